This is an optimization exercise on Yosys and OpenROAD, whose aim is a short achievable clock period and few clock cycles per item, not a production implementation. At most, simulation tests tie the RTL to the original design; equivalence was not proved. The runs stand in the order in which they began. Some may have run side by side, so a run need not build on the results above it, and the first need not be the original design. Some runs may be left out. An edit can pass the tests and still lose a function that they never use. Only the layout flow was run in runs 2 to 4, 7 and 9 to 11; the RTL was not checked for function there.

<file path="flow/config.mk">
export PLATFORM = sky130hd
export DESIGN_NAME = patina_lane
export DESIGN_NICKNAME = patina_lane
export VERILOG_FILES = /design/flow/design.v
export SDC_FILE = /design/flow/constraint.sdc
export NUM_CORES = 4
export LEC_CHECK = 0
export CAP_MARGIN = 20
export CORE_MARGIN = 2
export CORE_UTILIZATION = 40
export SLEW_MARGIN = 20
</file>
<file path="flow/constraint.sdc">
create_clock -name core_clock -period 20.0 [get_ports {clk}]
set_input_delay 4.0000 -clock core_clock [delete_from_list [all_inputs] [get_ports {clk}]]
set_output_delay 4.0000 -clock core_clock [all_outputs]
set_load 0.01 [all_outputs]
</file>
<file path="flow/design.v">
module patina_lane (
    input  wire               clk,
    input  wire               rst,
    input  wire        [17:0] clamp_c,
    input  wire               lin_bypass,
    input  wire signed [31:0] k1,
    input  wire signed [31:0] k2,
    input  wire signed [31:0] k3,
    input  wire               patina_en,
    input  wire signed [11:0] dp,
    input  wire         [2:0] es,
    input  wire         [2:0] eq,
    input  wire        [15:0] out_offset,
    input  wire               in_valid,
    output wire               in_ready,
    input  wire        [13:0] in_code,
    input  wire        [31:0] in_entry,
    output wire               out_valid,
    input  wire               out_ready,
    output wire        [15:0] out_pix,
    output wire               out_hi,
    output wire               out_lo,
    output wire               out_defect
);
    wire adv = !v6 || out_ready;
    assign in_ready = adv;
    wire take = in_valid && in_ready;
    reg               v1;
    reg signed [19:0] x1;
    reg               hi1, lo1;
    reg        [31:0] ent1;
    reg        [20:0] w1;
    reg signed [33:0] t2_1;
    wire signed [19:0] x_in  = $signed({2'b00, in_code, 4'b0000}) - $signed({2'b00, clamp_c});
    wire signed [39:0] xx    = x_in * x_in;
    wire signed [39:0] xx_r  = (xx + 40'sd131072) >>> 18;
    wire signed [51:0] k2x   = k2 * x_in;
    wire signed [51:0] k2x_r = (k2x + 52'sd131072) >>> 18;
    always @(posedge clk) begin
        if (rst) begin
            v1 <= 1'b0;
        end else if (adv) begin
            v1   <= take;
            x1   <= x_in;
            hi1  <= (in_code == 14'h3FFF);
            lo1  <= (in_code == 14'h0000);
            ent1 <= in_entry;
            w1   <= xx_r[20:0];
            t2_1 <= k2x_r[33:0];
        end
    end
    reg               v2;
    reg signed [19:0] x2;
    reg               hi2, lo2;
    reg        [31:0] ent2;
    reg signed [36:0] m2;
    wire signed [52:0] k3w   = k3 * $signed({1'b0, w1});
    wire signed [52:0] k3w_r = (k3w + 53'sd131072) >>> 18;
    wire signed [36:0] m_sum = 37'sd536870912 + k1 + t2_1 + $signed(k3w_r[34:0]);
    always @(posedge clk) begin
        if (rst) begin
            v2 <= 1'b0;
        end else if (adv) begin
            v2   <= v1;
            x2   <= x1;
            hi2  <= hi1;
            lo2  <= lo1;
            ent2 <= ent1;
            m2   <= m_sum;
        end
    end
    reg               v3;
    reg signed [21:0] y3;
    reg               hi3, lo3;
    reg        [31:0] ent3;
    wire signed [56:0] xm   = x2 * m2;
    wire signed [56:0] xm_r = (xm + 57'sd268435456) >>> 29;
    reg  signed [21:0] y_lin;
    always @(*) begin
        if (lin_bypass)
            y_lin = x2;
        else if (xm_r < -57'sd2097152)
            y_lin = -22'sd2097152;
        else if (xm_r > 57'sd2097151)
            y_lin = 22'sd2097151;
        else
            y_lin = xm_r[21:0];
    end
    always @(posedge clk) begin
        if (rst) begin
            v3 <= 1'b0;
        end else if (adv) begin
            v3   <= v2;
            y3   <= y_lin;
            hi3  <= hi2;
            lo3  <= lo2;
            ent3 <= ent2;
        end
    end
    reg               v4;
    reg signed [21:0] y4;
    reg signed [22:0] d4;
    reg        [44:0] dd4;
    reg               hi4, lo4;
    reg        [31:0] ent4;
    wire signed  [9:0] dark  = ent3[17:8];
    wire signed  [4:0] slope = ent3[7:3];
    wire signed [16:0] sdp   = slope * dp;
    wire signed [23:0] sdp_e = sdp <<< es;
    wire signed [23:0] sdp_r = (sdp_e + 24'sd512) >>> 10;
    wire signed [22:0] d_in  = y3 - (dark <<< 2) - sdp_r;
    wire signed [45:0] dd_in = d_in * d_in;
    always @(posedge clk) begin
        if (rst) begin
            v4 <= 1'b0;
        end else if (adv) begin
            v4   <= v3;
            y4   <= y3;
            d4   <= d_in;
            dd4  <= dd_in[44:0];
            hi4  <= hi3;
            lo4  <= lo3;
            ent4 <= ent3;
        end
    end
    reg               v5;
    reg signed [21:0] y5;
    reg signed [29:0] e5;
    reg               hi5, lo5;
    reg        [13:0] gain5;
    wire signed  [2:0] quad  = ent4[2:0];
    wire signed [10:0] qe    = quad <<< eq;
    wire signed [56:0] qdd   = qe * $signed({1'b0, dd4});
    wire signed [56:0] qdd_r = (qdd + 57'sd33554432) >>> 26;
    wire signed [29:0] e_in  = d4 + $signed(qdd_r[29:0]);
    always @(posedge clk) begin
        if (rst) begin
            v5 <= 1'b0;
        end else if (adv) begin
            v5    <= v4;
            y5    <= y4;
            e5    <= e_in;
            hi5   <= hi4;
            lo5   <= lo4;
            gain5 <= ent4[31:18];
        end
    end
    reg               v6;
    reg        [15:0] pix6;
    reg               hi6, lo6, def6;
    wire signed [44:0] eg    = e5 * $signed({1'b0, gain5});
    wire signed [44:0] eg_r  = (eg + 45'sd16384) >>> 15;
    wire signed [44:0] corr  = eg_r + $signed({1'b0, out_offset});
    wire signed [22:0] y_r   = ($signed({y5[21], y5}) + 23'sd2) >>> 2;
    wire               defect = patina_en && (gain5 == 14'd0);
    reg         [15:0] val;
    always @(*) begin
        if (patina_en) begin
            if (defect)
                val = 16'd0;
            else if (corr < 0)
                val = 16'd0;
            else if (corr > 45'sd65535)
                val = 16'hFFFF;
            else
                val = corr[15:0];
        end else begin
            if (y_r < 0)
                val = 16'd0;
            else if (y_r > 23'sd65535)
                val = 16'hFFFF;
            else
                val = y_r[15:0];
        end
        if (hi5)
            val = 16'hFFFF;
        else if (lo5)
            val = 16'd0;
    end
    always @(posedge clk) begin
        if (rst) begin
            v6 <= 1'b0;
        end else if (adv) begin
            v6   <= v5;
            pix6 <= val;
            hi6  <= hi5;
            lo6  <= lo5;
            def6 <= defect && !hi5 && !lo5;
        end
    end
    assign out_valid  = v6;
    assign out_pix    = pix6;
    assign out_hi     = hi6;
    assign out_lo     = lo6;
    assign out_defect = def6;
endmodule
</file>
<file path="flow/run.sh">
#!/bin/bash
# synth_recipe.tcl (not shown) runs the flow's synth.tcl, then flattens the netlist and writes it again
# the make line also repeats each setting of config.mk as NAME=value (left out here)
make -C /OpenROAD-flow-scripts/flow DESIGN_CONFIG=/design/flow/config.mk WORK_HOME=/design/flow/orfs CLKGATE_MAP_FILE= SYNTH_SCRIPT=/design/flow/synth_recipe.tcl finish
</file>
==> impl_metrics.env, run 1 <==
export IMPL_grt_first_pass_wirelength_um=633200
export IMPL_synth_area_um2=149300
export IMPL_cts_sinks=451
export IMPL_path_class="input port to flip-flop"
export IMPL_drc=0
export IMPL_syn_to_final_growth_pct=6.477
export IMPL_pre_cts_slack_ns=0.2897
export IMPL_critPathCaptureType="flip-flop"
export IMPL_critPathMaxFanout=16
export IMPL_nFillCells=36400
export IMPL_design_die_area_um2=378200
export IMPL_avgSynthCellArea_um2=9.522
export IMPL_grt_pass1_vias=111700
export IMPL_vias_per_cell=4.985
export IMPL_rows=224
export IMPL_wire_per_inst_um=19.15
export IMPL_grt_overflow=0
export IMPL_h_tree_depth=2
export IMPL_die_x_um=615.0
export IMPL_crit_arrival_ns=19.43
export IMPL_ios=221
export IMPL_initial_core_util_pct=40.15
export IMPL_post_route_min_period_ns=18.95
export IMPL_hold_path_class="flip-flop to flip-flop"
export IMPL_maxSlewViolCount=0
export IMPL_synth_edf_count=445
export IMPL_die_y_um=615.0
export IMPL_clkTransAtPathRegs_ns=0.06
export IMPL_drt_iter0_markers=5827
export IMPL_ctsHoldBuffers=0
export IMPL_fin_worst_skew_ns=0.03527
export IMPL_hold_violations=0
export IMPL_fin_crit_sh_pct=94.76
export IMPL_final_common_cell="inv_1"
export IMPL_ys_warn_count=1
export IMPL_syn_instance_count=15680
export IMPL_clk_latency_ns=0.75
export IMPL_crit_path_top_delay_cell="fa_1"
export IMPL_antenna_found_initial=20
export IMPL_maxCapViolations=0
export IMPL_crit_top_cell="fa_1"
export IMPL_gr_usage_all_layers_pct=21.38
export IMPL_cts_root_buf="clkbuf_16"
export IMPL_synth_async_reset_ratio_pct=0
export IMPL_rsz0062_at_grt="no"
export IMPL_hpwl_um=312400
export IMPL_setup_slack_ns=1.049
export IMPL_cp_required_ns=20.48
export IMPL_synthFlopType="edfxtp_1"
export IMPL_synth_seq_cells=451
export IMPL_outcome="timing/DRC/antenna clean"
export IMPL_routabilityCongestion=0.8980
export IMPL_final_cell_mix="inv_1, fa_1, nand2_1"
export IMPL_tritoncts="built"
export IMPL_final_layout_size_suffix_gt1_share_pct=2.697
export IMPL_dr_total_vias=102400
export IMPL_yosysSeqAreaShare_pct=9.030
export IMPL_totalWireLength_um=393400
export IMPL_cts_made_buffers=57
export IMPL_postCtsSetupRepairBufs=0
export IMPL_coreArea_um2=371900
export IMPL_final_nets=20470
export IMPL_drtPass1Iterations=6
export IMPL_fmax_mhz=52.77
export IMPL_tightest_slew_ns=1.152
export IMPL_ant_nets=0
export IMPL_fin_tns_setup_ns=0
export IMPL_io_buffer_count=220
export IMPL_worstSetupStartpointType="input port"
export IMPL_cts_resized=0
export IMPL_yosysUniqueCellTypes=96
export IMPL_grt_max_degree=121
export IMPL_cpPeakStageDelay_ns=0.59
export IMPL_relSlewSlack_pct=22.62
export IMPL_finalSetupViolCount=0
export IMPL_clockBufferDepth=3
## metal layers
metal	track usage, %	up-vias	share of wire, %
li1	-	45990	-
met1	28.04	53020	42
met2	36.27	2849	48
met3	2.389	546	5.5
met4	8.287	0	4.7
met5	0	-	0
## flip-flops by register name (all words and copies together) (netlist names), 14 cells and up
signal  count
ent1       32
y5         21
t2_1       34
gain5      14
dd4        44
y4         21
d4         22
x2         19
ent3       32
w1         21
m2         36
ent4       17
e5         30
ent2       32
x1         19
pix6       16
y3         22
## cell usage after synthesis, types with 150 or more instances
cell type	n	area share, %
edfxtp_1	445	8.9
a21oi_1	294	0.99
nand2_1	2270	5.7
and2_1	1002	4.2
nor2_1	462	1.2
nand2b_1	159	0.67
ha_1	1143	9.6
inv_1	3863	9.7
o21ai_0	150	0.50
fa_1	3636	49
clkbuf_1	643	1.6
xnor2_1	309	1.8
## kinds of logic (layout without fill, tap and decap cells)
group	count (synthesis)	count (layout)	synth area share, %
fa+ha+maj	4780	4780	58.33
buf+inv	4572	4420	11.50
flops	451	451	9.030
simple gates	4407	4407	13.83
xor+xnor	421	421	2.475
compound gates	1018	1018	4.563
mux	30	30	0.2556
other cells	2	42	0.005030
## worst paths after layout
| check | from | endpoint | slack [ns] | cells after the start |
|---|---|---|---|---|
| setup / recovery | dp[2] | dd4[44]$_DFFE_PP_ | 1.05 | 55 |
| hold / removal | x1[11]$_DFFE_PP_ | x2[11]$_DFFE_PP_ | 0.40 | 0 |
| setup reg to reg | ent3[7]$_DFFE_PP_ | dd4[44]$_DFFE_PP_ | 4.21 | 54 |
| hold reg to reg | x1[11]$_DFFE_PP_ | x2[11]$_DFFE_PP_ | 0.40 | 0 |
## worst max-delay path: cells and delay by family
| kind | cells | cell delay, ns |
|---|---|---|
| buffers and inverters | 10 | 1.74 |
| AND/OR/NAND/NOR | 10 | 2.25 |
| multiplexers | 3 | 0.88 |
| AO/OA/AOI/OAI | 15 | 3.30 |
| adder cells (fa/ha/maj) | 14 | 6.73 |
| XOR/XNOR | 3 | 0.49 |
## cell type report
type / instances / area, um^2 / share of cell area [%]
multi-input combinational: 10670 / 118900 / 74.80
tap: 4972 / 6221 / 3.913
timing repair buffer: 437 / 3841 / 2.416
sequential: 451 / 13480 / 8.481
inverter: 3878 / 14560 / 9.157
clock buffer: 58 / 1430 / 0.8995
antenna: 33 / 82.58 / 0.05194
clock inverter: 47 / 454.2 / 0.2857
## metrics by stage
step | hold slack, ns | instance area (um^2) | instances | utilization (%)
finish | 0.3994 | 159000 | 20540 | 42.75
global route | 0.4136 | 159000 | 20540 | 42.75
CTS | 0.4084 | 158900 | 20510 | 42.72
detailed placement | 0.4045 | 157000 | 20400 | 42.22
global placement | 0.4005 | 157000 | 20400 | 42.22
floorplan | 0.4003 | 149300 | 15690 | -
Testbench counts, summed over its fixed seeds: cycles 37,579, items 35,275.
Power of run 1 is left out: the tool's default activity adds up to more than one toggle a clock period on the data nets, which glitch-free logic cannot reach.
==> run 2, diff against run 1 <==
==> flow/design.v (replaced) <==
module patina_lane (
    input  wire               clk,
    input  wire               rst,
    input  wire        [17:0] clamp_c,
    input  wire               lin_bypass,
    input  wire signed [31:0] k1,
    input  wire signed [31:0] k2,
    input  wire signed [31:0] k3,
    input  wire               patina_en,
    input  wire signed [11:0] dp,
    input  wire         [2:0] es,
    input  wire         [2:0] eq,
    input  wire        [15:0] out_offset,
    input  wire               in_valid,
    output wire               in_ready,
    input  wire        [13:0] in_code,
    input  wire        [31:0] in_entry,
    output wire               out_valid,
    input  wire               out_ready,
    output wire        [15:0] out_pix,
    output wire               out_hi,
    output wire               out_lo,
    output wire               out_defect
);
    localparam QD = 16;
    reg        in_rdy_r;
    reg  [4:0] cred;
    reg        ov;                  
    wire       take    = in_valid && in_rdy_r;
    wire       deliver = ov && out_ready;
    wire [5:0] cred_up = cred + 6'd1;
    wire [5:0] cred_dn = cred - 6'd1;
    always @(posedge clk) begin
        if (rst) begin
            cred     <= 6'd0;
            in_rdy_r <= 1'b1;
        end else begin
            if (take && !deliver)
                cred <= cred_up;
            else if (deliver && !take)
                cred <= cred_dn;
            in_rdy_r <= (cred <= QD - 1);
        end
    end
    assign in_ready = in_rdy_r;
    reg        [17:0] c_clamp;
    reg               c_byp;
    reg signed [31:0] c_k1, c_k2, c_k3;
    reg               c_pen;
    reg signed [11:0] c_dp;
    reg         [2:0] c_es, c_eq;
    reg        [15:0] c_off;
    reg signed [33:0] d_k1p;         
    reg               d_byp, d_pen;
    reg         [2:0] d_eq;
    reg        [15:0] d_off;
    always @(posedge clk) begin
        c_clamp <= clamp_c;
        c_byp   <= lin_bypass;
        c_k1    <= k1;
        c_k2    <= k2;
        c_k3    <= k3;
        c_pen   <= patina_en;
        c_dp    <= dp;
        c_es    <= es;
        c_eq    <= eq;
        c_off   <= out_offset;
        d_k1p   <= 34'sd536870912 + c_k1;
        d_byp   <= c_byp;
        d_pen   <= c_pen;
        d_eq    <= c_eq;
        d_off   <= c_off;
    end
    reg        v1;
    reg [13:0] code1;
    reg [31:0] ent1;
    always @(posedge clk) begin
        v1    <= !rst && take;
        code1 <= in_code;
        ent1  <= in_entry;
    end
    reg signed [19:0] x_2;
    reg [0:0] hi_2;
    reg [0:0] lo_2;
    reg [31:0] ent_2;
    reg signed [16:0] sdp_2;
    reg [35:0] sq_r_110;
    reg [35:0] sq_r_111;
    reg [35:0] sq_r_112;
    reg [35:0] sq_r_113;
    reg [35:0] sq_r_114;
    reg [54:0] ka_r_115;
    reg [54:0] ka_r_116;
    reg [54:0] ka_r_117;
    reg [54:0] ka_r_118;
    reg [54:0] ka_r_119;
    reg signed [19:0] x_3;
    reg [0:0] hi_3;
    reg [0:0] lo_3;
    reg [31:0] ent_3;
    reg signed [15:0] ds_3;
    reg signed [19:0] x_4;
    reg [0:0] hi_4;
    reg [0:0] lo_4;
    reg signed [15:0] ds_4;
    reg [17:0] w_4;
    reg signed [36:0] a_4;
    reg signed [22:0] db_4;
    reg signed [22:0] dl_4;
    reg signed [22:0] dh_4;
    reg signed [2:0] q_4;
    reg [13:0] g_4;
    reg [54:0] mm_r_180;
    reg [54:0] mm_r_181;
    reg [54:0] mm_r_182;
    reg [54:0] mm_r_183;
    reg [54:0] mm_r_184;
    reg [54:0] mm_r_185;
    reg [54:0] mm_r_186;
    reg signed [19:0] x_5;
    reg [0:0] hi_5;
    reg [0:0] lo_5;
    reg signed [15:0] ds_5;
    reg signed [22:0] db_5;
    reg signed [22:0] dl_5;
    reg signed [22:0] dh_5;
    reg signed [2:0] q_5;
    reg [13:0] g_5;
    reg [56:0] xm_r_241;
    reg [56:0] xm_r_242;
    reg [56:0] xm_r_243;
    reg [56:0] xm_r_244;
    reg [56:0] xm_r_245;
    reg [56:0] xm_r_246;
    reg [56:0] xm_r_247;
    reg [56:0] xm_r_248;
    reg [56:0] xm_r_249;
    reg [56:0] xm_r_250;
    reg signed [19:0] x_6;
    reg [0:0] hi_6;
    reg [0:0] lo_6;
    reg signed [15:0] ds_6;
    reg signed [22:0] db_6;
    reg signed [22:0] dl_6;
    reg signed [22:0] dh_6;
    reg signed [2:0] q_6;
    reg [13:0] g_6;
    reg [56:0] xm_r_267;
    reg [56:0] xm_r_268;
    reg signed [19:0] x_7;
    reg [0:0] hi_7;
    reg [0:0] lo_7;
    reg signed [15:0] ds_7;
    reg signed [22:0] db_7;
    reg signed [22:0] dl_7;
    reg signed [22:0] dh_7;
    reg signed [2:0] q_7;
    reg [13:0] g_7;
    reg [0:0] hi_8;
    reg [0:0] lo_8;
    reg signed [2:0] q_8;
    reg [13:0] g_8;
    reg signed [22:0] d_8;
    reg signed [21:0] y_8;
    reg [45:0] dd_r_342;
    reg [45:0] dd_r_343;
    reg [0:0] hi_9;
    reg [0:0] lo_9;
    reg signed [2:0] q_9;
    reg [13:0] g_9;
    reg signed [22:0] d_9;
    reg signed [20:0] r_9;
    reg [0:0] hi_10;
    reg [0:0] lo_10;
    reg signed [2:0] q_10;
    reg [13:0] g_10;
    reg signed [22:0] d_10;
    reg signed [20:0] r_10;
    reg [51:0] dds_10;
    reg [57:0] ee_r_356;
    reg [57:0] ee_r_357;
    reg [0:0] hi_11;
    reg [0:0] lo_11;
    reg [13:0] g_11;
    reg signed [20:0] r_11;
    reg [45:0] eg_r_391;
    reg [45:0] eg_r_392;
    reg [45:0] eg_r_393;
    reg [45:0] eg_r_394;
    reg [45:0] eg_r_395;
    reg [45:0] eg_r_396;
    reg [45:0] eg_r_397;
    reg [45:0] eg_r_398;
    reg [0:0] hi_12;
    reg [0:0] lo_12;
    reg signed [20:0] r_12;
    reg [0:0] z_12;
    reg [45:0] eg_r_411;
    reg [45:0] eg_r_412;
    reg [0:0] hi_13;
    reg [0:0] lo_13;
    reg signed [20:0] r_13;
    reg [0:0] z_13;
    reg v2;
    reg v3;
    reg v4;
    reg v5;
    reg v6;
    reg v7;
    reg v8;
    reg v9;
    reg v10;
    reg v11;
    reg v12;
    reg v13;
    wire signed [19:0] xw = $signed({2'b00, code1, 4'b0000}) - $signed({2'b00, c_clamp});
    wire signed [16:0] sdpw = $signed(ent1[7:3]) * c_dp;
    wire [35:0] sq_a_1 = {{16{x_2[19]}}, x_2};
    wire [35:0] sq_p_2 = ({36{x_2[0]}} & (sq_a_1 << 0));
    wire [35:0] sq_p_3 = ({36{x_2[1]}} & (sq_a_1 << 1));
    wire [35:0] sq_p_4 = ({36{x_2[2]}} & (sq_a_1 << 2));
    wire [35:0] sq_p_5 = ({36{x_2[3]}} & (sq_a_1 << 3));
    wire [35:0] sq_p_6 = ({36{x_2[4]}} & (sq_a_1 << 4));
    wire [35:0] sq_p_7 = ({36{x_2[5]}} & (sq_a_1 << 5));
    wire [35:0] sq_p_8 = ({36{x_2[6]}} & (sq_a_1 << 6));
    wire [35:0] sq_p_9 = ({36{x_2[7]}} & (sq_a_1 << 7));
    wire [35:0] sq_p_10 = ({36{x_2[8]}} & (sq_a_1 << 8));
    wire [35:0] sq_p_11 = ({36{x_2[9]}} & (sq_a_1 << 9));
    wire [35:0] sq_p_12 = ({36{x_2[10]}} & (sq_a_1 << 10));
    wire [35:0] sq_p_13 = ({36{x_2[11]}} & (sq_a_1 << 11));
    wire [35:0] sq_p_14 = ({36{x_2[12]}} & (sq_a_1 << 12));
    wire [35:0] sq_p_15 = ({36{x_2[13]}} & (sq_a_1 << 13));
    wire [35:0] sq_p_16 = ({36{x_2[14]}} & (sq_a_1 << 14));
    wire [35:0] sq_p_17 = ({36{x_2[15]}} & (sq_a_1 << 15));
    wire [35:0] sq_p_18 = ({36{x_2[16]}} & (sq_a_1 << 16));
    wire [35:0] sq_p_19 = ({36{x_2[17]}} & (sq_a_1 << 17));
    wire [35:0] sq_p_20 = ({36{x_2[18]}} & (sq_a_1 << 18));
    wire [35:0] sq_p_21 = ~({36{x_2[19]}} & (sq_a_1 << 19));
    wire [54:0] ka_a_22 = {{23{c_k2[31]}}, c_k2};
    wire [54:0] ka_p_23 = ({55{x_2[0]}} & (ka_a_22 << 0));
    wire [54:0] ka_p_24 = ({55{x_2[1]}} & (ka_a_22 << 1));
    wire [54:0] ka_p_25 = ({55{x_2[2]}} & (ka_a_22 << 2));
    wire [54:0] ka_p_26 = ({55{x_2[3]}} & (ka_a_22 << 3));
    wire [54:0] ka_p_27 = ({55{x_2[4]}} & (ka_a_22 << 4));
    wire [54:0] ka_p_28 = ({55{x_2[5]}} & (ka_a_22 << 5));
    wire [54:0] ka_p_29 = ({55{x_2[6]}} & (ka_a_22 << 6));
    wire [54:0] ka_p_30 = ({55{x_2[7]}} & (ka_a_22 << 7));
    wire [54:0] ka_p_31 = ({55{x_2[8]}} & (ka_a_22 << 8));
    wire [54:0] ka_p_32 = ({55{x_2[9]}} & (ka_a_22 << 9));
    wire [54:0] ka_p_33 = ({55{x_2[10]}} & (ka_a_22 << 10));
    wire [54:0] ka_p_34 = ({55{x_2[11]}} & (ka_a_22 << 11));
    wire [54:0] ka_p_35 = ({55{x_2[12]}} & (ka_a_22 << 12));
    wire [54:0] ka_p_36 = ({55{x_2[13]}} & (ka_a_22 << 13));
    wire [54:0] ka_p_37 = ({55{x_2[14]}} & (ka_a_22 << 14));
    wire [54:0] ka_p_38 = ({55{x_2[15]}} & (ka_a_22 << 15));
    wire [54:0] ka_p_39 = ({55{x_2[16]}} & (ka_a_22 << 16));
    wire [54:0] ka_p_40 = ({55{x_2[17]}} & (ka_a_22 << 17));
    wire [54:0] ka_p_41 = ({55{x_2[18]}} & (ka_a_22 << 18));
    wire [54:0] ka_p_42 = ~({55{x_2[19]}} & (ka_a_22 << 19));
    wire [54:0] ka_v_43 = {{21{d_k1p[33]}}, d_k1p};
    wire signed [23:0] sdp_e = sdp_2 <<< c_es;
    wire signed [23:0] sdp_r = (sdp_e + 24'sd512) >>> 10;
    wire signed [14:0] dsw = ($signed(ent_2[17:8]) <<< 2) + $signed(sdp_r[14:0]);
    wire [35:0] sq_s_44 = sq_p_2 ^ sq_p_3 ^ sq_p_4;
    wire [35:0] sq_c_45 = ((sq_p_2 & sq_p_3) | (sq_p_2 & sq_p_4) | (sq_p_3 & sq_p_4)) << 1;
    wire [35:0] sq_s_46 = sq_p_5 ^ sq_p_6 ^ sq_p_7;
    wire [35:0] sq_c_47 = ((sq_p_5 & sq_p_6) | (sq_p_5 & sq_p_7) | (sq_p_6 & sq_p_7)) << 1;
    wire [35:0] sq_s_48 = sq_p_8 ^ sq_p_9 ^ sq_p_10;
    wire [35:0] sq_c_49 = ((sq_p_8 & sq_p_9) | (sq_p_8 & sq_p_10) | (sq_p_9 & sq_p_10)) << 1;
    wire [35:0] sq_s_50 = sq_p_11 ^ sq_p_12 ^ sq_p_13;
    wire [35:0] sq_c_51 = ((sq_p_11 & sq_p_12) | (sq_p_11 & sq_p_13) | (sq_p_12 & sq_p_13)) << 1;
    wire [35:0] sq_s_52 = sq_p_14 ^ sq_p_15 ^ sq_p_16;
    wire [35:0] sq_c_53 = ((sq_p_14 & sq_p_15) | (sq_p_14 & sq_p_16) | (sq_p_15 & sq_p_16)) << 1;
    wire [35:0] sq_s_54 = sq_p_17 ^ sq_p_18 ^ sq_p_19;
    wire [35:0] sq_c_55 = ((sq_p_17 & sq_p_18) | (sq_p_17 & sq_p_19) | (sq_p_18 & sq_p_19)) << 1;
    wire [35:0] sq_s_56 = sq_p_20 ^ sq_p_21 ^ 36'd131073;
    wire [35:0] sq_c_57 = ((sq_p_20 & sq_p_21) | (sq_p_20 & 36'd131073) | (sq_p_21 & 36'd131073)) << 1;
    wire [35:0] sq_s_58 = sq_s_44 ^ sq_c_45 ^ sq_s_46;
    wire [35:0] sq_c_59 = ((sq_s_44 & sq_c_45) | (sq_s_44 & sq_s_46) | (sq_c_45 & sq_s_46)) << 1;
    wire [35:0] sq_s_60 = sq_c_47 ^ sq_s_48 ^ sq_c_49;
    wire [35:0] sq_c_61 = ((sq_c_47 & sq_s_48) | (sq_c_47 & sq_c_49) | (sq_s_48 & sq_c_49)) << 1;
    wire [35:0] sq_s_62 = sq_s_50 ^ sq_c_51 ^ sq_s_52;
    wire [35:0] sq_c_63 = ((sq_s_50 & sq_c_51) | (sq_s_50 & sq_s_52) | (sq_c_51 & sq_s_52)) << 1;
    wire [35:0] sq_s_64 = sq_c_53 ^ sq_s_54 ^ sq_c_55;
    wire [35:0] sq_c_65 = ((sq_c_53 & sq_s_54) | (sq_c_53 & sq_c_55) | (sq_s_54 & sq_c_55)) << 1;
    wire [35:0] sq_s_66 = sq_s_58 ^ sq_c_59 ^ sq_s_60;
    wire [35:0] sq_c_67 = ((sq_s_58 & sq_c_59) | (sq_s_58 & sq_s_60) | (sq_c_59 & sq_s_60)) << 1;
    wire [35:0] sq_s_68 = sq_c_61 ^ sq_s_62 ^ sq_c_63;
    wire [35:0] sq_c_69 = ((sq_c_61 & sq_s_62) | (sq_c_61 & sq_c_63) | (sq_s_62 & sq_c_63)) << 1;
    wire [35:0] sq_s_70 = sq_s_64 ^ sq_c_65 ^ sq_s_56;
    wire [35:0] sq_c_71 = ((sq_s_64 & sq_c_65) | (sq_s_64 & sq_s_56) | (sq_c_65 & sq_s_56)) << 1;
    wire [35:0] sq_s_72 = sq_s_66 ^ sq_c_67 ^ sq_s_68;
    wire [35:0] sq_c_73 = ((sq_s_66 & sq_c_67) | (sq_s_66 & sq_s_68) | (sq_c_67 & sq_s_68)) << 1;
    wire [35:0] sq_s_74 = sq_c_69 ^ sq_s_70 ^ sq_c_71;
    wire [35:0] sq_c_75 = ((sq_c_69 & sq_s_70) | (sq_c_69 & sq_c_71) | (sq_s_70 & sq_c_71)) << 1;
    wire [54:0] ka_s_76 = ka_p_23 ^ ka_p_24 ^ ka_p_25;
    wire [54:0] ka_c_77 = ((ka_p_23 & ka_p_24) | (ka_p_23 & ka_p_25) | (ka_p_24 & ka_p_25)) << 1;
    wire [54:0] ka_s_78 = ka_p_26 ^ ka_p_27 ^ ka_p_28;
    wire [54:0] ka_c_79 = ((ka_p_26 & ka_p_27) | (ka_p_26 & ka_p_28) | (ka_p_27 & ka_p_28)) << 1;
    wire [54:0] ka_s_80 = ka_p_29 ^ ka_p_30 ^ ka_p_31;
    wire [54:0] ka_c_81 = ((ka_p_29 & ka_p_30) | (ka_p_29 & ka_p_31) | (ka_p_30 & ka_p_31)) << 1;
    wire [54:0] ka_s_82 = ka_p_32 ^ ka_p_33 ^ ka_p_34;
    wire [54:0] ka_c_83 = ((ka_p_32 & ka_p_33) | (ka_p_32 & ka_p_34) | (ka_p_33 & ka_p_34)) << 1;
    wire [54:0] ka_s_84 = ka_p_35 ^ ka_p_36 ^ ka_p_37;
    wire [54:0] ka_c_85 = ((ka_p_35 & ka_p_36) | (ka_p_35 & ka_p_37) | (ka_p_36 & ka_p_37)) << 1;
    wire [54:0] ka_s_86 = ka_p_38 ^ ka_p_39 ^ ka_p_40;
    wire [54:0] ka_c_87 = ((ka_p_38 & ka_p_39) | (ka_p_38 & ka_p_40) | (ka_p_39 & ka_p_40)) << 1;
    wire [54:0] ka_s_88 = ka_p_41 ^ ka_p_42 ^ (ka_v_43 << 18);
    wire [54:0] ka_c_89 = ((ka_p_41 & ka_p_42) | (ka_p_41 & (ka_v_43 << 18)) | (ka_p_42 & (ka_v_43 << 18))) << 1;
    wire [54:0] ka_s_90 = ka_s_76 ^ ka_c_77 ^ ka_s_78;
    wire [54:0] ka_c_91 = ((ka_s_76 & ka_c_77) | (ka_s_76 & ka_s_78) | (ka_c_77 & ka_s_78)) << 1;
    wire [54:0] ka_s_92 = ka_c_79 ^ ka_s_80 ^ ka_c_81;
    wire [54:0] ka_c_93 = ((ka_c_79 & ka_s_80) | (ka_c_79 & ka_c_81) | (ka_s_80 & ka_c_81)) << 1;
    wire [54:0] ka_s_94 = ka_s_82 ^ ka_c_83 ^ ka_s_84;
    wire [54:0] ka_c_95 = ((ka_s_82 & ka_c_83) | (ka_s_82 & ka_s_84) | (ka_c_83 & ka_s_84)) << 1;
    wire [54:0] ka_s_96 = ka_c_85 ^ ka_s_86 ^ ka_c_87;
    wire [54:0] ka_c_97 = ((ka_c_85 & ka_s_86) | (ka_c_85 & ka_c_87) | (ka_s_86 & ka_c_87)) << 1;
    wire [54:0] ka_s_98 = ka_s_88 ^ ka_c_89 ^ 55'd131073;
    wire [54:0] ka_c_99 = ((ka_s_88 & ka_c_89) | (ka_s_88 & 55'd131073) | (ka_c_89 & 55'd131073)) << 1;
    wire [54:0] ka_s_100 = ka_s_90 ^ ka_c_91 ^ ka_s_92;
    wire [54:0] ka_c_101 = ((ka_s_90 & ka_c_91) | (ka_s_90 & ka_s_92) | (ka_c_91 & ka_s_92)) << 1;
    wire [54:0] ka_s_102 = ka_c_93 ^ ka_s_94 ^ ka_c_95;
    wire [54:0] ka_c_103 = ((ka_c_93 & ka_s_94) | (ka_c_93 & ka_c_95) | (ka_s_94 & ka_c_95)) << 1;
    wire [54:0] ka_s_104 = ka_s_96 ^ ka_c_97 ^ ka_s_98;
    wire [54:0] ka_c_105 = ((ka_s_96 & ka_c_97) | (ka_s_96 & ka_s_98) | (ka_c_97 & ka_s_98)) << 1;
    wire [54:0] ka_s_106 = ka_s_100 ^ ka_c_101 ^ ka_s_102;
    wire [54:0] ka_c_107 = ((ka_s_100 & ka_c_101) | (ka_s_100 & ka_s_102) | (ka_c_101 & ka_s_102)) << 1;
    wire [54:0] ka_s_108 = ka_c_103 ^ ka_s_104 ^ ka_c_105;
    wire [54:0] ka_c_109 = ((ka_c_103 & ka_s_104) | (ka_c_103 & ka_c_105) | (ka_s_104 & ka_c_105)) << 1;
    wire signed [15:0] ndsw = -dsw;
    wire [35:0] sq_s_120 = sq_r_110 ^ sq_r_111 ^ sq_r_112;
    wire [35:0] sq_c_121 = ((sq_r_110 & sq_r_111) | (sq_r_110 & sq_r_112) | (sq_r_111 & sq_r_112)) << 1;
    wire [35:0] sq_s_122 = sq_s_120 ^ sq_c_121 ^ sq_r_113;
    wire [35:0] sq_c_123 = ((sq_s_120 & sq_c_121) | (sq_s_120 & sq_r_113) | (sq_c_121 & sq_r_113)) << 1;
    wire [35:0] sq_s_124 = sq_s_122 ^ sq_c_123 ^ sq_r_114;
    wire [35:0] sq_c_125 = ((sq_s_122 & sq_c_123) | (sq_s_122 & sq_r_114) | (sq_c_123 & sq_r_114)) << 1;
    wire [54:0] ka_s_126 = ka_r_115 ^ ka_r_116 ^ ka_r_117;
    wire [54:0] ka_c_127 = ((ka_r_115 & ka_r_116) | (ka_r_115 & ka_r_117) | (ka_r_116 & ka_r_117)) << 1;
    wire [54:0] ka_s_128 = ka_s_126 ^ ka_c_127 ^ ka_r_118;
    wire [54:0] ka_c_129 = ((ka_s_126 & ka_c_127) | (ka_s_126 & ka_r_118) | (ka_c_127 & ka_r_118)) << 1;
    wire [54:0] ka_s_130 = ka_s_128 ^ ka_c_129 ^ ka_r_119;
    wire [54:0] ka_c_131 = ((ka_s_128 & ka_c_129) | (ka_s_128 & ka_r_119) | (ka_c_129 & ka_r_119)) << 1;
    wire [35:0] sq_t_132 = sq_s_124 + sq_c_125;
    wire [54:0] ka_t_133 = ka_s_130 + ka_c_131;
    wire signed [22:0] dbw = x_3 + ds_3;
    wire signed [22:0] dlw = -23'sd2097152 + ds_3;
    wire signed [22:0] dhw = 23'sd2097151 + ds_3;
    wire signed [10:0] qew = $signed(ent_3[2:0]);
    wire [54:0] mm_a_134 = {{23{c_k3[31]}}, c_k3};
    wire [54:0] mm_p_135 = ({55{w_4[0]}} & (mm_a_134 << 0));
    wire [54:0] mm_p_136 = ({55{w_4[1]}} & (mm_a_134 << 1));
    wire [54:0] mm_p_137 = ({55{w_4[2]}} & (mm_a_134 << 2));
    wire [54:0] mm_p_138 = ({55{w_4[3]}} & (mm_a_134 << 3));
    wire [54:0] mm_p_139 = ({55{w_4[4]}} & (mm_a_134 << 4));
    wire [54:0] mm_p_140 = ({55{w_4[5]}} & (mm_a_134 << 5));
    wire [54:0] mm_p_141 = ({55{w_4[6]}} & (mm_a_134 << 6));
    wire [54:0] mm_p_142 = ({55{w_4[7]}} & (mm_a_134 << 7));
    wire [54:0] mm_p_143 = ({55{w_4[8]}} & (mm_a_134 << 8));
    wire [54:0] mm_p_144 = ({55{w_4[9]}} & (mm_a_134 << 9));
    wire [54:0] mm_p_145 = ({55{w_4[10]}} & (mm_a_134 << 10));
    wire [54:0] mm_p_146 = ({55{w_4[11]}} & (mm_a_134 << 11));
    wire [54:0] mm_p_147 = ({55{w_4[12]}} & (mm_a_134 << 12));
    wire [54:0] mm_p_148 = ({55{w_4[13]}} & (mm_a_134 << 13));
    wire [54:0] mm_p_149 = ({55{w_4[14]}} & (mm_a_134 << 14));
    wire [54:0] mm_p_150 = ({55{w_4[15]}} & (mm_a_134 << 15));
    wire [54:0] mm_p_151 = ({55{w_4[16]}} & (mm_a_134 << 16));
    wire [54:0] mm_p_152 = ({55{w_4[17]}} & (mm_a_134 << 17));
    wire [54:0] mm_v_153 = {{18{a_4[36]}}, a_4};
    wire [54:0] mm_s_154 = mm_p_135 ^ mm_p_136 ^ mm_p_137;
    wire [54:0] mm_c_155 = ((mm_p_135 & mm_p_136) | (mm_p_135 & mm_p_137) | (mm_p_136 & mm_p_137)) << 1;
    wire [54:0] mm_s_156 = mm_p_138 ^ mm_p_139 ^ mm_p_140;
    wire [54:0] mm_c_157 = ((mm_p_138 & mm_p_139) | (mm_p_138 & mm_p_140) | (mm_p_139 & mm_p_140)) << 1;
    wire [54:0] mm_s_158 = mm_p_141 ^ mm_p_142 ^ mm_p_143;
    wire [54:0] mm_c_159 = ((mm_p_141 & mm_p_142) | (mm_p_141 & mm_p_143) | (mm_p_142 & mm_p_143)) << 1;
    wire [54:0] mm_s_160 = mm_p_144 ^ mm_p_145 ^ mm_p_146;
    wire [54:0] mm_c_161 = ((mm_p_144 & mm_p_145) | (mm_p_144 & mm_p_146) | (mm_p_145 & mm_p_146)) << 1;
    wire [54:0] mm_s_162 = mm_p_147 ^ mm_p_148 ^ mm_p_149;
    wire [54:0] mm_c_163 = ((mm_p_147 & mm_p_148) | (mm_p_147 & mm_p_149) | (mm_p_148 & mm_p_149)) << 1;
    wire [54:0] mm_s_164 = mm_p_150 ^ mm_p_151 ^ mm_p_152;
    wire [54:0] mm_c_165 = ((mm_p_150 & mm_p_151) | (mm_p_150 & mm_p_152) | (mm_p_151 & mm_p_152)) << 1;
    wire [54:0] mm_s_166 = mm_s_154 ^ mm_c_155 ^ mm_s_156;
    wire [54:0] mm_c_167 = ((mm_s_154 & mm_c_155) | (mm_s_154 & mm_s_156) | (mm_c_155 & mm_s_156)) << 1;
    wire [54:0] mm_s_168 = mm_c_157 ^ mm_s_158 ^ mm_c_159;
    wire [54:0] mm_c_169 = ((mm_c_157 & mm_s_158) | (mm_c_157 & mm_c_159) | (mm_s_158 & mm_c_159)) << 1;
    wire [54:0] mm_s_170 = mm_s_160 ^ mm_c_161 ^ mm_s_162;
    wire [54:0] mm_c_171 = ((mm_s_160 & mm_c_161) | (mm_s_160 & mm_s_162) | (mm_c_161 & mm_s_162)) << 1;
    wire [54:0] mm_s_172 = mm_c_163 ^ mm_s_164 ^ mm_c_165;
    wire [54:0] mm_c_173 = ((mm_c_163 & mm_s_164) | (mm_c_163 & mm_c_165) | (mm_s_164 & mm_c_165)) << 1;
    wire [54:0] mm_s_174 = mm_s_166 ^ mm_c_167 ^ mm_s_168;
    wire [54:0] mm_c_175 = ((mm_s_166 & mm_c_167) | (mm_s_166 & mm_s_168) | (mm_c_167 & mm_s_168)) << 1;
    wire [54:0] mm_s_176 = mm_c_169 ^ mm_s_170 ^ mm_c_171;
    wire [54:0] mm_c_177 = ((mm_c_169 & mm_s_170) | (mm_c_169 & mm_c_171) | (mm_s_170 & mm_c_171)) << 1;
    wire [54:0] mm_s_178 = mm_s_172 ^ mm_c_173 ^ (mm_v_153 << 18);
    wire [54:0] mm_c_179 = ((mm_s_172 & mm_c_173) | (mm_s_172 & (mm_v_153 << 18)) | (mm_c_173 & (mm_v_153 << 18))) << 1;
    wire [54:0] mm_s_187 = mm_r_180 ^ mm_r_181 ^ mm_r_182;
    wire [54:0] mm_c_188 = ((mm_r_180 & mm_r_181) | (mm_r_180 & mm_r_182) | (mm_r_181 & mm_r_182)) << 1;
    wire [54:0] mm_s_189 = mm_r_183 ^ mm_r_184 ^ mm_r_185;
    wire [54:0] mm_c_190 = ((mm_r_183 & mm_r_184) | (mm_r_183 & mm_r_185) | (mm_r_184 & mm_r_185)) << 1;
    wire [54:0] mm_s_191 = mm_s_187 ^ mm_c_188 ^ mm_s_189;
    wire [54:0] mm_c_192 = ((mm_s_187 & mm_c_188) | (mm_s_187 & mm_s_189) | (mm_c_188 & mm_s_189)) << 1;
    wire [54:0] mm_s_193 = mm_s_191 ^ mm_c_192 ^ mm_c_190;
    wire [54:0] mm_c_194 = ((mm_s_191 & mm_c_192) | (mm_s_191 & mm_c_190) | (mm_c_192 & mm_c_190)) << 1;
    wire [54:0] mm_s_195 = mm_s_193 ^ mm_c_194 ^ mm_r_186;
    wire [54:0] mm_c_196 = ((mm_s_193 & mm_c_194) | (mm_s_193 & mm_r_186) | (mm_c_194 & mm_r_186)) << 1;
    wire [54:0] mm_t_197 = mm_s_195 + mm_c_196;
    wire signed [36:0] mw = mm_t_197[54:18];
    wire [56:0] xm_a_198 = {{20{mw[36]}}, mw};
    wire [56:0] xm_p_199 = ({57{x_5[0]}} & (xm_a_198 << 0));
    wire [56:0] xm_p_200 = ({57{x_5[1]}} & (xm_a_198 << 1));
    wire [56:0] xm_p_201 = ({57{x_5[2]}} & (xm_a_198 << 2));
    wire [56:0] xm_p_202 = ({57{x_5[3]}} & (xm_a_198 << 3));
    wire [56:0] xm_p_203 = ({57{x_5[4]}} & (xm_a_198 << 4));
    wire [56:0] xm_p_204 = ({57{x_5[5]}} & (xm_a_198 << 5));
    wire [56:0] xm_p_205 = ({57{x_5[6]}} & (xm_a_198 << 6));
    wire [56:0] xm_p_206 = ({57{x_5[7]}} & (xm_a_198 << 7));
    wire [56:0] xm_p_207 = ({57{x_5[8]}} & (xm_a_198 << 8));
    wire [56:0] xm_p_208 = ({57{x_5[9]}} & (xm_a_198 << 9));
    wire [56:0] xm_p_209 = ({57{x_5[10]}} & (xm_a_198 << 10));
    wire [56:0] xm_p_210 = ({57{x_5[11]}} & (xm_a_198 << 11));
    wire [56:0] xm_p_211 = ({57{x_5[12]}} & (xm_a_198 << 12));
    wire [56:0] xm_p_212 = ({57{x_5[13]}} & (xm_a_198 << 13));
    wire [56:0] xm_p_213 = ({57{x_5[14]}} & (xm_a_198 << 14));
    wire [56:0] xm_p_214 = ({57{x_5[15]}} & (xm_a_198 << 15));
    wire [56:0] xm_p_215 = ({57{x_5[16]}} & (xm_a_198 << 16));
    wire [56:0] xm_p_216 = ({57{x_5[17]}} & (xm_a_198 << 17));
    wire [56:0] xm_p_217 = ({57{x_5[18]}} & (xm_a_198 << 18));
    wire [56:0] xm_p_218 = ~({57{x_5[19]}} & (xm_a_198 << 19));
    wire [56:0] xm_s_219 = xm_p_199 ^ xm_p_200 ^ xm_p_201;
    wire [56:0] xm_c_220 = ((xm_p_199 & xm_p_200) | (xm_p_199 & xm_p_201) | (xm_p_200 & xm_p_201)) << 1;
    wire [56:0] xm_s_221 = xm_p_202 ^ xm_p_203 ^ xm_p_204;
    wire [56:0] xm_c_222 = ((xm_p_202 & xm_p_203) | (xm_p_202 & xm_p_204) | (xm_p_203 & xm_p_204)) << 1;
    wire [56:0] xm_s_223 = xm_p_205 ^ xm_p_206 ^ xm_p_207;
    wire [56:0] xm_c_224 = ((xm_p_205 & xm_p_206) | (xm_p_205 & xm_p_207) | (xm_p_206 & xm_p_207)) << 1;
    wire [56:0] xm_s_225 = xm_p_208 ^ xm_p_209 ^ xm_p_210;
    wire [56:0] xm_c_226 = ((xm_p_208 & xm_p_209) | (xm_p_208 & xm_p_210) | (xm_p_209 & xm_p_210)) << 1;
    wire [56:0] xm_s_227 = xm_p_211 ^ xm_p_212 ^ xm_p_213;
    wire [56:0] xm_c_228 = ((xm_p_211 & xm_p_212) | (xm_p_211 & xm_p_213) | (xm_p_212 & xm_p_213)) << 1;
    wire [56:0] xm_s_229 = xm_p_214 ^ xm_p_215 ^ xm_p_216;
    wire [56:0] xm_c_230 = ((xm_p_214 & xm_p_215) | (xm_p_214 & xm_p_216) | (xm_p_215 & xm_p_216)) << 1;
    wire [56:0] xm_s_231 = xm_p_217 ^ xm_p_218 ^ 57'd268435457;
    wire [56:0] xm_c_232 = ((xm_p_217 & xm_p_218) | (xm_p_217 & 57'd268435457) | (xm_p_218 & 57'd268435457)) << 1;
    wire [56:0] xm_s_233 = xm_s_219 ^ xm_c_220 ^ xm_s_221;
    wire [56:0] xm_c_234 = ((xm_s_219 & xm_c_220) | (xm_s_219 & xm_s_221) | (xm_c_220 & xm_s_221)) << 1;
    wire [56:0] xm_s_235 = xm_c_222 ^ xm_s_223 ^ xm_c_224;
    wire [56:0] xm_c_236 = ((xm_c_222 & xm_s_223) | (xm_c_222 & xm_c_224) | (xm_s_223 & xm_c_224)) << 1;
    wire [56:0] xm_s_237 = xm_s_225 ^ xm_c_226 ^ xm_s_227;
    wire [56:0] xm_c_238 = ((xm_s_225 & xm_c_226) | (xm_s_225 & xm_s_227) | (xm_c_226 & xm_s_227)) << 1;
    wire [56:0] xm_s_239 = xm_c_228 ^ xm_s_229 ^ xm_c_230;
    wire [56:0] xm_c_240 = ((xm_c_228 & xm_s_229) | (xm_c_228 & xm_c_230) | (xm_s_229 & xm_c_230)) << 1;
    wire [56:0] xm_s_251 = xm_r_241 ^ xm_r_242 ^ xm_r_243;
    wire [56:0] xm_c_252 = ((xm_r_241 & xm_r_242) | (xm_r_241 & xm_r_243) | (xm_r_242 & xm_r_243)) << 1;
    wire [56:0] xm_s_253 = xm_r_244 ^ xm_r_245 ^ xm_r_246;
    wire [56:0] xm_c_254 = ((xm_r_244 & xm_r_245) | (xm_r_244 & xm_r_246) | (xm_r_245 & xm_r_246)) << 1;
    wire [56:0] xm_s_255 = xm_r_247 ^ xm_r_248 ^ xm_r_249;
    wire [56:0] xm_c_256 = ((xm_r_247 & xm_r_248) | (xm_r_247 & xm_r_249) | (xm_r_248 & xm_r_249)) << 1;
    wire [56:0] xm_s_257 = xm_s_251 ^ xm_c_252 ^ xm_s_253;
    wire [56:0] xm_c_258 = ((xm_s_251 & xm_c_252) | (xm_s_251 & xm_s_253) | (xm_c_252 & xm_s_253)) << 1;
    wire [56:0] xm_s_259 = xm_c_254 ^ xm_s_255 ^ xm_c_256;
    wire [56:0] xm_c_260 = ((xm_c_254 & xm_s_255) | (xm_c_254 & xm_c_256) | (xm_s_255 & xm_c_256)) << 1;
    wire [56:0] xm_s_261 = xm_s_257 ^ xm_c_258 ^ xm_s_259;
    wire [56:0] xm_c_262 = ((xm_s_257 & xm_c_258) | (xm_s_257 & xm_s_259) | (xm_c_258 & xm_s_259)) << 1;
    wire [56:0] xm_s_263 = xm_s_261 ^ xm_c_262 ^ xm_c_260;
    wire [56:0] xm_c_264 = ((xm_s_261 & xm_c_262) | (xm_s_261 & xm_c_260) | (xm_c_262 & xm_c_260)) << 1;
    wire [56:0] xm_s_265 = xm_s_263 ^ xm_c_264 ^ xm_r_250;
    wire [56:0] xm_c_266 = ((xm_s_263 & xm_c_264) | (xm_s_263 & xm_r_250) | (xm_c_264 & xm_r_250)) << 1;
    wire [56:0] xd_v_269 = {{41{ds_7[15]}}, ds_7};
    wire [56:0] xd_s_270 = xm_r_267 ^ xm_r_268 ^ (xd_v_269 << 29);
    wire [56:0] xd_c_271 = ((xm_r_267 & xm_r_268) | (xm_r_267 & (xd_v_269 << 29)) | (xm_r_268 & (xd_v_269 << 29))) << 1;
    wire [56:0] xm_t_272 = xm_r_267 + xm_r_268;
    wire [56:0] xd_t_273 = xd_s_270 + xd_c_271;
    wire signed [27:0] pw = xm_t_272[56:29];
    wire p_lo = (pw < -28'sd2097152);
    wire p_hi = (pw > 28'sd2097151);
    reg signed [22:0] dw;
    reg signed [21:0] yw;
    always @(*) begin
        if (d_byp) begin dw = db_7; yw = x_7; end
        else if (p_lo) begin dw = dl_7; yw = -22'sd2097152; end
        else if (p_hi) begin dw = dh_7; yw = 22'sd2097151; end
        else begin dw = xd_t_273[51:29]; yw = pw[21:0]; end
    end
    wire [45:0] dd_a_274 = {{23{d_8[22]}}, d_8};
    wire [45:0] dd_p_275 = ({46{d_8[0]}} & (dd_a_274 << 0));
    wire [45:0] dd_p_276 = ({46{d_8[1]}} & (dd_a_274 << 1));
    wire [45:0] dd_p_277 = ({46{d_8[2]}} & (dd_a_274 << 2));
    wire [45:0] dd_p_278 = ({46{d_8[3]}} & (dd_a_274 << 3));
    wire [45:0] dd_p_279 = ({46{d_8[4]}} & (dd_a_274 << 4));
    wire [45:0] dd_p_280 = ({46{d_8[5]}} & (dd_a_274 << 5));
    wire [45:0] dd_p_281 = ({46{d_8[6]}} & (dd_a_274 << 6));
    wire [45:0] dd_p_282 = ({46{d_8[7]}} & (dd_a_274 << 7));
    wire [45:0] dd_p_283 = ({46{d_8[8]}} & (dd_a_274 << 8));
    wire [45:0] dd_p_284 = ({46{d_8[9]}} & (dd_a_274 << 9));
    wire [45:0] dd_p_285 = ({46{d_8[10]}} & (dd_a_274 << 10));
    wire [45:0] dd_p_286 = ({46{d_8[11]}} & (dd_a_274 << 11));
    wire [45:0] dd_p_287 = ({46{d_8[12]}} & (dd_a_274 << 12));
    wire [45:0] dd_p_288 = ({46{d_8[13]}} & (dd_a_274 << 13));
    wire [45:0] dd_p_289 = ({46{d_8[14]}} & (dd_a_274 << 14));
    wire [45:0] dd_p_290 = ({46{d_8[15]}} & (dd_a_274 << 15));
    wire [45:0] dd_p_291 = ({46{d_8[16]}} & (dd_a_274 << 16));
    wire [45:0] dd_p_292 = ({46{d_8[17]}} & (dd_a_274 << 17));
    wire [45:0] dd_p_293 = ({46{d_8[18]}} & (dd_a_274 << 18));
    wire [45:0] dd_p_294 = ({46{d_8[19]}} & (dd_a_274 << 19));
    wire [45:0] dd_p_295 = ({46{d_8[20]}} & (dd_a_274 << 20));
    wire [45:0] dd_p_296 = ({46{d_8[21]}} & (dd_a_274 << 21));
    wire [45:0] dd_p_297 = ~({46{d_8[22]}} & (dd_a_274 << 22));
    wire signed [20:0] rw = ($signed({y_8[21], y_8}) + 23'sd2) >>> 2;
    wire [45:0] dd_s_298 = dd_p_275 ^ dd_p_276 ^ dd_p_277;
    wire [45:0] dd_c_299 = ((dd_p_275 & dd_p_276) | (dd_p_275 & dd_p_277) | (dd_p_276 & dd_p_277)) << 1;
    wire [45:0] dd_s_300 = dd_p_278 ^ dd_p_279 ^ dd_p_280;
    wire [45:0] dd_c_301 = ((dd_p_278 & dd_p_279) | (dd_p_278 & dd_p_280) | (dd_p_279 & dd_p_280)) << 1;
    wire [45:0] dd_s_302 = dd_p_281 ^ dd_p_282 ^ dd_p_283;
    wire [45:0] dd_c_303 = ((dd_p_281 & dd_p_282) | (dd_p_281 & dd_p_283) | (dd_p_282 & dd_p_283)) << 1;
    wire [45:0] dd_s_304 = dd_p_284 ^ dd_p_285 ^ dd_p_286;
    wire [45:0] dd_c_305 = ((dd_p_284 & dd_p_285) | (dd_p_284 & dd_p_286) | (dd_p_285 & dd_p_286)) << 1;
    wire [45:0] dd_s_306 = dd_p_287 ^ dd_p_288 ^ dd_p_289;
    wire [45:0] dd_c_307 = ((dd_p_287 & dd_p_288) | (dd_p_287 & dd_p_289) | (dd_p_288 & dd_p_289)) << 1;
    wire [45:0] dd_s_308 = dd_p_290 ^ dd_p_291 ^ dd_p_292;
    wire [45:0] dd_c_309 = ((dd_p_290 & dd_p_291) | (dd_p_290 & dd_p_292) | (dd_p_291 & dd_p_292)) << 1;
    wire [45:0] dd_s_310 = dd_p_293 ^ dd_p_294 ^ dd_p_295;
    wire [45:0] dd_c_311 = ((dd_p_293 & dd_p_294) | (dd_p_293 & dd_p_295) | (dd_p_294 & dd_p_295)) << 1;
    wire [45:0] dd_s_312 = dd_p_296 ^ dd_p_297 ^ 46'd1;
    wire [45:0] dd_c_313 = ((dd_p_296 & dd_p_297) | (dd_p_296 & 46'd1) | (dd_p_297 & 46'd1)) << 1;
    wire [45:0] dd_s_314 = dd_s_298 ^ dd_c_299 ^ dd_s_300;
    wire [45:0] dd_c_315 = ((dd_s_298 & dd_c_299) | (dd_s_298 & dd_s_300) | (dd_c_299 & dd_s_300)) << 1;
    wire [45:0] dd_s_316 = dd_c_301 ^ dd_s_302 ^ dd_c_303;
    wire [45:0] dd_c_317 = ((dd_c_301 & dd_s_302) | (dd_c_301 & dd_c_303) | (dd_s_302 & dd_c_303)) << 1;
    wire [45:0] dd_s_318 = dd_s_304 ^ dd_c_305 ^ dd_s_306;
    wire [45:0] dd_c_319 = ((dd_s_304 & dd_c_305) | (dd_s_304 & dd_s_306) | (dd_c_305 & dd_s_306)) << 1;
    wire [45:0] dd_s_320 = dd_c_307 ^ dd_s_308 ^ dd_c_309;
    wire [45:0] dd_c_321 = ((dd_c_307 & dd_s_308) | (dd_c_307 & dd_c_309) | (dd_s_308 & dd_c_309)) << 1;
    wire [45:0] dd_s_322 = dd_s_310 ^ dd_c_311 ^ dd_s_312;
    wire [45:0] dd_c_323 = ((dd_s_310 & dd_c_311) | (dd_s_310 & dd_s_312) | (dd_c_311 & dd_s_312)) << 1;
    wire [45:0] dd_s_324 = dd_s_314 ^ dd_c_315 ^ dd_s_316;
    wire [45:0] dd_c_325 = ((dd_s_314 & dd_c_315) | (dd_s_314 & dd_s_316) | (dd_c_315 & dd_s_316)) << 1;
    wire [45:0] dd_s_326 = dd_c_317 ^ dd_s_318 ^ dd_c_319;
    wire [45:0] dd_c_327 = ((dd_c_317 & dd_s_318) | (dd_c_317 & dd_c_319) | (dd_s_318 & dd_c_319)) << 1;
    wire [45:0] dd_s_328 = dd_s_320 ^ dd_c_321 ^ dd_s_322;
    wire [45:0] dd_c_329 = ((dd_s_320 & dd_c_321) | (dd_s_320 & dd_s_322) | (dd_c_321 & dd_s_322)) << 1;
    wire [45:0] dd_s_330 = dd_s_324 ^ dd_c_325 ^ dd_s_326;
    wire [45:0] dd_c_331 = ((dd_s_324 & dd_c_325) | (dd_s_324 & dd_s_326) | (dd_c_325 & dd_s_326)) << 1;
    wire [45:0] dd_s_332 = dd_c_327 ^ dd_s_328 ^ dd_c_329;
    wire [45:0] dd_c_333 = ((dd_c_327 & dd_s_328) | (dd_c_327 & dd_c_329) | (dd_s_328 & dd_c_329)) << 1;
    wire [45:0] dd_s_334 = dd_s_330 ^ dd_c_331 ^ dd_s_332;
    wire [45:0] dd_c_335 = ((dd_s_330 & dd_c_331) | (dd_s_330 & dd_s_332) | (dd_c_331 & dd_s_332)) << 1;
    wire [45:0] dd_s_336 = dd_c_333 ^ dd_c_323 ^ dd_c_313;
    wire [45:0] dd_c_337 = ((dd_c_333 & dd_c_323) | (dd_c_333 & dd_c_313) | (dd_c_323 & dd_c_313)) << 1;
    wire [45:0] dd_s_338 = dd_s_334 ^ dd_c_335 ^ dd_s_336;
    wire [45:0] dd_c_339 = ((dd_s_334 & dd_c_335) | (dd_s_334 & dd_s_336) | (dd_c_335 & dd_s_336)) << 1;
    wire [45:0] dd_s_340 = dd_s_338 ^ dd_c_339 ^ dd_c_337;
    wire [45:0] dd_c_341 = ((dd_s_338 & dd_c_339) | (dd_s_338 & dd_c_337) | (dd_c_339 & dd_c_337)) << 1;
    wire [45:0] dd_t_344 = dd_r_342 + dd_r_343;
    wire [51:0] ddsw = {7'd0, dd_t_344[44:0]} << d_eq;
    wire [57:0] ee_a_345 = {6'd0, dds_10};
    wire [57:0] ee_p_346 = ({58{q_10[0]}} & (ee_a_345 << 0));
    wire [57:0] ee_p_347 = ({58{q_10[1]}} & (ee_a_345 << 1));
    wire [57:0] ee_p_348 = ~({58{q_10[2]}} & (ee_a_345 << 2));
    wire [57:0] ee_v_349 = {{35{d_10[22]}}, d_10};
    wire [57:0] ee_s_350 = ee_p_346 ^ ee_p_347 ^ ee_p_348;
    wire [57:0] ee_c_351 = ((ee_p_346 & ee_p_347) | (ee_p_346 & ee_p_348) | (ee_p_347 & ee_p_348)) << 1;
    wire [57:0] ee_s_352 = ee_s_350 ^ ee_c_351 ^ (ee_v_349 << 26);
    wire [57:0] ee_c_353 = ((ee_s_350 & ee_c_351) | (ee_s_350 & (ee_v_349 << 26)) | (ee_c_351 & (ee_v_349 << 26))) << 1;
    wire [57:0] ee_s_354 = ee_s_352 ^ ee_c_353 ^ 58'd33554433;
    wire [57:0] ee_c_355 = ((ee_s_352 & ee_c_353) | (ee_s_352 & 58'd33554433) | (ee_c_353 & 58'd33554433)) << 1;
    wire [57:0] ee_t_358 = ee_r_356 + ee_r_357;
    wire signed [29:0] ew = ee_t_358[55:26];
    wire [45:0] eg_a_359 = {{16{ew[29]}}, ew};
    wire [45:0] eg_p_360 = ({46{g_11[0]}} & (eg_a_359 << 0));
    wire [45:0] eg_p_361 = ({46{g_11[1]}} & (eg_a_359 << 1));
    wire [45:0] eg_p_362 = ({46{g_11[2]}} & (eg_a_359 << 2));
    wire [45:0] eg_p_363 = ({46{g_11[3]}} & (eg_a_359 << 3));
    wire [45:0] eg_p_364 = ({46{g_11[4]}} & (eg_a_359 << 4));
    wire [45:0] eg_p_365 = ({46{g_11[5]}} & (eg_a_359 << 5));
    wire [45:0] eg_p_366 = ({46{g_11[6]}} & (eg_a_359 << 6));
    wire [45:0] eg_p_367 = ({46{g_11[7]}} & (eg_a_359 << 7));
    wire [45:0] eg_p_368 = ({46{g_11[8]}} & (eg_a_359 << 8));
    wire [45:0] eg_p_369 = ({46{g_11[9]}} & (eg_a_359 << 9));
    wire [45:0] eg_p_370 = ({46{g_11[10]}} & (eg_a_359 << 10));
    wire [45:0] eg_p_371 = ({46{g_11[11]}} & (eg_a_359 << 11));
    wire [45:0] eg_p_372 = ({46{g_11[12]}} & (eg_a_359 << 12));
    wire [45:0] eg_p_373 = ({46{g_11[13]}} & (eg_a_359 << 13));
    wire [45:0] eg_v_374 = {30'd0, d_off};
    wire [45:0] eg_s_375 = eg_p_360 ^ eg_p_361 ^ eg_p_362;
    wire [45:0] eg_c_376 = ((eg_p_360 & eg_p_361) | (eg_p_360 & eg_p_362) | (eg_p_361 & eg_p_362)) << 1;
    wire [45:0] eg_s_377 = eg_p_363 ^ eg_p_364 ^ eg_p_365;
    wire [45:0] eg_c_378 = ((eg_p_363 & eg_p_364) | (eg_p_363 & eg_p_365) | (eg_p_364 & eg_p_365)) << 1;
    wire [45:0] eg_s_379 = eg_p_366 ^ eg_p_367 ^ eg_p_368;
    wire [45:0] eg_c_380 = ((eg_p_366 & eg_p_367) | (eg_p_366 & eg_p_368) | (eg_p_367 & eg_p_368)) << 1;
    wire [45:0] eg_s_381 = eg_p_369 ^ eg_p_370 ^ eg_p_371;
    wire [45:0] eg_c_382 = ((eg_p_369 & eg_p_370) | (eg_p_369 & eg_p_371) | (eg_p_370 & eg_p_371)) << 1;
    wire [45:0] eg_s_383 = eg_p_372 ^ eg_p_373 ^ (eg_v_374 << 15);
    wire [45:0] eg_c_384 = ((eg_p_372 & eg_p_373) | (eg_p_372 & (eg_v_374 << 15)) | (eg_p_373 & (eg_v_374 << 15))) << 1;
    wire [45:0] eg_s_385 = eg_s_375 ^ eg_c_376 ^ eg_s_377;
    wire [45:0] eg_c_386 = ((eg_s_375 & eg_c_376) | (eg_s_375 & eg_s_377) | (eg_c_376 & eg_s_377)) << 1;
    wire [45:0] eg_s_387 = eg_c_378 ^ eg_s_379 ^ eg_c_380;
    wire [45:0] eg_c_388 = ((eg_c_378 & eg_s_379) | (eg_c_378 & eg_c_380) | (eg_s_379 & eg_c_380)) << 1;
    wire [45:0] eg_s_389 = eg_s_381 ^ eg_c_382 ^ eg_s_383;
    wire [45:0] eg_c_390 = ((eg_s_381 & eg_c_382) | (eg_s_381 & eg_s_383) | (eg_c_382 & eg_s_383)) << 1;
    wire [45:0] eg_s_399 = eg_r_391 ^ eg_r_392 ^ eg_r_393;
    wire [45:0] eg_c_400 = ((eg_r_391 & eg_r_392) | (eg_r_391 & eg_r_393) | (eg_r_392 & eg_r_393)) << 1;
    wire [45:0] eg_s_401 = eg_r_394 ^ eg_r_395 ^ eg_r_396;
    wire [45:0] eg_c_402 = ((eg_r_394 & eg_r_395) | (eg_r_394 & eg_r_396) | (eg_r_395 & eg_r_396)) << 1;
    wire [45:0] eg_s_403 = eg_s_399 ^ eg_c_400 ^ eg_s_401;
    wire [45:0] eg_c_404 = ((eg_s_399 & eg_c_400) | (eg_s_399 & eg_s_401) | (eg_c_400 & eg_s_401)) << 1;
    wire [45:0] eg_s_405 = eg_c_402 ^ eg_r_397 ^ eg_r_398;
    wire [45:0] eg_c_406 = ((eg_c_402 & eg_r_397) | (eg_c_402 & eg_r_398) | (eg_r_397 & eg_r_398)) << 1;
    wire [45:0] eg_s_407 = eg_s_403 ^ eg_c_404 ^ eg_s_405;
    wire [45:0] eg_c_408 = ((eg_s_403 & eg_c_404) | (eg_s_403 & eg_s_405) | (eg_c_404 & eg_s_405)) << 1;
    wire [45:0] eg_s_409 = eg_s_407 ^ eg_c_408 ^ eg_c_406;
    wire [45:0] eg_c_410 = ((eg_s_407 & eg_c_408) | (eg_s_407 & eg_c_406) | (eg_c_408 & eg_c_406)) << 1;
    wire [45:0] eg_t_413 = eg_r_411 + eg_r_412;
    wire signed [30:0] o = eg_t_413[45:15];
    wire signed [20:0] r = r_13;
    wire hi = hi_13, lo = lo_13, z = z_13;
    wire vl = v13;
    always @(posedge clk) begin
        x_2 <= xw;
        hi_2 <= (code1 == 14'h3FFF);
        lo_2 <= (code1 == 14'h0000);
        ent_2 <= ent1;
        sdp_2 <= sdpw;
        sq_r_110 <= sq_s_72;
        sq_r_111 <= sq_c_73;
        sq_r_112 <= sq_s_74;
        sq_r_113 <= sq_c_75;
        sq_r_114 <= sq_c_57;
        ka_r_115 <= ka_s_106;
        ka_r_116 <= ka_c_107;
        ka_r_117 <= ka_s_108;
        ka_r_118 <= ka_c_109;
        ka_r_119 <= ka_c_99;
        x_3 <= x_2;
        hi_3 <= hi_2;
        lo_3 <= lo_2;
        ent_3 <= ent_2;
        ds_3 <= ndsw;
        x_4 <= x_3;
        hi_4 <= hi_3;
        lo_4 <= lo_3;
        ds_4 <= ds_3;
        w_4 <= sq_t_132[35:18];
        a_4 <= ka_t_133[54:18];
        db_4 <= dbw;
        dl_4 <= dlw;
        dh_4 <= dhw;
        q_4 <= ent_3[2:0];
        g_4 <= ent_3[31:18];
        mm_r_180 <= mm_s_174;
        mm_r_181 <= mm_c_175;
        mm_r_182 <= mm_s_176;
        mm_r_183 <= mm_c_177;
        mm_r_184 <= mm_s_178;
        mm_r_185 <= mm_c_179;
        mm_r_186 <= 55'd131072;
        x_5 <= x_4;
        hi_5 <= hi_4;
        lo_5 <= lo_4;
        ds_5 <= ds_4;
        db_5 <= db_4;
        dl_5 <= dl_4;
        dh_5 <= dh_4;
        q_5 <= q_4;
        g_5 <= g_4;
        xm_r_241 <= xm_s_233;
        xm_r_242 <= xm_c_234;
        xm_r_243 <= xm_s_235;
        xm_r_244 <= xm_c_236;
        xm_r_245 <= xm_s_237;
        xm_r_246 <= xm_c_238;
        xm_r_247 <= xm_s_239;
        xm_r_248 <= xm_c_240;
        xm_r_249 <= xm_s_231;
        xm_r_250 <= xm_c_232;
        x_6 <= x_5;
        hi_6 <= hi_5;
        lo_6 <= lo_5;
        ds_6 <= ds_5;
        db_6 <= db_5;
        dl_6 <= dl_5;
        dh_6 <= dh_5;
        q_6 <= q_5;
        g_6 <= g_5;
        xm_r_267 <= xm_s_265;
        xm_r_268 <= xm_c_266;
        x_7 <= x_6;
        hi_7 <= hi_6;
        lo_7 <= lo_6;
        ds_7 <= ds_6;
        db_7 <= db_6;
        dl_7 <= dl_6;
        dh_7 <= dh_6;
        q_7 <= q_6;
        g_7 <= g_6;
        hi_8 <= hi_7;
        lo_8 <= lo_7;
        q_8 <= q_7;
        g_8 <= g_7;
        d_8 <= dw;
        y_8 <= yw;
        dd_r_342 <= dd_s_340;
        dd_r_343 <= dd_c_341;
        hi_9 <= hi_8;
        lo_9 <= lo_8;
        q_9 <= q_8;
        g_9 <= g_8;
        d_9 <= d_8;
        r_9 <= rw;
        hi_10 <= hi_9;
        lo_10 <= lo_9;
        q_10 <= q_9;
        g_10 <= g_9;
        d_10 <= d_9;
        r_10 <= r_9;
        dds_10 <= ddsw;
        ee_r_356 <= ee_s_354;
        ee_r_357 <= ee_c_355;
        hi_11 <= hi_10;
        lo_11 <= lo_10;
        g_11 <= g_10;
        r_11 <= r_10;
        eg_r_391 <= eg_s_385;
        eg_r_392 <= eg_c_386;
        eg_r_393 <= eg_s_387;
        eg_r_394 <= eg_c_388;
        eg_r_395 <= eg_s_389;
        eg_r_396 <= eg_c_390;
        eg_r_397 <= eg_c_384;
        eg_r_398 <= 46'd16384;
        hi_12 <= hi_11;
        lo_12 <= lo_11;
        r_12 <= r_11;
        z_12 <= (g_11 == 14'd0);
        eg_r_411 <= eg_s_409;
        eg_r_412 <= eg_c_410;
        hi_13 <= hi_12;
        lo_13 <= lo_12;
        r_13 <= r_12;
        z_13 <= z_12;
        v2 <= !rst && v1;
        v3 <= !rst && v2;
        v4 <= !rst && v3;
        v5 <= !rst && v4;
        v6 <= !rst && v5;
        v7 <= !rst && v6;
        v8 <= !rst && v7;
        v9 <= !rst && v8;
        v10 <= !rst && v9;
        v11 <= !rst && v10;
        v12 <= !rst && v11;
        v13 <= !rst && v12;
    end
    reg [15:0] val;
    always @(*) begin
        if (d_pen) begin
            if (z)
                val = 16'd0;
            else if (o < 0)
                val = 16'd0;
            else if (o > 31'sd65535)
                val = 16'hFFFF;
            else
                val = o[15:0];
        end else begin
            if (r < 0)
                val = 16'd0;
            else if (r > 21'sd65535)
                val = 16'hFFFF;
            else
                val = r[15:0];
        end
        if (hi)
            val = 16'hFFFF;
        else if (lo)
            val = 16'd0;
    end
    wire [18:0] res = {d_pen && z && !hi && !lo, lo, hi, val};
    reg [18:0] q [0:QD-1];
    reg [4:0] wr, rd;
    reg [18:0] oreg;
    wire       qempty = (wr == rd);
    wire       load   = (!ov || out_ready) && (!qempty || vl);
    always @(posedge clk) begin
        if (vl)
            q[wr[4-1:0]] <= res;
        if (load)
            oreg <= qempty ? res : q[rd[4-1:0]];
    end
    always @(posedge clk) begin
        if (rst) begin
            wr <= 0;
            rd <= 0;
            ov <= 1'b0;
        end else begin
            if (vl)
                wr <= wr + 1'b1;
            if (load) begin
                rd <= rd + 1'b1;
                ov <= 1'b1;
            end else if (out_ready) begin
                ov <= 1'b0;
            end
        end
    end
    assign out_valid  = ov;
    assign out_pix    = oreg[15:0];
    assign out_hi     = oreg[16];
    assign out_lo     = oreg[17];
    assign out_defect = oreg[18];
endmodule
==> run 2 against run 1 <==
Net effect:
- register-to-register slack gained 8.5 ns
- first-iteration DRC count grew 0.10%
- worst setup slack gained 12 ns
- sequential cell count grew 2616
- global-route usage shrank 3.9 points
- critical path depth shrank 33
- utilization grew 1.9 points
- fmax grew to 2.6 times the previous value
- synthesized cell count grew 8.9%
==> impl_metrics.env, run 2 <==
export IMPL_outcome="timing/DRC/antenna clean"
export IMPL_post_route_min_period_ns=7.327
export IMPL_vias_per_cell=4.657
export IMPL_die_x_um=700.0
export IMPL_die_y_um=700.0
export IMPL_crit_arrival_ns=8.13
export IMPL_synth_area_um2=193800
export IMPL_yosys_area_top_type_share_pct=34.29
export IMPL_critPathMaxFanout=23
export IMPL_crit_family="adder cells"
export IMPL_cts_made_buffers=345
export IMPL_totalWireLength_um=417400
export IMPL_fin_crit_sh_pct=36.64
export IMPL_ctsHoldBuffers=0
export IMPL_cts_resized=0
export IMPL_ys_warn_count=1
export IMPL_syn_to_final_growth_pct=11.28
export IMPL_wire_per_inst_um=17.42
export IMPL_worstSetupStartpointType="flip-flop"
export IMPL_path_cells="inv_1, fa_1, fa_1, inv_1, fa_1, ha_1, ha_1, nand2_1, a221oi_1, nand2_1, a211o_1, a311oi_2, o21ai_0, a211oi_1, a31oi_1, o21bai_1, xnor2_2, nand2_1, fa_1, inv_1, ha_1, xor2_1"
export IMPL_cts_root_buf="clkbuf_16"
export IMPL_synth_async_reset_ratio_pct=0
export IMPL_syn_instance_count=17070
export IMPL_relSlewSlack_pct=27.19
export IMPL_final_layout_size_suffix_gt1_share_pct=5.718
export IMPL_design_die_area_um2=490000
export IMPL_crit_path_top_delay_cell="a211oi_1"
export IMPL_cpPeakStageDelay_ns=0.63
export IMPL_routabilityCongestion=0.8390
export IMPL_crit_top_cell="fa_1"
export IMPL_clkTransAtPathRegs_ns=0.06
export IMPL_h_tree_depth=5
export IMPL_synthFlopType="dfxtp_1"
export IMPL_tightest_slew_ns=1.087
export IMPL_maxCapViolations=0
export IMPL_path_class="flip-flop to flip-flop"
export IMPL_cp_required_ns=20.80
export IMPL_antenna_found_initial=30
export IMPL_synth_edf_count=323
export IMPL_ys_top_cells_by_area="fa_1, dfxtp_1, inv_1"
export IMPL_drc=0
export IMPL_dr_total_vias=111600
export IMPL_grt_max_degree=76
export IMPL_avgSynthCellArea_um2=11.35
export IMPL_rows=255
export IMPL_fin_tns_setup_ns=0
export IMPL_hold_path_class="flip-flop to flip-flop"
export IMPL_ant_nets=0
export IMPL_hold_violations=0
export IMPL_critPathLaunch="mm_r_180[15]$_DFF_P_"
export IMPL_final_cell_mix="inv_1, fa_1, dfxtp_1"
export IMPL_yosysUniqueCellTypes=98
export IMPL_largest_register_ff_count=304
export IMPL_rsz0062_at_grt="no"
export IMPL_finalSetupViolCount=0
export IMPL_coreArea_um2=482400
export IMPL_yosysSeqAreaShare_pct=33.35
export IMPL_synth_largest_area_cell="fa_1"
export IMPL_hpwl_um=317700
export IMPL_crit_buf_inv=3
export IMPL_min_from="db_4[9]$_DFF_P_"
export IMPL_grt_overflow=0
export IMPL_io_buffer_count=220
export IMPL_final_common_cell="inv_1"
export IMPL_synth_seq_cells=3067
export IMPL_grt_pass1_vias=123300
export IMPL_drtPass1Iterations=6
export IMPL_ios=221
export IMPL_critPathCaptureType="flip-flop"
export IMPL_postCtsSetupRepairBufs=0
export IMPL_tritoncts="built"
export IMPL_drt_iter0_markers=5833
export IMPL_cts_sinks=3067
export IMPL_final_nets=21790
export IMPL_clockBufferDepth=4
export IMPL_fin_worst_skew_ns=0.08313
export IMPL_gr_usage_all_layers_pct=17.51
export IMPL_synth_most_common_cell="inv_1"
export IMPL_fmax_mhz=136.5
export IMPL_clk_latency_ns=0.99
export IMPL_r2r_start="mm_r_180[15]$_DFF_P_"
export IMPL_grt_first_pass_wirelength_um=682600
export IMPL_synth_common_cells="inv_1, fa_1, dfxtp_1"
export IMPL_maxSlewViolCount=0
export IMPL_initial_core_util_pct=40.17
-- run 2: through the flow --
stage	cell area [um^2]	hold slack, ns	util [%]	instances	setup WS (ns)
2_1_floorplan	193800	0.3096	-	17070	13.80
3_3_place_gp	203300	0.3096	42.15	23320	12.53
3_5_place_dp	203400	0.3120	42.15	23320	12.52
4_1_cts	215600	0.2555	44.69	23950	12.45
5_1_grt	215600	0.2536	44.69	23950	12.00
6_report	215600	0.2625	44.70	23960	12.67
-- run 2: worst reg2reg max path, stage by stage (launching register included) --
cell	delay (ns)
dfxtp_1	0.30
inv_1	0.05
fa_1	0.48
fa_1	0.49
inv_1	0.05
fa_1	0.43
ha_1	0.28
ha_1	0.30
nand2_1	0.06
a221oi_1	0.42
nand2_1	0.16
a211o_1	0.33
a311oi_2	0.56
o21ai_0	0.26
a211oi_1	0.63
a31oi_1	0.32
o21bai_1	0.29
xnor2_2	0.41
nand2_1	0.22
fa_1	0.58
inv_1	0.07
ha_1	0.34
xor2_1	0.18
-- run 2: cells by family (layout without fill, tap and decap cells) --
group | after synthesis | count (layout) | synth area share (%)
and+or+nand+nor | 3962 | 3962 | 10.80
muxes | 203 | 203 | 1.720
other | 0 | 7 | 0
adders and majority gates | 4352 | 4352 | 40.95
xor gates and xnor gates | 396 | 396 | 1.790
buffers and inverters | 4080 | 4534 | 7.928
DFF | 3067 | 3067 | 33.35
AOI/OAI and AO/OA | 1011 | 1011 | 3.449
-- run 2: metal layers --
layer	wire, um	share of wire, %	global-route usage (%)	vias up
met5	29	0.0069	0	-
met4	9069	2.2	3.914	4
met3	20720	5.0	2.388	575
met2	195300	47	29.14	2172
met1	192300	46	24.37	57160
li1	-	-	-	51660
-- run 2: worst paths after layout --
check | to | slack [ns] | cells past startpoint
hold reg to reg | db_5[9]$_DFF_P_ | 0.26 | 0
setup / recovery | xm_r_241[39]$_DFF_P_ | 12.67 | 22
setup reg to reg | xm_r_241[39]$_DFF_P_ | 12.67 | 22
hold / removal | db_5[9]$_DFF_P_ | 0.26 | 0
-- run 2: area by class of cell --
class | count | area (um^2)
tap | 6425 | 8039
inverter | 3507 | 13160
multi-input combinational | 9924 | 114000
sequential | 3067 | 64680
timing repair buffer | 392 | 3488
clock inverter | 177 | 2452
antenna | 7 | 17.52
clock buffer | 458 | 9771
fill | 44590 | 266800
Power of run 2 is left out for the same reason.
==> run 3, diff against run 2 <==
==> flow/design.v (replaced) <==
module patina_lane (
    input  wire               clk,
    input  wire               rst,
    input  wire        [17:0] clamp_c,
    input  wire               lin_bypass,
    input  wire signed [31:0] k1,
    input  wire signed [31:0] k2,
    input  wire signed [31:0] k3,
    input  wire               patina_en,
    input  wire signed [11:0] dp,
    input  wire         [2:0] es,
    input  wire         [2:0] eq,
    input  wire        [15:0] out_offset,
    input  wire               in_valid,
    output wire               in_ready,
    input  wire        [13:0] in_code,
    input  wire        [31:0] in_entry,
    output wire               out_valid,
    input  wire               out_ready,
    output wire        [15:0] out_pix,
    output wire               out_hi,
    output wire               out_lo,
    output wire               out_defect
);
    localparam QD = 16;
    reg        in_rdy_r;
    reg  [4:0] cred;
    reg        ov;                  
    wire       take    = in_valid && in_rdy_r;
    wire       deliver = ov && out_ready;
    wire [5:0] cred_up = cred + 6'd1;
    wire [5:0] cred_dn = cred - 6'd1;
    always @(posedge clk) begin
        if (rst) begin
            cred     <= 6'd0;
            in_rdy_r <= 1'b1;
        end else begin
            if (take && !deliver)
                cred <= cred_up;
            else if (deliver && !take)
                cred <= cred_dn;
            in_rdy_r <= (cred <= QD - 1);
        end
    end
    assign in_ready = in_rdy_r;
    reg        [17:0] c_clamp;
    reg               c_byp;
    reg signed [31:0] c_k1, c_k2, c_k3;
    reg               c_pen;
    reg signed [11:0] c_dp;
    reg         [2:0] c_es, c_eq;
    reg        [15:0] c_off;
    reg signed [33:0] d_k1p;         
    reg               d_byp, d_pen;
    reg         [2:0] d_eq;
    reg        [15:0] d_off;
    always @(posedge clk) begin
        c_clamp <= clamp_c;
        c_byp   <= lin_bypass;
        c_k1    <= k1;
        c_k2    <= k2;
        c_k3    <= k3;
        c_pen   <= patina_en;
        c_dp    <= dp;
        c_es    <= es;
        c_eq    <= eq;
        c_off   <= out_offset;
        d_k1p   <= 34'sd536870912 + c_k1;
        d_byp   <= c_byp;
        d_pen   <= c_pen;
        d_eq    <= c_eq;
        d_off   <= c_off;
    end
    reg        v1;
    reg [13:0] code1;
    reg [31:0] ent1;
    always @(posedge clk) begin
        v1    <= !rst && take;
        code1 <= in_code;
        ent1  <= in_entry;
    end
    reg signed [19:0] x_2;
    reg [0:0] hi_2;
    reg [0:0] lo_2;
    reg [31:0] ent_2;
    reg [35:0] sq_r_120;
    reg [35:0] sq_r_121;
    reg [35:0] sq_r_122;
    reg [35:0] sq_r_123;
    reg [54:0] ka_r_124;
    reg [54:0] ka_r_125;
    reg [54:0] ka_r_126;
    reg [54:0] ka_r_127;
    reg signed [19:0] x_3;
    reg [0:0] hi_3;
    reg [0:0] lo_3;
    reg [31:0] ent_3;
    reg signed [16:0] sdp_3;
    reg [54:0] kr_139;
    reg [54:0] kr_140;
    reg [54:0] kr_141;
    reg signed [19:0] x_4;
    reg [0:0] hi_4;
    reg [0:0] lo_4;
    reg [31:0] ent_4;
    reg [17:0] w_4;
    reg signed [14:0] sr_4;
    reg [54:0] mm_r_197;
    reg [54:0] mm_r_198;
    reg [54:0] mm_r_199;
    reg [54:0] mm_r_200;
    reg signed [19:0] x_5;
    reg [0:0] hi_5;
    reg [0:0] lo_5;
    reg signed [15:0] ds_5;
    reg signed [2:0] q_5;
    reg [13:0] g_5;
    reg signed [19:0] x_6;
    reg [0:0] hi_6;
    reg [0:0] lo_6;
    reg signed [15:0] ds_6;
    reg signed [2:0] q_6;
    reg [13:0] g_6;
    reg signed [36:0] m_6;
    reg signed [22:0] db_6;
    reg signed [22:0] dl_6;
    reg signed [22:0] dh_6;
    reg [56:0] xm_r_263;
    reg [56:0] xm_r_264;
    reg [56:0] xm_r_265;
    reg signed [19:0] x_7;
    reg [0:0] hi_7;
    reg [0:0] lo_7;
    reg signed [15:0] ds_7;
    reg signed [2:0] q_7;
    reg [13:0] g_7;
    reg signed [22:0] db_7;
    reg signed [22:0] dl_7;
    reg signed [22:0] dh_7;
    reg [0:0] hi_8;
    reg [0:0] lo_8;
    reg signed [2:0] q_8;
    reg [13:0] g_8;
    reg signed [22:0] d_8;
    reg signed [21:0] y_8;
    reg [45:0] dd_r_337;
    reg [45:0] dd_r_338;
    reg [45:0] dd_r_339;
    reg [45:0] dd_r_340;
    reg [0:0] hi_9;
    reg [0:0] lo_9;
    reg signed [2:0] q_9;
    reg [13:0] g_9;
    reg signed [22:0] d_9;
    reg signed [20:0] r_9;
    reg [0:0] hi_10;
    reg [0:0] lo_10;
    reg signed [2:0] q_10;
    reg [13:0] g_10;
    reg signed [22:0] d_10;
    reg signed [20:0] r_10;
    reg [51:0] dds_10;
    reg [0:0] ee_ci_360;
    reg [31:0] ee_r_361;
    reg [31:0] ee_r_362;
    reg [0:0] hi_11;
    reg [0:0] lo_11;
    reg [13:0] g_11;
    reg signed [20:0] r_11;
    reg [45:0] eg_r_397;
    reg [45:0] eg_r_398;
    reg [45:0] eg_r_399;
    reg [45:0] eg_r_400;
    reg [45:0] eg_r_401;
    reg [45:0] eg_r_402;
    reg [45:0] eg_r_403;
    reg [45:0] eg_r_404;
    reg [0:0] hi_12;
    reg [0:0] lo_12;
    reg signed [20:0] r_12;
    reg [0:0] z_12;
    reg [0:0] eg_ci_420;
    reg [30:0] eg_r_421;
    reg [30:0] eg_r_422;
    reg [0:0] hi_13;
    reg [0:0] lo_13;
    reg signed [20:0] r_13;
    reg [0:0] z_13;
    reg v2;
    reg v3;
    reg v4;
    reg v5;
    reg v6;
    reg v7;
    reg v8;
    reg v9;
    reg v10;
    reg v11;
    reg v12;
    reg v13;
    wire [35:0] sq_a_1 = {{16{x_2[19]}}, x_2};
    wire [35:0] sq_p_2 = ({36{x_2[0]}} & (sq_a_1 << 0));
    wire [35:0] sq_p_3 = ({36{x_2[1]}} & (sq_a_1 << 1));
    wire [35:0] sq_p_4 = ({36{x_2[2]}} & (sq_a_1 << 2));
    wire [35:0] sq_p_5 = ({36{x_2[3]}} & (sq_a_1 << 3));
    wire [35:0] sq_p_6 = ({36{x_2[4]}} & (sq_a_1 << 4));
    wire [35:0] sq_p_7 = ({36{x_2[5]}} & (sq_a_1 << 5));
    wire [35:0] sq_p_8 = ({36{x_2[6]}} & (sq_a_1 << 6));
    wire [35:0] sq_p_9 = ({36{x_2[7]}} & (sq_a_1 << 7));
    wire [35:0] sq_p_10 = ({36{x_2[8]}} & (sq_a_1 << 8));
    wire [35:0] sq_p_11 = ({36{x_2[9]}} & (sq_a_1 << 9));
    wire [35:0] sq_p_12 = ({36{x_2[10]}} & (sq_a_1 << 10));
    wire [35:0] sq_p_13 = ({36{x_2[11]}} & (sq_a_1 << 11));
    wire [35:0] sq_p_14 = ({36{x_2[12]}} & (sq_a_1 << 12));
    wire [35:0] sq_p_15 = ({36{x_2[13]}} & (sq_a_1 << 13));
    wire [35:0] sq_p_16 = ({36{x_2[14]}} & (sq_a_1 << 14));
    wire [35:0] sq_p_17 = ({36{x_2[15]}} & (sq_a_1 << 15));
    wire [35:0] sq_p_18 = ({36{x_2[16]}} & (sq_a_1 << 16));
    wire [35:0] sq_p_19 = ({36{x_2[17]}} & (sq_a_1 << 17));
    wire [35:0] sq_p_20 = ({36{x_2[18]}} & (sq_a_1 << 18));
    wire [35:0] sq_p_21 = ~({36{x_2[19]}} & (sq_a_1 << 19));
    wire [54:0] ka_a_22 = {{23{c_k2[31]}}, c_k2};
    wire [54:0] ka_p_23 = ({55{x_2[0]}} & (ka_a_22 << 0));
    wire [54:0] ka_p_24 = ({55{x_2[1]}} & (ka_a_22 << 1));
    wire [54:0] ka_p_25 = ({55{x_2[2]}} & (ka_a_22 << 2));
    wire [54:0] ka_p_26 = ({55{x_2[3]}} & (ka_a_22 << 3));
    wire [54:0] ka_p_27 = ({55{x_2[4]}} & (ka_a_22 << 4));
    wire [54:0] ka_p_28 = ({55{x_2[5]}} & (ka_a_22 << 5));
    wire [54:0] ka_p_29 = ({55{x_2[6]}} & (ka_a_22 << 6));
    wire [54:0] ka_p_30 = ({55{x_2[7]}} & (ka_a_22 << 7));
    wire [54:0] ka_p_31 = ({55{x_2[8]}} & (ka_a_22 << 8));
    wire [54:0] ka_p_32 = ({55{x_2[9]}} & (ka_a_22 << 9));
    wire [54:0] ka_p_33 = ({55{x_2[10]}} & (ka_a_22 << 10));
    wire [54:0] ka_p_34 = ({55{x_2[11]}} & (ka_a_22 << 11));
    wire [54:0] ka_p_35 = ({55{x_2[12]}} & (ka_a_22 << 12));
    wire [54:0] ka_p_36 = ({55{x_2[13]}} & (ka_a_22 << 13));
    wire [54:0] ka_p_37 = ({55{x_2[14]}} & (ka_a_22 << 14));
    wire [54:0] ka_p_38 = ({55{x_2[15]}} & (ka_a_22 << 15));
    wire [54:0] ka_p_39 = ({55{x_2[16]}} & (ka_a_22 << 16));
    wire [54:0] ka_p_40 = ({55{x_2[17]}} & (ka_a_22 << 17));
    wire [54:0] ka_p_41 = ({55{x_2[18]}} & (ka_a_22 << 18));
    wire [54:0] ka_p_42 = ~({55{x_2[19]}} & (ka_a_22 << 19));
    wire [54:0] ka_v_43 = {{21{d_k1p[33]}}, d_k1p};
    wire [4:0] slw = ent_2[7:3];
    wire [16:0] sd_a_44 = {{5{c_dp[11]}}, c_dp};
    wire [16:0] sd_p_45 = ({17{slw[0]}} & (sd_a_44 << 0));
    wire [16:0] sd_p_46 = ({17{slw[1]}} & (sd_a_44 << 1));
    wire [16:0] sd_p_47 = ({17{slw[2]}} & (sd_a_44 << 2));
    wire [16:0] sd_p_48 = ({17{slw[3]}} & (sd_a_44 << 3));
    wire [16:0] sd_p_49 = ~({17{slw[4]}} & (sd_a_44 << 4));
    wire [35:0] sq_s_50 = sq_p_2 ^ sq_p_3 ^ sq_p_4;
    wire [35:0] sq_c_51 = ((sq_p_2 & sq_p_3) | (sq_p_2 & sq_p_4) | (sq_p_3 & sq_p_4)) << 1;
    wire [35:0] sq_s_52 = sq_p_5 ^ sq_p_6 ^ sq_p_7;
    wire [35:0] sq_c_53 = ((sq_p_5 & sq_p_6) | (sq_p_5 & sq_p_7) | (sq_p_6 & sq_p_7)) << 1;
    wire [35:0] sq_s_54 = sq_p_8 ^ sq_p_9 ^ sq_p_10;
    wire [35:0] sq_c_55 = ((sq_p_8 & sq_p_9) | (sq_p_8 & sq_p_10) | (sq_p_9 & sq_p_10)) << 1;
    wire [35:0] sq_s_56 = sq_p_11 ^ sq_p_12 ^ sq_p_13;
    wire [35:0] sq_c_57 = ((sq_p_11 & sq_p_12) | (sq_p_11 & sq_p_13) | (sq_p_12 & sq_p_13)) << 1;
    wire [35:0] sq_s_58 = sq_p_14 ^ sq_p_15 ^ sq_p_16;
    wire [35:0] sq_c_59 = ((sq_p_14 & sq_p_15) | (sq_p_14 & sq_p_16) | (sq_p_15 & sq_p_16)) << 1;
    wire [35:0] sq_s_60 = sq_p_17 ^ sq_p_18 ^ sq_p_19;
    wire [35:0] sq_c_61 = ((sq_p_17 & sq_p_18) | (sq_p_17 & sq_p_19) | (sq_p_18 & sq_p_19)) << 1;
    wire [35:0] sq_s_62 = sq_p_20 ^ sq_p_21 ^ 36'd131073;
    wire [35:0] sq_c_63 = ((sq_p_20 & sq_p_21) | (sq_p_20 & 36'd131073) | (sq_p_21 & 36'd131073)) << 1;
    wire [35:0] sq_s_64 = sq_s_50 ^ sq_c_51 ^ sq_s_52;
    wire [35:0] sq_c_65 = ((sq_s_50 & sq_c_51) | (sq_s_50 & sq_s_52) | (sq_c_51 & sq_s_52)) << 1;
    wire [35:0] sq_s_66 = sq_c_53 ^ sq_s_54 ^ sq_c_55;
    wire [35:0] sq_c_67 = ((sq_c_53 & sq_s_54) | (sq_c_53 & sq_c_55) | (sq_s_54 & sq_c_55)) << 1;
    wire [35:0] sq_s_68 = sq_s_56 ^ sq_c_57 ^ sq_s_58;
    wire [35:0] sq_c_69 = ((sq_s_56 & sq_c_57) | (sq_s_56 & sq_s_58) | (sq_c_57 & sq_s_58)) << 1;
    wire [35:0] sq_s_70 = sq_c_59 ^ sq_s_60 ^ sq_c_61;
    wire [35:0] sq_c_71 = ((sq_c_59 & sq_s_60) | (sq_c_59 & sq_c_61) | (sq_s_60 & sq_c_61)) << 1;
    wire [35:0] sq_s_72 = sq_s_64 ^ sq_c_65 ^ sq_s_66;
    wire [35:0] sq_c_73 = ((sq_s_64 & sq_c_65) | (sq_s_64 & sq_s_66) | (sq_c_65 & sq_s_66)) << 1;
    wire [35:0] sq_s_74 = sq_c_67 ^ sq_s_68 ^ sq_c_69;
    wire [35:0] sq_c_75 = ((sq_c_67 & sq_s_68) | (sq_c_67 & sq_c_69) | (sq_s_68 & sq_c_69)) << 1;
    wire [35:0] sq_s_76 = sq_s_70 ^ sq_c_71 ^ sq_s_62;
    wire [35:0] sq_c_77 = ((sq_s_70 & sq_c_71) | (sq_s_70 & sq_s_62) | (sq_c_71 & sq_s_62)) << 1;
    wire [35:0] sq_s_78 = sq_s_72 ^ sq_c_73 ^ sq_s_74;
    wire [35:0] sq_c_79 = ((sq_s_72 & sq_c_73) | (sq_s_72 & sq_s_74) | (sq_c_73 & sq_s_74)) << 1;
    wire [35:0] sq_s_80 = sq_c_75 ^ sq_s_76 ^ sq_c_77;
    wire [35:0] sq_c_81 = ((sq_c_75 & sq_s_76) | (sq_c_75 & sq_c_77) | (sq_s_76 & sq_c_77)) << 1;
    wire [35:0] sq_s_82 = sq_s_78 ^ sq_c_79 ^ sq_s_80;
    wire [35:0] sq_c_83 = ((sq_s_78 & sq_c_79) | (sq_s_78 & sq_s_80) | (sq_c_79 & sq_s_80)) << 1;
    wire [54:0] ka_s_84 = ka_p_23 ^ ka_p_24 ^ ka_p_25;
    wire [54:0] ka_c_85 = ((ka_p_23 & ka_p_24) | (ka_p_23 & ka_p_25) | (ka_p_24 & ka_p_25)) << 1;
    wire [54:0] ka_s_86 = ka_p_26 ^ ka_p_27 ^ ka_p_28;
    wire [54:0] ka_c_87 = ((ka_p_26 & ka_p_27) | (ka_p_26 & ka_p_28) | (ka_p_27 & ka_p_28)) << 1;
    wire [54:0] ka_s_88 = ka_p_29 ^ ka_p_30 ^ ka_p_31;
    wire [54:0] ka_c_89 = ((ka_p_29 & ka_p_30) | (ka_p_29 & ka_p_31) | (ka_p_30 & ka_p_31)) << 1;
    wire [54:0] ka_s_90 = ka_p_32 ^ ka_p_33 ^ ka_p_34;
    wire [54:0] ka_c_91 = ((ka_p_32 & ka_p_33) | (ka_p_32 & ka_p_34) | (ka_p_33 & ka_p_34)) << 1;
    wire [54:0] ka_s_92 = ka_p_35 ^ ka_p_36 ^ ka_p_37;
    wire [54:0] ka_c_93 = ((ka_p_35 & ka_p_36) | (ka_p_35 & ka_p_37) | (ka_p_36 & ka_p_37)) << 1;
    wire [54:0] ka_s_94 = ka_p_38 ^ ka_p_39 ^ ka_p_40;
    wire [54:0] ka_c_95 = ((ka_p_38 & ka_p_39) | (ka_p_38 & ka_p_40) | (ka_p_39 & ka_p_40)) << 1;
    wire [54:0] ka_s_96 = ka_p_41 ^ ka_p_42 ^ (ka_v_43 << 18);
    wire [54:0] ka_c_97 = ((ka_p_41 & ka_p_42) | (ka_p_41 & (ka_v_43 << 18)) | (ka_p_42 & (ka_v_43 << 18))) << 1;
    wire [54:0] ka_s_98 = ka_s_84 ^ ka_c_85 ^ ka_s_86;
    wire [54:0] ka_c_99 = ((ka_s_84 & ka_c_85) | (ka_s_84 & ka_s_86) | (ka_c_85 & ka_s_86)) << 1;
    wire [54:0] ka_s_100 = ka_c_87 ^ ka_s_88 ^ ka_c_89;
    wire [54:0] ka_c_101 = ((ka_c_87 & ka_s_88) | (ka_c_87 & ka_c_89) | (ka_s_88 & ka_c_89)) << 1;
    wire [54:0] ka_s_102 = ka_s_90 ^ ka_c_91 ^ ka_s_92;
    wire [54:0] ka_c_103 = ((ka_s_90 & ka_c_91) | (ka_s_90 & ka_s_92) | (ka_c_91 & ka_s_92)) << 1;
    wire [54:0] ka_s_104 = ka_c_93 ^ ka_s_94 ^ ka_c_95;
    wire [54:0] ka_c_105 = ((ka_c_93 & ka_s_94) | (ka_c_93 & ka_c_95) | (ka_s_94 & ka_c_95)) << 1;
    wire [54:0] ka_s_106 = ka_s_96 ^ ka_c_97 ^ 55'd131073;
    wire [54:0] ka_c_107 = ((ka_s_96 & ka_c_97) | (ka_s_96 & 55'd131073) | (ka_c_97 & 55'd131073)) << 1;
    wire [54:0] ka_s_108 = ka_s_98 ^ ka_c_99 ^ ka_s_100;
    wire [54:0] ka_c_109 = ((ka_s_98 & ka_c_99) | (ka_s_98 & ka_s_100) | (ka_c_99 & ka_s_100)) << 1;
    wire [54:0] ka_s_110 = ka_c_101 ^ ka_s_102 ^ ka_c_103;
    wire [54:0] ka_c_111 = ((ka_c_101 & ka_s_102) | (ka_c_101 & ka_c_103) | (ka_s_102 & ka_c_103)) << 1;
    wire [54:0] ka_s_112 = ka_s_104 ^ ka_c_105 ^ ka_s_106;
    wire [54:0] ka_c_113 = ((ka_s_104 & ka_c_105) | (ka_s_104 & ka_s_106) | (ka_c_105 & ka_s_106)) << 1;
    wire [54:0] ka_s_114 = ka_s_108 ^ ka_c_109 ^ ka_s_110;
    wire [54:0] ka_c_115 = ((ka_s_108 & ka_c_109) | (ka_s_108 & ka_s_110) | (ka_c_109 & ka_s_110)) << 1;
    wire [54:0] ka_s_116 = ka_c_111 ^ ka_s_112 ^ ka_c_113;
    wire [54:0] ka_c_117 = ((ka_c_111 & ka_s_112) | (ka_c_111 & ka_c_113) | (ka_s_112 & ka_c_113)) << 1;
    wire [54:0] ka_s_118 = ka_s_114 ^ ka_c_115 ^ ka_s_116;
    wire [54:0] ka_c_119 = ((ka_s_114 & ka_c_115) | (ka_s_114 & ka_s_116) | (ka_c_115 & ka_s_116)) << 1;
    wire [16:0] sd_t_128 = sd_p_45 + sd_p_46 + sd_p_47 + sd_p_48 + sd_p_49 + 17'd1;
    wire [35:0] sq_s_129 = sq_r_120 ^ sq_r_121 ^ sq_r_122;
    wire [35:0] sq_c_130 = ((sq_r_120 & sq_r_121) | (sq_r_120 & sq_r_122) | (sq_r_121 & sq_r_122)) << 1;
    wire [35:0] sq_s_131 = sq_s_129 ^ sq_c_130 ^ sq_r_123;
    wire [35:0] sq_c_132 = ((sq_s_129 & sq_c_130) | (sq_s_129 & sq_r_123) | (sq_c_130 & sq_r_123)) << 1;
    wire [35:0] sq_t_133 = sq_s_131 + sq_c_132;
    wire [17:0] ww = sq_t_133[35:18];
    wire [54:0] ka_s_134 = ka_r_124 ^ ka_r_125 ^ ka_r_126;
    wire [54:0] ka_c_135 = ((ka_r_124 & ka_r_125) | (ka_r_124 & ka_r_126) | (ka_r_125 & ka_r_126)) << 1;
    wire [54:0] ka_s_136 = ka_s_134 ^ ka_c_135 ^ ka_r_127;
    wire [54:0] ka_c_137 = ((ka_s_134 & ka_c_135) | (ka_s_134 & ka_r_127) | (ka_c_135 & ka_r_127)) << 1;
    wire [18:0] ka_lo_138 = {1'b0, ka_s_136[17:0]} + {1'b0, ka_c_137[17:0]};
    wire signed [23:0] sdp_e = sdp_3 <<< c_es;
    wire signed [23:0] sdp_r = (sdp_e + 24'sd512) >>> 10;
    wire [54:0] mm_a_142 = {{23{c_k3[31]}}, c_k3};
    wire [54:0] mm_p_143 = ({55{w_4[0]}} & (mm_a_142 << 0));
    wire [54:0] mm_p_144 = ({55{w_4[1]}} & (mm_a_142 << 1));
    wire [54:0] mm_p_145 = ({55{w_4[2]}} & (mm_a_142 << 2));
    wire [54:0] mm_p_146 = ({55{w_4[3]}} & (mm_a_142 << 3));
    wire [54:0] mm_p_147 = ({55{w_4[4]}} & (mm_a_142 << 4));
    wire [54:0] mm_p_148 = ({55{w_4[5]}} & (mm_a_142 << 5));
    wire [54:0] mm_p_149 = ({55{w_4[6]}} & (mm_a_142 << 6));
    wire [54:0] mm_p_150 = ({55{w_4[7]}} & (mm_a_142 << 7));
    wire [54:0] mm_p_151 = ({55{w_4[8]}} & (mm_a_142 << 8));
    wire [54:0] mm_p_152 = ({55{w_4[9]}} & (mm_a_142 << 9));
    wire [54:0] mm_p_153 = ({55{w_4[10]}} & (mm_a_142 << 10));
    wire [54:0] mm_p_154 = ({55{w_4[11]}} & (mm_a_142 << 11));
    wire [54:0] mm_p_155 = ({55{w_4[12]}} & (mm_a_142 << 12));
    wire [54:0] mm_p_156 = ({55{w_4[13]}} & (mm_a_142 << 13));
    wire [54:0] mm_p_157 = ({55{w_4[14]}} & (mm_a_142 << 14));
    wire [54:0] mm_p_158 = ({55{w_4[15]}} & (mm_a_142 << 15));
    wire [54:0] mm_p_159 = ({55{w_4[16]}} & (mm_a_142 << 16));
    wire [54:0] mm_p_160 = ({55{w_4[17]}} & (mm_a_142 << 17));
    wire [54:0] mm_s_161 = mm_p_143 ^ mm_p_144 ^ mm_p_145;
    wire [54:0] mm_c_162 = ((mm_p_143 & mm_p_144) | (mm_p_143 & mm_p_145) | (mm_p_144 & mm_p_145)) << 1;
    wire [54:0] mm_s_163 = mm_p_146 ^ mm_p_147 ^ mm_p_148;
    wire [54:0] mm_c_164 = ((mm_p_146 & mm_p_147) | (mm_p_146 & mm_p_148) | (mm_p_147 & mm_p_148)) << 1;
    wire [54:0] mm_s_165 = mm_p_149 ^ mm_p_150 ^ mm_p_151;
    wire [54:0] mm_c_166 = ((mm_p_149 & mm_p_150) | (mm_p_149 & mm_p_151) | (mm_p_150 & mm_p_151)) << 1;
    wire [54:0] mm_s_167 = mm_p_152 ^ mm_p_153 ^ mm_p_154;
    wire [54:0] mm_c_168 = ((mm_p_152 & mm_p_153) | (mm_p_152 & mm_p_154) | (mm_p_153 & mm_p_154)) << 1;
    wire [54:0] mm_s_169 = mm_p_155 ^ mm_p_156 ^ mm_p_157;
    wire [54:0] mm_c_170 = ((mm_p_155 & mm_p_156) | (mm_p_155 & mm_p_157) | (mm_p_156 & mm_p_157)) << 1;
    wire [54:0] mm_s_171 = mm_p_158 ^ mm_p_159 ^ mm_p_160;
    wire [54:0] mm_c_172 = ((mm_p_158 & mm_p_159) | (mm_p_158 & mm_p_160) | (mm_p_159 & mm_p_160)) << 1;
    wire [54:0] mm_s_173 = kr_139 ^ kr_140 ^ kr_141;
    wire [54:0] mm_c_174 = ((kr_139 & kr_140) | (kr_139 & kr_141) | (kr_140 & kr_141)) << 1;
    wire [54:0] mm_s_175 = mm_s_161 ^ mm_c_162 ^ mm_s_163;
    wire [54:0] mm_c_176 = ((mm_s_161 & mm_c_162) | (mm_s_161 & mm_s_163) | (mm_c_162 & mm_s_163)) << 1;
    wire [54:0] mm_s_177 = mm_c_164 ^ mm_s_165 ^ mm_c_166;
    wire [54:0] mm_c_178 = ((mm_c_164 & mm_s_165) | (mm_c_164 & mm_c_166) | (mm_s_165 & mm_c_166)) << 1;
    wire [54:0] mm_s_179 = mm_s_167 ^ mm_c_168 ^ mm_s_169;
    wire [54:0] mm_c_180 = ((mm_s_167 & mm_c_168) | (mm_s_167 & mm_s_169) | (mm_c_168 & mm_s_169)) << 1;
    wire [54:0] mm_s_181 = mm_c_170 ^ mm_s_171 ^ mm_c_172;
    wire [54:0] mm_c_182 = ((mm_c_170 & mm_s_171) | (mm_c_170 & mm_c_172) | (mm_s_171 & mm_c_172)) << 1;
    wire [54:0] mm_s_183 = mm_s_173 ^ mm_c_174 ^ 55'd131072;
    wire [54:0] mm_c_184 = ((mm_s_173 & mm_c_174) | (mm_s_173 & 55'd131072) | (mm_c_174 & 55'd131072)) << 1;
    wire [54:0] mm_s_185 = mm_s_175 ^ mm_c_176 ^ mm_s_177;
    wire [54:0] mm_c_186 = ((mm_s_175 & mm_c_176) | (mm_s_175 & mm_s_177) | (mm_c_176 & mm_s_177)) << 1;
    wire [54:0] mm_s_187 = mm_c_178 ^ mm_s_179 ^ mm_c_180;
    wire [54:0] mm_c_188 = ((mm_c_178 & mm_s_179) | (mm_c_178 & mm_c_180) | (mm_s_179 & mm_c_180)) << 1;
    wire [54:0] mm_s_189 = mm_s_181 ^ mm_c_182 ^ mm_s_183;
    wire [54:0] mm_c_190 = ((mm_s_181 & mm_c_182) | (mm_s_181 & mm_s_183) | (mm_c_182 & mm_s_183)) << 1;
    wire [54:0] mm_s_191 = mm_s_185 ^ mm_c_186 ^ mm_s_187;
    wire [54:0] mm_c_192 = ((mm_s_185 & mm_c_186) | (mm_s_185 & mm_s_187) | (mm_c_186 & mm_s_187)) << 1;
    wire [54:0] mm_s_193 = mm_c_188 ^ mm_s_189 ^ mm_c_190;
    wire [54:0] mm_c_194 = ((mm_c_188 & mm_s_189) | (mm_c_188 & mm_c_190) | (mm_s_189 & mm_c_190)) << 1;
    wire [54:0] mm_s_195 = mm_s_191 ^ mm_c_192 ^ mm_s_193;
    wire [54:0] mm_c_196 = ((mm_s_191 & mm_c_192) | (mm_s_191 & mm_s_193) | (mm_c_192 & mm_s_193)) << 1;
    wire signed [15:0] ndsw = -(($signed(ent_4[17:8]) <<< 2) + sr_4);
    wire [54:0] mm_s_201 = mm_r_197 ^ mm_r_198 ^ mm_r_199;
    wire [54:0] mm_c_202 = ((mm_r_197 & mm_r_198) | (mm_r_197 & mm_r_199) | (mm_r_198 & mm_r_199)) << 1;
    wire [54:0] mm_s_203 = mm_s_201 ^ mm_c_202 ^ mm_r_200;
    wire [54:0] mm_c_204 = ((mm_s_201 & mm_c_202) | (mm_s_201 & mm_r_200) | (mm_c_202 & mm_r_200)) << 1;
    wire [54:0] mm_t_205 = mm_s_203 + mm_c_204;
    wire signed [22:0] dbw = x_5 + ds_5;
    wire signed [22:0] dlw = -23'sd2097152 + ds_5;
    wire signed [22:0] dhw = 23'sd2097151 + ds_5;
    wire [56:0] xm_a_206 = {{20{m_6[36]}}, m_6};
    wire [56:0] xm_p_207 = ({57{x_6[0]}} & (xm_a_206 << 0));
    wire [56:0] xm_p_208 = ({57{x_6[1]}} & (xm_a_206 << 1));
    wire [56:0] xm_p_209 = ({57{x_6[2]}} & (xm_a_206 << 2));
    wire [56:0] xm_p_210 = ({57{x_6[3]}} & (xm_a_206 << 3));
    wire [56:0] xm_p_211 = ({57{x_6[4]}} & (xm_a_206 << 4));
    wire [56:0] xm_p_212 = ({57{x_6[5]}} & (xm_a_206 << 5));
    wire [56:0] xm_p_213 = ({57{x_6[6]}} & (xm_a_206 << 6));
    wire [56:0] xm_p_214 = ({57{x_6[7]}} & (xm_a_206 << 7));
    wire [56:0] xm_p_215 = ({57{x_6[8]}} & (xm_a_206 << 8));
    wire [56:0] xm_p_216 = ({57{x_6[9]}} & (xm_a_206 << 9));
    wire [56:0] xm_p_217 = ({57{x_6[10]}} & (xm_a_206 << 10));
    wire [56:0] xm_p_218 = ({57{x_6[11]}} & (xm_a_206 << 11));
    wire [56:0] xm_p_219 = ({57{x_6[12]}} & (xm_a_206 << 12));
    wire [56:0] xm_p_220 = ({57{x_6[13]}} & (xm_a_206 << 13));
    wire [56:0] xm_p_221 = ({57{x_6[14]}} & (xm_a_206 << 14));
    wire [56:0] xm_p_222 = ({57{x_6[15]}} & (xm_a_206 << 15));
    wire [56:0] xm_p_223 = ({57{x_6[16]}} & (xm_a_206 << 16));
    wire [56:0] xm_p_224 = ({57{x_6[17]}} & (xm_a_206 << 17));
    wire [56:0] xm_p_225 = ({57{x_6[18]}} & (xm_a_206 << 18));
    wire [56:0] xm_p_226 = ~({57{x_6[19]}} & (xm_a_206 << 19));
    wire [56:0] xm_s_227 = xm_p_207 ^ xm_p_208 ^ xm_p_209;
    wire [56:0] xm_c_228 = ((xm_p_207 & xm_p_208) | (xm_p_207 & xm_p_209) | (xm_p_208 & xm_p_209)) << 1;
    wire [56:0] xm_s_229 = xm_p_210 ^ xm_p_211 ^ xm_p_212;
    wire [56:0] xm_c_230 = ((xm_p_210 & xm_p_211) | (xm_p_210 & xm_p_212) | (xm_p_211 & xm_p_212)) << 1;
    wire [56:0] xm_s_231 = xm_p_213 ^ xm_p_214 ^ xm_p_215;
    wire [56:0] xm_c_232 = ((xm_p_213 & xm_p_214) | (xm_p_213 & xm_p_215) | (xm_p_214 & xm_p_215)) << 1;
    wire [56:0] xm_s_233 = xm_p_216 ^ xm_p_217 ^ xm_p_218;
    wire [56:0] xm_c_234 = ((xm_p_216 & xm_p_217) | (xm_p_216 & xm_p_218) | (xm_p_217 & xm_p_218)) << 1;
    wire [56:0] xm_s_235 = xm_p_219 ^ xm_p_220 ^ xm_p_221;
    wire [56:0] xm_c_236 = ((xm_p_219 & xm_p_220) | (xm_p_219 & xm_p_221) | (xm_p_220 & xm_p_221)) << 1;
    wire [56:0] xm_s_237 = xm_p_222 ^ xm_p_223 ^ xm_p_224;
    wire [56:0] xm_c_238 = ((xm_p_222 & xm_p_223) | (xm_p_222 & xm_p_224) | (xm_p_223 & xm_p_224)) << 1;
    wire [56:0] xm_s_239 = xm_p_225 ^ xm_p_226 ^ 57'd268435457;
    wire [56:0] xm_c_240 = ((xm_p_225 & xm_p_226) | (xm_p_225 & 57'd268435457) | (xm_p_226 & 57'd268435457)) << 1;
    wire [56:0] xm_s_241 = xm_s_227 ^ xm_c_228 ^ xm_s_229;
    wire [56:0] xm_c_242 = ((xm_s_227 & xm_c_228) | (xm_s_227 & xm_s_229) | (xm_c_228 & xm_s_229)) << 1;
    wire [56:0] xm_s_243 = xm_c_230 ^ xm_s_231 ^ xm_c_232;
    wire [56:0] xm_c_244 = ((xm_c_230 & xm_s_231) | (xm_c_230 & xm_c_232) | (xm_s_231 & xm_c_232)) << 1;
    wire [56:0] xm_s_245 = xm_s_233 ^ xm_c_234 ^ xm_s_235;
    wire [56:0] xm_c_246 = ((xm_s_233 & xm_c_234) | (xm_s_233 & xm_s_235) | (xm_c_234 & xm_s_235)) << 1;
    wire [56:0] xm_s_247 = xm_c_236 ^ xm_s_237 ^ xm_c_238;
    wire [56:0] xm_c_248 = ((xm_c_236 & xm_s_237) | (xm_c_236 & xm_c_238) | (xm_s_237 & xm_c_238)) << 1;
    wire [56:0] xm_s_249 = xm_s_241 ^ xm_c_242 ^ xm_s_243;
    wire [56:0] xm_c_250 = ((xm_s_241 & xm_c_242) | (xm_s_241 & xm_s_243) | (xm_c_242 & xm_s_243)) << 1;
    wire [56:0] xm_s_251 = xm_c_244 ^ xm_s_245 ^ xm_c_246;
    wire [56:0] xm_c_252 = ((xm_c_244 & xm_s_245) | (xm_c_244 & xm_c_246) | (xm_s_245 & xm_c_246)) << 1;
    wire [56:0] xm_s_253 = xm_s_247 ^ xm_c_248 ^ xm_s_239;
    wire [56:0] xm_c_254 = ((xm_s_247 & xm_c_248) | (xm_s_247 & xm_s_239) | (xm_c_248 & xm_s_239)) << 1;
    wire [56:0] xm_s_255 = xm_s_249 ^ xm_c_250 ^ xm_s_251;
    wire [56:0] xm_c_256 = ((xm_s_249 & xm_c_250) | (xm_s_249 & xm_s_251) | (xm_c_250 & xm_s_251)) << 1;
    wire [56:0] xm_s_257 = xm_c_252 ^ xm_s_253 ^ xm_c_254;
    wire [56:0] xm_c_258 = ((xm_c_252 & xm_s_253) | (xm_c_252 & xm_c_254) | (xm_s_253 & xm_c_254)) << 1;
    wire [56:0] xm_s_259 = xm_s_255 ^ xm_c_256 ^ xm_s_257;
    wire [56:0] xm_c_260 = ((xm_s_255 & xm_c_256) | (xm_s_255 & xm_s_257) | (xm_c_256 & xm_s_257)) << 1;
    wire [56:0] xm_s_261 = xm_s_259 ^ xm_c_260 ^ xm_c_258;
    wire [56:0] xm_c_262 = ((xm_s_259 & xm_c_260) | (xm_s_259 & xm_c_258) | (xm_c_260 & xm_c_258)) << 1;
    wire [56:0] xm_s_266 = xm_r_263 ^ xm_r_264 ^ xm_r_265;
    wire [56:0] xm_c_267 = ((xm_r_263 & xm_r_264) | (xm_r_263 & xm_r_265) | (xm_r_264 & xm_r_265)) << 1;
    wire [56:0] xd_v_268 = {{41{ds_7[15]}}, ds_7};
    wire [56:0] xd_s_269 = xm_s_266 ^ xm_c_267 ^ (xd_v_268 << 29);
    wire [56:0] xd_c_270 = ((xm_s_266 & xm_c_267) | (xm_s_266 & (xd_v_268 << 29)) | (xm_c_267 & (xd_v_268 << 29))) << 1;
    wire [56:0] xm_t_271 = xm_s_266 + xm_c_267;
    wire [56:0] xd_t_272 = xd_s_269 + xd_c_270;
    wire signed [27:0] pw = xm_t_271[56:29];
    wire p_lo = (pw < -28'sd2097152);
    wire p_hi = (pw > 28'sd2097151);
    reg signed [22:0] dw;
    reg signed [21:0] yw;
    always @(*) begin
        if (d_byp) begin dw = db_7; yw = x_7; end
        else if (p_lo) begin dw = dl_7; yw = -22'sd2097152; end
        else if (p_hi) begin dw = dh_7; yw = 22'sd2097151; end
        else begin dw = xd_t_272[51:29]; yw = pw[21:0]; end
    end
    wire [45:0] dd_a_273 = {{23{d_8[22]}}, d_8};
    wire [45:0] dd_p_274 = ({46{d_8[0]}} & (dd_a_273 << 0));
    wire [45:0] dd_p_275 = ({46{d_8[1]}} & (dd_a_273 << 1));
    wire [45:0] dd_p_276 = ({46{d_8[2]}} & (dd_a_273 << 2));
    wire [45:0] dd_p_277 = ({46{d_8[3]}} & (dd_a_273 << 3));
    wire [45:0] dd_p_278 = ({46{d_8[4]}} & (dd_a_273 << 4));
    wire [45:0] dd_p_279 = ({46{d_8[5]}} & (dd_a_273 << 5));
    wire [45:0] dd_p_280 = ({46{d_8[6]}} & (dd_a_273 << 6));
    wire [45:0] dd_p_281 = ({46{d_8[7]}} & (dd_a_273 << 7));
    wire [45:0] dd_p_282 = ({46{d_8[8]}} & (dd_a_273 << 8));
    wire [45:0] dd_p_283 = ({46{d_8[9]}} & (dd_a_273 << 9));
    wire [45:0] dd_p_284 = ({46{d_8[10]}} & (dd_a_273 << 10));
    wire [45:0] dd_p_285 = ({46{d_8[11]}} & (dd_a_273 << 11));
    wire [45:0] dd_p_286 = ({46{d_8[12]}} & (dd_a_273 << 12));
    wire [45:0] dd_p_287 = ({46{d_8[13]}} & (dd_a_273 << 13));
    wire [45:0] dd_p_288 = ({46{d_8[14]}} & (dd_a_273 << 14));
    wire [45:0] dd_p_289 = ({46{d_8[15]}} & (dd_a_273 << 15));
    wire [45:0] dd_p_290 = ({46{d_8[16]}} & (dd_a_273 << 16));
    wire [45:0] dd_p_291 = ({46{d_8[17]}} & (dd_a_273 << 17));
    wire [45:0] dd_p_292 = ({46{d_8[18]}} & (dd_a_273 << 18));
    wire [45:0] dd_p_293 = ({46{d_8[19]}} & (dd_a_273 << 19));
    wire [45:0] dd_p_294 = ({46{d_8[20]}} & (dd_a_273 << 20));
    wire [45:0] dd_p_295 = ({46{d_8[21]}} & (dd_a_273 << 21));
    wire [45:0] dd_p_296 = ~({46{d_8[22]}} & (dd_a_273 << 22));
    wire signed [20:0] rw = ($signed({y_8[21], y_8}) + 23'sd2) >>> 2;
    wire [45:0] dd_s_297 = dd_p_274 ^ dd_p_275 ^ dd_p_276;
    wire [45:0] dd_c_298 = ((dd_p_274 & dd_p_275) | (dd_p_274 & dd_p_276) | (dd_p_275 & dd_p_276)) << 1;
    wire [45:0] dd_s_299 = dd_p_277 ^ dd_p_278 ^ dd_p_279;
    wire [45:0] dd_c_300 = ((dd_p_277 & dd_p_278) | (dd_p_277 & dd_p_279) | (dd_p_278 & dd_p_279)) << 1;
    wire [45:0] dd_s_301 = dd_p_280 ^ dd_p_281 ^ dd_p_282;
    wire [45:0] dd_c_302 = ((dd_p_280 & dd_p_281) | (dd_p_280 & dd_p_282) | (dd_p_281 & dd_p_282)) << 1;
    wire [45:0] dd_s_303 = dd_p_283 ^ dd_p_284 ^ dd_p_285;
    wire [45:0] dd_c_304 = ((dd_p_283 & dd_p_284) | (dd_p_283 & dd_p_285) | (dd_p_284 & dd_p_285)) << 1;
    wire [45:0] dd_s_305 = dd_p_286 ^ dd_p_287 ^ dd_p_288;
    wire [45:0] dd_c_306 = ((dd_p_286 & dd_p_287) | (dd_p_286 & dd_p_288) | (dd_p_287 & dd_p_288)) << 1;
    wire [45:0] dd_s_307 = dd_p_289 ^ dd_p_290 ^ dd_p_291;
    wire [45:0] dd_c_308 = ((dd_p_289 & dd_p_290) | (dd_p_289 & dd_p_291) | (dd_p_290 & dd_p_291)) << 1;
    wire [45:0] dd_s_309 = dd_p_292 ^ dd_p_293 ^ dd_p_294;
    wire [45:0] dd_c_310 = ((dd_p_292 & dd_p_293) | (dd_p_292 & dd_p_294) | (dd_p_293 & dd_p_294)) << 1;
    wire [45:0] dd_s_311 = dd_p_295 ^ dd_p_296 ^ 46'd1;
    wire [45:0] dd_c_312 = ((dd_p_295 & dd_p_296) | (dd_p_295 & 46'd1) | (dd_p_296 & 46'd1)) << 1;
    wire [45:0] dd_s_313 = dd_s_297 ^ dd_c_298 ^ dd_s_299;
    wire [45:0] dd_c_314 = ((dd_s_297 & dd_c_298) | (dd_s_297 & dd_s_299) | (dd_c_298 & dd_s_299)) << 1;
    wire [45:0] dd_s_315 = dd_c_300 ^ dd_s_301 ^ dd_c_302;
    wire [45:0] dd_c_316 = ((dd_c_300 & dd_s_301) | (dd_c_300 & dd_c_302) | (dd_s_301 & dd_c_302)) << 1;
    wire [45:0] dd_s_317 = dd_s_303 ^ dd_c_304 ^ dd_s_305;
    wire [45:0] dd_c_318 = ((dd_s_303 & dd_c_304) | (dd_s_303 & dd_s_305) | (dd_c_304 & dd_s_305)) << 1;
    wire [45:0] dd_s_319 = dd_c_306 ^ dd_s_307 ^ dd_c_308;
    wire [45:0] dd_c_320 = ((dd_c_306 & dd_s_307) | (dd_c_306 & dd_c_308) | (dd_s_307 & dd_c_308)) << 1;
    wire [45:0] dd_s_321 = dd_s_309 ^ dd_c_310 ^ dd_s_311;
    wire [45:0] dd_c_322 = ((dd_s_309 & dd_c_310) | (dd_s_309 & dd_s_311) | (dd_c_310 & dd_s_311)) << 1;
    wire [45:0] dd_s_323 = dd_s_313 ^ dd_c_314 ^ dd_s_315;
    wire [45:0] dd_c_324 = ((dd_s_313 & dd_c_314) | (dd_s_313 & dd_s_315) | (dd_c_314 & dd_s_315)) << 1;
    wire [45:0] dd_s_325 = dd_c_316 ^ dd_s_317 ^ dd_c_318;
    wire [45:0] dd_c_326 = ((dd_c_316 & dd_s_317) | (dd_c_316 & dd_c_318) | (dd_s_317 & dd_c_318)) << 1;
    wire [45:0] dd_s_327 = dd_s_319 ^ dd_c_320 ^ dd_s_321;
    wire [45:0] dd_c_328 = ((dd_s_319 & dd_c_320) | (dd_s_319 & dd_s_321) | (dd_c_320 & dd_s_321)) << 1;
    wire [45:0] dd_s_329 = dd_s_323 ^ dd_c_324 ^ dd_s_325;
    wire [45:0] dd_c_330 = ((dd_s_323 & dd_c_324) | (dd_s_323 & dd_s_325) | (dd_c_324 & dd_s_325)) << 1;
    wire [45:0] dd_s_331 = dd_c_326 ^ dd_s_327 ^ dd_c_328;
    wire [45:0] dd_c_332 = ((dd_c_326 & dd_s_327) | (dd_c_326 & dd_c_328) | (dd_s_327 & dd_c_328)) << 1;
    wire [45:0] dd_s_333 = dd_s_329 ^ dd_c_330 ^ dd_s_331;
    wire [45:0] dd_c_334 = ((dd_s_329 & dd_c_330) | (dd_s_329 & dd_s_331) | (dd_c_330 & dd_s_331)) << 1;
    wire [45:0] dd_s_335 = dd_c_332 ^ dd_c_322 ^ dd_c_312;
    wire [45:0] dd_c_336 = ((dd_c_332 & dd_c_322) | (dd_c_332 & dd_c_312) | (dd_c_322 & dd_c_312)) << 1;
    wire [45:0] dd_s_341 = dd_r_337 ^ dd_r_338 ^ dd_r_339;
    wire [45:0] dd_c_342 = ((dd_r_337 & dd_r_338) | (dd_r_337 & dd_r_339) | (dd_r_338 & dd_r_339)) << 1;
    wire [45:0] dd_s_343 = dd_s_341 ^ dd_c_342 ^ dd_r_340;
    wire [45:0] dd_c_344 = ((dd_s_341 & dd_c_342) | (dd_s_341 & dd_r_340) | (dd_c_342 & dd_r_340)) << 1;
    wire [45:0] dd_t_345 = dd_s_343 + dd_c_344;
    wire [51:0] ddsw = {7'd0, dd_t_345[44:0]} << d_eq;
    wire [57:0] ee_a_346 = {6'd0, dds_10};
    wire [57:0] ee_p_347 = ({58{q_10[0]}} & (ee_a_346 << 0));
    wire [57:0] ee_p_348 = ({58{q_10[1]}} & (ee_a_346 << 1));
    wire [57:0] ee_p_349 = ~({58{q_10[2]}} & (ee_a_346 << 2));
    wire [57:0] ee_v_350 = {{35{d_10[22]}}, d_10};
    wire [57:0] ee_s_351 = ee_p_347 ^ ee_p_348 ^ ee_p_349;
    wire [57:0] ee_c_352 = ((ee_p_347 & ee_p_348) | (ee_p_347 & ee_p_349) | (ee_p_348 & ee_p_349)) << 1;
    wire [57:0] ee_s_353 = ee_s_351 ^ ee_c_352 ^ (ee_v_350 << 26);
    wire [57:0] ee_c_354 = ((ee_s_351 & ee_c_352) | (ee_s_351 & (ee_v_350 << 26)) | (ee_c_352 & (ee_v_350 << 26))) << 1;
    wire [57:0] ee_s_355 = ee_s_353 ^ ee_c_354 ^ 58'd33554433;
    wire [57:0] ee_c_356 = ((ee_s_353 & ee_c_354) | (ee_s_353 & 58'd33554433) | (ee_c_354 & 58'd33554433)) << 1;
    wire [26:0] ee_lo_357 = {1'b0, ee_s_355[25:0]} + {1'b0, ee_c_356[25:0]};
    wire [31:0] ee_h_358 = ee_s_355[57:26];
    wire [31:0] ee_h_359 = ee_c_356[57:26];
    wire [32:0] ee_u_363 = {ee_r_361, 1'b1} + {ee_r_362, ee_ci_360};
    wire [31:0] ee_t_364 = ee_u_363[32:1];
    wire signed [31:0] ew = ee_t_364;
    wire [45:0] eg_a_365 = {{16{ew[29]}}, ew};
    wire [45:0] eg_p_366 = ({46{g_11[0]}} & (eg_a_365 << 0));
    wire [45:0] eg_p_367 = ({46{g_11[1]}} & (eg_a_365 << 1));
    wire [45:0] eg_p_368 = ({46{g_11[2]}} & (eg_a_365 << 2));
    wire [45:0] eg_p_369 = ({46{g_11[3]}} & (eg_a_365 << 3));
    wire [45:0] eg_p_370 = ({46{g_11[4]}} & (eg_a_365 << 4));
    wire [45:0] eg_p_371 = ({46{g_11[5]}} & (eg_a_365 << 5));
    wire [45:0] eg_p_372 = ({46{g_11[6]}} & (eg_a_365 << 6));
    wire [45:0] eg_p_373 = ({46{g_11[7]}} & (eg_a_365 << 7));
    wire [45:0] eg_p_374 = ({46{g_11[8]}} & (eg_a_365 << 8));
    wire [45:0] eg_p_375 = ({46{g_11[9]}} & (eg_a_365 << 9));
    wire [45:0] eg_p_376 = ({46{g_11[10]}} & (eg_a_365 << 10));
    wire [45:0] eg_p_377 = ({46{g_11[11]}} & (eg_a_365 << 11));
    wire [45:0] eg_p_378 = ({46{g_11[12]}} & (eg_a_365 << 12));
    wire [45:0] eg_p_379 = ({46{g_11[13]}} & (eg_a_365 << 13));
    wire [45:0] eg_v_380 = {30'd0, d_off};
    wire [45:0] eg_s_381 = eg_p_366 ^ eg_p_367 ^ eg_p_368;
    wire [45:0] eg_c_382 = ((eg_p_366 & eg_p_367) | (eg_p_366 & eg_p_368) | (eg_p_367 & eg_p_368)) << 1;
    wire [45:0] eg_s_383 = eg_p_369 ^ eg_p_370 ^ eg_p_371;
    wire [45:0] eg_c_384 = ((eg_p_369 & eg_p_370) | (eg_p_369 & eg_p_371) | (eg_p_370 & eg_p_371)) << 1;
    wire [45:0] eg_s_385 = eg_p_372 ^ eg_p_373 ^ eg_p_374;
    wire [45:0] eg_c_386 = ((eg_p_372 & eg_p_373) | (eg_p_372 & eg_p_374) | (eg_p_373 & eg_p_374)) << 1;
    wire [45:0] eg_s_387 = eg_p_375 ^ eg_p_376 ^ eg_p_377;
    wire [45:0] eg_c_388 = ((eg_p_375 & eg_p_376) | (eg_p_375 & eg_p_377) | (eg_p_376 & eg_p_377)) << 1;
    wire [45:0] eg_s_389 = eg_p_378 ^ eg_p_379 ^ (eg_v_380 << 15);
    wire [45:0] eg_c_390 = ((eg_p_378 & eg_p_379) | (eg_p_378 & (eg_v_380 << 15)) | (eg_p_379 & (eg_v_380 << 15))) << 1;
    wire [45:0] eg_s_391 = eg_s_381 ^ eg_c_382 ^ eg_s_383;
    wire [45:0] eg_c_392 = ((eg_s_381 & eg_c_382) | (eg_s_381 & eg_s_383) | (eg_c_382 & eg_s_383)) << 1;
    wire [45:0] eg_s_393 = eg_c_384 ^ eg_s_385 ^ eg_c_386;
    wire [45:0] eg_c_394 = ((eg_c_384 & eg_s_385) | (eg_c_384 & eg_c_386) | (eg_s_385 & eg_c_386)) << 1;
    wire [45:0] eg_s_395 = eg_s_387 ^ eg_c_388 ^ eg_s_389;
    wire [45:0] eg_c_396 = ((eg_s_387 & eg_c_388) | (eg_s_387 & eg_s_389) | (eg_c_388 & eg_s_389)) << 1;
    wire [45:0] eg_s_405 = eg_r_397 ^ eg_r_398 ^ eg_r_399;
    wire [45:0] eg_c_406 = ((eg_r_397 & eg_r_398) | (eg_r_397 & eg_r_399) | (eg_r_398 & eg_r_399)) << 1;
    wire [45:0] eg_s_407 = eg_r_400 ^ eg_r_401 ^ eg_r_402;
    wire [45:0] eg_c_408 = ((eg_r_400 & eg_r_401) | (eg_r_400 & eg_r_402) | (eg_r_401 & eg_r_402)) << 1;
    wire [45:0] eg_s_409 = eg_s_405 ^ eg_c_406 ^ eg_s_407;
    wire [45:0] eg_c_410 = ((eg_s_405 & eg_c_406) | (eg_s_405 & eg_s_407) | (eg_c_406 & eg_s_407)) << 1;
    wire [45:0] eg_s_411 = eg_c_408 ^ eg_r_403 ^ eg_r_404;
    wire [45:0] eg_c_412 = ((eg_c_408 & eg_r_403) | (eg_c_408 & eg_r_404) | (eg_r_403 & eg_r_404)) << 1;
    wire [45:0] eg_s_413 = eg_s_409 ^ eg_c_410 ^ eg_s_411;
    wire [45:0] eg_c_414 = ((eg_s_409 & eg_c_410) | (eg_s_409 & eg_s_411) | (eg_c_410 & eg_s_411)) << 1;
    wire [45:0] eg_s_415 = eg_s_413 ^ eg_c_414 ^ eg_c_412;
    wire [45:0] eg_c_416 = ((eg_s_413 & eg_c_414) | (eg_s_413 & eg_c_412) | (eg_c_414 & eg_c_412)) << 1;
    wire [15:0] eg_lo_417 = {1'b0, eg_s_415[14:0]} + {1'b0, eg_c_416[14:0]};
    wire [30:0] eg_h_418 = eg_s_415[45:15];
    wire [30:0] eg_h_419 = eg_c_416[45:15];
    wire [31:0] eg_u_423 = {eg_r_421, 1'b1} + {eg_r_422, eg_ci_420};
    wire [30:0] eg_t_424 = eg_u_423[31:1];
    wire signed [30:0] o = eg_t_424;
    wire signed [20:0] r = r_13;
    wire hi = hi_13, lo = lo_13, z = z_13;
    wire vl = v13;
    always @(posedge clk) begin
        x_2 <= $signed({2'b00, code1, 4'b0000}) - $signed({2'b00, c_clamp});
        hi_2 <= (code1 == 14'h3FFF);
        lo_2 <= (code1 == 14'h0000);
        ent_2 <= ent1;
        sq_r_120 <= sq_s_82;
        sq_r_121 <= sq_c_83;
        sq_r_122 <= sq_c_81;
        sq_r_123 <= sq_c_63;
        ka_r_124 <= ka_s_118;
        ka_r_125 <= ka_c_119;
        ka_r_126 <= ka_c_117;
        ka_r_127 <= ka_c_107;
        x_3 <= x_2;
        hi_3 <= hi_2;
        lo_3 <= lo_2;
        ent_3 <= ent_2;
        sdp_3 <= sd_t_128;
        kr_139 <= {ka_s_136[54:18], 18'd0};
        kr_140 <= {ka_c_137[54:18], 18'd0};
        kr_141 <= {36'd0, ka_lo_138[18], 18'd0};
        x_4 <= x_3;
        hi_4 <= hi_3;
        lo_4 <= lo_3;
        ent_4 <= ent_3;
        w_4 <= ww;
        sr_4 <= sdp_r[14:0];
        mm_r_197 <= mm_s_195;
        mm_r_198 <= mm_c_196;
        mm_r_199 <= mm_c_194;
        mm_r_200 <= mm_c_184;
        x_5 <= x_4;
        hi_5 <= hi_4;
        lo_5 <= lo_4;
        ds_5 <= ndsw;
        q_5 <= ent_4[2:0];
        g_5 <= ent_4[31:18];
        x_6 <= x_5;
        hi_6 <= hi_5;
        lo_6 <= lo_5;
        ds_6 <= ds_5;
        q_6 <= q_5;
        g_6 <= g_5;
        m_6 <= mm_t_205[54:18];
        db_6 <= dbw;
        dl_6 <= dlw;
        dh_6 <= dhw;
        xm_r_263 <= xm_s_261;
        xm_r_264 <= xm_c_262;
        xm_r_265 <= xm_c_240;
        x_7 <= x_6;
        hi_7 <= hi_6;
        lo_7 <= lo_6;
        ds_7 <= ds_6;
        q_7 <= q_6;
        g_7 <= g_6;
        db_7 <= db_6;
        dl_7 <= dl_6;
        dh_7 <= dh_6;
        hi_8 <= hi_7;
        lo_8 <= lo_7;
        q_8 <= q_7;
        g_8 <= g_7;
        d_8 <= dw;
        y_8 <= yw;
        dd_r_337 <= dd_s_333;
        dd_r_338 <= dd_c_334;
        dd_r_339 <= dd_s_335;
        dd_r_340 <= dd_c_336;
        hi_9 <= hi_8;
        lo_9 <= lo_8;
        q_9 <= q_8;
        g_9 <= g_8;
        d_9 <= d_8;
        r_9 <= rw;
        hi_10 <= hi_9;
        lo_10 <= lo_9;
        q_10 <= q_9;
        g_10 <= g_9;
        d_10 <= d_9;
        r_10 <= r_9;
        dds_10 <= ddsw;
        ee_ci_360 <= ee_lo_357[26];
        ee_r_361 <= ee_h_358;
        ee_r_362 <= ee_h_359;
        hi_11 <= hi_10;
        lo_11 <= lo_10;
        g_11 <= g_10;
        r_11 <= r_10;
        eg_r_397 <= eg_s_391;
        eg_r_398 <= eg_c_392;
        eg_r_399 <= eg_s_393;
        eg_r_400 <= eg_c_394;
        eg_r_401 <= eg_s_395;
        eg_r_402 <= eg_c_396;
        eg_r_403 <= eg_c_390;
        eg_r_404 <= 46'd16384;
        hi_12 <= hi_11;
        lo_12 <= lo_11;
        r_12 <= r_11;
        z_12 <= (g_11 == 14'd0);
        eg_ci_420 <= eg_lo_417[15];
        eg_r_421 <= eg_h_418;
        eg_r_422 <= eg_h_419;
        hi_13 <= hi_12;
        lo_13 <= lo_12;
        r_13 <= r_12;
        z_13 <= z_12;
        v2 <= !rst && v1;
        v3 <= !rst && v2;
        v4 <= !rst && v3;
        v5 <= !rst && v4;
        v6 <= !rst && v5;
        v7 <= !rst && v6;
        v8 <= !rst && v7;
        v9 <= !rst && v8;
        v10 <= !rst && v9;
        v11 <= !rst && v10;
        v12 <= !rst && v11;
        v13 <= !rst && v12;
    end
    reg [15:0] val;
    always @(*) begin
        if (d_pen) begin
            if (z)
                val = 16'd0;
            else if (o < 0)
                val = 16'd0;
            else if (o > 31'sd65535)
                val = 16'hFFFF;
            else
                val = o[15:0];
        end else begin
            if (r < 0)
                val = 16'd0;
            else if (r > 21'sd65535)
                val = 16'hFFFF;
            else
                val = r[15:0];
        end
        if (hi)
            val = 16'hFFFF;
        else if (lo)
            val = 16'd0;
    end
    wire [18:0] res = {d_pen && z && !hi && !lo, lo, hi, val};
    reg [18:0] q [0:QD-1];
    reg [4:0] wr, rd;
    reg [18:0] oreg;
    wire       qempty = (wr == rd);
    wire       load   = (!ov || out_ready) && (!qempty || vl);
    always @(posedge clk) begin
        if (vl)
            q[wr[4-1:0]] <= res;
        if (load)
            oreg <= qempty ? res : q[rd[4-1:0]];
    end
    always @(posedge clk) begin
        if (rst) begin
            wr <= 0;
            rd <= 0;
            ov <= 1'b0;
        end else begin
            if (vl)
                wr <= wr + 1'b1;
            if (load) begin
                rd <= rd + 1'b1;
                ov <= 1'b1;
            end else if (out_ready) begin
                ov <= 1'b0;
            end
        end
    end
    assign out_valid  = ov;
    assign out_pix    = oreg[15:0];
    assign out_hi     = oreg[16];
    assign out_lo     = oreg[17];
    assign out_defect = oreg[18];
endmodule
==> run 3 against run 2 <==
Net effect:
- largest cell class unchanged
- sequential cell count is 456 lower
- count of clock-buffer cells in the layout is 69 lower
- critical path type is now flip-flop to primary output
- first-iteration DRC count is 11% higher
==> impl_metrics.env, run 3 <==
export IMPL_relSlewSlack_pct=19.24
export IMPL_io_buffer_count=220
export IMPL_reg2reg_depth=15
export IMPL_fin_worst_skew_ns=0.07179
export IMPL_ys_warn_count=1
export IMPL_yosysSeqAreaShare_pct=29.85
export IMPL_crit_path_top_delay_cell="clkdlybuf4s50_1"
export IMPL_tightest_slew_ns=1.211
export IMPL_routabilityCongestion=0.8853
export IMPL_tritoncts="built"
export IMPL_maxCapViolations=0
export IMPL_hpwl_um=333000
export IMPL_totalWireLength_um=438500
export IMPL_cp_required_ns=16.00
export IMPL_crit_arrival_ns=1.82
export IMPL_synth_area_um2=185900
export IMPL_ant_nets=0
export IMPL_hold_path_class="flip-flop to flip-flop"
export IMPL_hold_violations=0
export IMPL_cpPeakStageDelay_ns=0.54
export IMPL_rsz0062_at_grt="no"
export IMPL_cts_made_buffers=300
export IMPL_synth_seq_cells=2611
export IMPL_ys_top_cells_by_area="fa_1, dfxtp_1, inv_1"
export IMPL_drc=0
export IMPL_yosys_area_top_type_share_pct=36.52
export IMPL_final_cell_mix="inv_1, fa_1, dfxtp_1"
export IMPL_synth_edf_count=323
export IMPL_grt_overflow=0
export IMPL_syn_to_final_growth_pct=10.52
export IMPL_avgSynthCellArea_um2=11.07
export IMPL_crit_buf_inv=1
export IMPL_wire_per_inst_um=18.83
export IMPL_ios=221
export IMPL_hold_depth=0
export IMPL_outcome="timing/DRC/antenna clean"
export IMPL_drtPass1Iterations=6
export IMPL_cts_sinks=2611
export IMPL_antenna_found_initial=21
export IMPL_critPathMaxFanout=1
export IMPL_worstSetupStartpointType="flip-flop"
export IMPL_final_nets=21480
export IMPL_synth_async_reset_ratio_pct=0
export IMPL_die_y_um=685.8
export IMPL_synth_largest_area_cell="fa_1"
export IMPL_postCtsSetupRepairBufs=0
export IMPL_dr_total_vias=110800
export IMPL_die_x_um=685.8
export IMPL_gr_usage_all_layers_pct=19.12
export IMPL_finalSetupViolCount=0
export IMPL_synthFlopType="dfxtp_1"
export IMPL_cp_depth=1
export IMPL_maxSlewViolCount=0
export IMPL_yosysUniqueCellTypes=103
export IMPL_grt_first_pass_wirelength_um=700700
export IMPL_cts_root_buf="clkbuf_16"
export IMPL_clockBufferDepth=4
export IMPL_cts_resized=0
export IMPL_initial_core_util_pct=40.14
export IMPL_post_route_min_period_ns=5.818
export IMPL_design_die_area_um2=470300
export IMPL_grt_pass1_vias=122200
export IMPL_nFillCells=43160
export IMPL_path_cells="clkdlybuf4s50_1"
export IMPL_synth_most_common_cell="inv_1"
export IMPL_clkTransAtPathRegs_ns=0.06
export IMPL_crit_family="buffers and inverters"
export IMPL_final_layout_size_suffix_gt1_share_pct=5.286
export IMPL_path_class="flip-flop to primary output"
export IMPL_ctsHoldBuffers=0
export IMPL_syn_instance_count=16790
export IMPL_synth_common_cells="inv_1, fa_1, dfxtp_1"
export IMPL_fin_crit_sh_pct=29.09
export IMPL_grt_max_degree=57
export IMPL_largest_register_ff_count=304
export IMPL_clk_latency_ns=0.95
export IMPL_final_common_cell="inv_1"
export IMPL_h_tree_depth=5
export IMPL_fin_tns_setup_ns=0
export IMPL_critPathCaptureType="primary output"
export IMPL_rows=250
export IMPL_fmax_mhz=171.9
export IMPL_coreArea_um2=463300
export IMPL_drt_iter0_markers=6459
export IMPL_vias_per_cell=4.759
run 3: cell count changes in the layout (fill, tap and decap cells not counted), moves of 17 or more:
cell / previous run / this run
nand3_1: 58 / 117
o21a_1: 56 / 35
clkbuf_8: 56 / 39
nor3b_1: 6 / 27
clkbuf_16: 352 / 309
buf_4: 172 / 148
fa_1: 3319 / 3392
o41ai_1: 20 / 3
and2_1: 1969 / 1761
nand2_1: 1226 / 1474
nor2b_1: 73 / 52
dfxtp_1: 2705 / 2246
run 3: routing by layer:
metal  routed length (um)  track usage, %  up-vias  share of wire (%)
li1                     -               -    50640                  -
met4                15450           6.071        6                3.5
met3                21700           2.442      680                4.9
met2               213400           32.98     2577                 49
met1               187800           25.00    56940                 43
met5                   46               0        -              0.010
run 3: final cells by class:
type / count / area, um^2 / share of cell area (%)
clock buffer: 389 / 8423 / 4.099
sequential: 2611 / 55560 / 27.04
inverter: 3515 / 13190 / 6.421
clock inverter: 148 / 2113 / 1.028
antenna: 14 / 35.03 / 0.01705
timing repair buffer: 368 / 3308 / 1.610
multi-input combinational: 10070 / 115100 / 56.03
tap: 6174 / 7725 / 3.759
run 3: path summary, 6_finish.rpt:
path	start	slack (ns)	endpoint
worst max register to register	xm_r_263[19]$_DFF_P_	14.39	d_8[22]$_DFF_P_
worst max-delay path	oreg[12]$_DFFE_PP_	14.18	out_pix[12]
worst min-delay path	dh_6[8]$_DFF_P_	0.30	dh_7[8]$_DFF_P_
worst min register to register	dh_6[8]$_DFF_P_	0.30	dh_7[8]$_DFF_P_
run 3: stage by stage:
stage	util (%)	std cells	area (um^2)	setup WS (ns)	hold WS, ns
floorplan	-	16790	185900	14.33	0.3096
global placement	42.07	22740	194900	13.58	0.3095
detailed placement	42.07	22740	194900	13.68	0.3121
CTS	44.34	23280	205400	14.08	0.2906
global route	44.35	23280	205500	14.03	0.3127
finish	44.36	23290	205500	14.18	0.2991
run 3: kinds of logic after synthesis:
kind of cell / count (synthesis) / synth area share (%)
multiplexers: 210 / 1.877
adder cells (fa/ha/maj): 4409 / 43.37
AO/OA/AOI/OAI: 1009 / 3.532
flip-flops: 2611 / 29.85
XOR/XNOR: 368 / 1.734
AND/OR/NAND/NOR: 4076 / 11.33
buffers and inverters: 4107 / 8.314
Power of run 3 is left out for the same reason.
==> run 4, diff against run 3 <==
--- a/flow/design.v
+++ b/flow/design.v
@@ -24,25 +24,22 @@
 );
     localparam QD = 16;
-    reg        in_rdy_r;
-    reg  [4:0] cred;
-    reg        ov;                  
-    wire       take    = in_valid && in_rdy_r;
-    wire       deliver = ov && out_ready;
-    wire [5:0] cred_up = cred + 6'd1;
-    wire [5:0] cred_dn = cred - 6'd1;
+    reg          in_rdy_r;
+    reg   [QD:0] cred;
+    reg          ov;                
+    wire         take    = in_valid && in_rdy_r;
+    wire         deliver = ov && out_ready;
     always @(posedge clk) begin
         if (rst) begin
-            cred     <= 6'd0;
+            cred     <= 0;
             in_rdy_r <= 1'b1;
         end else begin
             if (take && !deliver)
-                cred <= cred_up;
+                cred <= {cred[QD-1:0], 1'b1};
             else if (deliver && !take)
-                cred <= cred_dn;
-            in_rdy_r <= (cred <= QD - 1);
+                cred <= {1'b0, cred[QD:1]};
+            in_rdy_r <= !cred[QD-1];
         end
     end
     assign in_ready = in_rdy_r;
-    reg        [17:0] c_clamp;
     reg               c_byp;
     reg signed [31:0] c_k1, c_k2, c_k3;
@@ -51,10 +48,5 @@
     reg         [2:0] c_es, c_eq;
     reg        [15:0] c_off;
-    reg signed [33:0] d_k1p;         
-    reg               d_byp, d_pen;
-    reg         [2:0] d_eq;
-    reg        [15:0] d_off;
     always @(posedge clk) begin
-        c_clamp <= clamp_c;
         c_byp   <= lin_bypass;
         c_k1    <= k1;
@@ -66,22 +58,16 @@
         c_eq    <= eq;
         c_off   <= out_offset;
-        d_k1p   <= 34'sd536870912 + c_k1;
-        d_byp   <= c_byp;
-        d_pen   <= c_pen;
-        d_eq    <= c_eq;
-        d_off   <= c_off;
     end
-    reg        v1;
-    reg [13:0] code1;
-    reg [31:0] ent1;
+    reg               v1;
+    reg signed [19:0] x_1;
+    reg               hi_1, lo_1;
+    reg        [31:0] ent_1;
     always @(posedge clk) begin
         v1    <= !rst && take;
-        code1 <= in_code;
-        ent1  <= in_entry;
+        x_1   <= $signed({2'b00, in_code, 4'b0000}) - $signed({2'b00, clamp_c});
+        hi_1  <= (in_code == 14'h3FFF);
+        lo_1  <= (in_code == 14'h0000);
+        ent_1 <= in_entry;
     end
-    reg signed [19:0] x_2;
-    reg [0:0] hi_2;
-    reg [0:0] lo_2;
-    reg [31:0] ent_2;
     reg [35:0] sq_r_120;
     reg [35:0] sq_r_121;
@@ -92,22 +78,28 @@
     reg [54:0] ka_r_126;
     reg [54:0] ka_r_127;
+    reg signed [19:0] x_2;
+    reg [0:0] hi_2;
+    reg [0:0] lo_2;
+    reg [31:0] ent_2;
+    reg signed [16:0] sdp_2;
+    reg [54:0] kr_139;
+    reg [54:0] kr_140;
+    reg [54:0] kr_141;
     reg signed [19:0] x_3;
     reg [0:0] hi_3;
     reg [0:0] lo_3;
     reg [31:0] ent_3;
-    reg signed [16:0] sdp_3;
-    reg [54:0] kr_139;
-    reg [54:0] kr_140;
-    reg [54:0] kr_141;
-    reg signed [19:0] x_4;
-    reg [0:0] hi_4;
-    reg [0:0] lo_4;
-    reg [31:0] ent_4;
-    reg [17:0] w_4;
-    reg signed [14:0] sr_4;
+    reg [17:0] w_3;
+    reg signed [14:0] sr_3;
     reg [54:0] mm_r_197;
     reg [54:0] mm_r_198;
     reg [54:0] mm_r_199;
     reg [54:0] mm_r_200;
+    reg signed [19:0] x_4;
+    reg [0:0] hi_4;
+    reg [0:0] lo_4;
+    reg signed [15:0] ds_4;
+    reg signed [2:0] q_4;
+    reg [13:0] g_4;
     reg signed [19:0] x_5;
     reg [0:0] hi_5;
@@ -116,4 +108,11 @@
     reg signed [2:0] q_5;
     reg [13:0] g_5;
+    reg signed [36:0] m_5;
+    reg signed [22:0] db_5;
+    reg signed [22:0] dl_5;
+    reg signed [22:0] dh_5;
+    reg [56:0] xm_r_263;
+    reg [56:0] xm_r_264;
+    reg [56:0] xm_r_265;
     reg signed [19:0] x_6;
     reg [0:0] hi_6;
@@ -122,20 +121,17 @@
     reg signed [2:0] q_6;
     reg [13:0] g_6;
-    reg signed [36:0] m_6;
     reg signed [22:0] db_6;
     reg signed [22:0] dl_6;
     reg signed [22:0] dh_6;
-    reg [56:0] xm_r_263;
-    reg [56:0] xm_r_264;
-    reg [56:0] xm_r_265;
-    reg signed [19:0] x_7;
     reg [0:0] hi_7;
     reg [0:0] lo_7;
-    reg signed [15:0] ds_7;
     reg signed [2:0] q_7;
     reg [13:0] g_7;
-    reg signed [22:0] db_7;
-    reg signed [22:0] dl_7;
-    reg signed [22:0] dh_7;
+    reg signed [22:0] d_7;
+    reg signed [21:0] y_7;
+    reg [45:0] dd_r_337;
+    reg [45:0] dd_r_338;
+    reg [45:0] dd_r_339;
+    reg [45:0] dd_r_340;
     reg [0:0] hi_8;
     reg [0:0] lo_8;
@@ -143,9 +139,5 @@
     reg [13:0] g_8;
     reg signed [22:0] d_8;
-    reg signed [21:0] y_8;
-    reg [45:0] dd_r_337;
-    reg [45:0] dd_r_338;
-    reg [45:0] dd_r_339;
-    reg [45:0] dd_r_340;
+    reg signed [20:0] r_8;
     reg [0:0] hi_9;
     reg [0:0] lo_9;
@@ -154,18 +146,12 @@
     reg signed [22:0] d_9;
     reg signed [20:0] r_9;
+    reg [51:0] dds_9;
+    reg [0:0] ee_ci_360;
+    reg [31:0] ee_r_361;
+    reg [31:0] ee_r_362;
     reg [0:0] hi_10;
     reg [0:0] lo_10;
-    reg signed [2:0] q_10;
     reg [13:0] g_10;
-    reg signed [22:0] d_10;
     reg signed [20:0] r_10;
-    reg [51:0] dds_10;
-    reg [0:0] ee_ci_360;
-    reg [31:0] ee_r_361;
-    reg [31:0] ee_r_362;
-    reg [0:0] hi_11;
-    reg [0:0] lo_11;
-    reg [13:0] g_11;
-    reg signed [20:0] r_11;
     reg [45:0] eg_r_397;
     reg [45:0] eg_r_398;
@@ -176,15 +162,15 @@
     reg [45:0] eg_r_403;
     reg [45:0] eg_r_404;
+    reg [0:0] hi_11;
+    reg [0:0] lo_11;
+    reg signed [20:0] r_11;
+    reg [0:0] z_11;
+    reg [0:0] eg_ci_420;
+    reg [30:0] eg_r_421;
+    reg [30:0] eg_r_422;
     reg [0:0] hi_12;
     reg [0:0] lo_12;
     reg signed [20:0] r_12;
     reg [0:0] z_12;
-    reg [0:0] eg_ci_420;
-    reg [30:0] eg_r_421;
-    reg [30:0] eg_r_422;
-    reg [0:0] hi_13;
-    reg [0:0] lo_13;
-    reg signed [20:0] r_13;
-    reg [0:0] z_13;
     reg v2;
     reg v3;
@@ -198,49 +184,48 @@
     reg v11;
     reg v12;
-    reg v13;
-    wire [35:0] sq_a_1 = {{16{x_2[19]}}, x_2};
-    wire [35:0] sq_p_2 = ({36{x_2[0]}} & (sq_a_1 << 0));
-    wire [35:0] sq_p_3 = ({36{x_2[1]}} & (sq_a_1 << 1));
-    wire [35:0] sq_p_4 = ({36{x_2[2]}} & (sq_a_1 << 2));
-    wire [35:0] sq_p_5 = ({36{x_2[3]}} & (sq_a_1 << 3));
-    wire [35:0] sq_p_6 = ({36{x_2[4]}} & (sq_a_1 << 4));
-    wire [35:0] sq_p_7 = ({36{x_2[5]}} & (sq_a_1 << 5));
-    wire [35:0] sq_p_8 = ({36{x_2[6]}} & (sq_a_1 << 6));
-    wire [35:0] sq_p_9 = ({36{x_2[7]}} & (sq_a_1 << 7));
-    wire [35:0] sq_p_10 = ({36{x_2[8]}} & (sq_a_1 << 8));
-    wire [35:0] sq_p_11 = ({36{x_2[9]}} & (sq_a_1 << 9));
-    wire [35:0] sq_p_12 = ({36{x_2[10]}} & (sq_a_1 << 10));
-    wire [35:0] sq_p_13 = ({36{x_2[11]}} & (sq_a_1 << 11));
-    wire [35:0] sq_p_14 = ({36{x_2[12]}} & (sq_a_1 << 12));
-    wire [35:0] sq_p_15 = ({36{x_2[13]}} & (sq_a_1 << 13));
-    wire [35:0] sq_p_16 = ({36{x_2[14]}} & (sq_a_1 << 14));
-    wire [35:0] sq_p_17 = ({36{x_2[15]}} & (sq_a_1 << 15));
-    wire [35:0] sq_p_18 = ({36{x_2[16]}} & (sq_a_1 << 16));
-    wire [35:0] sq_p_19 = ({36{x_2[17]}} & (sq_a_1 << 17));
-    wire [35:0] sq_p_20 = ({36{x_2[18]}} & (sq_a_1 << 18));
-    wire [35:0] sq_p_21 = ~({36{x_2[19]}} & (sq_a_1 << 19));
+    wire [35:0] sq_a_1 = {{16{x_1[19]}}, x_1};
+    wire [35:0] sq_p_2 = ({36{x_1[0]}} & (sq_a_1 << 0));
+    wire [35:0] sq_p_3 = ({36{x_1[1]}} & (sq_a_1 << 1));
+    wire [35:0] sq_p_4 = ({36{x_1[2]}} & (sq_a_1 << 2));
+    wire [35:0] sq_p_5 = ({36{x_1[3]}} & (sq_a_1 << 3));
+    wire [35:0] sq_p_6 = ({36{x_1[4]}} & (sq_a_1 << 4));
+    wire [35:0] sq_p_7 = ({36{x_1[5]}} & (sq_a_1 << 5));
+    wire [35:0] sq_p_8 = ({36{x_1[6]}} & (sq_a_1 << 6));
+    wire [35:0] sq_p_9 = ({36{x_1[7]}} & (sq_a_1 << 7));
+    wire [35:0] sq_p_10 = ({36{x_1[8]}} & (sq_a_1 << 8));
+    wire [35:0] sq_p_11 = ({36{x_1[9]}} & (sq_a_1 << 9));
+    wire [35:0] sq_p_12 = ({36{x_1[10]}} & (sq_a_1 << 10));
+    wire [35:0] sq_p_13 = ({36{x_1[11]}} & (sq_a_1 << 11));
+    wire [35:0] sq_p_14 = ({36{x_1[12]}} & (sq_a_1 << 12));
+    wire [35:0] sq_p_15 = ({36{x_1[13]}} & (sq_a_1 << 13));
+    wire [35:0] sq_p_16 = ({36{x_1[14]}} & (sq_a_1 << 14));
+    wire [35:0] sq_p_17 = ({36{x_1[15]}} & (sq_a_1 << 15));
+    wire [35:0] sq_p_18 = ({36{x_1[16]}} & (sq_a_1 << 16));
+    wire [35:0] sq_p_19 = ({36{x_1[17]}} & (sq_a_1 << 17));
+    wire [35:0] sq_p_20 = ({36{x_1[18]}} & (sq_a_1 << 18));
+    wire [35:0] sq_p_21 = ~({36{x_1[19]}} & (sq_a_1 << 19));
     wire [54:0] ka_a_22 = {{23{c_k2[31]}}, c_k2};
-    wire [54:0] ka_p_23 = ({55{x_2[0]}} & (ka_a_22 << 0));
-    wire [54:0] ka_p_24 = ({55{x_2[1]}} & (ka_a_22 << 1));
-    wire [54:0] ka_p_25 = ({55{x_2[2]}} & (ka_a_22 << 2));
-    wire [54:0] ka_p_26 = ({55{x_2[3]}} & (ka_a_22 << 3));
-    wire [54:0] ka_p_27 = ({55{x_2[4]}} & (ka_a_22 << 4));
-    wire [54:0] ka_p_28 = ({55{x_2[5]}} & (ka_a_22 << 5));
-    wire [54:0] ka_p_29 = ({55{x_2[6]}} & (ka_a_22 << 6));
-    wire [54:0] ka_p_30 = ({55{x_2[7]}} & (ka_a_22 << 7));
-    wire [54:0] ka_p_31 = ({55{x_2[8]}} & (ka_a_22 << 8));
-    wire [54:0] ka_p_32 = ({55{x_2[9]}} & (ka_a_22 << 9));
-    wire [54:0] ka_p_33 = ({55{x_2[10]}} & (ka_a_22 << 10));
-    wire [54:0] ka_p_34 = ({55{x_2[11]}} & (ka_a_22 << 11));
-    wire [54:0] ka_p_35 = ({55{x_2[12]}} & (ka_a_22 << 12));
-    wire [54:0] ka_p_36 = ({55{x_2[13]}} & (ka_a_22 << 13));
-    wire [54:0] ka_p_37 = ({55{x_2[14]}} & (ka_a_22 << 14));
-    wire [54:0] ka_p_38 = ({55{x_2[15]}} & (ka_a_22 << 15));
-    wire [54:0] ka_p_39 = ({55{x_2[16]}} & (ka_a_22 << 16));
-    wire [54:0] ka_p_40 = ({55{x_2[17]}} & (ka_a_22 << 17));
-    wire [54:0] ka_p_41 = ({55{x_2[18]}} & (ka_a_22 << 18));
-    wire [54:0] ka_p_42 = ~({55{x_2[19]}} & (ka_a_22 << 19));
-    wire [54:0] ka_v_43 = {{21{d_k1p[33]}}, d_k1p};
-    wire [4:0] slw = ent_2[7:3];
+    wire [54:0] ka_p_23 = ({55{x_1[0]}} & (ka_a_22 << 0));
+    wire [54:0] ka_p_24 = ({55{x_1[1]}} & (ka_a_22 << 1));
+    wire [54:0] ka_p_25 = ({55{x_1[2]}} & (ka_a_22 << 2));
+    wire [54:0] ka_p_26 = ({55{x_1[3]}} & (ka_a_22 << 3));
+    wire [54:0] ka_p_27 = ({55{x_1[4]}} & (ka_a_22 << 4));
+    wire [54:0] ka_p_28 = ({55{x_1[5]}} & (ka_a_22 << 5));
+    wire [54:0] ka_p_29 = ({55{x_1[6]}} & (ka_a_22 << 6));
+    wire [54:0] ka_p_30 = ({55{x_1[7]}} & (ka_a_22 << 7));
+    wire [54:0] ka_p_31 = ({55{x_1[8]}} & (ka_a_22 << 8));
+    wire [54:0] ka_p_32 = ({55{x_1[9]}} & (ka_a_22 << 9));
+    wire [54:0] ka_p_33 = ({55{x_1[10]}} & (ka_a_22 << 10));
+    wire [54:0] ka_p_34 = ({55{x_1[11]}} & (ka_a_22 << 11));
+    wire [54:0] ka_p_35 = ({55{x_1[12]}} & (ka_a_22 << 12));
+    wire [54:0] ka_p_36 = ({55{x_1[13]}} & (ka_a_22 << 13));
+    wire [54:0] ka_p_37 = ({55{x_1[14]}} & (ka_a_22 << 14));
+    wire [54:0] ka_p_38 = ({55{x_1[15]}} & (ka_a_22 << 15));
+    wire [54:0] ka_p_39 = ({55{x_1[16]}} & (ka_a_22 << 16));
+    wire [54:0] ka_p_40 = ({55{x_1[17]}} & (ka_a_22 << 17));
+    wire [54:0] ka_p_41 = ({55{x_1[18]}} & (ka_a_22 << 18));
+    wire [54:0] ka_p_42 = ~({55{x_1[19]}} & (ka_a_22 << 19));
+    wire [54:0] ka_v_43 = {{23{c_k1[31]}}, c_k1};
+    wire [4:0] slw = ent_1[7:3];
     wire [16:0] sd_a_44 = {{5{c_dp[11]}}, c_dp};
     wire [16:0] sd_p_45 = ({17{slw[0]}} & (sd_a_44 << 0));
@@ -305,6 +290,6 @@
     wire [54:0] ka_s_104 = ka_c_93 ^ ka_s_94 ^ ka_c_95;
     wire [54:0] ka_c_105 = ((ka_c_93 & ka_s_94) | (ka_c_93 & ka_c_95) | (ka_s_94 & ka_c_95)) << 1;
-    wire [54:0] ka_s_106 = ka_s_96 ^ ka_c_97 ^ 55'd131073;
-    wire [54:0] ka_c_107 = ((ka_s_96 & ka_c_97) | (ka_s_96 & 55'd131073) | (ka_c_97 & 55'd131073)) << 1;
+    wire [54:0] ka_s_106 = ka_s_96 ^ ka_c_97 ^ 55'd140737488486401;
+    wire [54:0] ka_c_107 = ((ka_s_96 & ka_c_97) | (ka_s_96 & 55'd140737488486401) | (ka_c_97 & 55'd140737488486401)) << 1;
     wire [54:0] ka_s_108 = ka_s_98 ^ ka_c_99 ^ ka_s_100;
     wire [54:0] ka_c_109 = ((ka_s_98 & ka_c_99) | (ka_s_98 & ka_s_100) | (ka_c_99 & ka_s_100)) << 1;
@@ -331,25 +316,25 @@
     wire [54:0] ka_c_137 = ((ka_s_134 & ka_c_135) | (ka_s_134 & ka_r_127) | (ka_c_135 & ka_r_127)) << 1;
     wire [18:0] ka_lo_138 = {1'b0, ka_s_136[17:0]} + {1'b0, ka_c_137[17:0]};
-    wire signed [23:0] sdp_e = sdp_3 <<< c_es;
+    wire signed [23:0] sdp_e = sdp_2 <<< c_es;
     wire signed [23:0] sdp_r = (sdp_e + 24'sd512) >>> 10;
     wire [54:0] mm_a_142 = {{23{c_k3[31]}}, c_k3};
-    wire [54:0] mm_p_143 = ({55{w_4[0]}} & (mm_a_142 << 0));
-    wire [54:0] mm_p_144 = ({55{w_4[1]}} & (mm_a_142 << 1));
-    wire [54:0] mm_p_145 = ({55{w_4[2]}} & (mm_a_142 << 2));
-    wire [54:0] mm_p_146 = ({55{w_4[3]}} & (mm_a_142 << 3));
-    wire [54:0] mm_p_147 = ({55{w_4[4]}} & (mm_a_142 << 4));
-    wire [54:0] mm_p_148 = ({55{w_4[5]}} & (mm_a_142 << 5));
-    wire [54:0] mm_p_149 = ({55{w_4[6]}} & (mm_a_142 << 6));
-    wire [54:0] mm_p_150 = ({55{w_4[7]}} & (mm_a_142 << 7));
-    wire [54:0] mm_p_151 = ({55{w_4[8]}} & (mm_a_142 << 8));
-    wire [54:0] mm_p_152 = ({55{w_4[9]}} & (mm_a_142 << 9));
-    wire [54:0] mm_p_153 = ({55{w_4[10]}} & (mm_a_142 << 10));
-    wire [54:0] mm_p_154 = ({55{w_4[11]}} & (mm_a_142 << 11));
-    wire [54:0] mm_p_155 = ({55{w_4[12]}} & (mm_a_142 << 12));
-    wire [54:0] mm_p_156 = ({55{w_4[13]}} & (mm_a_142 << 13));
-    wire [54:0] mm_p_157 = ({55{w_4[14]}} & (mm_a_142 << 14));
-    wire [54:0] mm_p_158 = ({55{w_4[15]}} & (mm_a_142 << 15));
-    wire [54:0] mm_p_159 = ({55{w_4[16]}} & (mm_a_142 << 16));
-    wire [54:0] mm_p_160 = ({55{w_4[17]}} & (mm_a_142 << 17));
+    wire [54:0] mm_p_143 = ({55{w_3[0]}} & (mm_a_142 << 0));
+    wire [54:0] mm_p_144 = ({55{w_3[1]}} & (mm_a_142 << 1));
+    wire [54:0] mm_p_145 = ({55{w_3[2]}} & (mm_a_142 << 2));
+    wire [54:0] mm_p_146 = ({55{w_3[3]}} & (mm_a_142 << 3));
+    wire [54:0] mm_p_147 = ({55{w_3[4]}} & (mm_a_142 << 4));
+    wire [54:0] mm_p_148 = ({55{w_3[5]}} & (mm_a_142 << 5));
+    wire [54:0] mm_p_149 = ({55{w_3[6]}} & (mm_a_142 << 6));
+    wire [54:0] mm_p_150 = ({55{w_3[7]}} & (mm_a_142 << 7));
+    wire [54:0] mm_p_151 = ({55{w_3[8]}} & (mm_a_142 << 8));
+    wire [54:0] mm_p_152 = ({55{w_3[9]}} & (mm_a_142 << 9));
+    wire [54:0] mm_p_153 = ({55{w_3[10]}} & (mm_a_142 << 10));
+    wire [54:0] mm_p_154 = ({55{w_3[11]}} & (mm_a_142 << 11));
+    wire [54:0] mm_p_155 = ({55{w_3[12]}} & (mm_a_142 << 12));
+    wire [54:0] mm_p_156 = ({55{w_3[13]}} & (mm_a_142 << 13));
+    wire [54:0] mm_p_157 = ({55{w_3[14]}} & (mm_a_142 << 14));
+    wire [54:0] mm_p_158 = ({55{w_3[15]}} & (mm_a_142 << 15));
+    wire [54:0] mm_p_159 = ({55{w_3[16]}} & (mm_a_142 << 16));
+    wire [54:0] mm_p_160 = ({55{w_3[17]}} & (mm_a_142 << 17));
     wire [54:0] mm_s_161 = mm_p_143 ^ mm_p_144 ^ mm_p_145;
     wire [54:0] mm_c_162 = ((mm_p_143 & mm_p_144) | (mm_p_143 & mm_p_145) | (mm_p_144 & mm_p_145)) << 1;
@@ -388,5 +373,5 @@
     wire [54:0] mm_s_195 = mm_s_191 ^ mm_c_192 ^ mm_s_193;
     wire [54:0] mm_c_196 = ((mm_s_191 & mm_c_192) | (mm_s_191 & mm_s_193) | (mm_c_192 & mm_s_193)) << 1;
-    wire signed [15:0] ndsw = -(($signed(ent_4[17:8]) <<< 2) + sr_4);
+    wire signed [15:0] ndsw = -(($signed(ent_3[17:8]) <<< 2) + sr_3);
     wire [54:0] mm_s_201 = mm_r_197 ^ mm_r_198 ^ mm_r_199;
     wire [54:0] mm_c_202 = ((mm_r_197 & mm_r_198) | (mm_r_197 & mm_r_199) | (mm_r_198 & mm_r_199)) << 1;
@@ -394,28 +379,28 @@
     wire [54:0] mm_c_204 = ((mm_s_201 & mm_c_202) | (mm_s_201 & mm_r_200) | (mm_c_202 & mm_r_200)) << 1;
     wire [54:0] mm_t_205 = mm_s_203 + mm_c_204;
-    wire signed [22:0] dbw = x_5 + ds_5;
-    wire signed [22:0] dlw = -23'sd2097152 + ds_5;
-    wire signed [22:0] dhw = 23'sd2097151 + ds_5;
-    wire [56:0] xm_a_206 = {{20{m_6[36]}}, m_6};
-    wire [56:0] xm_p_207 = ({57{x_6[0]}} & (xm_a_206 << 0));
-    wire [56:0] xm_p_208 = ({57{x_6[1]}} & (xm_a_206 << 1));
-    wire [56:0] xm_p_209 = ({57{x_6[2]}} & (xm_a_206 << 2));
-    wire [56:0] xm_p_210 = ({57{x_6[3]}} & (xm_a_206 << 3));
-    wire [56:0] xm_p_211 = ({57{x_6[4]}} & (xm_a_206 << 4));
-    wire [56:0] xm_p_212 = ({57{x_6[5]}} & (xm_a_206 << 5));
-    wire [56:0] xm_p_213 = ({57{x_6[6]}} & (xm_a_206 << 6));
-    wire [56:0] xm_p_214 = ({57{x_6[7]}} & (xm_a_206 << 7));
-    wire [56:0] xm_p_215 = ({57{x_6[8]}} & (xm_a_206 << 8));
-    wire [56:0] xm_p_216 = ({57{x_6[9]}} & (xm_a_206 << 9));
-    wire [56:0] xm_p_217 = ({57{x_6[10]}} & (xm_a_206 << 10));
-    wire [56:0] xm_p_218 = ({57{x_6[11]}} & (xm_a_206 << 11));
-    wire [56:0] xm_p_219 = ({57{x_6[12]}} & (xm_a_206 << 12));
-    wire [56:0] xm_p_220 = ({57{x_6[13]}} & (xm_a_206 << 13));
-    wire [56:0] xm_p_221 = ({57{x_6[14]}} & (xm_a_206 << 14));
-    wire [56:0] xm_p_222 = ({57{x_6[15]}} & (xm_a_206 << 15));
-    wire [56:0] xm_p_223 = ({57{x_6[16]}} & (xm_a_206 << 16));
-    wire [56:0] xm_p_224 = ({57{x_6[17]}} & (xm_a_206 << 17));
-    wire [56:0] xm_p_225 = ({57{x_6[18]}} & (xm_a_206 << 18));
-    wire [56:0] xm_p_226 = ~({57{x_6[19]}} & (xm_a_206 << 19));
+    wire signed [22:0] dbw = x_4 + ds_4;
+    wire signed [22:0] dlw = -23'sd2097152 + ds_4;
+    wire signed [22:0] dhw = 23'sd2097151 + ds_4;
+    wire [56:0] xm_a_206 = {{20{m_5[36]}}, m_5};
+    wire [56:0] xm_p_207 = ({57{x_5[0]}} & (xm_a_206 << 0));
+    wire [56:0] xm_p_208 = ({57{x_5[1]}} & (xm_a_206 << 1));
+    wire [56:0] xm_p_209 = ({57{x_5[2]}} & (xm_a_206 << 2));
+    wire [56:0] xm_p_210 = ({57{x_5[3]}} & (xm_a_206 << 3));
+    wire [56:0] xm_p_211 = ({57{x_5[4]}} & (xm_a_206 << 4));
+    wire [56:0] xm_p_212 = ({57{x_5[5]}} & (xm_a_206 << 5));
+    wire [56:0] xm_p_213 = ({57{x_5[6]}} & (xm_a_206 << 6));
+    wire [56:0] xm_p_214 = ({57{x_5[7]}} & (xm_a_206 << 7));
+    wire [56:0] xm_p_215 = ({57{x_5[8]}} & (xm_a_206 << 8));
+    wire [56:0] xm_p_216 = ({57{x_5[9]}} & (xm_a_206 << 9));
+    wire [56:0] xm_p_217 = ({57{x_5[10]}} & (xm_a_206 << 10));
+    wire [56:0] xm_p_218 = ({57{x_5[11]}} & (xm_a_206 << 11));
+    wire [56:0] xm_p_219 = ({57{x_5[12]}} & (xm_a_206 << 12));
+    wire [56:0] xm_p_220 = ({57{x_5[13]}} & (xm_a_206 << 13));
+    wire [56:0] xm_p_221 = ({57{x_5[14]}} & (xm_a_206 << 14));
+    wire [56:0] xm_p_222 = ({57{x_5[15]}} & (xm_a_206 << 15));
+    wire [56:0] xm_p_223 = ({57{x_5[16]}} & (xm_a_206 << 16));
+    wire [56:0] xm_p_224 = ({57{x_5[17]}} & (xm_a_206 << 17));
+    wire [56:0] xm_p_225 = ({57{x_5[18]}} & (xm_a_206 << 18));
+    wire [56:0] xm_p_226 = ~({57{x_5[19]}} & (xm_a_206 << 19));
     wire [56:0] xm_s_227 = xm_p_207 ^ xm_p_208 ^ xm_p_209;
     wire [56:0] xm_c_228 = ((xm_p_207 & xm_p_208) | (xm_p_207 & xm_p_209) | (xm_p_208 & xm_p_209)) << 1;
@@ -456,5 +441,5 @@
     wire [56:0] xm_s_266 = xm_r_263 ^ xm_r_264 ^ xm_r_265;
     wire [56:0] xm_c_267 = ((xm_r_263 & xm_r_264) | (xm_r_263 & xm_r_265) | (xm_r_264 & xm_r_265)) << 1;
-    wire [56:0] xd_v_268 = {{41{ds_7[15]}}, ds_7};
+    wire [56:0] xd_v_268 = {{41{ds_6[15]}}, ds_6};
     wire [56:0] xd_s_269 = xm_s_266 ^ xm_c_267 ^ (xd_v_268 << 29);
     wire [56:0] xd_c_270 = ((xm_s_266 & xm_c_267) | (xm_s_266 & (xd_v_268 << 29)) | (xm_c_267 & (xd_v_268 << 29))) << 1;
@@ -467,34 +452,34 @@
     reg signed [21:0] yw;
     always @(*) begin
-        if (d_byp) begin dw = db_7; yw = x_7; end
-        else if (p_lo) begin dw = dl_7; yw = -22'sd2097152; end
-        else if (p_hi) begin dw = dh_7; yw = 22'sd2097151; end
+        if (c_byp) begin dw = db_6; yw = x_6; end
+        else if (p_lo) begin dw = dl_6; yw = -22'sd2097152; end
+        else if (p_hi) begin dw = dh_6; yw = 22'sd2097151; end
         else begin dw = xd_t_272[51:29]; yw = pw[21:0]; end
     end
-    wire [45:0] dd_a_273 = {{23{d_8[22]}}, d_8};
-    wire [45:0] dd_p_274 = ({46{d_8[0]}} & (dd_a_273 << 0));
-    wire [45:0] dd_p_275 = ({46{d_8[1]}} & (dd_a_273 << 1));
-    wire [45:0] dd_p_276 = ({46{d_8[2]}} & (dd_a_273 << 2));
-    wire [45:0] dd_p_277 = ({46{d_8[3]}} & (dd_a_273 << 3));
-    wire [45:0] dd_p_278 = ({46{d_8[4]}} & (dd_a_273 << 4));
-    wire [45:0] dd_p_279 = ({46{d_8[5]}} & (dd_a_273 << 5));
-    wire [45:0] dd_p_280 = ({46{d_8[6]}} & (dd_a_273 << 6));
-    wire [45:0] dd_p_281 = ({46{d_8[7]}} & (dd_a_273 << 7));
-    wire [45:0] dd_p_282 = ({46{d_8[8]}} & (dd_a_273 << 8));
-    wire [45:0] dd_p_283 = ({46{d_8[9]}} & (dd_a_273 << 9));
-    wire [45:0] dd_p_284 = ({46{d_8[10]}} & (dd_a_273 << 10));
-    wire [45:0] dd_p_285 = ({46{d_8[11]}} & (dd_a_273 << 11));
-    wire [45:0] dd_p_286 = ({46{d_8[12]}} & (dd_a_273 << 12));
-    wire [45:0] dd_p_287 = ({46{d_8[13]}} & (dd_a_273 << 13));
-    wire [45:0] dd_p_288 = ({46{d_8[14]}} & (dd_a_273 << 14));
-    wire [45:0] dd_p_289 = ({46{d_8[15]}} & (dd_a_273 << 15));
-    wire [45:0] dd_p_290 = ({46{d_8[16]}} & (dd_a_273 << 16));
-    wire [45:0] dd_p_291 = ({46{d_8[17]}} & (dd_a_273 << 17));
-    wire [45:0] dd_p_292 = ({46{d_8[18]}} & (dd_a_273 << 18));
-    wire [45:0] dd_p_293 = ({46{d_8[19]}} & (dd_a_273 << 19));
-    wire [45:0] dd_p_294 = ({46{d_8[20]}} & (dd_a_273 << 20));
-    wire [45:0] dd_p_295 = ({46{d_8[21]}} & (dd_a_273 << 21));
-    wire [45:0] dd_p_296 = ~({46{d_8[22]}} & (dd_a_273 << 22));
-    wire signed [20:0] rw = ($signed({y_8[21], y_8}) + 23'sd2) >>> 2;
+    wire [45:0] dd_a_273 = {{23{d_7[22]}}, d_7};
+    wire [45:0] dd_p_274 = ({46{d_7[0]}} & (dd_a_273 << 0));
+    wire [45:0] dd_p_275 = ({46{d_7[1]}} & (dd_a_273 << 1));
+    wire [45:0] dd_p_276 = ({46{d_7[2]}} & (dd_a_273 << 2));
+    wire [45:0] dd_p_277 = ({46{d_7[3]}} & (dd_a_273 << 3));
+    wire [45:0] dd_p_278 = ({46{d_7[4]}} & (dd_a_273 << 4));
+    wire [45:0] dd_p_279 = ({46{d_7[5]}} & (dd_a_273 << 5));
+    wire [45:0] dd_p_280 = ({46{d_7[6]}} & (dd_a_273 << 6));
+    wire [45:0] dd_p_281 = ({46{d_7[7]}} & (dd_a_273 << 7));
+    wire [45:0] dd_p_282 = ({46{d_7[8]}} & (dd_a_273 << 8));
+    wire [45:0] dd_p_283 = ({46{d_7[9]}} & (dd_a_273 << 9));
+    wire [45:0] dd_p_284 = ({46{d_7[10]}} & (dd_a_273 << 10));
+    wire [45:0] dd_p_285 = ({46{d_7[11]}} & (dd_a_273 << 11));
+    wire [45:0] dd_p_286 = ({46{d_7[12]}} & (dd_a_273 << 12));
+    wire [45:0] dd_p_287 = ({46{d_7[13]}} & (dd_a_273 << 13));
+    wire [45:0] dd_p_288 = ({46{d_7[14]}} & (dd_a_273 << 14));
+    wire [45:0] dd_p_289 = ({46{d_7[15]}} & (dd_a_273 << 15));
+    wire [45:0] dd_p_290 = ({46{d_7[16]}} & (dd_a_273 << 16));
+    wire [45:0] dd_p_291 = ({46{d_7[17]}} & (dd_a_273 << 17));
+    wire [45:0] dd_p_292 = ({46{d_7[18]}} & (dd_a_273 << 18));
+    wire [45:0] dd_p_293 = ({46{d_7[19]}} & (dd_a_273 << 19));
+    wire [45:0] dd_p_294 = ({46{d_7[20]}} & (dd_a_273 << 20));
+    wire [45:0] dd_p_295 = ({46{d_7[21]}} & (dd_a_273 << 21));
+    wire [45:0] dd_p_296 = ~({46{d_7[22]}} & (dd_a_273 << 22));
+    wire signed [20:0] rw = ($signed({y_7[21], y_7}) + 23'sd2) >>> 2;
     wire [45:0] dd_s_297 = dd_p_274 ^ dd_p_275 ^ dd_p_276;
     wire [45:0] dd_c_298 = ((dd_p_274 & dd_p_275) | (dd_p_274 & dd_p_276) | (dd_p_275 & dd_p_276)) << 1;
@@ -542,10 +527,10 @@
     wire [45:0] dd_c_344 = ((dd_s_341 & dd_c_342) | (dd_s_341 & dd_r_340) | (dd_c_342 & dd_r_340)) << 1;
     wire [45:0] dd_t_345 = dd_s_343 + dd_c_344;
-    wire [51:0] ddsw = {7'd0, dd_t_345[44:0]} << d_eq;
-    wire [57:0] ee_a_346 = {6'd0, dds_10};
-    wire [57:0] ee_p_347 = ({58{q_10[0]}} & (ee_a_346 << 0));
-    wire [57:0] ee_p_348 = ({58{q_10[1]}} & (ee_a_346 << 1));
-    wire [57:0] ee_p_349 = ~({58{q_10[2]}} & (ee_a_346 << 2));
-    wire [57:0] ee_v_350 = {{35{d_10[22]}}, d_10};
+    wire [51:0] ddsw = {7'd0, dd_t_345[44:0]} << c_eq;
+    wire [57:0] ee_a_346 = {6'd0, dds_9};
+    wire [57:0] ee_p_347 = ({58{q_9[0]}} & (ee_a_346 << 0));
+    wire [57:0] ee_p_348 = ({58{q_9[1]}} & (ee_a_346 << 1));
+    wire [57:0] ee_p_349 = ~({58{q_9[2]}} & (ee_a_346 << 2));
+    wire [57:0] ee_v_350 = {{35{d_9[22]}}, d_9};
     wire [57:0] ee_s_351 = ee_p_347 ^ ee_p_348 ^ ee_p_349;
     wire [57:0] ee_c_352 = ((ee_p_347 & ee_p_348) | (ee_p_347 & ee_p_349) | (ee_p_348 & ee_p_349)) << 1;
@@ -561,19 +546,19 @@
     wire signed [31:0] ew = ee_t_364;
     wire [45:0] eg_a_365 = {{16{ew[29]}}, ew};
-    wire [45:0] eg_p_366 = ({46{g_11[0]}} & (eg_a_365 << 0));
-    wire [45:0] eg_p_367 = ({46{g_11[1]}} & (eg_a_365 << 1));
-    wire [45:0] eg_p_368 = ({46{g_11[2]}} & (eg_a_365 << 2));
-    wire [45:0] eg_p_369 = ({46{g_11[3]}} & (eg_a_365 << 3));
-    wire [45:0] eg_p_370 = ({46{g_11[4]}} & (eg_a_365 << 4));
-    wire [45:0] eg_p_371 = ({46{g_11[5]}} & (eg_a_365 << 5));
-    wire [45:0] eg_p_372 = ({46{g_11[6]}} & (eg_a_365 << 6));
-    wire [45:0] eg_p_373 = ({46{g_11[7]}} & (eg_a_365 << 7));
-    wire [45:0] eg_p_374 = ({46{g_11[8]}} & (eg_a_365 << 8));
-    wire [45:0] eg_p_375 = ({46{g_11[9]}} & (eg_a_365 << 9));
-    wire [45:0] eg_p_376 = ({46{g_11[10]}} & (eg_a_365 << 10));
-    wire [45:0] eg_p_377 = ({46{g_11[11]}} & (eg_a_365 << 11));
-    wire [45:0] eg_p_378 = ({46{g_11[12]}} & (eg_a_365 << 12));
-    wire [45:0] eg_p_379 = ({46{g_11[13]}} & (eg_a_365 << 13));
-    wire [45:0] eg_v_380 = {30'd0, d_off};
+    wire [45:0] eg_p_366 = ({46{g_10[0]}} & (eg_a_365 << 0));
+    wire [45:0] eg_p_367 = ({46{g_10[1]}} & (eg_a_365 << 1));
+    wire [45:0] eg_p_368 = ({46{g_10[2]}} & (eg_a_365 << 2));
+    wire [45:0] eg_p_369 = ({46{g_10[3]}} & (eg_a_365 << 3));
+    wire [45:0] eg_p_370 = ({46{g_10[4]}} & (eg_a_365 << 4));
+    wire [45:0] eg_p_371 = ({46{g_10[5]}} & (eg_a_365 << 5));
+    wire [45:0] eg_p_372 = ({46{g_10[6]}} & (eg_a_365 << 6));
+    wire [45:0] eg_p_373 = ({46{g_10[7]}} & (eg_a_365 << 7));
+    wire [45:0] eg_p_374 = ({46{g_10[8]}} & (eg_a_365 << 8));
+    wire [45:0] eg_p_375 = ({46{g_10[9]}} & (eg_a_365 << 9));
+    wire [45:0] eg_p_376 = ({46{g_10[10]}} & (eg_a_365 << 10));
+    wire [45:0] eg_p_377 = ({46{g_10[11]}} & (eg_a_365 << 11));
+    wire [45:0] eg_p_378 = ({46{g_10[12]}} & (eg_a_365 << 12));
+    wire [45:0] eg_p_379 = ({46{g_10[13]}} & (eg_a_365 << 13));
+    wire [45:0] eg_v_380 = {30'd0, c_off};
     wire [45:0] eg_s_381 = eg_p_366 ^ eg_p_367 ^ eg_p_368;
     wire [45:0] eg_c_382 = ((eg_p_366 & eg_p_367) | (eg_p_366 & eg_p_368) | (eg_p_367 & eg_p_368)) << 1;
@@ -610,12 +595,8 @@
     wire [30:0] eg_t_424 = eg_u_423[31:1];
     wire signed [30:0] o = eg_t_424;
-    wire signed [20:0] r = r_13;
-    wire hi = hi_13, lo = lo_13, z = z_13;
-    wire vl = v13;
+    wire signed [20:0] r = r_12;
+    wire hi = hi_12, lo = lo_12, z = z_12;
+    wire vl = v12;
     always @(posedge clk) begin
-        x_2 <= $signed({2'b00, code1, 4'b0000}) - $signed({2'b00, c_clamp});
-        hi_2 <= (code1 == 14'h3FFF);
-        lo_2 <= (code1 == 14'h0000);
-        ent_2 <= ent1;
         sq_r_120 <= sq_s_82;
         sq_r_121 <= sq_c_83;
@@ -626,28 +607,41 @@
         ka_r_126 <= ka_c_117;
         ka_r_127 <= ka_c_107;
+        x_2 <= x_1;
+        hi_2 <= hi_1;
+        lo_2 <= lo_1;
+        ent_2 <= ent_1;
+        sdp_2 <= sd_t_128;
+        kr_139 <= {ka_s_136[54:18], 18'd0};
+        kr_140 <= {ka_c_137[54:18], 18'd0};
+        kr_141 <= {36'd0, ka_lo_138[18], 18'd0};
         x_3 <= x_2;
         hi_3 <= hi_2;
         lo_3 <= lo_2;
         ent_3 <= ent_2;
-        sdp_3 <= sd_t_128;
-        kr_139 <= {ka_s_136[54:18], 18'd0};
-        kr_140 <= {ka_c_137[54:18], 18'd0};
-        kr_141 <= {36'd0, ka_lo_138[18], 18'd0};
-        x_4 <= x_3;
-        hi_4 <= hi_3;
-        lo_4 <= lo_3;
-        ent_4 <= ent_3;
-        w_4 <= ww;
-        sr_4 <= sdp_r[14:0];
+        w_3 <= ww;
+        sr_3 <= sdp_r[14:0];
         mm_r_197 <= mm_s_195;
         mm_r_198 <= mm_c_196;
         mm_r_199 <= mm_c_194;
         mm_r_200 <= mm_c_184;
+        x_4 <= x_3;
+        hi_4 <= hi_3;
+        lo_4 <= lo_3;
+        ds_4 <= ndsw;
+        q_4 <= ent_3[2:0];
+        g_4 <= ent_3[31:18];
         x_5 <= x_4;
         hi_5 <= hi_4;
         lo_5 <= lo_4;
-        ds_5 <= ndsw;
-        q_5 <= ent_4[2:0];
-        g_5 <= ent_4[31:18];
+        ds_5 <= ds_4;
+        q_5 <= q_4;
+        g_5 <= g_4;
+        m_5 <= mm_t_205[54:18];
+        db_5 <= dbw;
+        dl_5 <= dlw;
+        dh_5 <= dhw;
+        xm_r_263 <= xm_s_261;
+        xm_r_264 <= xm_c_262;
+        xm_r_265 <= xm_c_240;
         x_6 <= x_5;
         hi_6 <= hi_5;
@@ -656,30 +650,23 @@
         q_6 <= q_5;
         g_6 <= g_5;
-        m_6 <= mm_t_205[54:18];
-        db_6 <= dbw;
-        dl_6 <= dlw;
-        dh_6 <= dhw;
-        xm_r_263 <= xm_s_261;
-        xm_r_264 <= xm_c_262;
-        xm_r_265 <= xm_c_240;
-        x_7 <= x_6;
+        db_6 <= db_5;
+        dl_6 <= dl_5;
+        dh_6 <= dh_5;
         hi_7 <= hi_6;
         lo_7 <= lo_6;
-        ds_7 <= ds_6;
         q_7 <= q_6;
         g_7 <= g_6;
-        db_7 <= db_6;
-        dl_7 <= dl_6;
-        dh_7 <= dh_6;
-        hi_8 <= hi_7;
-        lo_8 <= lo_7;
-        q_8 <= q_7;
-        g_8 <= g_7;
-        d_8 <= dw;
-        y_8 <= yw;
+        d_7 <= dw;
+        y_7 <= yw;
         dd_r_337 <= dd_s_333;
         dd_r_338 <= dd_c_334;
         dd_r_339 <= dd_s_335;
         dd_r_340 <= dd_c_336;
+        hi_8 <= hi_7;
+        lo_8 <= lo_7;
+        q_8 <= q_7;
+        g_8 <= g_7;
+        d_8 <= d_7;
+        r_8 <= rw;
         hi_9 <= hi_8;
         lo_9 <= lo_8;
@@ -687,19 +674,13 @@
         g_9 <= g_8;
         d_9 <= d_8;
-        r_9 <= rw;
+        r_9 <= r_8;
+        dds_9 <= ddsw;
+        ee_ci_360 <= ee_lo_357[26];
+        ee_r_361 <= ee_h_358;
+        ee_r_362 <= ee_h_359;
         hi_10 <= hi_9;
         lo_10 <= lo_9;
-        q_10 <= q_9;
         g_10 <= g_9;
-        d_10 <= d_9;
         r_10 <= r_9;
-        dds_10 <= ddsw;
-        ee_ci_360 <= ee_lo_357[26];
-        ee_r_361 <= ee_h_358;
-        ee_r_362 <= ee_h_359;
-        hi_11 <= hi_10;
-        lo_11 <= lo_10;
-        g_11 <= g_10;
-        r_11 <= r_10;
         eg_r_397 <= eg_s_391;
         eg_r_398 <= eg_c_392;
@@ -710,15 +691,15 @@
         eg_r_403 <= eg_c_390;
         eg_r_404 <= 46'd16384;
-        hi_12 <= hi_11;
-        lo_12 <= lo_11;
-        r_12 <= r_11;
-        z_12 <= (g_11 == 14'd0);
+        hi_11 <= hi_10;
+        lo_11 <= lo_10;
+        r_11 <= r_10;
+        z_11 <= (g_10 == 14'd0);
         eg_ci_420 <= eg_lo_417[15];
         eg_r_421 <= eg_h_418;
         eg_r_422 <= eg_h_419;
-        hi_13 <= hi_12;
-        lo_13 <= lo_12;
-        r_13 <= r_12;
-        z_13 <= z_12;
+        hi_12 <= hi_11;
+        lo_12 <= lo_11;
+        r_12 <= r_11;
+        z_12 <= z_11;
         v2 <= !rst && v1;
         v3 <= !rst && v2;
@@ -732,9 +713,8 @@
         v11 <= !rst && v10;
         v12 <= !rst && v11;
-        v13 <= !rst && v12;
     end
     reg [15:0] val;
     always @(*) begin
-        if (d_pen) begin
+        if (c_pen) begin
             if (z)
                 val = 16'd0;
@@ -758,5 +738,5 @@
             val = 16'd0;
     end
-    wire [18:0] res = {d_pen && z && !hi && !lo, lo, hi, val};
+    wire [18:0] res = {c_pen && z && !hi && !lo, lo, hi, val};
     reg [18:0] q [0:QD-1];
     reg [4:0] wr, rd;
@@ -764,9 +744,14 @@
     wire       qempty = (wr == rd);
     wire       load   = (!ov || out_ready) && (!qempty || vl);
+    reg  [18:0] ohold;
+    wire [18:0] onext = qempty ? res : q[rd[4-1:0]];
     always @(posedge clk) begin
         if (vl)
             q[wr[4-1:0]] <= res;
-        if (load)
-            oreg <= qempty ? res : q[rd[4-1:0]];
+        if (rst)
+            ohold <= 19'd0;
+        else if (load)
+            ohold <= onext;
+        oreg <= load ? onext : ohold;
     end
     always @(posedge clk) begin
==> flow/flow/run.sh (new file) <==
#!/bin/bash
# Layout flow: the standard ORFS flow (standard.sh), with the port
# buffers made plain sky130_fd_sc_hd__buf_4 cells. Every input and output
# port still gets its buffer; only the cell type differs from buffer_ports'
# own choice (a clkdlybuf4s50_1 delay cell).
set -euo pipefail
export BUFFER_PORTS_ARGS="-buffer_cell sky130_fd_sc_hd__buf_4"
bash standard.sh > standard_flow.log 2>&1
==> flow/standard.sh (new file) <==
#!/bin/bash
# synth_recipe.tcl (not shown) runs the flow's synth.tcl, then flattens the netlist and writes it again
# the make line also repeats each setting of config.mk as NAME=value (left out here)
make -C /OpenROAD-flow-scripts/flow DESIGN_CONFIG=/design/flow/config.mk WORK_HOME=/design/flow/orfs CLKGATE_MAP_FILE= SYNTH_SCRIPT=/design/flow/synth_recipe.tcl "${@:-finish}"
removed: flow/run.sh
==> run 4 against run 3 <==
Net effect:
- utilization is 0.15 points lower
- die area is 1.2% lower
- count of clock-buffer cells in the layout is 17 lower
- still clean
- cell area is 1.7% lower
- synthesized cell count is 0.62% lower
- register-to-register slack worse by 0.06 ns
- final cell count is 0.76% lower
- sequential cell count is 88 lower
- highest routed layer unchanged
- worst hold slack better by 0.010 ns
- first-iteration DRC count is 12% lower
- clock skew is 0.020 ns lower
- via count is 1.6% lower
==> impl_metrics.env, run 4 <==
export IMPL_outcome="timing/DRC/antenna clean"
export IMPL_largest_register_ff_count=304
export IMPL_postCtsSetupRepairBufs=0
export IMPL_r2r_start="xm_r_263[25]$_DFF_P_"
export IMPL_synthFlopType="dfxtp_1"
export IMPL_relSlewSlack_pct=24.52
export IMPL_yosysUniqueCellTypes=100
export IMPL_hold_end="x_4[4]$_DFF_P_"
export IMPL_highest_layer="met5"
export IMPL_post_route_min_period_ns=6.553
export IMPL_hold_violations=0
export IMPL_rsz0062_at_grt="no"
export IMPL_coreArea_um2=456800
export IMPL_clkTransAtPathRegs_ns=0.06
export IMPL_yosysSeqAreaShare_pct=29.15
export IMPL_crit_path_top_delay_cell="ha_1"
export IMPL_multi_input_area_um2=114800
export IMPL_nFillCells=43080
export IMPL_maxCapViolations=0
export IMPL_crit_top_cell="o21ai_0"
export IMPL_finalSetupViolCount=0
export IMPL_ys_top_cells_by_area="fa_1, dfxtp_1, inv_1"
export IMPL_critPathCaptureType="flip-flop"
export IMPL_fmax_mhz=152.6
export IMPL_final_layout_size_suffix_gt1_share_pct=6.361
export IMPL_syn_instance_count=16690
export IMPL_grt_first_pass_wirelength_um=673900
export IMPL_path_class="input port to flip-flop"
export IMPL_synth_edf_count=304
export IMPL_reg2reg_depth=16
export IMPL_drt_iter0_markers=5652
export IMPL_fin_crit_sh_pct=32.76
export IMPL_cpPeakStageDelay_ns=0.33
export IMPL_path_cells="buf_4, ha_1, nor4bb_1, o21ai_2, buf_4, a21boi_0, o21ai_0, a21boi_0, o21ai_0, nand2b_1, a31o_2, and4_1, o31a_1, o21ai_0, o2bb2ai_1"
export IMPL_crit_arrival_ns=7.39
export IMPL_final_cell_mix="inv_1, fa_1, dfxtp_1"
export IMPL_cts_resized=0
export IMPL_totalWireLength_um=416200
export IMPL_h_tree_depth=5
export IMPL_synth_area_um2=183700
export IMPL_rows=248
export IMPL_hpwl_um=323700
export IMPL_cts_sinks=2523
export IMPL_final_seq_area_um2=53620
export IMPL_die_y_um=681.7
export IMPL_placed_cell_area_um2=192000
export IMPL_cts_made_buffers=290
export IMPL_dr_total_vias=109100
export IMPL_antenna_found_initial=18
export IMPL_gr_usage_all_layers_pct=18.44
export IMPL_worstSetupStartpointType="input port"
export IMPL_met2_length_um=200400
export IMPL_synth_largest_area_cell="fa_1"
export IMPL_cp_required_ns=20.84
export IMPL_ios=221
export IMPL_tritoncts="built"
export IMPL_ant_nets=0
export IMPL_final_nets=21360
export IMPL_drtPass1Iterations=5
export IMPL_grt_pass1_vias=120200
export IMPL_final_common_cell="inv_1"
export IMPL_synth_async_reset_ratio_pct=0
export IMPL_ctsHoldBuffers=0
export IMPL_drt_met1_wl_um=180400
export IMPL_hold_path_class="flip-flop to flip-flop"
export IMPL_clk_latency_ns=0.94
export IMPL_crit_buf_inv=2
export IMPL_route_met3_wl_um=19930
export IMPL_min_from="x_3[4]$_DFF_P_"
export IMPL_avgSynthCellArea_um2=11.01
export IMPL_initial_core_util_pct=40.22
export IMPL_synth_common_cells="inv_1, fa_1, dfxtp_1"
export IMPL_design_die_area_um2=464700
export IMPL_cts_root_buf="clkbuf_16"
export IMPL_synth_most_common_cell="inv_1"
export IMPL_grt_max_degree=68
export IMPL_syn_to_final_growth_pct=9.924
export IMPL_fin_tns_setup_ns=0
export IMPL_final_area_um2=201900
export IMPL_fin_worst_skew_ns=0.05220
export IMPL_synth_seq_cells=2523
export IMPL_crit_family="compound AO/OA/AOI/OAI gates"
export IMPL_routabilityCongestion=0.8821
export IMPL_dp_cells=22590
export IMPL_ys_warn_count=1
export IMPL_die_x_um=681.7
export IMPL_wire_per_inst_um=18.01
export IMPL_tightest_slew_ns=1.131
export IMPL_yosys_area_top_type_share_pct=36.96
export IMPL_grt_overflow=0
export IMPL_r2r_slack_ns=14.33
export IMPL_r2r_end="d_7[22]$_DFF_P_"
export IMPL_io_buffer_count=220
export IMPL_vias_per_cell=4.721
export IMPL_hold_depth=0
export IMPL_maxSlewViolCount=0
export IMPL_drc=0
export IMPL_final_cells=23110
export IMPL_critPathMaxFanout=3
export IMPL_clockBufferDepth=4
run 4: through the flow:
step,setup WS (ns),util (%),hold slack [ns]
after floorplan,13.67,-,0.3096
after global placement,12.42,42.03,0.3098
after detailed placement,12.46,42.03,0.3121
after CTS,13.47,44.19,0.3059
after global routing,13.35,44.20,0.3154
final,13.45,44.21,0.3095
run 4: how the worst max path moves through the flow:
stage / slack (ns) / depth (start not counted) / from / endpoint
after CTS: 13.47 / 15 / in_code[0] / x_1[18]$_DFF_P_
after global routing: 13.35 / 15 / in_code[0] / x_1[18]$_DFF_P_
after floorplan: 13.67 / 14 / clamp_c[4] / x_1[18]$_DFF_P_
after detailed placement: 12.46 / 15 / in_code[0] / x_1[18]$_DFF_P_
after global placement: 12.42 / 15 / in_code[0] / x_1[18]$_DFF_P_
final: 13.45 / 15 / in_code[0] / x_1[18]$_DFF_P_
run 4: logic make-up after synthesis:
kind of cell               synth area share, %
AOI/OAI and AO/OA                        3.487
xor gates and xnor gates                 1.736
adders and majority gates                43.86
buffers and inverters                    8.408
DFF                                      29.15
muxes                                    1.971
and+or+nand+nor                          11.39
run 4: layout make-up:
cell class / count / share of cell area, %
Timing Repair Buffer: 360 / 1.342
Tap cell: 6125 / 3.795
Sequential cell: 2523 / 26.56
Inverter: 3521 / 6.545
Antenna cell: 10 / 0.01239
Clock inverter: 145 / 0.9406
Clock buffer: 372 / 3.952
Multi-Input combinational cell: 10060 / 56.85
run 4: worst reg2reg max path: cells and delay by family, from the launching register on:
family	cells	cell delay [ns]
buffers and inverters	1	0.07
XOR/XNOR	1	0.13
AND/OR/NAND/NOR	3	1.22
flip-flops	1	0.32
AO/OA/AOI/OAI	8	2.41
adder cells (fa/ha/maj)	3	1.34
run 4: per-layer routing:
metal,vias to the layer above,GRT usage [%]
li1,50180,-
met1,55940,24.27
met2,2375,31.47
met3,611,2.293
met4,4,6.259
met5,-,0
Power of run 4 is left out for the same reason.
==> run 5, diff against run 4 <==
==> flow/design.v (replaced) <==
module patina_lane (
    input  wire               clk,
    input  wire               rst,
    input  wire        [17:0] clamp_c,
    input  wire               lin_bypass,
    input  wire signed [31:0] k1,
    input  wire signed [31:0] k2,
    input  wire signed [31:0] k3,
    input  wire               patina_en,
    input  wire signed [11:0] dp,
    input  wire         [2:0] es,
    input  wire         [2:0] eq,
    input  wire        [15:0] out_offset,
    input  wire               in_valid,
    output wire               in_ready,
    input  wire        [13:0] in_code,
    input  wire        [31:0] in_entry,
    output wire               out_valid,
    input  wire               out_ready,
    output wire        [15:0] out_pix,
    output wire               out_hi,
    output wire               out_lo,
    output wire               out_defect
);
    localparam QD = 16;
    reg          in_rdy_r;
    reg   [QD:0] cred;
    reg          ov;                
    wire         take    = in_valid && in_rdy_r;
    wire         deliver = ov && out_ready;
    always @(posedge clk) begin
        if (rst) begin
            cred     <= 0;
            in_rdy_r <= 1'b1;
        end else begin
            if (take && !deliver)
                cred <= {cred[QD-1:0], 1'b1};
            else if (deliver && !take)
                cred <= {1'b0, cred[QD:1]};
            in_rdy_r <= !cred[QD-1];
        end
    end
    assign in_ready = in_rdy_r;
    reg               c_byp;
    reg signed [31:0] c_k1, c_k2, c_k3;
    reg               c_pen;
    reg signed [11:0] c_dp;
    reg         [2:0] c_es, c_eq;
    reg        [15:0] c_off;
    always @(posedge clk) begin
        c_byp   <= lin_bypass;
        c_k1    <= k1;
        c_k2    <= k2;
        c_k3    <= k3;
        c_pen   <= patina_en;
        c_dp    <= dp;
        c_es    <= es;
        c_eq    <= eq;
        c_off   <= out_offset;
    end
    reg        v1;
    reg [13:0] code_1;
    reg [31:0] ent_1;
    reg [17:0] clamp_1;
    always @(posedge clk) begin
        v1      <= !rst && take;
        code_1  <= in_code;
        ent_1   <= in_entry;
        clamp_1 <= clamp_c;
    end
    reg signed [19:0] x_2;
    reg [0:0] hi_2;
    reg [0:0] lo_2;
    reg [31:0] ent_2;
    reg [35:0] sq_r_114;
    reg [35:0] sq_r_115;
    reg [35:0] sq_r_116;
    reg [35:0] sq_r_117;
    reg [54:0] ka_r_118;
    reg [54:0] ka_r_119;
    reg [54:0] ka_r_120;
    reg [54:0] ka_r_121;
    reg signed [19:0] x_3;
    reg [0:0] hi_3;
    reg [0:0] lo_3;
    reg [31:0] ent_3;
    reg [54:0] kr_132;
    reg [54:0] kr_133;
    reg [54:0] kr_134;
    reg signed [19:0] x_4;
    reg [0:0] hi_4;
    reg [0:0] lo_4;
    reg [31:0] ent_4;
    reg [17:0] w_4;
    reg signed [16:0] sdp_4;
    reg [54:0] mm_r_197;
    reg [54:0] mm_r_198;
    reg [54:0] mm_r_199;
    reg [54:0] mm_r_200;
    reg signed [19:0] x_5;
    reg [0:0] hi_5;
    reg [0:0] lo_5;
    reg signed [14:0] sr_5;
    reg signed [9:0] dk_5;
    reg signed [2:0] q_5;
    reg [13:0] g_5;
    reg signed [19:0] x_6;
    reg [0:0] hi_6;
    reg [0:0] lo_6;
    reg signed [2:0] q_6;
    reg [13:0] g_6;
    reg signed [36:0] m_6;
    reg signed [15:0] ds_6;
    reg [56:0] xm_r_263;
    reg [56:0] xm_r_264;
    reg [56:0] xm_r_265;
    reg signed [19:0] x_7;
    reg [0:0] hi_7;
    reg [0:0] lo_7;
    reg signed [2:0] q_7;
    reg [13:0] g_7;
    reg signed [15:0] ds_7;
    reg signed [22:0] db_7;
    reg signed [22:0] dl_7;
    reg signed [22:0] dh_7;
    reg [0:0] hi_8;
    reg [0:0] lo_8;
    reg signed [2:0] q_8;
    reg [13:0] g_8;
    reg signed [22:0] d_8;
    reg signed [21:0] y_8;
    reg [45:0] dd_r_337;
    reg [45:0] dd_r_338;
    reg [45:0] dd_r_339;
    reg [45:0] dd_r_340;
    reg [0:0] hi_9;
    reg [0:0] lo_9;
    reg signed [2:0] q_9;
    reg [13:0] g_9;
    reg signed [22:0] d_9;
    reg signed [20:0] r_9;
    reg [0:0] hi_10;
    reg [0:0] lo_10;
    reg signed [2:0] q_10;
    reg [13:0] g_10;
    reg signed [22:0] d_10;
    reg signed [20:0] r_10;
    reg [51:0] dds_10;
    reg [0:0] ee_ci_360;
    reg [31:0] ee_r_361;
    reg [31:0] ee_r_362;
    reg [0:0] hi_11;
    reg [0:0] lo_11;
    reg [13:0] g_11;
    reg signed [20:0] r_11;
    reg [45:0] eg_r_391;
    reg [45:0] eg_r_392;
    reg [45:0] eg_r_393;
    reg [45:0] eg_r_394;
    reg [45:0] eg_r_395;
    reg [45:0] eg_r_396;
    reg [45:0] eg_r_397;
    reg [45:0] eg_r_398;
    reg [45:0] eg_r_399;
    reg [45:0] eg_r_400;
    reg [45:0] eg_r_401;
    reg [0:0] hi_12;
    reg [0:0] lo_12;
    reg signed [20:0] r_12;
    reg [0:0] z_12;
    reg [0:0] eg_ci_423;
    reg [30:0] eg_r_424;
    reg [30:0] eg_r_425;
    reg [0:0] hi_13;
    reg [0:0] lo_13;
    reg signed [20:0] r_13;
    reg [0:0] z_13;
    reg v2;
    reg v3;
    reg v4;
    reg v5;
    reg v6;
    reg v7;
    reg v8;
    reg v9;
    reg v10;
    reg v11;
    reg v12;
    reg v13;
    wire [35:0] sq_a_1 = {{16{x_2[19]}}, x_2};
    wire [35:0] sq_p_2 = ({36{x_2[0]}} & (sq_a_1 << 0));
    wire [35:0] sq_p_3 = ({36{x_2[1]}} & (sq_a_1 << 1));
    wire [35:0] sq_p_4 = ({36{x_2[2]}} & (sq_a_1 << 2));
    wire [35:0] sq_p_5 = ({36{x_2[3]}} & (sq_a_1 << 3));
    wire [35:0] sq_p_6 = ({36{x_2[4]}} & (sq_a_1 << 4));
    wire [35:0] sq_p_7 = ({36{x_2[5]}} & (sq_a_1 << 5));
    wire [35:0] sq_p_8 = ({36{x_2[6]}} & (sq_a_1 << 6));
    wire [35:0] sq_p_9 = ({36{x_2[7]}} & (sq_a_1 << 7));
    wire [35:0] sq_p_10 = ({36{x_2[8]}} & (sq_a_1 << 8));
    wire [35:0] sq_p_11 = ({36{x_2[9]}} & (sq_a_1 << 9));
    wire [35:0] sq_p_12 = ({36{x_2[10]}} & (sq_a_1 << 10));
    wire [35:0] sq_p_13 = ({36{x_2[11]}} & (sq_a_1 << 11));
    wire [35:0] sq_p_14 = ({36{x_2[12]}} & (sq_a_1 << 12));
    wire [35:0] sq_p_15 = ({36{x_2[13]}} & (sq_a_1 << 13));
    wire [35:0] sq_p_16 = ({36{x_2[14]}} & (sq_a_1 << 14));
    wire [35:0] sq_p_17 = ({36{x_2[15]}} & (sq_a_1 << 15));
    wire [35:0] sq_p_18 = ({36{x_2[16]}} & (sq_a_1 << 16));
    wire [35:0] sq_p_19 = ({36{x_2[17]}} & (sq_a_1 << 17));
    wire [35:0] sq_p_20 = ({36{x_2[18]}} & (sq_a_1 << 18));
    wire [35:0] sq_p_21 = ~({36{x_2[19]}} & (sq_a_1 << 19));
    wire [54:0] ka_a_22 = {{23{c_k2[31]}}, c_k2};
    wire [54:0] ka_p_23 = ({55{x_2[0]}} & (ka_a_22 << 0));
    wire [54:0] ka_p_24 = ({55{x_2[1]}} & (ka_a_22 << 1));
    wire [54:0] ka_p_25 = ({55{x_2[2]}} & (ka_a_22 << 2));
    wire [54:0] ka_p_26 = ({55{x_2[3]}} & (ka_a_22 << 3));
    wire [54:0] ka_p_27 = ({55{x_2[4]}} & (ka_a_22 << 4));
    wire [54:0] ka_p_28 = ({55{x_2[5]}} & (ka_a_22 << 5));
    wire [54:0] ka_p_29 = ({55{x_2[6]}} & (ka_a_22 << 6));
    wire [54:0] ka_p_30 = ({55{x_2[7]}} & (ka_a_22 << 7));
    wire [54:0] ka_p_31 = ({55{x_2[8]}} & (ka_a_22 << 8));
    wire [54:0] ka_p_32 = ({55{x_2[9]}} & (ka_a_22 << 9));
    wire [54:0] ka_p_33 = ({55{x_2[10]}} & (ka_a_22 << 10));
    wire [54:0] ka_p_34 = ({55{x_2[11]}} & (ka_a_22 << 11));
    wire [54:0] ka_p_35 = ({55{x_2[12]}} & (ka_a_22 << 12));
    wire [54:0] ka_p_36 = ({55{x_2[13]}} & (ka_a_22 << 13));
    wire [54:0] ka_p_37 = ({55{x_2[14]}} & (ka_a_22 << 14));
    wire [54:0] ka_p_38 = ({55{x_2[15]}} & (ka_a_22 << 15));
    wire [54:0] ka_p_39 = ({55{x_2[16]}} & (ka_a_22 << 16));
    wire [54:0] ka_p_40 = ({55{x_2[17]}} & (ka_a_22 << 17));
    wire [54:0] ka_p_41 = ({55{x_2[18]}} & (ka_a_22 << 18));
    wire [54:0] ka_p_42 = ~({55{x_2[19]}} & (ka_a_22 << 19));
    wire [54:0] ka_v_43 = {{23{c_k1[31]}}, c_k1};
    wire [35:0] sq_s_44 = sq_p_2 ^ sq_p_3 ^ sq_p_4;
    wire [35:0] sq_c_45 = ((sq_p_2 & sq_p_3) | (sq_p_2 & sq_p_4) | (sq_p_3 & sq_p_4)) << 1;
    wire [35:0] sq_s_46 = sq_p_5 ^ sq_p_6 ^ sq_p_7;
    wire [35:0] sq_c_47 = ((sq_p_5 & sq_p_6) | (sq_p_5 & sq_p_7) | (sq_p_6 & sq_p_7)) << 1;
    wire [35:0] sq_s_48 = sq_p_8 ^ sq_p_9 ^ sq_p_10;
    wire [35:0] sq_c_49 = ((sq_p_8 & sq_p_9) | (sq_p_8 & sq_p_10) | (sq_p_9 & sq_p_10)) << 1;
    wire [35:0] sq_s_50 = sq_p_11 ^ sq_p_12 ^ sq_p_13;
    wire [35:0] sq_c_51 = ((sq_p_11 & sq_p_12) | (sq_p_11 & sq_p_13) | (sq_p_12 & sq_p_13)) << 1;
    wire [35:0] sq_s_52 = sq_p_14 ^ sq_p_15 ^ sq_p_16;
    wire [35:0] sq_c_53 = ((sq_p_14 & sq_p_15) | (sq_p_14 & sq_p_16) | (sq_p_15 & sq_p_16)) << 1;
    wire [35:0] sq_s_54 = sq_p_17 ^ sq_p_18 ^ sq_p_19;
    wire [35:0] sq_c_55 = ((sq_p_17 & sq_p_18) | (sq_p_17 & sq_p_19) | (sq_p_18 & sq_p_19)) << 1;
    wire [35:0] sq_s_56 = sq_p_20 ^ sq_p_21 ^ 36'd131073;
    wire [35:0] sq_c_57 = ((sq_p_20 & sq_p_21) | (sq_p_20 & 36'd131073) | (sq_p_21 & 36'd131073)) << 1;
    wire [35:0] sq_s_58 = sq_s_44 ^ sq_c_45 ^ sq_s_46;
    wire [35:0] sq_c_59 = ((sq_s_44 & sq_c_45) | (sq_s_44 & sq_s_46) | (sq_c_45 & sq_s_46)) << 1;
    wire [35:0] sq_s_60 = sq_c_47 ^ sq_s_48 ^ sq_c_49;
    wire [35:0] sq_c_61 = ((sq_c_47 & sq_s_48) | (sq_c_47 & sq_c_49) | (sq_s_48 & sq_c_49)) << 1;
    wire [35:0] sq_s_62 = sq_s_50 ^ sq_c_51 ^ sq_s_52;
    wire [35:0] sq_c_63 = ((sq_s_50 & sq_c_51) | (sq_s_50 & sq_s_52) | (sq_c_51 & sq_s_52)) << 1;
    wire [35:0] sq_s_64 = sq_c_53 ^ sq_s_54 ^ sq_c_55;
    wire [35:0] sq_c_65 = ((sq_c_53 & sq_s_54) | (sq_c_53 & sq_c_55) | (sq_s_54 & sq_c_55)) << 1;
    wire [35:0] sq_s_66 = sq_s_58 ^ sq_c_59 ^ sq_s_60;
    wire [35:0] sq_c_67 = ((sq_s_58 & sq_c_59) | (sq_s_58 & sq_s_60) | (sq_c_59 & sq_s_60)) << 1;
    wire [35:0] sq_s_68 = sq_c_61 ^ sq_s_62 ^ sq_c_63;
    wire [35:0] sq_c_69 = ((sq_c_61 & sq_s_62) | (sq_c_61 & sq_c_63) | (sq_s_62 & sq_c_63)) << 1;
    wire [35:0] sq_s_70 = sq_s_64 ^ sq_c_65 ^ sq_s_56;
    wire [35:0] sq_c_71 = ((sq_s_64 & sq_c_65) | (sq_s_64 & sq_s_56) | (sq_c_65 & sq_s_56)) << 1;
    wire [35:0] sq_s_72 = sq_s_66 ^ sq_c_67 ^ sq_s_68;
    wire [35:0] sq_c_73 = ((sq_s_66 & sq_c_67) | (sq_s_66 & sq_s_68) | (sq_c_67 & sq_s_68)) << 1;
    wire [35:0] sq_s_74 = sq_c_69 ^ sq_s_70 ^ sq_c_71;
    wire [35:0] sq_c_75 = ((sq_c_69 & sq_s_70) | (sq_c_69 & sq_c_71) | (sq_s_70 & sq_c_71)) << 1;
    wire [35:0] sq_s_76 = sq_s_72 ^ sq_c_73 ^ sq_s_74;
    wire [35:0] sq_c_77 = ((sq_s_72 & sq_c_73) | (sq_s_72 & sq_s_74) | (sq_c_73 & sq_s_74)) << 1;
    wire [54:0] ka_s_78 = ka_p_23 ^ ka_p_24 ^ ka_p_25;
    wire [54:0] ka_c_79 = ((ka_p_23 & ka_p_24) | (ka_p_23 & ka_p_25) | (ka_p_24 & ka_p_25)) << 1;
    wire [54:0] ka_s_80 = ka_p_26 ^ ka_p_27 ^ ka_p_28;
    wire [54:0] ka_c_81 = ((ka_p_26 & ka_p_27) | (ka_p_26 & ka_p_28) | (ka_p_27 & ka_p_28)) << 1;
    wire [54:0] ka_s_82 = ka_p_29 ^ ka_p_30 ^ ka_p_31;
    wire [54:0] ka_c_83 = ((ka_p_29 & ka_p_30) | (ka_p_29 & ka_p_31) | (ka_p_30 & ka_p_31)) << 1;
    wire [54:0] ka_s_84 = ka_p_32 ^ ka_p_33 ^ ka_p_34;
    wire [54:0] ka_c_85 = ((ka_p_32 & ka_p_33) | (ka_p_32 & ka_p_34) | (ka_p_33 & ka_p_34)) << 1;
    wire [54:0] ka_s_86 = ka_p_35 ^ ka_p_36 ^ ka_p_37;
    wire [54:0] ka_c_87 = ((ka_p_35 & ka_p_36) | (ka_p_35 & ka_p_37) | (ka_p_36 & ka_p_37)) << 1;
    wire [54:0] ka_s_88 = ka_p_38 ^ ka_p_39 ^ ka_p_40;
    wire [54:0] ka_c_89 = ((ka_p_38 & ka_p_39) | (ka_p_38 & ka_p_40) | (ka_p_39 & ka_p_40)) << 1;
    wire [54:0] ka_s_90 = ka_p_41 ^ ka_p_42 ^ (ka_v_43 << 18);
    wire [54:0] ka_c_91 = ((ka_p_41 & ka_p_42) | (ka_p_41 & (ka_v_43 << 18)) | (ka_p_42 & (ka_v_43 << 18))) << 1;
    wire [54:0] ka_s_92 = ka_s_78 ^ ka_c_79 ^ ka_s_80;
    wire [54:0] ka_c_93 = ((ka_s_78 & ka_c_79) | (ka_s_78 & ka_s_80) | (ka_c_79 & ka_s_80)) << 1;
    wire [54:0] ka_s_94 = ka_c_81 ^ ka_s_82 ^ ka_c_83;
    wire [54:0] ka_c_95 = ((ka_c_81 & ka_s_82) | (ka_c_81 & ka_c_83) | (ka_s_82 & ka_c_83)) << 1;
    wire [54:0] ka_s_96 = ka_s_84 ^ ka_c_85 ^ ka_s_86;
    wire [54:0] ka_c_97 = ((ka_s_84 & ka_c_85) | (ka_s_84 & ka_s_86) | (ka_c_85 & ka_s_86)) << 1;
    wire [54:0] ka_s_98 = ka_c_87 ^ ka_s_88 ^ ka_c_89;
    wire [54:0] ka_c_99 = ((ka_c_87 & ka_s_88) | (ka_c_87 & ka_c_89) | (ka_s_88 & ka_c_89)) << 1;
    wire [54:0] ka_s_100 = ka_s_90 ^ ka_c_91 ^ 55'd140737488486401;
    wire [54:0] ka_c_101 = ((ka_s_90 & ka_c_91) | (ka_s_90 & 55'd140737488486401) | (ka_c_91 & 55'd140737488486401)) << 1;
    wire [54:0] ka_s_102 = ka_s_92 ^ ka_c_93 ^ ka_s_94;
    wire [54:0] ka_c_103 = ((ka_s_92 & ka_c_93) | (ka_s_92 & ka_s_94) | (ka_c_93 & ka_s_94)) << 1;
    wire [54:0] ka_s_104 = ka_c_95 ^ ka_s_96 ^ ka_c_97;
    wire [54:0] ka_c_105 = ((ka_c_95 & ka_s_96) | (ka_c_95 & ka_c_97) | (ka_s_96 & ka_c_97)) << 1;
    wire [54:0] ka_s_106 = ka_s_98 ^ ka_c_99 ^ ka_s_100;
    wire [54:0] ka_c_107 = ((ka_s_98 & ka_c_99) | (ka_s_98 & ka_s_100) | (ka_c_99 & ka_s_100)) << 1;
    wire [54:0] ka_s_108 = ka_s_102 ^ ka_c_103 ^ ka_s_104;
    wire [54:0] ka_c_109 = ((ka_s_102 & ka_c_103) | (ka_s_102 & ka_s_104) | (ka_c_103 & ka_s_104)) << 1;
    wire [54:0] ka_s_110 = ka_c_105 ^ ka_s_106 ^ ka_c_107;
    wire [54:0] ka_c_111 = ((ka_c_105 & ka_s_106) | (ka_c_105 & ka_c_107) | (ka_s_106 & ka_c_107)) << 1;
    wire [54:0] ka_s_112 = ka_s_108 ^ ka_c_109 ^ ka_s_110;
    wire [54:0] ka_c_113 = ((ka_s_108 & ka_c_109) | (ka_s_108 & ka_s_110) | (ka_c_109 & ka_s_110)) << 1;
    wire [35:0] sq_s_122 = sq_r_114 ^ sq_r_115 ^ sq_r_116;
    wire [35:0] sq_c_123 = ((sq_r_114 & sq_r_115) | (sq_r_114 & sq_r_116) | (sq_r_115 & sq_r_116)) << 1;
    wire [35:0] sq_s_124 = sq_s_122 ^ sq_c_123 ^ sq_r_117;
    wire [35:0] sq_c_125 = ((sq_s_122 & sq_c_123) | (sq_s_122 & sq_r_117) | (sq_c_123 & sq_r_117)) << 1;
    wire [35:0] sq_t_126 = sq_s_124 + sq_c_125;
    wire [17:0] ww = sq_t_126[35:18];
    wire [54:0] ka_s_127 = ka_r_118 ^ ka_r_119 ^ ka_r_120;
    wire [54:0] ka_c_128 = ((ka_r_118 & ka_r_119) | (ka_r_118 & ka_r_120) | (ka_r_119 & ka_r_120)) << 1;
    wire [54:0] ka_s_129 = ka_s_127 ^ ka_c_128 ^ ka_r_121;
    wire [54:0] ka_c_130 = ((ka_s_127 & ka_c_128) | (ka_s_127 & ka_r_121) | (ka_c_128 & ka_r_121)) << 1;
    wire [18:0] ka_lo_131 = {1'b0, ka_s_129[17:0]} + {1'b0, ka_c_130[17:0]};
    wire [4:0] slw = ent_3[7:3];
    wire [16:0] sd_a_135 = {{5{c_dp[11]}}, c_dp};
    wire [16:0] sd_p_136 = ({17{slw[0]}} & (sd_a_135 << 0));
    wire [16:0] sd_p_137 = ({17{slw[1]}} & (sd_a_135 << 1));
    wire [16:0] sd_p_138 = ({17{slw[2]}} & (sd_a_135 << 2));
    wire [16:0] sd_p_139 = ({17{slw[3]}} & (sd_a_135 << 3));
    wire [16:0] sd_p_140 = ~({17{slw[4]}} & (sd_a_135 << 4));
    wire [16:0] sd_t_141 = sd_p_136 + sd_p_137 + sd_p_138 + sd_p_139 + sd_p_140 + 17'd1;
    wire [54:0] mm_a_142 = {{23{c_k3[31]}}, c_k3};
    wire [54:0] mm_p_143 = ({55{w_4[0]}} & (mm_a_142 << 0));
    wire [54:0] mm_p_144 = ({55{w_4[1]}} & (mm_a_142 << 1));
    wire [54:0] mm_p_145 = ({55{w_4[2]}} & (mm_a_142 << 2));
    wire [54:0] mm_p_146 = ({55{w_4[3]}} & (mm_a_142 << 3));
    wire [54:0] mm_p_147 = ({55{w_4[4]}} & (mm_a_142 << 4));
    wire [54:0] mm_p_148 = ({55{w_4[5]}} & (mm_a_142 << 5));
    wire [54:0] mm_p_149 = ({55{w_4[6]}} & (mm_a_142 << 6));
    wire [54:0] mm_p_150 = ({55{w_4[7]}} & (mm_a_142 << 7));
    wire [54:0] mm_p_151 = ({55{w_4[8]}} & (mm_a_142 << 8));
    wire [54:0] mm_p_152 = ({55{w_4[9]}} & (mm_a_142 << 9));
    wire [54:0] mm_p_153 = ({55{w_4[10]}} & (mm_a_142 << 10));
    wire [54:0] mm_p_154 = ({55{w_4[11]}} & (mm_a_142 << 11));
    wire [54:0] mm_p_155 = ({55{w_4[12]}} & (mm_a_142 << 12));
    wire [54:0] mm_p_156 = ({55{w_4[13]}} & (mm_a_142 << 13));
    wire [54:0] mm_p_157 = ({55{w_4[14]}} & (mm_a_142 << 14));
    wire [54:0] mm_p_158 = ({55{w_4[15]}} & (mm_a_142 << 15));
    wire [54:0] mm_p_159 = ({55{w_4[16]}} & (mm_a_142 << 16));
    wire [54:0] mm_p_160 = ({55{w_4[17]}} & (mm_a_142 << 17));
    wire [54:0] mm_s_161 = mm_p_143 ^ mm_p_144 ^ mm_p_145;
    wire [54:0] mm_c_162 = ((mm_p_143 & mm_p_144) | (mm_p_143 & mm_p_145) | (mm_p_144 & mm_p_145)) << 1;
    wire [54:0] mm_s_163 = mm_p_146 ^ mm_p_147 ^ mm_p_148;
    wire [54:0] mm_c_164 = ((mm_p_146 & mm_p_147) | (mm_p_146 & mm_p_148) | (mm_p_147 & mm_p_148)) << 1;
    wire [54:0] mm_s_165 = mm_p_149 ^ mm_p_150 ^ mm_p_151;
    wire [54:0] mm_c_166 = ((mm_p_149 & mm_p_150) | (mm_p_149 & mm_p_151) | (mm_p_150 & mm_p_151)) << 1;
    wire [54:0] mm_s_167 = mm_p_152 ^ mm_p_153 ^ mm_p_154;
    wire [54:0] mm_c_168 = ((mm_p_152 & mm_p_153) | (mm_p_152 & mm_p_154) | (mm_p_153 & mm_p_154)) << 1;
    wire [54:0] mm_s_169 = mm_p_155 ^ mm_p_156 ^ mm_p_157;
    wire [54:0] mm_c_170 = ((mm_p_155 & mm_p_156) | (mm_p_155 & mm_p_157) | (mm_p_156 & mm_p_157)) << 1;
    wire [54:0] mm_s_171 = mm_p_158 ^ mm_p_159 ^ mm_p_160;
    wire [54:0] mm_c_172 = ((mm_p_158 & mm_p_159) | (mm_p_158 & mm_p_160) | (mm_p_159 & mm_p_160)) << 1;
    wire [54:0] mm_s_173 = kr_132 ^ kr_133 ^ kr_134;
    wire [54:0] mm_c_174 = ((kr_132 & kr_133) | (kr_132 & kr_134) | (kr_133 & kr_134)) << 1;
    wire [54:0] mm_s_175 = mm_s_161 ^ mm_c_162 ^ mm_s_163;
    wire [54:0] mm_c_176 = ((mm_s_161 & mm_c_162) | (mm_s_161 & mm_s_163) | (mm_c_162 & mm_s_163)) << 1;
    wire [54:0] mm_s_177 = mm_c_164 ^ mm_s_165 ^ mm_c_166;
    wire [54:0] mm_c_178 = ((mm_c_164 & mm_s_165) | (mm_c_164 & mm_c_166) | (mm_s_165 & mm_c_166)) << 1;
    wire [54:0] mm_s_179 = mm_s_167 ^ mm_c_168 ^ mm_s_169;
    wire [54:0] mm_c_180 = ((mm_s_167 & mm_c_168) | (mm_s_167 & mm_s_169) | (mm_c_168 & mm_s_169)) << 1;
    wire [54:0] mm_s_181 = mm_c_170 ^ mm_s_171 ^ mm_c_172;
    wire [54:0] mm_c_182 = ((mm_c_170 & mm_s_171) | (mm_c_170 & mm_c_172) | (mm_s_171 & mm_c_172)) << 1;
    wire [54:0] mm_s_183 = mm_s_173 ^ mm_c_174 ^ 55'd131072;
    wire [54:0] mm_c_184 = ((mm_s_173 & mm_c_174) | (mm_s_173 & 55'd131072) | (mm_c_174 & 55'd131072)) << 1;
    wire [54:0] mm_s_185 = mm_s_175 ^ mm_c_176 ^ mm_s_177;
    wire [54:0] mm_c_186 = ((mm_s_175 & mm_c_176) | (mm_s_175 & mm_s_177) | (mm_c_176 & mm_s_177)) << 1;
    wire [54:0] mm_s_187 = mm_c_178 ^ mm_s_179 ^ mm_c_180;
    wire [54:0] mm_c_188 = ((mm_c_178 & mm_s_179) | (mm_c_178 & mm_c_180) | (mm_s_179 & mm_c_180)) << 1;
    wire [54:0] mm_s_189 = mm_s_181 ^ mm_c_182 ^ mm_s_183;
    wire [54:0] mm_c_190 = ((mm_s_181 & mm_c_182) | (mm_s_181 & mm_s_183) | (mm_c_182 & mm_s_183)) << 1;
    wire [54:0] mm_s_191 = mm_s_185 ^ mm_c_186 ^ mm_s_187;
    wire [54:0] mm_c_192 = ((mm_s_185 & mm_c_186) | (mm_s_185 & mm_s_187) | (mm_c_186 & mm_s_187)) << 1;
    wire [54:0] mm_s_193 = mm_c_188 ^ mm_s_189 ^ mm_c_190;
    wire [54:0] mm_c_194 = ((mm_c_188 & mm_s_189) | (mm_c_188 & mm_c_190) | (mm_s_189 & mm_c_190)) << 1;
    wire [54:0] mm_s_195 = mm_s_191 ^ mm_c_192 ^ mm_s_193;
    wire [54:0] mm_c_196 = ((mm_s_191 & mm_c_192) | (mm_s_191 & mm_s_193) | (mm_c_192 & mm_s_193)) << 1;
    wire signed [23:0] sdp_e = sdp_4 <<< c_es;
    wire signed [23:0] sdp_r = (sdp_e + 24'sd512) >>> 10;
    wire [54:0] mm_s_201 = mm_r_197 ^ mm_r_198 ^ mm_r_199;
    wire [54:0] mm_c_202 = ((mm_r_197 & mm_r_198) | (mm_r_197 & mm_r_199) | (mm_r_198 & mm_r_199)) << 1;
    wire [54:0] mm_s_203 = mm_s_201 ^ mm_c_202 ^ mm_r_200;
    wire [54:0] mm_c_204 = ((mm_s_201 & mm_c_202) | (mm_s_201 & mm_r_200) | (mm_c_202 & mm_r_200)) << 1;
    wire [54:0] mm_t_205 = mm_s_203 + mm_c_204;
    wire signed [15:0] ndsw = -((dk_5 <<< 2) + sr_5);
    wire [56:0] xm_a_206 = {{20{m_6[36]}}, m_6};
    wire [56:0] xm_p_207 = ({57{x_6[0]}} & (xm_a_206 << 0));
    wire [56:0] xm_p_208 = ({57{x_6[1]}} & (xm_a_206 << 1));
    wire [56:0] xm_p_209 = ({57{x_6[2]}} & (xm_a_206 << 2));
    wire [56:0] xm_p_210 = ({57{x_6[3]}} & (xm_a_206 << 3));
    wire [56:0] xm_p_211 = ({57{x_6[4]}} & (xm_a_206 << 4));
    wire [56:0] xm_p_212 = ({57{x_6[5]}} & (xm_a_206 << 5));
    wire [56:0] xm_p_213 = ({57{x_6[6]}} & (xm_a_206 << 6));
    wire [56:0] xm_p_214 = ({57{x_6[7]}} & (xm_a_206 << 7));
    wire [56:0] xm_p_215 = ({57{x_6[8]}} & (xm_a_206 << 8));
    wire [56:0] xm_p_216 = ({57{x_6[9]}} & (xm_a_206 << 9));
    wire [56:0] xm_p_217 = ({57{x_6[10]}} & (xm_a_206 << 10));
    wire [56:0] xm_p_218 = ({57{x_6[11]}} & (xm_a_206 << 11));
    wire [56:0] xm_p_219 = ({57{x_6[12]}} & (xm_a_206 << 12));
    wire [56:0] xm_p_220 = ({57{x_6[13]}} & (xm_a_206 << 13));
    wire [56:0] xm_p_221 = ({57{x_6[14]}} & (xm_a_206 << 14));
    wire [56:0] xm_p_222 = ({57{x_6[15]}} & (xm_a_206 << 15));
    wire [56:0] xm_p_223 = ({57{x_6[16]}} & (xm_a_206 << 16));
    wire [56:0] xm_p_224 = ({57{x_6[17]}} & (xm_a_206 << 17));
    wire [56:0] xm_p_225 = ({57{x_6[18]}} & (xm_a_206 << 18));
    wire [56:0] xm_p_226 = ~({57{x_6[19]}} & (xm_a_206 << 19));
    wire [56:0] xm_s_227 = xm_p_207 ^ xm_p_208 ^ xm_p_209;
    wire [56:0] xm_c_228 = ((xm_p_207 & xm_p_208) | (xm_p_207 & xm_p_209) | (xm_p_208 & xm_p_209)) << 1;
    wire [56:0] xm_s_229 = xm_p_210 ^ xm_p_211 ^ xm_p_212;
    wire [56:0] xm_c_230 = ((xm_p_210 & xm_p_211) | (xm_p_210 & xm_p_212) | (xm_p_211 & xm_p_212)) << 1;
    wire [56:0] xm_s_231 = xm_p_213 ^ xm_p_214 ^ xm_p_215;
    wire [56:0] xm_c_232 = ((xm_p_213 & xm_p_214) | (xm_p_213 & xm_p_215) | (xm_p_214 & xm_p_215)) << 1;
    wire [56:0] xm_s_233 = xm_p_216 ^ xm_p_217 ^ xm_p_218;
    wire [56:0] xm_c_234 = ((xm_p_216 & xm_p_217) | (xm_p_216 & xm_p_218) | (xm_p_217 & xm_p_218)) << 1;
    wire [56:0] xm_s_235 = xm_p_219 ^ xm_p_220 ^ xm_p_221;
    wire [56:0] xm_c_236 = ((xm_p_219 & xm_p_220) | (xm_p_219 & xm_p_221) | (xm_p_220 & xm_p_221)) << 1;
    wire [56:0] xm_s_237 = xm_p_222 ^ xm_p_223 ^ xm_p_224;
    wire [56:0] xm_c_238 = ((xm_p_222 & xm_p_223) | (xm_p_222 & xm_p_224) | (xm_p_223 & xm_p_224)) << 1;
    wire [56:0] xm_s_239 = xm_p_225 ^ xm_p_226 ^ 57'd268435457;
    wire [56:0] xm_c_240 = ((xm_p_225 & xm_p_226) | (xm_p_225 & 57'd268435457) | (xm_p_226 & 57'd268435457)) << 1;
    wire [56:0] xm_s_241 = xm_s_227 ^ xm_c_228 ^ xm_s_229;
    wire [56:0] xm_c_242 = ((xm_s_227 & xm_c_228) | (xm_s_227 & xm_s_229) | (xm_c_228 & xm_s_229)) << 1;
    wire [56:0] xm_s_243 = xm_c_230 ^ xm_s_231 ^ xm_c_232;
    wire [56:0] xm_c_244 = ((xm_c_230 & xm_s_231) | (xm_c_230 & xm_c_232) | (xm_s_231 & xm_c_232)) << 1;
    wire [56:0] xm_s_245 = xm_s_233 ^ xm_c_234 ^ xm_s_235;
    wire [56:0] xm_c_246 = ((xm_s_233 & xm_c_234) | (xm_s_233 & xm_s_235) | (xm_c_234 & xm_s_235)) << 1;
    wire [56:0] xm_s_247 = xm_c_236 ^ xm_s_237 ^ xm_c_238;
    wire [56:0] xm_c_248 = ((xm_c_236 & xm_s_237) | (xm_c_236 & xm_c_238) | (xm_s_237 & xm_c_238)) << 1;
    wire [56:0] xm_s_249 = xm_s_241 ^ xm_c_242 ^ xm_s_243;
    wire [56:0] xm_c_250 = ((xm_s_241 & xm_c_242) | (xm_s_241 & xm_s_243) | (xm_c_242 & xm_s_243)) << 1;
    wire [56:0] xm_s_251 = xm_c_244 ^ xm_s_245 ^ xm_c_246;
    wire [56:0] xm_c_252 = ((xm_c_244 & xm_s_245) | (xm_c_244 & xm_c_246) | (xm_s_245 & xm_c_246)) << 1;
    wire [56:0] xm_s_253 = xm_s_247 ^ xm_c_248 ^ xm_s_239;
    wire [56:0] xm_c_254 = ((xm_s_247 & xm_c_248) | (xm_s_247 & xm_s_239) | (xm_c_248 & xm_s_239)) << 1;
    wire [56:0] xm_s_255 = xm_s_249 ^ xm_c_250 ^ xm_s_251;
    wire [56:0] xm_c_256 = ((xm_s_249 & xm_c_250) | (xm_s_249 & xm_s_251) | (xm_c_250 & xm_s_251)) << 1;
    wire [56:0] xm_s_257 = xm_c_252 ^ xm_s_253 ^ xm_c_254;
    wire [56:0] xm_c_258 = ((xm_c_252 & xm_s_253) | (xm_c_252 & xm_c_254) | (xm_s_253 & xm_c_254)) << 1;
    wire [56:0] xm_s_259 = xm_s_255 ^ xm_c_256 ^ xm_s_257;
    wire [56:0] xm_c_260 = ((xm_s_255 & xm_c_256) | (xm_s_255 & xm_s_257) | (xm_c_256 & xm_s_257)) << 1;
    wire [56:0] xm_s_261 = xm_s_259 ^ xm_c_260 ^ xm_c_258;
    wire [56:0] xm_c_262 = ((xm_s_259 & xm_c_260) | (xm_s_259 & xm_c_258) | (xm_c_260 & xm_c_258)) << 1;
    wire signed [22:0] dbw = x_6 + ds_6;
    wire signed [22:0] dlw = -23'sd2097152 + ds_6;
    wire signed [22:0] dhw = 23'sd2097151 + ds_6;
    wire [56:0] xm_s_266 = xm_r_263 ^ xm_r_264 ^ xm_r_265;
    wire [56:0] xm_c_267 = ((xm_r_263 & xm_r_264) | (xm_r_263 & xm_r_265) | (xm_r_264 & xm_r_265)) << 1;
    wire [56:0] xd_v_268 = {{41{ds_7[15]}}, ds_7};
    wire [56:0] xd_s_269 = xm_s_266 ^ xm_c_267 ^ (xd_v_268 << 29);
    wire [56:0] xd_c_270 = ((xm_s_266 & xm_c_267) | (xm_s_266 & (xd_v_268 << 29)) | (xm_c_267 & (xd_v_268 << 29))) << 1;
    wire [56:0] xm_t_271 = xm_s_266 + xm_c_267;
    wire [56:0] xd_t_272 = xd_s_269 + xd_c_270;
    wire signed [27:0] pw = xm_t_271[56:29];
    wire p_lo = (pw < -28'sd2097152);
    wire p_hi = (pw > 28'sd2097151);
    reg signed [22:0] dw;
    reg signed [21:0] yw;
    always @(*) begin
        if (c_byp) begin dw = db_7; yw = x_7; end
        else if (p_lo) begin dw = dl_7; yw = -22'sd2097152; end
        else if (p_hi) begin dw = dh_7; yw = 22'sd2097151; end
        else begin dw = xd_t_272[51:29]; yw = pw[21:0]; end
    end
    wire [45:0] dd_a_273 = {{23{d_8[22]}}, d_8};
    wire [45:0] dd_p_274 = ({46{d_8[0]}} & (dd_a_273 << 0));
    wire [45:0] dd_p_275 = ({46{d_8[1]}} & (dd_a_273 << 1));
    wire [45:0] dd_p_276 = ({46{d_8[2]}} & (dd_a_273 << 2));
    wire [45:0] dd_p_277 = ({46{d_8[3]}} & (dd_a_273 << 3));
    wire [45:0] dd_p_278 = ({46{d_8[4]}} & (dd_a_273 << 4));
    wire [45:0] dd_p_279 = ({46{d_8[5]}} & (dd_a_273 << 5));
    wire [45:0] dd_p_280 = ({46{d_8[6]}} & (dd_a_273 << 6));
    wire [45:0] dd_p_281 = ({46{d_8[7]}} & (dd_a_273 << 7));
    wire [45:0] dd_p_282 = ({46{d_8[8]}} & (dd_a_273 << 8));
    wire [45:0] dd_p_283 = ({46{d_8[9]}} & (dd_a_273 << 9));
    wire [45:0] dd_p_284 = ({46{d_8[10]}} & (dd_a_273 << 10));
    wire [45:0] dd_p_285 = ({46{d_8[11]}} & (dd_a_273 << 11));
    wire [45:0] dd_p_286 = ({46{d_8[12]}} & (dd_a_273 << 12));
    wire [45:0] dd_p_287 = ({46{d_8[13]}} & (dd_a_273 << 13));
    wire [45:0] dd_p_288 = ({46{d_8[14]}} & (dd_a_273 << 14));
    wire [45:0] dd_p_289 = ({46{d_8[15]}} & (dd_a_273 << 15));
    wire [45:0] dd_p_290 = ({46{d_8[16]}} & (dd_a_273 << 16));
    wire [45:0] dd_p_291 = ({46{d_8[17]}} & (dd_a_273 << 17));
    wire [45:0] dd_p_292 = ({46{d_8[18]}} & (dd_a_273 << 18));
    wire [45:0] dd_p_293 = ({46{d_8[19]}} & (dd_a_273 << 19));
    wire [45:0] dd_p_294 = ({46{d_8[20]}} & (dd_a_273 << 20));
    wire [45:0] dd_p_295 = ({46{d_8[21]}} & (dd_a_273 << 21));
    wire [45:0] dd_p_296 = ~({46{d_8[22]}} & (dd_a_273 << 22));
    wire signed [20:0] rw = ($signed({y_8[21], y_8}) + 23'sd2) >>> 2;
    wire [45:0] dd_s_297 = dd_p_274 ^ dd_p_275 ^ dd_p_276;
    wire [45:0] dd_c_298 = ((dd_p_274 & dd_p_275) | (dd_p_274 & dd_p_276) | (dd_p_275 & dd_p_276)) << 1;
    wire [45:0] dd_s_299 = dd_p_277 ^ dd_p_278 ^ dd_p_279;
    wire [45:0] dd_c_300 = ((dd_p_277 & dd_p_278) | (dd_p_277 & dd_p_279) | (dd_p_278 & dd_p_279)) << 1;
    wire [45:0] dd_s_301 = dd_p_280 ^ dd_p_281 ^ dd_p_282;
    wire [45:0] dd_c_302 = ((dd_p_280 & dd_p_281) | (dd_p_280 & dd_p_282) | (dd_p_281 & dd_p_282)) << 1;
    wire [45:0] dd_s_303 = dd_p_283 ^ dd_p_284 ^ dd_p_285;
    wire [45:0] dd_c_304 = ((dd_p_283 & dd_p_284) | (dd_p_283 & dd_p_285) | (dd_p_284 & dd_p_285)) << 1;
    wire [45:0] dd_s_305 = dd_p_286 ^ dd_p_287 ^ dd_p_288;
    wire [45:0] dd_c_306 = ((dd_p_286 & dd_p_287) | (dd_p_286 & dd_p_288) | (dd_p_287 & dd_p_288)) << 1;
    wire [45:0] dd_s_307 = dd_p_289 ^ dd_p_290 ^ dd_p_291;
    wire [45:0] dd_c_308 = ((dd_p_289 & dd_p_290) | (dd_p_289 & dd_p_291) | (dd_p_290 & dd_p_291)) << 1;
    wire [45:0] dd_s_309 = dd_p_292 ^ dd_p_293 ^ dd_p_294;
    wire [45:0] dd_c_310 = ((dd_p_292 & dd_p_293) | (dd_p_292 & dd_p_294) | (dd_p_293 & dd_p_294)) << 1;
    wire [45:0] dd_s_311 = dd_p_295 ^ dd_p_296 ^ 46'd1;
    wire [45:0] dd_c_312 = ((dd_p_295 & dd_p_296) | (dd_p_295 & 46'd1) | (dd_p_296 & 46'd1)) << 1;
    wire [45:0] dd_s_313 = dd_s_297 ^ dd_c_298 ^ dd_s_299;
    wire [45:0] dd_c_314 = ((dd_s_297 & dd_c_298) | (dd_s_297 & dd_s_299) | (dd_c_298 & dd_s_299)) << 1;
    wire [45:0] dd_s_315 = dd_c_300 ^ dd_s_301 ^ dd_c_302;
    wire [45:0] dd_c_316 = ((dd_c_300 & dd_s_301) | (dd_c_300 & dd_c_302) | (dd_s_301 & dd_c_302)) << 1;
    wire [45:0] dd_s_317 = dd_s_303 ^ dd_c_304 ^ dd_s_305;
    wire [45:0] dd_c_318 = ((dd_s_303 & dd_c_304) | (dd_s_303 & dd_s_305) | (dd_c_304 & dd_s_305)) << 1;
    wire [45:0] dd_s_319 = dd_c_306 ^ dd_s_307 ^ dd_c_308;
    wire [45:0] dd_c_320 = ((dd_c_306 & dd_s_307) | (dd_c_306 & dd_c_308) | (dd_s_307 & dd_c_308)) << 1;
    wire [45:0] dd_s_321 = dd_s_309 ^ dd_c_310 ^ dd_s_311;
    wire [45:0] dd_c_322 = ((dd_s_309 & dd_c_310) | (dd_s_309 & dd_s_311) | (dd_c_310 & dd_s_311)) << 1;
    wire [45:0] dd_s_323 = dd_s_313 ^ dd_c_314 ^ dd_s_315;
    wire [45:0] dd_c_324 = ((dd_s_313 & dd_c_314) | (dd_s_313 & dd_s_315) | (dd_c_314 & dd_s_315)) << 1;
    wire [45:0] dd_s_325 = dd_c_316 ^ dd_s_317 ^ dd_c_318;
    wire [45:0] dd_c_326 = ((dd_c_316 & dd_s_317) | (dd_c_316 & dd_c_318) | (dd_s_317 & dd_c_318)) << 1;
    wire [45:0] dd_s_327 = dd_s_319 ^ dd_c_320 ^ dd_s_321;
    wire [45:0] dd_c_328 = ((dd_s_319 & dd_c_320) | (dd_s_319 & dd_s_321) | (dd_c_320 & dd_s_321)) << 1;
    wire [45:0] dd_s_329 = dd_s_323 ^ dd_c_324 ^ dd_s_325;
    wire [45:0] dd_c_330 = ((dd_s_323 & dd_c_324) | (dd_s_323 & dd_s_325) | (dd_c_324 & dd_s_325)) << 1;
    wire [45:0] dd_s_331 = dd_c_326 ^ dd_s_327 ^ dd_c_328;
    wire [45:0] dd_c_332 = ((dd_c_326 & dd_s_327) | (dd_c_326 & dd_c_328) | (dd_s_327 & dd_c_328)) << 1;
    wire [45:0] dd_s_333 = dd_s_329 ^ dd_c_330 ^ dd_s_331;
    wire [45:0] dd_c_334 = ((dd_s_329 & dd_c_330) | (dd_s_329 & dd_s_331) | (dd_c_330 & dd_s_331)) << 1;
    wire [45:0] dd_s_335 = dd_c_332 ^ dd_c_322 ^ dd_c_312;
    wire [45:0] dd_c_336 = ((dd_c_332 & dd_c_322) | (dd_c_332 & dd_c_312) | (dd_c_322 & dd_c_312)) << 1;
    wire [45:0] dd_s_341 = dd_r_337 ^ dd_r_338 ^ dd_r_339;
    wire [45:0] dd_c_342 = ((dd_r_337 & dd_r_338) | (dd_r_337 & dd_r_339) | (dd_r_338 & dd_r_339)) << 1;
    wire [45:0] dd_s_343 = dd_s_341 ^ dd_c_342 ^ dd_r_340;
    wire [45:0] dd_c_344 = ((dd_s_341 & dd_c_342) | (dd_s_341 & dd_r_340) | (dd_c_342 & dd_r_340)) << 1;
    wire [45:0] dd_t_345 = dd_s_343 + dd_c_344;
    wire [51:0] ddsw = {7'd0, dd_t_345[44:0]} << c_eq;
    wire [57:0] ee_a_346 = {6'd0, dds_10};
    wire [57:0] ee_p_347 = ({58{q_10[0]}} & (ee_a_346 << 0));
    wire [57:0] ee_p_348 = ({58{q_10[1]}} & (ee_a_346 << 1));
    wire [57:0] ee_p_349 = ~({58{q_10[2]}} & (ee_a_346 << 2));
    wire [57:0] ee_v_350 = {{35{d_10[22]}}, d_10};
    wire [57:0] ee_s_351 = ee_p_347 ^ ee_p_348 ^ ee_p_349;
    wire [57:0] ee_c_352 = ((ee_p_347 & ee_p_348) | (ee_p_347 & ee_p_349) | (ee_p_348 & ee_p_349)) << 1;
    wire [57:0] ee_s_353 = ee_s_351 ^ ee_c_352 ^ (ee_v_350 << 26);
    wire [57:0] ee_c_354 = ((ee_s_351 & ee_c_352) | (ee_s_351 & (ee_v_350 << 26)) | (ee_c_352 & (ee_v_350 << 26))) << 1;
    wire [57:0] ee_s_355 = ee_s_353 ^ ee_c_354 ^ 58'd33554433;
    wire [57:0] ee_c_356 = ((ee_s_353 & ee_c_354) | (ee_s_353 & 58'd33554433) | (ee_c_354 & 58'd33554433)) << 1;
    wire [26:0] ee_lo_357 = {1'b0, ee_s_355[25:0]} + {1'b0, ee_c_356[25:0]};
    wire [31:0] ee_h_358 = ee_s_355[57:26];
    wire [31:0] ee_h_359 = ee_c_356[57:26];
    wire [32:0] ee_u_363 = {ee_r_361, 1'b1} + {ee_r_362, ee_ci_360};
    wire [31:0] ee_t_364 = ee_u_363[32:1];
    wire signed [31:0] ew = ee_t_364;
    wire [45:0] eg_a_365 = {{16{ew[29]}}, ew};
    wire [45:0] eg_p_366 = ({46{g_11[0]}} & (eg_a_365 << 0));
    wire [45:0] eg_p_367 = ({46{g_11[1]}} & (eg_a_365 << 1));
    wire [45:0] eg_p_368 = ({46{g_11[2]}} & (eg_a_365 << 2));
    wire [45:0] eg_p_369 = ({46{g_11[3]}} & (eg_a_365 << 3));
    wire [45:0] eg_p_370 = ({46{g_11[4]}} & (eg_a_365 << 4));
    wire [45:0] eg_p_371 = ({46{g_11[5]}} & (eg_a_365 << 5));
    wire [45:0] eg_p_372 = ({46{g_11[6]}} & (eg_a_365 << 6));
    wire [45:0] eg_p_373 = ({46{g_11[7]}} & (eg_a_365 << 7));
    wire [45:0] eg_p_374 = ({46{g_11[8]}} & (eg_a_365 << 8));
    wire [45:0] eg_p_375 = ({46{g_11[9]}} & (eg_a_365 << 9));
    wire [45:0] eg_p_376 = ({46{g_11[10]}} & (eg_a_365 << 10));
    wire [45:0] eg_p_377 = ({46{g_11[11]}} & (eg_a_365 << 11));
    wire [45:0] eg_p_378 = ({46{g_11[12]}} & (eg_a_365 << 12));
    wire [45:0] eg_p_379 = ({46{g_11[13]}} & (eg_a_365 << 13));
    wire [45:0] eg_v_380 = {30'd0, c_off};
    wire [45:0] eg_s_381 = eg_p_366 ^ eg_p_367 ^ eg_p_368;
    wire [45:0] eg_c_382 = ((eg_p_366 & eg_p_367) | (eg_p_366 & eg_p_368) | (eg_p_367 & eg_p_368)) << 1;
    wire [45:0] eg_s_383 = eg_p_369 ^ eg_p_370 ^ eg_p_371;
    wire [45:0] eg_c_384 = ((eg_p_369 & eg_p_370) | (eg_p_369 & eg_p_371) | (eg_p_370 & eg_p_371)) << 1;
    wire [45:0] eg_s_385 = eg_p_372 ^ eg_p_373 ^ eg_p_374;
    wire [45:0] eg_c_386 = ((eg_p_372 & eg_p_373) | (eg_p_372 & eg_p_374) | (eg_p_373 & eg_p_374)) << 1;
    wire [45:0] eg_s_387 = eg_p_375 ^ eg_p_376 ^ eg_p_377;
    wire [45:0] eg_c_388 = ((eg_p_375 & eg_p_376) | (eg_p_375 & eg_p_377) | (eg_p_376 & eg_p_377)) << 1;
    wire [45:0] eg_s_389 = eg_p_378 ^ eg_p_379 ^ (eg_v_380 << 15);
    wire [45:0] eg_c_390 = ((eg_p_378 & eg_p_379) | (eg_p_378 & (eg_v_380 << 15)) | (eg_p_379 & (eg_v_380 << 15))) << 1;
    wire [45:0] eg_s_402 = eg_r_391 ^ eg_r_392 ^ eg_r_393;
    wire [45:0] eg_c_403 = ((eg_r_391 & eg_r_392) | (eg_r_391 & eg_r_393) | (eg_r_392 & eg_r_393)) << 1;
    wire [45:0] eg_s_404 = eg_r_394 ^ eg_r_395 ^ eg_r_396;
    wire [45:0] eg_c_405 = ((eg_r_394 & eg_r_395) | (eg_r_394 & eg_r_396) | (eg_r_395 & eg_r_396)) << 1;
    wire [45:0] eg_s_406 = eg_r_397 ^ eg_r_398 ^ eg_r_399;
    wire [45:0] eg_c_407 = ((eg_r_397 & eg_r_398) | (eg_r_397 & eg_r_399) | (eg_r_398 & eg_r_399)) << 1;
    wire [45:0] eg_s_408 = eg_s_402 ^ eg_c_403 ^ eg_s_404;
    wire [45:0] eg_c_409 = ((eg_s_402 & eg_c_403) | (eg_s_402 & eg_s_404) | (eg_c_403 & eg_s_404)) << 1;
    wire [45:0] eg_s_410 = eg_c_405 ^ eg_s_406 ^ eg_c_407;
    wire [45:0] eg_c_411 = ((eg_c_405 & eg_s_406) | (eg_c_405 & eg_c_407) | (eg_s_406 & eg_c_407)) << 1;
    wire [45:0] eg_s_412 = eg_s_408 ^ eg_c_409 ^ eg_s_410;
    wire [45:0] eg_c_413 = ((eg_s_408 & eg_c_409) | (eg_s_408 & eg_s_410) | (eg_c_409 & eg_s_410)) << 1;
    wire [45:0] eg_s_414 = eg_c_411 ^ eg_r_400 ^ eg_r_401;
    wire [45:0] eg_c_415 = ((eg_c_411 & eg_r_400) | (eg_c_411 & eg_r_401) | (eg_r_400 & eg_r_401)) << 1;
    wire [45:0] eg_s_416 = eg_s_412 ^ eg_c_413 ^ eg_s_414;
    wire [45:0] eg_c_417 = ((eg_s_412 & eg_c_413) | (eg_s_412 & eg_s_414) | (eg_c_413 & eg_s_414)) << 1;
    wire [45:0] eg_s_418 = eg_s_416 ^ eg_c_417 ^ eg_c_415;
    wire [45:0] eg_c_419 = ((eg_s_416 & eg_c_417) | (eg_s_416 & eg_c_415) | (eg_c_417 & eg_c_415)) << 1;
    wire [15:0] eg_lo_420 = {1'b0, eg_s_418[14:0]} + {1'b0, eg_c_419[14:0]};
    wire [30:0] eg_h_421 = eg_s_418[45:15];
    wire [30:0] eg_h_422 = eg_c_419[45:15];
    wire [31:0] eg_u_426 = {eg_r_424, 1'b1} + {eg_r_425, eg_ci_423};
    wire [30:0] eg_t_427 = eg_u_426[31:1];
    wire signed [30:0] o = eg_t_427;
    wire signed [20:0] r = r_13;
    wire hi = hi_13, lo = lo_13, z = z_13;
    wire vl = v13;
    always @(posedge clk) begin
        x_2 <= $signed({2'b00, code_1, 4'b0000}) - $signed({2'b00, clamp_1});
        hi_2 <= (code_1 == 14'h3FFF);
        lo_2 <= (code_1 == 14'h0000);
        ent_2 <= ent_1;
        sq_r_114 <= sq_s_76;
        sq_r_115 <= sq_c_77;
        sq_r_116 <= sq_c_75;
        sq_r_117 <= sq_c_57;
        ka_r_118 <= ka_s_112;
        ka_r_119 <= ka_c_113;
        ka_r_120 <= ka_c_111;
        ka_r_121 <= ka_c_101;
        x_3 <= x_2;
        hi_3 <= hi_2;
        lo_3 <= lo_2;
        ent_3 <= ent_2;
        kr_132 <= {ka_s_129[54:18], 18'd0};
        kr_133 <= {ka_c_130[54:18], 18'd0};
        kr_134 <= {36'd0, ka_lo_131[18], 18'd0};
        x_4 <= x_3;
        hi_4 <= hi_3;
        lo_4 <= lo_3;
        ent_4 <= ent_3;
        w_4 <= ww;
        sdp_4 <= sd_t_141;
        mm_r_197 <= mm_s_195;
        mm_r_198 <= mm_c_196;
        mm_r_199 <= mm_c_194;
        mm_r_200 <= mm_c_184;
        x_5 <= x_4;
        hi_5 <= hi_4;
        lo_5 <= lo_4;
        sr_5 <= sdp_r[14:0];
        dk_5 <= ent_4[17:8];
        q_5 <= ent_4[2:0];
        g_5 <= ent_4[31:18];
        x_6 <= x_5;
        hi_6 <= hi_5;
        lo_6 <= lo_5;
        q_6 <= q_5;
        g_6 <= g_5;
        m_6 <= mm_t_205[54:18];
        ds_6 <= ndsw;
        xm_r_263 <= xm_s_261;
        xm_r_264 <= xm_c_262;
        xm_r_265 <= xm_c_240;
        x_7 <= x_6;
        hi_7 <= hi_6;
        lo_7 <= lo_6;
        q_7 <= q_6;
        g_7 <= g_6;
        ds_7 <= ds_6;
        db_7 <= dbw;
        dl_7 <= dlw;
        dh_7 <= dhw;
        hi_8 <= hi_7;
        lo_8 <= lo_7;
        q_8 <= q_7;
        g_8 <= g_7;
        d_8 <= dw;
        y_8 <= yw;
        dd_r_337 <= dd_s_333;
        dd_r_338 <= dd_c_334;
        dd_r_339 <= dd_s_335;
        dd_r_340 <= dd_c_336;
        hi_9 <= hi_8;
        lo_9 <= lo_8;
        q_9 <= q_8;
        g_9 <= g_8;
        d_9 <= d_8;
        r_9 <= rw;
        hi_10 <= hi_9;
        lo_10 <= lo_9;
        q_10 <= q_9;
        g_10 <= g_9;
        d_10 <= d_9;
        r_10 <= r_9;
        dds_10 <= ddsw;
        ee_ci_360 <= ee_lo_357[26];
        ee_r_361 <= ee_h_358;
        ee_r_362 <= ee_h_359;
        hi_11 <= hi_10;
        lo_11 <= lo_10;
        g_11 <= g_10;
        r_11 <= r_10;
        eg_r_391 <= eg_s_381;
        eg_r_392 <= eg_c_382;
        eg_r_393 <= eg_s_383;
        eg_r_394 <= eg_c_384;
        eg_r_395 <= eg_s_385;
        eg_r_396 <= eg_c_386;
        eg_r_397 <= eg_s_387;
        eg_r_398 <= eg_c_388;
        eg_r_399 <= eg_s_389;
        eg_r_400 <= eg_c_390;
        eg_r_401 <= 46'd16384;
        hi_12 <= hi_11;
        lo_12 <= lo_11;
        r_12 <= r_11;
        z_12 <= (g_11 == 14'd0);
        eg_ci_423 <= eg_lo_420[15];
        eg_r_424 <= eg_h_421;
        eg_r_425 <= eg_h_422;
        hi_13 <= hi_12;
        lo_13 <= lo_12;
        r_13 <= r_12;
        z_13 <= z_12;
        v2 <= !rst && v1;
        v3 <= !rst && v2;
        v4 <= !rst && v3;
        v5 <= !rst && v4;
        v6 <= !rst && v5;
        v7 <= !rst && v6;
        v8 <= !rst && v7;
        v9 <= !rst && v8;
        v10 <= !rst && v9;
        v11 <= !rst && v10;
        v12 <= !rst && v11;
        v13 <= !rst && v12;
    end
    reg [15:0] val;
    always @(*) begin
        if (c_pen) begin
            if (z)
                val = 16'd0;
            else if (o < 0)
                val = 16'd0;
            else if (o > 31'sd65535)
                val = 16'hFFFF;
            else
                val = o[15:0];
        end else begin
            if (r < 0)
                val = 16'd0;
            else if (r > 21'sd65535)
                val = 16'hFFFF;
            else
                val = r[15:0];
        end
        if (hi)
            val = 16'hFFFF;
        else if (lo)
            val = 16'd0;
    end
    wire [18:0] res = {c_pen && z && !hi && !lo, lo, hi, val};
    reg [18:0] q [0:QD-1];
    reg [4:0] wr, rd;
    reg [18:0] oreg;
    wire       qempty = (wr == rd);
    wire       load   = (!ov || out_ready) && (!qempty || vl);
    reg  [18:0] ohold;
    wire [18:0] onext = qempty ? res : q[rd[4-1:0]];
    always @(posedge clk) begin
        if (vl)
            q[wr[4-1:0]] <= res;
        if (rst)
            ohold <= 19'd0;
        else if (load)
            ohold <= onext;
        oreg <= load ? onext : ohold;
    end
    always @(posedge clk) begin
        if (rst) begin
            wr <= 0;
            rd <= 0;
            ov <= 1'b0;
        end else begin
            if (vl)
                wr <= wr + 1'b1;
            if (load) begin
                rd <= rd + 1'b1;
                ov <= 1'b1;
            end else if (out_ready) begin
                ov <= 1'b0;
            end
        end
    end
    assign out_valid  = ov;
    assign out_pix    = oreg[15:0];
    assign out_hi     = oreg[16];
    assign out_lo     = oreg[17];
    assign out_defect = oreg[18];
endmodule
==> run 5 against run 4 <==
Net effect:
- cell area grew 1.5%
- register-to-register slack lost 0.03 ns
- die area grew 1.3%
- critical endpoint is now d_8[22]$_DFF_P_
- count of clock-buffer cells in the layout grew 20
- worst setup slack gained 0.86 ns
- sequential share of layout area grew 0.73 points
- synthesized area grew 1.3%
- critical path depth is the same
- via count grew 0.52%
==> impl_metrics.env, run 5 <==
export IMPL_nFillCells=43200
export IMPL_critPathCaptureType="flip-flop"
export IMPL_ant_nets=0
export IMPL_fin_worst_skew_ns=0.1081
export IMPL_crit_path_top_delay_cell="a311oi_1"
export IMPL_cpPeakStageDelay_ns=0.82
export IMPL_cts_made_buffers=301
export IMPL_path_class="flip-flop to flip-flop"
export IMPL_fmax_mhz=175.5
export IMPL_synth_most_common_cell="inv_1"
export IMPL_tritoncts="built"
export IMPL_wire_per_inst_um=18.08
export IMPL_drc=0
export IMPL_grt_first_pass_wirelength_um=681500
export IMPL_hold_path_class="flip-flop to flip-flop"
export IMPL_fin_tns_setup_ns=0
export IMPL_routabilityCongestion=0.8494
export IMPL_synth_largest_area_cell="fa_1"
export IMPL_multi_input_area_um2=114600
export IMPL_crit_top_cell="fa_1"
export IMPL_io_buffer_count=220
export IMPL_synth_async_reset_ratio_pct=0
export IMPL_pre_cts_slack_ns=14.07
export IMPL_crit_arrival_ns=6.50
export IMPL_initial_core_util_pct=40.15
export IMPL_finalSetupViolCount=0
export IMPL_hold_slack_ns=0.2538
export IMPL_maxCapViolations=0
export IMPL_final_cell_mix="inv_1, fa_1, dfxtp_1"
export IMPL_outcome="timing/DRC/antenna clean"
export IMPL_largest_register_ff_count=304
export IMPL_coreArea_um2=463300
export IMPL_postCtsSetupRepairBufs=0
export IMPL_hold_violations=0
export IMPL_synth_common_cells="inv_1, fa_1, dfxtp_1"
export IMPL_clkTransAtPathRegs_ns=0.06
export IMPL_final_seq_area_um2=55900
export IMPL_crit_family="compound AO/OA/AOI/OAI gates"
export IMPL_syn_instance_count=16790
export IMPL_yosysSeqAreaShare_pct=30.02
export IMPL_avgSynthCellArea_um2=11.08
export IMPL_drtPass1Iterations=5
export IMPL_drt_iter0_markers=5706
export IMPL_vias_per_cell=4.712
export IMPL_grt_max_degree=77
export IMPL_post_route_min_period_ns=5.698
export IMPL_ios=221
export IMPL_clk_latency_ns=0.99
export IMPL_fin_crit_sh_pct=28.49
export IMPL_h_tree_depth=5
export IMPL_cp_required_ns=20.80
export IMPL_cts_sinks=2637
export IMPL_cts_resized=0
export IMPL_rows=250
export IMPL_ys_top_cells_by_area="fa_1, dfxtp_1, inv_1"
export IMPL_setup_slack_ns=14.30
export IMPL_worstSetupStartpointType="flip-flop"
export IMPL_antenna_found_initial=13
export IMPL_hpwl_um=316700
export IMPL_synth_area_um2=186000
export IMPL_grt_overflow=0
export IMPL_yosys_area_top_type_share_pct=36.49
export IMPL_final_nets=21460
export IMPL_relSlewSlack_pct=23.80
export IMPL_cts_root_buf="clkbuf_16"
export IMPL_syn_to_final_growth_pct=10.14
export IMPL_path_cells="fa_1, ha_1, inv_1, fa_1, o21ai_0, a32oi_1, a311oi_1, o21bai_1, nor4b_1, o31ai_1, xnor2_1, nor3_1, a31o_2, nand2b_1, o21ba_2"
export IMPL_grt_pass1_vias=121200
export IMPL_maxSlewViolCount=0
export IMPL_design_die_area_um2=470500
export IMPL_final_layout_size_suffix_gt1_share_pct=6.464
export IMPL_synth_seq_cells=2637
export IMPL_die_x_um=685.9
export IMPL_synth_edf_count=304
export IMPL_utilization_pct=44.23
export IMPL_gr_usage_all_layers_pct=18.37
export IMPL_dr_total_vias=109700
export IMPL_rsz0062_at_grt="no"
export IMPL_die_y_um=685.9
export IMPL_tightest_slew_ns=1.143
export IMPL_clockBufferDepth=4
export IMPL_ys_warn_count=1
export IMPL_totalWireLength_um=420900
export IMPL_synthFlopType="dfxtp_1"
export IMPL_final_common_cell="inv_1"
export IMPL_critPathMaxFanout=44
export IMPL_yosysUniqueCellTypes=91
export IMPL_ctsHoldBuffers=0
export IMPL_crit_buf_inv=1
run 5: cells by family after synthesis:
family / share of synthesized area, %
AND/OR/NAND/NOR: 11.24
XOR/XNOR: 1.733
buffers and inverters: 8.438
multiplexers: 1.865
flip-flops: 30.02
adder cells (fa/ha/maj): 43.31
AO/OA/AOI/OAI: 3.402
run 5: through the flow:
stage                     instance area, um^2  std cells
after floorplan                        186000      16790
after global placement                 194300      22720
after detailed placement               194300      22720
after CTS                              204800      23270
after global routing                   204900      23270
final                                  204900      23280
run 5: layer usage:
layer	track usage [%]	part of all wire, %	routed length, um	up-vias
li1	-	-	-	50280
met1	24.95	45	187800	56500
met2	31.25	48	202700	2277
met3	2.144	4.5	19040	634
met4	4.811	2.7	11390	0
met5	0	0	0	-
run 5: cell type report:
class,count,area share (%)
antenna,9,0.01099
clock buffer,392,4.135
clock inverter,153,1.021
inverter,3594,6.584
multi-input combinational,9983,55.96
sequential,2637,27.29
tap,6174,3.770
timing repair buffer,336,1.237
run 5: worst paths after layout:
path | from | endpoint | slack, ns | cells past startpoint
worst max-delay path | xm_r_263[25]$_DFF_P_ | d_8[22]$_DFF_P_ | 14.30 | 15
worst min-delay path | hi_3$_DFF_P_ | hi_4$_DFF_P_ | 0.25 | 0
worst max register to register | xm_r_263[25]$_DFF_P_ | d_8[22]$_DFF_P_ | 14.30 | 15
worst min register to register | hi_3$_DFF_P_ | hi_4$_DFF_P_ | 0.25 | 0
run 5: worst register-to-register path, stage by stage (launching register included):
cell and delay (ns):
dfxtp_1 0.31, fa_1 0.56, ha_1 0.18, inv_1 0.06, fa_1 0.41, o21ai_0 0.36, a32oi_1 0.19, a311oi_1 0.82
o21bai_1 0.21, nor4b_1 0.21, o31ai_1 0.30, xnor2_1 0.13, nor3_1 0.36, a31o_2 0.81, nand2b_1 0.39, o21ba_2 0.30
Testbench counts for the RTL of run 5, summed over its fixed seeds: cycles 40,651, items 35,275.
Power of run 5 is left out for the same reason.
==> run 6, diff against run 5 <==
==> flow/flow/run.sh (replaced) <==
#!/bin/bash
# Layout flow: the standard ORFS flow (standard.sh) with two changes:
#  - the port buffers are plain sky130_fd_sc_hd__buf_4 cells (every input
#    and output port still gets its buffer; buffer_ports would otherwise pick
#    a clkdlybuf4s50_1 delay cell);
#  - after placement, the flip-flops that drive the output port buffers are
#    upsized to sky130_fd_sc_hd__dfxtp_4 (same cell type, stronger drive)
#    and the placement is legalized again (flow/resize_out.tcl).
# Each step's full output goes to a log file of its own here.
set -euo pipefail
export BUFFER_PORTS_ARGS="-buffer_cell sky130_fd_sc_hd__buf_4"
bash standard.sh place > flow_place.log 2>&1
RES="orfs/results/$FLOW_PLATFORM/patina_lane/base" \
LIB="$FLOW_HOME/platforms/$FLOW_PLATFORM/lib/sky130_fd_sc_hd__tt_025C_1v80.lib" \
  openroad -no_init -exit flow/resize_out.tcl > flow_resize.log 2>&1
bash standard.sh > flow_finish.log 2>&1
==> flow/flow/resize_out.tcl (new file) <==
# Upsize the flip-flops that drive the output port buffers to dfxtp_4,
# then legalize the placement. Reads and rewrites 3_place.odb in $RES.
set res $::env(RES)
read_liberty $::env(LIB)
read_db $res/3_place.odb
read_sdc $res/3_place.sdc
source $::env(FLOW_HOME)/platforms/sky130hd/setRC.tcl
set n 0
foreach port [get_ports -filter "direction == output"] {
  set buf [get_cells -of_objects [get_pins -of_objects [get_nets [get_full_name $port]] -filter "direction == output"]]
  foreach ipin [get_pins -of_objects $buf -filter "direction == input"] {
    set drvpin [get_pins -of_objects [get_nets -of_objects $ipin] -filter "direction == output"]
    set ff [get_cells -of_objects $drvpin]
    set ref [get_property $ff ref_name]
    if {[string match "sky130_fd_sc_hd__dfxtp_*" $ref]} {
      replace_cell $ff sky130_fd_sc_hd__dfxtp_4
      incr n
    }
  }
}
puts "upsized $n output flip-flops"
set_placement_padding -global -left 0 -right 0
detailed_placement
check_placement
write_db $res/3_place.odb
==> run 6 against run 5 <==
Net effect:
- count of clock-buffer cells in the layout rose by 3
- first-iteration DRC count fell by 2.1%
- critical path depth did not move
- routed wire length barely moved
- largest cell class unchanged
- worst setup slack improved by 0.075 ns
- critical path type unchanged
- global-route usage barely moved
- non-clock buffer count did not move
- cell area barely moved
- still clean
- final cell count barely moved
==> impl_metrics.env, run 6 <==
export IMPL_outcome="timing/DRC/antenna clean"
export IMPL_synth_most_common_cell="inv_1"
export IMPL_cts_sinks=2637
export IMPL_grt_overflow=0
export IMPL_synth_seq_cells=2637
export IMPL_path_class="flip-flop to flip-flop"
export IMPL_antenna_found_initial=12
export IMPL_cp_required_ns=20.84
export IMPL_ios=221
export IMPL_routabilityCongestion=0.8494
export IMPL_maxCapViolations=0
export IMPL_clkTransAtPathRegs_ns=0.06
export IMPL_syn_instance_count=16790
export IMPL_post_route_min_period_ns=5.623
export IMPL_synth_async_reset_ratio_pct=0
export IMPL_synth_area_um2=186000
export IMPL_hpwl_um=316700
export IMPL_ys_top_cells_by_area="fa_1, dfxtp_1, inv_1"
export IMPL_h_tree_depth=5
export IMPL_yosysUniqueCellTypes=91
export IMPL_r2r_slack_ns=14.38
export IMPL_drtPass1Iterations=7
export IMPL_drc=0
export IMPL_totalWireLength_um=421100
export IMPL_final_cell_mix="inv_1, fa_1, dfxtp_1"
export IMPL_yosysSeqAreaShare_pct=30.02
export IMPL_hold_violations=0
export IMPL_cts_resized=0
export IMPL_grt_first_pass_wirelength_um=681500
export IMPL_coreArea_um2=463300
export IMPL_design_die_area_um2=470500
export IMPL_crit_path_top_delay_cell="a31o_2"
export IMPL_avgSynthCellArea_um2=11.08
export IMPL_ys_warn_count=1
export IMPL_cts_made_buffers=302
export IMPL_dr_total_vias=109700
export IMPL_fin_worst_skew_ns=0.1198
export IMPL_crit_top_cell="fa_1"
export IMPL_fin_tns_setup_ns=0
export IMPL_tightest_slew_ns=1.140
export IMPL_io_buffer_count=220
export IMPL_hold_path_class="flip-flop to flip-flop"
export IMPL_synthFlopType="dfxtp_1"
export IMPL_grt_pass1_vias=121100
export IMPL_drt_iter0_markers=5589
export IMPL_crit_arrival_ns=6.46
export IMPL_rsz0062_at_grt="no"
export IMPL_die_x_um=685.9
export IMPL_yosys_area_top_type_share_pct=36.49
export IMPL_initial_core_util_pct=40.15
export IMPL_critPathMaxFanout=44
export IMPL_clk_latency_ns=1.00
export IMPL_path_cells="fa_1, ha_1, inv_1, fa_1, o21ai_0, a32oi_1, a311oi_1, o21bai_1, nor4b_1, o31ai_1, xnor2_1, nor3_1, a31o_2, nand2b_1, o21ba_2"
export IMPL_relSlewSlack_pct=23.97
export IMPL_ant_nets=0
export IMPL_synth_largest_area_cell="fa_1"
export IMPL_syn_to_final_growth_pct=10.22
export IMPL_grt_max_degree=77
export IMPL_final_nets=21460
export IMPL_final_common_cell="inv_1"
export IMPL_tritoncts="built"
export IMPL_gr_usage_all_layers_pct=18.37
export IMPL_largest_register_ff_count=304
export IMPL_fmax_mhz=177.9
export IMPL_rows=250
export IMPL_crit_buf_inv=1
export IMPL_cts_root_buf="clkbuf_16"
export IMPL_postCtsSetupRepairBufs=0
export IMPL_fin_crit_sh_pct=28.11
export IMPL_ctsHoldBuffers=0
export IMPL_cpPeakStageDelay_ns=0.82
export IMPL_vias_per_cell=4.711
export IMPL_clockBufferDepth=4
export IMPL_synth_common_cells="inv_1, fa_1, dfxtp_1"
export IMPL_die_y_um=685.9
export IMPL_critPathCaptureType="flip-flop"
export IMPL_finalSetupViolCount=0
export IMPL_maxSlewViolCount=0
export IMPL_final_layout_size_suffix_gt1_share_pct=6.585
export IMPL_worstSetupStartpointType="flip-flop"
export IMPL_crit_family="compound AO/OA/AOI/OAI gates"
export IMPL_synth_edf_count=304
export IMPL_wire_per_inst_um=18.09
## run 6: cell counts after synthesis
Identical to the previous run, type by type.
## run 6: path summary, 6_finish.rpt
path,depth (start not counted),end,startpoint
worst min register to register,0,x_6[8]$_DFF_P_,x_5[8]$_DFF_P_
worst max-delay path,15,d_8[22]$_DFF_P_,xm_r_263[25]$_DFF_P_
worst min-delay path,0,x_6[8]$_DFF_P_,x_5[8]$_DFF_P_
worst max register to register,15,d_8[22]$_DFF_P_,xm_r_263[25]$_DFF_P_
## run 6: worst register-to-register path, stage by stage, from the launching register on
cell,delay (ns)
dfxtp_1,0.31
fa_1,0.56
ha_1,0.18
inv_1,0.06
fa_1,0.41
o21ai_0,0.36
a32oi_1,0.19
a311oi_1,0.80
o21bai_1,0.21
nor4b_1,0.21
o31ai_1,0.29
xnor2_1,0.13
nor3_1,0.37
a31o_2,0.83
nand2b_1,0.37
o21ba_2,0.29
## run 6: cell type report
class | instances | area (um^2)
diodes | 12 | 30.03
clock buffers | 395 | 8439
clock inverters | 155 | 2181
fillers | 43170 | 258200
inverters | 3594 | 13490
multi-input cells | 9983 | 114700
flip-flops and latches | 2637 | 55980
well taps | 6174 | 7725
repair buffers | 336 | 2535
## run 6: kinds of logic after synthesis
group,share of synthesized area (%)
compound gates,3.402
xor+xnor,1.733
flops,30.02
buf+inv,8.438
fa+ha+maj,43.31
mux,1.865
simple gates,11.24
## run 6: metal layers
layer  routed length (um)  track usage [%]
met5                    0                0
met2               201900            31.21
met4                11420            4.755
met1               187900            24.86
met3                19900            2.351
## run 6: stage by stage
stage	hold WS (ns)	worst slack (ns)	instances	utilization [%]	cell area (um^2)
floorplan	0.3096	14.40	16790	-	186000
global placement	0.3097	14.12	22720	41.93	194300
detailed placement	0.3120	14.07	22720	41.93	194300
CTS	0.2786	14.11	23270	44.24	205000
global route	0.2994	14.06	23280	44.25	205000
finish	0.2808	14.38	23290	44.26	205000
Power of run 6 is left out for the same reason.
==> run 7, diff against run 6 <==
--- a/flow/design.v
+++ b/flow/design.v
@@ -124,4 +124,5 @@
     reg signed [22:0] dl_7;
     reg signed [22:0] dh_7;
+    reg signed [19:0] x_8;
     reg [0:0] hi_8;
     reg [0:0] lo_8;
@@ -129,5 +130,7 @@
     reg [13:0] g_8;
     reg signed [22:0] d_8;
-    reg signed [21:0] y_8;
+    reg signed [21:0] p_8;
+    reg [0:0] plo_8;
+    reg [0:0] phi_8;
     reg [45:0] dd_r_337;
     reg [45:0] dd_r_338;
@@ -139,5 +142,5 @@
     reg [13:0] g_9;
     reg signed [22:0] d_9;
-    reg signed [20:0] r_9;
+    reg signed [21:0] y_9;
     reg [0:0] hi_10;
     reg [0:0] lo_10;
@@ -454,10 +457,9 @@
     wire p_hi = (pw > 28'sd2097151);
     reg signed [22:0] dw;
-    reg signed [21:0] yw;
     always @(*) begin
-        if (c_byp) begin dw = db_7; yw = x_7; end
-        else if (p_lo) begin dw = dl_7; yw = -22'sd2097152; end
-        else if (p_hi) begin dw = dh_7; yw = 22'sd2097151; end
-        else begin dw = xd_t_272[51:29]; yw = pw[21:0]; end
+        if (c_byp) dw = db_7;
+        else if (p_lo) dw = dl_7;
+        else if (p_hi) dw = dh_7;
+        else dw = xd_t_272[51:29];
     end
     wire [45:0] dd_a_273 = {{23{d_8[22]}}, d_8};
@@ -485,5 +487,11 @@
     wire [45:0] dd_p_295 = ({46{d_8[21]}} & (dd_a_273 << 21));
     wire [45:0] dd_p_296 = ~({46{d_8[22]}} & (dd_a_273 << 22));
-    wire signed [20:0] rw = ($signed({y_8[21], y_8}) + 23'sd2) >>> 2;
+    reg signed [21:0] yw;
+    always @(*) begin
+        if (c_byp) yw = x_8;
+        else if (plo_8) yw = -22'sd2097152;
+        else if (phi_8) yw = 22'sd2097151;
+        else yw = p_8;
+    end
     wire [45:0] dd_s_297 = dd_p_274 ^ dd_p_275 ^ dd_p_276;
     wire [45:0] dd_c_298 = ((dd_p_274 & dd_p_275) | (dd_p_274 & dd_p_276) | (dd_p_275 & dd_p_276)) << 1;
@@ -526,4 +534,5 @@
     wire [45:0] dd_s_335 = dd_c_332 ^ dd_c_322 ^ dd_c_312;
     wire [45:0] dd_c_336 = ((dd_c_332 & dd_c_322) | (dd_c_332 & dd_c_312) | (dd_c_322 & dd_c_312)) << 1;
+    wire signed [20:0] rw = ($signed({y_9[21], y_9}) + 23'sd2) >>> 2;
     wire [45:0] dd_s_341 = dd_r_337 ^ dd_r_338 ^ dd_r_339;
     wire [45:0] dd_c_342 = ((dd_r_337 & dd_r_338) | (dd_r_337 & dd_r_339) | (dd_r_338 & dd_r_339)) << 1;
@@ -658,4 +667,5 @@
         dl_7 <= dlw;
         dh_7 <= dhw;
+        x_8 <= x_7;
         hi_8 <= hi_7;
         lo_8 <= lo_7;
@@ -663,5 +673,7 @@
         g_8 <= g_7;
         d_8 <= dw;
-        y_8 <= yw;
+        p_8 <= pw[21:0];
+        plo_8 <= p_lo;
+        phi_8 <= p_hi;
         dd_r_337 <= dd_s_333;
         dd_r_338 <= dd_c_334;
@@ -673,5 +685,5 @@
         g_9 <= g_8;
         d_9 <= d_8;
-        r_9 <= rw;
+        y_9 <= yw;
         hi_10 <= hi_9;
         lo_10 <= lo_9;
@@ -679,5 +691,5 @@
         g_10 <= g_9;
         d_10 <= d_9;
-        r_10 <= r_9;
+        r_10 <= rw;
         dds_10 <= ddsw;
         ee_ci_360 <= ee_lo_357[26];
==> flow/flow/run.sh (replaced) <==
#!/bin/bash
# Layout flow: the standard ORFS flow (standard.sh), with the port
# buffers made plain sky130_fd_sc_hd__buf_4 cells. Every input and output
# port still gets its buffer; only the cell type differs from buffer_ports'
# own choice (a clkdlybuf4s50_1 delay cell).
set -euo pipefail
export BUFFER_PORTS_ARGS="-buffer_cell sky130_fd_sc_hd__buf_4"
bash standard.sh > standard_flow.log 2>&1
--- a/flow/config.mk
+++ b/flow/config.mk
@@ -9,3 +9,3 @@
 export CORE_MARGIN = 2
 export CORE_UTILIZATION = 40
-export SLEW_MARGIN = 20
+export SLEW_MARGIN = 65
removed: flow/flow/resize_out.tcl
==> run 7 against run 6 <==
Net effect:
- still clean
- routed wire length is 4.5% lower
- final cell count is 0.36% higher
- sequential cell count is 20 higher
- global-route usage is 0.84 points lower
- via count is 0.44% lower
- count of clock-buffer cells in the layout is 9 higher
- critical path depth is 3 higher
- critical path type unchanged
- critical endpoint is now d_8[6]$_DFF_P_
- largest cell class unchanged
==> impl_metrics.env, run 7 <==
export IMPL_post_route_min_period_ns=5.627
export IMPL_hold_path_class="flip-flop to flip-flop"
export IMPL_hold_depth=0
export IMPL_final_cell_mix="inv_1, fa_1, dfxtp_1"
export IMPL_totalWireLength_um=402300
export IMPL_grt_overflow=0
export IMPL_design_die_area_um2=472300
export IMPL_cts_root_buf="clkbuf_16"
export IMPL_worstSetupStartpointType="flip-flop"
export IMPL_path_class="flip-flop to flip-flop"
export IMPL_reg2reg_depth=18
export IMPL_vias_per_cell=4.674
export IMPL_ant_nets=0
export IMPL_dr_total_vias=109200
export IMPL_critPathMaxFanout=8
export IMPL_crit_family="compound AO/OA/AOI/OAI gates"
export IMPL_drt_iter0_markers=5276
export IMPL_synth_area_um2=186700
export IMPL_gr_usage_all_layers_pct=17.53
export IMPL_final_layout_size_suffix_gt1_share_pct=7.818
export IMPL_synth_seq_cells=2657
export IMPL_io_buffer_count=220
export IMPL_fin_tns_setup_ns=0
export IMPL_critPathCaptureType="flip-flop"
export IMPL_clkTransAtPathRegs_ns=0.06
export IMPL_highest_layer="met5"
export IMPL_synth_common_cells="inv_1, fa_1, dfxtp_1"
export IMPL_final_nets=21550
export IMPL_synth_async_reset_ratio_pct=0
export IMPL_crit_path_top_delay_cell="or4_1"
export IMPL_r2r_start="xm_r_263[26]$_DFF_P_"
export IMPL_drc=0
export IMPL_crit_arrival_ns=6.41
export IMPL_nFillCells=43280
export IMPL_cts_made_buffers=301
export IMPL_postCtsSetupRepairBufs=0
export IMPL_hold_violations=0
export IMPL_cts_sinks=2657
export IMPL_path_cells="inv_1, fa_1, inv_1, ha_1, fa_1, a21o_1, a21oi_1, a2bb2oi_1, a21oi_1, nor3b_4, o21ai_4, a2111oi_4, o31ai_1, or4_1, o21ai_4, buf_4, mux2_2, a221o_1"
export IMPL_ys_warn_count=1
export IMPL_drt_met1_wl_um=180200
export IMPL_maxSlewViolCount=0
export IMPL_grt_pass1_vias=121200
export IMPL_maxCapViolations=0
export IMPL_cpPeakStageDelay_ns=0.63
export IMPL_antenna_found_initial=17
export IMPL_routabilityCongestion=0.8431
export IMPL_wire_per_inst_um=17.21
export IMPL_yosys_area_top_type_share_pct=36.36
export IMPL_met2_length_um=191900
export IMPL_fmax_mhz=177.7
export IMPL_ys_top_cells_by_area="fa_1, dfxtp_1, inv_1"
export IMPL_hold_end="x_5[13]$_DFF_P_"
export IMPL_r2r_end="d_8[6]$_DFF_P_"
export IMPL_synth_largest_area_cell="fa_1"
export IMPL_tritoncts="built"
export IMPL_rsz0062_at_grt="no"
export IMPL_fin_worst_skew_ns=0.06144
export IMPL_syn_instance_count=16820
export IMPL_syn_to_final_growth_pct=10.97
export IMPL_ctsHoldBuffers=0
export IMPL_largest_register_ff_count=304
export IMPL_synthFlopType="dfxtp_1"
export IMPL_drtPass1Iterations=7
export IMPL_r2r_slack_ns=14.37
export IMPL_clockBufferDepth=4
export IMPL_fin_crit_sh_pct=28.13
export IMPL_coreArea_um2=464200
export IMPL_route_met3_wl_um=19230
export IMPL_ios=221
export IMPL_cp_required_ns=20.78
export IMPL_outcome="timing/DRC/antenna clean"
export IMPL_relSlewSlack_pct=63.64
export IMPL_yosysUniqueCellTypes=89
export IMPL_min_from="x_4[13]$_DFF_P_"
export IMPL_final_common_cell="inv_1"
export IMPL_die_y_um=687.2
export IMPL_cts_resized=0
export IMPL_grt_max_degree=64
export IMPL_die_x_um=687.2
export IMPL_clk_latency_ns=0.95
export IMPL_h_tree_depth=5
export IMPL_yosysSeqAreaShare_pct=30.12
export IMPL_initial_core_util_pct=40.23
export IMPL_hpwl_um=311600
export IMPL_tightest_slew_ns=0.5427
export IMPL_synth_most_common_cell="inv_1"
export IMPL_rows=250
export IMPL_grt_first_pass_wirelength_um=660300
export IMPL_synth_edf_count=304
export IMPL_avgSynthCellArea_um2=11.10
export IMPL_crit_buf_inv=3
export IMPL_finalSetupViolCount=0
-- run 7: cells by family after synthesis --
family                     synth area share (%)
adders and majority gates                 43.14
buffers and inverters                     8.447
and+or+nand+nor                           11.12
DFF                                       30.12
AOI/OAI and AO/OA                         3.494
xor gates and xnor gates                  1.665
muxes                                     2.016
-- run 7: layout make-up --
type | count | area, um^2 | area share [%]
Inverter | 3613 | 13570 | 6.550
Clock inverter | 139 | 1623 | 0.7832
Antenna cell | 6 | 15.01 | 0.007246
Clock buffer | 404 | 8428 | 4.068
Multi-Input combinational cell | 9967 | 115700 | 55.84
Tap cell | 6174 | 7725 | 3.728
Sequential cell | 2657 | 56520 | 27.28
Timing Repair Buffer | 410 | 3622 | 1.748
-- run 7: per-layer routing --
layer  global-route usage [%]  up-vias
li1                         -    50610
met1                    23.68    55800
met5                        0        -
met3                    2.333      620
met4                    4.568        6
met2                    29.76     2193
-- run 7: metrics by stage --
stage          cell area (um^2)  hold slack [ns]  cells  worst slack, ns  util, %
5_1_grt                  207200           0.3182  23370            14.05    44.64
6_report                 207200           0.3067  23370            14.37    44.64
3_5_place_dp             196800           0.3118  22810            14.38    42.40
3_3_place_gp             195100           0.3099  22760            13.95    42.03
2_1_floorplan            186700           0.3096  16820            14.40        -
4_1_cts                  206900           0.3066  23350            14.32    44.57
-- run 7: worst max path at each step --
stage	from	endpoint	slack, ns	cells after the start
final	xm_r_263[26]$_DFF_P_	d_8[6]$_DFF_P_	14.37	18
after global routing	xm_r_263[26]$_DFF_P_	d_8[6]$_DFF_P_	14.05	18
after CTS	xm_r_263[26]$_DFF_P_	d_8[6]$_DFF_P_	14.32	18
after detailed placement	xm_r_263[26]$_DFF_P_	d_8[6]$_DFF_P_	14.38	18
after global placement	out_ready	ohold[5]$_SDFF_PP0_	13.95	7
after floorplan	in_valid	cred[8]$_SDFFE_PP0P_	14.40	8
Power of run 7 is left out for the same reason.
==> run 8, diff against run 7 <==
==> flow/design.v: back to that of run 5 <==
==> run 8 against run 7 <==
Net effect:
- synthesized area down 0.38%
- worst hold slack worse by 0.054 ns
- via count up 0.67%
- largest cell class unchanged
- cell area about the same
- highest routed layer is now met4
- die area down 0.38%
- global-route usage up 0.83 points
- routed wire length up 4.9%
- first-iteration DRC count up 6.0%
==> impl_metrics.env, run 8 <==
export IMPL_final_nets=21510
export IMPL_die_y_um=685.9
export IMPL_grt_max_degree=77
export IMPL_highest_layer="met4"
export IMPL_synth_edf_count=304
export IMPL_tightest_slew_ns=0.5366
export IMPL_grt_first_pass_wirelength_um=682000
export IMPL_hold_path_class="flip-flop to flip-flop"
export IMPL_relSlewSlack_pct=64.05
export IMPL_met2_length_um=202700
export IMPL_cpPeakStageDelay_ns=0.41
export IMPL_crit_path_top_delay_cell="dfxtp_1"
export IMPL_worstSetupStartpointType="flip-flop"
export IMPL_clkTransAtPathRegs_ns=0.06
export IMPL_fin_crit_sh_pct=27.84
export IMPL_fmax_mhz=179.6
export IMPL_cp_required_ns=16.00
export IMPL_ios=221
export IMPL_cts_resized=0
export IMPL_gr_usage_all_layers_pct=18.37
export IMPL_io_buffer_count=220
export IMPL_ys_top_cells_by_area="fa_1, dfxtp_1, inv_1"
export IMPL_synthFlopType="dfxtp_1"
export IMPL_clockBufferDepth=4
export IMPL_yosys_area_top_type_share_pct=36.49
export IMPL_antenna_found_initial=16
export IMPL_final_cell_mix="inv_1, fa_1, dfxtp_1"
export IMPL_cts_made_buffers=299
export IMPL_yosysSeqAreaShare_pct=30.02
export IMPL_final_common_cell="inv_1"
export IMPL_critPathMaxFanout=1
export IMPL_die_x_um=685.9
export IMPL_totalWireLength_um=421800
export IMPL_tritoncts="built"
export IMPL_finalSetupViolCount=0
export IMPL_outcome="timing/DRC/antenna clean"
export IMPL_drc=0
export IMPL_drt_iter0_markers=5591
export IMPL_synth_common_cells="inv_1, fa_1, dfxtp_1"
export IMPL_grt_pass1_vias=121000
export IMPL_crit_buf_inv=1
export IMPL_synth_seq_cells=2637
export IMPL_grt_overflow=0
export IMPL_synth_async_reset_ratio_pct=0
export IMPL_clk_latency_ns=1.00
export IMPL_ys_warn_count=1
export IMPL_final_layout_size_suffix_gt1_share_pct=7.896
export IMPL_dr_total_vias=109900
export IMPL_coreArea_um2=463300
export IMPL_fin_worst_skew_ns=0.1462
export IMPL_route_met3_wl_um=19830
export IMPL_hpwl_um=320600
export IMPL_maxSlewViolCount=0
export IMPL_h_tree_depth=5
export IMPL_postCtsSetupRepairBufs=0
export IMPL_path_class="flip-flop to primary output"
export IMPL_drt_met1_wl_um=187400
export IMPL_wire_per_inst_um=18.08
export IMPL_avgSynthCellArea_um2=11.08
export IMPL_design_die_area_um2=470500
export IMPL_maxCapViolations=0
export IMPL_vias_per_cell=4.713
export IMPL_synth_most_common_cell="inv_1"
export IMPL_synth_area_um2=186000
export IMPL_cts_sinks=2637
export IMPL_synth_largest_area_cell="fa_1"
export IMPL_crit_family="flip-flops"
export IMPL_largest_register_ff_count=304
export IMPL_drtPass1Iterations=6
export IMPL_syn_to_final_growth_pct=11.29
export IMPL_final_seq_area_um2=56170
export IMPL_fin_tns_setup_ns=0
export IMPL_initial_core_util_pct=40.15
export IMPL_routabilityCongestion=0.8494
export IMPL_yosysUniqueCellTypes=91
export IMPL_cts_root_buf="clkbuf_16"
export IMPL_crit_arrival_ns=1.57
export IMPL_ant_nets=0
export IMPL_ctsHoldBuffers=0
export IMPL_rsz0062_at_grt="no"
export IMPL_post_route_min_period_ns=5.568
export IMPL_hold_violations=0
export IMPL_nFillCells=43110
export IMPL_syn_instance_count=16790
export IMPL_path_cells="buf_4"
export IMPL_critPathCaptureType="primary output"
export IMPL_rows=250
export IMPL_multi_input_area_um2=115500
==> run 8: logic make-up (layout without fill, tap and decap cells) <==
| group | after synthesis | in the layout | synth area share (%) |
|---|---|---|---|
| other cells | 0 | 7 | 0 |
| flops | 2637 | 2637 | 30.02 |
| simple gates | 4006 | 4006 | 11.24 |
| fa+ha+maj | 4404 | 4404 | 43.31 |
| xor+xnor | 368 | 368 | 1.733 |
| mux | 220 | 220 | 1.865 |
| compound gates | 985 | 985 | 3.402 |
| buf+inv | 4173 | 4528 | 8.438 |
==> run 8: per-layer routing <==
metal,global-route usage (%),vias up
met1,24.79,56750
met2,31.22,2243
met4,4.807,0
li1,-,50370
met3,2.412,586
met5,0,-
==> run 8: final timing paths <==
path / from / end / slack [ns] / cells past startpoint
max: oreg[12]$_DFF_P_ / out_pix[12] / 14.43 / 1
min: ent_2[31]$_DFF_P_ / ent_3[31]$_DFF_P_ / 0.25 / 0
max reg2reg: ee_ci_360$_DFF_P_ / eg_r_397[39]$_DFF_P_ / 14.60 / 18
min reg2reg: ent_2[31]$_DFF_P_ / ent_3[31]$_DFF_P_ / 0.25 / 0
==> run 8: area by class of cell <==
class | instances | share of cell area (%)
multi-input cells | 9983 | 55.82
flip-flops and latches | 2637 | 27.13
inverters | 3594 | 6.519
clock buffers | 395 | 4.035
well taps | 6174 | 3.732
repair buffers | 387 | 1.681
clock inverters | 152 | 1.075
diodes | 7 | 0.008462
==> run 8: through the flow <==
| stage | util [%] | worst slack (ns) | instance area [um^2] | cells | hold WS [ns] |
|---|---|---|---|---|---|
| 6_report | 44.69 | 14.43 | 207000 | 23330 | 0.2527 |
| 3_3_place_gp | 41.93 | 14.12 | 194300 | 22720 | 0.3097 |
| 3_5_place_dp | 42.33 | 14.25 | 196100 | 22770 | 0.3120 |
| 2_1_floorplan | - | 14.40 | 186000 | 16790 | 0.3096 |
| 4_1_cts | 44.62 | 14.17 | 206700 | 23310 | 0.2663 |
| 5_1_grt | 44.68 | 14.25 | 207000 | 23330 | 0.2682 |
==> run 8: worst register-to-register path, delay by kind of cell (launching register included) <==
family,cells,cell delay (ns)
AO/OA/AOI/OAI,9,2.80
adder cells (fa/ha/maj),2,0.90
buffers and inverters,3,0.76
AND/OR/NAND/NOR,4,0.51
flip-flops,1,0.33
Testbench counts for the RTL of run 8, summed over its fixed seeds: cycles 40,651, items 35,275.
Power of run 8 is left out for the same reason.
==> run 9, diff against run 8 <==
--- a/flow/design.v
+++ b/flow/design.v
@@ -73,25 +73,30 @@
     reg [0:0] lo_2;
     reg [31:0] ent_2;
-    reg [35:0] sq_r_114;
-    reg [35:0] sq_r_115;
-    reg [35:0] sq_r_116;
-    reg [35:0] sq_r_117;
-    reg [54:0] ka_r_118;
-    reg [54:0] ka_r_119;
-    reg [54:0] ka_r_120;
-    reg [54:0] ka_r_121;
+    reg signed [16:0] sdp_2;
+    reg [35:0] sq_r_121;
+    reg [35:0] sq_r_122;
+    reg [35:0] sq_r_123;
+    reg [35:0] sq_r_124;
+    reg [54:0] ka_r_125;
+    reg [54:0] ka_r_126;
+    reg [54:0] ka_r_127;
+    reg [54:0] ka_r_128;
     reg signed [19:0] x_3;
     reg [0:0] hi_3;
     reg [0:0] lo_3;
     reg [31:0] ent_3;
-    reg [54:0] kr_132;
-    reg [54:0] kr_133;
-    reg [54:0] kr_134;
+    reg signed [14:0] sr_3;
+    reg signed [20:0] r3_3;
+    reg [54:0] kr_139;
+    reg [54:0] kr_140;
+    reg [54:0] kr_141;
     reg signed [19:0] x_4;
     reg [0:0] hi_4;
     reg [0:0] lo_4;
-    reg [31:0] ent_4;
     reg [17:0] w_4;
-    reg signed [16:0] sdp_4;
+    reg signed [15:0] ds_4;
+    reg signed [22:0] db_4;
+    reg signed [2:0] q_4;
+    reg [13:0] g_4;
     reg [54:0] mm_r_197;
     reg [54:0] mm_r_198;
@@ -101,6 +106,5 @@
     reg [0:0] hi_5;
     reg [0:0] lo_5;
-    reg signed [14:0] sr_5;
-    reg signed [9:0] dk_5;
+    reg signed [15:0] ds_5;
     reg signed [2:0] q_5;
     reg [13:0] g_5;
@@ -108,8 +112,8 @@
     reg [0:0] hi_6;
     reg [0:0] lo_6;
+    reg signed [15:0] ds_6;
     reg signed [2:0] q_6;
     reg [13:0] g_6;
     reg signed [36:0] m_6;
-    reg signed [15:0] ds_6;
     reg [56:0] xm_r_263;
     reg [56:0] xm_r_264;
@@ -118,8 +122,7 @@
     reg [0:0] hi_7;
     reg [0:0] lo_7;
+    reg signed [15:0] ds_7;
     reg signed [2:0] q_7;
     reg [13:0] g_7;
-    reg signed [15:0] ds_7;
-    reg signed [22:0] db_7;
     reg signed [22:0] dl_7;
     reg signed [22:0] dh_7;
@@ -188,136 +191,141 @@
     reg v12;
     reg v13;
-    wire [35:0] sq_a_1 = {{16{x_2[19]}}, x_2};
-    wire [35:0] sq_p_2 = ({36{x_2[0]}} & (sq_a_1 << 0));
-    wire [35:0] sq_p_3 = ({36{x_2[1]}} & (sq_a_1 << 1));
-    wire [35:0] sq_p_4 = ({36{x_2[2]}} & (sq_a_1 << 2));
-    wire [35:0] sq_p_5 = ({36{x_2[3]}} & (sq_a_1 << 3));
-    wire [35:0] sq_p_6 = ({36{x_2[4]}} & (sq_a_1 << 4));
-    wire [35:0] sq_p_7 = ({36{x_2[5]}} & (sq_a_1 << 5));
-    wire [35:0] sq_p_8 = ({36{x_2[6]}} & (sq_a_1 << 6));
-    wire [35:0] sq_p_9 = ({36{x_2[7]}} & (sq_a_1 << 7));
-    wire [35:0] sq_p_10 = ({36{x_2[8]}} & (sq_a_1 << 8));
-    wire [35:0] sq_p_11 = ({36{x_2[9]}} & (sq_a_1 << 9));
-    wire [35:0] sq_p_12 = ({36{x_2[10]}} & (sq_a_1 << 10));
-    wire [35:0] sq_p_13 = ({36{x_2[11]}} & (sq_a_1 << 11));
-    wire [35:0] sq_p_14 = ({36{x_2[12]}} & (sq_a_1 << 12));
-    wire [35:0] sq_p_15 = ({36{x_2[13]}} & (sq_a_1 << 13));
-    wire [35:0] sq_p_16 = ({36{x_2[14]}} & (sq_a_1 << 14));
-    wire [35:0] sq_p_17 = ({36{x_2[15]}} & (sq_a_1 << 15));
-    wire [35:0] sq_p_18 = ({36{x_2[16]}} & (sq_a_1 << 16));
-    wire [35:0] sq_p_19 = ({36{x_2[17]}} & (sq_a_1 << 17));
-    wire [35:0] sq_p_20 = ({36{x_2[18]}} & (sq_a_1 << 18));
-    wire [35:0] sq_p_21 = ~({36{x_2[19]}} & (sq_a_1 << 19));
-    wire [54:0] ka_a_22 = {{23{c_k2[31]}}, c_k2};
-    wire [54:0] ka_p_23 = ({55{x_2[0]}} & (ka_a_22 << 0));
-    wire [54:0] ka_p_24 = ({55{x_2[1]}} & (ka_a_22 << 1));
-    wire [54:0] ka_p_25 = ({55{x_2[2]}} & (ka_a_22 << 2));
-    wire [54:0] ka_p_26 = ({55{x_2[3]}} & (ka_a_22 << 3));
-    wire [54:0] ka_p_27 = ({55{x_2[4]}} & (ka_a_22 << 4));
-    wire [54:0] ka_p_28 = ({55{x_2[5]}} & (ka_a_22 << 5));
-    wire [54:0] ka_p_29 = ({55{x_2[6]}} & (ka_a_22 << 6));
-    wire [54:0] ka_p_30 = ({55{x_2[7]}} & (ka_a_22 << 7));
-    wire [54:0] ka_p_31 = ({55{x_2[8]}} & (ka_a_22 << 8));
-    wire [54:0] ka_p_32 = ({55{x_2[9]}} & (ka_a_22 << 9));
-    wire [54:0] ka_p_33 = ({55{x_2[10]}} & (ka_a_22 << 10));
-    wire [54:0] ka_p_34 = ({55{x_2[11]}} & (ka_a_22 << 11));
-    wire [54:0] ka_p_35 = ({55{x_2[12]}} & (ka_a_22 << 12));
-    wire [54:0] ka_p_36 = ({55{x_2[13]}} & (ka_a_22 << 13));
-    wire [54:0] ka_p_37 = ({55{x_2[14]}} & (ka_a_22 << 14));
-    wire [54:0] ka_p_38 = ({55{x_2[15]}} & (ka_a_22 << 15));
-    wire [54:0] ka_p_39 = ({55{x_2[16]}} & (ka_a_22 << 16));
-    wire [54:0] ka_p_40 = ({55{x_2[17]}} & (ka_a_22 << 17));
-    wire [54:0] ka_p_41 = ({55{x_2[18]}} & (ka_a_22 << 18));
-    wire [54:0] ka_p_42 = ~({55{x_2[19]}} & (ka_a_22 << 19));
-    wire [54:0] ka_v_43 = {{23{c_k1[31]}}, c_k1};
-    wire [35:0] sq_s_44 = sq_p_2 ^ sq_p_3 ^ sq_p_4;
-    wire [35:0] sq_c_45 = ((sq_p_2 & sq_p_3) | (sq_p_2 & sq_p_4) | (sq_p_3 & sq_p_4)) << 1;
-    wire [35:0] sq_s_46 = sq_p_5 ^ sq_p_6 ^ sq_p_7;
-    wire [35:0] sq_c_47 = ((sq_p_5 & sq_p_6) | (sq_p_5 & sq_p_7) | (sq_p_6 & sq_p_7)) << 1;
-    wire [35:0] sq_s_48 = sq_p_8 ^ sq_p_9 ^ sq_p_10;
-    wire [35:0] sq_c_49 = ((sq_p_8 & sq_p_9) | (sq_p_8 & sq_p_10) | (sq_p_9 & sq_p_10)) << 1;
-    wire [35:0] sq_s_50 = sq_p_11 ^ sq_p_12 ^ sq_p_13;
-    wire [35:0] sq_c_51 = ((sq_p_11 & sq_p_12) | (sq_p_11 & sq_p_13) | (sq_p_12 & sq_p_13)) << 1;
-    wire [35:0] sq_s_52 = sq_p_14 ^ sq_p_15 ^ sq_p_16;
-    wire [35:0] sq_c_53 = ((sq_p_14 & sq_p_15) | (sq_p_14 & sq_p_16) | (sq_p_15 & sq_p_16)) << 1;
-    wire [35:0] sq_s_54 = sq_p_17 ^ sq_p_18 ^ sq_p_19;
-    wire [35:0] sq_c_55 = ((sq_p_17 & sq_p_18) | (sq_p_17 & sq_p_19) | (sq_p_18 & sq_p_19)) << 1;
-    wire [35:0] sq_s_56 = sq_p_20 ^ sq_p_21 ^ 36'd131073;
-    wire [35:0] sq_c_57 = ((sq_p_20 & sq_p_21) | (sq_p_20 & 36'd131073) | (sq_p_21 & 36'd131073)) << 1;
-    wire [35:0] sq_s_58 = sq_s_44 ^ sq_c_45 ^ sq_s_46;
-    wire [35:0] sq_c_59 = ((sq_s_44 & sq_c_45) | (sq_s_44 & sq_s_46) | (sq_c_45 & sq_s_46)) << 1;
-    wire [35:0] sq_s_60 = sq_c_47 ^ sq_s_48 ^ sq_c_49;
-    wire [35:0] sq_c_61 = ((sq_c_47 & sq_s_48) | (sq_c_47 & sq_c_49) | (sq_s_48 & sq_c_49)) << 1;
-    wire [35:0] sq_s_62 = sq_s_50 ^ sq_c_51 ^ sq_s_52;
-    wire [35:0] sq_c_63 = ((sq_s_50 & sq_c_51) | (sq_s_50 & sq_s_52) | (sq_c_51 & sq_s_52)) << 1;
-    wire [35:0] sq_s_64 = sq_c_53 ^ sq_s_54 ^ sq_c_55;
-    wire [35:0] sq_c_65 = ((sq_c_53 & sq_s_54) | (sq_c_53 & sq_c_55) | (sq_s_54 & sq_c_55)) << 1;
-    wire [35:0] sq_s_66 = sq_s_58 ^ sq_c_59 ^ sq_s_60;
-    wire [35:0] sq_c_67 = ((sq_s_58 & sq_c_59) | (sq_s_58 & sq_s_60) | (sq_c_59 & sq_s_60)) << 1;
-    wire [35:0] sq_s_68 = sq_c_61 ^ sq_s_62 ^ sq_c_63;
-    wire [35:0] sq_c_69 = ((sq_c_61 & sq_s_62) | (sq_c_61 & sq_c_63) | (sq_s_62 & sq_c_63)) << 1;
-    wire [35:0] sq_s_70 = sq_s_64 ^ sq_c_65 ^ sq_s_56;
-    wire [35:0] sq_c_71 = ((sq_s_64 & sq_c_65) | (sq_s_64 & sq_s_56) | (sq_c_65 & sq_s_56)) << 1;
-    wire [35:0] sq_s_72 = sq_s_66 ^ sq_c_67 ^ sq_s_68;
-    wire [35:0] sq_c_73 = ((sq_s_66 & sq_c_67) | (sq_s_66 & sq_s_68) | (sq_c_67 & sq_s_68)) << 1;
-    wire [35:0] sq_s_74 = sq_c_69 ^ sq_s_70 ^ sq_c_71;
-    wire [35:0] sq_c_75 = ((sq_c_69 & sq_s_70) | (sq_c_69 & sq_c_71) | (sq_s_70 & sq_c_71)) << 1;
-    wire [35:0] sq_s_76 = sq_s_72 ^ sq_c_73 ^ sq_s_74;
-    wire [35:0] sq_c_77 = ((sq_s_72 & sq_c_73) | (sq_s_72 & sq_s_74) | (sq_c_73 & sq_s_74)) << 1;
-    wire [54:0] ka_s_78 = ka_p_23 ^ ka_p_24 ^ ka_p_25;
-    wire [54:0] ka_c_79 = ((ka_p_23 & ka_p_24) | (ka_p_23 & ka_p_25) | (ka_p_24 & ka_p_25)) << 1;
-    wire [54:0] ka_s_80 = ka_p_26 ^ ka_p_27 ^ ka_p_28;
-    wire [54:0] ka_c_81 = ((ka_p_26 & ka_p_27) | (ka_p_26 & ka_p_28) | (ka_p_27 & ka_p_28)) << 1;
-    wire [54:0] ka_s_82 = ka_p_29 ^ ka_p_30 ^ ka_p_31;
-    wire [54:0] ka_c_83 = ((ka_p_29 & ka_p_30) | (ka_p_29 & ka_p_31) | (ka_p_30 & ka_p_31)) << 1;
-    wire [54:0] ka_s_84 = ka_p_32 ^ ka_p_33 ^ ka_p_34;
-    wire [54:0] ka_c_85 = ((ka_p_32 & ka_p_33) | (ka_p_32 & ka_p_34) | (ka_p_33 & ka_p_34)) << 1;
-    wire [54:0] ka_s_86 = ka_p_35 ^ ka_p_36 ^ ka_p_37;
-    wire [54:0] ka_c_87 = ((ka_p_35 & ka_p_36) | (ka_p_35 & ka_p_37) | (ka_p_36 & ka_p_37)) << 1;
-    wire [54:0] ka_s_88 = ka_p_38 ^ ka_p_39 ^ ka_p_40;
-    wire [54:0] ka_c_89 = ((ka_p_38 & ka_p_39) | (ka_p_38 & ka_p_40) | (ka_p_39 & ka_p_40)) << 1;
-    wire [54:0] ka_s_90 = ka_p_41 ^ ka_p_42 ^ (ka_v_43 << 18);
-    wire [54:0] ka_c_91 = ((ka_p_41 & ka_p_42) | (ka_p_41 & (ka_v_43 << 18)) | (ka_p_42 & (ka_v_43 << 18))) << 1;
-    wire [54:0] ka_s_92 = ka_s_78 ^ ka_c_79 ^ ka_s_80;
-    wire [54:0] ka_c_93 = ((ka_s_78 & ka_c_79) | (ka_s_78 & ka_s_80) | (ka_c_79 & ka_s_80)) << 1;
-    wire [54:0] ka_s_94 = ka_c_81 ^ ka_s_82 ^ ka_c_83;
-    wire [54:0] ka_c_95 = ((ka_c_81 & ka_s_82) | (ka_c_81 & ka_c_83) | (ka_s_82 & ka_c_83)) << 1;
-    wire [54:0] ka_s_96 = ka_s_84 ^ ka_c_85 ^ ka_s_86;
-    wire [54:0] ka_c_97 = ((ka_s_84 & ka_c_85) | (ka_s_84 & ka_s_86) | (ka_c_85 & ka_s_86)) << 1;
-    wire [54:0] ka_s_98 = ka_c_87 ^ ka_s_88 ^ ka_c_89;
-    wire [54:0] ka_c_99 = ((ka_c_87 & ka_s_88) | (ka_c_87 & ka_c_89) | (ka_s_88 & ka_c_89)) << 1;
-    wire [54:0] ka_s_100 = ka_s_90 ^ ka_c_91 ^ 55'd140737488486401;
-    wire [54:0] ka_c_101 = ((ka_s_90 & ka_c_91) | (ka_s_90 & 55'd140737488486401) | (ka_c_91 & 55'd140737488486401)) << 1;
-    wire [54:0] ka_s_102 = ka_s_92 ^ ka_c_93 ^ ka_s_94;
-    wire [54:0] ka_c_103 = ((ka_s_92 & ka_c_93) | (ka_s_92 & ka_s_94) | (ka_c_93 & ka_s_94)) << 1;
-    wire [54:0] ka_s_104 = ka_c_95 ^ ka_s_96 ^ ka_c_97;
-    wire [54:0] ka_c_105 = ((ka_c_95 & ka_s_96) | (ka_c_95 & ka_c_97) | (ka_s_96 & ka_c_97)) << 1;
-    wire [54:0] ka_s_106 = ka_s_98 ^ ka_c_99 ^ ka_s_100;
-    wire [54:0] ka_c_107 = ((ka_s_98 & ka_c_99) | (ka_s_98 & ka_s_100) | (ka_c_99 & ka_s_100)) << 1;
-    wire [54:0] ka_s_108 = ka_s_102 ^ ka_c_103 ^ ka_s_104;
-    wire [54:0] ka_c_109 = ((ka_s_102 & ka_c_103) | (ka_s_102 & ka_s_104) | (ka_c_103 & ka_s_104)) << 1;
-    wire [54:0] ka_s_110 = ka_c_105 ^ ka_s_106 ^ ka_c_107;
-    wire [54:0] ka_c_111 = ((ka_c_105 & ka_s_106) | (ka_c_105 & ka_c_107) | (ka_s_106 & ka_c_107)) << 1;
-    wire [54:0] ka_s_112 = ka_s_108 ^ ka_c_109 ^ ka_s_110;
-    wire [54:0] ka_c_113 = ((ka_s_108 & ka_c_109) | (ka_s_108 & ka_s_110) | (ka_c_109 & ka_s_110)) << 1;
-    wire [35:0] sq_s_122 = sq_r_114 ^ sq_r_115 ^ sq_r_116;
-    wire [35:0] sq_c_123 = ((sq_r_114 & sq_r_115) | (sq_r_114 & sq_r_116) | (sq_r_115 & sq_r_116)) << 1;
-    wire [35:0] sq_s_124 = sq_s_122 ^ sq_c_123 ^ sq_r_117;
-    wire [35:0] sq_c_125 = ((sq_s_122 & sq_c_123) | (sq_s_122 & sq_r_117) | (sq_c_123 & sq_r_117)) << 1;
-    wire [35:0] sq_t_126 = sq_s_124 + sq_c_125;
-    wire [17:0] ww = sq_t_126[35:18];
-    wire [54:0] ka_s_127 = ka_r_118 ^ ka_r_119 ^ ka_r_120;
-    wire [54:0] ka_c_128 = ((ka_r_118 & ka_r_119) | (ka_r_118 & ka_r_120) | (ka_r_119 & ka_r_120)) << 1;
-    wire [54:0] ka_s_129 = ka_s_127 ^ ka_c_128 ^ ka_r_121;
-    wire [54:0] ka_c_130 = ((ka_s_127 & ka_c_128) | (ka_s_127 & ka_r_121) | (ka_c_128 & ka_r_121)) << 1;
-    wire [18:0] ka_lo_131 = {1'b0, ka_s_129[17:0]} + {1'b0, ka_c_130[17:0]};
-    wire [4:0] slw = ent_3[7:3];
-    wire [16:0] sd_a_135 = {{5{c_dp[11]}}, c_dp};
-    wire [16:0] sd_p_136 = ({17{slw[0]}} & (sd_a_135 << 0));
-    wire [16:0] sd_p_137 = ({17{slw[1]}} & (sd_a_135 << 1));
-    wire [16:0] sd_p_138 = ({17{slw[2]}} & (sd_a_135 << 2));
-    wire [16:0] sd_p_139 = ({17{slw[3]}} & (sd_a_135 << 3));
-    wire [16:0] sd_p_140 = ~({17{slw[4]}} & (sd_a_135 << 4));
-    wire [16:0] sd_t_141 = sd_p_136 + sd_p_137 + sd_p_138 + sd_p_139 + sd_p_140 + 17'd1;
+    wire [4:0] slw = ent_1[7:3];
+    wire [16:0] sd_a_1 = {{5{c_dp[11]}}, c_dp};
+    wire [16:0] sd_p_2 = ({17{slw[0]}} & (sd_a_1 << 0));
+    wire [16:0] sd_p_3 = ({17{slw[1]}} & (sd_a_1 << 1));
+    wire [16:0] sd_p_4 = ({17{slw[2]}} & (sd_a_1 << 2));
+    wire [16:0] sd_p_5 = ({17{slw[3]}} & (sd_a_1 << 3));
+    wire [16:0] sd_p_6 = ~({17{slw[4]}} & (sd_a_1 << 4));
+    wire [16:0] sd_t_7 = sd_p_2 + sd_p_3 + sd_p_4 + sd_p_5 + sd_p_6 + 17'd1;
+    wire [35:0] sq_a_8 = {{16{x_2[19]}}, x_2};
+    wire [35:0] sq_p_9 = ({36{x_2[0]}} & (sq_a_8 << 0));
+    wire [35:0] sq_p_10 = ({36{x_2[1]}} & (sq_a_8 << 1));
+    wire [35:0] sq_p_11 = ({36{x_2[2]}} & (sq_a_8 << 2));
+    wire [35:0] sq_p_12 = ({36{x_2[3]}} & (sq_a_8 << 3));
+    wire [35:0] sq_p_13 = ({36{x_2[4]}} & (sq_a_8 << 4));
+    wire [35:0] sq_p_14 = ({36{x_2[5]}} & (sq_a_8 << 5));
+    wire [35:0] sq_p_15 = ({36{x_2[6]}} & (sq_a_8 << 6));
+    wire [35:0] sq_p_16 = ({36{x_2[7]}} & (sq_a_8 << 7));
+    wire [35:0] sq_p_17 = ({36{x_2[8]}} & (sq_a_8 << 8));
+    wire [35:0] sq_p_18 = ({36{x_2[9]}} & (sq_a_8 << 9));
+    wire [35:0] sq_p_19 = ({36{x_2[10]}} & (sq_a_8 << 10));
+    wire [35:0] sq_p_20 = ({36{x_2[11]}} & (sq_a_8 << 11));
+    wire [35:0] sq_p_21 = ({36{x_2[12]}} & (sq_a_8 << 12));
+    wire [35:0] sq_p_22 = ({36{x_2[13]}} & (sq_a_8 << 13));
+    wire [35:0] sq_p_23 = ({36{x_2[14]}} & (sq_a_8 << 14));
+    wire [35:0] sq_p_24 = ({36{x_2[15]}} & (sq_a_8 << 15));
+    wire [35:0] sq_p_25 = ({36{x_2[16]}} & (sq_a_8 << 16));
+    wire [35:0] sq_p_26 = ({36{x_2[17]}} & (sq_a_8 << 17));
+    wire [35:0] sq_p_27 = ({36{x_2[18]}} & (sq_a_8 << 18));
+    wire [35:0] sq_p_28 = ~({36{x_2[19]}} & (sq_a_8 << 19));
+    wire [54:0] ka_a_29 = {{23{c_k2[31]}}, c_k2};
+    wire [54:0] ka_p_30 = ({55{x_2[0]}} & (ka_a_29 << 0));
+    wire [54:0] ka_p_31 = ({55{x_2[1]}} & (ka_a_29 << 1));
+    wire [54:0] ka_p_32 = ({55{x_2[2]}} & (ka_a_29 << 2));
+    wire [54:0] ka_p_33 = ({55{x_2[3]}} & (ka_a_29 << 3));
+    wire [54:0] ka_p_34 = ({55{x_2[4]}} & (ka_a_29 << 4));
+    wire [54:0] ka_p_35 = ({55{x_2[5]}} & (ka_a_29 << 5));
+    wire [54:0] ka_p_36 = ({55{x_2[6]}} & (ka_a_29 << 6));
+    wire [54:0] ka_p_37 = ({55{x_2[7]}} & (ka_a_29 << 7));
+    wire [54:0] ka_p_38 = ({55{x_2[8]}} & (ka_a_29 << 8));
+    wire [54:0] ka_p_39 = ({55{x_2[9]}} & (ka_a_29 << 9));
+    wire [54:0] ka_p_40 = ({55{x_2[10]}} & (ka_a_29 << 10));
+    wire [54:0] ka_p_41 = ({55{x_2[11]}} & (ka_a_29 << 11));
+    wire [54:0] ka_p_42 = ({55{x_2[12]}} & (ka_a_29 << 12));
+    wire [54:0] ka_p_43 = ({55{x_2[13]}} & (ka_a_29 << 13));
+    wire [54:0] ka_p_44 = ({55{x_2[14]}} & (ka_a_29 << 14));
+    wire [54:0] ka_p_45 = ({55{x_2[15]}} & (ka_a_29 << 15));
+    wire [54:0] ka_p_46 = ({55{x_2[16]}} & (ka_a_29 << 16));
+    wire [54:0] ka_p_47 = ({55{x_2[17]}} & (ka_a_29 << 17));
+    wire [54:0] ka_p_48 = ({55{x_2[18]}} & (ka_a_29 << 18));
+    wire [54:0] ka_p_49 = ~({55{x_2[19]}} & (ka_a_29 << 19));
+    wire [54:0] ka_v_50 = {{23{c_k1[31]}}, c_k1};
+    wire [35:0] sq_s_51 = sq_p_9 ^ sq_p_10 ^ sq_p_11;
+    wire [35:0] sq_c_52 = ((sq_p_9 & sq_p_10) | (sq_p_9 & sq_p_11) | (sq_p_10 & sq_p_11)) << 1;
+    wire [35:0] sq_s_53 = sq_p_12 ^ sq_p_13 ^ sq_p_14;
+    wire [35:0] sq_c_54 = ((sq_p_12 & sq_p_13) | (sq_p_12 & sq_p_14) | (sq_p_13 & sq_p_14)) << 1;
+    wire [35:0] sq_s_55 = sq_p_15 ^ sq_p_16 ^ sq_p_17;
+    wire [35:0] sq_c_56 = ((sq_p_15 & sq_p_16) | (sq_p_15 & sq_p_17) | (sq_p_16 & sq_p_17)) << 1;
+    wire [35:0] sq_s_57 = sq_p_18 ^ sq_p_19 ^ sq_p_20;
+    wire [35:0] sq_c_58 = ((sq_p_18 & sq_p_19) | (sq_p_18 & sq_p_20) | (sq_p_19 & sq_p_20)) << 1;
+    wire [35:0] sq_s_59 = sq_p_21 ^ sq_p_22 ^ sq_p_23;
+    wire [35:0] sq_c_60 = ((sq_p_21 & sq_p_22) | (sq_p_21 & sq_p_23) | (sq_p_22 & sq_p_23)) << 1;
+    wire [35:0] sq_s_61 = sq_p_24 ^ sq_p_25 ^ sq_p_26;
+    wire [35:0] sq_c_62 = ((sq_p_24 & sq_p_25) | (sq_p_24 & sq_p_26) | (sq_p_25 & sq_p_26)) << 1;
+    wire [35:0] sq_s_63 = sq_p_27 ^ sq_p_28 ^ 36'd131073;
+    wire [35:0] sq_c_64 = ((sq_p_27 & sq_p_28) | (sq_p_27 & 36'd131073) | (sq_p_28 & 36'd131073)) << 1;
+    wire [35:0] sq_s_65 = sq_s_51 ^ sq_c_52 ^ sq_s_53;
+    wire [35:0] sq_c_66 = ((sq_s_51 & sq_c_52) | (sq_s_51 & sq_s_53) | (sq_c_52 & sq_s_53)) << 1;
+    wire [35:0] sq_s_67 = sq_c_54 ^ sq_s_55 ^ sq_c_56;
+    wire [35:0] sq_c_68 = ((sq_c_54 & sq_s_55) | (sq_c_54 & sq_c_56) | (sq_s_55 & sq_c_56)) << 1;
+    wire [35:0] sq_s_69 = sq_s_57 ^ sq_c_58 ^ sq_s_59;
+    wire [35:0] sq_c_70 = ((sq_s_57 & sq_c_58) | (sq_s_57 & sq_s_59) | (sq_c_58 & sq_s_59)) << 1;
+    wire [35:0] sq_s_71 = sq_c_60 ^ sq_s_61 ^ sq_c_62;
+    wire [35:0] sq_c_72 = ((sq_c_60 & sq_s_61) | (sq_c_60 & sq_c_62) | (sq_s_61 & sq_c_62)) << 1;
+    wire [35:0] sq_s_73 = sq_s_65 ^ sq_c_66 ^ sq_s_67;
+    wire [35:0] sq_c_74 = ((sq_s_65 & sq_c_66) | (sq_s_65 & sq_s_67) | (sq_c_66 & sq_s_67)) << 1;
+    wire [35:0] sq_s_75 = sq_c_68 ^ sq_s_69 ^ sq_c_70;
+    wire [35:0] sq_c_76 = ((sq_c_68 & sq_s_69) | (sq_c_68 & sq_c_70) | (sq_s_69 & sq_c_70)) << 1;
+    wire [35:0] sq_s_77 = sq_s_71 ^ sq_c_72 ^ sq_s_63;
+    wire [35:0] sq_c_78 = ((sq_s_71 & sq_c_72) | (sq_s_71 & sq_s_63) | (sq_c_72 & sq_s_63)) << 1;
+    wire [35:0] sq_s_79 = sq_s_73 ^ sq_c_74 ^ sq_s_75;
+    wire [35:0] sq_c_80 = ((sq_s_73 & sq_c_74) | (sq_s_73 & sq_s_75) | (sq_c_74 & sq_s_75)) << 1;
+    wire [35:0] sq_s_81 = sq_c_76 ^ sq_s_77 ^ sq_c_78;
+    wire [35:0] sq_c_82 = ((sq_c_76 & sq_s_77) | (sq_c_76 & sq_c_78) | (sq_s_77 & sq_c_78)) << 1;
+    wire [35:0] sq_s_83 = sq_s_79 ^ sq_c_80 ^ sq_s_81;
+    wire [35:0] sq_c_84 = ((sq_s_79 & sq_c_80) | (sq_s_79 & sq_s_81) | (sq_c_80 & sq_s_81)) << 1;
+    wire [54:0] ka_s_85 = ka_p_30 ^ ka_p_31 ^ ka_p_32;
+    wire [54:0] ka_c_86 = ((ka_p_30 & ka_p_31) | (ka_p_30 & ka_p_32) | (ka_p_31 & ka_p_32)) << 1;
+    wire [54:0] ka_s_87 = ka_p_33 ^ ka_p_34 ^ ka_p_35;
+    wire [54:0] ka_c_88 = ((ka_p_33 & ka_p_34) | (ka_p_33 & ka_p_35) | (ka_p_34 & ka_p_35)) << 1;
+    wire [54:0] ka_s_89 = ka_p_36 ^ ka_p_37 ^ ka_p_38;
+    wire [54:0] ka_c_90 = ((ka_p_36 & ka_p_37) | (ka_p_36 & ka_p_38) | (ka_p_37 & ka_p_38)) << 1;
+    wire [54:0] ka_s_91 = ka_p_39 ^ ka_p_40 ^ ka_p_41;
+    wire [54:0] ka_c_92 = ((ka_p_39 & ka_p_40) | (ka_p_39 & ka_p_41) | (ka_p_40 & ka_p_41)) << 1;
+    wire [54:0] ka_s_93 = ka_p_42 ^ ka_p_43 ^ ka_p_44;
+    wire [54:0] ka_c_94 = ((ka_p_42 & ka_p_43) | (ka_p_42 & ka_p_44) | (ka_p_43 & ka_p_44)) << 1;
+    wire [54:0] ka_s_95 = ka_p_45 ^ ka_p_46 ^ ka_p_47;
+    wire [54:0] ka_c_96 = ((ka_p_45 & ka_p_46) | (ka_p_45 & ka_p_47) | (ka_p_46 & ka_p_47)) << 1;
+    wire [54:0] ka_s_97 = ka_p_48 ^ ka_p_49 ^ (ka_v_50 << 18);
+    wire [54:0] ka_c_98 = ((ka_p_48 & ka_p_49) | (ka_p_48 & (ka_v_50 << 18)) | (ka_p_49 & (ka_v_50 << 18))) << 1;
+    wire [54:0] ka_s_99 = ka_s_85 ^ ka_c_86 ^ ka_s_87;
+    wire [54:0] ka_c_100 = ((ka_s_85 & ka_c_86) | (ka_s_85 & ka_s_87) | (ka_c_86 & ka_s_87)) << 1;
+    wire [54:0] ka_s_101 = ka_c_88 ^ ka_s_89 ^ ka_c_90;
+    wire [54:0] ka_c_102 = ((ka_c_88 & ka_s_89) | (ka_c_88 & ka_c_90) | (ka_s_89 & ka_c_90)) << 1;
+    wire [54:0] ka_s_103 = ka_s_91 ^ ka_c_92 ^ ka_s_93;
+    wire [54:0] ka_c_104 = ((ka_s_91 & ka_c_92) | (ka_s_91 & ka_s_93) | (ka_c_92 & ka_s_93)) << 1;
+    wire [54:0] ka_s_105 = ka_c_94 ^ ka_s_95 ^ ka_c_96;
+    wire [54:0] ka_c_106 = ((ka_c_94 & ka_s_95) | (ka_c_94 & ka_c_96) | (ka_s_95 & ka_c_96)) << 1;
+    wire [54:0] ka_s_107 = ka_s_97 ^ ka_c_98 ^ 55'd140737488486401;
+    wire [54:0] ka_c_108 = ((ka_s_97 & ka_c_98) | (ka_s_97 & 55'd140737488486401) | (ka_c_98 & 55'd140737488486401)) << 1;
+    wire [54:0] ka_s_109 = ka_s_99 ^ ka_c_100 ^ ka_s_101;
+    wire [54:0] ka_c_110 = ((ka_s_99 & ka_c_100) | (ka_s_99 & ka_s_101) | (ka_c_100 & ka_s_101)) << 1;
+    wire [54:0] ka_s_111 = ka_c_102 ^ ka_s_103 ^ ka_c_104;
+    wire [54:0] ka_c_112 = ((ka_c_102 & ka_s_103) | (ka_c_102 & ka_c_104) | (ka_s_103 & ka_c_104)) << 1;
+    wire [54:0] ka_s_113 = ka_s_105 ^ ka_c_106 ^ ka_s_107;
+    wire [54:0] ka_c_114 = ((ka_s_105 & ka_c_106) | (ka_s_105 & ka_s_107) | (ka_c_106 & ka_s_107)) << 1;
+    wire [54:0] ka_s_115 = ka_s_109 ^ ka_c_110 ^ ka_s_111;
+    wire [54:0] ka_c_116 = ((ka_s_109 & ka_c_110) | (ka_s_109 & ka_s_111) | (ka_c_110 & ka_s_111)) << 1;
+    wire [54:0] ka_s_117 = ka_c_112 ^ ka_s_113 ^ ka_c_114;
+    wire [54:0] ka_c_118 = ((ka_c_112 & ka_s_113) | (ka_c_112 & ka_c_114) | (ka_s_113 & ka_c_114)) << 1;
+    wire [54:0] ka_s_119 = ka_s_115 ^ ka_c_116 ^ ka_s_117;
+    wire [54:0] ka_c_120 = ((ka_s_115 & ka_c_116) | (ka_s_115 & ka_s_117) | (ka_c_116 & ka_s_117)) << 1;
+    wire signed [23:0] sdp_e = sdp_2 <<< c_es;
+    wire signed [23:0] sdp_r = (sdp_e + 24'sd512) >>> 10;
+    wire signed [20:0] r3w = ($signed({x_2[19], x_2}) + 21'sd2) >>> 2;
+    wire [35:0] sq_s_129 = sq_r_121 ^ sq_r_122 ^ sq_r_123;
+    wire [35:0] sq_c_130 = ((sq_r_121 & sq_r_122) | (sq_r_121 & sq_r_123) | (sq_r_122 & sq_r_123)) << 1;
+    wire [35:0] sq_s_131 = sq_s_129 ^ sq_c_130 ^ sq_r_124;
+    wire [35:0] sq_c_132 = ((sq_s_129 & sq_c_130) | (sq_s_129 & sq_r_124) | (sq_c_130 & sq_r_124)) << 1;
+    wire [35:0] sq_t_133 = sq_s_131 + sq_c_132;
+    wire [17:0] ww = sq_t_133[35:18];
+    wire [54:0] ka_s_134 = ka_r_125 ^ ka_r_126 ^ ka_r_127;
+    wire [54:0] ka_c_135 = ((ka_r_125 & ka_r_126) | (ka_r_125 & ka_r_127) | (ka_r_126 & ka_r_127)) << 1;
+    wire [54:0] ka_s_136 = ka_s_134 ^ ka_c_135 ^ ka_r_128;
+    wire [54:0] ka_c_137 = ((ka_s_134 & ka_c_135) | (ka_s_134 & ka_r_128) | (ka_c_135 & ka_r_128)) << 1;
+    wire [18:0] ka_lo_138 = {1'b0, ka_s_136[17:0]} + {1'b0, ka_c_137[17:0]};
+    wire signed [15:0] ndsw = -(($signed(ent_3[17:8]) <<< 2) + sr_3);
+    wire signed [22:0] dbw = x_3 - ($signed(ent_3[17:8]) <<< 2) - sr_3;
     wire [54:0] mm_a_142 = {{23{c_k3[31]}}, c_k3};
     wire [54:0] mm_p_143 = ({55{w_4[0]}} & (mm_a_142 << 0));
@@ -351,6 +359,6 @@
     wire [54:0] mm_s_171 = mm_p_158 ^ mm_p_159 ^ mm_p_160;
     wire [54:0] mm_c_172 = ((mm_p_158 & mm_p_159) | (mm_p_158 & mm_p_160) | (mm_p_159 & mm_p_160)) << 1;
-    wire [54:0] mm_s_173 = kr_132 ^ kr_133 ^ kr_134;
-    wire [54:0] mm_c_174 = ((kr_132 & kr_133) | (kr_132 & kr_134) | (kr_133 & kr_134)) << 1;
+    wire [54:0] mm_s_173 = kr_139 ^ kr_140 ^ kr_141;
+    wire [54:0] mm_c_174 = ((kr_139 & kr_140) | (kr_139 & kr_141) | (kr_140 & kr_141)) << 1;
     wire [54:0] mm_s_175 = mm_s_161 ^ mm_c_162 ^ mm_s_163;
     wire [54:0] mm_c_176 = ((mm_s_161 & mm_c_162) | (mm_s_161 & mm_s_163) | (mm_c_162 & mm_s_163)) << 1;
@@ -375,6 +383,4 @@
     wire [54:0] mm_s_195 = mm_s_191 ^ mm_c_192 ^ mm_s_193;
     wire [54:0] mm_c_196 = ((mm_s_191 & mm_c_192) | (mm_s_191 & mm_s_193) | (mm_c_192 & mm_s_193)) << 1;
-    wire signed [23:0] sdp_e = sdp_4 <<< c_es;
-    wire signed [23:0] sdp_r = (sdp_e + 24'sd512) >>> 10;
     wire [54:0] mm_s_201 = mm_r_197 ^ mm_r_198 ^ mm_r_199;
     wire [54:0] mm_c_202 = ((mm_r_197 & mm_r_198) | (mm_r_197 & mm_r_199) | (mm_r_198 & mm_r_199)) << 1;
@@ -382,5 +388,4 @@
     wire [54:0] mm_c_204 = ((mm_s_201 & mm_c_202) | (mm_s_201 & mm_r_200) | (mm_c_202 & mm_r_200)) << 1;
     wire [54:0] mm_t_205 = mm_s_203 + mm_c_204;
-    wire signed [15:0] ndsw = -((dk_5 <<< 2) + sr_5);
     wire [56:0] xm_a_206 = {{20{m_6[36]}}, m_6};
     wire [56:0] xm_p_207 = ({57{x_6[0]}} & (xm_a_206 << 0));
@@ -440,5 +445,4 @@
     wire [56:0] xm_s_261 = xm_s_259 ^ xm_c_260 ^ xm_c_258;
     wire [56:0] xm_c_262 = ((xm_s_259 & xm_c_260) | (xm_s_259 & xm_c_258) | (xm_c_260 & xm_c_258)) << 1;
-    wire signed [22:0] dbw = x_6 + ds_6;
     wire signed [22:0] dlw = -23'sd2097152 + ds_6;
     wire signed [22:0] dhw = 23'sd2097151 + ds_6;
@@ -456,5 +460,5 @@
     reg signed [21:0] yw;
     always @(*) begin
-        if (c_byp) begin dw = db_7; yw = x_7; end
+        if (c_byp) begin dw = db_4; yw = x_4; end
         else if (p_lo) begin dw = dl_7; yw = -22'sd2097152; end
         else if (p_hi) begin dw = dh_7; yw = 22'sd2097151; end
@@ -607,25 +611,30 @@
         lo_2 <= (code_1 == 14'h0000);
         ent_2 <= ent_1;
-        sq_r_114 <= sq_s_76;
-        sq_r_115 <= sq_c_77;
-        sq_r_116 <= sq_c_75;
-        sq_r_117 <= sq_c_57;
-        ka_r_118 <= ka_s_112;
-        ka_r_119 <= ka_c_113;
-        ka_r_120 <= ka_c_111;
-        ka_r_121 <= ka_c_101;
+        sdp_2 <= sd_t_7;
+        sq_r_121 <= sq_s_83;
+        sq_r_122 <= sq_c_84;
+        sq_r_123 <= sq_c_82;
+        sq_r_124 <= sq_c_64;
+        ka_r_125 <= ka_s_119;
+        ka_r_126 <= ka_c_120;
+        ka_r_127 <= ka_c_118;
+        ka_r_128 <= ka_c_108;
         x_3 <= x_2;
         hi_3 <= hi_2;
         lo_3 <= lo_2;
         ent_3 <= ent_2;
-        kr_132 <= {ka_s_129[54:18], 18'd0};
-        kr_133 <= {ka_c_130[54:18], 18'd0};
-        kr_134 <= {36'd0, ka_lo_131[18], 18'd0};
+        sr_3 <= sdp_r[14:0];
+        r3_3 <= r3w;
+        kr_139 <= {ka_s_136[54:18], 18'd0};
+        kr_140 <= {ka_c_137[54:18], 18'd0};
+        kr_141 <= {36'd0, ka_lo_138[18], 18'd0};
         x_4 <= x_3;
         hi_4 <= hi_3;
         lo_4 <= lo_3;
-        ent_4 <= ent_3;
         w_4 <= ww;
-        sdp_4 <= sd_t_141;
+        ds_4 <= ndsw;
+        db_4 <= dbw;
+        q_4 <= ent_3[2:0];
+        g_4 <= ent_3[31:18];
         mm_r_197 <= mm_s_195;
         mm_r_198 <= mm_c_196;
@@ -635,15 +644,14 @@
         hi_5 <= hi_4;
         lo_5 <= lo_4;
-        sr_5 <= sdp_r[14:0];
-        dk_5 <= ent_4[17:8];
-        q_5 <= ent_4[2:0];
-        g_5 <= ent_4[31:18];
+        ds_5 <= ds_4;
+        q_5 <= q_4;
+        g_5 <= g_4;
         x_6 <= x_5;
         hi_6 <= hi_5;
         lo_6 <= lo_5;
+        ds_6 <= ds_5;
         q_6 <= q_5;
         g_6 <= g_5;
         m_6 <= mm_t_205[54:18];
-        ds_6 <= ndsw;
         xm_r_263 <= xm_s_261;
         xm_r_264 <= xm_c_262;
@@ -652,14 +660,13 @@
         hi_7 <= hi_6;
         lo_7 <= lo_6;
+        ds_7 <= ds_6;
         q_7 <= q_6;
         g_7 <= g_6;
-        ds_7 <= ds_6;
-        db_7 <= dbw;
         dl_7 <= dlw;
         dh_7 <= dhw;
-        hi_8 <= hi_7;
-        lo_8 <= lo_7;
-        q_8 <= q_7;
-        g_8 <= g_7;
+        hi_8 <= c_byp ? hi_4 : hi_7;
+        lo_8 <= c_byp ? lo_4 : lo_7;
+        q_8 <= c_byp ? q_4 : q_7;
+        g_8 <= c_byp ? g_4 : g_7;
         d_8 <= dw;
         y_8 <= yw;
@@ -706,20 +713,20 @@
         eg_r_424 <= eg_h_421;
         eg_r_425 <= eg_h_422;
-        hi_13 <= hi_12;
-        lo_13 <= lo_12;
-        r_13 <= r_12;
+        hi_13 <= c_pen ? hi_12 : c_byp ? hi_3 : hi_9;
+        lo_13 <= c_pen ? lo_12 : c_byp ? lo_3 : lo_9;
+        r_13 <= c_pen ? r_12 : c_byp ? r3_3 : r_9;
         z_13 <= z_12;
         v2 <= !rst && v1;
         v3 <= !rst && v2;
-        v4 <= !rst && v3;
-        v5 <= !rst && v4;
+        v4 <= !rst && v3 && !(c_byp && !c_pen);
+        v5 <= !rst && v4 && !c_byp;
         v6 <= !rst && v5;
         v7 <= !rst && v6;
-        v8 <= !rst && v7;
+        v8 <= !rst && (c_byp ? v4 : v7);
         v9 <= !rst && v8;
-        v10 <= !rst && v9;
+        v10 <= !rst && v9 && c_pen;
         v11 <= !rst && v10;
         v12 <= !rst && v11;
-        v13 <= !rst && v12;
+        v13 <= !rst && (c_pen ? v12 : c_byp ? v3 : v9);
     end
     reg [15:0] val;
==> run 9 against run 8 <==
Net effect:
- count of clock-buffer cells in the layout up 21
- first-iteration DRC count up 16%
- worst setup slack better by 0.029 ns
- critical path depth unchanged
- die area up 1.1%
- clock skew down 0.075 ns
- critical endpoint is now out_pix[7]
==> impl_metrics.env, run 9 <==
export IMPL_crit_buf_inv=1
export IMPL_cts_made_buffers=302
export IMPL_grt_max_degree=75
export IMPL_final_seq_area_um2=56270
export IMPL_finalSetupViolCount=0
export IMPL_vias_per_cell=4.763
export IMPL_cpPeakStageDelay_ns=0.42
export IMPL_path_class="flip-flop to primary output"
export IMPL_r2r_slack_ns=14.67
export IMPL_ant_nets=0
export IMPL_maxCapViolations=0
export IMPL_synthFlopType="dfxtp_1"
export IMPL_final_area_um2=209400
export IMPL_routabilityCongestion=0.8792
export IMPL_syn_to_final_growth_pct=11.39
export IMPL_synth_seq_cells=2640
export IMPL_cts_root_buf="clkbuf_16"
export IMPL_drtPass1Iterations=6
export IMPL_r2r_end="d_8[20]$_DFF_P_"
export IMPL_synth_comb_area_leader="adder cells"
export IMPL_tritoncts="built"
export IMPL_grt_pass1_vias=123800
export IMPL_clkTransAtPathRegs_ns=0.06
export IMPL_fmax_mhz=180.5
export IMPL_synth_edf_count=304
export IMPL_critPathMaxFanout=1
export IMPL_rsz0062_at_grt="no"
export IMPL_ys_top_cells_by_area="fa_1, dfxtp_1, inv_1"
export IMPL_rows=251
export IMPL_r2r_start="xm_r_263[26]$_DFF_P_"
export IMPL_reg2reg_depth=17
export IMPL_largest_register_ff_count=304
export IMPL_grt_overflow=0
export IMPL_ios=221
export IMPL_relSlewSlack_pct=62.22
export IMPL_tightest_slew_ns=0.5662
export IMPL_critPathCaptureType="primary output"
export IMPL_synth_largest_area_cell="fa_1"
export IMPL_final_nets=21790
export IMPL_design_die_area_um2=475500
export IMPL_postCtsSetupRepairBufs=0
export IMPL_hold_path_class="flip-flop to flip-flop"
export IMPL_yosys_area_share_simple_pct=11.10
export IMPL_antenna_found_initial=29
export IMPL_outcome="timing/DRC/antenna clean"
export IMPL_min_from="g_10[10]$_DFF_P_"
export IMPL_crit_path_top_delay_cell="dfxtp_1"
export IMPL_grt_first_pass_wirelength_um=718400
export IMPL_fin_tns_setup_ns=0
export IMPL_worstSetupStartpointType="flip-flop"
export IMPL_maxSlewViolCount=0
export IMPL_io_buffer_count=220
export IMPL_final_cell_mix="inv_1, fa_1, dfxtp_1"
export IMPL_hpwl_um=346300
export IMPL_yosysSeqAreaShare_pct=29.73
export IMPL_synth_compound_area_share_pct=3.698
export IMPL_gr_usage_all_layers_pct=19.50
export IMPL_synthAdderAreaFrac_pct=43.12
export IMPL_coreArea_um2=467600
export IMPL_syn_instance_count=17040
export IMPL_hold_depth=0
export IMPL_path_cells="buf_4"
export IMPL_fin_crit_sh_pct=27.69
export IMPL_avgSynthCellArea_um2=11.03
export IMPL_post_route_min_period_ns=5.539
export IMPL_h_tree_depth=5
export IMPL_synth_area_mux_share_pct=2.140
export IMPL_setup_slack_ns=14.46
export IMPL_synth_async_reset_ratio_pct=0
export IMPL_nFillCells=43310
export IMPL_synthXorXnorAreaFrac_pct=1.784
export IMPL_fin_worst_skew_ns=0.07141
export IMPL_pre_cts_slack_ns=13.94
export IMPL_drc=0
export IMPL_cts_resized=0
export IMPL_drt_iter0_markers=6506
export IMPL_hold_slack_ns=0.3039
export IMPL_initial_core_util_pct=40.20
export IMPL_totalWireLength_um=451300
export IMPL_wire_per_inst_um=19.11
export IMPL_clk_latency_ns=0.96
export IMPL_die_y_um=689.5
export IMPL_hold_end="g_11[10]$_DFF_P_"
export IMPL_clockBufferDepth=4
export IMPL_crit_family="flip-flops"
export IMPL_final_layout_size_suffix_gt1_share_pct=8.089
export IMPL_yosysUniqueCellTypes=87
export IMPL_ys_warn_count=1
export IMPL_die_x_um=689.5
export IMPL_cts_sinks=2640
export IMPL_crit_arrival_ns=1.54
export IMPL_multi_input_area_um2=117500
export IMPL_placed_cell_area_um2=198400
export IMPL_synth_most_common_cell="inv_1"
export IMPL_synth_common_cells="inv_1, fa_1, dfxtp_1"
export IMPL_cp_required_ns=16.00
export IMPL_dr_total_vias=112500
export IMPL_ctsHoldBuffers=0
export IMPL_synth_area_um2=188000
export IMPL_final_common_cell="inv_1"
export IMPL_hold_violations=0
export IMPL_yosys_area_top_type_share_pct=36.29
[run 9: changes by cell type after synthesis, moves of 18 or more]
| cell | before | now |
|---|---|---|
| a21o_1 | 105 | 137 |
| mux2i_1 | 90 | 133 |
| a21oi_1 | 294 | 324 |
| o22ai_1 | 4 | 24 |
| and3_1 | 31 | 60 |
| inv_1 | 3593 | 3614 |
| clkbuf_1 | 553 | 571 |
| nor2b_1 | 131 | 59 |
| nand2_1 | 1345 | 1325 |
| xor2_1 | 112 | 135 |
| nor2_1 | 290 | 339 |
[run 9: layout make-up]
cell class                 instances  area share (%)
sequential                      2640           26.87
multi-input combinational      10180           56.10
antenna                           12         0.01434
inverter                        3615           6.480
clock buffer                     416           4.122
clock inverter                   138          0.8497
timing repair buffer             418           1.860
tap                             6198           3.704
[run 9: worst max path at each step]
stage / from / endpoint / slack, ns / cells past startpoint
floorplan: in_valid / cred[10]$_SDFFE_PP0P_ / 14.40 / 8
global placement: out_ready / ohold[0]$_SDFF_PP0_ / 13.58 / 7
detailed placement: out_ready / ohold[15]$_SDFF_PP0_ / 13.94 / 9
CTS: oreg[8]$_DFF_P_ / out_pix[8] / 14.42 / 1
global route: xm_r_263[26]$_DFF_P_ / d_8[20]$_DFF_P_ / 14.34 / 17
finish: oreg[7]$_DFF_P_ / out_pix[7] / 14.46 / 1
[run 9: per-stage QoR]
step	cells	utilization [%]
floorplan	17040	-
finish	23620	44.78
global placement	22990	41.99
detailed placement	23030	42.43
global route	23610	44.77
CTS	23590	44.65
[run 9: layer usage]
metal,share of wire (%),vias to the layer above,GRT usage (%)
met5,0.0058,-,0
met4,2.9,4,5.187
met3,5.7,596,2.896
met2,47,2602,32.00
met1,45,57960,27.04
li1,-,51320,-
[run 9: logic make-up after synthesis]
kind of cell | after synthesis
fa+ha+maj | 4433
simple gates | 4014
mux | 276
compound gates | 1073
flops | 2640
buf+inv | 4219
xor+xnor | 383
Power of run 9 is left out for the same reason.
## Run 10: large edit since run 9, in outline
flow/design.v: 794 -> 793 lines; modules unchanged: 0
  patina_lane: edited, 794 -> 793 lines, shown in part
==> module patina_lane, changes in run 10, first 63 of 1114 lines <==
@@ -60,13 +60,31 @@
     end
     reg        v1;
-    reg [13:0] code_1;
     reg [31:0] ent_1;
-    reg [17:0] clamp_1;
+    reg  [9:0] xl_1, xh0_1, xh1_1;
+    reg        xb_1;
+    reg        hi_1, lo_1;
+    wire [10:0] xlw  = {1'b0, in_code[5:0], 4'b0000} - {1'b0, clamp_c[9:0]};
+    wire  [9:0] xh0w = {2'b00, in_code[13:6]} - {2'b00, clamp_c[17:10]};
+    wire  [9:0] xh1w = {2'b00, in_code[13:6]} + {2'b11, ~clamp_c[17:10]};
     always @(posedge clk) begin
-        v1      <= !rst && take;
-        code_1  <= in_code;
-        ent_1   <= in_entry;
-        clamp_1 <= clamp_c;
+        v1    <= !rst && take;
+        ent_1 <= in_entry;
+        xl_1  <= xlw[9:0];
+        xb_1  <= xlw[10];
+        xh0_1 <= xh0w;
+        xh1_1 <= xh1w;
+        hi_1  <= (in_code == 14'h3FFF);
+        lo_1  <= (in_code == 14'h0000);
     end
+    reg [35:0] sq_r_117;
+    reg [35:0] sq_r_118;
+    reg [35:0] sq_r_119;
+    reg [35:0] sq_r_120;
+    reg [35:0] sq_r_121;
+    reg [54:0] ka_r_122;
+    reg [54:0] ka_r_123;
+    reg [54:0] ka_r_124;
+    reg [54:0] ka_r_125;
+    reg [54:0] ka_r_126;
     reg signed [19:0] x_2;
     reg [0:0] hi_2;
@@ -74,12 +92,8 @@
     reg [31:0] ent_2;
     reg signed [16:0] sdp_2;
-    reg [35:0] sq_r_121;
-    reg [35:0] sq_r_122;
-    reg [35:0] sq_r_123;
-    reg [35:0] sq_r_124;
-    reg [54:0] ka_r_125;
-    reg [54:0] ka_r_126;
-    reg [54:0] ka_r_127;
-    reg [54:0] ka_r_128;
+    reg signed [20:0] r3_2;
+    reg [54:0] kr_141;
+    reg [54:0] kr_142;
+    reg [54:0] kr_143;
     reg signed [19:0] x_3;
     reg [0:0] hi_3;
@@ -87,20 +101,16 @@
     reg [31:0] ent_3;
     reg signed [14:0] sr_3;
-    reg signed [20:0] r3_3;
-    reg [54:0] kr_139;
-    reg [54:0] kr_140;
-    reg [54:0] kr_141;
+    reg [17:0] w_3;
==> run 10 against run 9 <==
Net effect:
- first-iteration DRC count shrank 9.2%
- count of clock-buffer cells in the layout fell by 12
- die area up 0.57%
- still clean
- clock skew grew 0.0024 ns
- highest routed layer is now met4
- non-clock buffer count rose by 36
- sequential cell count rose by 3
- routed wire length shrank 2.2%
- global-route usage shrank 0.62 points
- sequential share of layout area decreased by 0.093 points
- cell area increased by 0.37%
- critical path depth is 20 higher
==> impl_metrics.env, run 10 <==
export IMPL_outcome="timing/DRC/antenna clean"
export IMPL_post_route_min_period_ns=5.716
export IMPL_fin_worst_skew_ns=0.07386
export IMPL_synth_area_um2=189100
export IMPL_die_y_um=691.5
export IMPL_tightest_slew_ns=0.5812
export IMPL_fin_tns_setup_ns=0
export IMPL_multi_input_area_um2=117700
export IMPL_relSlewSlack_pct=61.12
export IMPL_dr_total_vias=112800
export IMPL_cts_resized=0
export IMPL_drc=0
export IMPL_grt_overflow=0
export IMPL_reg2reg_depth=21
export IMPL_postCtsSetupRepairBufs=0
export IMPL_cts_made_buffers=308
export IMPL_die_x_um=691.5
export IMPL_h_tree_depth=5
export IMPL_design_die_area_um2=478200
export IMPL_io_buffer_count=220
export IMPL_synth_async_reset_ratio_pct=0
export IMPL_hold_depth=0
export IMPL_hold_path_class="flip-flop to flip-flop"
export IMPL_vias_per_cell=4.748
export IMPL_grt_first_pass_wirelength_um=709300
export IMPL_syn_instance_count=17180
export IMPL_largest_register_ff_count=304
export IMPL_nFillCells=43750
export IMPL_synthAdderAreaFrac_pct=43.06
export IMPL_ys_top_cells_by_area="fa_1, dfxtp_1, inv_1"
export IMPL_final_common_cell="inv_1"
export IMPL_initial_core_util_pct=40.16
export IMPL_cp_required_ns=20.86
export IMPL_cts_root_buf="clkbuf_16"
export IMPL_grt_pass1_vias=125100
export IMPL_tritoncts="built"
export IMPL_totalWireLength_um=441500
export IMPL_ios=221
export IMPL_path_class="flip-flop to flip-flop"
export IMPL_hold_violations=0
export IMPL_syn_to_final_growth_pct=11.16
export IMPL_ant_nets=0
export IMPL_avgSynthCellArea_um2=11.01
export IMPL_grt_max_degree=60
export IMPL_coreArea_um2=470700
export IMPL_maxSlewViolCount=0
export IMPL_synthXorXnorAreaFrac_pct=1.844
export IMPL_synth_most_common_cell="inv_1"
export IMPL_routabilityCongestion=0.8653
export IMPL_gr_usage_all_layers_pct=18.88
export IMPL_hold_slack_ns=0.2940
export IMPL_antenna_found_initial=22
export IMPL_hpwl_um=340200
export IMPL_clkTransAtPathRegs_ns=0.06
export IMPL_critPathMaxFanout=59
export IMPL_synth_compound_area_share_pct=3.490
export IMPL_rsz0062_at_grt="no"
export IMPL_synthFlopType="dfxtp_1"
export IMPL_final_cell_mix="inv_1, fa_1, dfxtp_1"
export IMPL_fmax_mhz=175.0
export IMPL_final_nets=21930
export IMPL_finalSetupViolCount=0
export IMPL_cts_sinks=2643
export IMPL_rows=252
export IMPL_yosys_area_share_simple_pct=11.17
export IMPL_critPathCaptureType="flip-flop"
export IMPL_synth_edf_count=304
export IMPL_synth_largest_area_cell="fa_1"
export IMPL_drtPass1Iterations=8
export IMPL_wire_per_inst_um=18.58
export IMPL_synth_seq_cells=2643
export IMPL_drt_iter0_markers=5908
export IMPL_clockBufferDepth=4
export IMPL_ys_warn_count=1
export IMPL_yosysSeqAreaShare_pct=29.59
export IMPL_yosysUniqueCellTypes=94
export IMPL_yosys_area_top_type_share_pct=36.25
export IMPL_maxCapViolations=0
export IMPL_final_layout_size_suffix_gt1_share_pct=8.094
export IMPL_ctsHoldBuffers=0
export IMPL_worstSetupStartpointType="flip-flop"
export IMPL_synth_common_cells="inv_1, fa_1, dfxtp_1"
export IMPL_synth_comb_area_leader="adder cells"
export IMPL_synth_area_mux_share_pct=2.219
export IMPL_fin_crit_sh_pct=28.58
export IMPL_crit_arrival_ns=6.58
export IMPL_final_seq_area_um2=56280
export IMPL_clk_latency_ns=0.96
run 10: cells by family after synthesis:
logic type | count (synthesis)
and+or+nand+nor | 4040
adders and majority gates | 4452
muxes | 289
DFF | 2643
buffers and inverters | 4331
xor gates and xnor gates | 398
AOI/OAI and AO/OA | 1024
run 10: through the flow:
stage | instances | utilization, % | setup slack [ns] | area (um^2)
after floorplan | 17180 | - | 14.40 | 189100
after global routing | 23760 | 44.64 | 14.01 | 210200
after global placement | 23130 | 41.95 | 14.00 | 197500
final | 23760 | 44.65 | 14.28 | 210200
after CTS | 23740 | 44.55 | 14.24 | 209700
after detailed placement | 23180 | 42.34 | 14.22 | 199300
run 10: worst max-delay path, stage by stage, from the launching register on:
cell and delay, ns:
dfxtp_1 0.32, inv_1 0.05, fa_1 0.58, inv_1 0.06
ha_1 0.23, fa_1 0.50, a211oi_1 0.27, nor3_1 0.07
a311oi_1 0.50, a311oi_2 0.14, buf_4 0.20, nor3_1 0.36
o21a_1 0.27, o21ai_1 0.14, o21a_1 0.24, or4_1 0.47
nand3_1 0.16, o31a_2 0.17, buf_6 0.35, mux2i_1 0.24
a211oi_1 0.09, a21o_1 0.17
run 10: final timing paths:
check                     to            startpoint  slack (ns)
max          d_7[14]$_DFF_P_  xm_r_265[22]$_DFF_P_       14.28
min          r_9[20]$_DFF_P_       r_8[20]$_DFF_P_        0.29
max reg2reg  d_7[14]$_DFF_P_  xm_r_265[22]$_DFF_P_       14.28
min reg2reg  r_9[20]$_DFF_P_       r_8[20]$_DFF_P_        0.29
run 10: layer usage:
metal / track usage [%] / vias to the layer above / routed length [um]
li1: - / 51460 / -
met1: 24.80 / 58490 / 192500
met2: 33.06 / 2228 / 218200
met3: 2.298 / 629 / 18820
met4: 4.839 / 0 / 12010
met5: 0 / - / 0
run 10: cell type report:
| class | instances | area share (%) |
|---|---|---|
| clock inverter | 158 | 0.7870 |
| clock buffer | 404 | 4.165 |
| timing repair buffer | 454 | 2.013 |
| antenna | 5 | 0.005953 |
| inverter | 3669 | 6.555 |
| sequential | 2643 | 26.78 |
| multi-input combinational | 10200 | 55.99 |
| tap | 6223 | 3.705 |
Power of run 10 is left out for the same reason.
==> run 11, diff against run 10 <==
==> flow/flow/run.sh (replaced) <==
#!/bin/bash
# Layout flow: the standard ORFS flow (standard.sh) with two changes:
#  - the port buffers are plain sky130_fd_sc_hd__buf_4 cells (every input
#    and output port still gets its buffer; buffer_ports would otherwise pick
#    a clkdlybuf4s50_1 delay cell);
#  - after placement, the flip-flops that drive the output port buffers are
#    upsized to sky130_fd_sc_hd__dfxtp_4 (same cell type, stronger drive)
#    and the placement is legalized again (flow/resize_out.tcl).
# Each step's full output goes to a log file of its own here.
set -euo pipefail
export BUFFER_PORTS_ARGS="-buffer_cell sky130_fd_sc_hd__buf_4"
bash standard.sh place > flow_place.log 2>&1
RES="orfs/results/$FLOW_PLATFORM/patina_lane/base" \
LIB="$FLOW_HOME/platforms/$FLOW_PLATFORM/lib/sky130_fd_sc_hd__tt_025C_1v80.lib" \
  openroad -no_init -exit flow/resize_out.tcl > flow_resize.log 2>&1
bash standard.sh > flow_finish.log 2>&1
==> flow/flow/resize_out.tcl (new file) <==
# Upsize the flip-flops that drive the output port buffers to dfxtp_4,
# then legalize the placement. Reads and rewrites 3_place.odb in $RES.
set res $::env(RES)
read_liberty $::env(LIB)
read_db $res/3_place.odb
read_sdc $res/3_place.sdc
source $::env(FLOW_HOME)/platforms/sky130hd/setRC.tcl
set n 0
foreach port [get_ports -filter "direction == output"] {
  set buf [get_cells -of_objects [get_pins -of_objects [get_nets [get_full_name $port]] -filter "direction == output"]]
  foreach ipin [get_pins -of_objects $buf -filter "direction == input"] {
    set drvpin [get_pins -of_objects [get_nets -of_objects $ipin] -filter "direction == output"]
    set ff [get_cells -of_objects $drvpin]
    set ref [get_property $ff ref_name]
    if {[string match "sky130_fd_sc_hd__dfxtp_*" $ref]} {
      replace_cell $ff sky130_fd_sc_hd__dfxtp_4
      incr n
    }
  }
}
puts "upsized $n output flip-flops"
set_placement_padding -global -left 0 -right 0
detailed_placement
check_placement
write_db $res/3_place.odb
==> run 11 against run 10 <==
Net effect:
- count of clock-buffer cells in the layout rose by 16
- fmax rose by 1.1%
- routed wire length barely moved
- cell area barely moved
- clock skew rose by 0.042 ns
- register-to-register slack improved by 0.06 ns
- via count barely moved
- critical path depth did not move
- largest cell class unchanged
- first-iteration DRC count fell by 6.9%
- synthesized cell count did not move
- utilization barely moved
==> impl_metrics.env, run 11 <==
export IMPL_outcome="timing/DRC/antenna clean"
export IMPL_yosysSeqAreaShare_pct=29.59
export IMPL_cts_resized=0
export IMPL_avgSynthCellArea_um2=11.01
export IMPL_finalSetupViolCount=0
export IMPL_synthFlopType="dfxtp_1"
export IMPL_yosysUniqueCellTypes=94
export IMPL_gr_usage_all_layers_pct=18.91
export IMPL_cts_root_buf="clkbuf_16"
export IMPL_synth_area_um2=189100
export IMPL_tightest_slew_ns=0.5248
export IMPL_synth_most_common_cell="inv_1"
export IMPL_cp_required_ns=20.85
export IMPL_multi_input_area_um2=117700
export IMPL_ctsHoldBuffers=0
export IMPL_postCtsSetupRepairBufs=0
export IMPL_path_class="flip-flop to flip-flop"
export IMPL_cts_made_buffers=306
export IMPL_hpwl_um=340200
export IMPL_syn_to_final_growth_pct=11.26
export IMPL_rows=252
export IMPL_drtPass1Iterations=7
export IMPL_totalWireLength_um=441700
export IMPL_h_tree_depth=5
export IMPL_clk_latency_ns=0.97
export IMPL_die_y_um=691.5
export IMPL_grt_pass1_vias=125400
export IMPL_worstSetupStartpointType="flip-flop"
export IMPL_fin_worst_skew_ns=0.1157
export IMPL_nFillCells=43720
export IMPL_wire_per_inst_um=18.59
export IMPL_final_cell_mix="inv_1, fa_1, dfxtp_1"
export IMPL_relSlewSlack_pct=64.01
export IMPL_tritoncts="built"
export IMPL_syn_instance_count=17180
export IMPL_vias_per_cell=4.747
export IMPL_rsz0062_at_grt="no"
export IMPL_synth_edf_count=304
export IMPL_io_buffer_count=220
export IMPL_ys_warn_count=1
export IMPL_maxSlewViolCount=0
export IMPL_post_route_min_period_ns=5.656
export IMPL_synth_async_reset_ratio_pct=0
export IMPL_coreArea_um2=470700
export IMPL_fmax_mhz=176.8
export IMPL_clockBufferDepth=4
export IMPL_final_seq_area_um2=56360
export IMPL_yosys_area_top_type_share_pct=36.25
export IMPL_antenna_found_initial=21
export IMPL_synth_largest_area_cell="fa_1"
export IMPL_final_common_cell="inv_1"
export IMPL_design_die_area_um2=478200
export IMPL_synth_seq_cells=2643
export IMPL_largest_register_ff_count=304
export IMPL_critPathMaxFanout=59
export IMPL_die_x_um=691.5
export IMPL_final_layout_size_suffix_gt1_share_pct=8.100
export IMPL_clkTransAtPathRegs_ns=0.06
export IMPL_hold_path_class="flip-flop to flip-flop"
export IMPL_drc=0
export IMPL_drt_iter0_markers=5498
export IMPL_initial_core_util_pct=40.16
export IMPL_fin_tns_setup_ns=0
export IMPL_ios=221
export IMPL_grt_max_degree=60
export IMPL_crit_arrival_ns=6.51
export IMPL_grt_overflow=0
export IMPL_critPathCaptureType="flip-flop"
export IMPL_hold_violations=0
export IMPL_cts_sinks=2643
export IMPL_fin_crit_sh_pct=28.28
export IMPL_ant_nets=0
export IMPL_dr_total_vias=112800
export IMPL_ys_top_cells_by_area="fa_1, dfxtp_1, inv_1"
export IMPL_grt_first_pass_wirelength_um=710000
export IMPL_maxCapViolations=0
export IMPL_final_nets=21930
export IMPL_routabilityCongestion=0.8653
export IMPL_synth_common_cells="inv_1, fa_1, dfxtp_1"
-- run 11: cell counts after synthesis --
No cell type changed its count.
-- run 11: layout make-up --
type | instances | area share, %
Tap cell | 6223 | 3.701
Timing Repair Buffer | 453 | 1.995
Multi-Input combinational cell | 10200 | 55.94
Sequential cell | 2643 | 26.79
Antenna cell | 10 | 0.01190
Clock buffer | 420 | 4.140
Clock inverter | 142 | 0.8678
Inverter | 3669 | 6.549
-- run 11: worst max-delay path, cell delays in order (launching register included) --
cell and delay [ns]:
dfxtp_1 0.32, inv_1 0.05, fa_1 0.58, inv_1 0.06
ha_1 0.23, fa_1 0.50, a211oi_1 0.27, nor3_1 0.07
a311oi_1 0.48, a311oi_2 0.15, buf_4 0.20, nor3_1 0.37
o21a_1 0.28, o21ai_1 0.14, o21a_1 0.24, or4_1 0.47
nand3_1 0.16, o31a_2 0.17, buf_6 0.37, mux2i_1 0.24
a211oi_1 0.09, a21o_1 0.17
-- run 11: worst paths after layout --
kind	slack, ns	depth (start not counted)	start	to
worst max-delay path	14.34	21	xm_r_265[22]$_DFF_P_	d_7[14]$_DFF_P_
worst min-delay path	0.27	0	r_8[14]$_DFF_P_	r_9[14]$_DFF_P_
worst min register to register	0.27	0	r_8[14]$_DFF_P_	r_9[14]$_DFF_P_
worst max register to register	14.34	21	xm_r_265[22]$_DFF_P_	d_7[14]$_DFF_P_
-- run 11: metrics by stage --
step	utilization [%]	hold slack (ns)	cells	setup slack (ns)	cell area [um^2]
after floorplan	-	0.3096	17180	14.40	189100
after CTS	44.60	0.2595	23740	14.29	209900
after global placement	41.95	0.3097	23130	14.00	197500
after detailed placement	42.34	0.3118	23180	14.22	199300
after global routing	44.68	0.2763	23760	14.06	210300
final	44.69	0.2696	23760	14.34	210400
-- run 11: cell families after synthesis --
group / Yosys count / share of synthesized area (%)
AO/OA/AOI/OAI: 1024 / 3.490
flip-flops: 2643 / 29.59
XOR/XNOR: 398 / 1.844
adder cells (fa/ha/maj): 4452 / 43.06
buffers and inverters: 4331 / 8.621
AND/OR/NAND/NOR: 4040 / 11.17
multiplexers: 289 / 2.219
-- run 11: per-layer routing --
| layer | routed length, um | track usage, % | vias to the layer above |
|---|---|---|---|
| met5 | 0 | 0 | - |
| met4 | 13020 | 5.055 | 0 |
| li1 | - | - | 51480 |
| met3 | 19550 | 2.341 | 671 |
| met2 | 217700 | 33.06 | 2246 |
| met1 | 191400 | 24.76 | 58420 |
Power of run 11 is left out for the same reason.
==> run 12, diff against run 11 <==
--- a/flow/design.v
+++ b/flow/design.v
@@ -131,4 +131,5 @@
     reg signed [22:0] dl_6;
     reg signed [22:0] dh_6;
+    reg signed [19:0] x_7;
     reg [0:0] hi_7;
     reg [0:0] lo_7;
@@ -136,5 +137,7 @@
     reg [13:0] g_7;
     reg signed [22:0] d_7;
-    reg signed [21:0] y_7;
+    reg signed [21:0] p_7;
+    reg [0:0] plo_7;
+    reg [0:0] phi_7;
     reg [45:0] dd_r_339;
     reg [45:0] dd_r_340;
@@ -456,16 +459,21 @@
     wire [56:0] xd_s_271 = xm_s_268 ^ xm_c_269 ^ (xd_v_270 << 29);
     wire [56:0] xd_c_272 = ((xm_s_268 & xm_c_269) | (xm_s_268 & (xd_v_270 << 29)) | (xm_c_269 & (xd_v_270 << 29))) << 1;
+    wire [49:0] xfa = xm_s_268[49:0], xfb = xm_c_269[49:0];
+    wire [50:0] xfc = {1'b0, xfa} + {1'b0, xfb};
+    wire [6:0] xt0 = xm_s_268[56:50] + xm_c_269[56:50];
+    wire [6:0] xt1 = xm_s_268[56:50] + xm_c_269[56:50] + 7'd1;
+    wire xr0 = (xt0 == 7'h00) || (xt0 == 7'h7F);
+    wire xr1 = (xt1 == 7'h00) || (xt1 == 7'h7F);
+    wire p_lo = xfc[50] ? (xt1[6] && !xr1) : (xt0[6] && !xr0);
+    wire p_hi = xfc[50] ? (!xt1[6] && !xr1) : (!xt0[6] && !xr0);
     wire [56:0] xm_t_273 = xm_s_268 + xm_c_269;
     wire [56:0] xd_t_274 = xd_s_271 + xd_c_272;
     wire signed [27:0] pw = xm_t_273[56:29];
-    wire p_lo = (pw < -28'sd2097152);
-    wire p_hi = (pw > 28'sd2097151);
     reg signed [22:0] dw;
-    reg signed [21:0] yw;
     always @(*) begin
-        if (c_byp) begin dw = db_4; yw = x_4; end
-        else if (p_lo) begin dw = dl_6; yw = -22'sd2097152; end
-        else if (p_hi) begin dw = dh_6; yw = 22'sd2097151; end
-        else begin dw = xd_t_274[51:29]; yw = pw[21:0]; end
+        if (c_byp) dw = db_4;
+        else if (p_lo) dw = dl_6;
+        else if (p_hi) dw = dh_6;
+        else dw = xd_t_274[51:29];
     end
     wire [45:0] dd_a_275 = {{23{d_7[22]}}, d_7};
@@ -493,5 +501,12 @@
     wire [45:0] dd_p_297 = ({46{d_7[21]}} & (dd_a_275 << 21));
     wire [45:0] dd_p_298 = ~({46{d_7[22]}} & (dd_a_275 << 22));
-    wire signed [20:0] rw = ($signed({y_7[21], y_7}) + 23'sd2) >>> 2;
+    reg signed [21:0] yw;
+    always @(*) begin
+        if (c_byp) yw = x_7;
+        else if (plo_7) yw = -22'sd2097152;
+        else if (phi_7) yw = 22'sd2097151;
+        else yw = p_7;
+    end
+    wire signed [20:0] rw = ($signed({yw[21], yw}) + 23'sd2) >>> 2;
     wire [45:0] dd_s_299 = dd_p_276 ^ dd_p_277 ^ dd_p_278;
     wire [45:0] dd_c_300 = ((dd_p_276 & dd_p_277) | (dd_p_276 & dd_p_278) | (dd_p_277 & dd_p_278)) << 1;
@@ -665,4 +680,5 @@
         dl_6 <= dlw;
         dh_6 <= dhw;
+        x_7 <= c_byp ? x_4 : x_6;
         hi_7 <= c_byp ? hi_4 : hi_6;
         lo_7 <= c_byp ? lo_4 : lo_6;
@@ -670,5 +686,7 @@
         g_7 <= c_byp ? g_4 : g_6;
         d_7 <= dw;
-        y_7 <= yw;
+        p_7 <= pw[21:0];
+        plo_7 <= p_lo;
+        phi_7 <= p_hi;
         dd_r_339 <= dd_s_335;
         dd_r_340 <= dd_c_336;
==> run 12 against run 11 <==
Net effect:
- still clean on timing, DRC and antenna
- register-to-register slack gained 0.58 ns
- critical path depth is 20 lower
- synthesized cell count is 1.1% higher
- worst setup slack better by 0.17 ns
- final cell count is 0.75% higher
- cell area up 0.70%
- clock skew fell by 0.029 ns
- via count up 0.53%
==> impl_metrics.env, run 12 <==
export IMPL_outcome="timing/DRC/antenna clean"
export IMPL_cpPeakStageDelay_ns=0.34
export IMPL_cts_root_buf="clkbuf_16"
export IMPL_drc=0
export IMPL_drt_iter0_markers=5754
export IMPL_fin_crit_sh_pct=27.45
export IMPL_die_y_um=694.6
export IMPL_initial_core_util_pct=40.18
export IMPL_worstSetupStartpointType="flip-flop"
export IMPL_crit_family="flip-flops"
export IMPL_coreArea_um2=474800
export IMPL_maxSlewViolCount=0
export IMPL_path_cells="buf_4"
export IMPL_clockBufferDepth=4
export IMPL_crit_arrival_ns=1.49
export IMPL_final_cell_mix="inv_1, fa_1, dfxtp_1"
export IMPL_cts_sinks=2683
export IMPL_vias_per_cell=4.737
export IMPL_syn_to_final_growth_pct=11.03
export IMPL_totalWireLength_um=440900
export IMPL_ys_warn_count=1
export IMPL_routabilityCongestion=0.8363
export IMPL_fmax_mhz=182.1
export IMPL_tritoncts="built"
export IMPL_syn_instance_count=17360
export IMPL_finalSetupViolCount=0
export IMPL_fin_worst_skew_ns=0.08710
export IMPL_synth_async_reset_ratio_pct=0
export IMPL_post_route_min_period_ns=5.490
export IMPL_final_nets=22070
export IMPL_cts_made_buffers=313
export IMPL_critPathCaptureType="primary output"
export IMPL_maxCapViolations=0
export IMPL_ios=221
export IMPL_relSlewSlack_pct=53.24
export IMPL_largest_register_ff_count=304
export IMPL_fin_tns_setup_ns=0
export IMPL_clk_latency_ns=0.99
export IMPL_rsz0062_at_grt="no"
export IMPL_cp_required_ns=16.00
export IMPL_antenna_found_initial=29
export IMPL_final_common_cell="inv_1"
export IMPL_yosysSeqAreaShare_pct=29.75
export IMPL_design_die_area_um2=482500
export IMPL_postCtsSetupRepairBufs=0
export IMPL_die_x_um=694.6
export IMPL_h_tree_depth=5
export IMPL_utilization_pct=44.61
export IMPL_cts_resized=0
export IMPL_gr_usage_all_layers_pct=18.77
export IMPL_final_layout_size_suffix_gt1_share_pct=8.446
export IMPL_hold_violations=0
export IMPL_ctsHoldBuffers=0
export IMPL_synth_largest_area_cell="fa_1"
export IMPL_grt_pass1_vias=125500
export IMPL_yosys_area_top_type_share_pct=35.94
export IMPL_synth_seq_cells=2683
export IMPL_grt_overflow=0
export IMPL_drtPass1Iterations=5
export IMPL_synth_area_um2=190800
export IMPL_synth_common_cells="inv_1, fa_1, dfxtp_1"
export IMPL_nFillCells=44380
export IMPL_wire_per_inst_um=18.41
export IMPL_avgSynthCellArea_um2=10.99
export IMPL_ys_top_cells_by_area="fa_1, dfxtp_1, inv_1"
export IMPL_synth_edf_count=304
export IMPL_r2r_slack_ns=14.92
export IMPL_crit_buf_inv=1
export IMPL_rows=253
export IMPL_synth_most_common_cell="inv_1"
export IMPL_io_buffer_count=220
export IMPL_yosysUniqueCellTypes=103
export IMPL_crit_path_top_delay_cell="dfxtp_4"
export IMPL_hpwl_um=343300
export IMPL_synthFlopType="dfxtp_1"
export IMPL_grt_max_degree=57
export IMPL_ant_nets=0
export IMPL_tightest_slew_ns=0.6964
export IMPL_path_class="flip-flop to primary output"
export IMPL_critPathMaxFanout=1
export IMPL_clkTransAtPathRegs_ns=0.06
export IMPL_hold_path_class="flip-flop to flip-flop"
export IMPL_dr_total_vias=113400
export IMPL_grt_first_pass_wirelength_um=709900
## run 12: area by class of cell
type | instances | area, um^2 | share of cell area, %
diodes | 17 | 42.54 | 0.02008
flip-flops and latches | 2683 | 57150 | 26.98
well taps | 6247 | 7816 | 3.690
clock buffers | 438 | 9119 | 4.305
clock inverters | 135 | 1635 | 0.7720
repair buffers | 420 | 3621 | 1.709
multi-input cells | 10340 | 118700 | 56.04
inverters | 3660 | 13740 | 6.486
## run 12: worst register-to-register path, stage by stage, from the launching register on
cell	delay, ns
dfxtp_1	0.31
fa_1	0.54
ha_1	0.27
fa_1	0.43
a31o_1	0.24
or3_1	0.42
o2111a_1	0.30
a211oi_4	0.38
a21oi_2	0.19
o31ai_4	0.35
a21oi_1	0.16
a311oi_4	0.28
buf_4	0.44
mux2_2	0.42
mux2i_1	0.12
o21ai_0	0.09
## run 12: logic make-up after synthesis
family          after synthesis  synth area share (%)
xor+xnor                    387                 1.777
mux                         284                 2.202
simple gates               4198                 11.47
flops                      2683                 29.75
buf+inv                    4336                 8.604
compound gates             1022                 3.533
fa+ha+maj                  4451                 42.67
## run 12: path summary, 6_finish.rpt
path | from | endpoint | cells after the start
max | oreg[5]$_DFF_P_ | out_pix[5] | 1
min | r_10[14]$_DFF_P_ | r_11[14]$_DFF_P_ | 0
max reg2reg | xm_r_265[22]$_DFF_P_ | d_7[11]$_DFF_P_ | 15
min reg2reg | r_10[14]$_DFF_P_ | r_11[14]$_DFF_P_ | 0
## run 12: per-layer routing
metal	routed length (um)	vias up	track usage [%]
li1	-	52050	-
met1	192800	58320	24.99
met2	213200	2351	32.28
met3	23340	682	2.551
met4	11490	6	4.687
met5	39	-	0
## run 12: through the flow
stage          hold slack (ns)  std cells  setup WS (ns)  area (um^2)
2_1_floorplan           0.3096      17360          14.40       190800
3_3_place_gp            0.3095      23310          13.58       198900
3_5_place_dp            0.3118      23340          13.98       200600
4_1_cts                 0.2956      23920          14.42       211400
5_1_grt                 0.3010      23930          14.45       211800
6_report                0.2818      23940          14.51       211800
Testbench counts for the RTL of run 12, summed over its fixed seeds: cycles 39,674, items 35,275.
Power of run 12 is left out for the same reason.
==> run 13, diff against run 12 <==
--- a/flow/config.mk
+++ b/flow/config.mk
@@ -8,4 +8,5 @@
 export CAP_MARGIN = 20
 export CORE_MARGIN = 2
-export CORE_UTILIZATION = 40
+export CORE_UTILIZATION = 60
+export PLACE_DENSITY = 0.72
 export SLEW_MARGIN = 65
==> run 13 against run 12 <==
Net effect:
- still clean on timing, DRC and antenna
- global-route usage increased by 9.2 points
- utilization increased by 21 points
- fmax increased by 1.1%
- clock skew decreased by 0.018 ns
- count of clock-buffer cells in the layout decreased by 31
- routed wire length decreased by 1.1%
- final cell count decreased by 8.7%
- critical path type unchanged
- highest routed layer unchanged
==> impl_metrics.env, run 13 <==
export IMPL_outcome="timing/DRC/antenna clean"
export IMPL_synth_async_reset_ratio_pct=0
export IMPL_post_route_min_period_ns=5.429
export IMPL_wire_per_inst_um=19.96
export IMPL_r2r_end="d_7[11]$_DFF_P_"
export IMPL_use_met3_pct=4.047
export IMPL_met1_usage_pct=35.38
export IMPL_drtPass1Iterations=5
export IMPL_rows=207
export IMPL_yosysUniqueCellTypes=103
export IMPL_final_seq_area_um2=57170
export IMPL_tritoncts="built"
export IMPL_gr_usage_all_layers_pct=27.92
export IMPL_synth_largest_area_cell="fa_1"
export IMPL_synth_area_um2=190800
export IMPL_cts_root_buf="clkbuf_16"
export IMPL_synth_most_common_cell="inv_1"
export IMPL_fmax_mhz=184.2
export IMPL_routabilityCongestion=0.9110
export IMPL_dr_total_vias=115700
export IMPL_postCtsSetupRepairBufs=0
export IMPL_ios=221
export IMPL_antenna_found_initial=23
export IMPL_clkTransAtPathRegs_ns=0.06
export IMPL_grt_pass1_vias=127900
export IMPL_syn_instance_count=17360
export IMPL_drc=0
export IMPL_initial_core_util_pct=60.13
export IMPL_rsz0062_at_grt="no"
export IMPL_ctsHoldBuffers=0
export IMPL_ys_top_cells_by_area="fa_1, dfxtp_1, inv_1"
export IMPL_fin_tns_setup_ns=0
export IMPL_totalWireLength_um=436000
export IMPL_cts_resized=0
export IMPL_largest_register_ff_count=304
export IMPL_r2r_start="xm_r_265[22]$_DFF_P_"
export IMPL_yosys_area_top_type_share_pct=35.94
export IMPL_cts_sinks=2683
export IMPL_vias_per_cell=5.298
export IMPL_path_cells="buf_4"
export IMPL_finalSetupViolCount=0
export IMPL_reg2reg_depth=15
export IMPL_crit_path_top_delay_cell="dfxtp_4"
export IMPL_maxCapViolations=0
export IMPL_coreArea_um2=317300
export IMPL_hold_path_class="flip-flop to flip-flop"
export IMPL_grt_first_pass_wirelength_um=699300
export IMPL_hold_violations=0
export IMPL_r2r_slack_ns=14.96
export IMPL_synth_edf_count=304
export IMPL_die_y_um=567.9
export IMPL_hold_end="lo_8$_DFF_P_"
export IMPL_min_from="lo_7$_DFF_P_"
export IMPL_relSlewSlack_pct=62.36
export IMPL_avgSynthCellArea_um2=10.99
export IMPL_maxSlewViolCount=0
export IMPL_synth_seq_cells=2683
export IMPL_busiest_layer="met2"
export IMPL_hold_depth=0
export IMPL_crit_family="flip-flops"
export IMPL_critPathCaptureType="primary output"
export IMPL_multi_input_area_um2=118700
export IMPL_hpwl_um=334900
export IMPL_path_class="flip-flop to primary output"
export IMPL_nFillCells=23680
export IMPL_grt_util_met2_pct=48.22
export IMPL_cp_depth=1
export IMPL_tightest_slew_ns=0.5606
export IMPL_final_cell_mix="inv_1, fa_1, dfxtp_1"
export IMPL_h_tree_depth=5
export IMPL_critPathMaxFanout=1
export IMPL_syn_to_final_growth_pct=9.558
export IMPL_cts_made_buffers=298
export IMPL_fin_crit_sh_pct=27.14
export IMPL_ant_nets=0
export IMPL_grt_overflow=0
export IMPL_worstSetupStartpointType="flip-flop"
export IMPL_grt_max_degree=56
export IMPL_io_buffer_count=220
export IMPL_fin_worst_skew_ns=0.06864
export IMPL_cp_required_ns=16.00
export IMPL_final_common_cell="inv_1"
export IMPL_final_nets=22070
export IMPL_drt_iter0_markers=6611
export IMPL_crit_arrival_ns=1.43
export IMPL_yosysSeqAreaShare_pct=29.75
export IMPL_final_layout_size_suffix_gt1_share_pct=8.381
export IMPL_synthFlopType="dfxtp_1"
export IMPL_clockBufferDepth=4
export IMPL_die_x_um=567.9
export IMPL_crit_buf_inv=1
export IMPL_cpPeakStageDelay_ns=0.35
export IMPL_synth_common_cells="inv_1, fa_1, dfxtp_1"
export IMPL_design_die_area_um2=322500
export IMPL_clk_latency_ns=0.93
export IMPL_hold_slack_ns=0.2896
export IMPL_ys_warn_count=1
[run 13: area by class of cell]
| cell class | instances | share of cell area, % |
|---|---|---|
| diodes | 9 | 0.01077 |
| clock buffers | 407 | 4.129 |
| clock inverters | 136 | 0.7800 |
| inverters | 3660 | 6.574 |
| multi-input cells | 10340 | 56.81 |
| flip-flops and latches | 2683 | 27.35 |
| well taps | 4180 | 2.502 |
| repair buffers | 432 | 1.842 |
[run 13: how the worst max path moves through the flow]
stage                    startpoint                    end  slack, ns
detailed placement        out_ready   ohold[15]$_SDFF_PP0_      14.15
finish              oreg[5]$_DFF_P_             out_pix[5]      14.57
global placement          out_ready   ohold[13]$_SDFF_PP0_      14.19
CTS                 oreg[5]$_DFF_P_             out_pix[5]      14.50
floorplan                  in_valid  cred[10]$_SDFFE_PP0P_      14.40
global route        oreg[5]$_DFF_P_             out_pix[5]      14.53
[run 13: kinds of logic after synthesis]
family | synth area share (%)
adders and majority gates | 42.67
and+or+nand+nor | 11.47
xor gates and xnor gates | 1.777
muxes | 2.202
AOI/OAI and AO/OA | 3.533
DFF | 29.75
buffers and inverters | 8.604
[run 13: per-stage QoR]
stage	cell area, um^2	setup WS (ns)	util (%)	cells
2_1_floorplan	190800	14.40	-	17360
3_5_place_dp	198200	14.15	62.49	21290
3_3_place_gp	196300	14.19	61.88	21240
6_report	209000	14.57	65.88	21850
4_1_cts	208600	14.50	65.74	21830
5_1_grt	209000	14.53	65.88	21840
[run 13: per-layer routing]
metal / vias up / wire length (um)
met4: 12 / 19140
met5: - / 97
met1: 59420 / 174000
met3: 898 / 26330
met2: 3407 / 216500
li1: 52010 / -
[run 13: worst register-to-register path, stage by stage, from the launching register on]
cell and delay [ns]:
dfxtp_1 0.31, fa_1 0.52, ha_1 0.26, fa_1 0.43, a31o_1 0.24, or3_1 0.40
o2111a_1 0.30, a211oi_4 0.40, a21oi_2 0.20, o31ai_4 0.36, a21oi_1 0.17, a311oi_4 0.27
buf_4 0.42, mux2_2 0.42, mux2i_1 0.12, o21ai_0 0.09
Power of run 13 is left out for the same reason.
==> run 14, diff against run 13 <==
--- a/flow/flow/run.sh
+++ b/flow/flow/run.sh
@@ -4,7 +4,8 @@
 #    and output port still gets its buffer; buffer_ports would otherwise pick
 #    a clkdlybuf4s50_1 delay cell);
-#  - after placement, the flip-flops that drive the output port buffers are
-#    upsized to sky130_fd_sc_hd__dfxtp_4 (same cell type, stronger drive)
-#    and the placement is legalized again (flow/resize_out.tcl).
+#  - after placement, the output port buffers are resized to buf_6 and the
+#    flip-flops that drive them to sky130_fd_sc_hd__dfxtp_2 (same cell
+#    types, other drive strengths), and the placement is legalized again
+#    (flow/resize_out.tcl).
 # Each step's full output goes to a log file of its own here.
 set -euo pipefail
==> flow/flow/resize_out.tcl (replaced) <==
# Resize the output port buffers to buf_6 and the flip-flops that drive
# them to dfxtp_2 (same cell types, other drive strengths), then legalize
# the placement. Reads and rewrites 3_place.odb in $RES.
set res $::env(RES)
read_liberty $::env(LIB)
read_db $res/3_place.odb
read_sdc $res/3_place.sdc
source $::env(FLOW_HOME)/platforms/sky130hd/setRC.tcl
set n 0
foreach port [get_ports -filter "direction == output"] {
  set buf [get_cells -of_objects [get_pins -of_objects [get_nets [get_full_name $port]] -filter "direction == output"]]
  if {[get_property $buf ref_name] == "sky130_fd_sc_hd__buf_4"} {
    replace_cell $buf sky130_fd_sc_hd__buf_6
  }
  foreach ipin [get_pins -of_objects $buf -filter "direction == input"] {
    set drvpin [get_pins -of_objects [get_nets -of_objects $ipin] -filter "direction == output"]
    set ff [get_cells -of_objects $drvpin]
    set ref [get_property $ff ref_name]
    if {[string match "sky130_fd_sc_hd__dfxtp_*" $ref]} {
      replace_cell $ff sky130_fd_sc_hd__dfxtp_2
      incr n
    }
  }
}
puts "resized $n output flip-flops"
set_placement_padding -global -left 0 -right 0
detailed_placement
check_placement
write_db $res/3_place.odb
==> run 14 against run 13 <==
Net effect:
- register-to-register slack is essentially flat
- still clean
- final cell count is essentially flat
- sequential cell count is the same
- routed wire length is essentially flat
- utilization is essentially flat
- die area is the same
- first-iteration DRC count grew 0.89%
- critical path depth is the same
==> impl_metrics.env, run 14 <==
export IMPL_outcome="timing/DRC/antenna clean"
export IMPL_grt_overflow=0
export IMPL_synth_edf_count=304
export IMPL_setup_slack_ns=14.60
export IMPL_synth_area_um2=190800
export IMPL_yosys_area_top_type_share_pct=35.94
export IMPL_fin_worst_skew_ns=0.06938
export IMPL_synth_largest_area_cell="fa_1"
export IMPL_cts_sinks=2683
export IMPL_vias_per_cell=5.298
export IMPL_cts_root_buf="clkbuf_16"
export IMPL_grt_pass1_vias=128000
export IMPL_clk_latency_ns=0.94
export IMPL_fin_crit_sh_pct=26.99
export IMPL_tritoncts="built"
export IMPL_path_cells="buf_6"
export IMPL_post_route_min_period_ns=5.398
export IMPL_reg2reg_depth=15
export IMPL_io_buffer_count=220
export IMPL_largest_register_ff_count=304
export IMPL_design_die_area_um2=322500
export IMPL_critPathMaxFanout=1
export IMPL_antenna_found_initial=23
export IMPL_tightest_slew_ns=0.5472
export IMPL_yosysSeqAreaShare_pct=29.75
export IMPL_totalWireLength_um=436100
export IMPL_hpwl_um=334900
export IMPL_finalSetupViolCount=0
export IMPL_clkTransAtPathRegs_ns=0.06
export IMPL_hold_depth=0
export IMPL_h_tree_depth=5
export IMPL_cp_depth=1
export IMPL_relSlewSlack_pct=63.52
export IMPL_grt_first_pass_wirelength_um=699400
export IMPL_avgSynthCellArea_um2=10.99
export IMPL_coreArea_um2=317300
export IMPL_grt_max_degree=56
export IMPL_ys_top_cells_by_area="fa_1, dfxtp_1, inv_1"
export IMPL_maxCapViolations=0
export IMPL_postCtsSetupRepairBufs=0
export IMPL_fin_tns_setup_ns=0
export IMPL_ctsHoldBuffers=0
export IMPL_maxSlewViolCount=0
export IMPL_syn_instance_count=17360
export IMPL_routabilityCongestion=0.9110
export IMPL_ant_nets=0
export IMPL_synth_seq_cells=2683
export IMPL_worstSetupStartpointType="flip-flop"
export IMPL_dr_total_vias=115700
export IMPL_fmax_mhz=185.3
export IMPL_final_seq_area_um2=57120
export IMPL_cts_resized=0
export IMPL_initial_core_util_pct=60.13
export IMPL_cp_required_ns=16.00
export IMPL_die_y_um=567.9
export IMPL_crit_buf_inv=1
export IMPL_hold_violations=0
export IMPL_rsz0062_at_grt="no"
export IMPL_crit_arrival_ns=1.40
export IMPL_gr_usage_all_layers_pct=27.92
export IMPL_nFillCells=23670
export IMPL_final_cell_mix="inv_1, fa_1, dfxtp_1"
export IMPL_ys_warn_count=1
export IMPL_synth_async_reset_ratio_pct=0
export IMPL_cpPeakStageDelay_ns=0.35
export IMPL_drt_iter0_markers=6670
export IMPL_rows=207
export IMPL_drtPass1Iterations=6
export IMPL_syn_to_final_growth_pct=9.575
export IMPL_pre_cts_slack_ns=14.15
export IMPL_final_common_cell="inv_1"
export IMPL_synth_most_common_cell="inv_1"
export IMPL_synthFlopType="dfxtp_1"
export IMPL_yosysUniqueCellTypes=103
export IMPL_clockBufferDepth=4
export IMPL_wire_per_inst_um=19.96
export IMPL_cts_made_buffers=298
export IMPL_final_layout_size_suffix_gt1_share_pct=8.392
export IMPL_die_x_um=567.9
export IMPL_crit_path_top_delay_cell="dfxtp_2"
export IMPL_drc=0
export IMPL_synth_common_cells="inv_1, fa_1, dfxtp_1"
export IMPL_multi_input_area_um2=118700
export IMPL_final_nets=22070
export IMPL_crit_family="flip-flops"
export IMPL_path_class="flip-flop to primary output"
export IMPL_hold_path_class="flip-flop to flip-flop"
export IMPL_ios=221
export IMPL_critPathCaptureType="primary output"
## run 14: cell counts after synthesis
Identical to the previous run, type by type.
## run 14: per-layer routing
layer / global-route usage (%) / part of all wire (%)
met5: 0 / 0.024
met3: 4.057 / 6.1
met4: 11.48 / 4.4
met1: 35.39 / 40
met2: 48.17 / 49
## run 14: cell families after synthesis
family,synth area share [%]
adder cells (fa/ha/maj),42.67
flip-flops,29.75
buffers and inverters,8.604
XOR/XNOR,1.777
AND/OR/NAND/NOR,11.47
AO/OA/AOI/OAI,3.533
multiplexers,2.202
## run 14: final cells by class
class,instances,share of cell area [%]
Sequential cell,2683,27.32
Tap cell,4180,2.502
Clock buffer,407,4.132
Antenna cell,8,0.009576
Multi-Input combinational cell,10340,56.80
Timing Repair Buffer,432,1.879
Clock inverter,136,0.7798
Inverter,3660,6.573
## run 14: per-stage QoR
stage	utilization [%]	area [um^2]	cells	hold slack [ns]
after floorplan	-	190800	17360	0.3096
after global placement	61.88	196300	21240	0.3097
after detailed placement	62.49	198200	21290	0.3120
after CTS	65.75	208600	21830	0.2895
after global routing	65.89	209000	21840	0.2854
final	65.89	209100	21850	0.2853
## run 14: final timing paths
| path | start | to | slack, ns |
|---|---|---|---|
| worst max register to register | xm_r_265[22]$_DFF_P_ | d_7[11]$_DFF_P_ | 14.97 |
| worst min register to register | lo_7$_DFF_P_ | lo_8$_DFF_P_ | 0.29 |
| worst min-delay path | lo_7$_DFF_P_ | lo_8$_DFF_P_ | 0.29 |
| worst max-delay path | oreg[5]$_DFF_P_ | out_pix[5] | 14.60 |
Power of run 14 is left out for the same reason.
==> run 15, diff against run 14 <==
--- a/flow/config.mk
+++ b/flow/config.mk
@@ -9,4 +9,5 @@
 export CORE_MARGIN = 2
 export CORE_UTILIZATION = 60
+export GPL_TIMING_DRIVEN = 1
 export PLACE_DENSITY = 0.72
 export SLEW_MARGIN = 65
==> run 15 against run 14 <==
Net effect:
- critical endpoint unchanged
- worst hold slack did not move
- utilization is the same
- synthesized cell count unchanged
- global-route usage stayed put
- clock skew stayed put
- synthesized area is the same
- still clean on timing, DRC and antenna
==> impl_metrics.env, run 15 <==
export IMPL_synthFlopType="dfxtp_1"
export IMPL_synth_edf_count=304
export IMPL_largest_register_ff_count=304
export IMPL_ys_top_cells_by_area="fa_1, dfxtp_1, inv_1"
export IMPL_hold_path_class="flip-flop to flip-flop"
export IMPL_grt_overflow=0
export IMPL_gr_usage_all_layers_pct=27.92
export IMPL_crit_path_top_delay_cell="dfxtp_2"
export IMPL_synth_common_cells="inv_1, fa_1, dfxtp_1"
export IMPL_critPathMaxFanout=1
export IMPL_crit_family="flip-flops"
export IMPL_grt_pass1_vias=128000
export IMPL_drc=0
export IMPL_die_x_um=567.9
export IMPL_final_cells=21850
export IMPL_wire_per_inst_um=19.96
export IMPL_final_layout_size_suffix_gt1_share_pct=8.392
export IMPL_worstSetupStartpointType="flip-flop"
export IMPL_tightest_slew_ns=0.5472
export IMPL_clkTransAtPathRegs_ns=0.06
export IMPL_outcome="timing/DRC/antenna clean"
export IMPL_coreArea_um2=317300
export IMPL_crit_buf_inv=1
export IMPL_maxCapViolations=0
export IMPL_synth_most_common_cell="inv_1"
export IMPL_hold_violations=0
export IMPL_io_buffer_count=220
export IMPL_antenna_found_initial=23
export IMPL_grt_max_degree=56
export IMPL_final_cell_mix="inv_1, fa_1, dfxtp_1"
export IMPL_synth_async_reset_ratio_pct=0
export IMPL_die_y_um=567.9
export IMPL_fin_worst_skew_ns=0.06938
export IMPL_ant_nets=0
export IMPL_hpwl_um=334900
export IMPL_cpPeakStageDelay_ns=0.35
export IMPL_multi_input_area_um2=118700
export IMPL_grt_first_pass_wirelength_um=699400
export IMPL_path_class="flip-flop to primary output"
export IMPL_fin_crit_sh_pct=26.99
export IMPL_cts_resized=0
export IMPL_crit_arrival_ns=1.40
export IMPL_cts_root_buf="clkbuf_16"
export IMPL_initial_core_util_pct=60.13
export IMPL_ctsHoldBuffers=0
export IMPL_yosys_area_top_type_share_pct=35.94
export IMPL_dp_cells=21290
export IMPL_cts_sinks=2683
export IMPL_design_die_area_um2=322500
export IMPL_fmax_mhz=185.3
export IMPL_cp_required_ns=16.00
export IMPL_synth_area_um2=190800
export IMPL_clk_latency_ns=0.94
export IMPL_tritoncts="built"
export IMPL_avgSynthCellArea_um2=10.99
export IMPL_relSlewSlack_pct=63.52
export IMPL_h_tree_depth=5
export IMPL_drtPass1Iterations=6
export IMPL_ys_warn_count=1
export IMPL_yosysUniqueCellTypes=103
export IMPL_drt_iter0_markers=6670
export IMPL_final_nets=22070
export IMPL_critPathCaptureType="primary output"
export IMPL_dr_total_vias=115700
export IMPL_hold_slack_ns=0.2853
export IMPL_maxSlewViolCount=0
export IMPL_vias_per_cell=5.298
export IMPL_synth_seq_cells=2683
export IMPL_syn_to_final_growth_pct=9.575
export IMPL_totalWireLength_um=436100
export IMPL_clockBufferDepth=4
export IMPL_finalSetupViolCount=0
export IMPL_path_cells="buf_6"
export IMPL_fin_tns_setup_ns=0
export IMPL_cts_made_buffers=298
export IMPL_rsz0062_at_grt="no"
export IMPL_routabilityCongestion=0.9110
export IMPL_rows=207
export IMPL_postCtsSetupRepairBufs=0
export IMPL_yosysSeqAreaShare_pct=29.75
export IMPL_post_route_min_period_ns=5.398
export IMPL_final_common_cell="inv_1"
export IMPL_ios=221
export IMPL_synth_largest_area_cell="fa_1"
export IMPL_syn_instance_count=17360
export IMPL_final_seq_area_um2=57120
export IMPL_nFillCells=23670
==> run 15: cell counts in the layout (fill, tap and decap cells not counted) <==
No cell type changed its count.
==> run 15: worst paths after layout <==
path | cells past startpoint | end | slack [ns] | start
max | 1 | out_pix[5] | 14.60 | oreg[5]$_DFF_P_
min | 0 | lo_8$_DFF_P_ | 0.29 | lo_7$_DFF_P_
max reg2reg | 15 | d_7[11]$_DFF_P_ | 14.97 | xm_r_265[22]$_DFF_P_
min reg2reg | 0 | lo_8$_DFF_P_ | 0.29 | lo_7$_DFF_P_
==> run 15: cell families (layout without fill, tap and decap cells) <==
| kind of cell | after synthesis | in the layout | synth area share [%] |
|---|---|---|---|
| muxes | 284 | 284 | 2.202 |
| and+or+nand+nor | 4198 | 4198 | 11.47 |
| other | 0 | 8 | 0 |
| AOI/OAI and AO/OA | 1022 | 1022 | 3.533 |
| xor gates and xnor gates | 387 | 387 | 1.777 |
| adders and majority gates | 4451 | 4451 | 42.67 |
| DFF | 2683 | 2683 | 29.75 |
| buffers and inverters | 4336 | 4635 | 8.604 |
==> run 15: layout make-up <==
| type | instances | area share (%) |
|---|---|---|
| multi-input combinational | 10340 | 56.80 |
| timing repair buffer | 432 | 1.879 |
| clock inverter | 136 | 0.7798 |
| antenna | 8 | 0.009576 |
| tap | 4180 | 2.502 |
| clock buffer | 407 | 4.132 |
| sequential | 2683 | 27.32 |
| inverter | 3660 | 6.573 |
==> run 15: metal layers <==
| metal | part of all wire [%] | routed length (um) | track usage, % | up-vias |
|---|---|---|---|---|
| met3 | 6.1 | 26670 | 4.057 | 907 |
| li1 | - | - | - | 52020 |
| met4 | 4.4 | 19400 | 11.48 | 12 |
| met2 | 49 | 215800 | 48.17 | 3401 |
| met5 | 0.024 | 103 | 0 | - |
| met1 | 40 | 174100 | 35.39 | 59400 |
==> run 15: through the flow <==
stage,cell area [um^2],setup WS [ns],utilization [%]
after detailed placement,198200,14.15,62.49
after CTS,208600,14.53,65.75
final,209100,14.60,65.89
after global placement,196300,14.19,61.88
after floorplan,190800,14.40,-
after global routing,209000,14.56,65.89
Power of run 15 is left out for the same reason.
==> run 16, diff against run 15 <==
--- a/flow/config.mk
+++ b/flow/config.mk
@@ -8,6 +8,5 @@
 export CAP_MARGIN = 20
 export CORE_MARGIN = 2
-export CORE_UTILIZATION = 60
-export GPL_TIMING_DRIVEN = 1
-export PLACE_DENSITY = 0.72
+export CORE_UTILIZATION = 70
+export PLACE_DENSITY = 0.8
 export SLEW_MARGIN = 65
==> run 16 against run 15 <==
Net effect:
- sequential share of layout area is 0.15 points higher
- register-to-register slack worse by 0.03 ns
- non-clock buffer count decreased by 25
- count of clock-buffer cells in the layout decreased by 20
- fmax is 0.68% lower
- critical path type unchanged
- critical endpoint is now out_defect
- largest cell class unchanged
- highest routed layer unchanged
==> impl_metrics.env, run 16 <==
export IMPL_relSlewSlack_pct=59.40
export IMPL_synth_seq_cells=2683
export IMPL_cts_made_buffers=289
export IMPL_cts_sinks=2683
export IMPL_path_class="flip-flop to primary output"
export IMPL_synth_async_reset_ratio_pct=0
export IMPL_h_tree_depth=5
export IMPL_r2r_end="w_3[17]$_DFF_P_"
export IMPL_gr_usage_all_layers_pct=33.49
export IMPL_die_x_um=526.1
export IMPL_postCtsSetupRepairBufs=0
export IMPL_cts_root_buf="clkbuf_16"
export IMPL_outcome="timing/DRC/antenna clean"
export IMPL_clkTransAtPathRegs_ns=0.06
export IMPL_grt_max_degree=58
export IMPL_crit_buf_inv=1
export IMPL_synth_common_cells="inv_1, fa_1, dfxtp_1"
export IMPL_drtPass1Iterations=5
export IMPL_rows=191
export IMPL_final_cells=21200
export IMPL_reg2reg_depth=18
export IMPL_critPathCaptureType="primary output"
export IMPL_hpwl_um=336400
export IMPL_syn_to_final_growth_pct=8.986
export IMPL_coreArea_um2=271000
export IMPL_maxSlewViolCount=0
export IMPL_final_layout_size_suffix_gt1_share_pct=8.334
export IMPL_avgSynthCellArea_um2=10.99
export IMPL_worstSetupStartpointType="flip-flop"
export IMPL_final_cell_mix="inv_1, fa_1, dfxtp_1"
export IMPL_grt_pass1_vias=132900
export IMPL_final_area_um2=207900
export IMPL_hold_violations=0
export IMPL_yosysSeqAreaShare_pct=29.75
export IMPL_crit_family="flip-flops"
export IMPL_synth_largest_area_cell="fa_1"
export IMPL_io_buffer_count=220
export IMPL_hold_depth=0
export IMPL_cts_resized=0
export IMPL_placed_cell_area_um2=197400
export IMPL_tritoncts="built"
export IMPL_design_die_area_um2=276700
export IMPL_synth_area_um2=190800
export IMPL_fmax_mhz=184.0
export IMPL_utilization_pct=76.73
export IMPL_wire_per_inst_um=21.11
export IMPL_ctsHoldBuffers=0
export IMPL_fin_tns_setup_ns=0
export IMPL_hold_end="q_9[0]$_DFF_P_"
export IMPL_fin_worst_skew_ns=0.06092
export IMPL_totalWireLength_um=447500
export IMPL_path_cells="buf_6"
export IMPL_dr_total_vias=118300
export IMPL_clk_latency_ns=0.94
export IMPL_die_y_um=526.1
export IMPL_cpPeakStageDelay_ns=0.39
export IMPL_antenna_found_initial=24
export IMPL_syn_instance_count=17360
export IMPL_rsz0062_at_grt="no"
export IMPL_ys_warn_count=1
export IMPL_finalSetupViolCount=0
export IMPL_synth_edf_count=304
export IMPL_post_route_min_period_ns=5.434
export IMPL_crit_path_top_delay_cell="dfxtp_2"
export IMPL_fin_crit_sh_pct=27.17
export IMPL_synthFlopType="dfxtp_1"
export IMPL_grt_first_pass_wirelength_um=716700
export IMPL_critPathMaxFanout=1
export IMPL_tightest_slew_ns=0.6090
export IMPL_grt_overflow=0
export IMPL_ant_nets=0
export IMPL_initial_core_util_pct=70.40
export IMPL_synth_most_common_cell="inv_1"
export IMPL_min_from="q_8[0]$_DFF_P_"
export IMPL_r2r_start="sq_r_117[18]$_DFF_P_"
export IMPL_clockBufferDepth=4
export IMPL_final_nets=22030
export IMPL_maxCapViolations=0
export IMPL_crit_arrival_ns=1.43
export IMPL_ys_top_cells_by_area="fa_1, dfxtp_1, inv_1"
export IMPL_cp_required_ns=16.00
export IMPL_largest_register_ff_count=304
export IMPL_vias_per_cell=5.580
export IMPL_yosysUniqueCellTypes=103
export IMPL_yosys_area_top_type_share_pct=35.94
export IMPL_ios=221
export IMPL_dp_cells=20660
export IMPL_drt_iter0_markers=7665
export IMPL_routabilityCongestion=0.9398
export IMPL_drc=0
export IMPL_final_common_cell="inv_1"
export IMPL_r2r_slack_ns=14.94
export IMPL_hold_path_class="flip-flop to flip-flop"
[run 16: cell count changes in the layout (fill, tap and decap cells not counted), moves of 8 or more]
| cell | delta |
|---|---|
| mux2i_2 | +10 |
| a21oi_1 | +15 |
| clkinv_1 | +8 |
| dfxtp_1 | -15 |
| xnor2_1 | -18 |
| xnor2_2 | +14 |
| buf_6 | +11 |
| dfxtp_2 | +21 |
| buf_4 | -18 |
| xor2_1 | -11 |
| a21oi_2 | -10 |
| clkbuf_16 | -20 |
[run 16: cells by family (layout without fill, tap and decap cells)]
kind of cell | after synthesis | after routing | share of synthesized area [%]
DFF | 2683 | 2683 | 29.75
other | 0 | 10 | 0
buffers and inverters | 4336 | 4590 | 8.604
and+or+nand+nor | 4198 | 4198 | 11.47
xor gates and xnor gates | 387 | 387 | 1.777
muxes | 284 | 284 | 2.202
AOI/OAI and AO/OA | 1022 | 1022 | 3.533
adders and majority gates | 4451 | 4451 | 42.67
[run 16: cell type report]
cell class	count	area, um^2
Multi-Input combinational cell	10340	119000
Fill cell	16850	63070
Sequential cell	2683	57120
Inverter	3660	13740
Clock buffer	387	8179
Tap cell	3570	4467
Timing Repair Buffer	407	3616
Clock inverter	136	1738
Antenna cell	10	25.02
[run 16: worst max-delay path by stage]
stage | startpoint | to | depth (start not counted)
after floorplan | in_valid | cred[10]$_SDFFE_PP0P_ | 8
after global placement | clamp_c[2] | xl_1[9]$_DFF_P_ | 8
after detailed placement | out_ready | ohold[12]$_SDFF_PP0_ | 7
after CTS | oreg[18]$_DFF_P_ | out_defect | 1
after global routing | oreg[18]$_DFF_P_ | out_defect | 1
final | oreg[18]$_DFF_P_ | out_defect | 1
[run 16: metal layers]
metal	up-vias	share of wire [%]	track usage (%)
li1	51920	-	-
met1	60430	37	41.13
met2	4595	49	56.58
met3	1300	7.9	6.460
met4	14	5.9	17.27
met5	-	0.022	0
[run 16: metrics by stage]
step                hold WS, ns  worst slack [ns]
finish                   0.3075             14.57
CTS                      0.3093             14.51
global route             0.3239             14.54
detailed placement       0.3121             14.13
global placement         0.3098             14.08
floorplan                0.3096             14.40
Power of run 16 is left out for the same reason.

-- afterwards: timing with drivers on the ports --
The results above use ideal ports. As a check the final layouts listed here were re-extracted and re-timed, cells and wires unchanged.
Step 1: set_driving_cell puts a clkbuf_16 on clk and a buf_2 on each other input, an assumption about the parent block.
Step 2 times the ports against the registers' clock, not the clock port: input delays grow and output delays shrink by t, the midpoint of the rising clock arrivals with the driver on.
Slacks: no drivers / after step 1 / after step 2; pairs: no drivers / after step 1.
run | t (ns) | setup slack, ns | worst register clock-pin slew, ns | pins driven straight from the clock port
run 1 | 0.824 | 1.049 / 0.827 / 0.004 | 0.07 / 0.07 | 1
run 2 | 1.067 | 12.673 / 12.673 / 12.673 | 0.07 / 0.07 | 1
run 3 | 1.040 | 14.182 / 14.057 / 13.673 | 0.07 / 0.07 | 1
run 4 | 1.034 | 13.447 / 13.534 / 12.500 | 0.07 / 0.07 | 1
run 5 | 1.046 | 14.302 / 14.302 / 13.970 | 0.07 / 0.07 | 1
run 6 | 1.050 | 14.378 / 14.378 / 14.092 | 0.07 / 0.07 | 1
run 7 | 1.016 | 14.373 / 14.373 / 14.373 | 0.07 / 0.07 | 1
run 8 | 1.036 | 14.432 / 14.324 / 14.368 | 0.07 / 0.07 | 1
run 9 | 1.035 | 14.461 / 14.348 / 13.799 | 0.07 / 0.07 | 1
run 10 | 1.042 | 14.284 / 14.284 / 14.255 | 0.07 / 0.07 | 1
run 11 | 1.028 | 14.344 / 14.344 / 14.328 | 0.07 / 0.07 | 1
run 12 | 1.060 | 14.510 / 14.397 / 13.917 | 0.07 / 0.07 | 1
run 13 | 1.003 | 14.571 / 14.467 / 14.175 | 0.07 / 0.07 | 1
run 14 | 1.000 | 14.602 / 14.498 / 14.210 | 0.07 / 0.07 | 1
run 15 | 1.000 | 14.602 / 14.498 / 14.210 | 0.07 / 0.07 | 1
run 16 | 1.006 | 14.566 / 14.462 / 14.192 | 0.07 / 0.07 | 1
After both steps setup and hold are still met in every run listed. For run 1, which loses most, drivers alone change the setup slack by -0.222 ns; drivers and shift together by -1.045 ns.
